This design comes from an exercise in tuning for small area and a short achievable clock period on the open sky130 flow, not from production work.
At most, simulation tests tie the RTL to the original design; equivalence was not proved.
Runs are listed by start time; runs that overlapped did not see each other's results, and the first one shown may already differ from the original design.
The series may have gaps, and a smaller design here may also do less where the tests do not look.
The RTL of runs 1, 2, 7 to 10, 15 to 18, 20 to 26 and 30 was laid out without a check of its function.

==> design/flow/design.v <==
module lane_fma (
    input  wire        clk,
    input  wire        rst,
    input  wire        in_valid,
    input  wire [2:0]  in_op,
    input  wire [1:0]  in_mod,
    input  wire [31:0] in_a,
    input  wire [31:0] in_b,
    input  wire [31:0] in_c,
    output reg         out_valid,
    output reg  [31:0] out_res,
    output reg         out_clamp,
    output reg         out_bad
);
    localparam [2:0] OP_FADD = 3'd0, OP_FSUB = 3'd1, OP_FMUL = 3'd2,
                     OP_FMA  = 3'd3, OP_FMS  = 3'd4, OP_FNMA = 3'd5;
    localparam [31:0] ONE    = 32'h3F80_0000;
    localparam [31:0] NEG0   = 32'h8000_0000;
    localparam [30:0] MAXMAG = 31'h7F7F_FFFF;
    reg [31:0] x, y, z;
    always @(*) begin
        case (in_op)
            OP_FADD: begin x = in_a;                 y = ONE;  z = in_b;                 end
            OP_FSUB: begin x = in_a;                 y = ONE;  z = {~in_b[31], in_b[30:0]}; end
            OP_FMUL: begin x = in_a;                 y = in_b; z = NEG0;                 end
            OP_FMS:  begin x = in_a;                 y = in_b; z = {~in_c[31], in_c[30:0]}; end
            OP_FNMA: begin x = {~in_a[31], in_a[30:0]}; y = in_b; z = in_c;              end
            OP_FMA:  begin x = in_a;                 y = in_b; z = in_c;                 end
            default: begin x = in_a;                 y = in_b; z = in_c;                 end
        endcase
    end
    wire x_zero = (x[30:23] == 8'h00);           
    wire y_zero = (y[30:23] == 8'h00);
    wire z_zero = (z[30:23] == 8'h00);
    wire x_inf  = (x[30:23] == 8'hFF) && (x[22:0] == 23'd0);
    wire y_inf  = (y[30:23] == 8'hFF) && (y[22:0] == 23'd0);
    wire z_inf  = (z[30:23] == 8'hFF) && (z[22:0] == 23'd0);
    wire x_nan  = (x[30:23] == 8'hFF) && (x[22:0] != 23'd0);
    wire y_nan  = (y[30:23] == 8'hFF) && (y[22:0] != 23'd0);
    wire z_nan  = (z[30:23] == 8'hFF) && (z[22:0] != 23'd0);
    wire p_sign = x[31] ^ y[31];
    wire p_zero = x_zero || y_zero;
    wire p_inf  = x_inf || y_inf;
    reg        sp_hit;
    reg [31:0] sp_res;
    reg        sp_bad;
    always @(*) begin
        sp_hit = 1'b1;
        sp_res = 32'd0;
        sp_bad = 1'b0;
        if (x_nan || y_nan || z_nan) begin
            sp_bad = 1'b1;                               
        end else if (p_inf) begin
            if (p_zero || (z_inf && (z[31] != p_sign)))
                sp_bad = 1'b1;                           
            else
                sp_res = {p_sign, 8'hFF, 23'd0};
        end else if (z_inf) begin
            sp_res = {z[31], 8'hFF, 23'd0};
        end else if (p_zero) begin
            if (z_zero)
                sp_res = {p_sign & z[31], 31'd0};        
            else
                sp_res = z;
        end else begin
            sp_hit = 1'b0;
        end
    end
    reg        s1_valid;
    reg [1:0]  s1_mod;
    reg        s1_sp_hit, s1_sp_bad;
    reg [31:0] s1_sp_res;
    reg        s1_psign, s1_zsign, s1_zzero;
    reg [7:0]  s1_ex, s1_ey, s1_ez;
    reg [23:0] s1_mx, s1_my, s1_mz;
    always @(posedge clk) begin
        if (rst) s1_valid <= 1'b0;
        else     s1_valid <= in_valid;
        s1_mod    <= in_mod;
        s1_sp_hit <= sp_hit;
        s1_sp_bad <= sp_bad;
        s1_sp_res <= sp_res;
        s1_psign  <= p_sign;
        s1_zsign  <= z[31];
        s1_zzero  <= z_zero;
        s1_ex     <= x[30:23];
        s1_ey     <= y[30:23];
        s1_ez     <= z[30:23];
        s1_mx     <= {1'b1, x[22:0]};
        s1_my     <= {1'b1, y[22:0]};
        s1_mz     <= z_zero ? 24'd0 : {1'b1, z[22:0]};
    end
    wire [47:0]        prod   = s1_mx * s1_my;
    wire signed [10:0] adist   = $signed({3'b000, s1_ez}) - $signed({3'b000, s1_ex})
                              - $signed({3'b000, s1_ey}) + 11'sd127;
    wire               far    = !s1_zzero && (adist > 11'sd27);
    wire signed [10:0] shamt  = far ? 11'sd0 : (11'sd27 - adist);
    wire signed [10:0] ebase  = far ? ($signed({3'b000, s1_ez}) - 11'sd75)
                                    : ($signed({3'b000, s1_ex}) + $signed({3'b000, s1_ey}) - 11'sd175);
    reg        s2_valid;
    reg [1:0]  s2_mod;
    reg        s2_sp_hit, s2_sp_bad;
    reg [31:0] s2_sp_res;
    reg        s2_psign, s2_zsign;
    reg [47:0] s2_prod;
    reg        s2_far;
    reg [6:0]  s2_shamt;
    reg signed [10:0] s2_ebase;
    reg [23:0] s2_mz;
    always @(posedge clk) begin
        if (rst) s2_valid <= 1'b0;
        else     s2_valid <= s1_valid;
        s2_mod    <= s1_mod;
        s2_sp_hit <= s1_sp_hit;
        s2_sp_bad <= s1_sp_bad;
        s2_sp_res <= s1_sp_res;
        s2_psign  <= s1_psign;
        s2_zsign  <= s1_zsign;
        s2_prod   <= prod;
        s2_far    <= far;
        s2_shamt  <= (shamt > 11'sd76) ? 7'd76 : shamt[6:0];
        s2_ebase  <= ebase;
        s2_mz     <= s1_mz;
    end
    wire [99:0] add_full  = {s2_mz, 76'd0} >> s2_shamt;
    wire [76:0] add_win   = {1'b0, add_full[99:24]} | {76'd0, |add_full[23:0]};
    wire [76:0] prod_win  = s2_far ? {76'd0, (s2_prod != 48'd0)}
                                   : {27'd0, s2_prod, 2'b00};
    wire        eff_sub   = s2_psign ^ s2_zsign;
    wire [77:0] sum_raw   = eff_sub ? ({1'b0, prod_win} - {1'b0, add_win})
                                    : ({1'b0, prod_win} + {1'b0, add_win});
    wire        sum_neg   = eff_sub && sum_raw[77];
    wire [76:0] sum_mag   = sum_neg ? (~sum_raw[76:0] + 77'd1) : sum_raw[76:0];
    reg        s3_valid;
    reg [1:0]  s3_mod;
    reg        s3_sp_hit, s3_sp_bad;
    reg [31:0] s3_sp_res;
    reg        s3_sign;
    reg [76:0] s3_mag;
    reg signed [10:0] s3_ebase;
    always @(posedge clk) begin
        if (rst) s3_valid <= 1'b0;
        else     s3_valid <= s2_valid;
        s3_mod    <= s2_mod;
        s3_sp_hit <= s2_sp_hit;
        s3_sp_bad <= s2_sp_bad;
        s3_sp_res <= s2_sp_res;
        s3_sign   <= s2_psign ^ sum_neg;
        s3_mag    <= sum_mag;
        s3_ebase  <= s2_ebase;
    end
    reg [6:0] lz;
    integer   i;
    always @(*) begin
        lz = 7'd77;
        for (i = 0; i <= 76; i = i + 1)
            if (s3_mag[i]) lz = 7'd76 - i[6:0];
    end
    wire [76:0]        norm    = s3_mag << lz;
    wire [23:0]        mant    = norm[76:53];
    wire               rbit    = norm[52];
    wire               sticky  = |norm[51:0];
    wire signed [10:0] epre    = s3_ebase + 11'sd76 - $signed({4'b0000, lz});
    wire               rup     = rbit && (sticky || mant[0]);
    wire [24:0]        mrnd    = {1'b0, mant} + {24'd0, rup};
    wire signed [10:0] ernd    = mrnd[24] ? (epre + 11'sd1) : epre;
    reg [31:0] ar_res;
    reg        ar_clamp;
    always @(*) begin
        ar_clamp = 1'b0;
        if (s3_mag == 77'd0) begin
            ar_res = 32'd0;                                  
        end else if (epre < 11'sd1) begin
            if (epre == 11'sd0 && mant == 24'hFF_FFFF)
                ar_res = {s3_sign, 8'h01, 23'd0};
            else
                ar_res = {s3_sign, 31'd0};
        end else if (ernd > 11'sd254) begin
            ar_res   = {s3_sign, MAXMAG};
            ar_clamp = 1'b1;
        end else begin
            ar_res = {s3_sign, ernd[7:0], mrnd[24] ? mrnd[23:1] : mrnd[22:0]};
        end
    end
    wire [31:0] pre_res   = s3_sp_hit ? s3_sp_res : ar_res;
    wire        pre_clamp = !s3_sp_hit && ar_clamp;
    wire        pre_bad   = s3_sp_hit && s3_sp_bad;
    wire above_one = !pre_res[31] && (pre_res[30:0] > ONE[30:0]);
    wire below_m1  =  pre_res[31] && (pre_res[30:0] > ONE[30:0]);
    wire below_0   =  pre_res[31] && (pre_res[30:0] != 31'd0);
    reg [31:0] lim_res;
    always @(*) begin
        lim_res = pre_res;
        case (s3_mod)
            2'b01: begin
                if (above_one)     lim_res = ONE;
                else if (below_m1) lim_res = {1'b1, ONE[30:0]};
            end
            2'b10: begin
                if (above_one)     lim_res = ONE;
                else if (below_0)  lim_res = 32'd0;
            end
            default: ;
        endcase
    end
    always @(posedge clk) begin
        if (rst) out_valid <= 1'b0;
        else     out_valid <= s3_valid;
        out_res   <= lim_res;
        out_clamp <= pre_clamp;
        out_bad   <= pre_bad;
    end
endmodule
==> design/flow/run.sh <==
#!/bin/bash
# synth_recipe.tcl (not shown) runs the flow's synth.tcl, then flattens the netlist and writes it again
# the make line also repeats each setting of config.mk as NAME=value (left out here)
make -C /OpenROAD-flow-scripts/flow DESIGN_CONFIG=/design/flow/config.mk WORK_HOME=/design/flow/orfs CLKGATE_MAP_FILE= SYNTH_SCRIPT=/design/flow/synth_recipe.tcl finish
==> design/flow/config.mk <==
export PLATFORM = sky130hd
export DESIGN_NAME = lane_fma
export DESIGN_NICKNAME = lane_fma
export VERILOG_FILES = /design/flow/design.v
export SDC_FILE = /design/flow/constraint.sdc
export NUM_CORES = 4
export LEC_CHECK = 0
export CAP_MARGIN = 20
export CORE_MARGIN = 2
export CORE_UTILIZATION = 40
export SLEW_MARGIN = 20
==> design/flow/constraint.sdc <==
create_clock -name core_clock -period 11.0 [get_ports {clk}]
set_input_delay 2.2000 -clock core_clock [delete_from_list [all_inputs] [get_ports {clk}]]
set_output_delay 2.2000 -clock core_clock [all_outputs]
set_load 0.01 [all_outputs]
==> flow_summary_export.csv, run 1 <==
group,metric,value,unit
timing,skew,0.0250,ns
logic_synthesis,synth_cell_types,111,
route,initialDrtViolationCount,5279,
floorplanning,ioPinCount,139,
route,routed_via_density,5.94,
logic_synthesis,synth_warnings,1,
clocking,post_cts_resized,0,
logic_synthesis,synth_compound_area_share,17.4,%
logic_synthesis,avgSynthCellArea,8.09,um^2
finish,area_growth,9.33,%
logic_synthesis,synth_area,51100,um^2
critical_path,critPathLaunch,"s2_shamt[1]$_SDFF_PN0_",
placed_design,hpwl,157,mm
grt,grt_max_degree,130,
critical_path,worstSetupStartpointType,"flop",
finish,nets,7209,
placed_design,place.port_buffers,138,
floorplanning,dieArea,131000,um^2
logic_synthesis,synth_seq_cells,423,
status,status,"timing/DRC/antenna clean",
critical_path,r2r-end,"s3_mag[75]$_DFF_P_",
hold_path,hold_depth,0,
route,drc,0,
timing,relSlewSlack,17.2,%
route,drtPass1Iterations,6,
timing,tightest_slew,1.24,ns
placed_design,globalplace.congestion,1.03,
hold_path,min_path_type,"reg2reg",
logic_synthesis,synth_nets,7246,
grt,grt_usage,29.6,%
critical_path,cp.arrival,10.74,ns
route,wire_per_inst,24.7,um
timing,finalCritPeriodShare,93.1,%
critical_path,crit_family,"compound AO/OA/AOI/OAI gates",
timing,setup_tns,0,ns
timing,final_hold_viol_count,0,
clocking,cts_buffer_depth,3,
timing,finalSetupViolCount,0,
floorplanning,rows,131,
grt,gr-total-overflow,0,
critical_path,critPathSlowestCell,"dfxtp_1",
critical_path,worstSetupPathType,"reg2reg",
clocking,htreeDepth,2,
logic_synthesis,synth_xor_area_share,4.11,%
logic_synthesis,synth_comb_area_leader,"adder cells",
critical_path,rrSetupSlack,0.76,ns
critical_path,r2r_start,"s2_shamt[1]$_SDFF_PN0_",
clocking,post-cts-setup-buffer-count,0,
clocking,cts_tree,"done",
logic_synthesis,synth-simple-area-share,21.0,%
hold_path,holdCritStartpoint,"s1_sp_hit$_SDFF_PP1_",
finish,drive_gt1_share,6.38,%
critical_path,reg2reg_depth,38,
timing,drv_slew,0,
timing,min_period,10.24,ns
grt,grt_pass1_vias,47095,
logic_synthesis,synth_top_cell_by_area,"fa_1",
grt,grt_pass1_wl,298,mm
clocking,cts.clk_slew.worst_paths,0.07,ns
timing,layout_setup_ws,0.755,ns
floorplanning,coreArea,127000,um^2
clocking,cts-root-buf,"clkbuf_16",
critical_path,crit_fanout,16,
floorplanning,die_w,361,um
placed_design,pre_cts_ws,0.836,ns
flow_run,drv_cap,0,
clocking,cts_hold_buffers,0,
route,ant_nets,0,
logic_synthesis,synth_edf_count,0,
timing,grt_setup_unrepaired,"no",
critical_path,cp-end-kind,"flop",
critical_path,critPathBufInv,4,
logic_synthesis,synth_flop_cell,"dfxtp_1",
logic_synthesis,synth_mux_area_share,4.81,%
floorplanning,initial_utilization,40.2,%
finish,num_antenna_cells,0,
clocking,cts_sinks,423,
finish,fin_util,43.9,%
logic_synthesis,async_flop_share,0,%
floorplanning,chipHeight,361,um
logic_synthesis,ys_top_cells_by_area,"fa_1, dfxtp_1, ha_1",
critical_path,critical_path_cell_count,38,
critical_path,cpPeakStageDelay,0.71,ns
timing,timing.fmax,0.0976,GHz
grt,grt_antenna_before_repair,6,
logic_synthesis,netlist_instances,6318,
route,dr_total_vias,47352,
critical_path,cp-endpoint,"s3_mag[75]$_DFF_P_",
logic_synthesis,synth_fa_ha_area_share,27.3,%
critical_path,crit_required,11.49,ns
logic_synthesis,ys_seq_area_share,16.6,%
finish,fillers,12843,
route,drt-total-wl,197,mm
logic_synthesis,synth_top_area_share,19.1,%
clocking,cts_buffers,46,
clocking,worst_skew_pair.late_latency,0.63,ns
worst reg2reg max path, delay by kind of cell, from the launching register on:
| kind | cells | cell delay [ns] |
|---|---|---|
| AND/OR/NAND/NOR | 12 | 2.94 |
| flip-flops | 1 | 0.71 |
| AO/OA/AOI/OAI | 16 | 4.05 |
| buffers and inverters | 4 | 0.76 |
| multiplexers | 3 | 0.96 |
| adder cells (fa/ha/maj) | 2 | 0.53 |
| XOR/XNOR | 1 | 0.16 |
routing by layer:
metal	track usage [%]	part of all wire, %	up-vias
li1	-	-	21403
met1	39.6	42	23158
met2	46.8	44	2255
met3	4.69	7.7	528
met4	13.7	5.5	8
met5	0	0.037	-
cell type report:
type | instances | area, um^2 | share of cell area (%)
clock buffers | 54 | 1240 | 2.22
clock inverters | 28 | 337 | 0.603
repair buffers | 289 | 2590 | 4.64
multi-input cells | 4748 | 38200 | 68.5
well taps | 1662 | 2080 | 3.72
flip-flops and latches | 423 | 8470 | 15.2
inverters | 773 | 2900 | 5.20
cell families (layout without fill, tap and decap cells):
family	after synthesis	in the layout
compound gates	1328	1328
xor+xnor	240	240
fa+ha+maj	824	824
buf+inv	1147	1144
flops	423	423
mux	186	186
other cells	1	1
simple gates	2169	2169
through the flow:
step / hold slack (ns) / instances / cell area (um^2)
floorplan: 0.310 / 6318 / 51100
global placement: 0.310 / 7895 / 54300
detailed placement: 0.312 / 7895 / 54300
CTS: 0.313 / 7977 / 55800
global route: 0.325 / 7977 / 55900
finish: 0.319 / 7977 / 55900
cells in the mapped netlist, drive strengths merged, types with 65 or more instances:
cell / n
o21ai: 239
mux2i: 105
clkbuf: 283
nor2: 439
fa: 487
nand3: 107
ha: 337
a211oi: 104
xnor2: 167
a22oi: 69
inv: 771
nand2b: 65
nor3: 159
dfxtp: 423
nor4: 100
buf: 91
a21oi: 339
nand4: 66
nor2b: 95
and2: 287
xor2: 73
nand2: 659
sequential cells by signal, summed over array words and instances (netlist names), 2 cells and up:
register and flops:
out_res 32, s1_my 23, s1_mx 23, s2_ebase 10
s1_ez 8, s3_sp_res 32, s2_sp_res 32, s3_mag 77
s2_shamt 7, s2_mod 2, s1_mz 24, s1_sp_res 32
s1_mod 2, s2_mz 24, s3_ebase 10, s1_ex 8
s2_prod 48, s1_ey 8, s3_mod 2
layout by cell type, fill, tap and decap left out, types with 61 or more instances in the layout:
cell,netlist,layout
a211oi_1,104,104
a21o_1,61,61
a21oi_1,336,335
a22oi_1,69,69
and2_1,285,285
buf_4,8,145
clkdlybuf4s50_1,0,138
dfxtp_1,423,420
fa_1,487,487
ha_1,337,337
inv_1,769,768
mux2i_1,105,104
nand2_1,657,657
nand2b_1,65,65
nand3_1,107,107
nand4_1,65,65
nor2_1,438,435
nor2b_1,95,95
nor3_1,156,155
nor4_1,94,92
o21ai_0,228,228
xnor2_1,167,166
xor2_1,73,72
how the worst min path moves through the flow:
stage and end:
2_1_floorplan s2_mod[0]$_DFF_P_, 3_3_place_gp s3_sp_bad$_DFF_P_, 3_5_place_dp s2_sp_res[17]$_DFF_P_, 4_1_cts s2_mz[1]$_DFF_P_, 5_1_grt s2_mz[1]$_DFF_P_, 6_report s2_sp_hit$_DFF_P_
Power of run 1 is not shown: the default activity estimate is doubtful for this run.
## Run 2: large edit since run 1, in outline
design/flow/design.v: 213 -> 2561 lines; modules unchanged: 0
  lane_fma: edited, 213 -> 2561 lines, shown in part
==> module lane_fma, changes in run 2, first 32 of 2705 lines <==
@@ -14,190 +14,2538 @@
 );
     localparam [2:0] OP_FADD = 3'd0, OP_FSUB = 3'd1, OP_FMUL = 3'd2,
                      OP_FMA  = 3'd3, OP_FMS  = 3'd4, OP_FNMA = 3'd5;
-    localparam [31:0] ONE    = 32'h3F80_0000;
-    localparam [31:0] NEG0   = 32'h8000_0000;
-    localparam [30:0] MAXMAG = 31'h7F7F_FFFF;
-    reg [31:0] x, y, z;
-    always @(*) begin
-        case (in_op)
-            OP_FADD: begin x = in_a;                 y = ONE;  z = in_b;                 end
-            OP_FSUB: begin x = in_a;                 y = ONE;  z = {~in_b[31], in_b[30:0]}; end
-            OP_FMUL: begin x = in_a;                 y = in_b; z = NEG0;                 end
-            OP_FMS:  begin x = in_a;                 y = in_b; z = {~in_c[31], in_c[30:0]}; end
-            OP_FNMA: begin x = {~in_a[31], in_a[30:0]}; y = in_b; z = in_c;              end
-            OP_FMA:  begin x = in_a;                 y = in_b; z = in_c;                 end
-            default: begin x = in_a;                 y = in_b; z = in_c;                 end
-        endcase
-    end
-    wire x_zero = (x[30:23] == 8'h00);           
-    wire y_zero = (y[30:23] == 8'h00);
-    wire z_zero = (z[30:23] == 8'h00);
-    wire x_inf  = (x[30:23] == 8'hFF) && (x[22:0] == 23'd0);
-    wire y_inf  = (y[30:23] == 8'hFF) && (y[22:0] == 23'd0);
-    wire z_inf  = (z[30:23] == 8'hFF) && (z[22:0] == 23'd0);
-    wire x_nan  = (x[30:23] == 8'hFF) && (x[22:0] != 23'd0);
-    wire y_nan  = (y[30:23] == 8'hFF) && (y[22:0] != 23'd0);
-    wire z_nan  = (z[30:23] == 8'hFF) && (z[22:0] != 23'd0);
-    wire p_sign = x[31] ^ y[31];
+    wire op_add = (in_op == OP_FADD) || (in_op == OP_FSUB);    
+    wire op_mul = (in_op == OP_FMUL);                           
+    wire        xs = in_a[31] ^ (in_op == OP_FNMA);
==> run 2 against run 1 <==
  * Still clean
  * Cell count decreased by 24%
  * Synthesized cell count is 26% lower
  * Count of clock-buffer cells in the layout shrank 7
  * Fmax up 25%
  * Critical path depth is 15 lower
  * First-iteration DRC count is 28% lower
  * Register-to-register slack improved by 2.1 ns
  * Die area down 19%
  * Via count down 24%
  * Core utilization up 0.50 points
  * Area after synthesis down 19%
  * Wire length fell by 28%
==> flow_summary_export.csv, run 2 <==
group,metric,value,unit
critical_path,cp-end-kind,"flop",
timing,final_hold_viol_count,0,
clocking,post-cts-setup-buffer-count,0,
route,wire_per_inst,23.6,um
status,status,"timing/DRC/antenna clean",
logic_synthesis,synth_common_cells,"dfxtp_1, inv_1, nor2_1",
grt,grt_antenna_before_repair,0,
floorplanning,die_w,325,um
grt,grt_pass1_vias,35723,
logic_synthesis,synth_nets,5251,
clocking,htreeDepth,2,
clocking,cts_tree,"done",
route,ant_nets,0,
timing,skew,0.0409,ns
finish,seqCellArea,7640,um^2
logic_synthesis,synth_top_cell_by_area,"dfxtp_1",
critical_path,r2r_start,"r3_lz[0]$_DFF_P_",
clocking,cts-root-buf,"clkbuf_16",
critical_path,cp-endpoint,"out_res[21]$_DFF_P_",
timing,setup_tns,0,ns
clocking,cts_buffers,43,
clocking,cts.clk_slew.worst_paths,0.06,ns
critical_path,reg2reg_depth,23,
logic_synthesis,avgSynthCellArea,8.84,um^2
timing,drv_slew,0,
grt,grt_max_degree,80,
critical_path,worstSetupStartpointType,"flop",
placed_design,place.port_buffers,138,
clocking,cts_sinks,381,
timing,tightest_slew,1.17,ns
placed_design,hpwl,106,mm
critical_path,r2r-end,"out_res[21]$_DFF_P_",
clocking,worst_skew_pair.late_latency,0.61,ns
logic_synthesis,synthMostInstantiatedCell,"dfxtp_1",
route,drtPass1Iterations,9,
floorplanning,initial_utilization,40.4,%
floorplanning,dieArea,106000,um^2
logic_synthesis,synth_flop_cell,"dfxtp_1",
clocking,cts_buffer_depth,3,
clocking,cts_hold_buffers,0,
finish,largest_register,"r2_q",
logic_synthesis,synth_area,41200,um^2
critical_path,crit_fanout,47,
route,dr_total_vias,36219,
grt,grt_pass1_wl,218,mm
finish,final_cell_mix,"dfxtp_1, inv_1, nor2_1",
logic_synthesis,synth_warnings,1,
finish,nets,5206,
finish,multiInputGateArea,30900,um^2
floorplanning,ioPinCount,139,
grt,grt_usage,26.2,%
logic_synthesis,async_flop_share,0,%
flow_run,drv_cap,0,
timing,finalCritPeriodShare,74.4,%
logic_synthesis,synth_top_area_share,18.5,%
floorplanning,chipHeight,325,um
placed_design,globalplace.congestion,0.986,
floorplanning,rows,117,
finish,fillers,10004,
critical_path,worstSetupPathType,"reg2reg",
route,drt-total-wl,142,mm
finish,drive_gt1_share,9.34,%
timing,finalSetupViolCount,0,
clocking,post_cts_resized,0,
logic_synthesis,synth_seq_cells,381,
logic_synthesis,synth_edf_count,0,
finish,final_common_cell,"dfxtp_1",
route,initialDrtViolationCount,3794,
logic_synthesis,ys_top_cells_by_area,"dfxtp_1, fa_1, xor2_1",
route,routed_via_density,6.01,
logic_synthesis,ys_seq_area_share,18.5,%
finish,area_growth,9.90,%
critical_path,crit_required,11.48,ns
finish,largest_reg_flops,127,
timing,relSlewSlack,21.6,%
timing,timing.fmax,0.122,GHz
logic_synthesis,netlist_instances,4667,
floorplanning,coreArea,102000,um^2
critical_path,critPathLaunch,"r3_lz[0]$_DFF_P_",
critical_path,cp.arrival,8.66,ns
critical_path,rrSetupSlack,2.82,ns
logic_synthesis,synth_cell_types,118,
route,drc,0,
timing,grt_setup_unrepaired,"no",
hold_path,min_path_type,"reg2reg",
timing,min_period,8.18,ns
finish,largestRegisters,"r2_q x127, r3_mag x77, out_res x32",
grt,gr-total-overflow,0,
## run 2: cell types whose count changed in the layout (fill, tap and decap cells not counted), moves of 131 or more
cell,previous run,this run
a21oi_1,335,204
a22oi_1,69,302
and2_1,285,80
fa_1,487,307
ha_1,337,171
inv_1,768,363
nand2_1,657,276
xor2_1,72,297
## run 2: how the worst min path moves through the flow
stage,end,depth (start not counted),startpoint
finish,r2_e76[7]$_DFF_P_,0,r1_e76[7]$_DFF_P_
global route,r3_sp_bad$_DFF_P_,0,r2_sp_bad$_DFF_P_
CTS,r2_e76[5]$_DFF_P_,0,r1_e76[5]$_DFF_P_
detailed placement,r2_e76[5]$_DFF_P_,0,r1_e76[5]$_DFF_P_
global placement,r3_e76[9]$_DFF_P_,0,r2_e76[9]$_DFF_P_
floorplan,r2_e76[0]$_DFF_P_,0,r1_e76[0]$_DFF_P_
## run 2: kinds of logic after synthesis
family	after synthesis	synth area share (%)
AO/OA/AOI/OAI	1136	19.0
XOR/XNOR	508	10.8
adder cells (fa/ha/maj)	485	20.3
buffers and inverters	693	6.79
flip-flops	381	18.5
multiplexers	280	10.2
AND/OR/NAND/NOR	1184	14.4
## run 2: worst max-delay path, cell delays in order (launching register included)
cell,delay (ns)
dfxtp_4,0.89
buf_4,0.71
mux4_2,0.36
mux2_2,0.20
inv_1,0.04
mux4_2,0.46
o21ai_0,0.46
nand4bb_1,0.25
or2_2,0.36
nor3_1,0.25
and3_1,0.23
ha_1,0.19
ha_1,0.22
nand2_1,0.12
or4_1,0.44
nor4_1,0.29
o32ai_1,0.18
nor2_1,0.69
nand2_1,0.16
o41ai_1,0.44
nand4_1,0.14
o211ai_1,0.27
a21bo_2,0.41
a211oi_1,0.29
## run 2: layer usage
metal	up-vias	track usage [%]	wire length (um)
met3	425	3.93	11600
li1	16456	-	-
met1	17488	34.7	59000
met5	-	0	0
met4	0	12.9	7680
met2	1850	41.7	63800
## run 2: final cells by class
cell class | count | share of cell area [%]
inverters | 373 | 3.09
multi-input cells | 3593 | 68.2
clock inverters | 33 | 0.906
repair buffers | 230 | 4.60
clock buffers | 47 | 2.52
flip-flops and latches | 381 | 16.9
diodes | 1 | 0.00552
well taps | 1368 | 3.78
## run 2: stage by stage
step                setup WS, ns  instance area [um^2]  hold WS, ns  std cells  util, %
finish                      2.82                 45300        0.323       6026     44.4
global placement            3.06                 43700        0.311       5944     42.9
detailed placement          2.89                 43700        0.312       5944     42.9
floorplan                   4.51                 41200        0.310       4667        -
global route                2.09                 45300        0.330       6025     44.4
CTS                         2.82                 45300        0.325       6024     44.4
Power of run 2 is left out: the tool's default activity adds up to more than one toggle a clock period on the data nets, which glitch-free logic cannot reach.
==> run 3, diff against run 2 <==
--- a/design/flow/design.v
+++ b/design/flow/design.v
@@ -47,13 +47,16 @@
     wire sp_bad = sp_nan || (p_inf && (p_zero || (z_inf && (zs != p_sign))));
     wire sp_inf = p_inf || z_inf;
     wire sp_sgn = p_inf ? p_sign : z_inf ? zs : (p_sign & zs);
-    wire [9:0]        exy   = {2'b00, xe} + {2'b00, ye};
-    wire signed [10:0] adist = $signed({3'b000, ze}) - $signed({1'b0, exy}) + 11'sd127;
-    wire              far   = !z_zero && (p_zero || (adist > 11'sd27));
-    wire signed [10:0] sh_n  = 11'sd27 - adist;
+    wire [8:0]        exy_m = {1'b0, xe} + {1'b0, in_b[30:23]};
+    wire signed [10:0] sh_a = $signed({3'b000, xe}) - $signed({3'b000, in_b[30:23]}) + 11'sd27;
+    wire signed [10:0] sh_m = $signed({2'b00, exy_m}) - $signed({3'b000, in_c[30:23]}) - 11'sd100;
+    wire signed [10:0] sh_n = op_add ? sh_a : sh_m;
+    wire              far   = !z_zero && (p_zero || sh_n[10]);
     wire [6:0]        shamt = far ? 7'd0 : (sh_n > 11'sd76) ? 7'd76 : sh_n[6:0];
+    wire signed [10:0] e76_a = $signed({3'b000, xe}) + 11'sd28;
+    wire signed [10:0] e76_m = $signed({2'b00, exy_m}) - 11'sd99;
     wire signed [10:0] e76  = far ? ($signed({3'b000, ze}) + 11'sd1)
-                                  : ($signed({1'b0, exy}) - 11'sd99);
+                                  : (op_add ? e76_a : e76_m);
     reg        r1_valid;
     reg [1:0]  r1_mod;
     reg        r1_sp_hit, r1_sp_bad, r1_sp_inf, r1_sp_sgn;
@@ -2508,48 +2511,45 @@
     wire signed [10:0] epre = r3_e76 - $signed({4'b0000, r3_lz});
     wire        rup  = rbit && (sticky || mant[0]);
     wire        mall = &mant;
-    wire        mcy  = mall && rup;
-    wire [23:0] mrnd = mant + {23'd0, rup};
-    wire signed [10:0] ernd = epre + $signed({10'd0, mcy});
-    reg [31:0] ar_res;
-    reg        ar_clamp;
+    wire        mcy  = mall && rup;                  
+    wire [22:0] frac = mant[22:0] + {22'd0, rup};    
+    wire [7:0]  eout = epre[7:0] + {7'd0, mcy};
+    wire        fnz  = (|mant[22:0]) || rup;         
+    wire e_lt1 = epre < 11'sd1;
+    wire e_eq0 = epre == 11'sd0;
+    wire e_ovf = (epre > 11'sd254) || ((epre == 11'sd254) && mcy);
+    wire e_gt1 = (epre > 11'sd127) || ((epre == 11'sd127) && (mcy || fnz));
+    wire uf     = !r3_zero && e_lt1;                 
+    wire minn   = uf && e_eq0 && mall;               
+    wire ovf    = !r3_zero && !e_lt1 && e_ovf;       
+    wire normal = !r3_zero && !e_lt1 && !e_ovf;
+    reg [31:0] pre_res;
     always @(*) begin
-        ar_clamp = 1'b0;
-        if (r3_zero) begin
-            ar_res = 32'd0;                                  
-        end else if (epre < 11'sd1) begin
-            if (epre == 11'sd0 && mall)
-                ar_res = {r3_sign, 8'h01, 23'd0};
-            else
-                ar_res = {r3_sign, 31'd0};
-        end else if (ernd > 11'sd254) begin
-            ar_res   = {r3_sign, 31'h7F7F_FFFF};
-            ar_clamp = 1'b1;
-        end else begin
-            ar_res = {r3_sign, ernd[7:0], mrnd[22:0]};
-        end
+        if (r3_sp_hit)
+            pre_res = r3_sp_bad ? 32'd0 : {r3_sp_sgn, {8{r3_sp_inf}}, 23'd0};
+        else if (normal)
+            pre_res = {r3_sign, eout, frac};
+        else if (ovf)
+            pre_res = {r3_sign, 31'h7F7F_FFFF};
+        else if (uf)
+            pre_res = {r3_sign, 7'd0, minn, 23'd0};
+        else
+            pre_res = 32'd0;                              
     end
-    wire [31:0] sp_res    = r3_sp_bad ? 32'd0 : {r3_sp_sgn, {8{r3_sp_inf}}, 23'd0};
-    wire [31:0] pre_res   = r3_sp_hit ? sp_res : ar_res;
-    wire        pre_clamp = !r3_sp_hit && ar_clamp;
-    wire        pre_bad   = r3_sp_hit && r3_sp_bad;
-    wire above_one = !pre_res[31] && (pre_res[30:0] > 31'h3F80_0000);
-    wire below_m1  =  pre_res[31] && (pre_res[30:0] > 31'h3F80_0000);
-    wire below_0   =  pre_res[31] && (pre_res[30:0] != 31'd0);
+    wire pre_clamp = !r3_sp_hit && ovf;
+    wire pre_bad   = r3_sp_hit && r3_sp_bad;
+    wire sp_val = r3_sp_inf && !r3_sp_bad;
+    wire sg  = r3_sp_hit ? (r3_sp_sgn && !r3_sp_bad) : (r3_sign && !r3_zero);
+    wire gt1 = r3_sp_hit ? sp_val : (ovf || (normal && e_gt1));
+    wire nz  = r3_sp_hit ? sp_val : (!r3_zero && (!uf || minn));
+    wire m1  = (r3_mod == 2'b01);
+    wire m2  = (r3_mod == 2'b10);
     reg [31:0] lim_res;
     always @(*) begin
-        lim_res = pre_res;
-        case (r3_mod)
-            2'b01: begin
-                if (above_one)     lim_res = 32'h3F80_0000;
-                else if (below_m1) lim_res = 32'hBF80_0000;
-            end
-            2'b10: begin
-                if (above_one)     lim_res = 32'h3F80_0000;
-                else if (below_0)  lim_res = 32'd0;
-            end
-            default: ;
-        endcase
+        if ((m1 || m2) && !sg && gt1) lim_res = 32'h3F80_0000;
+        else if (m1 && sg && gt1)      lim_res = 32'hBF80_0000;
+        else if (m2 && sg && nz)       lim_res = 32'd0;
+        else                           lim_res = pre_res;
     end
     always @(posedge clk) begin
         if (rst) out_valid <= 1'b0;
--- a/design/flow/config.mk
+++ b/design/flow/config.mk
@@ -8,4 +8,5 @@
 export CAP_MARGIN = 20
 export CORE_MARGIN = 2
 export CORE_UTILIZATION = 40
+export SETUP_SLACK_MARGIN = 3.5
 export SLEW_MARGIN = 20
==> run 3 against run 2 <==
  * Core utilization hardly changed
  * Final area barely moved
  * Worst setup slack improved by 1.4 ns
  * First-iteration DRC count increased by 2.6%
  * Wire length is 0.12% higher
  * Count of clock-buffer cells in the layout is 2 higher
  * Critical path type unchanged
  * Largest cell class unchanged
  * Register-to-register slack better by 1.4 ns
  * Clock skew fell by 0.021 ns
  * Global-route usage decreased by 0.057 points
  * Worst hold slack improved by 0.0026 ns
  * Critical path depth is 5 lower
  * Via count rose by 0.97%
==> flow_summary_export.csv, run 3 <==
group,metric,value,unit
status,status,"timing/DRC/antenna clean",
route,wire_per_inst,23.1,um
finish,fillers,10204,
hold_path,min_path_type,"reg2reg",
logic_synthesis,ys_seq_area_share,18.5,%
clocking,cts_hold_buffers,0,
hold_path,holdCritStartpoint,"r2_sp_inf$_DFF_P_",
timing,finalSetupViolCount,0,
floorplanning,ioPinCount,139,
logic_synthesis,netlist_instances,4802,
timing,skew,0.0198,ns
grt,grt_max_degree,76,
finish,final_cell_mix,"inv_1, dfxtp_1, nand2_1",
critical_path,critPathLaunch,"r2_q[30]$_DFF_P_",
clocking,cts_buffers,43,
finish,largestRegisters,"r2_q x127, r3_mag x77, out_res x32",
logic_synthesis,avgSynthCellArea,8.59,um^2
logic_synthesis,synth_edf_count,0,
logic_synthesis,synth_flop_cell,"dfxtp_1",
grt,grt_pass1_vias,35981,
logic_synthesis,ys_top_cells_by_area,"dfxtp_1, fa_1, xor2_1",
critical_path,cp-end-kind,"flop",
clocking,cts_sinks,381,
timing,min_period,6.80,ns
finish,largest_register,"r2_q",
critical_path,r2r_start,"r2_q[30]$_DFF_P_",
finish,largest_reg_flops,127,
floorplanning,coreArea,102000,um^2
critical_path,rrSetupSlack,4.20,ns
floorplanning,rows,117,
flow_run,drv_cap,0,
logic_synthesis,synth_seq_cells,381,
grt,grt_antenna_before_repair,2,
timing,drv_slew,0,
floorplanning,initial_utilization,40.4,%
critical_path,worstSetupStartpointType,"flop",
critical_path,crit_required,11.49,ns
timing,tightest_slew,1.04,ns
route,drtPass1Iterations,6,
placed_design,hpwl,106,mm
timing,timing.fmax,0.147,GHz
critical_path,crit_fanout,75,
placed_design,place.port_buffers,138,
logic_synthesis,synthMostInstantiatedCell,"dfxtp_1",
clocking,post_cts_resized,0,
placed_design,globalplace.congestion,0.907,
clocking,htreeDepth,2,
route,dr_total_vias,36570,
timing,finalCritPeriodShare,61.8,%
logic_synthesis,async_flop_share,0,%
finish,drive_gt1_share,8.21,%
clocking,post-cts-setup-buffer-count,0,
logic_synthesis,synth_top_cell_by_area,"dfxtp_1",
logic_synthesis,synth_cell_types,101,
floorplanning,dieArea,106000,um^2
clocking,cts-root-buf,"clkbuf_16",
clocking,cts.clk_slew.worst_paths,0.06,ns
route,drt-total-wl,142,mm
timing,grt_setup_unrepaired,"no",
logic_synthesis,synth_warnings,1,
finish,area_growth,9.72,%
floorplanning,chipHeight,325,um
finish,nets,5334,
grt,grt_pass1_wl,218,mm
timing,final_hold_viol_count,0,
grt,gr-total-overflow,0,
route,ant_nets,0,
critical_path,worstSetupPathType,"reg2reg",
clocking,cts_buffer_depth,3,
finish,final_common_cell,"inv_1",
route,initialDrtViolationCount,3894,
logic_synthesis,synth_nets,5397,
route,drc,0,
floorplanning,die_w,325,um
logic_synthesis,synth_common_cells,"dfxtp_1, inv_1, nand2_1",
clocking,worst_skew_pair.late_latency,0.61,ns
clocking,cts_tree,"done",
logic_synthesis,synth_top_area_share,18.5,%
grt,grt_usage,26.2,%
timing,relSlewSlack,30.8,%
timing,setup_tns,0,ns
route,routed_via_density,5.95,
logic_synthesis,synth_area,41300,um^2
critical_path,cp.arrival,7.29,ns
==> run 3: critical path: stages (launching register included) <==
cell and delay [ns]:
dfxtp_1 0.31, ha_1 0.43, nand4_1 0.25, nor2_1 0.67, a211oi_1 0.29, a21oi_1 0.30
nor3_1 0.08, buf_4 0.20, o311ai_4 0.25, buf_4 0.36, buf_4 0.70, mux2i_1 0.20
xnor2_1 0.41, nand4bb_1 0.21, nor4bb_1 0.67, nand2_1 0.31, nor4_4 0.49, o211ai_1 0.28
o311ai_0 0.16
==> run 3: metal layers <==
metal,vias up,share of wire (%),wire [um],GRT usage (%)
met5,-,0.0091,13,0
met4,2,4.6,6500,11.6
met3,368,7.9,11200,4.43
met2,1697,45,64600,41.8
met1,17687,42,59800,34.7
li1,16816,-,-,-
==> run 3: worst paths after layout <==
kind,end,cells past startpoint
setup / recovery,r3_lz[1]$_DFF_P_,18
hold / removal,r3_sp_inf$_DFF_P_,0
setup reg to reg,r3_lz[1]$_DFF_P_,18
hold reg to reg,r3_sp_inf$_DFF_P_,0
==> run 3: cells by family after synthesis <==
family          count (synthesis)  synth area share [%]
simple gates                 1267                  15.2
compound gates               1202                  19.4
buf+inv                       727                  6.85
xor+xnor                      500                  10.6
fa+ha+maj                     493                  20.5
flops                         381                  18.5
mux                           232                  8.84
==> run 3: final cells by class <==
cell class                      count  area [um^2]  area share, %
Tap cell                         1368         1710           3.78
Sequential cell                   381         7640           16.9
Antenna cell                        1         2.50        0.00553
Clock buffer                       49         1110           2.45
Clock inverter                     30          345          0.763
Multi-Input combinational cell   3694        30900           68.3
Inverter                          385         1450           3.19
Timing Repair Buffer              234         2100           4.64
==> run 3: stage by stage <==
stage | instance area (um^2) | cells | util, % | setup WS (ns) | hold WS (ns)
after global routing | 45300 | 6141 | 44.4 | 3.87 | 0.331
after global placement | 43800 | 6061 | 42.9 | 3.89 | 0.313
final | 45300 | 6142 | 44.4 | 4.20 | 0.326
after CTS | 45300 | 6140 | 44.4 | 4.38 | 0.327
after detailed placement | 43800 | 6061 | 42.9 | 3.86 | 0.312
after floorplan | 41300 | 4802 | - | 4.97 | 0.310
Power of run 3 is left out for the same reason.
==> run 4, diff against run 3 <==
--- a/design/flow/config.mk
+++ b/design/flow/config.mk
@@ -8,5 +8,5 @@
 export CAP_MARGIN = 20
 export CORE_MARGIN = 2
 export CORE_UTILIZATION = 40
-export SETUP_SLACK_MARGIN = 3.5
+export SETUP_SLACK_MARGIN = 5
 export SLEW_MARGIN = 20
==> run 4 against run 3 <==
  * Wire length is 0.52% higher
  * Clock skew grew 0.010 ns
  * Non-clock buffer count increased by 16
  * Sequential share of layout area shrank 0.15 points
==> flow_summary_export.csv, run 4 <==
group,metric,value,unit
status,status,"timing/DRC/antenna clean",
timing,grt_setup_unrepaired,"no",
timing,min_period,5.77,ns
finish,final_cell_mix,"inv_1, dfxtp_1, nand2_1",
floorplanning,coreArea,102000,um^2
hold_path,holdCritStartpoint,"r1_mod[0]$_DFF_P_",
clocking,cts-root-buf,"clkbuf_16",
logic_synthesis,synth_flop_cell,"dfxtp_1",
logic_synthesis,synthMostInstantiatedCell,"dfxtp_1",
critical_path,reg2reg_depth,20,
logic_synthesis,synth_top_cell_by_area,"dfxtp_1",
clocking,cts_sinks,381,
finish,area_growth,10.7,%
route,routed_via_density,5.95,
finish,multiInputGateArea,31200,um^2
logic_synthesis,synth_cell_types,101,
critical_path,cp-end-kind,"flop",
hold_path,min_path_type,"reg2reg",
floorplanning,dieArea,106000,um^2
logic_synthesis,synth_nets,5397,
finish,seqCellArea,7650,um^2
floorplanning,ioPinCount,139,
critical_path,worstSetupPathType,"in2reg",
finish,final_common_cell,"inv_1",
route,dr_total_vias,36650,
hold_path,hold_depth,0,
grt,grt_max_degree,83,
finish,num_antenna_cells,0,
critical_path,crit_family,"compound AO/OA/AOI/OAI gates",
grt,gr-total-overflow,0,
critical_path,critPathSlowestCell,"or4b_2",
placed_design,globalplace.congestion,0.913,
logic_synthesis,synth_warnings,1,
logic_synthesis,avgSynthCellArea,8.59,um^2
timing,finalCritPeriodShare,52.4,%
finish,stdcell_count,6159,
floorplanning,rows,117,
finish,largestRegisters,"r2_q x127, r3_mag x77, out_res x32",
logic_synthesis,synth_common_cells,"dfxtp_1, inv_1, nand2_1",
critical_path,critPathBufInv,3,
critical_path,cpPeakStageDelay,0.58,ns
clocking,worst_skew_pair.late_latency,0.61,ns
route,drc,0,
critical_path,cp.arrival,6.27,ns
hold_path,hold_path_end,"r2_mod[0]$_DFF_P_",
logic_synthesis,synth_edf_count,0,
floorplanning,chipHeight,325,um
finish,nets,5352,
finish,largest_register,"r2_q",
grt,grt_pass1_wl,218,mm
finish,drive_gt1_share,9.43,%
critical_path,path_cells,"dlygate4sd2_1 -> ha_1 -> inv_1 -> a21oi_1 -> nor2_1 -> nor2_2 -> xnor2_2 -> inv_1 -> ha_1 -> a21boi_0 -> o21ai_0 -> nand2_1 -> xor2_2 -> xor2_1 -> o211a_4 -> or4b_2 -> nand2_1 -> a21oi_1 -> a2bb2oi_2 -> o21ai_2 -> a211oi_1",
critical_path,worstSetupStartpointType,"input port",
route,wire_per_inst,23.2,um
timing,tightest_slew,1.06,ns
placed_design,place.port_buffers,138,
clocking,cts_buffers,44,
finish,largest_reg_flops,127,
timing,skew,0.0302,ns
route,ant_nets,0,
floorplanning,initial_utilization,40.4,%
timing,setup_tns,0,ns
critical_path,r2r_start,"r2_q[77]$_DFF_P_",
grt,grt_pass1_vias,35832,
critical_path,r2r-end,"r3_lz[1]$_DFF_P_",
critical_path,crit_required,11.50,ns
placed_design,hpwl,106,mm
clocking,htreeDepth,2,
floorplanning,die_w,325,um
timing,drv_slew,0,
critical_path,rrSetupSlack,5.25,ns
flow_run,drv_cap,0,
logic_synthesis,ys_top_cells_by_area,"dfxtp_1, fa_1, xor2_1",
logic_synthesis,netlist_instances,4802,
clocking,cts_tree,"done",
timing,final_hold_viol_count,0,
placed_design,dp_cells,6061,
timing,finalSetupViolCount,0,
clocking,cts.clk_slew.worst_paths,0.06,ns
logic_synthesis,synth_top_area_share,18.5,%
route,drt-total-wl,143,mm
timing,relSlewSlack,28.1,%
logic_synthesis,ys_seq_area_share,18.5,%
logic_synthesis,synth_area,41300,um^2
route,initialDrtViolationCount,3597,
finish,fillers,10173,
timing,timing.fmax,0.173,GHz
critical_path,crit_fanout,7,
logic_synthesis,synth_seq_cells,381,
clocking,cts_buffer_depth,3,
logic_synthesis,async_flop_share,0,%
grt,grt_usage,26.4,%
clocking,cts_hold_buffers,0,
grt,grt_antenna_before_repair,4,
route,drtPass1Iterations,7,
timing,fin_hold_ws,0.326,ns
==> run 4: cell families after synthesis <==
group | count (synthesis) | synth area share [%]
adders and majority gates | 493 | 20.5
DFF | 381 | 18.5
buffers and inverters | 727 | 6.85
and+or+nand+nor | 1267 | 15.2
muxes | 232 | 8.84
AOI/OAI and AO/OA | 1202 | 19.4
xor gates and xnor gates | 500 | 10.6
==> run 4: final cells by class <==
type                       instances  share of cell area (%)
multi-input combinational       3695                    68.2
clock inverter                    26                   0.586
tap                             1368                    3.74
inverter                         385                    3.16
clock buffer                      54                    2.67
timing repair buffer             250                    4.93
sequential                       381                    16.7
==> run 4: worst max-delay path by stage <==
stage,start,to,slack (ns),cells after the start
CTS,in_b[25],r1_shamt[1]$_SDFF_PP0_,4.98,22
floorplan,in_a[23],r1_shamt[0]$_SDFF_PP0_,5.03,20
finish,in_a[24],r1_shamt[0]$_SDFF_PP0_,5.23,21
global route,in_a[24],r1_shamt[0]$_SDFF_PP0_,5.00,21
global placement,in_b[24],r1_shamt[1]$_SDFF_PP0_,3.86,24
detailed placement,in_b[24],r1_shamt[1]$_SDFF_PP0_,3.83,24
==> run 4: worst register-to-register path, stage by stage, from the launching register on <==
cell	delay, ns
dfxtp_4	0.45
inv_1	0.09
buf_4	0.44
ha_1	0.42
nand4_1	0.13
nand3_1	0.14
or3_1	0.37
a31oi_1	0.36
o311a_4	0.42
clkbuf_8	0.40
buf_4	0.42
nor3_1	0.10
a211oi_1	0.23
xor2_1	0.19
nor4_2	0.44
nand4_1	0.22
buf_4	0.22
nor4_4	0.12
buf_4	0.18
o211ai_1	0.16
o311ai_0	0.14
==> run 4: per-layer routing <==
metal | track usage (%) | part of all wire, %
met1 | 34.9 | 42
met2 | 41.9 | 45
met3 | 4.70 | 8.3
met4 | 12.0 | 4.8
met5 | 0 | 0.0098
==> run 4: timing repair <==
action	CTS	global route
pin swaps	6	12
cloned	0	1
endpoints found under the setup margin	76	75
resized for setup	25	41
setup buffers	8	9
==> run 4: per-stage QoR <==
step           utilization [%]  area, um^2  worst slack, ns
2_1_floorplan                -       41300             5.03
3_3_place_gp              43.0       43800             3.86
3_5_place_dp              43.0       43800             3.83
4_1_cts                   44.5       45500             4.98
5_1_grt                   44.8       45700             5.00
6_report                  44.8       45700             5.23
Power of run 4 is left out for the same reason.
==> run 5, diff against run 4 <==
==> design/flow/flow/run.sh (new file) <==
#!/bin/bash
cp standard.sh synth_recipe.tcl config.mk flow/ 2>/dev/null
export SETUP_SLACK_MARGIN=7
bash standard.sh > standard.log 2>&1
==> design/flow/flow/synth_recipe.tcl (new file) <==
proc synth {args} { yosys synth -nofsm -noshare {*}$args }
source $::env(SCRIPTS_DIR)/synth.tcl
# left out here: clear keep_hierarchy, flatten, clean up, hide names made inside functions, write 1_2_yosys.v
==> design/flow/flow/config.mk (new file) <==
export PLATFORM = sky130hd
export DESIGN_NAME = lane_fma
export DESIGN_NICKNAME = bench
export VERILOG_FILES = /design/flow/design.v
export SDC_FILE = /design/flow/constraint.sdc
export NUM_CORES = 4
export LEC_CHECK = 0
export CAP_MARGIN = 20
export CORE_MARGIN = 2
export CORE_UTILIZATION = 40
export SLEW_MARGIN = 20
==> design/flow/flow/standard.sh (new file) <==
#!/bin/bash
# The standard flow's own layout of this design, on the ORFS make targets given (by default finish). After
# finish it leaves the final layout's DEF at /design/flow/out/final.def.
set -euo pipefail
make -C /OpenROAD-flow-scripts/flow DESIGN_CONFIG=/design/flow/config.mk WORK_HOME=/design/flow/orfs CLKGATE_MAP_FILE= SYNTH_SCRIPT=/design/flow/synth_recipe.tcl CAP_MARGIN=20 CORE_MARGIN=2 CORE_UTILIZATION=40 SLEW_MARGIN=20 "${@:-finish}"
if [[ -f /design/flow/orfs/results/sky130hd/lane_fma/base/6_final.odb ]]; then
  : # left out here: write the final layout as DEF
fi
==> design/flow/standard.sh (new file) <==
#!/bin/bash
# synth_recipe.tcl (not shown) runs the flow's synth.tcl, then flattens the netlist and writes it again
# the make line also repeats each setting of config.mk as NAME=value (left out here)
make -C /OpenROAD-flow-scripts/flow DESIGN_CONFIG=/design/flow/config.mk WORK_HOME=/design/flow/orfs CLKGATE_MAP_FILE= SYNTH_SCRIPT=/design/flow/synth_recipe.tcl "${@:-finish}"
--- a/design/flow/config.mk
+++ b/design/flow/config.mk
@@ -8,5 +8,4 @@
 export CAP_MARGIN = 20
 export CORE_MARGIN = 2
 export CORE_UTILIZATION = 40
-export SETUP_SLACK_MARGIN = 5
 export SLEW_MARGIN = 20
removed: design/flow/run.sh
==> run 5 against run 4 <==
  * First-iteration DRC count is 24% higher
  * Cell count is 7.0% higher
  * Die area stayed put
  * Flip-flop and latch count stayed put
  * Final area is 20% higher
  * Core utilization is 9.1 points higher
  * Fmax is 10% higher
  * Global-route usage is 3.3 points higher
  * Clock skew is 0.018 ns higher
  * Non-clock buffer count is 409 higher
  * Area after synthesis stayed put
==> flow_summary_export.csv, run 5 <==
group,metric,value,unit
status,status,"timing/DRC/antenna clean",
finish,multiInputGateArea,35400,um^2
timing,drv_slew,0,
finish,drive_gt1_share,30.3,%
route,drc,0,
finish,design_area,55000,um^2
finish,nets,5779,
grt,grt_antenna_before_repair,1,
timing,fin_hold_ws,0.323,ns
finish,area_growth,33.4,%
clocking,htreeDepth,2,
route,wire_per_inst,25.3,um
floorplanning,ioPinCount,139,
hold_path,min_path_type,"reg2reg",
finish,seqCellArea,7720,um^2
floorplanning,initial_utilization,40.4,%
finish,num_antenna_cells,0,
hold_path,hold_depth,0,
flow_run,drv_cap,0,
timing,skew,0.0480,ns
route,drtPass1Iterations,6,
hold_path,holdCritStartpoint,"r1_e76[4]$_DFF_P_",
hold_path,hold_path_end,"r2_e76[4]$_DFF_P_",
logic_synthesis,synth_warnings,1,
floorplanning,die_w,325,um
logic_synthesis,synth_flop_cell,"dfxtp_1",
critical_path,crit_required,11.51,ns
logic_synthesis,ys_seq_area_share,18.5,%
timing,timing.fmax,0.191,GHz
finish,final_cell_mix,"nand2_1, dfxtp_1, buf_4",
critical_path,crit_family,"compound AO/OA/AOI/OAI gates",
clocking,cts_tree,"done",
critical_path,reg2reg_depth,23,
clocking,cts_sinks,381,
critical_path,worstSetupPathType,"in2reg",
grt,grt_max_degree,69,
logic_synthesis,synth_nets,5397,
logic_synthesis,ys_top_cells_by_area,"dfxtp_1, fa_1, xor2_1",
route,initialDrtViolationCount,4461,
finish,largest_reg_flops,127,
clocking,cts.clk_slew.worst_paths,0.06,ns
logic_synthesis,synth_area,41300,um^2
timing,setup_tns,0,ns
finish,fin_util,53.9,%
grt,grt_usage,29.7,%
logic_synthesis,netlist_instances,4802,
finish,largest_register,"r2_q",
critical_path,path_cells,"buf_8 -> ha_4 -> fa_2 -> fa_1 -> a21o_1 -> a21oi_4 -> xnor2_2 -> nor3b_2 -> xor2_2 -> o211a_4 -> or4b_4 -> nand2_2 -> a21oi_2 -> a2bb2oi_2 -> o21ai_2 -> a211oi_1",
timing,min_period,5.23,ns
critical_path,r2r_start,"r2_q[101]$_DFF_P_",
floorplanning,rows,117,
timing,finalCritPeriodShare,47.5,%
critical_path,worstSetupStartpointType,"input port",
critical_path,critPathBufInv,1,
floorplanning,coreArea,102000,um^2
route,drt-total-wl,167,mm
logic_synthesis,async_flop_share,0,%
critical_path,rrSetupSlack,6.26,ns
placed_design,hpwl,105,mm
finish,largestRegisters,"r2_q x127, r3_mag x77, out_res x32",
grt,grt_pass1_wl,243,mm
logic_synthesis,synth_top_area_share,18.5,%
logic_synthesis,synth_edf_count,0,
floorplanning,dieArea,106000,um^2
critical_path,critPathSlowestCell,"fa_1",
logic_synthesis,synth_seq_cells,381,
placed_design,dpl_cell_area,44500,um^2
placed_design,place.port_buffers,138,
logic_synthesis,synthMostInstantiatedCell,"dfxtp_1",
floorplanning,chipHeight,325,um
route,routed_via_density,6.10,
route,ant_nets,0,
clocking,cts_hold_buffers,0,
critical_path,cpPeakStageDelay,0.48,ns
logic_synthesis,avgSynthCellArea,8.59,um^2
timing,relSlewSlack,22.6,%
critical_path,r2r-end,"r3_lz[2]$_DFF_P_",
logic_synthesis,synth_common_cells,"dfxtp_1, inv_1, nand2_1",
route,dr_total_vias,40195,
placed_design,globalplace.congestion,0.940,
clocking,cts-root-buf,"clkbuf_16",
grt,grt_pass1_vias,38875,
critical_path,cp-end-kind,"flop",
timing,final_hold_viol_count,0,
grt,gr-total-overflow,0,
logic_synthesis,synth_top_cell_by_area,"dfxtp_1",
timing,grt_setup_unrepaired,"yes",
critical_path,crit_fanout,4,
finish,fillers,9020,
timing,finalSetupViolCount,0,
clocking,cts_buffers,45,
critical_path,cp.arrival,5.74,ns
logic_synthesis,synth_cell_types,101,
clocking,worst_skew_pair.late_latency,0.64,ns
timing,tightest_slew,1.16,ns
clocking,cts_buffer_depth,3,
==> run 5: cell families after synthesis <==
kind of cell	share of synthesized area (%)
AOI/OAI and AO/OA	19.4
xor gates and xnor gates	10.6
adders and majority gates	20.5
buffers and inverters	6.85
DFF	18.5
muxes	8.84
and+or+nand+nor	15.2
==> run 5: metrics by stage <==
stage	cells	setup slack, ns
after CTS	6468	5.76
after detailed placement	6040	3.87
after global routing	6589	5.55
final	6589	5.77
after floorplan	4802	5.35
after global placement	6040	3.81
==> run 5: worst max path at each step <==
stage | start | to | depth (start not counted)
after detailed placement | in_b[24] | r1_mx[14]$_SDFF_PN0_ | 22
after global placement | in_b[24] | r1_mx[9]$_SDFF_PN0_ | 22
final | in_b[23] | r1_shamt[1]$_SDFF_PP0_ | 16
after global routing | in_b[23] | r1_shamt[1]$_SDFF_PP0_ | 23
after CTS | in_b[24] | r1_shamt[5]$_SDFF_PP0_ | 22
after floorplan | in_a[23] | r1_shamt[5]$_SDFF_PP0_ | 20
==> run 5: final cells by class <==
cell class / count / area share (%)
Multi-Input combinational cell: 3712 / 64.3
Timing Repair Buffer: 659 / 13.0
Clock inverter: 22 / 0.505
Sequential cell: 381 / 14.0
Clock buffer: 62 / 2.35
Tap cell: 1368 / 3.11
Inverter: 385 / 2.72
==> run 5: repair_timing <==
item                                    4_1_cts  5_1_grt
pin swaps                                   265      215
setup buffers                               303      113
gates resized for setup                     713      334
cloned                                       41        8
endpoints found under the setup margin      233      154
==> run 5: routing by layer <==
layer  wire length (um)  vias up  part of all wire, %  GRT usage (%)
li1                   -    17766                    -              -
met1              64300    19333                   39           37.3
met2              75000     2421                   45           47.5
met3              15400      675                  9.3           5.71
met4              11800        0                  7.1           17.3
met5                  0        -                    0              0
Power of run 5 is left out for the same reason.
==> run 6, diff against run 5 <==
==> design/flow/run.sh (new file) <==
#!/bin/bash
# synth_recipe.tcl (not shown) runs the flow's synth.tcl, then flattens the netlist and writes it again
# the make line also repeats each setting of config.mk as NAME=value (left out here)
make -C /OpenROAD-flow-scripts/flow DESIGN_CONFIG=/design/flow/config.mk WORK_HOME=/design/flow/orfs CLKGATE_MAP_FILE= SYNTH_SCRIPT=/design/flow/synth_recipe.tcl finish
--- a/design/flow/config.mk
+++ b/design/flow/config.mk
@@ -5,7 +5,9 @@
 export SDC_FILE = /design/flow/constraint.sdc
 export NUM_CORES = 4
 export LEC_CHECK = 0
+export ABC_AREA = 1
 export CAP_MARGIN = 20
 export CORE_MARGIN = 2
-export CORE_UTILIZATION = 40
+export CORE_UTILIZATION = 55
+export SETUP_SLACK_MARGIN = 5
 export SLEW_MARGIN = 20
removed: design/flow/flow/run.sh
removed: design/flow/flow/synth_recipe.tcl
removed: design/flow/flow/config.mk
removed: design/flow/flow/standard.sh
removed: design/flow/standard.sh
==> run 6 against run 5 <==
  * Non-clock buffer count down 447
  * Critical path type unchanged
  * Clock skew decreased by 0.0083 ns
  * Synthesized cell count increased by 30%
  * Highest routed layer unchanged
  * Still clean
==> flow_summary_export.csv, run 6 <==
group,metric,value,unit
logic_synthesis,synthMostInstantiatedCell,"nand2_1",
timing,final_hold_viol_count,0,
critical_path,crit_fanout,23,
clocking,htreeDepth,2,
critical_path,worstSetupPathType,"in2reg",
route,ant_nets,0,
logic_synthesis,synth_flop_cell,"dfxtp_1",
route,dr_total_vias,42051,
floorplanning,ioPinCount,139,
logic_synthesis,synth_top_cell_by_area,"dfxtp_1",
logic_synthesis,avgSynthCellArea,6.79,um^2
route,drc,0,
critical_path,cp-end-kind,"flop",
finish,final_cell_mix,"nand2_1, inv_1, nor2_1",
finish,final_common_cell,"nand2_1",
floorplanning,chipHeight,281,um
finish,largest_reg_flops,127,
clocking,cts_buffer_depth,3,
grt,grt_pass1_wl,228,mm
timing,grt_setup_unrepaired,"no",
critical_path,cp.arrival,6.30,ns
timing,relSlewSlack,20.0,%
critical_path,path_cells,"clkdlybuf4s50_1 -> ha_1 -> fa_2 -> a21oi_1 -> o21bai_1 -> a21oi_1 -> o21bai_1 -> xor2_1 -> inv_1 -> ha_1 -> inv_1 -> o21bai_1 -> a21oi_2 -> xnor2_1 -> o21ai_0 -> or2_2 -> nand2_1 -> nand2_2 -> nand2_4 -> inv_2 -> nor2_4 -> inv_8 -> nor2_1",
timing,finalSetupViolCount,0,
critical_path,worstSetupStartpointType,"input port",
timing,timing.fmax,0.173,GHz
critical_path,worst_path_most_repeated_cell,"o21bai_1",
placed_design,place.port_buffers,138,
floorplanning,coreArea,76100,um^2
finish,largestRegisters,"r2_q x127, r3_mag x77, out_res x32",
route,routed_via_density,5.80,
grt,grt_usage,36.8,%
timing,tightest_slew,1.20,ns
finish,largest_register,"r2_q",
critical_path,critPathSlowestCell,"clkdlybuf4s50_1",
clocking,cts_sinks,381,
critical_path,rrSetupSlack,5.26,ns
logic_synthesis,ys_seq_area_share,18.0,%
logic_synthesis,synth_top_area_share,18.0,%
logic_synthesis,synth_nets,6822,
grt,grt_pass1_vias,39718,
finish,drive_gt1_share,5.02,%
logic_synthesis,synth_area,42300,um^2
route,wire_per_inst,20.3,um
grt,grt_max_degree,87,
status,status,"timing/DRC/antenna clean",
route,drtPass1Iterations,8,
finish,nets,6777,
floorplanning,die_w,281,um
clocking,cts_hold_buffers,0,
route,initialDrtViolationCount,4719,
clocking,cts.clk_slew.worst_paths,0.07,ns
timing,finalCritPeriodShare,52.5,%
grt,grt_antenna_before_repair,2,
logic_synthesis,synth_warnings,1,
placed_design,globalplace.congestion,0.993,
hold_path,min_path_type,"reg2reg",
floorplanning,dieArea,79200,um^2
critical_path,critPathBufInv,5,
logic_synthesis,synth_cell_types,69,
timing,skew,0.0398,ns
floorplanning,initial_utilization,55.6,%
finish,fillers,7266,
logic_synthesis,async_flop_share,0,%
route,drt-total-wl,147,mm
clocking,cts_buffers,47,
clocking,cts_tree,"done",
logic_synthesis,synth_common_cells,"nand2_1, inv_1, nor2_1",
critical_path,cpPeakStageDelay,0.48,ns
placed_design,hpwl,113,mm
timing,drv_slew,0,
critical_path,crit_required,11.52,ns
clocking,worst_skew_pair.late_latency,0.60,ns
logic_synthesis,synth_seq_cells,381,
logic_synthesis,synth_edf_count,0,
flow_run,drv_cap,0,
grt,gr-total-overflow,0,
clocking,cts-root-buf,"clkbuf_16",
logic_synthesis,ys_top_cells_by_area,"dfxtp_1, fa_1, nand2_1",
finish,area_growth,8.72,%
critical_path,crit_family,"adder cells",
logic_synthesis,netlist_instances,6227,
floorplanning,rows,101,
timing,min_period,5.77,ns
timing,setup_tns,0,ns
## run 6: kinds of logic after synthesis
family,synth area share (%)
flip-flops,18.0
XOR/XNOR,9.87
AND/OR/NAND/NOR,25.4
AO/OA/AOI/OAI,15.1
buffers and inverters,10.6
adder cells (fa/ha/maj),20.0
multiplexers,0.994
## run 6: cell type report
cell class,instances,area [um^2],area share [%]
Multi-Input combinational cell,4697,30300,65.9
Sequential cell,381,7640,16.6
Tap cell,1030,1290,2.80
Inverter,843,3170,6.90
Clock inverter,26,304,0.661
Timing Repair Buffer,212,1940,4.22
Clock buffer,61,1330,2.89
Antenna cell,1,2.50,0.00544
## run 6: stage by stage
| stage | utilization (%) | area (um^2) | instances | setup WS [ns] | hold WS, ns |
|---|---|---|---|---|---|
| floorplan | - | 42300 | 6227 | 5.40 | 0.310 |
| global route | 60.5 | 46000 | 7250 | 4.95 | 0.318 |
| detailed placement | 58.1 | 44200 | 7153 | 3.73 | 0.312 |
| finish | 60.5 | 46000 | 7251 | 5.23 | 0.315 |
| global placement | 58.1 | 44200 | 7153 | 3.82 | 0.311 |
| CTS | 60.3 | 45900 | 7240 | 5.00 | 0.316 |
## run 6: final timing paths
kind,startpoint,to,cells after the start
setup / recovery,in_a[23],r1_mx[11]$_SDFF_PN0_,23
hold / removal,r2_e76[3]$_DFF_P_,r3_e76[3]$_DFF_P_,0
setup reg to reg,r1_shamt[1]$_SDFF_PP0_,r2_q[102]$_DFF_P_,14
hold reg to reg,r2_e76[3]$_DFF_P_,r3_e76[3]$_DFF_P_,0
## run 6: layer usage
metal / vias up / wire length, um / track usage, %
li1: 19973 / - / -
met1: 19441 / 61500 / 49.9
met2: 2226 / 63200 / 56.6
met3: 411 / 15900 / 8.92
met4: 0 / 6360 / 14.2
met5: - / 0 / 0.244
## run 6: worst register-to-register path: stages (launching register included)
cell and delay, ns:
dfxtp_1 0.99, clkinv_1 0.95, nand3_1 0.38, o21ai_0 0.20
mux2i_1 0.29, mux2i_1 0.14, nand2_1 0.09, o21ai_0 0.14
o32ai_1 0.24, xor2_1 0.60, fa_1 0.53, inv_1 0.08
fa_1 0.40, inv_1 0.10, fa_1 0.48
## run 6: timing repair
action / 4_1_cts / 5_1_grt
setup endpoints to repair: 33 / 65
setup buffers: 0 / 9
gates cloned: 0 / 1
pin swaps: 0 / 7
resized for setup: 6 / 18
Power of run 6 is left out for the same reason.
==> run 7, diff against run 6 <==
--- a/design/flow/design.v
+++ b/design/flow/design.v
@@ -47,25 +47,23 @@
     wire sp_bad = sp_nan || (p_inf && (p_zero || (z_inf && (zs != p_sign))));
     wire sp_inf = p_inf || z_inf;
     wire sp_sgn = p_inf ? p_sign : z_inf ? zs : (p_sign & zs);
-    wire [8:0]        exy_m = {1'b0, xe} + {1'b0, in_b[30:23]};
     wire signed [10:0] sh_a = $signed({3'b000, xe}) - $signed({3'b000, in_b[30:23]}) + 11'sd27;
-    wire signed [10:0] sh_m = $signed({2'b00, exy_m}) - $signed({3'b000, in_c[30:23]}) - 11'sd100;
+    wire signed [10:0] sh_m = $signed({3'b000, xe}) + $signed({3'b000, in_b[30:23]})
+                            - $signed({3'b000, in_c[30:23]}) - 11'sd100;
     wire signed [10:0] sh_n = op_add ? sh_a : sh_m;
-    wire              far   = !z_zero && (p_zero || sh_n[10]);
-    wire [6:0]        shamt = far ? 7'd0 : (sh_n > 11'sd76) ? 7'd76 : sh_n[6:0];
     wire signed [10:0] e76_a = $signed({3'b000, xe}) + 11'sd28;
-    wire signed [10:0] e76_m = $signed({2'b00, exy_m}) - 11'sd99;
-    wire signed [10:0] e76  = far ? ($signed({3'b000, ze}) + 11'sd1)
-                                  : (op_add ? e76_a : e76_m);
+    wire signed [10:0] e76_m = $signed({3'b000, xe}) + $signed({3'b000, in_b[30:23]}) - 11'sd99;
+    wire signed [10:0] e76n  = op_add ? e76_a : e76_m;
     reg        r1_valid;
     reg [1:0]  r1_mod;
     reg        r1_sp_hit, r1_sp_bad, r1_sp_inf, r1_sp_sgn;
-    reg        r1_psign, r1_esub, r1_fsticky;
+    reg        r1_psign, r1_esub, r1_pz, r1_zz;
     reg [23:0] r1_mx;
     reg [22:0] r1_yf;
     reg [23:0] r1_mz;
-    reg [6:0]  r1_shamt;
-    reg signed [10:0] r1_e76;
+    reg signed [10:0] r1_shn;
+    reg signed [10:0] r1_e76n;
+    reg [7:0]  r1_ze;
     always @(posedge clk) begin
         if (rst) r1_valid <= 1'b0;
         else     r1_valid <= in_valid;
@@ -76,13 +74,19 @@
         r1_sp_sgn  <= sp_sgn;
         r1_psign   <= p_sign;
         r1_esub    <= p_sign ^ zs;
-        r1_fsticky <= far && !p_zero;
-        r1_mx      <= (p_zero || far) ? 24'd0 : {1'b1, xf};
+        r1_pz      <= p_zero;
+        r1_zz      <= z_zero;
+        r1_mx      <= p_zero ? 24'd0 : {1'b1, xf};
         r1_yf      <= yf;
         r1_mz      <= z_zero ? 24'd0 : {1'b1, zf};
-        r1_shamt   <= shamt;
-        r1_e76     <= e76;
+        r1_shn     <= sh_n;
+        r1_e76n    <= e76n;
+        r1_ze      <= ze;
     end
+    wire        far      = !r1_zz && (r1_pz || r1_shn[10]);
+    wire        fsticky  = far && !r1_pz;
+    wire [6:0]  r1_shamt = far ? 7'd0 : (r1_shn > 11'sd76) ? 7'd76 : r1_shn[6:0];
+    wire signed [10:0] r1_e76 = far ? ($signed({3'b000, r1_ze}) + 11'sd1) : r1_e76n;
     wire [23:0] bx = r1_mx;
     wire [25:0] by = {2'b00, 1'b1, r1_yf};       
     wire [12:0] bneg, bone, btwo;
@@ -91,9 +95,9 @@
         wire b2 = by[2*gi+1];
         wire b1 = by[2*gi];
         wire b0 = (gi == 0) ? 1'b0 : by[(gi == 0) ? 0 : 2*gi-1];
-        assign bneg[gi] = b2 & ~(b1 & b0);
-        assign bone[gi] = b1 ^ b0;
-        assign btwo[gi] = (b2 & ~b1 & ~b0) | (~b2 & b1 & b0);
+        assign bneg[gi] = b2 & ~(b1 & b0) & ~far;
+        assign bone[gi] = (b1 ^ b0) & ~far;
+        assign btwo[gi] = ((b2 & ~b1 & ~b0) | (~b2 & b1 & b0)) & ~far;
     end endgenerate
     wire [24:0] bx1 = {1'b0, bx};
     wire [24:0] bx2 = {bx, 1'b0};
@@ -118,7 +122,7 @@
         for (j = 0; j < 24; j = j + 1)
             if (r1_shamt >= 7'd52 + j[6:0]) alow = alow | r1_mz[j];
     end
-    wire [76:0] awin = {1'b0, ash[75:1], ash[0] | alow | r1_fsticky};
+    wire [76:0] awin = {1'b0, ash[75:1], ash[0] | alow | fsticky};
     wire [77:0] arow = {78{r1_esub}} ^ {1'b0, awin};
     wire [297:0] fs, fc;
     wire [12:0] hs, hc;
@@ -138,8 +142,8 @@
     assign fc[6] = (bneg[3] & pp0[6]) | (pp1[4] & (bneg[3] ^ pp0[6]));
     assign fs[7] = pp2[2] ^ pp3[0] ^ fc[4];
     assign fc[7] = (pp2[2] & pp3[0]) | (fc[4] & (pp2[2] ^ pp3[0]));
-    assign fs[8] = fs[6] ^ fs[7] ^ arow[8];
-    assign fc[8] = (fs[6] & fs[7]) | (arow[8] & (fs[6] ^ fs[7]));
+    assign fs[8] = fs[6] ^ fs[7] ^ fc[5];
+    assign fc[8] = (fs[6] & fs[7]) | (fc[5] & (fs[6] ^ fs[7]));
     assign fs[9] = pp0[7] ^ pp1[5] ^ pp2[3];
     assign fc[9] = (pp0[7] & pp1[5]) | (pp2[3] & (pp0[7] ^ pp1[5]));
     assign fs[10] = pp3[1] ^ fc[6] ^ fs[9];
@@ -160,8 +164,8 @@
     assign fc[17] = (pp3[3] & pp4[1]) | (fc[12] & (pp3[3] ^ pp4[1]));
     assign fs[18] = fc[13] ^ fs[16] ^ fc[14];
     assign fc[18] = (fc[13] & fs[16]) | (fc[14] & (fc[13] ^ fs[16]));
-    assign fs[19] = fs[17] ^ arow[11] ^ fs[18];
-    assign fc[19] = (fs[17] & arow[11]) | (fs[18] & (fs[17] ^ arow[11]));
+    assign fs[19] = fs[17] ^ fs[18] ^ arow[11];
+    assign fc[19] = (fs[17] & fs[18]) | (arow[11] & (fs[17] ^ fs[18]));
     assign fs[20] = bneg[5] ^ pp0[10] ^ pp1[8];
     assign fc[20] = (bneg[5] & pp0[10]) | (pp1[8] & (bneg[5] ^ pp0[10]));
     assign fs[21] = pp2[6] ^ pp3[4] ^ pp4[2];
@@ -170,8 +174,8 @@
     assign fc[22] = (pp5[0] & fc[16]) | (fs[20] & (pp5[0] ^ fc[16]));
     assign fs[23] = fs[21] ^ fc[17] ^ fs[22];
     assign fc[23] = (fs[21] & fc[17]) | (fs[22] & (fs[21] ^ fc[17]));
-    assign fs[24] = fc[18] ^ arow[12] ^ fs[23];
-    assign fc[24] = (fc[18] & arow[12]) | (fs[23] & (fc[18] ^ arow[12]));
+    assign fs[24] = fc[18] ^ fs[23] ^ arow[12];
+    assign fc[24] = (fc[18] & fs[23]) | (arow[12] & (fc[18] ^ fs[23]));
     assign fs[25] = pp0[11] ^ pp1[9] ^ pp2[7];
     assign fc[25] = (pp0[11] & pp1[9]) | (pp2[7] & (pp0[11] ^ pp1[9]));
     assign fs[26] = pp3[5] ^ pp4[3] ^ pp5[1];
@@ -180,8 +184,8 @@
     assign fc[27] = (fc[20] & fc[21]) | (fs[25] & (fc[20] ^ fc[21]));
     assign fs[28] = fs[26] ^ fc[22] ^ fs[27];
     assign fc[28] = (fs[26] & fc[22]) | (fs[27] & (fs[26] ^ fc[22]));
-    assign fs[29] = arow[13] ^ fc[23] ^ fs[28];
-    assign fc[29] = (arow[13] & fc[23]) | (fs[28] & (arow[13] ^ fc[23]));
+    assign fs[29] = fc[23] ^ fs[28] ^ arow[13];
+    assign fc[29] = (fc[23] & fs[28]) | (arow[13] & (fc[23] ^ fs[28]));
     assign fs[30] = bneg[6] ^ pp0[12] ^ pp1[10];
     assign fc[30] = (bneg[6] & pp0[12]) | (pp1[10] & (bneg[6] ^ pp0[12]));
     assign fs[31] = pp2[8] ^ pp3[6] ^ pp4[4];
@@ -192,8 +196,8 @@
     assign fc[33] = (fc[26] & fs[30]) | (fs[31] & (fc[26] ^ fs[30]));
     assign fs[34] = fc[27] ^ fs[32] ^ fs[33];
     assign fc[34] = (fc[27] & fs[32]) | (fs[33] & (fc[27] ^ fs[32]));
-    assign fs[35] = arow[14] ^ fc[28] ^ fs[34];
-    assign fc[35] = (arow[14] & fc[28]) | (fs[34] & (arow[14] ^ fc[28]));
+    assign fs[35] = fc[28] ^ fs[34] ^ arow[14];
+    assign fc[35] = (fc[28] & fs[34]) | (arow[14] & (fc[28] ^ fs[34]));
     assign fs[36] = pp0[13] ^ pp1[11] ^ pp2[9];
     assign fc[36] = (pp0[13] & pp1[11]) | (pp2[9] & (pp0[13] ^ pp1[11]));
     assign fs[37] = pp3[7] ^ pp4[5] ^ pp5[3];
@@ -204,8 +208,8 @@
     assign fc[39] = (fs[36] & fs[37]) | (fc[32] & (fs[36] ^ fs[37]));
     assign fs[40] = fc[33] ^ fs[38] ^ fs[39];
     assign fc[40] = (fc[33] & fs[38]) | (fs[39] & (fc[33] ^ fs[38]));
-    assign fs[41] = arow[15] ^ fc[34] ^ fs[40];
-    assign fc[41] = (arow[15] & fc[34]) | (fs[40] & (arow[15] ^ fc[34]));
+    assign fs[41] = fc[34] ^ fs[40] ^ arow[15];
+    assign fc[41] = (fc[34] & fs[40]) | (arow[15] & (fc[34] ^ fs[40]));
     assign fs[42] = bneg[7] ^ pp0[14] ^ pp1[12];
     assign fc[42] = (bneg[7] & pp0[14]) | (pp1[12] & (bneg[7] ^ pp0[14]));
     assign fs[43] = pp2[10] ^ pp3[8] ^ pp4[6];
@@ -218,8 +222,8 @@
     assign fc[46] = (fs[43] & fs[44]) | (fc[38] & (fs[43] ^ fs[44]));
     assign fs[47] = fs[45] ^ fc[39] ^ fs[46];
     assign fc[47] = (fs[45] & fc[39]) | (fs[46] & (fs[45] ^ fc[39]));
-    assign fs[48] = arow[16] ^ fc[40] ^ fs[47];
-    assign fc[48] = (arow[16] & fc[40]) | (fs[47] & (arow[16] ^ fc[40]));
+    assign fs[48] = fc[40] ^ fs[47] ^ arow[16];
+    assign fc[48] = (fc[40] & fs[47]) | (arow[16] & (fc[40] ^ fs[47]));
     assign fs[49] = pp0[15] ^ pp1[13] ^ pp2[11];
     assign fc[49] = (pp0[15] & pp1[13]) | (pp2[11] & (pp0[15] ^ pp1[13]));
     assign fs[50] = pp3[9] ^ pp4[7] ^ pp5[5];
@@ -230,10 +234,10 @@
     assign fc[52] = (fc[43] & fc[44]) | (fs[49] & (fc[43] ^ fc[44]));
     assign fs[53] = fs[50] ^ fc[45] ^ fs[51];
     assign fc[53] = (fs[50] & fc[45]) | (fs[51] & (fs[50] ^ fc[45]));
-    assign fs[54] = fs[52] ^ fc[46] ^ arow[17];
-    assign fc[54] = (fs[52] & fc[46]) | (arow[17] & (fs[52] ^ fc[46]));
-    assign fs[55] = fs[53] ^ fc[47] ^ fs[54];
-    assign fc[55] = (fs[53] & fc[47]) | (fs[54] & (fs[53] ^ fc[47]));
+    assign fs[54] = fs[52] ^ fc[46] ^ fs[53];
+    assign fc[54] = (fs[52] & fc[46]) | (fs[53] & (fs[52] ^ fc[46]));
+    assign fs[55] = fc[47] ^ fs[54] ^ arow[17];
+    assign fc[55] = (fc[47] & fs[54]) | (arow[17] & (fc[47] ^ fs[54]));
     assign fs[56] = bneg[8] ^ pp0[16] ^ pp1[14];
     assign fc[56] = (bneg[8] & pp0[16]) | (pp1[14] & (bneg[8] ^ pp0[16]));
     assign fs[57] = pp2[12] ^ pp3[10] ^ pp4[8];
@@ -246,10 +250,10 @@
     assign fc[60] = (fs[56] & fs[57]) | (fs[58] & (fs[56] ^ fs[57]));
     assign fs[61] = fc[51] ^ fc[52] ^ fs[59];
     assign fc[61] = (fc[51] & fc[52]) | (fs[59] & (fc[51] ^ fc[52]));
-    assign fs[62] = fs[60] ^ fc[53] ^ arow[18];
-    assign fc[62] = (fs[60] & fc[53]) | (arow[18] & (fs[60] ^ fc[53]));
-    assign fs[63] = fs[61] ^ fc[54] ^ fs[62];
-    assign fc[63] = (fs[61] & fc[54]) | (fs[62] & (fs[61] ^ fc[54]));
+    assign fs[62] = fs[60] ^ fc[53] ^ fs[61];
+    assign fc[62] = (fs[60] & fc[53]) | (fs[61] & (fs[60] ^ fc[53]));
+    assign fs[63] = fc[54] ^ fs[62] ^ arow[18];
+    assign fc[63] = (fc[54] & fs[62]) | (arow[18] & (fc[54] ^ fs[62]));
     assign fs[64] = pp0[17] ^ pp1[15] ^ pp2[13];
     assign fc[64] = (pp0[17] & pp1[15]) | (pp2[13] & (pp0[17] ^ pp1[15]));
     assign fs[65] = pp3[11] ^ pp4[9] ^ pp5[7];
@@ -262,10 +266,10 @@
     assign fc[68] = (fs[64] & fs[65]) | (fs[66] & (fs[64] ^ fs[65]));
     assign fs[69] = fc[59] ^ fc[60] ^ fs[67];
     assign fc[69] = (fc[59] & fc[60]) | (fs[67] & (fc[59] ^ fc[60]));
-    assign fs[70] = fs[68] ^ fc[61] ^ arow[19];
-    assign fc[70] = (fs[68] & fc[61]) | (arow[19] & (fs[68] ^ fc[61]));
-    assign fs[71] = fs[69] ^ fc[62] ^ fs[70];
-    assign fc[71] = (fs[69] & fc[62]) | (fs[70] & (fs[69] ^ fc[62]));
+    assign fs[70] = fs[68] ^ fc[61] ^ fs[69];
+    assign fc[70] = (fs[68] & fc[61]) | (fs[69] & (fs[68] ^ fc[61]));
+    assign fs[71] = fc[62] ^ fs[70] ^ arow[19];
+    assign fc[71] = (fc[62] & fs[70]) | (arow[19] & (fc[62] ^ fs[70]));
     assign fs[72] = bneg[9] ^ pp0[18] ^ pp1[16];
     assign fc[72] = (bneg[9] & pp0[18]) | (pp1[16] & (bneg[9] ^ pp0[18]));
     assign fs[73] = pp2[14] ^ pp3[12] ^ pp4[10];
@@ -280,10 +284,10 @@
     assign fc[77] = (fs[73] & fs[74]) | (fc[67] & (fs[73] ^ fs[74]));
     assign fs[78] = fc[68] ^ fs[75] ^ fs[76];
     assign fc[78] = (fc[68] & fs[75]) | (fs[76] & (fc[68] ^ fs[75]));
-    assign fs[79] = fc[69] ^ fs[77] ^ arow[20];
-    assign fc[79] = (fc[69] & fs[77]) | (arow[20] & (fc[69] ^ fs[77]));
-    assign fs[80] = fs[78] ^ fc[70] ^ fs[79];
-    assign fc[80] = (fs[78] & fc[70]) | (fs[79] & (fs[78] ^ fc[70]));
+    assign fs[79] = fc[69] ^ fs[77] ^ fs[78];
+    assign fc[79] = (fc[69] & fs[77]) | (fs[78] & (fc[69] ^ fs[77]));
+    assign fs[80] = fc[70] ^ fs[79] ^ arow[20];
+    assign fc[80] = (fc[70] & fs[79]) | (arow[20] & (fc[70] ^ fs[79]));
     assign fs[81] = pp0[19] ^ pp1[17] ^ pp2[15];
     assign fc[81] = (pp0[19] & pp1[17]) | (pp2[15] & (pp0[19] ^ pp1[17]));
     assign fs[82] = pp3[13] ^ pp4[11] ^ pp5[9];
@@ -298,10 +302,10 @@
     assign fc[86] = (fs[83] & fc[75]) | (fc[76] & (fs[83] ^ fc[75]));
     assign fs[87] = fs[84] ^ fs[85] ^ fc[77];
     assign fc[87] = (fs[84] & fs[85]) | (fc[77] & (fs[84] ^ fs[85]));
-    assign fs[88] = arow[21] ^ fc[78] ^ fs[86];
-    assign fc[88] = (arow[21] & fc[78]) | (fs[86] & (arow[21] ^ fc[78]));
-    assign fs[89] = fs[87] ^ fc[79] ^ fs[88];
-    assign fc[89] = (fs[87] & fc[79]) | (fs[88] & (fs[87] ^ fc[79]));
+    assign fs[88] = fc[78] ^ fs[86] ^ fs[87];
+    assign fc[88] = (fc[78] & fs[86]) | (fs[87] & (fc[78] ^ fs[86]));
+    assign fs[89] = fc[79] ^ arow[21] ^ fs[88];
+    assign fc[89] = (fc[79] & arow[21]) | (fs[88] & (fc[79] ^ arow[21]));
     assign fs[90] = bneg[10] ^ pp0[20] ^ pp1[18];
     assign fc[90] = (bneg[10] & pp0[20]) | (pp1[18] & (bneg[10] ^ pp0[20]));
     assign fs[91] = pp2[16] ^ pp3[14] ^ pp4[12];
@@ -318,10 +322,10 @@
     assign fc[96] = (fs[93] & fc[84]) | (fc[85] & (fs[93] ^ fc[84]));
     assign fs[97] = fs[94] ^ fs[95] ^ fc[86];
     assign fc[97] = (fs[94] & fs[95]) | (fc[86] & (fs[94] ^ fs[95]));
-    assign fs[98] = arow[22] ^ fs[96] ^ fc[87];
-    assign fc[98] = (arow[22] & fs[96]) | (fc[87] & (arow[22] ^ fs[96]));
-    assign fs[99] = fc[88] ^ fs[97] ^ fs[98];
-    assign fc[99] = (fc[88] & fs[97]) | (fs[98] & (fc[88] ^ fs[97]));
+    assign fs[98] = fs[96] ^ fc[87] ^ fs[97];
+    assign fc[98] = (fs[96] & fc[87]) | (fs[97] & (fs[96] ^ fc[87]));
+    assign fs[99] = arow[22] ^ fc[88] ^ fs[98];
+    assign fc[99] = (arow[22] & fc[88]) | (fs[98] & (arow[22] ^ fc[88]));
     assign fs[100] = pp0[21] ^ pp1[19] ^ pp2[17];
     assign fc[100] = (pp0[21] & pp1[19]) | (pp2[17] & (pp0[21] ^ pp1[19]));
     assign fs[101] = pp3[15] ^ pp4[13] ^ pp5[11];
@@ -338,10 +342,10 @@
     assign fc[106] = (fc[94] & fc[95]) | (fs[103] & (fc[94] ^ fc[95]));
     assign fs[107] = fs[104] ^ fs[105] ^ fc[96];
     assign fc[107] = (fs[104] & fs[105]) | (fc[96] & (fs[104] ^ fs[105]));
-    assign fs[108] = arow[23] ^ fs[106] ^ fc[97];
-    assign fc[108] = (arow[23] & fs[106]) | (fc[97] & (arow[23] ^ fs[106]));
-    assign fs[109] = fs[107] ^ fc[98] ^ fs[108];
-    assign fc[109] = (fs[107] & fc[98]) | (fs[108] & (fs[107] ^ fc[98]));
+    assign fs[108] = fs[106] ^ fc[97] ^ fs[107];
+    assign fc[108] = (fs[106] & fc[97]) | (fs[107] & (fs[106] ^ fc[97]));
+    assign fs[109] = arow[23] ^ fc[98] ^ fs[108];
+    assign fc[109] = (arow[23] & fc[98]) | (fs[108] & (arow[23] ^ fc[98]));
     assign fs[110] = bneg[11] ^ pp0[22] ^ pp1[20];
     assign fc[110] = (bneg[11] & pp0[22]) | (pp1[20] & (bneg[11] ^ pp0[22]));
     assign fs[111] = pp2[18] ^ pp3[16] ^ pp4[14];
@@ -360,10 +364,10 @@
     assign fc[117] = (fc[104] & fc[105]) | (fs[114] & (fc[104] ^ fc[105]));
     assign fs[118] = fs[115] ^ fc[106] ^ fs[116];
     assign fc[118] = (fs[115] & fc[106]) | (fs[116] & (fs[115] ^ fc[106]));
-    assign fs[119] = arow[24] ^ fs[117] ^ fc[107];
-    assign fc[119] = (arow[24] & fs[117]) | (fc[107] & (arow[24] ^ fs[117]));
-    assign fs[120] = fs[118] ^ fc[108] ^ fs[119];
-    assign fc[120] = (fs[118] & fc[108]) | (fs[119] & (fs[118] ^ fc[108]));
+    assign fs[119] = fs[117] ^ fc[107] ^ fs[118];
+    assign fc[119] = (fs[117] & fc[107]) | (fs[118] & (fs[117] ^ fc[107]));
+    assign fs[120] = arow[24] ^ fc[108] ^ fs[119];
+    assign fc[120] = (arow[24] & fc[108]) | (fs[119] & (arow[24] ^ fc[108]));
     assign fs[121] = pp0[23] ^ pp1[21] ^ pp2[19];
     assign fc[121] = (pp0[23] & pp1[21]) | (pp2[19] & (pp0[23] ^ pp1[21]));
     assign fs[122] = pp3[17] ^ pp4[15] ^ pp5[13];
@@ -382,10 +386,10 @@
     assign fc[128] = (fc[115] & fs[125]) | (fs[126] & (fc[115] ^ fs[125]));
     assign fs[129] = fc[116] ^ fc[117] ^ fs[127];
     assign fc[129] = (fc[116] & fc[117]) | (fs[127] & (fc[116] ^ fc[117]));
-    assign fs[130] = arow[25] ^ fs[128] ^ fc[118];
-    assign fc[130] = (arow[25] & fs[128]) | (fc[118] & (arow[25] ^ fs[128]));
-    assign fs[131] = fs[129] ^ fc[119] ^ fs[130];
-    assign fc[131] = (fs[129] & fc[119]) | (fs[130] & (fs[129] ^ fc[119]));
+    assign fs[130] = fs[128] ^ fc[118] ^ fs[129];
+    assign fc[130] = (fs[128] & fc[118]) | (fs[129] & (fs[128] ^ fc[118]));
+    assign fs[131] = arow[25] ^ fc[119] ^ fs[130];
+    assign fc[131] = (arow[25] & fc[119]) | (fs[130] & (arow[25] ^ fc[119]));
     assign fs[132] = pp0[24] ^ pp1[22] ^ pp2[20];
     assign fc[132] = (pp0[24] & pp1[22]) | (pp2[20] & (pp0[24] ^ pp1[22]));
     assign fs[133] = pp3[18] ^ pp4[16] ^ pp5[14];
@@ -404,12 +408,12 @@
     assign fc[139] = (fc[125] & fc[126]) | (fs[136] & (fc[125] ^ fc[126]));
     assign fs[140] = fs[137] ^ fs[138] ^ fc[127];
     assign fc[140] = (fs[137] & fs[138]) | (fc[127] & (fs[137] ^ fs[138]));
-    assign fs[141] = arow[26] ^ fc[128] ^ fs[139];
-    assign fc[141] = (arow[26] & fc[128]) | (fs[139] & (arow[26] ^ fc[128]));
-    assign fs[142] = fc[129] ^ fs[140] ^ fs[141];
-    assign fc[142] = (fc[129] & fs[140]) | (fs[141] & (fc[129] ^ fs[140]));
-    assign fs[143] = fc[130] ^ fs[142] ^ fc[131];
-    assign fc[143] = (fc[130] & fs[142]) | (fc[131] & (fc[130] ^ fs[142]));
+    assign fs[141] = fc[128] ^ fs[139] ^ fc[129];
+    assign fc[141] = (fc[128] & fs[139]) | (fc[129] & (fc[128] ^ fs[139]));
+    assign fs[142] = fs[140] ^ arow[26] ^ fc[130];
+    assign fc[142] = (fs[140] & arow[26]) | (fc[130] & (fs[140] ^ arow[26]));
+    assign fs[143] = fs[141] ^ fc[131] ^ fs[142];
+    assign fc[143] = (fs[141] & fc[131]) | (fs[142] & (fs[141] ^ fc[131]));
     assign hs[0] = ~(~bneg[0] ^ pp1[23]);
     assign hc[0] = ~bneg[0] | pp1[23];
     assign fs[144] = pp2[21] ^ pp3[19] ^ pp4[17];
@@ -430,10 +434,10 @@
     assign fc[151] = (fc[137] & fc[138]) | (fs[148] & (fc[137] ^ fc[138]));
     assign fs[152] = fs[149] ^ fc[139] ^ fs[150];
     assign fc[152] = (fs[149] & fc[139]) | (fs[150] & (fs[149] ^ fc[139]));
-    assign fs[153] = arow[27] ^ fs[151] ^ fc[140];
-    assign fc[153] = (arow[27] & fs[151]) | (fc[140] & (arow[27] ^ fs[151]));
-    assign fs[154] = fc[141] ^ fs[152] ^ fs[153];
-    assign fc[154] = (fc[141] & fs[152]) | (fs[153] & (fc[141] ^ fs[152]));
+    assign fs[153] = fs[151] ^ fc[140] ^ fs[152];
+    assign fc[153] = (fs[151] & fc[140]) | (fs[152] & (fs[151] ^ fc[140]));
+    assign fs[154] = arow[27] ^ fc[141] ^ fs[153];
+    assign fc[154] = (arow[27] & fc[141]) | (fs[153] & (arow[27] ^ fc[141]));
     assign hs[1] = ~(pp1[24] ^ pp2[22]);
     assign hc[1] = pp1[24] | pp2[22];
     assign fs[155] = pp3[20] ^ pp4[18] ^ pp5[16];
@@ -454,10 +458,10 @@
     assign fc[162] = (fc[149] & fs[159]) | (fs[160] & (fc[149] ^ fs[159]));
     assign fs[163] = fc[150] ^ fc[151] ^ fs[161];
     assign fc[163] = (fc[150] & fc[151]) | (fs[161] & (fc[150] ^ fc[151]));
-    assign fs[164] = arow[28] ^ fs[162] ^ fc[152];
-    assign fc[164] = (arow[28] & fs[162]) | (fc[152] & (arow[28] ^ fs[162]));
-    assign fs[165] = fs[163] ^ fc[153] ^ fs[164];
-    assign fc[165] = (fs[163] & fc[153]) | (fs[164] & (fs[163] ^ fc[153]));
+    assign fs[164] = fs[162] ^ fc[152] ^ fs[163];
+    assign fc[164] = (fs[162] & fc[152]) | (fs[163] & (fs[162] ^ fc[152]));
+    assign fs[165] = arow[28] ^ fc[153] ^ fs[164];
+    assign fc[165] = (arow[28] & fc[153]) | (fs[164] & (arow[28] ^ fc[153]));
     assign fs[166] = ~bneg[1] ^ pp2[23] ^ pp3[21];
     assign fc[166] = (~bneg[1] & pp2[23]) | (pp3[21] & (~bneg[1] ^ pp2[23]));
     assign fs[167] = pp4[19] ^ pp5[17] ^ pp6[15];
@@ -476,12 +480,12 @@
     assign fc[173] = (fc[159] & fc[160]) | (fs[170] & (fc[159] ^ fc[160]));
     assign fs[174] = fs[171] ^ fs[172] ^ fc[161];
     assign fc[174] = (fs[171] & fs[172]) | (fc[161] & (fs[171] ^ fs[172]));
-    assign fs[175] = arow[29] ^ fc[162] ^ fs[173];
-    assign fc[175] = (arow[29] & fc[162]) | (fs[173] & (arow[29] ^ fc[162]));
-    assign fs[176] = fc[163] ^ fs[174] ^ fs[175];
-    assign fc[176] = (fc[163] & fs[174]) | (fs[175] & (fc[163] ^ fs[174]));
-    assign fs[177] = fc[164] ^ fs[176] ^ fc[165];
-    assign fc[177] = (fc[164] & fs[176]) | (fc[165] & (fc[164] ^ fs[176]));
+    assign fs[175] = fc[162] ^ fs[173] ^ fc[163];
+    assign fc[175] = (fc[162] & fs[173]) | (fc[163] & (fc[162] ^ fs[173]));
+    assign fs[176] = fs[174] ^ arow[29] ^ fc[164];
+    assign fc[176] = (fs[174] & arow[29]) | (fc[164] & (fs[174] ^ arow[29]));
+    assign fs[177] = fs[175] ^ fc[165] ^ fs[176];
+    assign fc[177] = (fs[175] & fc[165]) | (fs[176] & (fs[175] ^ fc[165]));
     assign hs[2] = ~(pp2[24] ^ pp3[22]);
     assign hc[2] = pp2[24] | pp3[22];
     assign fs[178] = pp4[20] ^ pp5[18] ^ pp6[16];
@@ -500,10 +504,10 @@
     assign fc[184] = (fc[171] & fs[181]) | (fs[182] & (fc[171] ^ fs[181]));
     assign fs[185] = fc[172] ^ fc[173] ^ fs[183];
     assign fc[185] = (fc[172] & fc[173]) | (fs[183] & (fc[172] ^ fc[173]));
-    assign fs[186] = arow[30] ^ fs[184] ^ fc[174];
-    assign fc[186] = (arow[30] & fs[184]) | (fc[174] & (arow[30] ^ fs[184]));
-    assign fs[187] = fc[175] ^ fs[185] ^ fs[186];
-    assign fc[187] = (fc[175] & fs[185]) | (fs[186] & (fc[175] ^ fs[185]));
+    assign fs[186] = fs[184] ^ fc[174] ^ fs[185];
+    assign fc[186] = (fs[184] & fc[174]) | (fs[185] & (fs[184] ^ fc[174]));
+    assign fs[187] = arow[30] ^ fc[175] ^ fs[186];
+    assign fc[187] = (arow[30] & fc[175]) | (fs[186] & (arow[30] ^ fc[175]));
     assign fs[188] = ~bneg[2] ^ pp3[23] ^ pp4[21];
     assign fc[188] = (~bneg[2] & pp3[23]) | (pp4[21] & (~bneg[2] ^ pp3[23]));
     assign fs[189] = pp5[19] ^ pp6[17] ^ pp7[15];
@@ -520,12 +524,12 @@
     assign fc[194] = (fs[191] & fc[181]) | (fc[182] & (fs[191] ^ fc[181]));
     assign fs[195] = fs[192] ^ fs[193] ^ fc[183];
     assign fc[195] = (fs[192] & fs[193]) | (fc[183] & (fs[192] ^ fs[193]));
-    assign fs[196] = arow[31] ^ fc[184] ^ fs[194];
-    assign fc[196] = (arow[31] & fc[184]) | (fs[194] & (arow[31] ^ fc[184]));
-    assign fs[197] = fc[185] ^ fs[195] ^ fs[196];
-    assign fc[197] = (fc[185] & fs[195]) | (fs[196] & (fc[185] ^ fs[195]));
-    assign fs[198] = fc[186] ^ fs[197] ^ fc[187];
-    assign fc[198] = (fc[186] & fs[197]) | (fc[187] & (fc[186] ^ fs[197]));
+    assign fs[196] = fc[184] ^ fs[194] ^ fc[185];
+    assign fc[196] = (fc[184] & fs[194]) | (fc[185] & (fc[184] ^ fs[194]));
+    assign fs[197] = fs[195] ^ arow[31] ^ fc[186];
+    assign fc[197] = (fs[195] & arow[31]) | (fc[186] & (fs[195] ^ arow[31]));
+    assign fs[198] = fs[196] ^ fc[187] ^ fs[197];
+    assign fc[198] = (fs[196] & fc[187]) | (fs[197] & (fs[196] ^ fc[187]));
     assign hs[3] = ~(pp3[24] ^ pp4[22]);
     assign hc[3] = pp3[24] | pp4[22];
     assign fs[199] = pp5[20] ^ pp6[18] ^ pp7[16];
@@ -542,10 +546,10 @@
     assign fc[204] = (fs[201] & fc[192]) | (fc[193] & (fs[201] ^ fc[192]));
     assign fs[205] = fs[202] ^ fs[203] ^ fc[194];
     assign fc[205] = (fs[202] & fs[203]) | (fc[194] & (fs[202] ^ fs[203]));
-    assign fs[206] = arow[32] ^ fs[204] ^ fc[195];
-    assign fc[206] = (arow[32] & fs[204]) | (fc[195] & (arow[32] ^ fs[204]));
-    assign fs[207] = fc[196] ^ fs[205] ^ fs[206];
-    assign fc[207] = (fc[196] & fs[205]) | (fs[206] & (fc[196] ^ fs[205]));
+    assign fs[206] = fs[204] ^ fc[195] ^ fs[205];
+    assign fc[206] = (fs[204] & fc[195]) | (fs[205] & (fs[204] ^ fc[195]));
+    assign fs[207] = arow[32] ^ fc[196] ^ fs[206];
+    assign fc[207] = (arow[32] & fc[196]) | (fs[206] & (arow[32] ^ fc[196]));
     assign fs[208] = ~bneg[3] ^ pp4[23] ^ pp5[21];
     assign fc[208] = (~bneg[3] & pp4[23]) | (pp5[21] & (~bneg[3] ^ pp4[23]));
     assign fs[209] = pp6[19] ^ pp7[17] ^ pp8[15];
@@ -560,10 +564,10 @@
     assign fc[213] = (fs[210] & fc[201]) | (fc[202] & (fs[210] ^ fc[201]));
     assign fs[214] = fs[211] ^ fs[212] ^ fc[203];
     assign fc[214] = (fs[211] & fs[212]) | (fc[203] & (fs[211] ^ fs[212]));
-    assign fs[215] = fc[204] ^ fs[213] ^ arow[33];
-    assign fc[215] = (fc[204] & fs[213]) | (arow[33] & (fc[204] ^ fs[213]));
-    assign fs[216] = fs[214] ^ fc[205] ^ fs[215];
-    assign fc[216] = (fs[214] & fc[205]) | (fs[215] & (fs[214] ^ fc[205]));
+    assign fs[215] = fc[204] ^ fs[213] ^ fs[214];
+    assign fc[215] = (fc[204] & fs[213]) | (fs[214] & (fc[204] ^ fs[213]));
+    assign fs[216] = fc[205] ^ arow[33] ^ fs[215];
+    assign fc[216] = (fc[205] & arow[33]) | (fs[215] & (fc[205] ^ arow[33]));
     assign fs[217] = fc[206] ^ fs[216] ^ fc[207];
     assign fc[217] = (fc[206] & fs[216]) | (fc[207] & (fc[206] ^ fs[216]));
     assign hs[4] = ~(pp4[24] ^ pp5[22]);
@@ -580,10 +584,10 @@
     assign fc[222] = (fs[219] & fc[211]) | (fc[212] & (fs[219] ^ fc[211]));
     assign fs[223] = fs[220] ^ fs[221] ^ fc[213];
     assign fc[223] = (fs[220] & fs[221]) | (fc[213] & (fs[220] ^ fs[221]));
-    assign fs[224] = arow[34] ^ fs[222] ^ fc[214];
-    assign fc[224] = (arow[34] & fs[222]) | (fc[214] & (arow[34] ^ fs[222]));
-    assign fs[225] = fs[223] ^ fc[215] ^ fs[224];
-    assign fc[225] = (fs[223] & fc[215]) | (fs[224] & (fs[223] ^ fc[215]));
+    assign fs[224] = fs[222] ^ fc[214] ^ fs[223];
+    assign fc[224] = (fs[222] & fc[214]) | (fs[223] & (fs[222] ^ fc[214]));
+    assign fs[225] = fc[215] ^ arow[34] ^ fs[224];
+    assign fc[225] = (fc[215] & arow[34]) | (fs[224] & (fc[215] ^ arow[34]));
     assign fs[226] = ~bneg[4] ^ pp5[23] ^ pp6[21];
     assign fc[226] = (~bneg[4] & pp5[23]) | (pp6[21] & (~bneg[4] ^ pp5[23]));
     assign fs[227] = pp7[19] ^ pp8[17] ^ pp9[15];
@@ -596,10 +600,10 @@
     assign fc[230] = (fs[226] & fs[227]) | (fs[228] & (fs[226] ^ fs[227]));
     assign fs[231] = fc[220] ^ fc[221] ^ fs[229];
     assign fc[231] = (fc[220] & fc[221]) | (fs[229] & (fc[220] ^ fc[221]));
-    assign fs[232] = fs[230] ^ fc[222] ^ arow[35];
-    assign fc[232] = (fs[230] & fc[222]) | (arow[35] & (fs[230] ^ fc[222]));
-    assign fs[233] = fs[231] ^ fc[223] ^ fs[232];
-    assign fc[233] = (fs[231] & fc[223]) | (fs[232] & (fs[231] ^ fc[223]));
+    assign fs[232] = fs[230] ^ fc[222] ^ fs[231];
+    assign fc[232] = (fs[230] & fc[222]) | (fs[231] & (fs[230] ^ fc[222]));
+    assign fs[233] = fc[223] ^ fs[232] ^ arow[35];
+    assign fc[233] = (fc[223] & fs[232]) | (arow[35] & (fc[223] ^ fs[232]));
     assign fs[234] = fc[224] ^ fs[233] ^ fc[225];
     assign fc[234] = (fc[224] & fs[233]) | (fc[225] & (fc[224] ^ fs[233]));
     assign hs[5] = ~(pp5[24] ^ pp6[22]);
@@ -614,10 +618,10 @@
     assign fc[238] = (fc[228] & fs[235]) | (fs[236] & (fc[228] ^ fs[235]));
     assign fs[239] = fc[229] ^ fc[230] ^ fs[237];
     assign fc[239] = (fc[229] & fc[230]) | (fs[237] & (fc[229] ^ fc[230]));
-    assign fs[240] = fs[238] ^ fc[231] ^ arow[36];
-    assign fc[240] = (fs[238] & fc[231]) | (arow[36] & (fs[238] ^ fc[231]));
-    assign fs[241] = fs[239] ^ fc[232] ^ fs[240];
-    assign fc[241] = (fs[239] & fc[232]) | (fs[240] & (fs[239] ^ fc[232]));
+    assign fs[240] = fs[238] ^ fc[231] ^ fs[239];
+    assign fc[240] = (fs[238] & fc[231]) | (fs[239] & (fs[238] ^ fc[231]));
+    assign fs[241] = fc[232] ^ fs[240] ^ arow[36];
+    assign fc[241] = (fc[232] & fs[240]) | (arow[36] & (fc[232] ^ fs[240]));
     assign fs[242] = ~bneg[5] ^ pp6[23] ^ pp7[21];
     assign fc[242] = (~bneg[5] & pp6[23]) | (pp7[21] & (~bneg[5] ^ pp6[23]));
     assign fs[243] = pp8[19] ^ pp9[17] ^ pp10[15];
@@ -630,10 +634,10 @@
     assign fc[246] = (fs[243] & fs[244]) | (fc[237] & (fs[243] ^ fs[244]));
     assign fs[247] = fc[238] ^ fs[245] ^ fc[239];
     assign fc[247] = (fc[238] & fs[245]) | (fc[239] & (fc[238] ^ fs[245]));
-    assign fs[248] = fs[246] ^ arow[37] ^ fc[240];
-    assign fc[248] = (fs[246] & arow[37]) | (fc[240] & (fs[246] ^ arow[37]));
-    assign fs[249] = fs[247] ^ fc[241] ^ fs[248];
-    assign fc[249] = (fs[247] & fc[241]) | (fs[248] & (fs[247] ^ fc[241]));
+    assign fs[248] = fs[246] ^ fc[240] ^ fs[247];
+    assign fc[248] = (fs[246] & fc[240]) | (fs[247] & (fs[246] ^ fc[240]));
+    assign fs[249] = arow[37] ^ fs[248] ^ fc[241];
+    assign fc[249] = (arow[37] & fs[248]) | (fc[241] & (arow[37] ^ fs[248]));
     assign hs[6] = ~(pp6[24] ^ pp7[22]);
     assign hc[6] = pp6[24] | pp7[22];
     assign fs[250] = pp8[20] ^ pp9[18] ^ pp10[16];
@@ -644,10 +648,10 @@
     assign fc[252] = (fc[242] & fc[243]) | (fs[250] & (fc[242] ^ fc[243]));
     assign fs[253] = fc[244] ^ fs[251] ^ fc[245];
     assign fc[253] = (fc[244] & fs[251]) | (fc[245] & (fc[244] ^ fs[251]));
-    assign fs[254] = fs[252] ^ fc[246] ^ arow[38];
-    assign fc[254] = (fs[252] & fc[246]) | (arow[38] & (fs[252] ^ fc[246]));
-    assign fs[255] = fs[253] ^ fc[247] ^ fs[254];
-    assign fc[255] = (fs[253] & fc[247]) | (fs[254] & (fs[253] ^ fc[247]));
+    assign fs[254] = fs[252] ^ fc[246] ^ fs[253];
+    assign fc[254] = (fs[252] & fc[246]) | (fs[253] & (fs[252] ^ fc[246]));
+    assign fs[255] = fc[247] ^ fs[254] ^ arow[38];
+    assign fc[255] = (fc[247] & fs[254]) | (arow[38] & (fc[247] ^ fs[254]));
     assign fs[256] = ~bneg[6] ^ pp7[23] ^ pp8[21];
     assign fc[256] = (~bneg[6] & pp7[23]) | (pp8[21] & (~bneg[6] ^ pp7[23]));
     assign fs[257] = pp9[19] ^ pp10[17] ^ pp11[15];
@@ -658,10 +662,10 @@
     assign fc[259] = (fs[256] & fs[257]) | (fc[251] & (fs[256] ^ fs[257]));
     assign fs[260] = fc[252] ^ fs[258] ^ fs[259];
     assign fc[260] = (fc[252] & fs[258]) | (fs[259] & (fc[252] ^ fs[258]));
-    assign fs[261] = fc[253] ^ arow[39] ^ fs[260];
-    assign fc[261] = (fc[253] & arow[39]) | (fs[260] & (fc[253] ^ arow[39]));
-    assign fs[262] = fc[254] ^ fs[261] ^ fc[255];
-    assign fc[262] = (fc[254] & fs[261]) | (fc[255] & (fc[254] ^ fs[261]));
+    assign fs[261] = fc[253] ^ fs[260] ^ fc[254];
+    assign fc[261] = (fc[253] & fs[260]) | (fc[254] & (fc[253] ^ fs[260]));
+    assign fs[262] = arow[39] ^ fs[261] ^ fc[255];
+    assign fc[262] = (arow[39] & fs[261]) | (fc[255] & (arow[39] ^ fs[261]));
     assign hs[7] = ~(pp7[24] ^ pp8[22]);
     assign hc[7] = pp7[24] | pp8[22];
     assign fs[263] = pp9[20] ^ pp10[18] ^ pp11[16];
@@ -672,8 +676,8 @@
     assign fc[265] = (fc[257] & fs[263]) | (fc[258] & (fc[257] ^ fs[263]));
     assign fs[266] = fs[264] ^ fc[259] ^ fs[265];
     assign fc[266] = (fs[264] & fc[259]) | (fs[265] & (fs[264] ^ fc[259]));
-    assign fs[267] = arow[40] ^ fc[260] ^ fs[266];
-    assign fc[267] = (arow[40] & fc[260]) | (fs[266] & (arow[40] ^ fc[260]));
+    assign fs[267] = fc[260] ^ fs[266] ^ arow[40];
+    assign fc[267] = (fc[260] & fs[266]) | (arow[40] & (fc[260] ^ fs[266]));
     assign fs[268] = ~bneg[7] ^ pp8[23] ^ pp9[21];
     assign fc[268] = (~bneg[7] & pp8[23]) | (pp9[21] & (~bneg[7] ^ pp8[23]));
     assign fs[269] = pp10[19] ^ pp11[17] ^ pp12[15];
@@ -682,10 +686,10 @@
     assign fc[270] = (hc[7] & fc[263]) | (fs[268] & (hc[7] ^ fc[263]));
     assign fs[271] = fs[269] ^ fc[264] ^ fs[270];
     assign fc[271] = (fs[269] & fc[264]) | (fs[270] & (fs[269] ^ fc[264]));
-    assign fs[272] = fc[265] ^ arow[41] ^ fs[271];
-    assign fc[272] = (fc[265] & arow[41]) | (fs[271] & (fc[265] ^ arow[41]));
-    assign fs[273] = fc[266] ^ fs[272] ^ fc[267];
-    assign fc[273] = (fc[266] & fs[272]) | (fc[267] & (fc[266] ^ fs[272]));
+    assign fs[272] = fc[265] ^ fs[271] ^ fc[266];
+    assign fc[272] = (fc[265] & fs[271]) | (fc[266] & (fc[265] ^ fs[271]));
+    assign fs[273] = arow[41] ^ fs[272] ^ fc[267];
+    assign fc[273] = (arow[41] & fs[272]) | (fc[267] & (arow[41] ^ fs[272]));
     assign hs[8] = ~(pp8[24] ^ pp9[22]);
     assign hc[8] = pp8[24] | pp9[22];
     assign fs[274] = pp10[20] ^ pp11[18] ^ pp12[16];
@@ -694,8 +698,8 @@
     assign fc[275] = (hs[8] & fc[268]) | (fc[269] & (hs[8] ^ fc[268]));
     assign fs[276] = fs[274] ^ fc[270] ^ fs[275];
     assign fc[276] = (fs[274] & fc[270]) | (fs[275] & (fs[274] ^ fc[270]));
-    assign fs[277] = arow[42] ^ fc[271] ^ fs[276];
-    assign fc[277] = (arow[42] & fc[271]) | (fs[276] & (arow[42] ^ fc[271]));
+    assign fs[277] = fc[271] ^ fs[276] ^ arow[42];
+    assign fc[277] = (fc[271] & fs[276]) | (arow[42] & (fc[271] ^ fs[276]));
     assign fs[278] = ~bneg[8] ^ pp9[23] ^ pp10[21];
     assign fc[278] = (~bneg[8] & pp9[23]) | (pp10[21] & (~bneg[8] ^ pp9[23]));
     assign fs[279] = pp11[19] ^ pp12[17] ^ hc[8];
@@ -704,30 +708,30 @@
     assign fc[280] = (fc[274] & fs[278]) | (fs[279] & (fc[274] ^ fs[278]));
     assign fs[281] = fc[275] ^ fs[280] ^ fc[276];
     assign fc[281] = (fc[275] & fs[280]) | (fc[276] & (fc[275] ^ fs[280]));
-    assign fs[282] = arow[43] ^ fc[277] ^ fs[281];
-    assign fc[282] = (arow[43] & fc[277]) | (fs[281] & (arow[43] ^ fc[277]));
+    assign fs[282] = fs[281] ^ arow[43] ^ fc[277];
+    assign fc[282] = (fs[281] & arow[43]) | (fc[277] & (fs[281] ^ arow[43]));
     assign hs[9] = ~(pp9[24] ^ pp10[22]);
     assign hc[9] = pp9[24] | pp10[22];
     assign fs[283] = pp11[20] ^ pp12[18] ^ hs[9];
     assign fc[283] = (pp11[20] & pp12[18]) | (hs[9] & (pp11[20] ^ pp12[18]));
     assign fs[284] = fc[278] ^ fc[279] ^ fs[283];
     assign fc[284] = (fc[278] & fc[279]) | (fs[283] & (fc[278] ^ fc[279]));
-    assign fs[285] = fc[280] ^ fs[284] ^ arow[44];
-    assign fc[285] = (fc[280] & fs[284]) | (arow[44] & (fc[280] ^ fs[284]));
+    assign fs[285] = fc[280] ^ fs[284] ^ fc[281];
+    assign fc[285] = (fc[280] & fs[284]) | (fc[281] & (fc[280] ^ fs[284]));
     assign fs[286] = ~bneg[9] ^ pp10[23] ^ pp11[21];
     assign fc[286] = (~bneg[9] & pp10[23]) | (pp11[21] & (~bneg[9] ^ pp10[23]));
     assign fs[287] = pp12[19] ^ hc[9] ^ fs[286];
     assign fc[287] = (pp12[19] & hc[9]) | (fs[286] & (pp12[19] ^ hc[9]));
     assign fs[288] = fc[283] ^ fs[287] ^ fc[284];
     assign fc[288] = (fc[283] & fs[287]) | (fc[284] & (fc[283] ^ fs[287]));
-    assign fs[289] = arow[45] ^ fs[288] ^ fc[285];
-    assign fc[289] = (arow[45] & fs[288]) | (fc[285] & (arow[45] ^ fs[288]));
+    assign fs[289] = fs[288] ^ arow[45] ^ fc[285];
+    assign fc[289] = (fs[288] & arow[45]) | (fc[285] & (fs[288] ^ arow[45]));
     assign hs[10] = ~(pp10[24] ^ pp11[22]);
     assign hc[10] = pp10[24] | pp11[22];
     assign fs[290] = pp12[20] ^ hs[10] ^ fc[286];
     assign fc[290] = (pp12[20] & hs[10]) | (fc[286] & (pp12[20] ^ hs[10]));
-    assign fs[291] = fc[287] ^ fs[290] ^ arow[46];
-    assign fc[291] = (fc[287] & fs[290]) | (arow[46] & (fc[287] ^ fs[290]));
+    assign fs[291] = fc[287] ^ fs[290] ^ fc[288];
+    assign fc[291] = (fc[287] & fs[290]) | (fc[288] & (fc[287] ^ fs[290]));
     assign fs[292] = ~bneg[10] ^ pp11[23] ^ pp12[21];
     assign fc[292] = (~bneg[10] & pp11[23]) | (pp12[21] & (~bneg[10] ^ pp11[23]));
     assign fs[293] = hc[10] ^ fs[292] ^ fc[290];
@@ -740,8 +744,8 @@
     assign fc[295] = (hs[11] & fc[292]) | (fc[293] & (hs[11] ^ fc[292]));
     assign fs[296] = ~bneg[11] ^ pp12[23] ^ hc[11];
     assign fc[296] = (~bneg[11] & pp12[23]) | (hc[11] & (~bneg[11] ^ pp12[23]));
-    assign fs[297] = fs[296] ^ arow[49] ^ fc[295];
-    assign fc[297] = (fs[296] & arow[49]) | (fc[295] & (fs[296] ^ arow[49]));
+    assign fs[297] = fs[296] ^ fc[295] ^ arow[49];
+    assign fc[297] = (fs[296] & fc[295]) | (arow[49] & (fs[296] ^ fc[295]));
     assign hs[12] = ~(fc[296] ^ arow[50]);
     assign hc[12] = fc[296] | arow[50];
     wire [35:0] xs2, xc2;
@@ -755,14 +759,14 @@
     assign xc2[3] = xc2[2] & fs[1];
     assign xs2[4] = xc2[3] ^ fs[3];
     assign xc2[4] = xc2[3] & fs[3];
-    assign xs2[5] = arow[7] ^ xc2[4];
-    assign xc2[5] = arow[7] & xc2[4];
-    assign xs2[6] = fc[5] ^ xc2[5];
-    assign xc2[6] = fc[5] & xc2[5];
-    assign xs2[7] = fc[8] ^ fs[11];
-    assign xc2[7] = fc[8] & fs[11];
-    assign xs2[8] = fc[11] ^ fs[15];
-    assign xc2[8] = fc[11] & fs[15];
+    assign xs2[5] = xc2[4] ^ fs[5];
+    assign xc2[5] = xc2[4] & fs[5];
+    assign xs2[6] = xc2[5] ^ arow[8];
+    assign xc2[6] = xc2[5] & arow[8];
+    assign xs2[7] = fc[8] ^ xc2[6];
+    assign xc2[7] = fc[8] & xc2[6];
+    assign xs2[8] = fc[11] ^ xc2[7];
+    assign xc2[8] = fc[11] & xc2[7];
     assign xs2[9] = fc[15] ^ fs[19];
     assign xc2[9] = fc[15] & fs[19];
     assign xs2[10] = fc[19] ^ fs[24];
@@ -771,8 +775,8 @@
     assign xc2[11] = fc[24] & fs[29];
     assign xs2[12] = fc[29] ^ fs[35];
     assign xc2[12] = fc[29] & fs[35];
-    assign xs2[13] = fc[35] ^ xc2[12];
-    assign xc2[13] = fc[35] & xc2[12];
+    assign xs2[13] = fc[35] ^ fs[41];
+    assign xc2[13] = fc[35] & fs[41];
     assign xs2[14] = fc[41] ^ fs[48];
     assign xc2[14] = fc[41] & fs[48];
     assign xs2[15] = fc[48] ^ fs[55];
@@ -785,8 +789,8 @@
     assign xc2[18] = fc[71] & fs[80];
     assign xs2[19] = fc[80] ^ fs[89];
     assign xc2[19] = fc[80] & fs[89];
-    assign xs2[20] = fc[89] ^ xc2[19];
-    assign xc2[20] = fc[89] & xc2[19];
+    assign xs2[20] = fc[89] ^ fs[99];
+    assign xc2[20] = fc[89] & fs[99];
     assign xs2[21] = fc[99] ^ fs[109];
     assign xc2[21] = fc[99] & fs[109];
     assign xs2[22] = fc[109] ^ fs[120];
@@ -811,12 +815,12 @@
     assign xc2[31] = fc[261] & fs[267];
     assign xs2[32] = fc[272] ^ fs[277];
     assign xc2[32] = fc[272] & fs[277];
-    assign xs2[33] = fc[281] ^ fs[285];
-    assign xc2[33] = fc[281] & fs[285];
-    assign xs2[34] = fc[288] ^ fs[291];
-    assign xc2[34] = fc[288] & fs[291];
-    assign xs2[35] = arow[48] ^ fs[295];
-    assign xc2[35] = arow[48] & fs[295];
+    assign xs2[33] = arow[44] ^ fs[285];
+    assign xc2[33] = arow[44] & fs[285];
+    assign xs2[34] = arow[46] ^ fs[291];
+    assign xc2[34] = arow[46] & fs[291];
+    assign xs2[35] = fs[295] ^ arow[48];
+    assign xc2[35] = fs[295] & arow[48];
     reg        r2_valid;
     reg [1:0]  r2_mod;
     reg        r2_sp_hit, r2_sp_bad, r2_sp_inf, r2_sp_sgn;
@@ -841,22 +845,22 @@
         r2_q[4] <= arow[4];
         r2_q[5] <= arow[5];
         r2_q[6] <= arow[6];
-        r2_q[7] <= fs[5];
+        r2_q[7] <= arow[7];
         r2_q[8] <= fs[8];
-        r2_q[9] <= xc2[6];
-        r2_q[10] <= xc2[7];
+        r2_q[9] <= fs[11];
+        r2_q[10] <= fs[15];
         r2_q[11] <= xc2[8];
         r2_q[12] <= xc2[9];
         r2_q[13] <= xc2[10];
         r2_q[14] <= xc2[11];
-        r2_q[15] <= fs[41];
+        r2_q[15] <= xc2[12];
         r2_q[16] <= xc2[13];
         r2_q[17] <= xc2[14];
         r2_q[18] <= xc2[15];
         r2_q[19] <= xc2[16];
         r2_q[20] <= xc2[17];
         r2_q[21] <= xc2[18];
-        r2_q[22] <= fs[99];
+        r2_q[22] <= xc2[19];
         r2_q[23] <= xc2[20];
         r2_q[24] <= xc2[21];
         r2_q[25] <= xc2[22];
--- a/design/flow/config.mk
+++ b/design/flow/config.mk
@@ -5,9 +5,8 @@
 export SDC_FILE = /design/flow/constraint.sdc
 export NUM_CORES = 4
 export LEC_CHECK = 0
-export ABC_AREA = 1
 export CAP_MARGIN = 20
 export CORE_MARGIN = 2
-export CORE_UTILIZATION = 55
+export CORE_UTILIZATION = 40
 export SETUP_SLACK_MARGIN = 5
 export SLEW_MARGIN = 20
==> run 7 against run 6 <==
  * Clock skew is 0.022 ns higher
  * Register-to-register slack worse by 0.09 ns
  * Worst hold slack improved by 0.0099 ns
  * Non-clock buffer count increased by 34
  * Flip-flop and latch count is 13 higher
  * Worst setup slack worse by 0.056 ns
  * Global-route usage is 8.8 points lower
  * Still clean on timing, DRC and antenna
  * Via count is 11% lower
  * Critical path type is now reg2reg
  * Core utilization down 16 points
  * Fmax decreased by 0.96%
  * Area after synthesis fell by 0.62%
==> flow_summary_export.csv, run 7 <==
group,metric,value,unit
status,status,"timing/DRC/antenna clean",
timing,finalCritPeriodShare,53.0,%
route,ant_nets,0,
finish,stdcell_count,6175,
critical_path,cp.arrival,6.32,ns
logic_synthesis,synth_seq_cells,394,
clocking,cts_sinks,394,
grt,grt_antenna_before_repair,7,
grt,grt_pass1_wl,232,mm
timing,timing.fmax,0.172,GHz
route,wire_per_inst,25.0,um
critical_path,worst_path_most_repeated_cell,"fa_1",
timing,min_period,5.83,ns
critical_path,rrSetupSlack,5.17,ns
hold_path,hold_depth,0,
logic_synthesis,ys_top_cells_by_area,"dfxtp_1, fa_1, xor2_1",
logic_synthesis,synth_fa_ha_area_share,20.3,%
logic_synthesis,async_flop_share,0,%
placed_design,place.port_buffers,138,
timing,setup_tns,0,ns
hold_path,holdCritStartpoint,"r2_sp_sgn$_DFF_P_",
floorplanning,die_w,328,um
floorplanning,initial_utilization,40.5,%
route,routed_via_density,6.05,
logic_synthesis,ys_seq_area_share,18.8,%
critical_path,worstSetupStartpointType,"flop",
placed_design,dpl_cell_area,44500,um^2
grt,grt_pass1_vias,36867,
logic_synthesis,synth_nets,5427,
finish,largestRegisters,"r2_q x127, r3_mag x77, out_res x32",
logic_synthesis,synth_flop_cell,"dfxtp_1",
clocking,worst_skew_pair.late_latency,0.63,ns
route,drc,0,
floorplanning,dieArea,108000,um^2
floorplanning,rows,118,
finish,design_area,46500,um^2
logic_synthesis,synth_comb_area_leader,"adder cells",
logic_synthesis,synth_mux_area_share,9.83,%
critical_path,worstSetupPathType,"reg2reg",
route,drt-total-wl,155,mm
critical_path,cp-end-kind,"flop",
critical_path,r2r-end,"r2_q[107]$_DFF_P_",
clocking,cts_buffer_depth,3,
logic_synthesis,synth_area,42000,um^2
logic_synthesis,synthMostInstantiatedCell,"dfxtp_1",
finish,area_growth,10.5,%
logic_synthesis,avgSynthCellArea,8.71,um^2
placed_design,hpwl,116,mm
finish,largest_register,"r2_q",
finish,final_common_cell,"dfxtp_1",
logic_synthesis,synth_cell_types,111,
logic_synthesis,synth_top_area_share,18.8,%
logic_synthesis,synth_xor_area_share,10.6,%
critical_path,path_cells,"nor2_4 -> or2_4 -> and2_1 -> buf_4 -> a22oi_1 -> xor2_1 -> fa_1 -> fa_1 -> fa_1 -> fa_1 -> inv_1 -> fa_1 -> inv_1 -> fa_1 -> inv_1 -> fa_1",
critical_path,crit_fanout,15,
critical_path,critPathBufInv,4,
logic_synthesis,synth_top_cell_by_area,"dfxtp_1",
logic_synthesis,synth_common_cells,"dfxtp_1, nor2_1, inv_1",
hold_path,min_path_type,"reg2reg",
grt,grt_usage,28.0,%
clocking,htreeDepth,2,
route,dr_total_vias,37343,
finish,drive_gt1_share,9.20,%
critical_path,critPathSlowestCell,"and2_1",
clocking,cts_tree,"done",
finish,largest_reg_flops,127,
critical_path,crit_required,11.49,ns
timing,grt_setup_unrepaired,"yes",
finish,nets,5353,
critical_path,crit_family,"adder cells",
clocking,cts.clk_slew.worst_paths,0.06,ns
timing,tightest_slew,1.30,ns
grt,gr-total-overflow,0,
route,drtPass1Iterations,9,
floorplanning,coreArea,104000,um^2
floorplanning,ioPinCount,139,
timing,skew,0.0617,ns
logic_synthesis,netlist_instances,4828,
placed_design,globalplace.congestion,1.02,
grt,grt_max_degree,75,
logic_synthesis,synth_compound_area_share,19.0,%
placed_design,dp_cells,6064,
critical_path,reg2reg_depth,16,
clocking,cts-root-buf,"clkbuf_16",
critical_path,r2r_start,"r1_pz$_DFF_P_",
logic_synthesis,synth-simple-area-share,14.8,%
floorplanning,chipHeight,328,um
logic_synthesis,synth_warnings,1,
critical_path,cpPeakStageDelay,0.54,ns
clocking,cts_buffers,47,
flow_run,drv_cap,0,
route,initialDrtViolationCount,3839,
logic_synthesis,synth_edf_count,0,
timing,drv_slew,0,
timing,relSlewSlack,12.6,%
timing,finalSetupViolCount,0,
critical_path,critical_path_cell_count,16,
finish,final_cell_mix,"dfxtp_1, nor2_1, inv_1",
timing,final_hold_viol_count,0,
hold_path,hold_path_end,"r3_sp_sgn$_DFF_P_",
timing,fin_hold_ws,0.325,ns
run 7: area by class of cell:
| type | count | area (um^2) |
|---|---|---|
| antenna | 4 | 10.0 |
| inverter | 353 | 1330 |
| sequential | 394 | 7900 |
| timing repair buffer | 246 | 2270 |
| multi-input combinational | 3712 | 31600 |
| tap | 1380 | 1730 |
| clock inverter | 20 | 253 |
| clock buffer | 66 | 1410 |
| fill | 10216 | 57500 |
run 7: how the worst max path moves through the flow:
stage / start / end / slack, ns
3_3_place_gp: r1_pz$_DFF_P_ / r2_q[107]$_DFF_P_ / 4.70
2_1_floorplan: r2_q[77]$_DFF_P_ / r3_lz[0]$_DFF_P_ / 5.54
5_1_grt: r2_q[42]$_DFF_P_ / r3_lz[0]$_DFF_P_ / 4.98
4_1_cts: r2_q[109]$_DFF_P_ / r3_lz[3]$_DFF_P_ / 5.05
6_report: r1_pz$_DFF_P_ / r2_q[107]$_DFF_P_ / 5.17
3_5_place_dp: r1_pz$_DFF_P_ / r2_q[107]$_DFF_P_ / 4.79
run 7: what timing repair did:
item / in CTS / in global routing
resized for setup: 10 / 31
setup endpoints to repair: 20 / 39
hold buffers: 0 / 0
gates cloned: 0 / 1
pin swaps: 0 / 7
setup buffers: 0 / 20
run 7: kinds of logic after synthesis:
kind of cell,count (synthesis)
XOR/XNOR,511
multiplexers,286
buffers and inverters,723
AO/OA/AOI/OAI,1168
flip-flops,394
AND/OR/NAND/NOR,1248
adder cells (fa/ha/maj),498
run 7: layer usage:
layer  global-route usage [%]  vias up  part of all wire, %
met5                        0        -                0.037
met4                     15.3        8                  6.2
met3                     4.80      442                  8.6
met2                     45.1     1937                   46
met1                     35.8    18057                   40
li1                         -    16899                    -
run 7: per-stage QoR:
step           setup WS, ns  util, %
4_1_cts                5.05     44.4
2_1_floorplan          5.54        -
6_report               5.17     44.7
5_1_grt                4.98     44.7
3_3_place_gp           4.70     42.8
3_5_place_dp           4.79     42.8
run 7: worst reg2reg max path: stages (launching register included):
cell and delay, ns:
dfxtp_1 0.34, nor2_4 0.30, or2_4 0.34, and2_1 0.55
buf_4 0.38, a22oi_1 0.15, xor2_1 0.22, fa_1 0.52
fa_1 0.43, fa_1 0.47, fa_1 0.52, inv_1 0.05
fa_1 0.49, inv_1 0.06, fa_1 0.36, inv_1 0.09
fa_1 0.44
Power of run 7 is left out for the same reason.
==> run 8, diff against run 7 <==
==> design/flow/flow/run.sh (new file) <==
#!/bin/bash
export SETUP_SLACK_MARGIN=6.5
bash standard.sh > standard.log 2>&1
==> design/flow/standard.sh (new file) <==
#!/bin/bash
# synth_recipe.tcl (not shown) runs the flow's synth.tcl, then flattens the netlist and writes it again
# the make line also repeats each setting of config.mk as NAME=value (left out here)
make -C /OpenROAD-flow-scripts/flow DESIGN_CONFIG=/design/flow/config.mk WORK_HOME=/design/flow/orfs CLKGATE_MAP_FILE= SYNTH_SCRIPT=/design/flow/synth_recipe.tcl "${@:-finish}"
--- a/design/flow/config.mk
+++ b/design/flow/config.mk
@@ -8,5 +8,4 @@
 export CAP_MARGIN = 20
 export CORE_MARGIN = 2
 export CORE_UTILIZATION = 40
-export SETUP_SLACK_MARGIN = 5
 export SLEW_MARGIN = 20
removed: design/flow/run.sh
==> run 8 against run 7 <==
  * Still clean on timing, DRC and antenna
  * Clock skew shrank 0.024 ns
  * First-iteration DRC count grew 19%
  * Cell count grew 4.4%
  * Non-clock buffer count grew 265
  * Flip-flop and latch count is the same
  * Worst setup slack gained 0.88 ns
  * Core utilization grew 6.3 points
  * Final area grew 14%
  * Global-route usage grew 2.8 points
  * Via count grew 6.3%
  * Critical path depth grew 1
==> flow_summary_export.csv, run 8 <==
group,metric,value,unit
finish,largestRegisters,"r2_q x127, r3_mag x77, out_res x32",
finish,drive_gt1_share,25.3,%
critical_path,cp-end-kind,"flop",
floorplanning,die_w,328,um
route,wire_per_inst,26.7,um
route,initialDrtViolationCount,4573,
timing,timing.fmax,0.202,GHz
critical_path,worstSetupPathType,"reg2reg",
logic_synthesis,synth_common_cells,"dfxtp_1, nor2_1, inv_1",
flow_run,drv_cap,0,
timing,finalSetupViolCount,0,
critical_path,worstSetupStartpointType,"flop",
finish,area_growth,26.2,%
route,drt-total-wl,172,mm
clocking,cts.clk_slew.worst_paths,0.06,ns
critical_path,crit_fanout,12,
clocking,worst_skew_pair.late_latency,0.64,ns
logic_synthesis,synth_top_cell_by_area,"dfxtp_1",
logic_synthesis,ys_seq_area_share,18.8,%
critical_path,path_cells,"nor2_4 -> or2_4 -> buf_16 -> and2_4 -> buf_12 -> a22oi_2 -> xor2_2 -> fa_2 -> fa_2 -> fa_1 -> fa_2 -> inv_1 -> fa_2 -> inv_2 -> fa_2 -> inv_2 -> fa_2",
logic_synthesis,async_flop_share,0,%
clocking,cts-root-buf,"clkbuf_16",
clocking,cts_tree,"done",
logic_synthesis,synth_nets,5427,
route,ant_nets,0,
critical_path,cp.arrival,5.47,ns
logic_synthesis,synth_flop_cell,"dfxtp_1",
logic_synthesis,synth_warnings,1,
logic_synthesis,synth_cell_types,111,
floorplanning,chipHeight,328,um
hold_path,min_path_type,"reg2reg",
route,drc,0,
clocking,cts_hold_buffers,0,
timing,grt_setup_unrepaired,"yes",
grt,gr-total-overflow,0,
grt,grt_pass1_vias,38428,
finish,largest_register,"r2_q",
finish,nets,5624,
clocking,cts_buffer_depth,3,
route,dr_total_vias,39698,
clocking,cts_sinks,394,
logic_synthesis,synth_edf_count,0,
route,drtPass1Iterations,9,
floorplanning,coreArea,104000,um^2
logic_synthesis,netlist_instances,4828,
timing,layout_setup_ws,6.05,ns
clocking,htreeDepth,2,
logic_synthesis,avgSynthCellArea,8.71,um^2
timing,min_period,4.95,ns
grt,grt_usage,30.8,%
logic_synthesis,synth_seq_cells,394,
timing,tightest_slew,0.922,ns
critical_path,crit_required,11.51,ns
critical_path,critPathSlowestCell,"fa_2",
timing,relSlewSlack,38.5,%
finish,final_common_cell,"dfxtp_1",
floorplanning,dieArea,108000,um^2
finish,fin_util,51.1,%
logic_synthesis,synthMostInstantiatedCell,"dfxtp_1",
clocking,cts_buffers,47,
critical_path,worst_path_most_repeated_cell,"fa_2",
placed_design,hpwl,118,mm
status,status,"timing/DRC/antenna clean",
critical_path,cpPeakStageDelay,0.60,ns
placed_design,globalplace.congestion,0.987,
timing,skew,0.0381,ns
timing,final_hold_viol_count,0,
route,routed_via_density,6.16,
logic_synthesis,synth_area,42000,um^2
placed_design,place.port_buffers,138,
timing,finalCritPeriodShare,45.0,%
floorplanning,initial_utilization,40.5,%
grt,grt_antenna_before_repair,7,
placed_design,pre_cts_ws,4.58,ns
floorplanning,rows,118,
timing,drv_slew,0,
logic_synthesis,synth_top_area_share,18.8,%
timing,fin_hold_ws,0.327,ns
logic_synthesis,ys_top_cells_by_area,"dfxtp_1, fa_1, xor2_1",
floorplanning,ioPinCount,139,
finish,largest_reg_flops,127,
timing,setup_tns,0,ns
finish,final_cell_mix,"dfxtp_1, nor2_1, nand2_1",
grt,grt_max_degree,61,
grt,grt_pass1_wl,251,mm
==> run 8: metrics by stage <==
step	cells	area (um^2)
after floorplan	4828	42800
final	6445	53100
after CTS	6364	51000
after global routing	6444	53100
after detailed placement	6070	45000
after global placement	6070	45000
==> run 8: path summary, 6_finish.rpt <==
check | startpoint | cells past startpoint | endpoint | slack [ns]
worst max register to register | r1_shn[10]$_DFF_P_ | 17 | r2_q[107]$_DFF_P_ | 6.05
worst min-delay path | r2_mod[0]$_DFF_P_ | 0 | r3_mod[0]$_DFF_P_ | 0.33
worst max-delay path | r1_shn[10]$_DFF_P_ | 17 | r2_q[107]$_DFF_P_ | 6.05
worst min register to register | r2_mod[0]$_DFF_P_ | 0 | r3_mod[0]$_DFF_P_ | 0.33
==> run 8: layout make-up <==
type | instances | area [um^2]
diodes | 2 | 5.00
clock buffers | 58 | 1290
clock inverters | 29 | 372
fillers | 9557 | 50900
inverters | 353 | 1390
multi-input cells | 3717 | 34600
flip-flops and latches | 394 | 7960
well taps | 1380 | 1730
repair buffers | 511 | 5710
repair inverters | 1 | 8.76
==> run 8: cell families after synthesis <==
logic type	count (synthesis)	share of synthesized area, %
AO/OA/AOI/OAI	1168	19.0
XOR/XNOR	511	10.6
adder cells (fa/ha/maj)	498	20.3
buffers and inverters	723	6.73
flip-flops	394	18.8
multiplexers	286	9.83
AND/OR/NAND/NOR	1248	14.8
==> run 8: repair_timing <==
item,CTS,global route
endpoints found under the setup margin,206,118
gates resized for setup,525,306
cloned,33,6
setup buffers,174,73
pin swaps,153,156
==> run 8: metal layers <==
layer  vias up  track usage (%)  routed length [um]
met5         -            0.222                  62
met4         6             19.7               13400
met3       674             6.84               15900
met2      2316             48.7               77000
met1     19277             37.9               65500
li1      17425                -                   -
==> run 8: critical path: cells and delay by family, from the launching register on <==
kind	cells	cell delay [ns]
AND/OR/NAND/NOR	3	0.46
AO/OA/AOI/OAI	1	0.22
adder cells (fa/ha/maj)	7	3.17
XOR/XNOR	1	0.12
buffers and inverters	5	0.48
flip-flops	1	0.36
Power of run 8 is left out for the same reason.
==> run 9, diff against run 8 <==
==> design/flow/flow/run.sh (replaced) <==
#!/bin/bash
export SETUP_SLACK_MARGIN=6
bash standard.sh > standard.log 2>&1
==> run 9 against run 8 <==
  * Worst hold slack worse by 0.00056 ns
  * Worst setup slack got worse by 0.16 ns
  * Clock skew grew 0.00077 ns
  * Count of clock-buffer cells in the layout grew 2
  * Final area is 5.2% lower
  * Flip-flop and latch count is the same
  * Critical path type unchanged
  * Critical endpoint unchanged
  * Highest routed layer unchanged
==> flow_summary_export.csv, run 9 <==
group,metric,value,unit
status,status,"timing/DRC/antenna clean",
timing,setup_tns,0,ns
grt,grt_usage,29.1,%
timing,drv_slew,0,
critical_path,worstSetupStartpointType,"flop",
finish,largest_reg_flops,127,
placed_design,dpl_cell_area,44500,um^2
logic_synthesis,netlist_instances,4828,
finish,design_area,50300,um^2
timing,grt_setup_unrepaired,"yes",
timing,min_period,5.11,ns
logic_synthesis,synth_top_area_share,18.8,%
critical_path,cp-end-kind,"flop",
hold_path,min_path_type,"reg2reg",
critical_path,crit_required,11.49,ns
floorplanning,initial_utilization,40.5,%
clocking,cts_hold_buffers,0,
clocking,cts_buffers,47,
grt,use_met3,5.53,%
grt,busiest_layer,"met2",
grt,grt_pass1_wl,238,mm
clocking,cts_tree,"done",
critical_path,cp.arrival,5.61,ns
route,wire_per_inst,26.2,um
grt,globalRouteMet2Util,46.8,%
timing,timing.fmax,0.196,GHz
route,drtPass1Iterations,6,
clocking,cts.clk_slew.worst_paths,0.06,ns
timing,finalCritPeriodShare,46.5,%
floorplanning,chipHeight,328,um
finish,largest_register,"r2_q",
grt,use_met1,36.2,%
flow_run,drv_cap,0,
logic_synthesis,synthMostInstantiatedCell,"dfxtp_1",
route,routed_via_density,6.13,
route,initialDrtViolationCount,4628,
logic_synthesis,synth_edf_count,0,
timing,relSlewSlack,27.3,%
route,ant_nets,0,
logic_synthesis,async_flop_share,0,%
grt,grt_max_degree,61,
timing,final_hold_viol_count,0,
critical_path,worstSetupPathType,"reg2reg",
logic_synthesis,synth_compound_area_share,19.0,%
floorplanning,rows,118,
logic_synthesis,synth_top_cell_by_area,"dfxtp_1",
finish,drive_gt1_share,17.4,%
finish,largestRegisters,"r2_q x127, r3_mag x77, out_res x32",
logic_synthesis,synth_mux_area_share,9.83,%
timing,tightest_slew,1.09,ns
logic_synthesis,synth_area,42000,um^2
logic_synthesis,avgSynthCellArea,8.71,um^2
finish,nets,5514,
logic_synthesis,synth_comb_area_leader,"adder cells",
clocking,cts_sinks,394,
logic_synthesis,ys_seq_area_share,18.8,%
logic_synthesis,synth_flop_cell,"dfxtp_1",
finish,area_growth,19.6,%
logic_synthesis,synth_cell_types,111,
clocking,htreeDepth,2,
floorplanning,dieArea,108000,um^2
floorplanning,die_w,328,um
floorplanning,coreArea,104000,um^2
route,dr_total_vias,38823,
timing,skew,0.0389,ns
clocking,cts-root-buf,"clkbuf_16",
placed_design,globalplace.congestion,0.989,
timing,finalSetupViolCount,0,
logic_synthesis,synth-simple-area-share,14.8,%
placed_design,hpwl,116,mm
clocking,cts_buffer_depth,3,
logic_synthesis,synth_common_cells,"dfxtp_1, nor2_1, inv_1",
route,drt-total-wl,166,mm
logic_synthesis,synth_seq_cells,394,
logic_synthesis,synth_warnings,1,
logic_synthesis,synth_xor_area_share,10.6,%
floorplanning,ioPinCount,139,
finish,fin_util,48.4,%
logic_synthesis,synth_nets,5427,
clocking,worst_skew_pair.late_latency,0.65,ns
grt,gr-total-overflow,0,
finish,final_cell_mix,"dfxtp_1, inv_1, nor2_1",
logic_synthesis,ys_top_cells_by_area,"dfxtp_1, fa_1, xor2_1",
grt,grt_antenna_before_repair,5,
route,drc,0,
logic_synthesis,synth_fa_ha_area_share,20.3,%
critical_path,crit_fanout,25,
placed_design,place.port_buffers,138,
grt,grt_pass1_vias,37112,
finish,final_common_cell,"dfxtp_1",
run 9: cell counts after synthesis:
Identical to the previous run, type by type.
run 9: logic make-up after synthesis:
logic type | count (synthesis)
xor+xnor | 511
flops | 394
mux | 286
fa+ha+maj | 498
compound gates | 1168
simple gates | 1248
buf+inv | 723
run 9: worst paths after layout:
| kind | start | end | slack (ns) | depth (start not counted) |
|---|---|---|---|---|
| worst max-delay path | r1_yf[22]$_DFF_P_ | r2_q[107]$_DFF_P_ | 5.89 | 16 |
| worst min-delay path | r1_mod[0]$_DFF_P_ | r2_mod[0]$_DFF_P_ | 0.33 | 0 |
| worst max register to register | r1_yf[22]$_DFF_P_ | r2_q[107]$_DFF_P_ | 5.89 | 16 |
| worst min register to register | r1_mod[0]$_DFF_P_ | r2_mod[0]$_DFF_P_ | 0.33 | 0 |
run 9: area by class of cell:
type	count	area, um^2
Inverter	353	1350
Clock buffer	60	1310
Multi-Input combinational cell	3713	33000
Clock inverter	26	328
Fill cell	9896	53700
Timing Repair Buffer	406	4660
Sequential cell	394	7940
Tap cell	1380	1730
Antenna cell	1	2.50
run 9: timing repair:
action,CTS,global route
endpoints found under the setup margin,106,53
cloned,19,17
resized for setup,255,252
setup buffers,72,69
pin swaps,61,122
run 9: critical path: stages (launching register included):
cell	delay [ns]
dfxtp_1	0.54
inv_1	0.11
ha_1	0.28
buf_4	0.33
a22oi_1	0.14
xor2_1	0.16
nand2_1	0.09
fa_1	0.53
fa_2	0.39
fa_2	0.39
fa_1	0.55
inv_1	0.05
fa_1	0.49
inv_1	0.06
fa_2	0.33
inv_2	0.06
fa_1	0.45
run 9: per-stage QoR:
step                      setup WS, ns  cells  hold slack (ns)
after floorplan                   6.00   4828            0.310
after global routing              5.80   6332            0.335
after CTS                         5.98   6246            0.325
after detailed placement          4.55   6069            0.312
after global placement            4.62   6069            0.312
final                             5.89   6333            0.327
run 9: metal layers:
metal  share of wire, %  routed length, um  vias up
met1                 38              63700    18645
met2                 45              74100     2298
met5              0.017                 29        -
met4                8.0              13300        4
met3                9.0              15000      654
li1                   -                  -    17222
Power of run 9 is left out for the same reason.
==> run 10, diff against run 9 <==
==> design/flow/flow/run.sh (replaced) <==
#!/bin/bash
# The standard layout (standard.sh, unchanged synthesis), with two
# settings outside config.mk's list: timing repair aims for 5 ns of setup
# slack, and the port buffers are buf_1 cells. make's full output goes to
# standard.log; each ORFS step logs under orfs/logs/.
export SETUP_SLACK_MARGIN=5
export BUFFER_PORTS_ARGS="-buffer_cell sky130_fd_sc_hd__buf_1"
bash standard.sh > standard.log 2>&1
--- a/design/flow/config.mk
+++ b/design/flow/config.mk
@@ -7,5 +7,6 @@
 export LEC_CHECK = 0
 export CAP_MARGIN = 20
 export CORE_MARGIN = 2
-export CORE_UTILIZATION = 40
+export CORE_UTILIZATION = 65
+export CTS_BUF_LIST = sky130_fd_sc_hd__clkbuf_4 sky130_fd_sc_hd__clkbuf_8
 export SLEW_MARGIN = 20
==> run 10 against run 9 <==
  * Wire length is 9.2% lower
  * Final area is 11% lower
  * First-iteration DRC count is 3.4% higher
  * Clock skew is 0.0034 ns higher
  * Critical path depth is 1 lower
  * Area after synthesis stayed put
  * Non-clock buffer count is 162 lower
  * Worst setup slack worse by 0.76 ns
  * Register-to-register slack worse by 0.76 ns
  * Global-route usage is 15 points higher
  * Cell count is 10% lower
  * Fmax is 13% lower
  * Highest routed layer unchanged
==> flow_summary_export.csv, run 10 <==
group,metric,value,unit
status,status,"timing/DRC/antenna clean",
hold_path,min_path_type,"reg2reg",
logic_synthesis,synth_nets,5427,
clocking,htreeDepth,3,
clocking,cts_buffer_depth,3,
route,routed_via_density,6.78,
critical_path,path_cells,"nor2_4 -> buf_4 -> nor3b_2 -> inv_4 -> xnor2_1 -> fa_1 -> fa_1 -> fa_1 -> fa_1 -> inv_1 -> fa_1 -> inv_1 -> fa_1 -> inv_1 -> fa_1",
route,ant_nets,0,
hold_path,holdCritStartpoint,"r2_e76[6]$_DFF_P_",
placed_design,hpwl,112,mm
critical_path,crit_family,"adder cells",
logic_synthesis,async_flop_share,0,%
logic_synthesis,synthMostInstantiatedCell,"dfxtp_1",
critical_path,worst_path_most_repeated_cell,"fa_1",
finish,nets,5376,
logic_synthesis,synth_top_area_share,18.8,%
finish,largest_reg_flops,127,
finish,seqCellArea,7900,um^2
logic_synthesis,synth_common_cells,"dfxtp_1, nor2_1, inv_1",
grt,grt_antenna_before_repair,7,
logic_synthesis,synth_comb_area_leader,"adder cells",
clocking,cts_tree,"done",
floorplanning,coreArea,64200,um^2
timing,relSlewSlack,11.0,%
critical_path,cp.arrival,6.43,ns
finish,largestRegisters,"r2_q x127, r3_mag x77, out_res x32",
logic_synthesis,synth_flop_cell,"dfxtp_1",
timing,skew,0.0423,ns
timing,tightest_slew,1.33,ns
timing,drv_slew,0,
grt,grt_usage,44.5,%
floorplanning,chipHeight,258,um
critical_path,reg2reg_depth,15,
clocking,cts.clk_slew.worst_paths,0.06,ns
critical_path,crit_fanout,54,
logic_synthesis,avgSynthCellArea,8.71,um^2
critical_path,rrSetupSlack,5.12,ns
floorplanning,dieArea,66700,um^2
route,drt-total-wl,151,mm
logic_synthesis,synth_cell_types,111,
grt,grt_pass1_wl,227,mm
timing,fin_hold_ws,0.326,ns
finish,final_common_cell,"dfxtp_1",
floorplanning,initial_utilization,65.5,%
logic_synthesis,synth_top_cell_by_area,"dfxtp_1",
logic_synthesis,ys_top_cells_by_area,"dfxtp_1, fa_1, xor2_1",
logic_synthesis,ys_seq_area_share,18.8,%
logic_synthesis,netlist_instances,4828,
critical_path,r2r-end,"r2_q[107]$_DFF_P_",
clocking,cts_sinks,394,
placed_design,place.port_buffers,138,
flow_run,drv_cap,0,
timing,setup_tns,0,ns
route,wire_per_inst,26.5,um
timing,final_hold_viol_count,0,
critical_path,worstSetupStartpointType,"flop",
finish,final_cell_mix,"dfxtp_1, nor2_1, inv_1",
logic_synthesis,synth_seq_cells,394,
timing,grt_setup_unrepaired,"yes",
clocking,cts_buffers,69,
route,drc,0,
finish,largest_register,"r2_q",
critical_path,critPathSlowestCell,"buf_4",
logic_synthesis,synth-simple-area-share,14.8,%
logic_synthesis,synth_compound_area_share,19.0,%
floorplanning,rows,93,
route,drtPass1Iterations,18,
grt,grt_pass1_vias,37090,
finish,multiInputGateArea,31600,um^2
timing,finalCritPeriodShare,53.4,%
critical_path,critPathBufInv,5,
hold_path,hold_depth,0,
critical_path,r2r_start,"r1_zz$_DFF_P_",
critical_path,worstSetupPathType,"reg2reg",
placed_design,globalplace.congestion,1.04,
finish,drive_gt1_share,10.0,%
logic_synthesis,synth_warnings,1,
critical_path,cpPeakStageDelay,0.68,ns
finish,area_growth,6.66,%
critical_path,crit_required,11.55,ns
grt,gr-total-overflow,0,
hold_path,hold_path_end,"r3_e76[6]$_DFF_P_",
clocking,cts_hold_buffers,0,
clocking,worst_skew_pair.late_latency,0.71,ns
grt,grt_max_degree,75,
logic_synthesis,synth_edf_count,0,
logic_synthesis,synth_mux_area_share,9.83,%
route,dr_total_vias,38566,
floorplanning,ioPinCount,139,
timing,timing.fmax,0.170,GHz
floorplanning,die_w,258,um
clocking,cts-root-buf,"clkbuf_8",
logic_synthesis,synth_xor_area_share,10.6,%
finish,fillers,5236,
timing,finalSetupViolCount,0,
logic_synthesis,synth_fa_ha_area_share,20.3,%
timing,min_period,5.88,ns
critical_path,cp-end-kind,"flop",
route,initialDrtViolationCount,4787,
logic_synthesis,synth_area,42000,um^2
[run 10: area by class of cell]
class | instances | share of cell area (%)
flip-flops and latches | 394 | 17.6
well taps | 855 | 2.39
diodes | 3 | 0.0167
multi-input cells | 3715 | 70.5
repair buffers | 244 | 3.02
clock inverters | 23 | 0.622
clock buffers | 100 | 2.86
inverters | 353 | 2.97
[run 10: worst max path at each step]
stage	from	end	slack, ns	cells past startpoint
2_1_floorplan	r2_q[77]$_DFF_P_	r3_lz[0]$_DFF_P_	5.54	21
3_5_place_dp	r1_pz$_DFF_P_	r2_q[107]$_DFF_P_	4.60	16
5_1_grt	r3_lz[1]$_DFF_P_	out_res[23]$_SDFF_PP1_	4.85	15
4_1_cts	r1_pz$_DFF_P_	r2_q[107]$_DFF_P_	5.02	16
3_3_place_gp	r1_pz$_DFF_P_	r2_q[107]$_DFF_P_	4.62	16
6_report	r1_zz$_DFF_P_	r2_q[107]$_DFF_P_	5.12	15
[run 10: repair_timing]
action,4_1_cts,5_1_grt
setup buffers,1,10
pin swaps,2,6
setup endpoints to repair,26,44
resized for setup,6,35
gates cloned,2,2
[run 10: per-stage QoR]
step / setup WS (ns) / std cells / util, % / cell area (um^2)
after CTS: 5.02 / 5672 / 69.4 / 44600
after global placement: 4.62 / 5546 / 66.9 / 43000
after floorplan: 5.54 / 4828 / - / 42000
after detailed placement: 4.60 / 5546 / 66.9 / 43000
after global routing: 4.85 / 5685 / 69.8 / 44800
final: 5.12 / 5687 / 69.8 / 44800
[run 10: kinds of logic (layout without fill, tap and decap cells)]
family / count (synthesis) / count (layout)
and+or+nand+nor: 1248 / 1249
AOI/OAI and AO/OA: 1168 / 1171
xor gates and xnor gates: 511 / 511
DFF: 394 / 394
other: 0 / 3
muxes: 286 / 286
buffers and inverters: 723 / 720
adders and majority gates: 498 / 498
[run 10: per-layer routing]
layer  vias up  track usage, %  routed length [um]
li1      16961               -                   -
met3       667            11.4               16900
met1     18359            54.4               54600
met4        10            29.4               12300
met2      2569            69.9               67100
met5         -               0                  67
[run 10: worst register-to-register path, stage by stage, from the launching register on]
cell and delay (ns):
dfxtp_1 0.44, nor2_4 0.23, buf_4 0.69, nor3b_2 0.27, inv_4 0.49, xnor2_1 0.21
fa_1 0.52, fa_1 0.42, fa_1 0.43, fa_1 0.54, inv_1 0.07, fa_1 0.49
inv_1 0.07, fa_1 0.35, inv_1 0.08, fa_1 0.45
Power of run 10 is left out for the same reason.
==> run 11, diff against run 10 <==
--- a/design/flow/design.v
+++ b/design/flow/design.v
@@ -54,12 +54,24 @@
     wire signed [10:0] e76_a = $signed({3'b000, xe}) + 11'sd28;
     wire signed [10:0] e76_m = $signed({3'b000, xe}) + $signed({3'b000, in_b[30:23]}) - 11'sd99;
     wire signed [10:0] e76n  = op_add ? e76_a : e76_m;
+    wire [25:0] by0 = {2'b00, 1'b1, yf};
+    wire [12:0] e_neg, e_one, e_two;
+    genvar gi;
+    generate for (gi = 0; gi < 13; gi = gi + 1) begin : benc
+        wire b2 = by0[2*gi+1];
+        wire b1 = by0[2*gi];
+        wire b0 = (gi == 0) ? 1'b0 : by0[(gi == 0) ? 0 : 2*gi-1];
+        assign e_neg[gi] = b2 & ~(b1 & b0);
+        assign e_one[gi] = b1 ^ b0;
+        assign e_two[gi] = (b2 & ~b1 & ~b0) | (~b2 & b1 & b0);
+    end endgenerate
     reg        r1_valid;
     reg [1:0]  r1_mod;
     reg        r1_sp_hit, r1_sp_bad, r1_sp_inf, r1_sp_sgn;
-    reg        r1_psign, r1_esub, r1_pz, r1_zz;
+    reg        r1_psign, r1_esub, r1_pz, r1_zz, r1_far;
     reg [23:0] r1_mx;
     reg [22:0] r1_yf;
+    reg [12:0] r1_bneg, r1_bone, r1_btwo;
     reg [23:0] r1_mz;
     reg signed [10:0] r1_shn;
     reg signed [10:0] r1_e76n;
@@ -76,29 +88,26 @@
         r1_esub    <= p_sign ^ zs;
         r1_pz      <= p_zero;
         r1_zz      <= z_zero;
+        r1_far     <= !z_zero && (p_zero || sh_n[10]);
         r1_mx      <= p_zero ? 24'd0 : {1'b1, xf};
         r1_yf      <= yf;
+        r1_bneg    <= e_neg;
+        r1_bone    <= e_one;
+        r1_btwo    <= e_two;
         r1_mz      <= z_zero ? 24'd0 : {1'b1, zf};
         r1_shn     <= sh_n;
         r1_e76n    <= e76n;
         r1_ze      <= ze;
     end
-    wire        far      = !r1_zz && (r1_pz || r1_shn[10]);
+    wire        far      = r1_far;
     wire        fsticky  = far && !r1_pz;
     wire [6:0]  r1_shamt = far ? 7'd0 : (r1_shn > 11'sd76) ? 7'd76 : r1_shn[6:0];
     wire signed [10:0] r1_e76 = far ? ($signed({3'b000, r1_ze}) + 11'sd1) : r1_e76n;
     wire [23:0] bx = r1_mx;
     wire [25:0] by = {2'b00, 1'b1, r1_yf};       
-    wire [12:0] bneg, bone, btwo;
-    genvar gi;
-    generate for (gi = 0; gi < 13; gi = gi + 1) begin : benc
-        wire b2 = by[2*gi+1];
-        wire b1 = by[2*gi];
-        wire b0 = (gi == 0) ? 1'b0 : by[(gi == 0) ? 0 : 2*gi-1];
-        assign bneg[gi] = b2 & ~(b1 & b0) & ~far;
-        assign bone[gi] = (b1 ^ b0) & ~far;
-        assign btwo[gi] = ((b2 & ~b1 & ~b0) | (~b2 & b1 & b0)) & ~far;
-    end endgenerate
+    wire [12:0] bneg = r1_bneg & {13{~far}};
+    wire [12:0] bone = r1_bone & {13{~far}};
+    wire [12:0] btwo = r1_btwo & {13{~far}};
     wire [24:0] bx1 = {1'b0, bx};
     wire [24:0] bx2 = {bx, 1'b0};
     wire [24:0] pp0 = (({25{bone[0]}} & bx1) | ({25{btwo[0]}} & bx2)) ^ {25{bneg[0]}};
@@ -148,8 +157,8 @@
     assign fc[9] = (pp0[7] & pp1[5]) | (pp2[3] & (pp0[7] ^ pp1[5]));
     assign fs[10] = pp3[1] ^ fc[6] ^ fs[9];
     assign fc[10] = (pp3[1] & fc[6]) | (fs[9] & (pp3[1] ^ fc[6]));
-    assign fs[11] = fc[7] ^ fs[10] ^ arow[9];
-    assign fc[11] = (fc[7] & fs[10]) | (arow[9] & (fc[7] ^ fs[10]));
+    assign fs[11] = fc[7] ^ fs[10] ^ fc[8];
+    assign fc[11] = (fc[7] & fs[10]) | (fc[8] & (fc[7] ^ fs[10]));
     assign fs[12] = bneg[4] ^ pp0[8] ^ pp1[6];
     assign fc[12] = (bneg[4] & pp0[8]) | (pp1[6] & (bneg[4] ^ pp0[8]));
     assign fs[13] = pp2[4] ^ pp3[2] ^ pp4[0];
@@ -304,8 +313,8 @@
     assign fc[87] = (fs[84] & fs[85]) | (fc[77] & (fs[84] ^ fs[85]));
     assign fs[88] = fc[78] ^ fs[86] ^ fs[87];
     assign fc[88] = (fc[78] & fs[86]) | (fs[87] & (fc[78] ^ fs[86]));
-    assign fs[89] = fc[79] ^ arow[21] ^ fs[88];
-    assign fc[89] = (fc[79] & arow[21]) | (fs[88] & (fc[79] ^ arow[21]));
+    assign fs[89] = fc[79] ^ fs[88] ^ arow[21];
+    assign fc[89] = (fc[79] & fs[88]) | (arow[21] & (fc[79] ^ fs[88]));
     assign fs[90] = bneg[10] ^ pp0[20] ^ pp1[18];
     assign fc[90] = (bneg[10] & pp0[20]) | (pp1[18] & (bneg[10] ^ pp0[20]));
     assign fs[91] = pp2[16] ^ pp3[14] ^ pp4[12];
@@ -324,8 +333,8 @@
     assign fc[97] = (fs[94] & fs[95]) | (fc[86] & (fs[94] ^ fs[95]));
     assign fs[98] = fs[96] ^ fc[87] ^ fs[97];
     assign fc[98] = (fs[96] & fc[87]) | (fs[97] & (fs[96] ^ fc[87]));
-    assign fs[99] = arow[22] ^ fc[88] ^ fs[98];
-    assign fc[99] = (arow[22] & fc[88]) | (fs[98] & (arow[22] ^ fc[88]));
+    assign fs[99] = fc[88] ^ arow[22] ^ fs[98];
+    assign fc[99] = (fc[88] & arow[22]) | (fs[98] & (fc[88] ^ arow[22]));
     assign fs[100] = pp0[21] ^ pp1[19] ^ pp2[17];
     assign fc[100] = (pp0[21] & pp1[19]) | (pp2[17] & (pp0[21] ^ pp1[19]));
     assign fs[101] = pp3[15] ^ pp4[13] ^ pp5[11];
@@ -344,8 +353,8 @@
     assign fc[107] = (fs[104] & fs[105]) | (fc[96] & (fs[104] ^ fs[105]));
     assign fs[108] = fs[106] ^ fc[97] ^ fs[107];
     assign fc[108] = (fs[106] & fc[97]) | (fs[107] & (fs[106] ^ fc[97]));
-    assign fs[109] = arow[23] ^ fc[98] ^ fs[108];
-    assign fc[109] = (arow[23] & fc[98]) | (fs[108] & (arow[23] ^ fc[98]));
+    assign fs[109] = fc[98] ^ arow[23] ^ fs[108];
+    assign fc[109] = (fc[98] & arow[23]) | (fs[108] & (fc[98] ^ arow[23]));
     assign fs[110] = bneg[11] ^ pp0[22] ^ pp1[20];
     assign fc[110] = (bneg[11] & pp0[22]) | (pp1[20] & (bneg[11] ^ pp0[22]));
     assign fs[111] = pp2[18] ^ pp3[16] ^ pp4[14];
@@ -366,8 +375,8 @@
     assign fc[118] = (fs[115] & fc[106]) | (fs[116] & (fs[115] ^ fc[106]));
     assign fs[119] = fs[117] ^ fc[107] ^ fs[118];
     assign fc[119] = (fs[117] & fc[107]) | (fs[118] & (fs[117] ^ fc[107]));
-    assign fs[120] = arow[24] ^ fc[108] ^ fs[119];
-    assign fc[120] = (arow[24] & fc[108]) | (fs[119] & (arow[24] ^ fc[108]));
+    assign fs[120] = fc[108] ^ arow[24] ^ fs[119];
+    assign fc[120] = (fc[108] & arow[24]) | (fs[119] & (fc[108] ^ arow[24]));
     assign fs[121] = pp0[23] ^ pp1[21] ^ pp2[19];
     assign fc[121] = (pp0[23] & pp1[21]) | (pp2[19] & (pp0[23] ^ pp1[21]));
     assign fs[122] = pp3[17] ^ pp4[15] ^ pp5[13];
@@ -388,8 +397,8 @@
     assign fc[129] = (fc[116] & fc[117]) | (fs[127] & (fc[116] ^ fc[117]));
     assign fs[130] = fs[128] ^ fc[118] ^ fs[129];
     assign fc[130] = (fs[128] & fc[118]) | (fs[129] & (fs[128] ^ fc[118]));
-    assign fs[131] = arow[25] ^ fc[119] ^ fs[130];
-    assign fc[131] = (arow[25] & fc[119]) | (fs[130] & (arow[25] ^ fc[119]));
+    assign fs[131] = fc[119] ^ arow[25] ^ fs[130];
+    assign fc[131] = (fc[119] & arow[25]) | (fs[130] & (fc[119] ^ arow[25]));
     assign fs[132] = pp0[24] ^ pp1[22] ^ pp2[20];
     assign fc[132] = (pp0[24] & pp1[22]) | (pp2[20] & (pp0[24] ^ pp1[22]));
     assign fs[133] = pp3[18] ^ pp4[16] ^ pp5[14];
@@ -410,10 +419,10 @@
     assign fc[140] = (fs[137] & fs[138]) | (fc[127] & (fs[137] ^ fs[138]));
     assign fs[141] = fc[128] ^ fs[139] ^ fc[129];
     assign fc[141] = (fc[128] & fs[139]) | (fc[129] & (fc[128] ^ fs[139]));
-    assign fs[142] = fs[140] ^ arow[26] ^ fc[130];
-    assign fc[142] = (fs[140] & arow[26]) | (fc[130] & (fs[140] ^ arow[26]));
-    assign fs[143] = fs[141] ^ fc[131] ^ fs[142];
-    assign fc[143] = (fs[141] & fc[131]) | (fs[142] & (fs[141] ^ fc[131]));
+    assign fs[142] = fs[140] ^ fc[130] ^ fs[141];
+    assign fc[142] = (fs[140] & fc[130]) | (fs[141] & (fs[140] ^ fc[130]));
+    assign fs[143] = arow[26] ^ fc[131] ^ fs[142];
+    assign fc[143] = (arow[26] & fc[131]) | (fs[142] & (arow[26] ^ fc[131]));
     assign hs[0] = ~(~bneg[0] ^ pp1[23]);
     assign hc[0] = ~bneg[0] | pp1[23];
     assign fs[144] = pp2[21] ^ pp3[19] ^ pp4[17];
@@ -436,8 +445,8 @@
     assign fc[152] = (fs[149] & fc[139]) | (fs[150] & (fs[149] ^ fc[139]));
     assign fs[153] = fs[151] ^ fc[140] ^ fs[152];
     assign fc[153] = (fs[151] & fc[140]) | (fs[152] & (fs[151] ^ fc[140]));
-    assign fs[154] = arow[27] ^ fc[141] ^ fs[153];
-    assign fc[154] = (arow[27] & fc[141]) | (fs[153] & (arow[27] ^ fc[141]));
+    assign fs[154] = fc[141] ^ arow[27] ^ fs[153];
+    assign fc[154] = (fc[141] & arow[27]) | (fs[153] & (fc[141] ^ arow[27]));
     assign hs[1] = ~(pp1[24] ^ pp2[22]);
     assign hc[1] = pp1[24] | pp2[22];
     assign fs[155] = pp3[20] ^ pp4[18] ^ pp5[16];
@@ -460,8 +469,8 @@
     assign fc[163] = (fc[150] & fc[151]) | (fs[161] & (fc[150] ^ fc[151]));
     assign fs[164] = fs[162] ^ fc[152] ^ fs[163];
     assign fc[164] = (fs[162] & fc[152]) | (fs[163] & (fs[162] ^ fc[152]));
-    assign fs[165] = arow[28] ^ fc[153] ^ fs[164];
-    assign fc[165] = (arow[28] & fc[153]) | (fs[164] & (arow[28] ^ fc[153]));
+    assign fs[165] = fc[153] ^ arow[28] ^ fs[164];
+    assign fc[165] = (fc[153] & arow[28]) | (fs[164] & (fc[153] ^ arow[28]));
     assign fs[166] = ~bneg[1] ^ pp2[23] ^ pp3[21];
     assign fc[166] = (~bneg[1] & pp2[23]) | (pp3[21] & (~bneg[1] ^ pp2[23]));
     assign fs[167] = pp4[19] ^ pp5[17] ^ pp6[15];
@@ -482,10 +491,10 @@
     assign fc[174] = (fs[171] & fs[172]) | (fc[161] & (fs[171] ^ fs[172]));
     assign fs[175] = fc[162] ^ fs[173] ^ fc[163];
     assign fc[175] = (fc[162] & fs[173]) | (fc[163] & (fc[162] ^ fs[173]));
-    assign fs[176] = fs[174] ^ arow[29] ^ fc[164];
-    assign fc[176] = (fs[174] & arow[29]) | (fc[164] & (fs[174] ^ arow[29]));
-    assign fs[177] = fs[175] ^ fc[165] ^ fs[176];
-    assign fc[177] = (fs[175] & fc[165]) | (fs[176] & (fs[175] ^ fc[165]));
+    assign fs[176] = fs[174] ^ fc[164] ^ fs[175];
+    assign fc[176] = (fs[174] & fc[164]) | (fs[175] & (fs[174] ^ fc[164]));
+    assign fs[177] = arow[29] ^ fc[165] ^ fs[176];
+    assign fc[177] = (arow[29] & fc[165]) | (fs[176] & (arow[29] ^ fc[165]));
     assign hs[2] = ~(pp2[24] ^ pp3[22]);
     assign hc[2] = pp2[24] | pp3[22];
     assign fs[178] = pp4[20] ^ pp5[18] ^ pp6[16];
@@ -506,8 +515,8 @@
     assign fc[185] = (fc[172] & fc[173]) | (fs[183] & (fc[172] ^ fc[173]));
     assign fs[186] = fs[184] ^ fc[174] ^ fs[185];
     assign fc[186] = (fs[184] & fc[174]) | (fs[185] & (fs[184] ^ fc[174]));
-    assign fs[187] = arow[30] ^ fc[175] ^ fs[186];
-    assign fc[187] = (arow[30] & fc[175]) | (fs[186] & (arow[30] ^ fc[175]));
+    assign fs[187] = fc[175] ^ arow[30] ^ fs[186];
+    assign fc[187] = (fc[175] & arow[30]) | (fs[186] & (fc[175] ^ arow[30]));
     assign fs[188] = ~bneg[2] ^ pp3[23] ^ pp4[21];
     assign fc[188] = (~bneg[2] & pp3[23]) | (pp4[21] & (~bneg[2] ^ pp3[23]));
     assign fs[189] = pp5[19] ^ pp6[17] ^ pp7[15];
@@ -526,10 +535,10 @@
     assign fc[195] = (fs[192] & fs[193]) | (fc[183] & (fs[192] ^ fs[193]));
     assign fs[196] = fc[184] ^ fs[194] ^ fc[185];
     assign fc[196] = (fc[184] & fs[194]) | (fc[185] & (fc[184] ^ fs[194]));
-    assign fs[197] = fs[195] ^ arow[31] ^ fc[186];
-    assign fc[197] = (fs[195] & arow[31]) | (fc[186] & (fs[195] ^ arow[31]));
-    assign fs[198] = fs[196] ^ fc[187] ^ fs[197];
-    assign fc[198] = (fs[196] & fc[187]) | (fs[197] & (fs[196] ^ fc[187]));
+    assign fs[197] = fs[195] ^ fc[186] ^ fs[196];
+    assign fc[197] = (fs[195] & fc[186]) | (fs[196] & (fs[195] ^ fc[186]));
+    assign fs[198] = arow[31] ^ fc[187] ^ fs[197];
+    assign fc[198] = (arow[31] & fc[187]) | (fs[197] & (arow[31] ^ fc[187]));
     assign hs[3] = ~(pp3[24] ^ pp4[22]);
     assign hc[3] = pp3[24] | pp4[22];
     assign fs[199] = pp5[20] ^ pp6[18] ^ pp7[16];
@@ -548,8 +557,8 @@
     assign fc[205] = (fs[202] & fs[203]) | (fc[194] & (fs[202] ^ fs[203]));
     assign fs[206] = fs[204] ^ fc[195] ^ fs[205];
     assign fc[206] = (fs[204] & fc[195]) | (fs[205] & (fs[204] ^ fc[195]));
-    assign fs[207] = arow[32] ^ fc[196] ^ fs[206];
-    assign fc[207] = (arow[32] & fc[196]) | (fs[206] & (arow[32] ^ fc[196]));
+    assign fs[207] = fc[196] ^ arow[32] ^ fs[206];
+    assign fc[207] = (fc[196] & arow[32]) | (fs[206] & (fc[196] ^ arow[32]));
     assign fs[208] = ~bneg[3] ^ pp4[23] ^ pp5[21];
     assign fc[208] = (~bneg[3] & pp4[23]) | (pp5[21] & (~bneg[3] ^ pp4[23]));
     assign fs[209] = pp6[19] ^ pp7[17] ^ pp8[15];
@@ -566,10 +575,10 @@
     assign fc[214] = (fs[211] & fs[212]) | (fc[203] & (fs[211] ^ fs[212]));
     assign fs[215] = fc[204] ^ fs[213] ^ fs[214];
     assign fc[215] = (fc[204] & fs[213]) | (fs[214] & (fc[204] ^ fs[213]));
-    assign fs[216] = fc[205] ^ arow[33] ^ fs[215];
-    assign fc[216] = (fc[205] & arow[33]) | (fs[215] & (fc[205] ^ arow[33]));
-    assign fs[217] = fc[206] ^ fs[216] ^ fc[207];
-    assign fc[217] = (fc[206] & fs[216]) | (fc[207] & (fc[206] ^ fs[216]));
+    assign fs[216] = fc[205] ^ fs[215] ^ fc[206];
+    assign fc[216] = (fc[205] & fs[215]) | (fc[206] & (fc[205] ^ fs[215]));
+    assign fs[217] = arow[33] ^ fc[207] ^ fs[216];
+    assign fc[217] = (arow[33] & fc[207]) | (fs[216] & (arow[33] ^ fc[207]));
     assign hs[4] = ~(pp4[24] ^ pp5[22]);
     assign hc[4] = pp4[24] | pp5[22];
     assign fs[218] = pp6[20] ^ pp7[18] ^ pp8[16];
@@ -586,8 +595,8 @@
     assign fc[223] = (fs[220] & fs[221]) | (fc[213] & (fs[220] ^ fs[221]));
     assign fs[224] = fs[222] ^ fc[214] ^ fs[223];
     assign fc[224] = (fs[222] & fc[214]) | (fs[223] & (fs[222] ^ fc[214]));
-    assign fs[225] = fc[215] ^ arow[34] ^ fs[224];
-    assign fc[225] = (fc[215] & arow[34]) | (fs[224] & (fc[215] ^ arow[34]));
+    assign fs[225] = fc[215] ^ fs[224] ^ arow[34];
+    assign fc[225] = (fc[215] & fs[224]) | (arow[34] & (fc[215] ^ fs[224]));
     assign fs[226] = ~bneg[4] ^ pp5[23] ^ pp6[21];
     assign fc[226] = (~bneg[4] & pp5[23]) | (pp6[21] & (~bneg[4] ^ pp5[23]));
     assign fs[227] = pp7[19] ^ pp8[17] ^ pp9[15];
@@ -602,10 +611,10 @@
     assign fc[231] = (fc[220] & fc[221]) | (fs[229] & (fc[220] ^ fc[221]));
     assign fs[232] = fs[230] ^ fc[222] ^ fs[231];
     assign fc[232] = (fs[230] & fc[222]) | (fs[231] & (fs[230] ^ fc[222]));
-    assign fs[233] = fc[223] ^ fs[232] ^ arow[35];
-    assign fc[233] = (fc[223] & fs[232]) | (arow[35] & (fc[223] ^ fs[232]));
-    assign fs[234] = fc[224] ^ fs[233] ^ fc[225];
-    assign fc[234] = (fc[224] & fs[233]) | (fc[225] & (fc[224] ^ fs[233]));
+    assign fs[233] = fc[223] ^ fs[232] ^ fc[224];
+    assign fc[233] = (fc[223] & fs[232]) | (fc[224] & (fc[223] ^ fs[232]));
+    assign fs[234] = arow[35] ^ fs[233] ^ fc[225];
+    assign fc[234] = (arow[35] & fs[233]) | (fc[225] & (arow[35] ^ fs[233]));
     assign hs[5] = ~(pp5[24] ^ pp6[22]);
     assign hc[5] = pp5[24] | pp6[22];
     assign fs[235] = pp7[20] ^ pp8[18] ^ pp9[16];
@@ -650,8 +659,8 @@
     assign fc[253] = (fc[244] & fs[251]) | (fc[245] & (fc[244] ^ fs[251]));
     assign fs[254] = fs[252] ^ fc[246] ^ fs[253];
     assign fc[254] = (fs[252] & fc[246]) | (fs[253] & (fs[252] ^ fc[246]));
-    assign fs[255] = fc[247] ^ fs[254] ^ arow[38];
-    assign fc[255] = (fc[247] & fs[254]) | (arow[38] & (fc[247] ^ fs[254]));
+    assign fs[255] = fc[247] ^ fs[254] ^ fc[248];
+    assign fc[255] = (fc[247] & fs[254]) | (fc[248] & (fc[247] ^ fs[254]));
     assign fs[256] = ~bneg[6] ^ pp7[23] ^ pp8[21];
     assign fc[256] = (~bneg[6] & pp7[23]) | (pp8[21] & (~bneg[6] ^ pp7[23]));
     assign fs[257] = pp9[19] ^ pp10[17] ^ pp11[15];
@@ -676,8 +685,8 @@
     assign fc[265] = (fc[257] & fs[263]) | (fc[258] & (fc[257] ^ fs[263]));
     assign fs[266] = fs[264] ^ fc[259] ^ fs[265];
     assign fc[266] = (fs[264] & fc[259]) | (fs[265] & (fs[264] ^ fc[259]));
-    assign fs[267] = fc[260] ^ fs[266] ^ arow[40];
-    assign fc[267] = (fc[260] & fs[266]) | (arow[40] & (fc[260] ^ fs[266]));
+    assign fs[267] = fc[260] ^ fs[266] ^ fc[261];
+    assign fc[267] = (fc[260] & fs[266]) | (fc[261] & (fc[260] ^ fs[266]));
     assign fs[268] = ~bneg[7] ^ pp8[23] ^ pp9[21];
     assign fc[268] = (~bneg[7] & pp8[23]) | (pp9[21] & (~bneg[7] ^ pp8[23]));
     assign fs[269] = pp10[19] ^ pp11[17] ^ pp12[15];
@@ -688,8 +697,8 @@
     assign fc[271] = (fs[269] & fc[264]) | (fs[270] & (fs[269] ^ fc[264]));
     assign fs[272] = fc[265] ^ fs[271] ^ fc[266];
     assign fc[272] = (fc[265] & fs[271]) | (fc[266] & (fc[265] ^ fs[271]));
-    assign fs[273] = arow[41] ^ fs[272] ^ fc[267];
-    assign fc[273] = (arow[41] & fs[272]) | (fc[267] & (arow[41] ^ fs[272]));
+    assign fs[273] = fs[272] ^ arow[41] ^ fc[267];
+    assign fc[273] = (fs[272] & arow[41]) | (fc[267] & (fs[272] ^ arow[41]));
     assign hs[8] = ~(pp8[24] ^ pp9[22]);
     assign hc[8] = pp8[24] | pp9[22];
     assign fs[274] = pp10[20] ^ pp11[18] ^ pp12[16];
@@ -698,8 +707,8 @@
     assign fc[275] = (hs[8] & fc[268]) | (fc[269] & (hs[8] ^ fc[268]));
     assign fs[276] = fs[274] ^ fc[270] ^ fs[275];
     assign fc[276] = (fs[274] & fc[270]) | (fs[275] & (fs[274] ^ fc[270]));
-    assign fs[277] = fc[271] ^ fs[276] ^ arow[42];
-    assign fc[277] = (fc[271] & fs[276]) | (arow[42] & (fc[271] ^ fs[276]));
+    assign fs[277] = fc[271] ^ fs[276] ^ fc[272];
+    assign fc[277] = (fc[271] & fs[276]) | (fc[272] & (fc[271] ^ fs[276]));
     assign fs[278] = ~bneg[8] ^ pp9[23] ^ pp10[21];
     assign fc[278] = (~bneg[8] & pp9[23]) | (pp10[21] & (~bneg[8] ^ pp9[23]));
     assign fs[279] = pp11[19] ^ pp12[17] ^ hc[8];
@@ -724,8 +733,8 @@
     assign fc[287] = (pp12[19] & hc[9]) | (fs[286] & (pp12[19] ^ hc[9]));
     assign fs[288] = fc[283] ^ fs[287] ^ fc[284];
     assign fc[288] = (fc[283] & fs[287]) | (fc[284] & (fc[283] ^ fs[287]));
-    assign fs[289] = fs[288] ^ arow[45] ^ fc[285];
-    assign fc[289] = (fs[288] & arow[45]) | (fc[285] & (fs[288] ^ arow[45]));
+    assign fs[289] = fs[288] ^ fc[285] ^ arow[45];
+    assign fc[289] = (fs[288] & fc[285]) | (arow[45] & (fs[288] ^ fc[285]));
     assign hs[10] = ~(pp10[24] ^ pp11[22]);
     assign hc[10] = pp10[24] | pp11[22];
     assign fs[290] = pp12[20] ^ hs[10] ^ fc[286];
@@ -736,8 +745,8 @@
     assign fc[292] = (~bneg[10] & pp11[23]) | (pp12[21] & (~bneg[10] ^ pp11[23]));
     assign fs[293] = hc[10] ^ fs[292] ^ fc[290];
     assign fc[293] = (hc[10] & fs[292]) | (fc[290] & (hc[10] ^ fs[292]));
-    assign fs[294] = fs[293] ^ arow[47] ^ fc[291];
-    assign fc[294] = (fs[293] & arow[47]) | (fc[291] & (fs[293] ^ arow[47]));
+    assign fs[294] = fs[293] ^ fc[291] ^ arow[47];
+    assign fc[294] = (fs[293] & fc[291]) | (arow[47] & (fs[293] ^ fc[291]));
     assign hs[11] = ~(pp11[24] ^ pp12[22]);
     assign hc[11] = pp11[24] | pp12[22];
     assign fs[295] = hs[11] ^ fc[292] ^ fc[293];
@@ -761,10 +770,10 @@
     assign xc2[4] = xc2[3] & fs[3];
     assign xs2[5] = xc2[4] ^ fs[5];
     assign xc2[5] = xc2[4] & fs[5];
-    assign xs2[6] = xc2[5] ^ arow[8];
-    assign xc2[6] = xc2[5] & arow[8];
-    assign xs2[7] = fc[8] ^ xc2[6];
-    assign xc2[7] = fc[8] & xc2[6];
+    assign xs2[6] = xc2[5] ^ fs[8];
+    assign xc2[6] = xc2[5] & fs[8];
+    assign xs2[7] = arow[9] ^ xc2[6];
+    assign xc2[7] = arow[9] & xc2[6];
     assign xs2[8] = fc[11] ^ xc2[7];
     assign xc2[8] = fc[11] & xc2[7];
     assign xs2[9] = fc[15] ^ fs[19];
@@ -809,16 +818,16 @@
     assign xc2[28] = fc[216] & fs[225];
     assign xs2[29] = fc[233] ^ fs[241];
     assign xc2[29] = fc[233] & fs[241];
-    assign xs2[30] = fc[248] ^ fs[255];
-    assign xc2[30] = fc[248] & fs[255];
-    assign xs2[31] = fc[261] ^ fs[267];
-    assign xc2[31] = fc[261] & fs[267];
-    assign xs2[32] = fc[272] ^ fs[277];
-    assign xc2[32] = fc[272] & fs[277];
-    assign xs2[33] = arow[44] ^ fs[285];
-    assign xc2[33] = arow[44] & fs[285];
-    assign xs2[34] = arow[46] ^ fs[291];
-    assign xc2[34] = arow[46] & fs[291];
+    assign xs2[30] = arow[38] ^ fs[255];
+    assign xc2[30] = arow[38] & fs[255];
+    assign xs2[31] = arow[40] ^ fs[267];
+    assign xc2[31] = arow[40] & fs[267];
+    assign xs2[32] = arow[42] ^ fs[277];
+    assign xc2[32] = arow[42] & fs[277];
+    assign xs2[33] = fs[285] ^ arow[44];
+    assign xc2[33] = fs[285] & arow[44];
+    assign xs2[34] = fs[291] ^ arow[46];
+    assign xc2[34] = fs[291] & arow[46];
     assign xs2[35] = fs[295] ^ arow[48];
     assign xc2[35] = fs[295] & arow[48];
     reg        r2_valid;
@@ -846,7 +855,7 @@
         r2_q[5] <= arow[5];
         r2_q[6] <= arow[6];
         r2_q[7] <= arow[7];
-        r2_q[8] <= fs[8];
+        r2_q[8] <= arow[8];
         r2_q[9] <= fs[11];
         r2_q[10] <= fs[15];
         r2_q[11] <= xc2[8];
@@ -2232,25 +2241,58 @@
     wire        sneg = r2_esub & su[77];
     wire [76:0] mag  = !r2_esub ? st[76:0] : sneg ? ~st[76:0] : su[76:0];
     wire [127:0] lzv = {mag, 51'd0};
-    wire lz_z0 = ~lzv[127] & ~lzv[126];
-    wire lz_z1 = ~lzv[125] & ~lzv[124];
+    wire [31:0] lzg;
+    assign lzg[0] = |lzv[3:0];
+    assign lzg[1] = |lzv[7:4];
+    assign lzg[2] = |lzv[11:8];
+    assign lzg[3] = |lzv[15:12];
+    assign lzg[4] = |lzv[19:16];
+    assign lzg[5] = |lzv[23:20];
+    assign lzg[6] = |lzv[27:24];
+    assign lzg[7] = |lzv[31:28];
+    assign lzg[8] = |lzv[35:32];
+    assign lzg[9] = |lzv[39:36];
+    assign lzg[10] = |lzv[43:40];
+    assign lzg[11] = |lzv[47:44];
+    assign lzg[12] = |lzv[51:48];
+    assign lzg[13] = |lzv[55:52];
+    assign lzg[14] = |lzv[59:56];
+    assign lzg[15] = |lzv[63:60];
+    assign lzg[16] = |lzv[67:64];
+    assign lzg[17] = |lzv[71:68];
+    assign lzg[18] = |lzv[75:72];
+    assign lzg[19] = |lzv[79:76];
+    assign lzg[20] = |lzv[83:80];
+    assign lzg[21] = |lzv[87:84];
+    assign lzg[22] = |lzv[91:88];
+    assign lzg[23] = |lzv[95:92];
+    assign lzg[24] = |lzv[99:96];
+    assign lzg[25] = |lzv[103:100];
+    assign lzg[26] = |lzv[107:104];
+    assign lzg[27] = |lzv[111:108];
+    assign lzg[28] = |lzv[115:112];
+    assign lzg[29] = |lzv[119:116];
+    assign lzg[30] = |lzv[123:120];
+    assign lzg[31] = |lzv[127:124];
+    wire lz_z0 = ~lzg[31] & ~lzg[30];
+    wire lz_z1 = ~lzg[29] & ~lzg[28];
     wire lz_z2 = lz_z0 & lz_z1;
-    wire lz_c2_0 = lz_z0 ? ~lzv[125] : ~lzv[127];
-    wire lz_z3 = ~lzv[123] & ~lzv[122];
-    wire lz_z4 = ~lzv[121] & ~lzv[120];
+    wire lz_c2_0 = lz_z0 ? ~lzg[29] : ~lzg[31];
+    wire lz_z3 = ~lzg[27] & ~lzg[26];
+    wire lz_z4 = ~lzg[25] & ~lzg[24];
     wire lz_z5 = lz_z3 & lz_z4;
-    wire lz_c5_0 = lz_z3 ? ~lzv[121] : ~lzv[123];
+    wire lz_c5_0 = lz_z3 ? ~lzg[25] : ~lzg[27];
     wire lz_z6 = lz_z2 & lz_z5;
     wire lz_c6_0 = lz_z2 ? lz_z3 : lz_z0;
     wire lz_c6_1 = lz_z2 ? lz_c5_0 : lz_c2_0;
-    wire lz_z7 = ~lzv[119] & ~lzv[118];
-    wire lz_z8 = ~lzv[117] & ~lzv[116];
+    wire lz_z7 = ~lzg[23] & ~lzg[22];
+    wire lz_z8 = ~lzg[21] & ~lzg[20];
     wire lz_z9 = lz_z7 & lz_z8;
-    wire lz_c9_0 = lz_z7 ? ~lzv[117] : ~lzv[119];
-    wire lz_z10 = ~lzv[115] & ~lzv[114];
-    wire lz_z11 = ~lzv[113] & ~lzv[112];
+    wire lz_c9_0 = lz_z7 ? ~lzg[21] : ~lzg[23];
+    wire lz_z10 = ~lzg[19] & ~lzg[18];
+    wire lz_z11 = ~lzg[17] & ~lzg[16];
     wire lz_z12 = lz_z10 & lz_z11;
-    wire lz_c12_0 = lz_z10 ? ~lzv[113] : ~lzv[115];
+    wire lz_c12_0 = lz_z10 ? ~lzg[17] : ~lzg[19];
     wire lz_z13 = lz_z9 & lz_z12;
     wire lz_c13_0 = lz_z9 ? lz_z10 : lz_z7;
     wire lz_c13_1 = lz_z9 ? lz_c12_0 : lz_c9_0;
@@ -2258,25 +2300,25 @@
     wire lz_c14_0 = lz_z6 ? lz_z9 : lz_z2;
     wire lz_c14_1 = lz_z6 ? lz_c13_0 : lz_c6_0;
     wire lz_c14_2 = lz_z6 ? lz_c13_1 : lz_c6_1;
-    wire lz_z15 = ~lzv[111] & ~lzv[110];
-    wire lz_z16 = ~lzv[109] & ~lzv[108];
+    wire lz_z15 = ~lzg[15] & ~lzg[14];
+    wire lz_z16 = ~lzg[13] & ~lzg[12];
     wire lz_z17 = lz_z15 & lz_z16;
-    wire lz_c17_0 = lz_z15 ? ~lzv[109] : ~lzv[111];
-    wire lz_z18 = ~lzv[107] & ~lzv[106];
-    wire lz_z19 = ~lzv[105] & ~lzv[104];
+    wire lz_c17_0 = lz_z15 ? ~lzg[13] : ~lzg[15];
+    wire lz_z18 = ~lzg[11] & ~lzg[10];
+    wire lz_z19 = ~lzg[9] & ~lzg[8];
     wire lz_z20 = lz_z18 & lz_z19;
-    wire lz_c20_0 = lz_z18 ? ~lzv[105] : ~lzv[107];
+    wire lz_c20_0 = lz_z18 ? ~lzg[9] : ~lzg[11];
     wire lz_z21 = lz_z17 & lz_z20;
     wire lz_c21_0 = lz_z17 ? lz_z18 : lz_z15;
     wire lz_c21_1 = lz_z17 ? lz_c20_0 : lz_c17_0;
-    wire lz_z22 = ~lzv[103] & ~lzv[102];
-    wire lz_z23 = ~lzv[101] & ~lzv[100];
+    wire lz_z22 = ~lzg[7] & ~lzg[6];
+    wire lz_z23 = ~lzg[5] & ~lzg[4];
     wire lz_z24 = lz_z22 & lz_z23;
-    wire lz_c24_0 = lz_z22 ? ~lzv[101] : ~lzv[103];
-    wire lz_z25 = ~lzv[99] & ~lzv[98];
-    wire lz_z26 = ~lzv[97] & ~lzv[96];
+    wire lz_c24_0 = lz_z22 ? ~lzg[5] : ~lzg[7];
+    wire lz_z25 = ~lzg[3] & ~lzg[2];
+    wire lz_z26 = ~lzg[1] & ~lzg[0];
     wire lz_z27 = lz_z25 & lz_z26;
-    wire lz_c27_0 = lz_z25 ? ~lzv[97] : ~lzv[99];
+    wire lz_c27_0 = lz_z25 ? ~lzg[1] : ~lzg[3];
     wire lz_z28 = lz_z24 & lz_z27;
     wire lz_c28_0 = lz_z24 ? lz_z25 : lz_z22;
     wire lz_c28_1 = lz_z24 ? lz_c27_0 : lz_c24_0;
@@ -2289,204 +2331,15 @@
     wire lz_c30_1 = lz_z14 ? lz_c29_0 : lz_c14_0;
     wire lz_c30_2 = lz_z14 ? lz_c29_1 : lz_c14_1;
     wire lz_c30_3 = lz_z14 ? lz_c29_2 : lz_c14_2;
-    wire lz_z31 = ~lzv[95] & ~lzv[94];
-    wire lz_z32 = ~lzv[93] & ~lzv[92];
-    wire lz_z33 = lz_z31 & lz_z32;
-    wire lz_c33_0 = lz_z31 ? ~lzv[93] : ~lzv[95];
-    wire lz_z34 = ~lzv[91] & ~lzv[90];
-    wire lz_z35 = ~lzv[89] & ~lzv[88];
-    wire lz_z36 = lz_z34 & lz_z35;
-    wire lz_c36_0 = lz_z34 ? ~lzv[89] : ~lzv[91];
-    wire lz_z37 = lz_z33 & lz_z36;
-    wire lz_c37_0 = lz_z33 ? lz_z34 : lz_z31;
-    wire lz_c37_1 = lz_z33 ? lz_c36_0 : lz_c33_0;
-    wire lz_z38 = ~lzv[87] & ~lzv[86];
-    wire lz_z39 = ~lzv[85] & ~lzv[84];
-    wire lz_z40 = lz_z38 & lz_z39;
-    wire lz_c40_0 = lz_z38 ? ~lzv[85] : ~lzv[87];
-    wire lz_z41 = ~lzv[83] & ~lzv[82];
-    wire lz_z42 = ~lzv[81] & ~lzv[80];
-    wire lz_z43 = lz_z41 & lz_z42;
-    wire lz_c43_0 = lz_z41 ? ~lzv[81] : ~lzv[83];
-    wire lz_z44 = lz_z40 & lz_z43;
-    wire lz_c44_0 = lz_z40 ? lz_z41 : lz_z38;
-    wire lz_c44_1 = lz_z40 ? lz_c43_0 : lz_c40_0;
-    wire lz_z45 = lz_z37 & lz_z44;
-    wire lz_c45_0 = lz_z37 ? lz_z40 : lz_z33;
-    wire lz_c45_1 = lz_z37 ? lz_c44_0 : lz_c37_0;
-    wire lz_c45_2 = lz_z37 ? lz_c44_1 : lz_c37_1;
-    wire lz_z46 = ~lzv[79] & ~lzv[78];
-    wire lz_z47 = ~lzv[77] & ~lzv[76];
-    wire lz_z48 = lz_z46 & lz_z47;
-    wire lz_c48_0 = lz_z46 ? ~lzv[77] : ~lzv[79];
-    wire lz_z49 = ~lzv[75] & ~lzv[74];
-    wire lz_z50 = ~lzv[73] & ~lzv[72];
-    wire lz_z51 = lz_z49 & lz_z50;
-    wire lz_c51_0 = lz_z49 ? ~lzv[73] : ~lzv[75];
-    wire lz_z52 = lz_z48 & lz_z51;
-    wire lz_c52_0 = lz_z48 ? lz_z49 : lz_z46;
-    wire lz_c52_1 = lz_z48 ? lz_c51_0 : lz_c48_0;
-    wire lz_z53 = ~lzv[71] & ~lzv[70];
-    wire lz_z54 = ~lzv[69] & ~lzv[68];
-    wire lz_z55 = lz_z53 & lz_z54;
-    wire lz_c55_0 = lz_z53 ? ~lzv[69] : ~lzv[71];
-    wire lz_z56 = ~lzv[67] & ~lzv[66];
-    wire lz_z57 = ~lzv[65] & ~lzv[64];
-    wire lz_z58 = lz_z56 & lz_z57;
-    wire lz_c58_0 = lz_z56 ? ~lzv[65] : ~lzv[67];
-    wire lz_z59 = lz_z55 & lz_z58;
-    wire lz_c59_0 = lz_z55 ? lz_z56 : lz_z53;
-    wire lz_c59_1 = lz_z55 ? lz_c58_0 : lz_c55_0;
-    wire lz_z60 = lz_z52 & lz_z59;
-    wire lz_c60_0 = lz_z52 ? lz_z55 : lz_z48;
-    wire lz_c60_1 = lz_z52 ? lz_c59_0 : lz_c52_0;
-    wire lz_c60_2 = lz_z52 ? lz_c59_1 : lz_c52_1;
-    wire lz_z61 = lz_z45 & lz_z60;
-    wire lz_c61_0 = lz_z45 ? lz_z52 : lz_z37;
-    wire lz_c61_1 = lz_z45 ? lz_c60_0 : lz_c45_0;
-    wire lz_c61_2 = lz_z45 ? lz_c60_1 : lz_c45_1;
-    wire lz_c61_3 = lz_z45 ? lz_c60_2 : lz_c45_2;
-    wire lz_z62 = lz_z30 & lz_z61;
-    wire lz_c62_0 = lz_z30 ? lz_z45 : lz_z14;
-    wire lz_c62_1 = lz_z30 ? lz_c61_0 : lz_c30_0;
-    wire lz_c62_2 = lz_z30 ? lz_c61_1 : lz_c30_1;
-    wire lz_c62_3 = lz_z30 ? lz_c61_2 : lz_c30_2;
-    wire lz_c62_4 = lz_z30 ? lz_c61_3 : lz_c30_3;
-    wire lz_z63 = ~lzv[63] & ~lzv[62];
-    wire lz_z64 = ~lzv[61] & ~lzv[60];
-    wire lz_z65 = lz_z63 & lz_z64;
-    wire lz_c65_0 = lz_z63 ? ~lzv[61] : ~lzv[63];
-    wire lz_z66 = ~lzv[59] & ~lzv[58];
-    wire lz_z67 = ~lzv[57] & ~lzv[56];
-    wire lz_z68 = lz_z66 & lz_z67;
-    wire lz_c68_0 = lz_z66 ? ~lzv[57] : ~lzv[59];
-    wire lz_z69 = lz_z65 & lz_z68;
-    wire lz_c69_0 = lz_z65 ? lz_z66 : lz_z63;
-    wire lz_c69_1 = lz_z65 ? lz_c68_0 : lz_c65_0;
-    wire lz_z70 = ~lzv[55] & ~lzv[54];
-    wire lz_z71 = ~lzv[53] & ~lzv[52];
-    wire lz_z72 = lz_z70 & lz_z71;
-    wire lz_c72_0 = lz_z70 ? ~lzv[53] : ~lzv[55];
-    wire lz_z73 = ~lzv[51] & ~lzv[50];
-    wire lz_z74 = ~lzv[49] & ~lzv[48];
-    wire lz_z75 = lz_z73 & lz_z74;
-    wire lz_c75_0 = lz_z73 ? ~lzv[49] : ~lzv[51];
-    wire lz_z76 = lz_z72 & lz_z75;
-    wire lz_c76_0 = lz_z72 ? lz_z73 : lz_z70;
-    wire lz_c76_1 = lz_z72 ? lz_c75_0 : lz_c72_0;
-    wire lz_z77 = lz_z69 & lz_z76;
-    wire lz_c77_0 = lz_z69 ? lz_z72 : lz_z65;
-    wire lz_c77_1 = lz_z69 ? lz_c76_0 : lz_c69_0;
-    wire lz_c77_2 = lz_z69 ? lz_c76_1 : lz_c69_1;
-    wire lz_z78 = ~lzv[47] & ~lzv[46];
-    wire lz_z79 = ~lzv[45] & ~lzv[44];
-    wire lz_z80 = lz_z78 & lz_z79;
-    wire lz_c80_0 = lz_z78 ? ~lzv[45] : ~lzv[47];
-    wire lz_z81 = ~lzv[43] & ~lzv[42];
-    wire lz_z82 = ~lzv[41] & ~lzv[40];
-    wire lz_z83 = lz_z81 & lz_z82;
-    wire lz_c83_0 = lz_z81 ? ~lzv[41] : ~lzv[43];
-    wire lz_z84 = lz_z80 & lz_z83;
-    wire lz_c84_0 = lz_z80 ? lz_z81 : lz_z78;
-    wire lz_c84_1 = lz_z80 ? lz_c83_0 : lz_c80_0;
-    wire lz_z85 = ~lzv[39] & ~lzv[38];
-    wire lz_z86 = ~lzv[37] & ~lzv[36];
-    wire lz_z87 = lz_z85 & lz_z86;
-    wire lz_c87_0 = lz_z85 ? ~lzv[37] : ~lzv[39];
-    wire lz_z88 = ~lzv[35] & ~lzv[34];
-    wire lz_z89 = ~lzv[33] & ~lzv[32];
-    wire lz_z90 = lz_z88 & lz_z89;
-    wire lz_c90_0 = lz_z88 ? ~lzv[33] : ~lzv[35];
-    wire lz_z91 = lz_z87 & lz_z90;
-    wire lz_c91_0 = lz_z87 ? lz_z88 : lz_z85;
-    wire lz_c91_1 = lz_z87 ? lz_c90_0 : lz_c87_0;
-    wire lz_z92 = lz_z84 & lz_z91;
-    wire lz_c92_0 = lz_z84 ? lz_z87 : lz_z80;
-    wire lz_c92_1 = lz_z84 ? lz_c91_0 : lz_c84_0;
-    wire lz_c92_2 = lz_z84 ? lz_c91_1 : lz_c84_1;
-    wire lz_z93 = lz_z77 & lz_z92;
-    wire lz_c93_0 = lz_z77 ? lz_z84 : lz_z69;
-    wire lz_c93_1 = lz_z77 ? lz_c92_0 : lz_c77_0;
-    wire lz_c93_2 = lz_z77 ? lz_c92_1 : lz_c77_1;
-    wire lz_c93_3 = lz_z77 ? lz_c92_2 : lz_c77_2;
-    wire lz_z94 = ~lzv[31] & ~lzv[30];
-    wire lz_z95 = ~lzv[29] & ~lzv[28];
-    wire lz_z96 = lz_z94 & lz_z95;
-    wire lz_c96_0 = lz_z94 ? ~lzv[29] : ~lzv[31];
-    wire lz_z97 = ~lzv[27] & ~lzv[26];
-    wire lz_z98 = ~lzv[25] & ~lzv[24];
-    wire lz_z99 = lz_z97 & lz_z98;
-    wire lz_c99_0 = lz_z97 ? ~lzv[25] : ~lzv[27];
-    wire lz_z100 = lz_z96 & lz_z99;
-    wire lz_c100_0 = lz_z96 ? lz_z97 : lz_z94;
-    wire lz_c100_1 = lz_z96 ? lz_c99_0 : lz_c96_0;
-    wire lz_z101 = ~lzv[23] & ~lzv[22];
-    wire lz_z102 = ~lzv[21] & ~lzv[20];
-    wire lz_z103 = lz_z101 & lz_z102;
-    wire lz_c103_0 = lz_z101 ? ~lzv[21] : ~lzv[23];
-    wire lz_z104 = ~lzv[19] & ~lzv[18];
-    wire lz_z105 = ~lzv[17] & ~lzv[16];
-    wire lz_z106 = lz_z104 & lz_z105;
-    wire lz_c106_0 = lz_z104 ? ~lzv[17] : ~lzv[19];
-    wire lz_z107 = lz_z103 & lz_z106;
-    wire lz_c107_0 = lz_z103 ? lz_z104 : lz_z101;
-    wire lz_c107_1 = lz_z103 ? lz_c106_0 : lz_c103_0;
-    wire lz_z108 = lz_z100 & lz_z107;
-    wire lz_c108_0 = lz_z100 ? lz_z103 : lz_z96;
-    wire lz_c108_1 = lz_z100 ? lz_c107_0 : lz_c100_0;
-    wire lz_c108_2 = lz_z100 ? lz_c107_1 : lz_c100_1;
-    wire lz_z109 = ~lzv[15] & ~lzv[14];
-    wire lz_z110 = ~lzv[13] & ~lzv[12];
-    wire lz_z111 = lz_z109 & lz_z110;
-    wire lz_c111_0 = lz_z109 ? ~lzv[13] : ~lzv[15];
-    wire lz_z112 = ~lzv[11] & ~lzv[10];
-    wire lz_z113 = ~lzv[9] & ~lzv[8];
-    wire lz_z114 = lz_z112 & lz_z113;
-    wire lz_c114_0 = lz_z112 ? ~lzv[9] : ~lzv[11];
-    wire lz_z115 = lz_z111 & lz_z114;
-    wire lz_c115_0 = lz_z111 ? lz_z112 : lz_z109;
-    wire lz_c115_1 = lz_z111 ? lz_c114_0 : lz_c111_0;
-    wire lz_z116 = ~lzv[7] & ~lzv[6];
-    wire lz_z117 = ~lzv[5] & ~lzv[4];
-    wire lz_z118 = lz_z116 & lz_z117;
-    wire lz_c118_0 = lz_z116 ? ~lzv[5] : ~lzv[7];
-    wire lz_z119 = ~lzv[3] & ~lzv[2];
-    wire lz_z120 = ~lzv[1] & ~lzv[0];
-    wire lz_z121 = lz_z119 & lz_z120;
-    wire lz_c121_0 = lz_z119 ? ~lzv[1] : ~lzv[3];
-    wire lz_z122 = lz_z118 & lz_z121;
-    wire lz_c122_0 = lz_z118 ? lz_z119 : lz_z116;
-    wire lz_c122_1 = lz_z118 ? lz_c121_0 : lz_c118_0;
-    wire lz_z123 = lz_z115 & lz_z122;
-    wire lz_c123_0 = lz_z115 ? lz_z118 : lz_z111;
-    wire lz_c123_1 = lz_z115 ? lz_c122_0 : lz_c115_0;
-    wire lz_c123_2 = lz_z115 ? lz_c122_1 : lz_c115_1;
-    wire lz_z124 = lz_z108 & lz_z123;
-    wire lz_c124_0 = lz_z108 ? lz_z115 : lz_z100;
-    wire lz_c124_1 = lz_z108 ? lz_c123_0 : lz_c108_0;
-    wire lz_c124_2 = lz_z108 ? lz_c123_1 : lz_c108_1;
-    wire lz_c124_3 = lz_z108 ? lz_c123_2 : lz_c108_2;
-    wire lz_z125 = lz_z93 & lz_z124;
-    wire lz_c125_0 = lz_z93 ? lz_z108 : lz_z77;
-    wire lz_c125_1 = lz_z93 ? lz_c124_0 : lz_c93_0;
-    wire lz_c125_2 = lz_z93 ? lz_c124_1 : lz_c93_1;
-    wire lz_c125_3 = lz_z93 ? lz_c124_2 : lz_c93_2;
-    wire lz_c125_4 = lz_z93 ? lz_c124_3 : lz_c93_3;
-    wire lz_z126 = lz_z62 & lz_z125;
-    wire lz_c126_0 = lz_z62 ? lz_z93 : lz_z30;
-    wire lz_c126_1 = lz_z62 ? lz_c125_0 : lz_c62_0;
-    wire lz_c126_2 = lz_z62 ? lz_c125_1 : lz_c62_1;
-    wire lz_c126_3 = lz_z62 ? lz_c125_2 : lz_c62_2;
-    wire lz_c126_4 = lz_z62 ? lz_c125_3 : lz_c62_3;
-    wire lz_c126_5 = lz_z62 ? lz_c125_4 : lz_c62_4;
-    wire       lzero = lz_z126;
-    wire [6:0] lzc = {lz_z62, lz_c126_0, lz_c126_1, lz_c126_2, lz_c126_3, lz_c126_4, lz_c126_5};
+    wire       lzero = lz_z30;
+    wire [4:0] lzc = {lz_z14, lz_c30_0, lz_c30_1, lz_c30_2, lz_c30_3};
+    wire [76:0] mag_ps = mag << {lz_z14, lz_c30_0, 5'd0};
     reg        r3_valid;
     reg [1:0]  r3_mod;
     reg        r3_sp_hit, r3_sp_bad, r3_sp_inf, r3_sp_sgn;
     reg        r3_sign, r3_zero;
     reg [76:0] r3_mag;
-    reg [6:0]  r3_lz;
+    reg [4:0]  r3_lz;
     reg signed [10:0] r3_e76;
     always @(posedge clk) begin
         if (rst) r3_valid <= 1'b0;
@@ -2498,31 +2351,52 @@
         r3_sp_sgn <= r2_sp_sgn;
         r3_sign   <= r2_psign ^ sneg;
         r3_zero   <= lzero;
-        r3_mag    <= mag;
+        r3_mag    <= mag_ps;
         r3_lz     <= lzc;
         r3_e76    <= r2_e76;
     end
-    wire [76:0] norm = r3_mag << r3_lz;
+    wire [76:0] nrm4 = r3_mag << {r3_lz[2:0], 2'b00};
+    wire [1:0]  f    = nrm4[76] ? 2'd0 : nrm4[75] ? 2'd1 : nrm4[74] ? 2'd2 : 2'd3;
+    wire [76:0] norm = nrm4 << f;
     wire [23:0] mant = norm[76:53];
     wire        rbit = norm[52];
-    reg         sticky;
+    reg         stc;
     integer     k;
     always @(*) begin
-        sticky = 1'b0;
-        for (k = 0; k < 52; k = k + 1)
-            if ({1'b0, r3_lz} < 8'd52 - k[7:0]) sticky = sticky | r3_mag[k];
+        stc = 1'b0;
+        for (k = 0; k < 49; k = k + 1)
+            if ({1'b0, r3_lz[2:0], 2'b00} < 8'd49 - k[7:0]) stc = stc | r3_mag[k];
     end
-    wire signed [10:0] epre = r3_e76 - $signed({4'b0000, r3_lz});
+    wire sticky = stc | (nrm4[51] && f <= 2'd0) | (nrm4[50] && f <= 2'd1) | (nrm4[49] && f <= 2'd2);
+    wire signed [10:0] ec   = r3_e76 - $signed({4'b0000, r3_lz, 2'b00});
+    wire signed [10:0] epre = ec - $signed({9'd0, f});
     wire        rup  = rbit && (sticky || mant[0]);
     wire        mall = &mant;
     wire        mcy  = mall && rup;                  
     wire [22:0] frac = mant[22:0] + {22'd0, rup};    
-    wire [7:0]  eout = epre[7:0] + {7'd0, mcy};
     wire        fnz  = (|mant[22:0]) || rup;         
-    wire e_lt1 = epre < 11'sd1;
-    wire e_eq0 = epre == 11'sd0;
-    wire e_ovf = (epre > 11'sd254) || ((epre == 11'sd254) && mcy);
-    wire e_gt1 = (epre > 11'sd127) || ((epre == 11'sd127) && (mcy || fnz));
+    reg [7:0] eo_c, eo1_c;
+    reg lt1_c, eq0_c, g254_c, e254_c, g127_c, e127_c;
+    integer q;
+    reg signed [10:0] ek;
+    always @(*) begin
+        eo_c = 8'd0; eo1_c = 8'd0; lt1_c = 1'b0; eq0_c = 1'b0;
+        g254_c = 1'b0; e254_c = 1'b0; g127_c = 1'b0; e127_c = 1'b0;
+        for (q = 0; q < 4; q = q + 1) begin
+            ek = ec - q;
+            if (f == q) begin
+                eo_c = ek[7:0]; eo1_c = ek[7:0] + 8'd1;
+                lt1_c = ek < 11'sd1; eq0_c = ek == 11'sd0;
+                g254_c = ek > 11'sd254; e254_c = ek == 11'sd254;
+                g127_c = ek > 11'sd127; e127_c = ek == 11'sd127;
+            end
+        end
+    end
+    wire [7:0] eout = mcy ? eo1_c : eo_c;
+    wire e_lt1 = lt1_c;
+    wire e_eq0 = eq0_c;
+    wire e_ovf = g254_c || (e254_c && mcy);
+    wire e_gt1 = g127_c || (e127_c && (mcy || fnz));
     wire uf     = !r3_zero && e_lt1;                 
     wire minn   = uf && e_eq0 && mall;               
     wire ovf    = !r3_zero && !e_lt1 && e_ovf;       
--- a/design/flow/config.mk
+++ b/design/flow/config.mk
@@ -7,6 +7,5 @@
 export LEC_CHECK = 0
 export CAP_MARGIN = 20
 export CORE_MARGIN = 2
-export CORE_UTILIZATION = 65
-export CTS_BUF_LIST = sky130_fd_sc_hd__clkbuf_4 sky130_fd_sc_hd__clkbuf_8
+export CORE_UTILIZATION = 60
 export SLEW_MARGIN = 20
==> run 11 against run 10 <==
  * Still clean on timing, DRC and antenna
  * Final area grew 0.24%
  * Register-to-register slack hardly changed
  * Core utilization fell by 5.4 points
  * Clock skew down 0.0055 ns
  * Sequential share of layout area up 0.44 points
  * Critical path depth up 1
  * Fmax barely moved
  * Synthesized cell count grew 4.4%
  * Global-route usage decreased by 3.3 points
  * Die area grew 8.3%
  * Wire length is 0.70% lower
==> flow_summary_export.csv, run 11 <==
group,metric,value,unit
critical_path,crit_fanout,15,
timing,finalSetupViolCount,0,
floorplanning,dieArea,72300,um^2
timing,grt_setup_unrepaired,"yes",
critical_path,worstSetupStartpointType,"flop",
logic_synthesis,avgSynthCellArea,8.35,um^2
timing,skew,0.0368,ns
critical_path,critPathSlowestCell,"or4_4",
clocking,cts.clk_slew.worst_paths,0.07,ns
finish,largestRegisters,"r2_q x127, r3_mag x77, out_res x32",
finish,area_growth,6.80,%
timing,setup_tns,0,ns
timing,relSlewSlack,22.5,%
logic_synthesis,synth_compound_area_share,19.0,%
timing,final_hold_viol_count,0,
clocking,cts-root-buf,"clkbuf_16",
critical_path,cpPeakStageDelay,0.73,ns
finish,final_cell_mix,"nand2_1, dfxtp_1, xnor2_1",
critical_path,crit_family,"simple AND/OR/NAND/NOR gates",
grt,grt_pass1_wl,227,mm
route,drtPass1Iterations,8,
route,drc,0,
placed_design,globalplace.congestion,1.03,
grt,grt_usage,41.2,%
floorplanning,chipHeight,269,um
logic_synthesis,ys_seq_area_share,19.3,%
logic_synthesis,synth_edf_count,0,
clocking,cts_buffers,47,
flow_run,drv_cap,0,
logic_synthesis,synth_mux_area_share,6.69,%
logic_synthesis,synth_comb_area_leader,"adder cells",
timing,tightest_slew,1.15,ns
logic_synthesis,synth-simple-area-share,16.7,%
finish,fin_util,64.4,%
clocking,cts_sinks,405,
route,routed_via_density,6.57,
finish,largest_register,"r2_q",
logic_synthesis,synth_top_cell_by_area,"dfxtp_1",
logic_synthesis,synth_warnings,1,
hold_path,min_path_type,"reg2reg",
logic_synthesis,synth_cell_types,115,
floorplanning,initial_utilization,60.3,%
finish,nets,5582,
critical_path,crit_required,11.48,ns
route,initialDrtViolationCount,4591,
logic_synthesis,synth_top_area_share,19.3,%
clocking,cts_hold_buffers,0,
route,dr_total_vias,39168,
critical_path,worstSetupPathType,"reg2reg",
timing,finalCritPeriodShare,53.4,%
logic_synthesis,synth_common_cells,"nand2_1, dfxtp_1, xnor2_1",
critical_path,critPathBufInv,1,
route,wl_met2,65.3,mm
placed_design,hpwl,112,mm
logic_synthesis,synth_flop_cell,"dfxtp_1",
logic_synthesis,synth_fa_ha_area_share,20.4,%
finish,drive_gt1_share,7.14,%
logic_synthesis,synth_seq_cells,405,
logic_synthesis,synthMostInstantiatedCell,"nand2_1",
grt,grt_pass1_vias,37183,
placed_design,place.port_buffers,138,
route,ant_nets,0,
finish,final_common_cell,"nand2_1",
critical_path,cp.arrival,6.36,ns
grt,gr-total-overflow,0,
logic_synthesis,synth_area,42100,um^2
timing,min_period,5.88,ns
floorplanning,rows,97,
floorplanning,die_w,269,um
floorplanning,ioPinCount,139,
route,wire_per_inst,25.2,um
logic_synthesis,async_flop_share,0,%
clocking,htreeDepth,2,
clocking,cts_buffer_depth,3,
timing,drv_slew,0,
route,drt-total-wl,150,mm
route,routed.top_layer,"met5",
floorplanning,coreArea,69800,um^2
finish,largest_reg_flops,127,
clocking,cts_tree,"done",
logic_synthesis,netlist_instances,5042,
timing,timing.fmax,0.170,GHz
logic_synthesis,synth_nets,5648,
grt,grt_max_degree,168,
grt,grt_antenna_before_repair,5,
logic_synthesis,ys_top_cells_by_area,"dfxtp_1, fa_1, xnor2_1",
critical_path,cp-end-kind,"flop",
status,status,"timing/DRC/antenna clean",
logic_synthesis,synth_xor_area_share,11.4,%
clocking,worst_skew_pair.late_latency,0.63,ns
route,wl_met3,16.9,mm
critical_path,path_cells,"ha_1 -> fa_1 -> a21o_1 -> a221o_1 -> a221oi_4 -> buf_4 -> or2_1 -> nand3_1 -> o21ai_2 -> o211ai_2 -> xor2_1 -> and4bb_1 -> nand4_1 -> or4_4 -> nor3_2 -> a221oi_1",
route,met1Wirelength,58.8,mm
-- run 11: cell count changes in the layout (fill, tap and decap cells not counted), sizes merged, moves of 19 or more --
cell,change
xor2,-130
o211ai,-19
clkbuf,-35
mux4,-52
nand3,+29
o21ai,+42
inv,-29
a22oi,+38
and2,-47
nor2b,+19
xnor2,+163
a21oi,-22
nand2,+245
-- run 11: logic make-up (layout without fill, tap and decap cells) --
logic type	after synthesis	after routing
compound gates	1183	1183
mux	221	221
other cells	0	3
xor+xnor	545	545
flops	405	405
fa+ha+maj	503	503
simple gates	1495	1495
buf+inv	690	663
-- run 11: path summary, 6_finish.rpt --
kind                                        start           endpoint  slack, ns  depth (start not counted)
worst max register to register    r2_q[2]$_DFF_P_   r3_lz[1]$_DFF_P_       5.12                         16
worst max-delay path              r2_q[2]$_DFF_P_   r3_lz[1]$_DFF_P_       5.12                         16
worst min register to register  r1_mod[0]$_DFF_P_  r2_mod[0]$_DFF_P_       0.32                          0
worst min-delay path            r1_mod[0]$_DFF_P_  r2_mod[0]$_DFF_P_       0.32                          0
-- run 11: routing by layer --
metal / up-vias / GRT usage [%]
li1: 17401 / -
met3: 527 / 10.7
met1: 18726 / 53.9
met4: 4 / 21.9
met5: - / 0.473
met2: 2510 / 62.3
-- run 11: area by class of cell --
class | count | area, um^2
multi-input cells | 3947 | 31400
fillers | 6224 | 24800
flip-flops and latches | 405 | 8120
repair buffers | 253 | 1410
clock buffers | 65 | 1330
inverters | 322 | 1220
well taps | 940 | 1180
clock inverters | 23 | 308
diodes | 3 | 7.51
-- run 11: per-stage QoR --
stage          cell area (um^2)  setup WS (ns)  cells  hold slack [ns]
5_1_grt                   45000           4.99   5957            0.322
4_1_cts                   44800           5.00   5947            0.317
3_3_place_gp              43100           4.33   5856            0.310
2_1_floorplan             42100           5.63   5042            0.310
3_5_place_dp              43100           4.28   5856            0.312
6_report                  45000           5.12   5958            0.317
-- run 11: repair_timing --
action / in CTS / in global routing
pin swaps: 2 / 3
gates resized for setup: 13 / 13
setup endpoints to repair: 114 / 114
setup buffers: 3 / 8
Power of run 11 is left out for the same reason.
==> run 12, diff against run 11 <==
==> design/flow/flow/run.sh (replaced) <==
#!/bin/bash
# The standard layout (standard.sh, unchanged synthesis), with two
# settings outside config.mk's list: timing repair aims for 7 ns of setup
# slack, and the port buffers are buf_1 cells. make's full output goes to
# standard.log; each ORFS step logs under orfs/logs/.
export SETUP_SLACK_MARGIN=7
export BUFFER_PORTS_ARGS="-buffer_cell sky130_fd_sc_hd__buf_1"
bash standard.sh > standard.log 2>&1
==> run 12 against run 11 <==
  * Cell count increased by 8.2%
  * Count of clock-buffer cells in the layout decreased by 8
  * Fmax increased by 13%
  * Core utilization increased by 17 points
  * First-iteration DRC count increased by 44%
  * Register-to-register slack improved by 0.70 ns
  * Critical path depth unchanged
  * Sequential share of layout area decreased by 3.7 points
  * Flip-flop and latch count unchanged
  * Worst hold slack improved by 0.0043 ns
  * Clock skew increased by 0.0082 ns
  * Worst setup slack improved by 0.70 ns
==> flow_summary_export.csv, run 12 <==
group,metric,value,unit
finish,fin_util,81.3,%
logic_synthesis,netlist_instances,5042,
critical_path,cp-end-kind,"flop",
timing,drv_slew,0,
route,initialDrtViolationCount,6625,
timing,finalCritPeriodShare,47.1,%
route,dr_total_vias,45110,
logic_synthesis,synth_top_cell_by_area,"dfxtp_1",
status,status,"timing/DRC/antenna clean",
logic_synthesis,synth_warnings,1,
finish,largest_register,"r2_q",
timing,tightest_slew,1.16,ns
finish,largestRegisters,"r2_q x127, r3_mag x77, out_res x32",
placed_design,globalplace.congestion,1.04,
finish,area_growth,34.7,%
timing,setup_tns,0,ns
logic_synthesis,async_flop_share,0,%
logic_synthesis,synth_edf_count,0,
clocking,htreeDepth,2,
timing,skew,0.0450,ns
route,drt-total-wl,187,mm
clocking,cts_buffers,46,
timing,finalSetupViolCount,0,
floorplanning,coreArea,69800,um^2
floorplanning,rows,97,
timing,relSlewSlack,21.6,%
floorplanning,dieArea,72300,um^2
grt,grt_max_degree,61,
logic_synthesis,avgSynthCellArea,8.35,um^2
logic_synthesis,ys_top_cells_by_area,"dfxtp_1, fa_1, xnor2_1",
placed_design,pre_cts_ws,4.33,ns
floorplanning,initial_utilization,60.3,%
clocking,cts_sinks,405,
critical_path,crit_fanout,8,
clocking,cts_buffer_depth,3,
critical_path,crit_required,11.49,ns
critical_path,cp.arrival,5.67,ns
logic_synthesis,synth_seq_cells,405,
finish,largest_reg_flops,127,
critical_path,critPathSlowestCell,"a41oi_1",
finish,nets,6071,
route,routed_via_density,7.00,
flow_run,drv_cap,0,
finish,drive_gt1_share,32.0,%
grt,grt_usage,47.9,%
timing,min_period,5.18,ns
logic_synthesis,synth_common_cells,"nand2_1, dfxtp_1, xnor2_1",
placed_design,place.port_buffers,138,
timing,layout_setup_ws,5.82,ns
logic_synthesis,synth_cell_types,115,
clocking,cts.clk_slew.worst_paths,0.07,ns
grt,grt_antenna_before_repair,9,
grt,grt_pass1_wl,261,mm
clocking,cts_tree,"done",
critical_path,worstSetupPathType,"reg2reg",
placed_design,dpl_cell_area,43900,um^2
critical_path,path_cells,"ha_4 -> fa_2 -> a21o_1 -> a221o_2 -> a221oi_4 -> buf_6 -> or2_1 -> nand3_2 -> o21ai_1 -> a41oi_1 -> nor2_1 -> nand4_1 -> buf_4 -> or4_4 -> nand4_1 -> o21ai_1",
clocking,cts-root-buf,"clkbuf_16",
finish,final_cell_mix,"nand2_1, dfxtp_1, xnor2_1",
route,ant_nets,0,
timing,timing.fmax,0.193,GHz
route,wire_per_inst,29.0,um
placed_design,hpwl,113,mm
clocking,worst_skew_pair.late_latency,0.64,ns
hold_path,min_path_type,"reg2reg",
finish,fillers,4194,
logic_synthesis,ys_seq_area_share,19.3,%
route,drc,0,
critical_path,crit_family,"compound AO/OA/AOI/OAI gates",
critical_path,cpPeakStageDelay,0.59,ns
clocking,cts_hold_buffers,0,
floorplanning,chipHeight,269,um
critical_path,critPathBufInv,2,
logic_synthesis,synth_area,42100,um^2
logic_synthesis,synthMostInstantiatedCell,"nand2_1",
floorplanning,die_w,269,um
logic_synthesis,synth_top_area_share,19.3,%
floorplanning,ioPinCount,139,
finish,design_area,56700,um^2
logic_synthesis,synth_flop_cell,"dfxtp_1",
timing,grt_setup_unrepaired,"yes",
grt,gr-total-overflow,0,
critical_path,worstSetupStartpointType,"flop",
logic_synthesis,synth_nets,5648,
finish,final_common_cell,"nand2_1",
grt,grt_pass1_vias,42827,
timing,final_hold_viol_count,0,
route,drtPass1Iterations,10,
run 12: cells by family after synthesis:
kind of cell	Yosys count	share of synthesized area, %
adder cells (fa/ha/maj)	503	20.4
flip-flops	405	19.3
AND/OR/NAND/NOR	1495	16.7
AO/OA/AOI/OAI	1183	19.0
buffers and inverters	690	6.54
multiplexers	221	6.69
XOR/XNOR	545	11.4
run 12: area by class of cell:
type	count	area, um^2	share of cell area, %
Inverter	322	1250	2.20
Tap cell	940	1180	2.07
Clock inverter	25	315	0.556
Timing Repair inverter	7	123	0.216
Antenna cell	6	15.0	0.0265
Clock buffer	57	1290	2.28
Sequential cell	405	8160	14.4
Timing Repair Buffer	719	7330	12.9
Multi-Input combinational cell	3964	37100	65.3
run 12: through the flow:
step | hold WS [ns] | instances
after global placement | 0.310 | 5854
after CTS | 0.324 | 6311
after global routing | 0.326 | 6441
final | 0.322 | 6445
after floorplan | 0.310 | 5042
after detailed placement | 0.312 | 5854
run 12: worst paths after layout:
path / from / endpoint / slack, ns / cells past startpoint
hold / removal: r2_e76[2]$_DFF_P_ / r3_e76[2]$_DFF_P_ / 0.32 / 0
hold reg to reg: r2_e76[2]$_DFF_P_ / r3_e76[2]$_DFF_P_ / 0.32 / 0
setup / recovery: r2_q[2]$_DFF_P_ / r3_mag[35]$_SDFF_PP0_ / 5.82 / 16
setup reg to reg: r2_q[2]$_DFF_P_ / r3_mag[35]$_SDFF_PP0_ / 5.82 / 16
run 12: what timing repair did:
action / in CTS / in global routing
pin swaps: 254 / 221
resized for setup: 960 / 454
setup buffers: 316 / 120
endpoints found under the setup margin: 220 / 208
cloned: 59 / 8
run 12: metal layers:
layer | share of wire [%] | track usage, % | vias to the layer above
li1 | - | - | 18483
met1 | 34 | 56.8 | 21272
met2 | 42 | 70.6 | 3974
met3 | 15 | 19.6 | 1365
met4 | 9.2 | 32.9 | 16
met5 | 0.12 | 1.08 | -
Power of run 12 is left out for the same reason.
==> run 13, diff against run 12 <==
==> design/flow/flow/run.sh (replaced) <==
#!/bin/bash
# The standard layout (standard.sh, unchanged synthesis), with two
# settings outside config.mk's list: timing repair aims for 6.5 ns of setup
# slack, and the port buffers are buf_1 cells. make's full output goes to
# standard.log; each ORFS step logs under orfs/logs/.
export SETUP_SLACK_MARGIN=6.5
export BUFFER_PORTS_ARGS="-buffer_cell sky130_fd_sc_hd__buf_1"
bash standard.sh > standard.log 2>&1
==> run 13 against run 12 <==
  * Core utilization is 9.1 points lower
  * Final area is 11% lower
  * Die area stayed put
  * Flip-flop and latch count stayed put
  * Register-to-register slack better by 0.24 ns
  * Fmax is 4.9% higher
  * Area after synthesis stayed put
  * Sequential share of layout area is 1.9 points higher
  * Synthesized cell count stayed put
  * Worst setup slack better by 0.24 ns
==> flow_summary_export.csv, run 13 <==
group,metric,value,unit
critical_path,crit_fanout,17,
hold_path,min_path_type,"reg2reg",
timing,tightest_slew,1.37,ns
critical_path,worstSetupPathType,"reg2reg",
grt,use_met1,56.1,%
critical_path,cp.arrival,5.46,ns
finish,area_growth,19.7,%
hold_path,hold_path_end,"r2_sp_inf$_DFF_P_",
critical_path,cpPeakStageDelay,0.63,ns
route,initialDrtViolationCount,5628,
finish,final_cell_mix,"nand2_1, xnor2_1, dfxtp_1",
route,drtPass1Iterations,7,
logic_synthesis,async_flop_share,0,%
finish,nets,5798,
critical_path,critPathLaunch,"r2_q[104]$_DFF_P_",
logic_synthesis,avgSynthCellArea,8.35,um^2
clocking,htreeDepth,2,
critical_path,critPathSlowestCell,"or4_4",
route,routed_via_density,6.67,
route,wire_per_inst,26.5,um
finish,num_antenna_cells,0,
critical_path,crit_required,11.53,ns
critical_path,path_cells,"ha_2 -> nand4_1 -> nor4_4 -> nand3_1 -> nor2_4 -> nor3_4 -> buf_4 -> a31o_4 -> or4_1 -> o211a_4 -> and4b_1 -> nand4_1 -> buf_4 -> or4_4 -> buf_12 -> o21a_1 -> o21ai_1",
clocking,cts_tree,"done",
logic_synthesis,synth_common_cells,"nand2_1, dfxtp_1, xnor2_1",
route,drt-total-wl,163,mm
clocking,cts_buffer_depth,3,
critical_path,r2r-end,"r3_mag[74]$_DFF_P_",
grt,grt_pass1_vias,38399,
hold_path,holdCritStartpoint,"r1_sp_inf$_DFF_P_",
finish,largest_reg_flops,127,
critical_path,rrSetupSlack,6.06,ns
critical_path,cp-end-kind,"flop",
floorplanning,die_w,269,um
timing,setup_tns,0,ns
timing,drv_slew,0,
clocking,cts-root-buf,"clkbuf_16",
clocking,cts.clk_slew.worst_paths,0.06,ns
clocking,cts_hold_buffers,0,
timing,min_period,4.94,ns
critical_path,worstSetupStartpointType,"flop",
logic_synthesis,synthMostInstantiatedCell,"nand2_1",
grt,busiest_layer,"met2",
floorplanning,dieArea,72300,um^2
timing,finalSetupViolCount,0,
logic_synthesis,synth_nets,5648,
logic_synthesis,synth_cell_types,115,
grt,use_met3,10.6,%
grt,gr-total-overflow,0,
timing,skew,0.0426,ns
floorplanning,ioPinCount,139,
finish,largestRegisters,"r2_q x127, r3_mag x77, out_res x32",
timing,finalCritPeriodShare,44.9,%
flow_run,drv_cap,0,
route,ant_nets,0,
clocking,cts_buffers,45,
finish,stdcell_count,6166,
timing,layout_setup_ws,6.06,ns
grt,globalRouteMet2Util,65.2,%
critical_path,r2r_start,"r2_q[104]$_DFF_P_",
floorplanning,initial_utilization,60.3,%
clocking,worst_skew_pair.late_latency,0.63,ns
route,drc,0,
placed_design,dp_cells,5850,
placed_design,globalplace.congestion,1.03,
finish,drive_gt1_share,18.9,%
placed_design,pre_cts_ws,3.98,ns
logic_synthesis,synth_area,42100,um^2
finish,largest_register,"r2_q",
placed_design,hpwl,109,mm
logic_synthesis,ys_top_cells_by_area,"dfxtp_1, fa_1, xnor2_1",
timing,final_hold_viol_count,0,
logic_synthesis,synth_top_area_share,19.3,%
timing,grt_setup_unrepaired,"yes",
clocking,cts_sinks,405,
status,status,"timing/DRC/antenna clean",
floorplanning,chipHeight,269,um
placed_design,place.port_buffers,138,
logic_synthesis,synth_edf_count,0,
grt,grt_antenna_before_repair,4,
logic_synthesis,synth_top_cell_by_area,"dfxtp_1",
critical_path,reg2reg_depth,17,
finish,fin_util,72.2,%
finish,final_common_cell,"nand2_1",
route,dr_total_vias,41118,
logic_synthesis,synth_flop_cell,"dfxtp_1",
floorplanning,rows,97,
grt,grt_max_degree,74,
timing,relSlewSlack,8.19,%
logic_synthesis,synth_warnings,1,
floorplanning,coreArea,69800,um^2
timing,timing.fmax,0.203,GHz
grt,grt_pass1_wl,236,mm
logic_synthesis,synth_seq_cells,405,
logic_synthesis,netlist_instances,5042,
hold_path,hold_depth,0,
grt,grt_usage,43.2,%
logic_synthesis,ys_seq_area_share,19.3,%
==> run 13: layout make-up <==
| cell class | count | area (um^2) |
|---|---|---|
| Clock buffer | 59 | 1210 |
| Inverter | 322 | 1240 |
| Clock inverter | 22 | 289 |
| Fill cell | 5442 | 19400 |
| Tap cell | 940 | 1180 |
| Sequential cell | 405 | 8210 |
| Timing Repair inverter | 2 | 28.8 |
| Multi-Input combinational cell | 3960 | 34000 |
| Timing Repair Buffer | 456 | 4240 |
==> run 13: repair_timing <==
item,in CTS,in global routing
endpoints found under the hold margin,0,0
gates cloned,22,15
pin swaps,101,110
resized for setup,442,360
setup buffers,111,87
endpoints found under the setup margin,179,175
==> run 13: cell families (layout without fill, tap and decap cells) <==
family | after synthesis | in the layout | synth area share (%)
multiplexers | 221 | 221 | 6.69
AO/OA/AOI/OAI | 1183 | 1186 | 19.0
flip-flops | 405 | 405 | 19.3
adder cells (fa/ha/maj) | 503 | 503 | 20.4
AND/OR/NAND/NOR | 1495 | 1505 | 16.7
XOR/XNOR | 545 | 545 | 11.4
buffers and inverters | 690 | 861 | 6.54
==> run 13: worst max path at each step <==
| stage | slack [ns] | end |
|---|---|---|
| after floorplan | 6.08 | r1_far$_DFF_P_ |
| after global placement | 4.08 | r3_mag[4]$_SDFF_PP0_ |
| after detailed placement | 3.98 | r3_mag[51]$_SDFF_PP0_ |
| after CTS | 6.20 | r3_mag[74]$_DFF_P_ |
| after global routing | 5.95 | r3_mag[74]$_DFF_P_ |
| final | 6.06 | r3_mag[74]$_DFF_P_ |
==> run 13: worst max-delay path, delay by kind of cell, from the launching register on <==
family                   cells  cell delay, ns
AO/OA/AOI/OAI                4            0.80
adder cells (fa/ha/maj)      1            0.43
buffers and inverters        3            0.52
flip-flops                   1            0.32
AND/OR/NAND/NOR              9            2.75
==> run 13: stage by stage <==
stage	hold WS [ns]	area, um^2
2_1_floorplan	0.310	42300
3_3_place_gp	0.310	43200
3_5_place_dp	0.312	43200
4_1_cts	0.327	47900
5_1_grt	0.330	50400
6_report	0.326	50400
==> run 13: layer usage <==
layer	vias up	wire, um
met5	-	130
met4	8	11900
met3	710	20700
met2	2975	70000
met1	19545	60700
li1	17880	-
Power of run 13 is left out for the same reason.
==> run 14, diff against run 13 <==
==> design/flow/flow/run.sh (replaced) <==
#!/bin/bash
# The standard layout (standard.sh, unchanged synthesis), with two
# settings outside config.mk's list: timing repair aims for 6 ns of setup
# slack, and the port buffers are buf_1 cells. make's full output goes to
# standard.log; each ORFS step logs under orfs/logs/.
export SETUP_SLACK_MARGIN=6
export BUFFER_PORTS_ARGS="-buffer_cell sky130_fd_sc_hd__buf_1"
bash standard.sh > standard.log 2>&1
==> run 14 against run 13 <==
  * Worst setup slack worse by 0.060 ns
  * Still clean on timing, DRC and antenna
  * Synthesized cell count unchanged
  * Clock skew down 0.018 ns
  * Count of clock-buffer cells in the layout down 9
  * Cell count down 2.4%
  * First-iteration DRC count down 7.6%
  * Fmax down 1.2%
  * Final area down 7.7%
  * Critical path depth down 1
  * Core utilization down 5.6 points
==> flow_summary_export.csv, run 14 <==
group,metric,value,unit
logic_synthesis,synth_area,42100,um^2
logic_synthesis,synth_cell_types,115,
route,routed_via_density,6.55,
critical_path,crit_fanout,6,
clocking,cts-root-buf,"clkbuf_16",
clocking,cts.clk_slew.worst_paths,0.06,ns
critical_path,cp.arrival,5.53,ns
timing,relSlewSlack,22.9,%
logic_synthesis,synth_seq_cells,405,
timing,grt_setup_unrepaired,"yes",
critical_path,cp-end-kind,"flop",
floorplanning,coreArea,69800,um^2
placed_design,place.port_buffers,138,
critical_path,crit_required,11.53,ns
floorplanning,die_w,269,um
clocking,cts_buffer_depth,3,
logic_synthesis,synth_edf_count,0,
clocking,worst_skew_pair.late_latency,0.61,ns
clocking,cts_sinks,405,
route,ant_nets,0,
route,initialDrtViolationCount,5203,
grt,grt_pass1_wl,227,mm
timing,finalSetupViolCount,0,
logic_synthesis,synth_top_area_share,19.3,%
timing,min_period,5.00,ns
timing,tightest_slew,1.15,ns
route,drc,0,
timing,drv_slew,0,
flow_run,drv_cap,0,
timing,setup_tns,0,ns
floorplanning,chipHeight,269,um
timing,final_hold_viol_count,0,
logic_synthesis,synth_top_cell_by_area,"dfxtp_1",
floorplanning,ioPinCount,139,
placed_design,hpwl,112,mm
logic_synthesis,synth_warnings,1,
finish,largest_reg_flops,127,
finish,final_cell_mix,"nand2_1, dfxtp_1, xnor2_1",
finish,seqCellArea,8130,um^2
floorplanning,rows,97,
finish,largestRegisters,"r2_q x127, r3_mag x77, out_res x32",
route,drtPass1Iterations,6,
finish,drive_gt1_share,11.2,%
critical_path,worstSetupStartpointType,"flop",
logic_synthesis,ys_top_cells_by_area,"dfxtp_1, fa_1, xnor2_1",
finish,fin_util,66.6,%
logic_synthesis,async_flop_share,0,%
placed_design,globalplace.congestion,1.04,
timing,skew,0.0243,ns
floorplanning,initial_utilization,60.3,%
floorplanning,dieArea,72300,um^2
grt,grt_antenna_before_repair,10,
clocking,cts_hold_buffers,0,
grt,grt_max_degree,133,
finish,fillers,6012,
clocking,htreeDepth,2,
clocking,cts_buffers,46,
hold_path,min_path_type,"reg2reg",
finish,area_growth,10.4,%
route,drt-total-wl,153,mm
logic_synthesis,synth_nets,5648,
route,dr_total_vias,39425,
grt,grt_usage,41.4,%
logic_synthesis,ys_seq_area_share,19.3,%
finish,multiInputGateArea,32400,um^2
logic_synthesis,synth_common_cells,"nand2_1, dfxtp_1, xnor2_1",
critical_path,worstSetupPathType,"reg2reg",
grt,grt_pass1_vias,36726,
status,status,"timing/DRC/antenna clean",
logic_synthesis,avgSynthCellArea,8.35,um^2
grt,gr-total-overflow,0,
finish,nets,5641,
timing,timing.fmax,0.200,GHz
logic_synthesis,synthMostInstantiatedCell,"nand2_1",
route,wire_per_inst,25.4,um
finish,final_common_cell,"nand2_1",
timing,finalCritPeriodShare,45.4,%
finish,largest_register,"r2_q",
logic_synthesis,synth_flop_cell,"dfxtp_1",
clocking,cts_tree,"done",
logic_synthesis,netlist_instances,5042,
## run 14: area by class of cell
class                           instances  area share (%)
Multi-Input combinational cell       3949            69.7
Sequential cell                       405            17.5
Timing Repair Buffer                  311            4.23
Inverter                              322            2.68
Clock buffer                           50            2.53
Tap cell                              940            2.53
Clock inverter                         33           0.837
Antenna cell                            7          0.0377
## run 14: final timing paths
path	start	to	slack (ns)	depth (start not counted)
setup / recovery	r2_q[2]$_DFF_P_	r3_mag[69]$_DFF_P_	6.00	16
hold / removal	r2_e76[9]$_SDFF_PP0_	r3_e76[9]$_DFF_P_	0.33	0
setup reg to reg	r2_q[2]$_DFF_P_	r3_mag[69]$_DFF_P_	6.00	16
hold reg to reg	r2_e76[9]$_SDFF_PP0_	r3_e76[9]$_DFF_P_	0.33	0
## run 14: critical path: stages, from the launching register on
cell       delay (ns)
dfxtp_1          0.35
ha_4             0.17
fa_2             0.38
a21o_1           0.21
a221o_2          0.41
a221oi_4         0.27
buf_6            0.19
inv_2            0.04
fa_2             0.34
a21o_4           0.22
o211ai_1         0.51
xor2_2           0.31
and4b_1          0.26
nand4_1          0.17
or4_4            0.68
o2111ai_2        0.23
a21boi_2         0.18
## run 14: cells by family after synthesis
group	Yosys count	synth area share [%]
adders and majority gates	503	20.4
muxes	221	6.69
DFF	405	19.3
and+or+nand+nor	1495	16.7
buffers and inverters	690	6.54
xor gates and xnor gates	545	11.4
AOI/OAI and AO/OA	1183	19.0
## run 14: metrics by stage
stage	instances	setup slack (ns)	hold WS [ns]	instance area, um^2
after floorplan	5042	6.00	0.310	42200
after global placement	5852	4.25	0.310	43100
after detailed placement	5852	4.15	0.312	43100
after CTS	5983	5.90	0.326	45600
after global routing	6014	5.90	0.329	46500
final	6017	6.00	0.326	46500
## run 14: routing by layer
metal / GRT usage (%) / vias to the layer above / part of all wire, %
met5: 0 / - / 0.026
met4: 21.0 / 6 / 6.0
met3: 12.9 / 524 / 13
met2: 60.7 / 2671 / 42
met1: 54.8 / 18673 / 39
li1: - / 17551 / -
## run 14: timing repair
| action | CTS | global route |
|---|---|---|
| setup buffers | 44 | 26 |
| hold endpoints to repair | 0 | 0 |
| cloned | 4 | 1 |
| endpoints found under the setup margin | 158 | 169 |
| pin swaps | 25 | 36 |
| resized for setup | 112 | 140 |
Power of run 14 is left out for the same reason.
==> run 15, diff against run 14 <==
--- a/design/flow/design.v
+++ b/design/flow/design.v
@@ -2334,11 +2334,13 @@
     wire       lzero = lz_z30;
     wire [4:0] lzc = {lz_z14, lz_c30_0, lz_c30_1, lz_c30_2, lz_c30_3};
     wire [76:0] mag_ps = mag << {lz_z14, lz_c30_0, 5'd0};
+    wire        stl_ps = ~(lz_z14 | lz_c30_0) & (|mag[20:0]);
     reg        r3_valid;
     reg [1:0]  r3_mod;
     reg        r3_sp_hit, r3_sp_bad, r3_sp_inf, r3_sp_sgn;
     reg        r3_sign, r3_zero;
-    reg [76:0] r3_mag;
+    reg [76:21] r3_mag;
+    reg        r3_stl;
     reg [4:0]  r3_lz;
     reg signed [10:0] r3_e76;
     always @(posedge clk) begin
@@ -2351,11 +2353,12 @@
         r3_sp_sgn <= r2_sp_sgn;
         r3_sign   <= r2_psign ^ sneg;
         r3_zero   <= lzero;
-        r3_mag    <= mag_ps;
+        r3_mag    <= mag_ps[76:21];
+        r3_stl    <= stl_ps;
         r3_lz     <= lzc;
         r3_e76    <= r2_e76;
     end
-    wire [76:0] nrm4 = r3_mag << {r3_lz[2:0], 2'b00};
+    wire [76:0] nrm4 = {r3_mag, 21'd0} << {r3_lz[2:0], 2'b00};
     wire [1:0]  f    = nrm4[76] ? 2'd0 : nrm4[75] ? 2'd1 : nrm4[74] ? 2'd2 : 2'd3;
     wire [76:0] norm = nrm4 << f;
     wire [23:0] mant = norm[76:53];
@@ -2364,7 +2367,8 @@
     integer     k;
     always @(*) begin
         stc = 1'b0;
-        for (k = 0; k < 49; k = k + 1)
+        stc = r3_stl;
+        for (k = 21; k < 49; k = k + 1)
             if ({1'b0, r3_lz[2:0], 2'b00} < 8'd49 - k[7:0]) stc = stc | r3_mag[k];
     end
     wire sticky = stc | (nrm4[51] && f <= 2'd0) | (nrm4[50] && f <= 2'd1) | (nrm4[49] && f <= 2'd2);
==> run 15 against run 14 <==
  * Still clean on timing, DRC and antenna
  * Global-route usage is essentially flat
  * Register-to-register slack lost 0.55 ns
  * Cell count shrank 1.2%
  * Worst hold slack lost 0.0015 ns
  * Critical path depth grew 6
  * Largest cell class unchanged
==> flow_summary_export.csv, run 15 <==
group,metric,value,unit
timing,min_period,5.55,ns
critical_path,crit_required,11.56,ns
finish,stdcell_count,5945,
route,drtPass1Iterations,7,
floorplanning,die_w,266,um
clocking,cts-root-buf,"clkbuf_16",
timing,grt_setup_unrepaired,"yes",
clocking,cts.clk_slew.worst_paths,0.06,ns
placed_design,hpwl,109,mm
grt,grt_pass1_vias,36747,
placed_design,pre_cts_ws,4.19,ns
logic_synthesis,synth_common_cells,"nand2_1, xnor2_1, dfxtp_1",
grt,grt_usage,41.4,%
logic_synthesis,ys_seq_area_share,18.7,%
clocking,cts_buffers,44,
logic_synthesis,synth_seq_cells,385,
timing,timing.fmax,0.180,GHz
grt,grt_max_degree,125,
logic_synthesis,synth_nets,5577,
floorplanning,rows,96,
logic_synthesis,synthMostInstantiatedCell,"nand2_1",
grt,grt_antenna_before_repair,1,
critical_path,worstSetupPathType,"reg2reg",
grt,gr-total-overflow,0,
finish,drive_gt1_share,12.6,%
hold_path,min_path_type,"reg2reg",
timing,relSlewSlack,30.2,%
timing,drv_slew,0,
logic_synthesis,avgSynthCellArea,8.29,um^2
critical_path,cp-end-kind,"flop",
floorplanning,dieArea,70800,um^2
finish,nets,5633,
floorplanning,chipHeight,266,um
finish,fillers,5813,
flow_run,drv_cap,0,
grt,grt_pass1_wl,224,mm
route,dr_total_vias,39444,
timing,finalSetupViolCount,0,
clocking,htreeDepth,2,
placed_design,dp_cells,5729,
route,ant_nets,0,
finish,multiInputGateArea,32100,um^2
timing,tightest_slew,1.04,ns
clocking,cts_hold_buffers,0,
logic_synthesis,synth_area,41200,um^2
timing,skew,0.0466,ns
timing,layout_setup_ws,5.45,ns
finish,final_common_cell,"nand2_1",
clocking,cts_sinks,385,
logic_synthesis,ys_top_cells_by_area,"dfxtp_1, fa_1, xnor2_1",
route,wire_per_inst,25.7,um
logic_synthesis,synth_top_cell_by_area,"dfxtp_1",
logic_synthesis,synth_warnings,1,
placed_design,place.port_buffers,138,
critical_path,cp.arrival,6.11,ns
logic_synthesis,synth_top_area_share,18.7,%
logic_synthesis,async_flop_share,0,%
route,drc,0,
clocking,cts_buffer_depth,3,
finish,largest_reg_flops,127,
route,drt-total-wl,153,mm
logic_synthesis,synth_cell_types,103,
floorplanning,ioPinCount,139,
finish,largest_register,"r2_q",
floorplanning,coreArea,68300,um^2
status,status,"timing/DRC/antenna clean",
floorplanning,initial_utilization,60.3,%
finish,largestRegisters,"r2_q x127, r3_mag x56, out_res x32",
timing,final_hold_viol_count,0,
route,initialDrtViolationCount,5191,
finish,seqCellArea,7730,um^2
clocking,worst_skew_pair.late_latency,0.62,ns
timing,finalCritPeriodShare,50.5,%
route,routed_via_density,6.63,
critical_path,worstSetupStartpointType,"flop",
placed_design,globalplace.congestion,1.06,
finish,area_growth,12.7,%
timing,fin_hold_ws,0.324,ns
clocking,cts_tree,"done",
timing,setup_tns,0,ns
finish,final_cell_mix,"nand2_1, xnor2_1, dfxtp_1",
critical_path,crit_fanout,7,
logic_synthesis,netlist_instances,4970,
logic_synthesis,synth_edf_count,0,
logic_synthesis,synth_flop_cell,"dfxtp_1",
[run 15: metrics by stage]
stage	util [%]	cell area, um^2
floorplan	-	41300
detailed placement	61.9	42300
CTS	65.5	44800
finish	68.0	46500
global placement	61.9	42300
global route	68.0	46400
[run 15: per-layer routing]
metal	vias to the layer above	track usage [%]	part of all wire, %
li1	17405	-	-
met1	18779	54.4	39
met2	2635	62.6	43
met3	623	10.0	12
met4	2	22.8	6.8
met5	-	0	0.0085
[run 15: timing repair]
action	CTS	global route
gates resized for setup	117	200
setup buffers	38	76
pin swaps	33	62
setup endpoints to repair	126	139
cloned	9	10
[run 15: worst paths after layout]
kind	startpoint	to	slack, ns	cells after the start
hold / removal	r2_sp_hit$_DFF_P_	r3_sp_hit$_DFF_P_	0.32	0
setup / recovery	r2_q[78]$_DFF_P_	r3_mag[34]$_SDFF_PP0_	5.45	22
setup reg to reg	r2_q[78]$_DFF_P_	r3_mag[34]$_SDFF_PP0_	5.45	22
hold reg to reg	r2_sp_hit$_DFF_P_	r3_sp_hit$_DFF_P_	0.32	0
[run 15: cell type report]
cell class / count / area share [%]
Clock buffer: 59 / 2.62
Clock inverter: 23 / 0.620
Multi-Input combinational cell: 3902 / 69.2
Antenna cell: 1 / 0.00539
Sequential cell: 385 / 16.6
Inverter: 319 / 2.72
Timing Repair Buffer: 371 / 5.81
Tap cell: 882 / 2.38
Timing Repair inverter: 3 / 0.0566
[run 15: cell families after synthesis]
| group | Yosys count | synth area share [%] |
|---|---|---|
| AOI/OAI and AO/OA | 1172 | 19.4 |
| xor gates and xnor gates | 555 | 11.8 |
| adders and majority gates | 503 | 20.9 |
| buffers and inverters | 690 | 6.48 |
| DFF | 385 | 18.7 |
| muxes | 218 | 6.68 |
| and+or+nand+nor | 1447 | 16.0 |
[run 15: critical path, stage by stage, from the launching register on]
cell	delay, ns
dfxtp_2	0.33
ha_4	0.15
fa_2	0.34
a21o_1	0.19
a221o_1	0.40
inv_2	0.11
o2111a_2	0.26
inv_4	0.06
a31o_4	0.24
a21oi_4	0.17
buf_12	0.18
buf_4	0.15
o2111ai_1	0.14
and4_1	0.22
a211oi_1	0.27
o21ai_0	0.26
nor4b_4	0.52
nand2_1	0.32
or4_4	0.61
nor2_4	0.17
buf_6	0.13
buf_16	0.10
a22o_1	0.13
Power of run 15 is left out for the same reason.
==> run 16, diff against run 15 <==
--- a/design/flow/design.v
+++ b/design/flow/design.v
@@ -47,9 +47,96 @@
     wire sp_bad = sp_nan || (p_inf && (p_zero || (z_inf && (zs != p_sign))));
     wire sp_inf = p_inf || z_inf;
     wire sp_sgn = p_inf ? p_sign : z_inf ? zs : (p_sign & zs);
-    wire signed [10:0] sh_a = $signed({3'b000, xe}) - $signed({3'b000, in_b[30:23]}) + 11'sd27;
-    wire signed [10:0] sh_m = $signed({3'b000, xe}) + $signed({3'b000, in_b[30:23]})
-                            - $signed({3'b000, in_c[30:23]}) - 11'sd100;
+    wire [10:0] sh_a_o0 = {3'b000, xe};
+    wire [10:0] sh_a_o1 = ~{3'b000, in_b[30:23]};
+    wire [10:0] sh_a_o2 = 11'd28;
+    wire [10:0] sh_a_s0 = sh_a_o0 ^ sh_a_o1 ^ sh_a_o2;
+    wire [10:0] sh_a_m0 = (sh_a_o0 & sh_a_o1) | (sh_a_o2 & (sh_a_o0 ^ sh_a_o1));
+    wire [10:0] sh_a_c0 = {sh_a_m0[9:0], 1'b0};
+    wire [10:0] sh_a_g = sh_a_s0 & sh_a_c0;
+    wire [10:0] sh_a_p = sh_a_s0 ^ sh_a_c0;
+    wire sh_a_G0_1 = sh_a_g[1] | (sh_a_p[1] & sh_a_g[0]);
+    wire sh_a_P0_1 = sh_a_p[1] & sh_a_p[0];
+    wire sh_a_G0_3 = sh_a_g[3] | (sh_a_p[3] & sh_a_g[2]);
+    wire sh_a_P0_3 = sh_a_p[3] & sh_a_p[2];
+    wire sh_a_G0_5 = sh_a_g[5] | (sh_a_p[5] & sh_a_g[4]);
+    wire sh_a_P0_5 = sh_a_p[5] & sh_a_p[4];
+    wire sh_a_G0_7 = sh_a_g[7] | (sh_a_p[7] & sh_a_g[6]);
+    wire sh_a_P0_7 = sh_a_p[7] & sh_a_p[6];
+    wire sh_a_G0_9 = sh_a_g[9] | (sh_a_p[9] & sh_a_g[8]);
+    wire sh_a_P0_9 = sh_a_p[9] & sh_a_p[8];
+    wire sh_a_G1_2 = sh_a_g[2] | (sh_a_p[2] & sh_a_G0_1);
+    wire sh_a_P1_2 = sh_a_p[2] & sh_a_P0_1;
+    wire sh_a_G1_3 = sh_a_G0_3 | (sh_a_P0_3 & sh_a_G0_1);
+    wire sh_a_P1_3 = sh_a_P0_3 & sh_a_P0_1;
+    wire sh_a_G1_6 = sh_a_g[6] | (sh_a_p[6] & sh_a_G0_5);
+    wire sh_a_P1_6 = sh_a_p[6] & sh_a_P0_5;
+    wire sh_a_G1_7 = sh_a_G0_7 | (sh_a_P0_7 & sh_a_G0_5);
+    wire sh_a_P1_7 = sh_a_P0_7 & sh_a_P0_5;
+    wire sh_a_G1_10 = sh_a_g[10] | (sh_a_p[10] & sh_a_G0_9);
+    wire sh_a_P1_10 = sh_a_p[10] & sh_a_P0_9;
+    wire sh_a_G2_4 = sh_a_g[4] | (sh_a_p[4] & sh_a_G1_3);
+    wire sh_a_P2_4 = sh_a_p[4] & sh_a_P1_3;
+    wire sh_a_G2_5 = sh_a_G0_5 | (sh_a_P0_5 & sh_a_G1_3);
+    wire sh_a_P2_5 = sh_a_P0_5 & sh_a_P1_3;
+    wire sh_a_G2_6 = sh_a_G1_6 | (sh_a_P1_6 & sh_a_G1_3);
+    wire sh_a_P2_6 = sh_a_P1_6 & sh_a_P1_3;
+    wire sh_a_G2_7 = sh_a_G1_7 | (sh_a_P1_7 & sh_a_G1_3);
+    wire sh_a_P2_7 = sh_a_P1_7 & sh_a_P1_3;
+    wire sh_a_G3_8 = sh_a_g[8] | (sh_a_p[8] & sh_a_G2_7);
+    wire sh_a_P3_8 = sh_a_p[8] & sh_a_P2_7;
+    wire sh_a_G3_9 = sh_a_G0_9 | (sh_a_P0_9 & sh_a_G2_7);
+    wire sh_a_P3_9 = sh_a_P0_9 & sh_a_P2_7;
+    wire sh_a_G3_10 = sh_a_G1_10 | (sh_a_P1_10 & sh_a_G2_7);
+    wire sh_a_P3_10 = sh_a_P1_10 & sh_a_P2_7;
+    wire [10:0] sh_a = sh_a_p ^ {sh_a_G3_9, sh_a_G3_8, sh_a_G2_7, sh_a_G2_6, sh_a_G2_5, sh_a_G2_4, sh_a_G1_3, sh_a_G1_2, sh_a_G0_1, sh_a_g[0], 1'b0};
+    wire [10:0] sh_m_o0 = {3'b000, xe};
+    wire [10:0] sh_m_o1 = {3'b000, in_b[30:23]};
+    wire [10:0] sh_m_o2 = ~{3'b000, in_c[30:23]};
+    wire [10:0] sh_m_o3 = 11'd1949;
+    wire [10:0] sh_m_s0 = sh_m_o0 ^ sh_m_o1 ^ sh_m_o2;
+    wire [10:0] sh_m_m0 = (sh_m_o0 & sh_m_o1) | (sh_m_o2 & (sh_m_o0 ^ sh_m_o1));
+    wire [10:0] sh_m_c0 = {sh_m_m0[9:0], 1'b0};
+    wire [10:0] sh_m_s1 = sh_m_o3 ^ sh_m_s0 ^ sh_m_c0;
+    wire [10:0] sh_m_m1 = (sh_m_o3 & sh_m_s0) | (sh_m_c0 & (sh_m_o3 ^ sh_m_s0));
+    wire [10:0] sh_m_c1 = {sh_m_m1[9:0], 1'b0};
+    wire [10:0] sh_m_g = sh_m_s1 & sh_m_c1;
+    wire [10:0] sh_m_p = sh_m_s1 ^ sh_m_c1;
+    wire sh_m_G0_1 = sh_m_g[1] | (sh_m_p[1] & sh_m_g[0]);
+    wire sh_m_P0_1 = sh_m_p[1] & sh_m_p[0];
+    wire sh_m_G0_3 = sh_m_g[3] | (sh_m_p[3] & sh_m_g[2]);
+    wire sh_m_P0_3 = sh_m_p[3] & sh_m_p[2];
+    wire sh_m_G0_5 = sh_m_g[5] | (sh_m_p[5] & sh_m_g[4]);
+    wire sh_m_P0_5 = sh_m_p[5] & sh_m_p[4];
+    wire sh_m_G0_7 = sh_m_g[7] | (sh_m_p[7] & sh_m_g[6]);
+    wire sh_m_P0_7 = sh_m_p[7] & sh_m_p[6];
+    wire sh_m_G0_9 = sh_m_g[9] | (sh_m_p[9] & sh_m_g[8]);
+    wire sh_m_P0_9 = sh_m_p[9] & sh_m_p[8];
+    wire sh_m_G1_2 = sh_m_g[2] | (sh_m_p[2] & sh_m_G0_1);
+    wire sh_m_P1_2 = sh_m_p[2] & sh_m_P0_1;
+    wire sh_m_G1_3 = sh_m_G0_3 | (sh_m_P0_3 & sh_m_G0_1);
+    wire sh_m_P1_3 = sh_m_P0_3 & sh_m_P0_1;
+    wire sh_m_G1_6 = sh_m_g[6] | (sh_m_p[6] & sh_m_G0_5);
+    wire sh_m_P1_6 = sh_m_p[6] & sh_m_P0_5;
+    wire sh_m_G1_7 = sh_m_G0_7 | (sh_m_P0_7 & sh_m_G0_5);
+    wire sh_m_P1_7 = sh_m_P0_7 & sh_m_P0_5;
+    wire sh_m_G1_10 = sh_m_g[10] | (sh_m_p[10] & sh_m_G0_9);
+    wire sh_m_P1_10 = sh_m_p[10] & sh_m_P0_9;
+    wire sh_m_G2_4 = sh_m_g[4] | (sh_m_p[4] & sh_m_G1_3);
+    wire sh_m_P2_4 = sh_m_p[4] & sh_m_P1_3;
+    wire sh_m_G2_5 = sh_m_G0_5 | (sh_m_P0_5 & sh_m_G1_3);
+    wire sh_m_P2_5 = sh_m_P0_5 & sh_m_P1_3;
+    wire sh_m_G2_6 = sh_m_G1_6 | (sh_m_P1_6 & sh_m_G1_3);
+    wire sh_m_P2_6 = sh_m_P1_6 & sh_m_P1_3;
+    wire sh_m_G2_7 = sh_m_G1_7 | (sh_m_P1_7 & sh_m_G1_3);
+    wire sh_m_P2_7 = sh_m_P1_7 & sh_m_P1_3;
+    wire sh_m_G3_8 = sh_m_g[8] | (sh_m_p[8] & sh_m_G2_7);
+    wire sh_m_P3_8 = sh_m_p[8] & sh_m_P2_7;
+    wire sh_m_G3_9 = sh_m_G0_9 | (sh_m_P0_9 & sh_m_G2_7);
+    wire sh_m_P3_9 = sh_m_P0_9 & sh_m_P2_7;
+    wire sh_m_G3_10 = sh_m_G1_10 | (sh_m_P1_10 & sh_m_G2_7);
+    wire sh_m_P3_10 = sh_m_P1_10 & sh_m_P2_7;
+    wire [10:0] sh_m = sh_m_p ^ {sh_m_G3_9, sh_m_G3_8, sh_m_G2_7, sh_m_G2_6, sh_m_G2_5, sh_m_G2_4, sh_m_G1_3, sh_m_G1_2, sh_m_G0_1, sh_m_g[0], 1'b0};
     wire signed [10:0] sh_n = op_add ? sh_a : sh_m;
     wire signed [10:0] e76_a = $signed({3'b000, xe}) + 11'sd28;
     wire signed [10:0] e76_m = $signed({3'b000, xe}) + $signed({3'b000, in_b[30:23]}) - 11'sd99;
==> run 16 against run 15 <==
  * Still clean
  * Wire length rose by 0.11%
  * Synthesized cell count up 0.34%
  * Core utilization shrank 0.37 points
  * First-iteration DRC count fell by 7.3%
  * Clock skew shrank 0.011 ns
  * Register-to-register slack gained 0.50 ns
  * Flip-flop and latch count decreased by 1
  * Highest routed layer unchanged
==> flow_summary_export.csv, run 16 <==
group,metric,value,unit
status,status,"timing/DRC/antenna clean",
timing,skew,0.0360,ns
finish,area_growth,11.7,%
finish,largest_reg_flops,127,
logic_synthesis,synth_warnings,1,
clocking,cts.clk_slew.worst_paths,0.06,ns
finish,largest_register,"r2_q",
clocking,htreeDepth,2,
logic_synthesis,ys_top_cells_by_area,"dfxtp_1, fa_1, xnor2_1",
route,wl_met2,66.6,mm
floorplanning,initial_utilization,60.5,%
grt,grt_pass1_wl,226,mm
logic_synthesis,synth_top_cell_by_area,"dfxtp_1",
logic_synthesis,async_flop_share,0,%
timing,drv_slew,0,
clocking,worst_skew_pair.late_latency,0.61,ns
timing,grt_setup_unrepaired,"yes",
grt,grt_pass1_vias,37010,
floorplanning,ioPinCount,139,
finish,drive_gt1_share,11.8,%
logic_synthesis,synthMostInstantiatedCell,"nand2_1",
route,dr_total_vias,39429,
logic_synthesis,synth_compound_area_share,19.3,%
timing,finalSetupViolCount,0,
timing,timing.fmax,0.198,GHz
route,routed.top_layer,"met5",
finish,final_common_cell,"nand2_1",
critical_path,crit_required,11.47,ns
critical_path,rrSetupSlack,5.95,ns
route,drc,0,
grt,gr-total-overflow,0,
route,ant_nets,0,
clocking,cts_tree,"done",
floorplanning,chipHeight,267,um
floorplanning,die_w,267,um
hold_path,min_path_type,"reg2reg",
finish,final_cell_mix,"nand2_1, xnor2_1, dfxtp_1",
finish,largestRegisters,"r2_q x127, r3_mag x56, out_res x32",
logic_synthesis,synth_area,41500,um^2
grt,grt_antenna_before_repair,5,
logic_synthesis,synth_mux_area_share,5.96,%
clocking,cts_sinks,384,
route,wire_per_inst,25.6,um
logic_synthesis,synth_xor_area_share,11.2,%
logic_synthesis,synth_cell_types,103,
logic_synthesis,ys_seq_area_share,18.5,%
timing,finalCritPeriodShare,45.9,%
route,drtPass1Iterations,8,
critical_path,cp-end-kind,"flop",
critical_path,crit_fanout,10,
timing,tightest_slew,1.09,ns
route,wl_met3,17.6,mm
timing,min_period,5.05,ns
logic_synthesis,synth_seq_cells,384,
critical_path,worstSetupStartpointType,"flop",
timing,final_hold_viol_count,0,
placed_design,globalplace.congestion,0.994,
route,drt-total-wl,153,mm
floorplanning,dieArea,71300,um^2
logic_synthesis,synth_comb_area_leader,"adder cells",
logic_synthesis,synth_edf_count,0,
logic_synthesis,synth-simple-area-share,16.8,%
logic_synthesis,synth_common_cells,"nand2_1, xnor2_1, dfxtp_1",
logic_synthesis,synth_fa_ha_area_share,21.6,%
flow_run,drv_cap,0,
logic_synthesis,avgSynthCellArea,8.32,um^2
timing,relSlewSlack,27.0,%
grt,grt_usage,41.4,%
finish,nets,5635,
floorplanning,coreArea,68600,um^2
clocking,cts_buffers,42,
logic_synthesis,synth_flop_cell,"dfxtp_1",
timing,setup_tns,0,ns
critical_path,cp.arrival,5.53,ns
logic_synthesis,synth_top_area_share,18.5,%
placed_design,place.port_buffers,138,
floorplanning,rows,96,
route,initialDrtViolationCount,4810,
route,met1Wirelength,59.4,mm
route,routed_via_density,6.60,
clocking,cts-root-buf,"clkbuf_16",
placed_design,hpwl,108,mm
grt,grt_max_degree,132,
critical_path,worstSetupPathType,"reg2reg",
clocking,cts_buffer_depth,3,
logic_synthesis,netlist_instances,4987,
logic_synthesis,synth_nets,5615,
## run 16: metal layers
layer	global-route usage, %	up-vias
li1	-	17452
met2	63.5	2688
met4	21.4	4
met1	54.6	18683
met3	9.65	602
met5	0	-
## run 16: worst paths after layout
check                                   endpoint             start  cells past startpoint
worst max-delay path            r3_lz[1]$_DFF_P_  r2_q[82]$_DFF_P_                     17
worst min-delay path            r2_psign$_DFF_P_  r1_psign$_DFF_P_                      0
worst max register to register  r3_lz[1]$_DFF_P_  r2_q[82]$_DFF_P_                     17
worst min register to register  r2_psign$_DFF_P_  r1_psign$_DFF_P_                      0
## run 16: critical path, stage by stage (launching register included)
cell and delay, ns:
dfxtp_1 0.33, ha_4 0.29, nand4_1 0.21, nor4b_4 0.43, nand2_2 0.15, or4_4 0.44
and3b_4 0.24, a211oi_4 0.27, buf_6 0.16, nor2_4 0.06, buf_4 0.20, xnor2_1 0.17
a222oi_1 0.13, or3_4 0.42, nor3_1 0.68, nand2_1 0.17, o211a_1 0.28, mux2_1 0.29
## run 16: cell families after synthesis
family	after synthesis
compound gates	1173
fa+ha+maj	525
buf+inv	702
mux	193
xor+xnor	530
flops	384
simple gates	1480
## run 16: stage by stage
step / hold slack (ns) / worst slack [ns] / cells / util (%) / area (um^2)
after floorplan: 0.310 / 5.99 / 4987 / - / 41500
after global placement: 0.310 / 4.34 / 5787 / 62.0 / 42500
after detailed placement: 0.312 / 4.31 / 5787 / 62.0 / 42500
after CTS: 0.311 / 5.98 / 5912 / 65.8 / 45200
after global routing: 0.323 / 5.94 / 5969 / 67.6 / 46400
final: 0.316 / 5.95 / 5971 / 67.6 / 46400
## run 16: area by class of cell
cell class,count,area [um^2]
inverter,330,1270
clock inverter,20,348
multi-input combinational,3908,32300
tap,931,1160
timing repair buffer,341,2330
fill,5748,22200
sequential,384,7730
clock buffer,55,1160
antenna,2,5.00
## run 16: timing repair
item	CTS	global route
setup buffers	44	50
cloned	6	7
pin swaps	29	44
gates resized for setup	156	140
setup endpoints to repair	129	122
hold buffers	0	0
Power of run 16 is not shown: the default activity estimate is doubtful for this run.
==> run 17, diff against run 16 <==
--- a/design/flow/design.v
+++ b/design/flow/design.v
@@ -2329,38 +2329,38 @@
     wire [76:0] mag  = !r2_esub ? st[76:0] : sneg ? ~st[76:0] : su[76:0];
     wire [127:0] lzv = {mag, 51'd0};
     wire [31:0] lzg;
-    assign lzg[0] = |lzv[3:0];
-    assign lzg[1] = |lzv[7:4];
-    assign lzg[2] = |lzv[11:8];
-    assign lzg[3] = |lzv[15:12];
-    assign lzg[4] = |lzv[19:16];
-    assign lzg[5] = |lzv[23:20];
-    assign lzg[6] = |lzv[27:24];
-    assign lzg[7] = |lzv[31:28];
-    assign lzg[8] = |lzv[35:32];
-    assign lzg[9] = |lzv[39:36];
-    assign lzg[10] = |lzv[43:40];
-    assign lzg[11] = |lzv[47:44];
-    assign lzg[12] = |lzv[51:48];
-    assign lzg[13] = |lzv[55:52];
-    assign lzg[14] = |lzv[59:56];
-    assign lzg[15] = |lzv[63:60];
-    assign lzg[16] = |lzv[67:64];
-    assign lzg[17] = |lzv[71:68];
-    assign lzg[18] = |lzv[75:72];
-    assign lzg[19] = |lzv[79:76];
-    assign lzg[20] = |lzv[83:80];
-    assign lzg[21] = |lzv[87:84];
-    assign lzg[22] = |lzv[91:88];
-    assign lzg[23] = |lzv[95:92];
-    assign lzg[24] = |lzv[99:96];
-    assign lzg[25] = |lzv[103:100];
-    assign lzg[26] = |lzv[107:104];
-    assign lzg[27] = |lzv[111:108];
-    assign lzg[28] = |lzv[115:112];
-    assign lzg[29] = |lzv[119:116];
-    assign lzg[30] = |lzv[123:120];
-    assign lzg[31] = |lzv[127:124];
+    assign lzg[0] = 1'b0;
+    assign lzg[1] = 1'b0;
+    assign lzg[2] = 1'b0;
+    assign lzg[3] = 1'b0;
+    assign lzg[4] = 1'b0;
+    assign lzg[5] = 1'b0;
+    assign lzg[6] = 1'b0;
+    assign lzg[7] = 1'b0;
+    assign lzg[8] = 1'b0;
+    assign lzg[9] = 1'b0;
+    assign lzg[10] = 1'b0;
+    assign lzg[11] = 1'b0;
+    assign lzg[12] = !r2_esub ? (|st[0:0]) : sneg ? ~(&st[0:0]) : (|su[0:0]);
+    assign lzg[13] = !r2_esub ? (|st[4:1]) : sneg ? ~(&st[4:1]) : (|su[4:1]);
+    assign lzg[14] = !r2_esub ? (|st[8:5]) : sneg ? ~(&st[8:5]) : (|su[8:5]);
+    assign lzg[15] = !r2_esub ? (|st[12:9]) : sneg ? ~(&st[12:9]) : (|su[12:9]);
+    assign lzg[16] = !r2_esub ? (|st[16:13]) : sneg ? ~(&st[16:13]) : (|su[16:13]);
+    assign lzg[17] = !r2_esub ? (|st[20:17]) : sneg ? ~(&st[20:17]) : (|su[20:17]);
+    assign lzg[18] = !r2_esub ? (|st[24:21]) : sneg ? ~(&st[24:21]) : (|su[24:21]);
+    assign lzg[19] = !r2_esub ? (|st[28:25]) : sneg ? ~(&st[28:25]) : (|su[28:25]);
+    assign lzg[20] = !r2_esub ? (|st[32:29]) : sneg ? ~(&st[32:29]) : (|su[32:29]);
+    assign lzg[21] = !r2_esub ? (|st[36:33]) : sneg ? ~(&st[36:33]) : (|su[36:33]);
+    assign lzg[22] = !r2_esub ? (|st[40:37]) : sneg ? ~(&st[40:37]) : (|su[40:37]);
+    assign lzg[23] = !r2_esub ? (|st[44:41]) : sneg ? ~(&st[44:41]) : (|su[44:41]);
+    assign lzg[24] = !r2_esub ? (|st[48:45]) : sneg ? ~(&st[48:45]) : (|su[48:45]);
+    assign lzg[25] = !r2_esub ? (|st[52:49]) : sneg ? ~(&st[52:49]) : (|su[52:49]);
+    assign lzg[26] = !r2_esub ? (|st[56:53]) : sneg ? ~(&st[56:53]) : (|su[56:53]);
+    assign lzg[27] = !r2_esub ? (|st[60:57]) : sneg ? ~(&st[60:57]) : (|su[60:57]);
+    assign lzg[28] = !r2_esub ? (|st[64:61]) : sneg ? ~(&st[64:61]) : (|su[64:61]);
+    assign lzg[29] = !r2_esub ? (|st[68:65]) : sneg ? ~(&st[68:65]) : (|su[68:65]);
+    assign lzg[30] = !r2_esub ? (|st[72:69]) : sneg ? ~(&st[72:69]) : (|su[72:69]);
+    assign lzg[31] = !r2_esub ? (|st[76:73]) : sneg ? ~(&st[76:73]) : (|su[76:73]);
     wire lz_z0 = ~lzg[31] & ~lzg[30];
     wire lz_z1 = ~lzg[29] & ~lzg[28];
     wire lz_z2 = lz_z0 & lz_z1;
==> run 17 against run 16 <==
  * Via count is 7.3% higher
  * Register-to-register slack improved by 0.06 ns
  * Sequential share of layout area down 0.85 points
  * Critical path type unchanged
  * Final area grew 5.2%
  * Area after synthesis grew 6.5%
  * Largest cell class unchanged
  * Fmax grew 1.2%
==> flow_summary_export.csv, run 17 <==
group,metric,value,unit
grt,gr-total-overflow,0,
route,drt-total-wl,162,mm
finish,multiInputGateArea,34600,um^2
critical_path,cp.arrival,5.49,ns
logic_synthesis,synth_area,44200,um^2
clocking,worst_skew_pair.late_latency,0.60,ns
timing,finalSetupViolCount,0,
finish,drive_gt1_share,10.5,%
timing,drv_slew,0,
route,drtPass1Iterations,8,
finish,area_growth,10.4,%
route,drc,0,
hold_path,hold_path_end,"r3_sp_bad$_DFF_P_",
grt,grt_usage,41.3,%
critical_path,worstSetupStartpointType,"flop",
logic_synthesis,synth_top_area_share,17.4,%
floorplanning,dieArea,75800,um^2
clocking,cts.clk_slew.worst_paths,0.07,ns
critical_path,crit_fanout,11,
logic_synthesis,synthMostInstantiatedCell,"nand2_1",
critical_path,cpPeakStageDelay,0.44,ns
grt,grt_antenna_before_repair,5,
floorplanning,die_w,275,um
clocking,htreeDepth,2,
timing,relSlewSlack,15.5,%
placed_design,place.port_buffers,138,
route,wire_per_inst,25.3,um
finish,largestRegisters,"r2_q x127, r3_mag x56, out_res x32",
route,ant_nets,0,
placed_design,hpwl,119,mm
critical_path,path_cells,"ha_4 -> fa_2 -> a21o_1 -> a221o_2 -> clkinv_4 -> o221a_4 -> clkinvlp_4 -> buf_12 -> a211oi_4 -> buf_6 -> nor3_1 -> o21a_1 -> a2111o_1 -> o31ai_4 -> a21oi_2 -> and4bb_4 -> and4_4 -> buf_12 -> mux2_2",
critical_path,worstSetupPathType,"reg2reg",
logic_synthesis,avgSynthCellArea,8.13,um^2
clocking,cts_buffer_depth,3,
logic_synthesis,synth_flop_cell,"dfxtp_1",
critical_path,cp-end-kind,"flop",
timing,skew,0.0191,ns
hold_path,holdCritStartpoint,"r2_sp_bad$_DFF_P_",
clocking,cts_buffers,45,
logic_synthesis,synth_cell_types,113,
finish,largest_register,"r2_q",
logic_synthesis,netlist_instances,5434,
clocking,cts_sinks,384,
timing,layout_setup_ws,6.01,ns
critical_path,critPathSlowestCell,"a2111o_1",
critical_path,rrSetupSlack,6.01,ns
grt,grt_pass1_vias,39191,
route,initialDrtViolationCount,5182,
logic_synthesis,ys_seq_area_share,17.4,%
timing,min_period,4.99,ns
finish,final_cell_mix,"nand2_1, xnor2_1, nor2_1",
logic_synthesis,synth_common_cells,"nand2_1, xnor2_1, nor2_1",
logic_synthesis,async_flop_share,0,%
critical_path,r2r_start,"r2_q[2]$_DFF_P_",
timing,fin_hold_ws,0.325,ns
floorplanning,ioPinCount,139,
timing,timing.fmax,0.200,GHz
grt,grt_pass1_wl,241,mm
critical_path,worst_path_most_repeated_cell,"buf_12",
critical_path,r2r-end,"r3_mag[38]$_SDFF_PP0_",
critical_path,reg2reg_depth,19,
timing,final_hold_viol_count,0,
hold_path,hold_depth,0,
logic_synthesis,synth_warnings,1,
logic_synthesis,synth_nets,6063,
route,dr_total_vias,42290,
floorplanning,initial_utilization,60.6,%
timing,tightest_slew,1.25,ns
logic_synthesis,synth_edf_count,0,
timing,grt_setup_unrepaired,"yes",
finish,final_common_cell,"nand2_1",
timing,finalCritPeriodShare,45.4,%
logic_synthesis,synth_top_cell_by_area,"dfxtp_1",
status,status,"timing/DRC/antenna clean",
finish,fillers,6218,
timing,setup_tns,0,ns
placed_design,dp_cells,6209,
finish,nets,6028,
clocking,cts_hold_buffers,0,
logic_synthesis,ys_top_cells_by_area,"dfxtp_1, fa_1, xnor2_1",
floorplanning,chipHeight,275,um
clocking,cts-root-buf,"clkbuf_16",
finish,seqCellArea,7720,um^2
clocking,cts_tree,"done",
finish,largest_reg_flops,127,
placed_design,pre_cts_ws,4.27,ns
placed_design,globalplace.congestion,1.03,
logic_synthesis,synth_seq_cells,384,
flow_run,drv_cap,0,
floorplanning,coreArea,73000,um^2
finish,stdcell_count,6394,
route,routed_via_density,6.61,
floorplanning,rows,99,
grt,grt_max_degree,119,
hold_path,min_path_type,"reg2reg",
critical_path,crit_required,11.49,ns
-- run 17: cell count changes in the layout (fill, tap and decap cells not counted), moves of 28 or more --
| cell | before | now |
|---|---|---|
| nand2_1 | 573 | 621 |
| o21ai_0 | 142 | 188 |
| ha_1 | 164 | 199 |
| nand3_1 | 77 | 112 |
| nor2_1 | 340 | 375 |
| xor2_1 | 134 | 166 |
| ha_4 | 30 | 1 |
| a21oi_1 | 219 | 247 |
-- run 17: worst max path at each step --
stage | end | from | depth (start not counted) | slack (ns)
final | r3_mag[38]$_SDFF_PP0_ | r2_q[2]$_DFF_P_ | 19 | 6.01
after global placement | out_res[29]$_SDFF_PP1_ | r3_lz[2]$_DFF_P_ | 14 | 4.02
after global routing | r3_mag[65]$_DFF_P_ | r2_q[2]$_DFF_P_ | 22 | 5.85
after CTS | out_res[29]$_SDFF_PP1_ | r3_lz[1]$_DFF_P_ | 16 | 6.00
after detailed placement | out_res[29]$_SDFF_PP1_ | r3_lz[2]$_DFF_P_ | 14 | 4.27
after floorplan | r3_lz[1]$_DFF_P_ | r2_q[2]$_DFF_P_ | 22 | 6.00
-- run 17: logic make-up after synthesis --
| group | synth area share [%] |
|---|---|
| adders and majority gates | 20.3 |
| buffers and inverters | 6.77 |
| muxes | 5.57 |
| DFF | 17.4 |
| xor gates and xnor gates | 11.6 |
| and+or+nand+nor | 17.5 |
| AOI/OAI and AO/OA | 20.8 |
-- run 17: layer usage --
metal  global-route usage (%)  share of wire, %  routed length [um]
met3                     8.98                10               16700
met2                     65.6                45               72800
met4                     22.0               6.1                9880
met5                        0             0.014                  23
met1                     52.6                39               62600
-- run 17: critical path, delay by kind of cell, from the launching register on --
family / cells / cell delay [ns]
compound gates: 8 / 2.14
fa+ha+maj: 2 / 0.53
buf+inv: 5 / 0.78
flops: 1 / 0.36
mux: 1 / 0.33
simple gates: 3 / 0.76
-- run 17: final cells by class --
class | count | share of cell area, %
clock buffers | 55 | 2.51
diodes | 3 | 0.0154
repair buffers | 335 | 4.76
well taps | 959 | 2.46
flip-flops and latches | 384 | 15.8
multi-input cells | 4294 | 71.0
inverters | 339 | 2.67
clock inverters | 25 | 0.741
-- run 17: what timing repair did --
| action | in CTS | in global routing |
|---|---|---|
| setup endpoints to repair | 158 | 126 |
| gates cloned | 8 | 4 |
| resized for setup | 114 | 164 |
| setup buffers | 49 | 41 |
| pin swaps | 31 | 63 |
-- run 17: per-stage QoR --
stage	cell area [um^2]	util, %
after floorplan	44200	-
after global placement	45000	61.7
after detailed placement	45000	61.7
after CTS	47700	65.3
after global routing	48800	66.9
final	48800	66.9
Power of run 17 is not shown: default switching activity piles up to over one toggle a cycle in this logic, so the estimate is an artifact.
==> run 18, diff against run 17 <==
--- a/design/flow/design.v
+++ b/design/flow/design.v
@@ -2328,58 +2328,42 @@
     wire        sneg = r2_esub & su[77];
     wire [76:0] mag  = !r2_esub ? st[76:0] : sneg ? ~st[76:0] : su[76:0];
     wire [127:0] lzv = {mag, 51'd0};
-    wire [31:0] lzg;
-    assign lzg[0] = 1'b0;
-    assign lzg[1] = 1'b0;
-    assign lzg[2] = 1'b0;
-    assign lzg[3] = 1'b0;
-    assign lzg[4] = 1'b0;
-    assign lzg[5] = 1'b0;
-    assign lzg[6] = 1'b0;
-    assign lzg[7] = 1'b0;
-    assign lzg[8] = 1'b0;
-    assign lzg[9] = 1'b0;
-    assign lzg[10] = 1'b0;
-    assign lzg[11] = 1'b0;
-    assign lzg[12] = !r2_esub ? (|st[0:0]) : sneg ? ~(&st[0:0]) : (|su[0:0]);
-    assign lzg[13] = !r2_esub ? (|st[4:1]) : sneg ? ~(&st[4:1]) : (|su[4:1]);
-    assign lzg[14] = !r2_esub ? (|st[8:5]) : sneg ? ~(&st[8:5]) : (|su[8:5]);
-    assign lzg[15] = !r2_esub ? (|st[12:9]) : sneg ? ~(&st[12:9]) : (|su[12:9]);
-    assign lzg[16] = !r2_esub ? (|st[16:13]) : sneg ? ~(&st[16:13]) : (|su[16:13]);
-    assign lzg[17] = !r2_esub ? (|st[20:17]) : sneg ? ~(&st[20:17]) : (|su[20:17]);
-    assign lzg[18] = !r2_esub ? (|st[24:21]) : sneg ? ~(&st[24:21]) : (|su[24:21]);
-    assign lzg[19] = !r2_esub ? (|st[28:25]) : sneg ? ~(&st[28:25]) : (|su[28:25]);
-    assign lzg[20] = !r2_esub ? (|st[32:29]) : sneg ? ~(&st[32:29]) : (|su[32:29]);
-    assign lzg[21] = !r2_esub ? (|st[36:33]) : sneg ? ~(&st[36:33]) : (|su[36:33]);
-    assign lzg[22] = !r2_esub ? (|st[40:37]) : sneg ? ~(&st[40:37]) : (|su[40:37]);
-    assign lzg[23] = !r2_esub ? (|st[44:41]) : sneg ? ~(&st[44:41]) : (|su[44:41]);
-    assign lzg[24] = !r2_esub ? (|st[48:45]) : sneg ? ~(&st[48:45]) : (|su[48:45]);
-    assign lzg[25] = !r2_esub ? (|st[52:49]) : sneg ? ~(&st[52:49]) : (|su[52:49]);
-    assign lzg[26] = !r2_esub ? (|st[56:53]) : sneg ? ~(&st[56:53]) : (|su[56:53]);
-    assign lzg[27] = !r2_esub ? (|st[60:57]) : sneg ? ~(&st[60:57]) : (|su[60:57]);
-    assign lzg[28] = !r2_esub ? (|st[64:61]) : sneg ? ~(&st[64:61]) : (|su[64:61]);
-    assign lzg[29] = !r2_esub ? (|st[68:65]) : sneg ? ~(&st[68:65]) : (|su[68:65]);
-    assign lzg[30] = !r2_esub ? (|st[72:69]) : sneg ? ~(&st[72:69]) : (|su[72:69]);
-    assign lzg[31] = !r2_esub ? (|st[76:73]) : sneg ? ~(&st[76:73]) : (|su[76:73]);
-    wire lz_z0 = ~lzg[31] & ~lzg[30];
-    wire lz_z1 = ~lzg[29] & ~lzg[28];
+    wire [15:0] lzg;
+    assign lzg[0] = |lzv[7:0];
+    assign lzg[1] = |lzv[15:8];
+    assign lzg[2] = |lzv[23:16];
+    assign lzg[3] = |lzv[31:24];
+    assign lzg[4] = |lzv[39:32];
+    assign lzg[5] = |lzv[47:40];
+    assign lzg[6] = |lzv[55:48];
+    assign lzg[7] = |lzv[63:56];
+    assign lzg[8] = |lzv[71:64];
+    assign lzg[9] = |lzv[79:72];
+    assign lzg[10] = |lzv[87:80];
+    assign lzg[11] = |lzv[95:88];
+    assign lzg[12] = |lzv[103:96];
+    assign lzg[13] = |lzv[111:104];
+    assign lzg[14] = |lzv[119:112];
+    assign lzg[15] = |lzv[127:120];
+    wire lz_z0 = ~lzg[15] & ~lzg[14];
+    wire lz_z1 = ~lzg[13] & ~lzg[12];
     wire lz_z2 = lz_z0 & lz_z1;
-    wire lz_c2_0 = lz_z0 ? ~lzg[29] : ~lzg[31];
-    wire lz_z3 = ~lzg[27] & ~lzg[26];
-    wire lz_z4 = ~lzg[25] & ~lzg[24];
+    wire lz_c2_0 = lz_z0 ? ~lzg[13] : ~lzg[15];
+    wire lz_z3 = ~lzg[11] & ~lzg[10];
+    wire lz_z4 = ~lzg[9] & ~lzg[8];
     wire lz_z5 = lz_z3 & lz_z4;
-    wire lz_c5_0 = lz_z3 ? ~lzg[25] : ~lzg[27];
+    wire lz_c5_0 = lz_z3 ? ~lzg[9] : ~lzg[11];
     wire lz_z6 = lz_z2 & lz_z5;
     wire lz_c6_0 = lz_z2 ? lz_z3 : lz_z0;
     wire lz_c6_1 = lz_z2 ? lz_c5_0 : lz_c2_0;
-    wire lz_z7 = ~lzg[23] & ~lzg[22];
-    wire lz_z8 = ~lzg[21] & ~lzg[20];
+    wire lz_z7 = ~lzg[7] & ~lzg[6];
+    wire lz_z8 = ~lzg[5] & ~lzg[4];
     wire lz_z9 = lz_z7 & lz_z8;
-    wire lz_c9_0 = lz_z7 ? ~lzg[21] : ~lzg[23];
-    wire lz_z10 = ~lzg[19] & ~lzg[18];
-    wire lz_z11 = ~lzg[17] & ~lzg[16];
+    wire lz_c9_0 = lz_z7 ? ~lzg[5] : ~lzg[7];
+    wire lz_z10 = ~lzg[3] & ~lzg[2];
+    wire lz_z11 = ~lzg[1] & ~lzg[0];
     wire lz_z12 = lz_z10 & lz_z11;
-    wire lz_c12_0 = lz_z10 ? ~lzg[17] : ~lzg[19];
+    wire lz_c12_0 = lz_z10 ? ~lzg[1] : ~lzg[3];
     wire lz_z13 = lz_z9 & lz_z12;
     wire lz_c13_0 = lz_z9 ? lz_z10 : lz_z7;
     wire lz_c13_1 = lz_z9 ? lz_c12_0 : lz_c9_0;
@@ -2387,48 +2371,17 @@
     wire lz_c14_0 = lz_z6 ? lz_z9 : lz_z2;
     wire lz_c14_1 = lz_z6 ? lz_c13_0 : lz_c6_0;
     wire lz_c14_2 = lz_z6 ? lz_c13_1 : lz_c6_1;
-    wire lz_z15 = ~lzg[15] & ~lzg[14];
-    wire lz_z16 = ~lzg[13] & ~lzg[12];
-    wire lz_z17 = lz_z15 & lz_z16;
-    wire lz_c17_0 = lz_z15 ? ~lzg[13] : ~lzg[15];
-    wire lz_z18 = ~lzg[11] & ~lzg[10];
-    wire lz_z19 = ~lzg[9] & ~lzg[8];
-    wire lz_z20 = lz_z18 & lz_z19;
-    wire lz_c20_0 = lz_z18 ? ~lzg[9] : ~lzg[11];
-    wire lz_z21 = lz_z17 & lz_z20;
-    wire lz_c21_0 = lz_z17 ? lz_z18 : lz_z15;
-    wire lz_c21_1 = lz_z17 ? lz_c20_0 : lz_c17_0;
-    wire lz_z22 = ~lzg[7] & ~lzg[6];
-    wire lz_z23 = ~lzg[5] & ~lzg[4];
-    wire lz_z24 = lz_z22 & lz_z23;
-    wire lz_c24_0 = lz_z22 ? ~lzg[5] : ~lzg[7];
-    wire lz_z25 = ~lzg[3] & ~lzg[2];
-    wire lz_z26 = ~lzg[1] & ~lzg[0];
-    wire lz_z27 = lz_z25 & lz_z26;
-    wire lz_c27_0 = lz_z25 ? ~lzg[1] : ~lzg[3];
-    wire lz_z28 = lz_z24 & lz_z27;
-    wire lz_c28_0 = lz_z24 ? lz_z25 : lz_z22;
-    wire lz_c28_1 = lz_z24 ? lz_c27_0 : lz_c24_0;
-    wire lz_z29 = lz_z21 & lz_z28;
-    wire lz_c29_0 = lz_z21 ? lz_z24 : lz_z17;
-    wire lz_c29_1 = lz_z21 ? lz_c28_0 : lz_c21_0;
-    wire lz_c29_2 = lz_z21 ? lz_c28_1 : lz_c21_1;
-    wire lz_z30 = lz_z14 & lz_z29;
-    wire lz_c30_0 = lz_z14 ? lz_z21 : lz_z6;
-    wire lz_c30_1 = lz_z14 ? lz_c29_0 : lz_c14_0;
-    wire lz_c30_2 = lz_z14 ? lz_c29_1 : lz_c14_1;
-    wire lz_c30_3 = lz_z14 ? lz_c29_2 : lz_c14_2;
-    wire       lzero = lz_z30;
-    wire [4:0] lzc = {lz_z14, lz_c30_0, lz_c30_1, lz_c30_2, lz_c30_3};
-    wire [76:0] mag_ps = mag << {lz_z14, lz_c30_0, 5'd0};
-    wire        stl_ps = ~(lz_z14 | lz_c30_0) & (|mag[20:0]);
+    wire       lzero = lz_z14;
+    wire [3:0] lzc = {lz_z6, lz_c14_0, lz_c14_1, lz_c14_2};
+    wire [76:0] mag_ps = mag << {lz_z6, lz_c14_0, 5'd0};
+    wire        stl_ps = ~(lz_z6 | lz_c14_0) & (|mag[20:0]);
     reg        r3_valid;
     reg [1:0]  r3_mod;
     reg        r3_sp_hit, r3_sp_bad, r3_sp_inf, r3_sp_sgn;
     reg        r3_sign, r3_zero;
     reg [76:21] r3_mag;
     reg        r3_stl;
-    reg [4:0]  r3_lz;
+    reg [3:0]  r3_lz;
     reg signed [10:0] r3_e76;
     always @(posedge clk) begin
         if (rst) r3_valid <= 1'b0;
@@ -2445,8 +2398,8 @@
         r3_lz     <= lzc;
         r3_e76    <= r2_e76;
     end
-    wire [76:0] nrm4 = {r3_mag, 21'd0} << {r3_lz[2:0], 2'b00};
-    wire [1:0]  f    = nrm4[76] ? 2'd0 : nrm4[75] ? 2'd1 : nrm4[74] ? 2'd2 : 2'd3;
+    wire [76:0] nrm4 = {r3_mag, 21'd0} << {r3_lz[1:0], 3'b000};
+    wire [2:0]  f    = nrm4[76] ? 3'd0 : nrm4[75] ? 3'd1 : nrm4[74] ? 3'd2 : nrm4[73] ? 3'd3 : nrm4[72] ? 3'd4 : nrm4[71] ? 3'd5 : nrm4[70] ? 3'd6 : 3'd7;
     wire [76:0] norm = nrm4 << f;
     wire [23:0] mant = norm[76:53];
     wire        rbit = norm[52];
@@ -2455,12 +2408,12 @@
     always @(*) begin
         stc = 1'b0;
         stc = r3_stl;
-        for (k = 21; k < 49; k = k + 1)
-            if ({1'b0, r3_lz[2:0], 2'b00} < 8'd49 - k[7:0]) stc = stc | r3_mag[k];
+        for (k = 21; k < 45; k = k + 1)
+            if ({1'b0, r3_lz[1:0], 3'b000} < 8'd45 - k[7:0]) stc = stc | r3_mag[k];
     end
-    wire sticky = stc | (nrm4[51] && f <= 2'd0) | (nrm4[50] && f <= 2'd1) | (nrm4[49] && f <= 2'd2);
-    wire signed [10:0] ec   = r3_e76 - $signed({4'b0000, r3_lz, 2'b00});
-    wire signed [10:0] epre = ec - $signed({9'd0, f});
+    wire sticky = stc | (nrm4[51] && f <= 3'd0) | (nrm4[50] && f <= 3'd1) | (nrm4[49] && f <= 3'd2) | (nrm4[48] && f <= 3'd3) | (nrm4[47] && f <= 3'd4) | (nrm4[46] && f <= 3'd5) | (nrm4[45] && f <= 3'd6);
+    wire signed [10:0] ec   = r3_e76 - $signed({4'b0000, r3_lz, 3'b000});
+    wire signed [10:0] epre = ec - $signed({8'd0, f});
     wire        rup  = rbit && (sticky || mant[0]);
     wire        mall = &mant;
     wire        mcy  = mall && rup;                  
@@ -2473,7 +2426,7 @@
     always @(*) begin
         eo_c = 8'd0; eo1_c = 8'd0; lt1_c = 1'b0; eq0_c = 1'b0;
         g254_c = 1'b0; e254_c = 1'b0; g127_c = 1'b0; e127_c = 1'b0;
-        for (q = 0; q < 4; q = q + 1) begin
+        for (q = 0; q < 8; q = q + 1) begin
             ek = ec - q;
             if (f == q) begin
                 eo_c = ek[7:0]; eo1_c = ek[7:0] + 8'd1;
==> run 18 against run 17 <==
  * Area after synthesis is 1.4% lower
  * Synthesized cell count decreased by 1.8%
  * Worst hold slack improved by 0.0011 ns
  * Count of clock-buffer cells in the layout shrank 3
  * Via count is 3.4% higher
  * Clock skew up 0.032 ns
  * Final area rose by 3.0%
  * Sequential share of layout area shrank 0.48 points
  * Non-clock buffer count increased by 111
  * Register-to-register slack worse by 0.58 ns
  * Die area shrank 1.4%
  * Worst setup slack worse by 0.58 ns
  * Critical path type unchanged
  * Critical endpoint is now r3_mag[65]$_DFF_P_
  * Largest cell class unchanged
==> flow_summary_export.csv, run 18 <==
group,metric,value,unit
route,routed_via_density,6.83,
placed_design,hpwl,119,mm
timing,grt_setup_unrepaired,"yes",
route,dr_total_vias,43742,
logic_synthesis,synth_flop_cell,"dfxtp_1",
critical_path,crit_required,11.47,ns
logic_synthesis,synth_cell_types,107,
grt,globalRouteMet2Util,64.9,%
finish,nets,6053,
logic_synthesis,synth_edf_count,0,
logic_synthesis,synth_warnings,1,
logic_synthesis,synth_top_cell_by_area,"dfxtp_1",
finish,design_area,50300,um^2
grt,use_met3,13.1,%
clocking,cts.clk_slew.worst_paths,0.06,ns
grt,grt_pass1_wl,253,mm
logic_synthesis,synth_nets,5969,
route,drt-total-wl,175,mm
grt,grt_usage,44.2,%
logic_synthesis,netlist_instances,5335,
logic_synthesis,synthMostInstantiatedCell,"nand2_1",
clocking,cts_tree,"done",
timing,layout_setup_ws,5.43,ns
timing,relSlewSlack,7.70,%
timing,setup_tns,0,ns
finish,stdcell_count,6404,
route,ant_nets,0,
placed_design,pre_cts_ws,3.34,ns
critical_path,cp.arrival,6.04,ns
route,wire_per_inst,27.3,um
floorplanning,ioPinCount,139,
logic_synthesis,ys_seq_area_share,17.6,%
logic_synthesis,synth_seq_cells,383,
grt,grt_max_degree,87,
status,status,"timing/DRC/antenna clean",
finish,final_common_cell,"nand2_1",
floorplanning,initial_utilization,60.7,%
timing,tightest_slew,1.37,ns
logic_synthesis,async_flop_share,0,%
finish,largest_register,"r2_q",
finish,area_growth,15.4,%
critical_path,worstSetupPathType,"reg2reg",
clocking,cts_hold_buffers,0,
grt,gr-total-overflow,0,
hold_path,min_path_type,"reg2reg",
clocking,cts_sinks,383,
timing,min_period,5.57,ns
finish,final_cell_mix,"nand2_1, xnor2_1, dfxtp_1",
critical_path,crit_fanout,11,
clocking,htreeDepth,2,
logic_synthesis,synth_common_cells,"nand2_1, xnor2_1, dfxtp_1",
grt,grt_antenna_before_repair,5,
route,initialDrtViolationCount,6346,
placed_design,dpl_cell_area,44400,um^2
logic_synthesis,synth_area,43600,um^2
clocking,worst_skew_pair.late_latency,0.62,ns
logic_synthesis,ys_top_cells_by_area,"dfxtp_1, fa_1, xnor2_1",
critical_path,cp-end-kind,"flop",
logic_synthesis,synth_top_area_share,17.6,%
clocking,cts-root-buf,"clkbuf_16",
flow_run,drv_cap,0,
timing,timing.fmax,0.179,GHz
logic_synthesis,avgSynthCellArea,8.17,um^2
placed_design,dp_cells,6116,
grt,busiest_layer,"met2",
timing,skew,0.0512,ns
timing,finalSetupViolCount,0,
floorplanning,die_w,273,um
timing,finalCritPeriodShare,50.7,%
timing,drv_slew,0,
clocking,cts_buffer_depth,3,
route,drtPass1Iterations,10,
finish,drive_gt1_share,14.6,%
finish,largestRegisters,"r2_q x127, r3_mag x56, out_res x32",
floorplanning,rows,98,
clocking,cts_buffers,43,
grt,use_met1,59.5,%
route,drc,0,
placed_design,place.port_buffers,138,
finish,largest_reg_flops,127,
grt,grt_pass1_vias,40828,
floorplanning,dieArea,74800,um^2
critical_path,worstSetupStartpointType,"flop",
timing,final_hold_viol_count,0,
placed_design,globalplace.congestion,1.04,
floorplanning,coreArea,71700,um^2
floorplanning,chipHeight,273,um
-- run 18: cell types whose count changed in the layout (fill, tap and decap cells not counted), moves of 24 or more --
| cell | before | now |
|---|---|---|
| buf_4 | 165 | 235 |
| nand2_1 | 621 | 534 |
| xor2_1 | 166 | 141 |
| mux4_2 | 41 | 17 |
| o21ai_0 | 188 | 154 |
-- run 18: metal layers --
layer  share of wire, %  up-vias
li1                   -    18747
met1                 38    20738
met2                 41     3446
met3                 14      809
met4                6.1        2
met5              0.011        -
-- run 18: critical path, stage by stage (launching register included) --
cell,delay [ns]
dfxtp_2,0.33
ha_4,0.30
and4_4,0.26
nand4_1,0.16
or4_4,0.57
a21oi_4,0.18
or3_4,0.20
o211ai_4,0.13
a21oi_4,0.31
buf_4,0.20
clkbuf_16,0.18
mux2i_1,0.09
xnor2_1,1.02
nor3_1,0.13
nand3_1,0.24
and4bb_4,0.26
buf_6,0.13
buf_8,0.13
a2111oi_1,0.49
a211oi_2,0.09
-- run 18: worst paths after layout --
path	startpoint	endpoint	slack (ns)	cells past startpoint
max	r2_q[100]$_DFF_P_	r3_mag[65]$_DFF_P_	5.43	19
min	r2_e76[1]$_DFF_P_	r3_e76[1]$_DFF_P_	0.33	0
max reg2reg	r2_q[100]$_DFF_P_	r3_mag[65]$_DFF_P_	5.43	19
min reg2reg	r2_e76[1]$_DFF_P_	r3_e76[1]$_DFF_P_	0.33	0
-- run 18: through the flow --
stage | utilization (%) | hold slack [ns]
global route | 70.0 | 0.332
CTS | 67.3 | 0.326
global placement | 61.9 | 0.310
floorplan | - | 0.310
finish | 70.1 | 0.326
detailed placement | 61.9 | 0.312
-- run 18: cell families after synthesis --
| logic type | synth area share (%) |
|---|---|
| DFF | 17.6 |
| xor gates and xnor gates | 11.9 |
| muxes | 5.60 |
| buffers and inverters | 7.00 |
| adders and majority gates | 20.7 |
| AOI/OAI and AO/OA | 19.7 |
| and+or+nand+nor | 17.5 |
-- run 18: what timing repair did --
action                                  CTS  global route
cloned                                   18             8
endpoints found under the setup margin  167           140
setup buffers                            86            96
resized for setup                       237           248
pin swaps                                52            88
-- run 18: final cells by class --
cell class / count / area [um^2]
multi-input cells: 4192 / 34700
fillers: 5786 / 21500
flip-flops and latches: 383 / 7710
repair buffers: 446 / 3660
inverters: 352 / 1360
well taps: 950 / 1190
clock buffers: 52 / 1170
clock inverters: 25 / 393
repair inverters: 1 / 11.3
diodes: 3 / 7.51
Power of run 18 is left out for the same reason.
==> run 19, diff against run 18 <==
==> design/flow/design.v: back to that of run 11 <==
==> design/flow/flow/run.sh (replaced) <==
#!/bin/bash
# The standard layout (standard.sh, unchanged synthesis), with two
# settings outside config.mk's list: timing repair aims for 6.25 ns of setup
# slack, and the port buffers are buf_1 cells. make's full output goes to
# standard.log; each ORFS step logs under orfs/logs/.
export SETUP_SLACK_MARGIN=6.25
export BUFFER_PORTS_ARGS="-buffer_cell sky130_fd_sc_hd__buf_1"
bash standard.sh > standard.log 2>&1
==> run 19 against run 18 <==
  * Count of clock-buffer cells in the layout is 7 higher
  * Worst hold slack worse by 0.016 ns
  * Fmax is 13% higher
  * Cell count is 5.3% lower
  * Clock skew is 0.012 ns lower
==> flow_summary_export.csv, run 19 <==
group,metric,value,unit
critical_path,cp-end-kind,"flop",
grt,use_met3,9.58,%
grt,grt_antenna_before_repair,4,
timing,layout_setup_ws,6.05,ns
hold_path,hold_depth,0,
route,routed_via_density,6.59,
route,wire_per_inst,25.6,um
timing,grt_setup_unrepaired,"yes",
grt,busiest_layer,"met2",
grt,use_met1,54.3,%
finish,fin_util,68.7,%
critical_path,r2r_start,"r2_q[2]$_DFF_P_",
finish,stdcell_count,6062,
logic_synthesis,synth_edf_count,0,
finish,seqCellArea,8180,um^2
clocking,cts_hold_buffers,0,
route,initialDrtViolationCount,5501,
logic_synthesis,synth_area,42100,um^2
critical_path,r2r-end,"r3_mag[76]$_DFF_P_",
logic_synthesis,ys_top_cells_by_area,"dfxtp_1, fa_1, xnor2_1",
clocking,cts_buffer_depth,3,
timing,setup_tns,0,ns
logic_synthesis,avgSynthCellArea,8.35,um^2
critical_path,crit_family,"compound AO/OA/AOI/OAI gates",
placed_design,place.port_buffers,138,
logic_synthesis,synth_warnings,1,
critical_path,worstSetupPathType,"reg2reg",
critical_path,cpPeakStageDelay,0.65,ns
critical_path,cp.arrival,5.46,ns
timing,timing.fmax,0.202,GHz
placed_design,globalplace.congestion,1.03,
critical_path,rrSetupSlack,6.05,ns
grt,gr-total-overflow,0,
finish,largest_reg_flops,127,
hold_path,holdCritStartpoint,"r2_sp_inf$_DFF_P_",
placed_design,dp_cells,5852,
floorplanning,rows,97,
grt,grt_max_degree,128,
clocking,cts_tree,"done",
floorplanning,ioPinCount,139,
hold_path,min_path_type,"reg2reg",
critical_path,crit_required,11.51,ns
grt,grt_pass1_wl,229,mm
status,status,"timing/DRC/antenna clean",
finish,num_antenna_cells,0,
finish,nets,5694,
critical_path,crit_fanout,7,
finish,final_cell_mix,"nand2_1, xnor2_1, dfxtp_1",
logic_synthesis,synthMostInstantiatedCell,"nand2_1",
hold_path,hold_path_end,"r3_sp_inf$_DFF_P_",
finish,largestRegisters,"r2_q x127, r3_mag x77, out_res x32",
logic_synthesis,synth_common_cells,"nand2_1, dfxtp_1, xnor2_1",
logic_synthesis,synth_flop_cell,"dfxtp_1",
timing,finalCritPeriodShare,45.0,%
timing,final_hold_viol_count,0,
route,drt-total-wl,155,mm
finish,area_growth,14.0,%
clocking,cts_sinks,405,
timing,min_period,4.95,ns
placed_design,pre_cts_ws,3.99,ns
logic_synthesis,synth_nets,5648,
flow_run,drv_cap,0,
floorplanning,dieArea,72300,um^2
route,ant_nets,0,
critical_path,worstSetupStartpointType,"flop",
clocking,worst_skew_pair.late_latency,0.60,ns
grt,globalRouteMet2Util,62.8,%
route,drc,0,
route,dr_total_vias,39941,
clocking,cts.clk_slew.worst_paths,0.06,ns
clocking,cts_buffers,44,
logic_synthesis,synth_cell_types,115,
floorplanning,initial_utilization,60.3,%
critical_path,reg2reg_depth,18,
logic_synthesis,netlist_instances,5042,
placed_design,hpwl,110,mm
floorplanning,chipHeight,269,um
finish,final_common_cell,"nand2_1",
clocking,cts-root-buf,"clkbuf_16",
logic_synthesis,async_flop_share,0,%
critical_path,critPathSlowestCell,"or4_4",
clocking,htreeDepth,2,
finish,multiInputGateArea,33000,um^2
grt,grt_usage,41.5,%
floorplanning,coreArea,69800,um^2
finish,drive_gt1_share,14.0,%
critical_path,critPathBufInv,3,
grt,grt_pass1_vias,37260,
critical_path,path_cells,"ha_4 -> fa_2 -> a21o_1 -> a221o_2 -> a221oi_4 -> buf_6 -> o211a_4 -> clkinv_8 -> fa_2 -> a221oi_2 -> nand3_2 -> xor2_2 -> and3_4 -> nand4_1 -> or4_4 -> buf_6 -> o21a_1 -> o22ai_2",
timing,tightest_slew,1.02,ns
logic_synthesis,ys_seq_area_share,19.3,%
route,drtPass1Iterations,10,
timing,drv_slew,0,
timing,skew,0.0393,ns
logic_synthesis,synth_seq_cells,405,
logic_synthesis,synth_top_cell_by_area,"dfxtp_1",
timing,relSlewSlack,31.5,%
timing,finalSetupViolCount,0,
logic_synthesis,synth_top_area_share,19.3,%
floorplanning,die_w,269,um
finish,largest_register,"r2_q",
finish,fillers,5817,
run 19: cell types whose count changed after synthesis, sizes merged, moves of 17 or more:
cell and delta:
nand2 +31, mux2 -18, inv -29, nor2 -19, ha -17, o211ai -22
a21oi -50, o21ai +26, clkbuf -41, mux4 +29, dfxtp +22, nor2b -17
xnor2 -43, and2 -21
run 19: routing by layer:
| metal | wire [um] | part of all wire (%) | vias to the layer above |
|---|---|---|---|
| met3 | 17700 | 11 | 581 |
| met1 | 59900 | 39 | 19069 |
| met5 | 61 | 0.039 | - |
| li1 | - | - | 17671 |
| met4 | 11000 | 7.0 | 8 |
| met2 | 66800 | 43 | 2612 |
run 19: worst max-delay path by stage:
stage                          from  slack (ns)  cells after the start                     to
floorplan                  in_a[23]        6.08                     19         r1_far$_DFF_P_
global placement    r2_q[2]$_DFF_P_        4.12                     17   r3_mag[4]$_SDFF_PP0_
detailed placement  r2_q[2]$_DFF_P_        3.99                     15  r3_mag[51]$_SDFF_PP0_
CTS                 r2_q[2]$_DFF_P_        6.18                     19     r3_mag[76]$_DFF_P_
global route        r2_q[2]$_DFF_P_        5.98                     20  r3_mag[39]$_SDFF_PP0_
finish              r2_q[2]$_DFF_P_        6.05                     18     r3_mag[76]$_DFF_P_
run 19: final cells by class:
type                            count  share of cell area (%)
Timing Repair Buffer              362                    5.82
Clock buffer                       59                    2.67
Multi-Input combinational cell   3952                    68.8
Inverter                          322                    2.62
Clock inverter                     21                   0.540
Sequential cell                   405                    17.0
Timing Repair inverter              1                  0.0235
Tap cell                          940                    2.45
run 19: through the flow:
step / hold WS, ns / instance area, um^2
after CTS: 0.314 / 46400
after floorplan: 0.310 / 42200
after global placement: 0.311 / 43200
after detailed placement: 0.312 / 43200
final: 0.311 / 48000
after global routing: 0.317 / 48000
run 19: cell families (layout without fill, tap and decap cells):
logic type	count (synthesis)	after routing	share of synthesized area, %
and+or+nand+nor	1495	1500	16.7
AOI/OAI and AO/OA	1183	1183	19.0
buffers and inverters	690	765	6.54
xor gates and xnor gates	545	545	11.4
adders and majority gates	503	503	20.4
DFF	405	405	19.3
muxes	221	221	6.69
run 19: timing repair:
item	CTS	global route
setup endpoints to repair	196	155
cloned	3	12
setup buffers	68	47
resized for setup	236	246
pin swaps	53	73
Power of run 19 is left out for the same reason.
==> run 20, diff against run 19 <==
--- a/design/flow/design.v
+++ b/design/flow/design.v
@@ -99,7 +99,7 @@
         r1_e76n    <= e76n;
         r1_ze      <= ze;
     end
-    wire        far      = r1_far;
+    wire        far      = !r1_zz && (r1_pz || r1_shn[10]);
     wire        fsticky  = far && !r1_pz;
     wire [6:0]  r1_shamt = far ? 7'd0 : (r1_shn > 11'sd76) ? 7'd76 : r1_shn[6:0];
     wire signed [10:0] r1_e76 = far ? ($signed({3'b000, r1_ze}) + 11'sd1) : r1_e76n;
@@ -2333,12 +2333,13 @@
     wire lz_c30_3 = lz_z14 ? lz_c29_2 : lz_c14_2;
     wire       lzero = lz_z30;
     wire [4:0] lzc = {lz_z14, lz_c30_0, lz_c30_1, lz_c30_2, lz_c30_3};
-    wire [76:0] mag_ps = mag << {lz_z14, lz_c30_0, 5'd0};
+    wire [76:0] mag_ps = mag << {lz_z14, 6'd0};
     reg        r3_valid;
     reg [1:0]  r3_mod;
     reg        r3_sp_hit, r3_sp_bad, r3_sp_inf, r3_sp_sgn;
     reg        r3_sign, r3_zero;
     reg [76:0] r3_mag;
+    reg        r3_stl;
     reg [4:0]  r3_lz;
     reg signed [10:0] r3_e76;
     always @(posedge clk) begin
@@ -2351,11 +2352,12 @@
         r3_sp_sgn <= r2_sp_sgn;
         r3_sign   <= r2_psign ^ sneg;
         r3_zero   <= lzero;
-        r3_mag    <= mag_ps;
+        r3_mag    <= mag_ps[76:0];
+        r3_stl    <= 1'b0;
         r3_lz     <= lzc;
         r3_e76    <= r2_e76;
     end
-    wire [76:0] nrm4 = r3_mag << {r3_lz[2:0], 2'b00};
+    wire [76:0] nrm4 = r3_mag << {r3_lz[3:0], 2'b00};
     wire [1:0]  f    = nrm4[76] ? 2'd0 : nrm4[75] ? 2'd1 : nrm4[74] ? 2'd2 : 2'd3;
     wire [76:0] norm = nrm4 << f;
     wire [23:0] mant = norm[76:53];
@@ -2364,8 +2366,9 @@
     integer     k;
     always @(*) begin
         stc = 1'b0;
+        stc = r3_stl;
         for (k = 0; k < 49; k = k + 1)
-            if ({1'b0, r3_lz[2:0], 2'b00} < 8'd49 - k[7:0]) stc = stc | r3_mag[k];
+            if ({1'b0, r3_lz[3:0], 2'b00} < 8'd49 - k[7:0]) stc = stc | r3_mag[k];
     end
     wire sticky = stc | (nrm4[51] && f <= 2'd0) | (nrm4[50] && f <= 2'd1) | (nrm4[49] && f <= 2'd2);
     wire signed [10:0] ec   = r3_e76 - $signed({4'b0000, r3_lz, 2'b00});
==> design/flow/flow/run.sh (replaced) <==
#!/bin/bash
# The standard layout (standard.sh, unchanged synthesis), with two
# settings outside config.mk's list: timing repair aims for 6 ns of setup
# slack, and the port buffers are buf_1 cells. make's full output goes to
# standard.log; each ORFS step logs under orfs/logs/.
export SETUP_SLACK_MARGIN=6
export BUFFER_PORTS_ARGS="-buffer_cell sky130_fd_sc_hd__buf_1"
bash standard.sh > standard.log 2>&1
--- a/design/flow/config.mk
+++ b/design/flow/config.mk
@@ -8,4 +8,6 @@
 export CAP_MARGIN = 20
 export CORE_MARGIN = 2
 export CORE_UTILIZATION = 60
+export CTS_CLUSTER_DIAMETER = 100
+export CTS_CLUSTER_SIZE = 30
 export SLEW_MARGIN = 20
==> run 20 against run 19 <==
  * Register-to-register slack got worse by 0.04 ns
  * Worst hold slack better by 0.024 ns
  * Critical endpoint is now out_res[11]$_SDFF_PP0_
  * Core utilization fell by 1.4 points
  * Still clean on timing, DRC and antenna
==> flow_summary_export.csv, run 20 <==
group,metric,value,unit
status,status,"timing/DRC/antenna clean",
finish,drive_gt1_share,12.5,%
timing,grt_setup_unrepaired,"yes",
floorplanning,dieArea,72100,um^2
logic_synthesis,avgSynthCellArea,8.48,um^2
floorplanning,coreArea,68900,um^2
floorplanning,chipHeight,268,um
finish,nets,5596,
timing,finalSetupViolCount,0,
grt,grt_pass1_vias,36508,
route,drc,0,
route,dr_total_vias,39057,
clocking,htreeDepth,1,
grt,grt_usage,40.3,%
grt,grt_antenna_before_repair,7,
timing,fin_hold_ws,0.335,ns
placed_design,hpwl,107,mm
timing,finalCritPeriodShare,45.3,%
logic_synthesis,synth_warnings,1,
flow_run,drv_cap,0,
route,ant_nets,0,
clocking,cts-root-buf,"clkbuf_16",
placed_design,dp_cells,5741,
clocking,cts_buffer_depth,3,
route,drt-total-wl,149,mm
critical_path,cp-end-kind,"flop",
finish,largestRegisters,"r2_q x127, r3_mag x77, out_res x32",
finish,area_growth,10.7,%
finish,final_cell_mix,"nand2_1, dfxtp_1, xnor2_1",
critical_path,crit_fanout,8,
critical_path,worstSetupPathType,"reg2reg",
critical_path,crit_required,11.53,ns
grt,gr-total-overflow,0,
grt,grt_pass1_wl,222,mm
clocking,cts_sinks,405,
finish,fin_util,67.4,%
logic_synthesis,netlist_instances,4948,
logic_synthesis,synth_nets,5554,
timing,drv_slew,0,
finish,largest_reg_flops,127,
logic_synthesis,synth_common_cells,"nand2_1, dfxtp_1, xnor2_1",
floorplanning,rows,96,
critical_path,worstSetupStartpointType,"flop",
timing,skew,0.0792,ns
placed_design,place.port_buffers,138,
logic_synthesis,async_flop_share,0,%
floorplanning,initial_utilization,60.9,%
finish,stdcell_count,5933,
logic_synthesis,synth_flop_cell,"dfxtp_1",
logic_synthesis,synth_edf_count,0,
floorplanning,die_w,268,um
clocking,cts_tree,"done",
timing,timing.fmax,0.201,GHz
route,routed_via_density,6.58,
clocking,cts_hold_buffers,0,
grt,grt_max_degree,98,
finish,final_common_cell,"nand2_1",
logic_synthesis,synth_cell_types,101,
logic_synthesis,synth_area,42000,um^2
logic_synthesis,synth_top_area_share,19.3,%
timing,tightest_slew,1.12,ns
critical_path,cp.arrival,5.51,ns
logic_synthesis,synth_top_cell_by_area,"dfxtp_1",
route,wire_per_inst,25.2,um
critical_path,worst_path_most_repeated_cell,"mux2i_1",
route,drtPass1Iterations,8,
clocking,cts.clk_slew.worst_paths,0.11,ns
finish,largest_register,"r2_q",
timing,min_period,4.98,ns
critical_path,cpPeakStageDelay,0.91,ns
logic_synthesis,ys_seq_area_share,19.3,%
route,initialDrtViolationCount,4825,
timing,setup_tns,0,ns
logic_synthesis,synth_seq_cells,405,
critical_path,path_cells,"buf_12 -> buf_4 -> mux2i_1 -> mux2i_1 -> and2_1 -> o31ai_1 -> mux4_2 -> nand4_1 -> or3_4 -> nor4_4 -> o21a_1 -> o21ai_1 -> and3_4 -> or4b_4 -> a21oi_2",
timing,relSlewSlack,25.0,%
placed_design,globalplace.congestion,1.00,
critical_path,critPathSlowestCell,"o31ai_1",
floorplanning,ioPinCount,139,
hold_path,min_path_type,"reg2reg",
clocking,worst_skew_pair.late_latency,0.63,ns
logic_synthesis,ys_top_cells_by_area,"dfxtp_1, fa_1, xnor2_1",
timing,final_hold_viol_count,0,
clocking,cts_buffers,22,
logic_synthesis,synthMostInstantiatedCell,"nand2_1",
## run 20: stage by stage
stage	setup slack (ns)	cell area, um^2
after floorplan	6.02	42000
after global placement	4.18	42800
after detailed placement	4.03	42800
after CTS	6.00	45100
after global routing	5.91	46500
final	6.02	46500
## run 20: critical path: cells and delay by family, from the launching register on
kind | cells | cell delay [ns]
buf+inv | 2 | 0.34
simple gates | 6 | 1.89
mux | 3 | 0.92
compound gates | 4 | 1.28
flops | 1 | 0.45
## run 20: kinds of logic after synthesis
group	Yosys count	share of synthesized area, %
and+or+nand+nor	1432	15.9
AOI/OAI and AO/OA	1109	17.8
buffers and inverters	690	6.62
xor gates and xnor gates	552	11.5
adders and majority gates	502	20.5
DFF	405	19.3
muxes	258	8.34
## run 20: routing by layer
metal  part of all wire, %  global-route usage [%]  up-vias
met4                   7.0                    22.9       12
li1                      -                       -    17297
met1                    39                    52.3    18581
met2                    44                    63.1     2570
met3                    10                    7.74      597
met5                 0.068                   0.405        -
## run 20: worst paths after layout
path	startpoint	end	slack, ns	cells after the start
worst min register to register	r2_sp_bad$_DFF_P_	r3_sp_bad$_DFF_P_	0.33	0
worst max-delay path	r3_lz[0]$_DFF_P_	out_res[11]$_SDFF_PP0_	6.02	15
worst min-delay path	r2_sp_bad$_DFF_P_	r3_sp_bad$_DFF_P_	0.33	0
worst max register to register	r3_lz[0]$_DFF_P_	out_res[11]$_SDFF_PP0_	6.02	15
## run 20: final cells by class
cell class / instances / area (um^2)
antenna: 1 / 2.50
clock buffer: 23 / 554
clock inverter: 12 / 240
fill: 5814 / 22500
inverter: 326 / 1270
multi-input combinational: 3862 / 32400
sequential: 405 / 8140
tap: 931 / 1160
timing repair buffer: 372 / 2720
timing repair inverter: 1 / 3.75
## run 20: timing repair
action,in CTS,in global routing
endpoints found under the setup margin,134,117
setup buffers,57,81
hold endpoints to repair,0,0
cloned,13,5
pin swaps,27,44
gates resized for setup,147,155
Power of run 20 is left out for the same reason.
==> run 21, diff against run 20 <==
--- a/design/flow/design.v
+++ b/design/flow/design.v
@@ -2333,7 +2333,7 @@
     wire lz_c30_3 = lz_z14 ? lz_c29_2 : lz_c14_2;
     wire       lzero = lz_z30;
     wire [4:0] lzc = {lz_z14, lz_c30_0, lz_c30_1, lz_c30_2, lz_c30_3};
-    wire [76:0] mag_ps = mag << {lz_z14, 6'd0};
+    wire [76:0] mag_ps = mag;
     reg        r3_valid;
     reg [1:0]  r3_mod;
     reg        r3_sp_hit, r3_sp_bad, r3_sp_inf, r3_sp_sgn;
@@ -2357,7 +2357,7 @@
         r3_lz     <= lzc;
         r3_e76    <= r2_e76;
     end
-    wire [76:0] nrm4 = r3_mag << {r3_lz[3:0], 2'b00};
+    wire [76:0] nrm4 = r3_mag << {r3_lz[4:0], 2'b00};
     wire [1:0]  f    = nrm4[76] ? 2'd0 : nrm4[75] ? 2'd1 : nrm4[74] ? 2'd2 : 2'd3;
     wire [76:0] norm = nrm4 << f;
     wire [23:0] mant = norm[76:53];
@@ -2368,7 +2368,7 @@
         stc = 1'b0;
         stc = r3_stl;
         for (k = 0; k < 49; k = k + 1)
-            if ({1'b0, r3_lz[3:0], 2'b00} < 8'd49 - k[7:0]) stc = stc | r3_mag[k];
+            if ({1'b0, r3_lz[4:0], 2'b00} < 8'd49 - k[7:0]) stc = stc | r3_mag[k];
     end
     wire sticky = stc | (nrm4[51] && f <= 2'd0) | (nrm4[50] && f <= 2'd1) | (nrm4[49] && f <= 2'd2);
     wire signed [10:0] ec   = r3_e76 - $signed({4'b0000, r3_lz, 2'b00});
@@ -2404,39 +2404,52 @@
     wire minn   = uf && e_eq0 && mall;               
     wire ovf    = !r3_zero && !e_lt1 && e_ovf;       
     wire normal = !r3_zero && !e_lt1 && !e_ovf;
+    reg        q_sp_hit, q_sp_bad, q_sp_inf, q_sp_sgn;
+    reg        q_normal, q_ovf, q_uf, q_minn, q_zero, q_gt1;
+    reg [1:0]  q_mod;
+    reg [31:0] q_ar;
+    always @(posedge clk) begin
+        if (rst) out_valid <= 1'b0;
+        else     out_valid <= r3_valid;
+        out_clamp <= !r3_sp_hit && ovf;
+        out_bad   <= r3_sp_hit && r3_sp_bad;
+        q_sp_hit  <= r3_sp_hit;
+        q_sp_bad  <= r3_sp_bad;
+        q_sp_inf  <= r3_sp_inf;
+        q_sp_sgn  <= r3_sp_sgn;
+        q_normal  <= normal;
+        q_ovf     <= ovf;
+        q_uf      <= uf;
+        q_minn    <= minn;
+        q_zero    <= r3_zero;
+        q_gt1     <= e_gt1;
+        q_mod     <= r3_mod;
+        q_ar      <= {r3_sign, eout, frac};
+    end
+    wire q_sign = q_ar[31];
     reg [31:0] pre_res;
     always @(*) begin
-        if (r3_sp_hit)
-            pre_res = r3_sp_bad ? 32'd0 : {r3_sp_sgn, {8{r3_sp_inf}}, 23'd0};
-        else if (normal)
-            pre_res = {r3_sign, eout, frac};
-        else if (ovf)
-            pre_res = {r3_sign, 31'h7F7F_FFFF};
-        else if (uf)
-            pre_res = {r3_sign, 7'd0, minn, 23'd0};
+        if (q_sp_hit)
+            pre_res = q_sp_bad ? 32'd0 : {q_sp_sgn, {8{q_sp_inf}}, 23'd0};
+        else if (q_normal)
+            pre_res = q_ar;
+        else if (q_ovf)
+            pre_res = {q_sign, 31'h7F7F_FFFF};
+        else if (q_uf)
+            pre_res = {q_sign, 7'd0, q_minn, 23'd0};
         else
             pre_res = 32'd0;                              
     end
-    wire pre_clamp = !r3_sp_hit && ovf;
-    wire pre_bad   = r3_sp_hit && r3_sp_bad;
-    wire sp_val = r3_sp_inf && !r3_sp_bad;
-    wire sg  = r3_sp_hit ? (r3_sp_sgn && !r3_sp_bad) : (r3_sign && !r3_zero);
-    wire gt1 = r3_sp_hit ? sp_val : (ovf || (normal && e_gt1));
-    wire nz  = r3_sp_hit ? sp_val : (!r3_zero && (!uf || minn));
-    wire m1  = (r3_mod == 2'b01);
-    wire m2  = (r3_mod == 2'b10);
-    reg [31:0] lim_res;
+    wire sp_val = q_sp_inf && !q_sp_bad;
+    wire sg  = q_sp_hit ? (q_sp_sgn && !q_sp_bad) : (q_sign && !q_zero);
+    wire gt1 = q_sp_hit ? sp_val : (q_ovf || (q_normal && q_gt1));
+    wire nz  = q_sp_hit ? sp_val : (!q_zero && (!q_uf || q_minn));
+    wire m1  = (q_mod == 2'b01);
+    wire m2  = (q_mod == 2'b10);
     always @(*) begin
-        if ((m1 || m2) && !sg && gt1) lim_res = 32'h3F80_0000;
-        else if (m1 && sg && gt1)      lim_res = 32'hBF80_0000;
-        else if (m2 && sg && nz)       lim_res = 32'd0;
-        else                           lim_res = pre_res;
-    end
-    always @(posedge clk) begin
-        if (rst) out_valid <= 1'b0;
-        else     out_valid <= r3_valid;
-        out_res   <= lim_res;
-        out_clamp <= pre_clamp;
-        out_bad   <= pre_bad;
+        if ((m1 || m2) && !sg && gt1) out_res = 32'h3F80_0000;
+        else if (m1 && sg && gt1)      out_res = 32'hBF80_0000;
+        else if (m2 && sg && nz)       out_res = 32'd0;
+        else                           out_res = pre_res;
     end
 endmodule
--- a/design/flow/config.mk
+++ b/design/flow/config.mk
@@ -8,6 +8,4 @@
 export CAP_MARGIN = 20
 export CORE_MARGIN = 2
 export CORE_UTILIZATION = 60
-export CTS_CLUSTER_DIAMETER = 100
-export CTS_CLUSTER_SIZE = 30
 export SLEW_MARGIN = 20
==> run 21 against run 20 <==
  * Global-route usage up 0.64 points
  * Synthesized cell count increased by 3.5%
  * Fmax down 0.51%
  * First-iteration DRC count increased by 8.3%
  * Register-to-register slack worse by 0.03 ns
  * Worst hold slack lost 0.010 ns
  * Final area increased by 2.5%
  * Clock skew is 0.056 ns lower
  * Area after synthesis is 2.5% higher
  * Die area up 2.4%
  * Wire length is 4.7% higher
  * Flip-flop and latch count increased by 12
  * Critical endpoint is now r3_lz[1]$_DFF_P_
==> flow_summary_export.csv, run 21 <==
group,metric,value,unit
floorplanning,rows,98,
logic_synthesis,synth_nets,5726,
critical_path,r2r-end,"r3_lz[1]$_DFF_P_",
route,drtPass1Iterations,9,
logic_synthesis,async_flop_share,0,%
placed_design,globalplace.congestion,1.04,
grt,grt_pass1_vias,38511,
logic_synthesis,netlist_instances,5119,
logic_synthesis,synth_cell_types,100,
clocking,cts_buffer_depth,3,
route,drt-total-wl,156,mm
hold_path,hold_path_end,"r3_e76[6]$_DFF_P_",
route,drc,0,
timing,drv_slew,0,
route,initialDrtViolationCount,5225,
grt,grt_antenna_before_repair,8,
clocking,cts_tree,"done",
logic_synthesis,ys_seq_area_share,19.4,%
critical_path,reg2reg_depth,18,
floorplanning,coreArea,71200,um^2
timing,finalSetupViolCount,0,
finish,largest_reg_flops,127,
timing,skew,0.0227,ns
critical_path,cp.arrival,5.53,ns
critical_path,crit_required,11.52,ns
critical_path,r2r_start,"r2_q[78]$_DFF_P_",
timing,grt_setup_unrepaired,"yes",
logic_synthesis,synth_top_area_share,19.4,%
timing,setup_tns,0,ns
floorplanning,dieArea,73800,um^2
critical_path,rrSetupSlack,5.99,ns
grt,gr-total-overflow,0,
grt,grt_pass1_wl,233,mm
finish,largest_register,"r2_q",
logic_synthesis,ys_top_cells_by_area,"dfxtp_1, fa_1, xnor2_1",
finish,final_cell_mix,"nand2_1, dfxtp_1, xnor2_1",
logic_synthesis,synth_top_cell_by_area,"dfxtp_1",
logic_synthesis,synth_edf_count,0,
timing,fin_hold_ws,0.325,ns
logic_synthesis,synth_flop_cell,"dfxtp_1",
placed_design,dp_cells,5923,
critical_path,worstSetupPathType,"reg2reg",
clocking,cts_buffers,47,
floorplanning,initial_utilization,60.3,%
hold_path,min_path_type,"reg2reg",
critical_path,critPathLaunch,"r2_q[78]$_DFF_P_",
grt,grt_usage,40.9,%
logic_synthesis,synth_seq_cells,417,
route,wire_per_inst,25.6,um
finish,stdcell_count,6110,
clocking,htreeDepth,2,
floorplanning,ioPinCount,139,
finish,drive_gt1_share,11.3,%
logic_synthesis,synth_common_cells,"nand2_1, dfxtp_1, xnor2_1",
clocking,worst_skew_pair.late_latency,0.61,ns
clocking,cts_hold_buffers,0,
logic_synthesis,synth_area,43000,um^2
floorplanning,chipHeight,272,um
logic_synthesis,synthMostInstantiatedCell,"nand2_1",
hold_path,holdCritStartpoint,"r2_e76[6]$_DFF_P_",
placed_design,hpwl,111,mm
clocking,cts-root-buf,"clkbuf_16",
flow_run,drv_cap,0,
timing,final_hold_viol_count,0,
route,dr_total_vias,40599,
grt,grt_max_degree,115,
critical_path,cp-end-kind,"flop",
timing,finalCritPeriodShare,45.5,%
clocking,cts.clk_slew.worst_paths,0.06,ns
route,ant_nets,0,
finish,fillers,6126,
critical_path,worstSetupStartpointType,"flop",
clocking,cts_sinks,417,
timing,relSlewSlack,24.5,%
timing,tightest_slew,1.12,ns
finish,largestRegisters,"r2_q x127, r3_mag x77, q_ar x32",
route,routed_via_density,6.64,
finish,final_common_cell,"nand2_1",
hold_path,hold_depth,0,
timing,min_period,5.01,ns
finish,nets,5726,
finish,area_growth,10.8,%
critical_path,crit_fanout,6,
status,status,"timing/DRC/antenna clean",
logic_synthesis,avgSynthCellArea,8.40,um^2
timing,timing.fmax,0.200,GHz
floorplanning,die_w,272,um
logic_synthesis,synth_warnings,1,
placed_design,place.port_buffers,138,
==> run 21: worst max path at each step <==
| stage | endpoint | slack (ns) | depth (start not counted) |
|---|---|---|---|
| 2_1_floorplan | r2_q[102]$_DFF_P_ | 5.95 | 16 |
| 3_3_place_gp | r3_lz[0]$_DFF_P_ | 5.09 | 15 |
| 3_5_place_dp | r3_lz[1]$_DFF_P_ | 4.99 | 15 |
| 4_1_cts | r3_lz[1]$_DFF_P_ | 5.97 | 17 |
| 5_1_grt | r3_lz[1]$_DFF_P_ | 5.88 | 18 |
| 6_report | r3_lz[1]$_DFF_P_ | 5.99 | 18 |
==> run 21: layout make-up <==
type	instances	area (um^2)	share of cell area [%]
Multi-Input combinational cell	3978	32800	68.9
Clock inverter	20	253	0.531
Timing Repair Buffer	332	2340	4.92
Timing Repair inverter	1	5.00	0.0105
Sequential cell	417	8380	17.6
Antenna cell	4	10.0	0.0210
Tap cell	950	1190	2.50
Clock buffer	66	1350	2.84
Inverter	342	1290	2.72
==> run 21: through the flow <==
step | setup slack [ns] | cell area [um^2] | utilization (%)
3_3_place_gp | 5.09 | 44000 | 61.8
2_1_floorplan | 5.95 | 43000 | -
4_1_cts | 5.97 | 46600 | 65.4
3_5_place_dp | 4.99 | 44000 | 61.8
6_report | 5.99 | 47600 | 66.8
5_1_grt | 5.88 | 47600 | 66.8
==> run 21: kinds of logic after synthesis <==
kind of cell | after synthesis | share of synthesized area [%]
xor gates and xnor gates | 552 | 11.3
muxes | 218 | 7.30
buffers and inverters | 726 | 6.57
AOI/OAI and AO/OA | 1180 | 18.7
DFF | 417 | 19.4
adders and majority gates | 503 | 20.0
and+or+nand+nor | 1523 | 16.7
==> run 21: worst max-delay path, stage by stage (launching register included) <==
cell	delay (ns)
dfxtp_2	0.34
ha_4	0.16
fa_2	0.37
a21o_1	0.20
a221o_2	0.40
a21oi_4	0.18
a21oi_4	0.09
or3_4	0.44
o21ai_4	0.21
buf_12	0.15
nand2_8	0.06
buf_12	0.16
buf_12	0.14
buf_4	0.14
o41ai_1	0.41
xnor2_1	0.23
or4_4	0.63
nor4_4	0.37
mux2i_1	0.23
==> run 21: routing by layer <==
layer / vias to the layer above / global-route usage (%) / wire length, um
met2: 2600 / 65.5 / 69900
met3: 705 / 8.90 / 15900
met5: - / 0 / 54
met4: 8 / 24.5 / 11400
li1: 17951 / - / -
met1: 19335 / 50.8 / 59200
==> run 21: what timing repair did <==
| item | 4_1_cts | 5_1_grt |
|---|---|---|
| pin swaps | 26 | 52 |
| setup endpoints to repair | 96 | 76 |
| gates cloned | 6 | 5 |
| endpoints found under the hold margin | 0 | 0 |
| setup buffers | 41 | 45 |
| gates resized for setup | 113 | 130 |
Power of run 21 is not shown: the default activity estimate is doubtful for this run.
==> run 22, diff against run 21 <==
--- a/design/flow/design.v
+++ b/design/flow/design.v
@@ -2333,7 +2333,7 @@
     wire lz_c30_3 = lz_z14 ? lz_c29_2 : lz_c14_2;
     wire       lzero = lz_z30;
     wire [4:0] lzc = {lz_z14, lz_c30_0, lz_c30_1, lz_c30_2, lz_c30_3};
-    wire [76:0] mag_ps = mag;
+    wire [76:0] mag_ps = mag << {lz_z14, 6'd0};
     reg        r3_valid;
     reg [1:0]  r3_mod;
     reg        r3_sp_hit, r3_sp_bad, r3_sp_inf, r3_sp_sgn;
@@ -2357,7 +2357,7 @@
         r3_lz     <= lzc;
         r3_e76    <= r2_e76;
     end
-    wire [76:0] nrm4 = r3_mag << {r3_lz[4:0], 2'b00};
+    wire [76:0] nrm4 = r3_mag << {r3_lz[3:0], 2'b00};
     wire [1:0]  f    = nrm4[76] ? 2'd0 : nrm4[75] ? 2'd1 : nrm4[74] ? 2'd2 : 2'd3;
     wire [76:0] norm = nrm4 << f;
     wire [23:0] mant = norm[76:53];
@@ -2368,7 +2368,7 @@
         stc = 1'b0;
         stc = r3_stl;
         for (k = 0; k < 49; k = k + 1)
-            if ({1'b0, r3_lz[4:0], 2'b00} < 8'd49 - k[7:0]) stc = stc | r3_mag[k];
+            if ({1'b0, r3_lz[3:0], 2'b00} < 8'd49 - k[7:0]) stc = stc | r3_mag[k];
     end
     wire sticky = stc | (nrm4[51] && f <= 2'd0) | (nrm4[50] && f <= 2'd1) | (nrm4[49] && f <= 2'd2);
     wire signed [10:0] ec   = r3_e76 - $signed({4'b0000, r3_lz, 2'b00});
==> run 22 against run 21 <==
  * Synthesized cell count is 1.1% lower
  * Final area decreased by 0.34%
  * Area after synthesis is 0.38% lower
  * Wire length rose by 0.15%
  * Count of clock-buffer cells in the layout decreased by 6
  * Clock skew grew 0.018 ns
  * Sequential share of layout area is 0.065 points higher
  * Via count decreased by 1.1%
  * Worst setup slack improved by 0.055 ns
  * Core utilization up 0.58 points
  * Flip-flop and latch count unchanged
  * Critical path type unchanged
  * Critical endpoint is now r2_q[103]$_DFF_P_
  * Highest routed layer unchanged
==> flow_summary_export.csv, run 22 <==
group,metric,value,unit
status,status,"timing/DRC/antenna clean",
finish,largestRegisters,"r2_q x127, r3_mag x77, q_ar x32",
finish,multiInputGateArea,32500,um^2
floorplanning,rows,97,
logic_synthesis,synth_top_area_share,19.5,%
logic_synthesis,synth_common_cells,"nand2_1, dfxtp_1, xnor2_1",
grt,grt_pass1_wl,235,mm
finish,largest_register,"r2_q",
floorplanning,chipHeight,271,um
placed_design,dpl_cell_area,43800,um^2
clocking,cts.clk_slew.worst_paths,0.06,ns
logic_synthesis,synth_nets,5671,
finish,seqCellArea,8380,um^2
finish,nets,5679,
logic_synthesis,ys_seq_area_share,19.5,%
critical_path,cp-end-kind,"flop",
timing,setup_tns,0,ns
logic_synthesis,netlist_instances,5064,
logic_synthesis,synthMostInstantiatedCell,"nand2_1",
placed_design,pre_cts_ws,5.04,ns
route,initialDrtViolationCount,4785,
grt,grt_usage,41.3,%
clocking,cts-root-buf,"clkbuf_16",
timing,layout_setup_ws,6.05,ns
route,drc,0,
grt,grt_max_degree,66,
timing,tightest_slew,1.06,ns
critical_path,crit_fanout,27,
logic_synthesis,synth_cell_types,111,
timing,min_period,4.95,ns
logic_synthesis,synth_flop_cell,"dfxtp_1",
clocking,cts_sinks,417,
floorplanning,coreArea,70400,um^2
logic_synthesis,synth_area,42800,um^2
logic_synthesis,synth_seq_cells,417,
finish,fillers,5984,
grt,grt_antenna_before_repair,7,
timing,relSlewSlack,28.7,%
timing,timing.fmax,0.202,GHz
clocking,cts_tree,"done",
logic_synthesis,synth_top_cell_by_area,"dfxtp_1",
floorplanning,dieArea,73500,um^2
timing,skew,0.0405,ns
placed_design,globalplace.congestion,1.03,
route,dr_total_vias,40133,
logic_synthesis,ys_top_cells_by_area,"dfxtp_1, fa_1, xnor2_1",
critical_path,crit_required,11.49,ns
timing,grt_setup_unrepaired,"yes",
floorplanning,initial_utilization,60.8,%
route,drtPass1Iterations,7,
flow_run,drv_cap,0,
clocking,cts_buffers,48,
finish,drive_gt1_share,11.4,%
hold_path,min_path_type,"reg2reg",
finish,final_common_cell,"nand2_1",
timing,drv_slew,0,
floorplanning,die_w,271,um
floorplanning,ioPinCount,139,
timing,finalSetupViolCount,0,
logic_synthesis,synth_warnings,1,
logic_synthesis,synth_edf_count,0,
route,ant_nets,0,
route,routed_via_density,6.63,
route,drt-total-wl,157,mm
finish,area_growth,10.8,%
clocking,htreeDepth,2,
finish,largest_reg_flops,127,
critical_path,worstSetupStartpointType,"flop",
route,wire_per_inst,25.9,um
placed_design,hpwl,110,mm
clocking,worst_skew_pair.late_latency,0.63,ns
critical_path,cp.arrival,5.44,ns
critical_path,rrSetupSlack,6.05,ns
grt,grt_pass1_vias,38482,
finish,design_area,47500,um^2
clocking,cts_buffer_depth,3,
logic_synthesis,avgSynthCellArea,8.46,um^2
logic_synthesis,async_flop_share,0,%
critical_path,worstSetupPathType,"reg2reg",
grt,gr-total-overflow,0,
placed_design,place.port_buffers,138,
timing,finalCritPeriodShare,45.0,%
finish,final_cell_mix,"nand2_1, dfxtp_1, xnor2_1",
timing,final_hold_viol_count,0,
==> run 22: kinds of logic (layout without fill, tap and decap cells) <==
group	after synthesis	count (layout)	share of synthesized area, %
AOI/OAI and AO/OA	1134	1134	17.9
xor gates and xnor gates	550	550	11.2
adders and majority gates	504	504	20.1
buffers and inverters	726	767	6.70
DFF	417	417	19.5
muxes	247	249	8.14
other	0	3	0
and+or+nand+nor	1486	1489	16.4
==> run 22: metrics by stage <==
step / cells / hold slack, ns / util, %
final: 6053 / 0.325 / 67.4
after global routing: 6050 / 0.328 / 67.4
after CTS: 5986 / 0.324 / 65.7
after detailed placement: 5865 / 0.312 / 62.2
after global placement: 5865 / 0.310 / 62.2
after floorplan: 5064 / 0.310 / -
==> run 22: worst paths after layout <==
check | startpoint | to | cells after the start
setup / recovery | r1_shn[3]$_DFF_P_ | r2_q[103]$_DFF_P_ | 17
hold / removal | r2_sp_hit$_DFF_P_ | r3_sp_hit$_DFF_P_ | 0
setup reg to reg | r1_shn[3]$_DFF_P_ | r2_q[103]$_DFF_P_ | 17
hold reg to reg | r2_sp_hit$_DFF_P_ | r3_sp_hit$_DFF_P_ | 0
==> run 22: area by class of cell <==
type / count / share of cell area [%]
Clock inverter: 28 / 0.778
Sequential cell: 417 / 17.7
Timing Repair inverter: 1 / 0.0105
Clock buffer: 60 / 2.84
Timing Repair Buffer: 328 / 4.89
Tap cell: 940 / 2.48
Antenna cell: 3 / 0.0158
Multi-Input combinational cell: 3926 / 68.5
Inverter: 350 / 2.81
==> run 22: layer usage <==
layer | vias up | GRT usage, % | part of all wire (%)
met4 | 8 | 25.3 | 7.3
met3 | 672 | 8.68 | 11
met1 | 19042 | 53.0 | 38
met5 | - | 0 | 0.035
met2 | 2767 | 64.1 | 44
li1 | 17644 | - | -
==> run 22: timing repair <==
action / CTS / global route
resized for setup: 77 / 146
pin swaps: 9 / 35
setup buffers: 24 / 58
gates cloned: 9 / 6
endpoints found under the setup margin: 136 / 108
hold buffers: 0 / 0
==> run 22: critical path, stage by stage, from the launching register on <==
cell and delay [ns]:
dfxtp_2 0.52, o211a_1 0.21, o31ai_1 0.09, a21o_1 0.30, nand3_1 0.12, buf_4 0.37, mux2i_1 0.49, mux2i_1 0.20
mux2i_1 0.26, mux2i_1 0.15, a21oi_1 0.24, nor2_1 0.06, nor2_1 0.24, nor2_1 0.10, xnor2_1 0.59, fa_1 0.54
inv_1 0.07, ha_1 0.26
Power of run 22 is not shown: the default activity estimate is doubtful for this run.
==> run 23, diff against run 22 <==
==> design/flow/flow/run.sh (replaced) <==
#!/bin/bash
# The standard layout (standard.sh, unchanged synthesis), with two
# settings outside config.mk's list: timing repair aims for 6.5 ns of setup
# slack, and the port buffers are buf_1 cells. make's full output goes to
# standard.log; each ORFS step logs under orfs/logs/.
export SETUP_SLACK_MARGIN=6.5
export BUFFER_PORTS_ARGS="-buffer_cell sky130_fd_sc_hd__buf_1"
bash standard.sh > standard.log 2>&1
==> run 23 against run 22 <==
  * Wire length rose by 6.4%
  * Via count rose by 4.4%
  * First-iteration DRC count rose by 27%
  * Clock skew fell by 0.0079 ns
  * Non-clock buffer count rose by 164
  * Global-route usage rose by 1.5 points
  * Flip-flop and latch count did not move
  * Core utilization rose by 5.7 points
  * Worst hold slack got worse by 0.012 ns
  * Final area rose by 8.4%
  * Area after synthesis did not move
  * Critical path depth rose by 1
  * Critical endpoint is now r3_mag[64]$_DFF_P_
==> flow_summary_export.csv, run 23 <==
group,metric,value,unit
status,status,"timing/DRC/antenna clean",
clocking,cts_hold_buffers,0,
finish,drive_gt1_share,21.7,%
critical_path,worstSetupStartpointType,"flop",
logic_synthesis,synth_nets,5671,
clocking,cts.clk_slew.worst_paths,0.07,ns
clocking,cts_buffer_depth,3,
timing,final_hold_viol_count,0,
placed_design,pre_cts_ws,5.12,ns
hold_path,min_path_type,"reg2reg",
finish,area_growth,20.2,%
critical_path,critPathSlowestCell,"or4_4",
clocking,htreeDepth,2,
floorplanning,ioPinCount,139,
critical_path,cpPeakStageDelay,0.60,ns
critical_path,critPathBufInv,4,
logic_synthesis,synth_seq_cells,417,
logic_synthesis,synthMostInstantiatedCell,"nand2_1",
hold_path,hold_depth,0,
floorplanning,coreArea,70400,um^2
floorplanning,dieArea,73500,um^2
route,routed_via_density,6.73,
floorplanning,rows,97,
timing,relSlewSlack,31.9,%
timing,timing.fmax,0.207,GHz
logic_synthesis,synth_edf_count,0,
floorplanning,chipHeight,271,um
timing,grt_setup_unrepaired,"yes",
critical_path,crit_family,"simple AND/OR/NAND/NOR gates",
logic_synthesis,netlist_instances,5064,
grt,grt_max_degree,61,
logic_synthesis,async_flop_share,0,%
finish,largestRegisters,"r2_q x127, r3_mag x77, q_ar x32",
finish,final_cell_mix,"nand2_1, dfxtp_1, xnor2_1",
clocking,cts_tree,"done",
route,drtPass1Iterations,8,
timing,drv_slew,0,
route,ant_nets,0,
logic_synthesis,synth_common_cells,"nand2_1, dfxtp_1, xnor2_1",
finish,final_common_cell,"nand2_1",
hold_path,hold_path_end,"r3_sp_inf$_DFF_P_",
placed_design,place.port_buffers,138,
timing,layout_setup_ws,6.17,ns
critical_path,cp.arrival,5.38,ns
finish,largest_reg_flops,127,
timing,skew,0.0326,ns
grt,grt_pass1_wl,242,mm
clocking,cts_sinks,417,
clocking,worst_skew_pair.late_latency,0.63,ns
timing,finalCritPeriodShare,43.9,%
clocking,cts_buffers,47,
critical_path,r2r_start,"r2_q[61]$_DFF_P_",
logic_synthesis,ys_top_cells_by_area,"dfxtp_1, fa_1, xnor2_1",
critical_path,crit_required,11.55,ns
grt,gr-total-overflow,0,
route,drc,0,
floorplanning,die_w,271,um
timing,min_period,4.83,ns
critical_path,cp-end-kind,"flop",
route,dr_total_vias,41918,
finish,largest_register,"r2_q",
timing,fin_hold_ws,0.313,ns
logic_synthesis,synth_top_area_share,19.5,%
timing,tightest_slew,1.01,ns
hold_path,holdCritStartpoint,"r2_sp_inf$_DFF_P_",
critical_path,worstSetupPathType,"reg2reg",
timing,finalSetupViolCount,0,
finish,nets,5849,
critical_path,worst_path_most_repeated_cell,"or4_4",
grt,grt_pass1_vias,39249,
logic_synthesis,synth_flop_cell,"dfxtp_1",
placed_design,globalplace.congestion,1.02,
critical_path,reg2reg_depth,18,
route,drt-total-wl,167,mm
critical_path,crit_fanout,8,
logic_synthesis,avgSynthCellArea,8.46,um^2
placed_design,hpwl,111,mm
route,initialDrtViolationCount,6062,
placed_design,dp_cells,5860,
critical_path,critical_path_cell_count,18,
route,wire_per_inst,26.8,um
critical_path,path_cells,"inv_1 -> ha_4 -> nand4_1 -> or4_4 -> a211o_1 -> o211ai_4 -> o41a_4 -> buf_12 -> buf_8 -> o211ai_1 -> a31oi_1 -> xnor2_1 -> or4_4 -> nor4b_4 -> nor2b_4 -> nand3_4 -> clkinv_8 -> mux2i_1",
finish,stdcell_count,6224,
flow_run,drv_cap,0,
timing,setup_tns,0,ns
logic_synthesis,synth_cell_types,111,
logic_synthesis,synth_top_cell_by_area,"dfxtp_1",
logic_synthesis,synth_area,42800,um^2
logic_synthesis,synth_warnings,1,
floorplanning,initial_utilization,60.8,%
grt,grt_antenna_before_repair,7,
critical_path,rrSetupSlack,6.17,ns
clocking,cts-root-buf,"clkbuf_16",
grt,grt_usage,42.8,%
critical_path,r2r-end,"r3_mag[64]$_DFF_P_",
logic_synthesis,ys_seq_area_share,19.5,%
-- run 23: cell counts after synthesis --
No cell type changed its count.
-- run 23: timing repair --
action | CTS | global route
gates resized for setup | 344 | 387
pin swaps | 124 | 192
endpoints found under the setup margin | 172 | 135
hold endpoints to repair | 0 | 0
gates cloned | 35 | 13
setup buffers | 105 | 120
-- run 23: routing by layer --
layer  routed length, um  GRT usage, %  up-vias
li1                    -             -    17998
met5                  90         0.642        -
met1               60000          54.2    19923
met2               73300          66.4     3170
met4               13500          27.0        7
met3               19800          9.66      820
-- run 23: worst max-delay path by stage --
| stage | startpoint | to |
|---|---|---|
| global placement | r2_q[66]$_DFF_P_ | r3_mag[64]$_DFF_P_ |
| detailed placement | r2_q[2]$_DFF_P_ | r3_mag[64]$_DFF_P_ |
| CTS | r2_q[78]$_DFF_P_ | r3_mag[64]$_DFF_P_ |
| floorplan | in_a[23] | r1_shn[8]$_DFF_P_ |
| global route | r2_q[52]$_DFF_P_ | r3_mag[67]$_DFF_P_ |
| finish | r2_q[61]$_DFF_P_ | r3_mag[64]$_DFF_P_ |
-- run 23: final cells by class --
type / count / area, um^2
Antenna cell: 4 / 10.0
Clock buffer: 63 / 1350
Clock inverter: 24 / 305
Fill cell: 5281 / 18900
Inverter: 350 / 1340
Multi-Input combinational cell: 3933 / 34400
Sequential cell: 417 / 8420
Tap cell: 940 / 1180
Timing Repair Buffer: 492 / 4480
Timing Repair inverter: 1 / 8.76
-- run 23: logic make-up after synthesis --
logic type / share of synthesized area, %
xor+xnor: 11.2
simple gates: 16.4
buf+inv: 6.70
fa+ha+maj: 20.1
mux: 8.14
flops: 19.5
compound gates: 17.9
-- run 23: worst reg2reg max path, stage by stage, from the launching register on --
cell	delay, ns
dfxtp_2	0.35
inv_1	0.07
ha_4	0.32
nand4_1	0.23
or4_4	0.57
a211o_1	0.29
o211ai_4	0.13
o41a_4	0.29
buf_12	0.16
buf_8	0.14
o211ai_1	0.10
a31oi_1	0.27
xnor2_1	0.16
or4_4	0.60
nor4b_4	0.27
nor2b_4	0.24
nand3_4	0.22
clkinv_8	0.14
mux2i_1	0.21
-- run 23: metrics by stage --
stage / area (um^2) / util [%]
2_1_floorplan: 43200 / -
3_3_place_gp: 43900 / 62.4
3_5_place_dp: 43900 / 62.4
4_1_cts: 48600 / 69.0
5_1_grt: 51500 / 73.1
6_report: 51500 / 73.1
Power of run 23 is not shown: the default activity estimate is doubtful for this run.
==> run 24, diff against run 23 <==
--- a/design/flow/design.v
+++ b/design/flow/design.v
@@ -2333,7 +2333,7 @@
     wire lz_c30_3 = lz_z14 ? lz_c29_2 : lz_c14_2;
     wire       lzero = lz_z30;
     wire [4:0] lzc = {lz_z14, lz_c30_0, lz_c30_1, lz_c30_2, lz_c30_3};
-    wire [76:0] mag_ps = mag << {lz_z14, 6'd0};
+    wire [76:0] mag_ps = mag;
     reg        r3_valid;
     reg [1:0]  r3_mod;
     reg        r3_sp_hit, r3_sp_bad, r3_sp_inf, r3_sp_sgn;
@@ -2357,7 +2357,7 @@
         r3_lz     <= lzc;
         r3_e76    <= r2_e76;
     end
-    wire [76:0] nrm4 = r3_mag << {r3_lz[3:0], 2'b00};
+    wire [76:0] nrm4 = r3_mag << {r3_lz[4:0], 2'b00};
     wire [1:0]  f    = nrm4[76] ? 2'd0 : nrm4[75] ? 2'd1 : nrm4[74] ? 2'd2 : 2'd3;
     wire [76:0] norm = nrm4 << f;
     wire [23:0] mant = norm[76:53];
@@ -2368,7 +2368,7 @@
         stc = 1'b0;
         stc = r3_stl;
         for (k = 0; k < 49; k = k + 1)
-            if ({1'b0, r3_lz[3:0], 2'b00} < 8'd49 - k[7:0]) stc = stc | r3_mag[k];
+            if ({1'b0, r3_lz[4:0], 2'b00} < 8'd49 - k[7:0]) stc = stc | r3_mag[k];
     end
     wire sticky = stc | (nrm4[51] && f <= 2'd0) | (nrm4[50] && f <= 2'd1) | (nrm4[49] && f <= 2'd2);
     wire signed [10:0] ec   = r3_e76 - $signed({4'b0000, r3_lz, 2'b00});
==> run 24 against run 23 <==
  * Synthesized cell count grew 1.1%
  * Wire length decreased by 1.1%
  * Via count fell by 0.84%
  * Die area increased by 0.37%
  * Cell count is 0.32% lower
  * Critical path depth unchanged
  * First-iteration DRC count shrank 8.2%
  * Clock skew is 0.0074 ns lower
  * Critical path type unchanged
  * Highest routed layer unchanged
==> flow_summary_export.csv, run 24 <==
group,metric,value,unit
route,dr_total_vias,41566,
logic_synthesis,ys_top_cells_by_area,"dfxtp_1, fa_1, xnor2_1",
critical_path,crit_fanout,7,
floorplanning,dieArea,73800,um^2
floorplanning,chipHeight,272,um
flow_run,drv_cap,0,
logic_synthesis,synth_top_cell_by_area,"dfxtp_1",
grt,grt_pass1_wl,237,mm
route,drc,0,
finish,design_area,50100,um^2
timing,min_period,5.01,ns
logic_synthesis,synth_seq_cells,417,
critical_path,reg2reg_depth,18,
route,wire_per_inst,26.6,um
route,wl_met3,18.8,mm
route,drt-total-wl,165,mm
critical_path,rrSetupSlack,6.00,ns
timing,setup_tns,0,ns
timing,timing.fmax,0.200,GHz
critical_path,cpPeakStageDelay,0.58,ns
floorplanning,rows,98,
floorplanning,ioPinCount,139,
finish,largest_reg_flops,127,
logic_synthesis,synth_edf_count,0,
route,initialDrtViolationCount,5566,
finish,final_common_cell,"nand2_1",
route,ant_nets,0,
critical_path,worstSetupStartpointType,"flop",
critical_path,r2r-end,"r3_lz[1]$_DFF_P_",
clocking,cts_sinks,417,
critical_path,critPathSlowestCell,"or4_4",
clocking,cts-root-buf,"clkbuf_16",
placed_design,dpl_cell_area,44200,um^2
critical_path,worstSetupPathType,"reg2reg",
route,drtPass1Iterations,9,
logic_synthesis,async_flop_share,0,%
clocking,cts_buffer_depth,3,
timing,finalSetupViolCount,0,
hold_path,min_path_type,"reg2reg",
route,routed_via_density,6.70,
timing,final_hold_viol_count,0,
logic_synthesis,synth_common_cells,"nand2_1, dfxtp_1, xnor2_1",
placed_design,place.port_buffers,138,
logic_synthesis,netlist_instances,5119,
route,wl_met2,73.1,mm
floorplanning,initial_utilization,60.3,%
logic_synthesis,synth_top_area_share,19.4,%
critical_path,path_cells,"ha_1 -> nand4_1 -> buf_4 -> nor4_4 -> nand2_2 -> nor4_4 -> a22o_1 -> o21ai_4 -> buf_6 -> buf_12 -> buf_6 -> a21oi_1 -> o2bb2ai_2 -> xnor2_2 -> or4_4 -> or4_4 -> nor4_4 -> mux2i_1",
finish,largestRegisters,"r2_q x127, r3_mag x77, q_ar x32",
timing,finalCritPeriodShare,45.5,%
finish,largest_register,"r2_q",
status,status,"timing/DRC/antenna clean",
grt,gr-total-overflow,0,
floorplanning,coreArea,71200,um^2
finish,fillers,5747,
logic_synthesis,avgSynthCellArea,8.40,um^2
route,met1Wirelength,59.7,mm
critical_path,cp-endpoint,"r3_lz[1]$_DFF_P_",
grt,grt_pass1_vias,38464,
finish,drive_gt1_share,18.2,%
floorplanning,die_w,272,um
logic_synthesis,synth_area,43000,um^2
timing,grt_setup_unrepaired,"yes",
timing,relSlewSlack,21.2,%
critical_path,crit_required,11.53,ns
clocking,cts_tree,"done",
critical_path,cp.arrival,5.54,ns
critical_path,worst_path_most_repeated_cell,"nor4_4",
route,routed.top_layer,"met5",
timing,layout_setup_ws,6.00,ns
critical_path,r2r_start,"r2_q[41]$_DFF_P_",
timing,tightest_slew,1.17,ns
critical_path,critPathLaunch,"r2_q[41]$_DFF_P_",
finish,area_growth,16.5,%
logic_synthesis,synth_warnings,1,
logic_synthesis,synthMostInstantiatedCell,"nand2_1",
placed_design,hpwl,113,mm
timing,drv_slew,0,
clocking,worst_skew_pair.late_latency,0.61,ns
clocking,cts_buffers,47,
placed_design,globalplace.congestion,1.04,
finish,final_cell_mix,"nand2_1, dfxtp_1, xnor2_1",
clocking,cts.clk_slew.worst_paths,0.06,ns
grt,grt_max_degree,69,
timing,skew,0.0252,ns
finish,nets,5821,
critical_path,cp-end-kind,"flop",
placed_design,pre_cts_ws,5.26,ns
logic_synthesis,synth_nets,5726,
logic_synthesis,ys_seq_area_share,19.4,%
logic_synthesis,synth_flop_cell,"dfxtp_1",
logic_synthesis,synth_cell_types,100,
clocking,cts_hold_buffers,0,
grt,grt_usage,41.8,%
grt,grt_antenna_before_repair,5,
clocking,htreeDepth,2,
[run 24: changes by cell type in the layout (fill, tap and decap cells not counted), sizes merged, moves of 9 or more]
cell	previous run	this run
buf	469	401
nor2	347	325
mux2i	149	130
nand3	84	101
a22oi	329	344
o21ai	198	184
a21oi	230	243
nor4	65	76
nand2	581	571
nand4	50	60
o221ai	11	20
[run 24: layer usage]
metal | global-route usage, % | vias to the layer above
li1 | - | 18189
met1 | 52.1 | 19603
met2 | 66.2 | 2969
met3 | 9.58 | 797
met4 | 24.8 | 8
met5 | 0 | -
[run 24: kinds of logic after synthesis]
| family | Yosys count | share of synthesized area (%) |
|---|---|---|
| AO/OA/AOI/OAI | 1180 | 18.7 |
| XOR/XNOR | 552 | 11.3 |
| adder cells (fa/ha/maj) | 503 | 20.0 |
| buffers and inverters | 726 | 6.57 |
| flip-flops | 417 | 19.4 |
| multiplexers | 218 | 7.30 |
| AND/OR/NAND/NOR | 1523 | 16.7 |
[run 24: final cells by class]
class                   count  area (um^2)  area share [%]
diodes                      1         2.50         0.00500
clock buffers              65         1400            2.79
clock inverters            23          224           0.447
inverters                 342         1290            2.58
multi-input cells        3984        33800            67.5
flip-flops and latches    417         8420            16.8
well taps                 950         1190            2.37
repair buffers            422         3780            7.54
[run 24: stage by stage]
step                std cells  hold slack, ns  utilization [%]
global route             6203           0.328             70.3
finish                   6204           0.326             70.3
floorplan                5119           0.310                -
detailed placement       5922           0.312             62.1
CTS                      6096           0.326             66.6
global placement         5922           0.310             62.1
[run 24: how the worst min path moves through the flow]
stage,startpoint,end,cells after the start
2_1_floorplan,r3_sign$_DFF_P_,q_ar[31]$_DFF_P_,0
5_1_grt,r2_e76[6]$_DFF_P_,r3_e76[6]$_DFF_P_,0
3_5_place_dp,r1_sp_inf$_DFF_P_,r2_sp_inf$_DFF_P_,0
4_1_cts,r1_sp_inf$_DFF_P_,r2_sp_inf$_DFF_P_,0
3_3_place_gp,r1_mod[0]$_DFF_P_,r2_mod[0]$_DFF_P_,0
6_report,r2_sp_hit$_DFF_P_,r3_sp_hit$_DFF_P_,0
[run 24: repair_timing]
action / 4_1_cts / 5_1_grt
endpoints found under the setup margin: 163 / 121
resized for setup: 198 / 418
pin swaps: 48 / 168
gates cloned: 13 / 21
setup buffers: 73 / 86
[run 24: critical path: cells and delay by family, from the launching register on]
family / cells / cell delay, ns
and+or+nand+nor: 7 / 2.59
AOI/OAI and AO/OA: 4 / 0.72
buffers and inverters: 4 / 0.57
adders and majority gates: 1 / 0.40
DFF: 1 / 0.30
muxes: 1 / 0.22
xor gates and xnor gates: 1 / 0.11
Power of run 24 is not shown: default switching activity piles up to over one toggle a cycle in this logic, so the estimate is an artifact.
==> run 25, diff against run 24 <==
--- a/design/flow/design.v
+++ b/design/flow/design.v
@@ -2241,58 +2241,42 @@
     wire        sneg = r2_esub & su[77];
     wire [76:0] mag  = !r2_esub ? st[76:0] : sneg ? ~st[76:0] : su[76:0];
     wire [127:0] lzv = {mag, 51'd0};
-    wire [31:0] lzg;
-    assign lzg[0] = |lzv[3:0];
-    assign lzg[1] = |lzv[7:4];
-    assign lzg[2] = |lzv[11:8];
-    assign lzg[3] = |lzv[15:12];
-    assign lzg[4] = |lzv[19:16];
-    assign lzg[5] = |lzv[23:20];
-    assign lzg[6] = |lzv[27:24];
-    assign lzg[7] = |lzv[31:28];
-    assign lzg[8] = |lzv[35:32];
-    assign lzg[9] = |lzv[39:36];
-    assign lzg[10] = |lzv[43:40];
-    assign lzg[11] = |lzv[47:44];
-    assign lzg[12] = |lzv[51:48];
-    assign lzg[13] = |lzv[55:52];
-    assign lzg[14] = |lzv[59:56];
-    assign lzg[15] = |lzv[63:60];
-    assign lzg[16] = |lzv[67:64];
-    assign lzg[17] = |lzv[71:68];
-    assign lzg[18] = |lzv[75:72];
-    assign lzg[19] = |lzv[79:76];
-    assign lzg[20] = |lzv[83:80];
-    assign lzg[21] = |lzv[87:84];
-    assign lzg[22] = |lzv[91:88];
-    assign lzg[23] = |lzv[95:92];
-    assign lzg[24] = |lzv[99:96];
-    assign lzg[25] = |lzv[103:100];
-    assign lzg[26] = |lzv[107:104];
-    assign lzg[27] = |lzv[111:108];
-    assign lzg[28] = |lzv[115:112];
-    assign lzg[29] = |lzv[119:116];
-    assign lzg[30] = |lzv[123:120];
-    assign lzg[31] = |lzv[127:124];
-    wire lz_z0 = ~lzg[31] & ~lzg[30];
-    wire lz_z1 = ~lzg[29] & ~lzg[28];
+    wire [15:0] lzg;
+    assign lzg[0] = |lzv[7:0];
+    assign lzg[1] = |lzv[15:8];
+    assign lzg[2] = |lzv[23:16];
+    assign lzg[3] = |lzv[31:24];
+    assign lzg[4] = |lzv[39:32];
+    assign lzg[5] = |lzv[47:40];
+    assign lzg[6] = |lzv[55:48];
+    assign lzg[7] = |lzv[63:56];
+    assign lzg[8] = |lzv[71:64];
+    assign lzg[9] = |lzv[79:72];
+    assign lzg[10] = |lzv[87:80];
+    assign lzg[11] = |lzv[95:88];
+    assign lzg[12] = |lzv[103:96];
+    assign lzg[13] = |lzv[111:104];
+    assign lzg[14] = |lzv[119:112];
+    assign lzg[15] = |lzv[127:120];
+    wire lz_z0 = ~lzg[15] & ~lzg[14];
+    wire lz_z1 = ~lzg[13] & ~lzg[12];
     wire lz_z2 = lz_z0 & lz_z1;
-    wire lz_c2_0 = lz_z0 ? ~lzg[29] : ~lzg[31];
-    wire lz_z3 = ~lzg[27] & ~lzg[26];
-    wire lz_z4 = ~lzg[25] & ~lzg[24];
+    wire lz_c2_0 = lz_z0 ? ~lzg[13] : ~lzg[15];
+    wire lz_z3 = ~lzg[11] & ~lzg[10];
+    wire lz_z4 = ~lzg[9] & ~lzg[8];
     wire lz_z5 = lz_z3 & lz_z4;
-    wire lz_c5_0 = lz_z3 ? ~lzg[25] : ~lzg[27];
+    wire lz_c5_0 = lz_z3 ? ~lzg[9] : ~lzg[11];
     wire lz_z6 = lz_z2 & lz_z5;
     wire lz_c6_0 = lz_z2 ? lz_z3 : lz_z0;
     wire lz_c6_1 = lz_z2 ? lz_c5_0 : lz_c2_0;
-    wire lz_z7 = ~lzg[23] & ~lzg[22];
-    wire lz_z8 = ~lzg[21] & ~lzg[20];
+    wire lz_z7 = ~lzg[7] & ~lzg[6];
+    wire lz_z8 = ~lzg[5] & ~lzg[4];
     wire lz_z9 = lz_z7 & lz_z8;
-    wire lz_c9_0 = lz_z7 ? ~lzg[21] : ~lzg[23];
-    wire lz_z10 = ~lzg[19] & ~lzg[18];
-    wire lz_z11 = ~lzg[17] & ~lzg[16];
+    wire lz_c9_0 = lz_z7 ? ~lzg[5] : ~lzg[7];
+    wire lz_z10 = ~lzg[3] & ~lzg[2];
+    wire lz_z11 = ~lzg[1] & ~lzg[0];
     wire lz_z12 = lz_z10 & lz_z11;
-    wire lz_c12_0 = lz_z10 ? ~lzg[17] : ~lzg[19];
+    wire lz_c12_0 = lz_z10 ? ~lzg[1] : ~lzg[3];
     wire lz_z13 = lz_z9 & lz_z12;
     wire lz_c13_0 = lz_z9 ? lz_z10 : lz_z7;
     wire lz_c13_1 = lz_z9 ? lz_c12_0 : lz_c9_0;
@@ -2300,39 +2284,8 @@
     wire lz_c14_0 = lz_z6 ? lz_z9 : lz_z2;
     wire lz_c14_1 = lz_z6 ? lz_c13_0 : lz_c6_0;
     wire lz_c14_2 = lz_z6 ? lz_c13_1 : lz_c6_1;
-    wire lz_z15 = ~lzg[15] & ~lzg[14];
-    wire lz_z16 = ~lzg[13] & ~lzg[12];
-    wire lz_z17 = lz_z15 & lz_z16;
-    wire lz_c17_0 = lz_z15 ? ~lzg[13] : ~lzg[15];
-    wire lz_z18 = ~lzg[11] & ~lzg[10];
-    wire lz_z19 = ~lzg[9] & ~lzg[8];
-    wire lz_z20 = lz_z18 & lz_z19;
-    wire lz_c20_0 = lz_z18 ? ~lzg[9] : ~lzg[11];
-    wire lz_z21 = lz_z17 & lz_z20;
-    wire lz_c21_0 = lz_z17 ? lz_z18 : lz_z15;
-    wire lz_c21_1 = lz_z17 ? lz_c20_0 : lz_c17_0;
-    wire lz_z22 = ~lzg[7] & ~lzg[6];
-    wire lz_z23 = ~lzg[5] & ~lzg[4];
-    wire lz_z24 = lz_z22 & lz_z23;
-    wire lz_c24_0 = lz_z22 ? ~lzg[5] : ~lzg[7];
-    wire lz_z25 = ~lzg[3] & ~lzg[2];
-    wire lz_z26 = ~lzg[1] & ~lzg[0];
-    wire lz_z27 = lz_z25 & lz_z26;
-    wire lz_c27_0 = lz_z25 ? ~lzg[1] : ~lzg[3];
-    wire lz_z28 = lz_z24 & lz_z27;
-    wire lz_c28_0 = lz_z24 ? lz_z25 : lz_z22;
-    wire lz_c28_1 = lz_z24 ? lz_c27_0 : lz_c24_0;
-    wire lz_z29 = lz_z21 & lz_z28;
-    wire lz_c29_0 = lz_z21 ? lz_z24 : lz_z17;
-    wire lz_c29_1 = lz_z21 ? lz_c28_0 : lz_c21_0;
-    wire lz_c29_2 = lz_z21 ? lz_c28_1 : lz_c21_1;
-    wire lz_z30 = lz_z14 & lz_z29;
-    wire lz_c30_0 = lz_z14 ? lz_z21 : lz_z6;
-    wire lz_c30_1 = lz_z14 ? lz_c29_0 : lz_c14_0;
-    wire lz_c30_2 = lz_z14 ? lz_c29_1 : lz_c14_1;
-    wire lz_c30_3 = lz_z14 ? lz_c29_2 : lz_c14_2;
-    wire       lzero = lz_z30;
-    wire [4:0] lzc = {lz_z14, lz_c30_0, lz_c30_1, lz_c30_2, lz_c30_3};
+    wire       lzero = lz_z14;
+    wire [3:0] lzc = {lz_z6, lz_c14_0, lz_c14_1, lz_c14_2};
     wire [76:0] mag_ps = mag;
     reg        r3_valid;
     reg [1:0]  r3_mod;
@@ -2340,7 +2293,7 @@
     reg        r3_sign, r3_zero;
     reg [76:0] r3_mag;
     reg        r3_stl;
-    reg [4:0]  r3_lz;
+    reg [3:0]  r3_lz;
     reg signed [10:0] r3_e76;
     always @(posedge clk) begin
         if (rst) r3_valid <= 1'b0;
@@ -2357,8 +2310,8 @@
         r3_lz     <= lzc;
         r3_e76    <= r2_e76;
     end
-    wire [76:0] nrm4 = r3_mag << {r3_lz[4:0], 2'b00};
-    wire [1:0]  f    = nrm4[76] ? 2'd0 : nrm4[75] ? 2'd1 : nrm4[74] ? 2'd2 : 2'd3;
+    wire [76:0] nrm4 = r3_mag << {r3_lz[3:0], 3'b000};
+    wire [2:0]  f    = nrm4[76] ? 3'd0 : nrm4[75] ? 3'd1 : nrm4[74] ? 3'd2 : nrm4[73] ? 3'd3 : nrm4[72] ? 3'd4 : nrm4[71] ? 3'd5 : nrm4[70] ? 3'd6 : 3'd7;
     wire [76:0] norm = nrm4 << f;
     wire [23:0] mant = norm[76:53];
     wire        rbit = norm[52];
@@ -2367,12 +2320,12 @@
     always @(*) begin
         stc = 1'b0;
         stc = r3_stl;
-        for (k = 0; k < 49; k = k + 1)
-            if ({1'b0, r3_lz[4:0], 2'b00} < 8'd49 - k[7:0]) stc = stc | r3_mag[k];
+        for (k = 0; k < 45; k = k + 1)
+            if ({1'b0, r3_lz[3:0], 3'b000} < 8'd45 - k[7:0]) stc = stc | r3_mag[k];
     end
-    wire sticky = stc | (nrm4[51] && f <= 2'd0) | (nrm4[50] && f <= 2'd1) | (nrm4[49] && f <= 2'd2);
-    wire signed [10:0] ec   = r3_e76 - $signed({4'b0000, r3_lz, 2'b00});
-    wire signed [10:0] epre = ec - $signed({9'd0, f});
+    wire sticky = stc | (nrm4[51] && f <= 3'd0) | (nrm4[50] && f <= 3'd1) | (nrm4[49] && f <= 3'd2) | (nrm4[48] && f <= 3'd3) | (nrm4[47] && f <= 3'd4) | (nrm4[46] && f <= 3'd5) | (nrm4[45] && f <= 3'd6);
+    wire signed [10:0] ec   = r3_e76 - $signed({4'b0000, r3_lz, 3'b000});
+    wire signed [10:0] epre = ec - $signed({8'd0, f});
     wire        rup  = rbit && (sticky || mant[0]);
     wire        mall = &mant;
     wire        mcy  = mall && rup;                  
@@ -2385,7 +2338,7 @@
     always @(*) begin
         eo_c = 8'd0; eo1_c = 8'd0; lt1_c = 1'b0; eq0_c = 1'b0;
         g254_c = 1'b0; e254_c = 1'b0; g127_c = 1'b0; e127_c = 1'b0;
-        for (q = 0; q < 4; q = q + 1) begin
+        for (q = 0; q < 8; q = q + 1) begin
             ek = ec - q;
             if (f == q) begin
                 eo_c = ek[7:0]; eo1_c = ek[7:0] + 8'd1;
==> design/flow/flow/run.sh (replaced) <==
#!/bin/bash
# The standard layout (standard.sh, unchanged synthesis), with two
# settings outside config.mk's list: timing repair aims for 6 ns of setup
# slack, and the port buffers are buf_1 cells. make's full output goes to
# standard.log; each ORFS step logs under orfs/logs/.
export SETUP_SLACK_MARGIN=6
export BUFFER_PORTS_ARGS="-buffer_cell sky130_fd_sc_hd__buf_1"
bash standard.sh > standard.log 2>&1
==> run 25 against run 24 <==
  * Area after synthesis is 3.0% higher
  * Flip-flop and latch count down 1
  * Global-route usage grew 0.37 points
  * Critical endpoint is now r2_q[101]$_DFF_P_
==> flow_summary_export.csv, run 25 <==
group,metric,value,unit
logic_synthesis,ys_top_cells_by_area,"dfxtp_1, fa_1, xnor2_1",
logic_synthesis,netlist_instances,5449,
finish,drive_gt1_share,8.14,%
flow_run,drv_cap,0,
finish,nets,6011,
logic_synthesis,synth_top_cell_by_area,"dfxtp_1",
grt,grt_max_degree,106,
finish,area_growth,8.04,%
critical_path,crit_fanout,30,
logic_synthesis,async_flop_share,0,%
clocking,cts.clk_slew.worst_paths,0.06,ns
route,routed_via_density,6.70,
floorplanning,ioPinCount,139,
logic_synthesis,synth_area,44300,um^2
floorplanning,dieArea,76000,um^2
logic_synthesis,synth_cell_types,124,
grt,grt_antenna_before_repair,6,
finish,largest_register,"r2_q",
critical_path,crit_required,11.52,ns
placed_design,globalplace.congestion,1.01,
placed_design,hpwl,119,mm
clocking,cts_tree,"done",
hold_path,min_path_type,"reg2reg",
logic_synthesis,synth_top_area_share,18.8,%
placed_design,pre_cts_ws,4.99,ns
critical_path,rrSetupSlack,6.08,ns
timing,final_hold_viol_count,0,
grt,grt_pass1_wl,246,mm
clocking,cts_sinks,416,
clocking,cts-root-buf,"clkbuf_16",
grt,gr-total-overflow,0,
timing,finalCritPeriodShare,44.7,%
route,drt-total-wl,164,mm
clocking,htreeDepth,2,
status,status,"timing/DRC/antenna clean",
finish,final_common_cell,"nand2_1",
finish,largest_reg_flops,127,
floorplanning,initial_utilization,60.7,%
timing,skew,0.0547,ns
logic_synthesis,synthMostInstantiatedCell,"nand2_1",
route,wire_per_inst,25.7,um
critical_path,worstSetupStartpointType,"flop",
floorplanning,chipHeight,276,um
finish,final_cell_mix,"nand2_1, xnor2_1, dfxtp_1",
route,dr_total_vias,42813,
timing,tightest_slew,1.10,ns
route,met1Wirelength,63.9,mm
route,wl_met2,69.8,mm
route,ant_nets,0,
route,drtPass1Iterations,9,
logic_synthesis,synth_flop_cell,"dfxtp_1",
timing,drv_slew,0,
floorplanning,coreArea,73000,um^2
placed_design,place.port_buffers,138,
timing,setup_tns,0,ns
floorplanning,die_w,276,um
timing,grt_setup_unrepaired,"yes",
clocking,cts_buffer_depth,3,
timing,layout_setup_ws,6.08,ns
timing,timing.fmax,0.203,GHz
route,routed.top_layer,"met5",
logic_synthesis,synth_warnings,1,
route,wl_met3,21.5,mm
finish,largestRegisters,"r2_q x127, r3_mag x77, q_ar x32",
timing,fin_hold_ws,0.318,ns
grt,grt_pass1_vias,40101,
logic_synthesis,synth_seq_cells,416,
logic_synthesis,ys_seq_area_share,18.8,%
timing,relSlewSlack,26.2,%
route,initialDrtViolationCount,5914,
critical_path,cp.arrival,5.44,ns
clocking,worst_skew_pair.late_latency,0.63,ns
timing,finalSetupViolCount,0,
logic_synthesis,avgSynthCellArea,8.12,um^2
grt,grt_usage,42.1,%
floorplanning,rows,99,
logic_synthesis,synth_nets,6063,
logic_synthesis,synth_edf_count,0,
clocking,cts_buffers,47,
critical_path,cp-end-kind,"flop",
critical_path,worstSetupPathType,"reg2reg",
logic_synthesis,synth_common_cells,"nand2_1, xnor2_1, dfxtp_1",
route,drc,0,
timing,min_period,4.92,ns
==> run 25: metal layers <==
metal	track usage (%)	up-vias
li1	-	18875
met1	57.0	20233
met3	11.3	612
met2	62.6	3085
met4	19.6	8
met5	1.00	-
==> run 25: path summary, 6_finish.rpt <==
kind | start | to | cells after the start
max | r1_shn[10]$_DFF_P_ | r2_q[101]$_DFF_P_ | 17
min | r3_mod[1]$_DFF_P_ | q_mod[1]$_DFF_P_ | 0
max reg2reg | r1_shn[10]$_DFF_P_ | r2_q[101]$_DFF_P_ | 17
min reg2reg | r3_mod[1]$_DFF_P_ | q_mod[1]$_DFF_P_ | 0
==> run 25: final cells by class <==
class | instances | area (um^2)
multi-input combinational | 4298 | 33400
fill | 6312 | 25100
clock buffer | 59 | 1290
clock inverter | 25 | 309
tap | 959 | 1200
inverter | 338 | 1270
sequential | 416 | 8360
antenna | 1 | 2.50
timing repair buffer | 296 | 1980
==> run 25: what timing repair did <==
item | 4_1_cts | 5_1_grt
hold endpoints to repair | 0 | 0
setup endpoints to repair | 101 | 71
cloned | 6 | 4
setup buffers | 17 | 22
hold buffers | 0 | 0
gates resized for setup | 61 | 63
pin swaps | 5 | 13
==> run 25: logic make-up (layout without fill, tap and decap cells) <==
kind of cell | Yosys count | after routing | synth area share [%]
multiplexers | 180 | 180 | 4.40
AO/OA/AOI/OAI | 1345 | 1346 | 20.6
adder cells (fa/ha/maj) | 510 | 510 | 19.6
buffers and inverters | 739 | 718 | 6.74
other | 0 | 1 | 0
AND/OR/NAND/NOR | 1655 | 1658 | 17.8
XOR/XNOR | 604 | 604 | 12.0
flip-flops | 416 | 416 | 18.8
==> run 25: through the flow <==
| stage | instance area, um^2 | std cells | utilization (%) |
|---|---|---|---|
| floorplan | 44300 | 5449 | - |
| global placement | 45200 | 6257 | 61.9 |
| detailed placement | 45200 | 6257 | 61.9 |
| CTS | 47200 | 6364 | 64.8 |
| global route | 47800 | 6392 | 65.5 |
| finish | 47800 | 6392 | 65.5 |
==> run 25: critical path, stage by stage, from the launching register on <==
cell,delay (ns)
dfxtp_1,0.37
nor2_2,0.08
or2_4,0.30
buf_4,0.20
buf_4,0.21
nand3_1,0.10
buf_4,0.40
mux2i_1,0.35
mux2i_1,0.18
mux2i_1,0.29
mux2i_1,0.17
a32oi_1,0.44
o22ai_1,0.17
nand2_1,0.10
xor2_1,0.51
fa_1,0.63
inv_1,0.10
ha_1,0.22
Power of run 25 is left out for the same reason.
==> run 26, diff against run 25 <==
--- a/design/flow/design.v
+++ b/design/flow/design.v
@@ -2286,7 +2286,7 @@
     wire lz_c14_2 = lz_z6 ? lz_c13_1 : lz_c6_1;
     wire       lzero = lz_z14;
     wire [3:0] lzc = {lz_z6, lz_c14_0, lz_c14_1, lz_c14_2};
-    wire [76:0] mag_ps = mag;
+    wire [76:0] mag_ps = mag << {lz_z6, 6'd0};
     reg        r3_valid;
     reg [1:0]  r3_mod;
     reg        r3_sp_hit, r3_sp_bad, r3_sp_inf, r3_sp_sgn;
@@ -2310,7 +2310,7 @@
         r3_lz     <= lzc;
         r3_e76    <= r2_e76;
     end
-    wire [76:0] nrm4 = r3_mag << {r3_lz[3:0], 3'b000};
+    wire [76:0] nrm4 = r3_mag << {r3_lz[2:0], 3'b000};
     wire [2:0]  f    = nrm4[76] ? 3'd0 : nrm4[75] ? 3'd1 : nrm4[74] ? 3'd2 : nrm4[73] ? 3'd3 : nrm4[72] ? 3'd4 : nrm4[71] ? 3'd5 : nrm4[70] ? 3'd6 : 3'd7;
     wire [76:0] norm = nrm4 << f;
     wire [23:0] mant = norm[76:53];
@@ -2321,7 +2321,7 @@
         stc = 1'b0;
         stc = r3_stl;
         for (k = 0; k < 45; k = k + 1)
-            if ({1'b0, r3_lz[3:0], 3'b000} < 8'd45 - k[7:0]) stc = stc | r3_mag[k];
+            if ({1'b0, r3_lz[2:0], 3'b000} < 8'd45 - k[7:0]) stc = stc | r3_mag[k];
     end
     wire sticky = stc | (nrm4[51] && f <= 3'd0) | (nrm4[50] && f <= 3'd1) | (nrm4[49] && f <= 3'd2) | (nrm4[48] && f <= 3'd3) | (nrm4[47] && f <= 3'd4) | (nrm4[46] && f <= 3'd5) | (nrm4[45] && f <= 3'd6);
     wire signed [10:0] ec   = r3_e76 - $signed({4'b0000, r3_lz, 3'b000});
==> run 26 against run 25 <==
  * Still clean on timing, DRC and antenna
  * Synthesized cell count is 1.2% lower
  * Sequential share of layout area is 0.39 points lower
  * Core utilization is 1.7 points higher
  * Fmax is 3.2% lower
  * Non-clock buffer count is 60 higher
  * Worst hold slack better by 0.0049 ns
  * Register-to-register slack worse by 0.16 ns
  * Largest cell class unchanged
==> flow_summary_export.csv, run 26 <==
group,metric,value,unit
timing,timing.fmax,0.197,GHz
hold_path,min_path_type,"reg2reg",
critical_path,crit_fanout,8,
floorplanning,coreArea,72700,um^2
finish,nets,6013,
finish,drive_gt1_share,11.2,%
placed_design,hpwl,119,mm
logic_synthesis,netlist_instances,5381,
finish,largest_reg_flops,127,
grt,grt_antenna_before_repair,5,
critical_path,worstSetupStartpointType,"flop",
clocking,cts_buffers,45,
grt,globalRouteMet2Util,65.1,%
logic_synthesis,avgSynthCellArea,8.16,um^2
grt,grt_max_degree,104,
grt,grt_pass1_vias,39964,
timing,finalSetupViolCount,0,
grt,use_met1,55.5,%
finish,largestRegisters,"r2_q x127, r3_mag x77, q_ar x32",
logic_synthesis,synth_cell_types,91,
finish,largest_register,"r2_q",
route,drtPass1Iterations,8,
flow_run,drv_cap,0,
critical_path,path_cells,"ha_4 -> fa_2 -> a21o_1 -> a221o_2 -> a222oi_1 -> buf_4 -> nand3_4 -> a21oi_4 -> buf_8 -> a21o_4 -> buf_16 -> a211oi_4 -> o31a_1 -> or4_4 -> nor4b_4 -> and2_4 -> or4b_4 -> buf_6 -> o22ai_2",
logic_synthesis,synth_seq_cells,416,
clocking,htreeDepth,2,
logic_synthesis,synth_common_cells,"nand2_1, xnor2_1, dfxtp_1",
clocking,cts-root-buf,"clkbuf_16",
route,ant_nets,0,
grt,busiest_layer,"met2",
logic_synthesis,synth_nets,5995,
logic_synthesis,synth_flop_cell,"dfxtp_1",
critical_path,critPathBufInv,4,
logic_synthesis,synth-simple-area-share,17.4,%
route,dr_total_vias,42465,
timing,tightest_slew,1.06,ns
logic_synthesis,synth_comb_area_leader,"adder cells",
floorplanning,initial_utilization,60.4,%
finish,multiInputGateArea,33700,um^2
grt,grt_usage,42.4,%
timing,finalCritPeriodShare,46.2,%
timing,skew,0.0289,ns
logic_synthesis,synth_top_cell_by_area,"dfxtp_1",
critical_path,worstSetupPathType,"reg2reg",
floorplanning,ioPinCount,139,
logic_synthesis,synthMostInstantiatedCell,"nand2_1",
logic_synthesis,async_flop_share,0,%
placed_design,globalplace.congestion,1.02,
route,initialDrtViolationCount,5758,
timing,drv_slew,0,
route,drt-total-wl,165,mm
timing,relSlewSlack,28.9,%
route,drc,0,
finish,seqCellArea,8350,um^2
floorplanning,dieArea,75400,um^2
finish,final_cell_mix,"nand2_1, xnor2_1, dfxtp_1",
critical_path,cpPeakStageDelay,0.59,ns
critical_path,crit_family,"simple AND/OR/NAND/NOR gates",
status,status,"timing/DRC/antenna clean",
critical_path,cp.arrival,5.61,ns
finish,final_common_cell,"nand2_1",
floorplanning,rows,99,
clocking,cts_sinks,416,
critical_path,critPathSlowestCell,"or4b_4",
logic_synthesis,synth_fa_ha_area_share,19.8,%
grt,use_met3,8.88,%
critical_path,cp-end-kind,"flop",
logic_synthesis,synth_mux_area_share,6.50,%
grt,gr-total-overflow,0,
logic_synthesis,synth_xor_area_share,12.1,%
logic_synthesis,synth_warnings,1,
logic_synthesis,synth_compound_area_share,18.8,%
logic_synthesis,ys_top_cells_by_area,"dfxtp_1, fa_1, xnor2_1",
logic_synthesis,synth_edf_count,0,
timing,min_period,5.08,ns
finish,fillers,6128,
floorplanning,chipHeight,275,um
finish,area_growth,11.3,%
clocking,cts_tree,"done",
grt,grt_pass1_wl,244,mm
critical_path,crit_required,11.52,ns
clocking,worst_skew_pair.late_latency,0.60,ns
clocking,cts_buffer_depth,3,
placed_design,place.port_buffers,138,
floorplanning,die_w,275,um
logic_synthesis,synth_area,43900,um^2
route,wire_per_inst,25.8,um
timing,final_hold_viol_count,0,
logic_synthesis,synth_top_area_share,19.0,%
route,routed_via_density,6.64,
timing,grt_setup_unrepaired,"yes",
logic_synthesis,ys_seq_area_share,19.0,%
timing,setup_tns,0,ns
clocking,cts.clk_slew.worst_paths,0.06,ns
## run 26: changes by cell type after synthesis, moves of 20 or more
cell,change
o22ai_1,-39
mux4_2,+25
nand3_1,-21
nor2_1,-20
o21ai_0,+21
nor3_1,+29
a21oi_1,-56
## run 26: final cells by class
type                            count  area share (%)
Inverter                          348            2.71
Timing Repair inverter              1          0.0128
Antenna cell                        1         0.00512
Sequential cell                   416            17.1
Clock inverter                     21           0.627
Multi-Input combinational cell   4231            68.9
Timing Repair Buffer              356            5.47
Tap cell                          959            2.45
Clock buffer                       63            2.71
## run 26: final timing paths
kind                                        start  cells after the start                  to  slack [ns]
worst max-delay path             r2_q[78]$_DFF_P_                     19  r3_mag[72]$_DFF_P_        5.92
worst min-delay path            r2_e76[8]$_DFF_P_                      0   r3_e76[8]$_DFF_P_        0.32
worst max register to register   r2_q[78]$_DFF_P_                     19  r3_mag[72]$_DFF_P_        5.92
worst min register to register  r2_e76[8]$_DFF_P_                      0   r3_e76[8]$_DFF_P_        0.32
## run 26: through the flow
stage                     hold WS, ns  cells  utilization (%)  instance area (um^2)  setup WS, ns
after global routing            0.328   6396             67.2                 48900          5.79
final                           0.323   6396             67.2                 48900          5.92
after global placement          0.310   6198             61.9                 45000          4.42
after floorplan                 0.310   5381                -                 43900          6.00
after detailed placement        0.312   6198             61.9                 45000          4.35
after CTS                       0.322   6351             66.0                 48000          5.84
## run 26: timing repair
item                                    in CTS  in global routing
resized for setup                          147                124
hold buffers                                 0                  0
pin swaps                                   65                 42
setup buffers                               57                 35
cloned                                      12                  7
endpoints found under the setup margin     159                104
## run 26: logic make-up after synthesis
family,Yosys count
fa+ha+maj,510
simple gates,1640
buf+inv,738
xor+xnor,605
flops,416
mux,238
compound gates,1234
## run 26: worst register-to-register path: cells and delay by family, from the launching register on
family                     cells  cell delay (ns)
buffers and inverters          4             0.72
adders and majority gates      2             0.50
AOI/OAI and AO/OA              8             1.69
DFF                            1             0.34
and+or+nand+nor                5             1.77
## run 26: layer usage
layer | wire length, um | vias to the layer above
met3 | 19000 | 713
met2 | 71400 | 2985
met5 | 50 | -
li1 | - | 18712
met4 | 11800 | 8
met1 | 62700 | 20047
Power of run 26 is left out for the same reason.
==> run 27, diff against run 26 <==
==> design/flow/design.v: back to that of run 11 <==
==> design/flow/flow/run.sh (replaced) <==
#!/bin/bash
# The standard layout (standard.sh, unchanged synthesis), with two
# settings outside config.mk's list: timing repair aims for 5.75 ns of setup
# slack, and the port buffers are buf_1 cells. make's full output goes to
# standard.log; each ORFS step logs under orfs/logs/.
export SETUP_SLACK_MARGIN=5.75
export BUFFER_PORTS_ARGS="-buffer_cell sky130_fd_sc_hd__buf_1"
bash standard.sh > standard.log 2>&1
==> run 27 against run 26 <==
  * Sequential share of layout area grew 0.71 points
  * Flip-flop and latch count shrank 11
  * Count of clock-buffer cells in the layout is the same
  * Still clean on timing, DRC and antenna
  * Critical endpoint is now r3_mag[36]$_SDFF_PP0_
  * Via count down 7.4%
  * Worst hold slack got worse by 0.018 ns
==> flow_summary_export.csv, run 27 <==
group,metric,value,unit
floorplanning,rows,97,
grt,grt_usage,40.9,%
route,drtPass1Iterations,6,
logic_synthesis,synth_seq_cells,405,
clocking,worst_skew_pair.late_latency,0.62,ns
critical_path,rrSetupSlack,5.81,ns
critical_path,critPathBufInv,3,
placed_design,pre_cts_ws,4.54,ns
logic_synthesis,synth_area,42100,um^2
critical_path,cpPeakStageDelay,0.52,ns
timing,skew,0.0282,ns
timing,min_period,5.19,ns
logic_synthesis,ys_seq_area_share,19.3,%
logic_synthesis,synth_edf_count,0,
logic_synthesis,synth_cell_types,115,
timing,finalCritPeriodShare,47.2,%
floorplanning,dieArea,72300,um^2
floorplanning,chipHeight,269,um
clocking,cts-root-buf,"clkbuf_16",
critical_path,worstSetupPathType,"reg2reg",
finish,largest_reg_flops,127,
hold_path,holdCritStartpoint,"r2_e76[5]$_DFF_P_",
critical_path,crit_required,11.47,ns
placed_design,globalplace.congestion,1.03,
logic_synthesis,synth_flop_cell,"dfxtp_1",
logic_synthesis,synth_nets,5648,
grt,grt_pass1_vias,37050,
route,ant_nets,0,
critical_path,crit_family,"simple AND/OR/NAND/NOR gates",
hold_path,min_path_type,"reg2reg",
route,drc,0,
timing,drv_slew,0,
flow_run,drv_cap,0,
timing,finalSetupViolCount,0,
finish,largestRegisters,"r2_q x127, r3_mag x77, out_res x32",
grt,gr-total-overflow,0,
clocking,htreeDepth,2,
status,status,"timing/DRC/antenna clean",
timing,relSlewSlack,29.3,%
clocking,cts_buffers,47,
logic_synthesis,synth_common_cells,"nand2_1, dfxtp_1, xnor2_1",
logic_synthesis,synth_top_area_share,19.3,%
placed_design,place.port_buffers,138,
route,dr_total_vias,39339,
timing,fin_hold_ws,0.305,ns
route,routed_via_density,6.58,
clocking,cts_tree,"done",
critical_path,critical_path_cell_count,17,
timing,grt_setup_unrepaired,"yes",
timing,tightest_slew,1.05,ns
finish,final_common_cell,"nand2_1",
finish,drive_gt1_share,8.90,%
finish,largest_register,"r2_q",
critical_path,crit_fanout,11,
finish,area_growth,8.48,%
floorplanning,coreArea,69800,um^2
floorplanning,initial_utilization,60.3,%
placed_design,hpwl,113,mm
critical_path,reg2reg_depth,17,
timing,layout_setup_ws,5.81,ns
critical_path,critPathLaunch,"r2_q[57]$_DFF_P_",
logic_synthesis,synth_top_cell_by_area,"dfxtp_1",
finish,nets,5609,
clocking,cts.clk_slew.worst_paths,0.07,ns
route,initialDrtViolationCount,4389,
logic_synthesis,netlist_instances,5042,
grt,grt_antenna_before_repair,2,
critical_path,critPathSlowestCell,"nor3_1",
timing,timing.fmax,0.193,GHz
clocking,cts_buffer_depth,3,
logic_synthesis,synthMostInstantiatedCell,"nand2_1",
route,drt-total-wl,150,mm
finish,fillers,6017,
placed_design,dp_cells,5861,
grt,grt_max_degree,127,
critical_path,worst_path_most_repeated_cell,"buf_4",
critical_path,r2r_start,"r2_q[57]$_DFF_P_",
timing,setup_tns,0,ns
logic_synthesis,avgSynthCellArea,8.35,um^2
critical_path,path_cells,"inv_1 -> ha_1 -> nand4_4 -> or3_4 -> a21o_1 -> and3_1 -> nor3_1 -> o21ai_4 -> o211ai_1 -> xor2_2 -> and4b_1 -> nand4_1 -> buf_4 -> nor4_4 -> buf_4 -> nor4_1 -> o21bai_1",
floorplanning,ioPinCount,139,
logic_synthesis,ys_top_cells_by_area,"dfxtp_1, fa_1, xnor2_1",
logic_synthesis,synth_warnings,1,
finish,final_cell_mix,"nand2_1, dfxtp_1, xnor2_1",
timing,final_hold_viol_count,0,
critical_path,r2r-end,"r3_mag[36]$_SDFF_PP0_",
finish,stdcell_count,5977,
floorplanning,die_w,269,um
critical_path,cp-endpoint,"r3_mag[36]$_SDFF_PP0_",
clocking,cts_sinks,405,
logic_synthesis,async_flop_share,0,%
critical_path,worstSetupStartpointType,"flop",
critical_path,cp.arrival,5.66,ns
critical_path,cp-end-kind,"flop",
grt,grt_pass1_wl,226,mm
route,wire_per_inst,25.1,um
[run 27: repair_timing]
item / in CTS / in global routing
gates cloned: 2 / 0
gates resized for setup: 66 / 91
hold buffers: 0 / 0
pin swaps: 9 / 8
setup buffers: 15 / 16
setup endpoints to repair: 145 / 149
[run 27: worst min-delay path by stage]
stage	to	slack (ns)	cells after the start
final	r3_e76[5]$_DFF_P_	0.31	0
after global routing	r3_e76[5]$_DFF_P_	0.31	0
after CTS	r3_e76[5]$_DFF_P_	0.31	0
after detailed placement	r2_sp_sgn$_DFF_P_	0.31	0
after global placement	r3_mod[0]$_DFF_P_	0.31	0
after floorplan	r2_mod[0]$_DFF_P_	0.31	0
[run 27: cell type report]
type,count,area (um^2),share of cell area (%)
clock inverters,18,210,0.460
repair buffers,279,1690,3.70
inverters,322,1230,2.70
well taps,940,1180,2.58
diodes,2,5.00,0.0110
multi-input cells,3948,31900,69.9
flip-flops and latches,405,8120,17.8
clock buffers,63,1300,2.84
[run 27: cells by family (layout without fill, tap and decap cells)]
family | after synthesis | in the layout | synth area share, %
AND/OR/NAND/NOR | 1495 | 1496 | 16.7
AO/OA/AOI/OAI | 1183 | 1183 | 19.0
buffers and inverters | 690 | 682 | 6.54
XOR/XNOR | 545 | 545 | 11.4
adder cells (fa/ha/maj) | 503 | 503 | 20.4
flip-flops | 405 | 405 | 19.3
multiplexers | 221 | 221 | 6.69
other | 0 | 2 | 0
[run 27: routing by layer]
layer	GRT usage, %	vias up	wire length (um)
met2	60.7	2534	64400
met3	10.9	488	17200
met5	0.608	-	43
li1	-	17492	-
met1	54.3	18821	59200
met4	21.7	4	8900
[run 27: metrics by stage]
step	utilization, %	area (um^2)
final	65.4	45700
after global placement	61.8	43100
after floorplan	-	42100
after CTS	64.6	45100
after detailed placement	61.8	43100
after global routing	65.4	45700
Power of run 27 is left out for the same reason.
==> run 28, diff against run 27 <==
==> design/flow/flow/run.sh (replaced) <==
#!/bin/bash
# The standard layout (standard.sh, unchanged synthesis), with two
# settings outside config.mk's list: timing repair aims for 6 ns of setup
# slack, and the port buffers are buf_1 cells. make's full output goes to
# standard.log; each ORFS step logs under orfs/logs/.
export SETUP_SLACK_MARGIN=6
export BUFFER_PORTS_ARGS="-buffer_cell sky130_fd_sc_hd__buf_1"
bash standard.sh > standard.log 2>&1
--- a/design/flow/config.mk
+++ b/design/flow/config.mk
@@ -8,4 +8,6 @@
 export CAP_MARGIN = 20
 export CORE_MARGIN = 2
 export CORE_UTILIZATION = 60
+export CTS_CLUSTER_DIAMETER = 100
+export CTS_CLUSTER_SIZE = 25
 export SLEW_MARGIN = 20
==> run 28 against run 27 <==
  * Still clean on timing, DRC and antenna
  * Clock skew is 0.0013 ns higher
  * Fmax up 2.5%
  * Flip-flop and latch count did not move
  * Die area stayed put
  * Count of clock-buffer cells in the layout shrank 37
  * Worst hold slack better by 0.027 ns
  * Area after synthesis did not move
  * Synthesized cell count is the same
  * Global-route usage is 0.15 points higher
  * Cell count barely moved
  * Via count shrank 0.38%
  * Sequential share of layout area decreased by 0.071 points
==> flow_summary_export.csv, run 28 <==
group,metric,value,unit
status,status,"timing/DRC/antenna clean",
route,initialDrtViolationCount,5263,
route,drt-total-wl,152,mm
placed_design,dp_cells,5852,
critical_path,cp.arrival,5.63,ns
hold_path,holdCritStartpoint,"r2_e76[9]$_SDFF_PP0_",
clocking,cts_sinks,405,
timing,finalSetupViolCount,0,
finish,area_growth,9.19,%
critical_path,cpPeakStageDelay,0.56,ns
critical_path,critPathLaunch,"r2_q[2]$_DFF_P_",
finish,stdcell_count,5976,
floorplanning,die_w,269,um
critical_path,path_cells,"ha_4 -> fa_2 -> a21o_1 -> a221o_2 -> a221oi_4 -> buf_6 -> o211a_4 -> inv_4 -> fa_2 -> buf_4 -> nor2_1 -> a221oi_2 -> nand3_2 -> xor2_2 -> and3_1 -> nand4_1 -> buf_4 -> or4_4 -> o21a_1 -> o22ai_2",
timing,timing.fmax,0.197,GHz
finish,nets,5628,
grt,gr-total-overflow,0,
floorplanning,dieArea,72300,um^2
timing,skew,0.0295,ns
logic_synthesis,ys_seq_area_share,19.3,%
critical_path,worstSetupStartpointType,"flop",
finish,drive_gt1_share,10.8,%
placed_design,hpwl,112,mm
route,dr_total_vias,39191,
logic_synthesis,synth_nets,5648,
logic_synthesis,synth_common_cells,"nand2_1, dfxtp_1, xnor2_1",
clocking,cts_buffers,25,
logic_synthesis,async_flop_share,0,%
floorplanning,initial_utilization,60.3,%
critical_path,crit_required,11.56,ns
logic_synthesis,synth_edf_count,0,
route,drc,0,
timing,grt_setup_unrepaired,"yes",
logic_synthesis,synthMostInstantiatedCell,"nand2_1",
finish,final_cell_mix,"nand2_1, dfxtp_1, xnor2_1",
clocking,cts_buffer_depth,3,
finish,largestRegisters,"r2_q x127, r3_mag x77, out_res x32",
route,wire_per_inst,25.4,um
logic_synthesis,synth_flop_cell,"dfxtp_1",
clocking,htreeDepth,1,
placed_design,dpl_cell_area,43100,um^2
logic_synthesis,synth_seq_cells,405,
finish,largest_reg_flops,127,
grt,grt_antenna_before_repair,5,
grt,grt_usage,41.0,%
timing,drv_slew,0,
logic_synthesis,ys_top_cells_by_area,"dfxtp_1, fa_1, xnor2_1",
clocking,cts_hold_buffers,0,
critical_path,critPathSlowestCell,"or4_4",
critical_path,crit_fanout,14,
clocking,worst_skew_pair.late_latency,0.62,ns
timing,finalCritPeriodShare,46.0,%
logic_synthesis,avgSynthCellArea,8.35,um^2
logic_synthesis,synth_warnings,1,
logic_synthesis,netlist_instances,5042,
grt,grt_pass1_wl,226,mm
logic_synthesis,synth_area,42100,um^2
route,drtPass1Iterations,7,
hold_path,min_path_type,"reg2reg",
finish,largest_register,"r2_q",
timing,tightest_slew,1.14,ns
timing,final_hold_viol_count,0,
finish,design_area,46000,um^2
clocking,cts-root-buf,"clkbuf_16",
logic_synthesis,synth_top_cell_by_area,"dfxtp_1",
critical_path,worstSetupPathType,"reg2reg",
floorplanning,chipHeight,269,um
floorplanning,ioPinCount,139,
grt,grt_pass1_vias,36413,
critical_path,r2r_start,"r2_q[2]$_DFF_P_",
clocking,cts_tree,"done",
grt,grt_max_degree,133,
route,ant_nets,0,
placed_design,pre_cts_ws,4.15,ns
flow_run,drv_cap,0,
critical_path,crit_family,"compound AO/OA/AOI/OAI gates",
timing,layout_setup_ws,5.93,ns
critical_path,cp-end-kind,"flop",
route,routed_via_density,6.56,
logic_synthesis,synth_cell_types,115,
placed_design,globalplace.congestion,1.04,
clocking,cts.clk_slew.worst_paths,0.10,ns
floorplanning,rows,97,
critical_path,critPathBufInv,4,
finish,final_common_cell,"nand2_1",
logic_synthesis,synth_top_area_share,19.3,%
timing,min_period,5.07,ns
timing,setup_tns,0,ns
floorplanning,coreArea,69800,um^2
placed_design,place.port_buffers,138,
timing,relSlewSlack,23.6,%
finish,fillers,6067,
## run 28: timing repair
item	CTS	global route
setup buffers	38	38
gates resized for setup	112	155
pin swaps	21	33
gates cloned	4	3
endpoints found under the setup margin	157	171
## run 28: layer usage
layer	global-route usage (%)	wire, um
met3	11.1	19500
met5	0	0
met4	21.2	8950
met1	55.5	59400
met2	60.0	63700
## run 28: area by class of cell
cell class | instances | area, um^2 | area share, %
Multi-Input combinational cell | 3949 | 32500 | 70.6
Sequential cell | 405 | 8140 | 17.7
Timing Repair Buffer | 319 | 2070 | 4.51
Inverter | 322 | 1240 | 2.71
Tap cell | 940 | 1180 | 2.56
Clock buffer | 26 | 639 | 1.39
Clock inverter | 12 | 214 | 0.466
Antenna cell | 3 | 7.51 | 0.0163
## run 28: through the flow
step / util, % / hold WS (ns)
5_1_grt: 65.9 / 0.338
3_3_place_gp: 61.8 / 0.310
3_5_place_dp: 61.8 / 0.312
6_report: 65.9 / 0.332
4_1_cts: 64.2 / 0.333
2_1_floorplan: - / 0.310
## run 28: worst paths after layout
path | to | slack (ns) | depth (start not counted)
max | r3_mag[76]$_DFF_P_ | 5.93 | 20
min | r3_e76[9]$_DFF_P_ | 0.33 | 0
max reg2reg | r3_mag[76]$_DFF_P_ | 5.93 | 20
min reg2reg | r3_e76[9]$_DFF_P_ | 0.33 | 0
## run 28: kinds of logic (layout without fill, tap and decap cells)
kind of cell	count (synthesis)	after routing	share of synthesized area (%)
other	0	3	0
flip-flops	405	405	19.3
AND/OR/NAND/NOR	1495	1496	16.7
XOR/XNOR	545	545	11.4
buffers and inverters	690	679	6.54
multiplexers	221	221	6.69
adder cells (fa/ha/maj)	503	503	20.4
AO/OA/AOI/OAI	1183	1184	19.0
Power of run 28 is left out for the same reason.
==> run 29, diff against run 28 <==
--- a/design/flow/config.mk
+++ b/design/flow/config.mk
@@ -9,5 +9,5 @@
 export CORE_MARGIN = 2
 export CORE_UTILIZATION = 60
 export CTS_CLUSTER_DIAMETER = 100
-export CTS_CLUSTER_SIZE = 25
+export CTS_CLUSTER_SIZE = 30
 export SLEW_MARGIN = 20
==> run 29 against run 28 <==
  * Still clean
  * Worst setup slack gained 0.062 ns
  * Cell count shrank 0.13%
  * Wire length grew 0.23%
  * Register-to-register slack gained 0.06 ns
  * Core utilization shrank 0.26 points
  * Via count grew 0.20%
  * Critical path type unchanged
  * Largest cell class unchanged
  * Highest routed layer unchanged
==> flow_summary_export.csv, run 29 <==
group,metric,value,unit
logic_synthesis,synth_cell_types,115,
floorplanning,initial_utilization,60.3,%
grt,grt_pass1_vias,36365,
logic_synthesis,synth_common_cells,"nand2_1, dfxtp_1, xnor2_1",
route,initialDrtViolationCount,5499,
route,routed.top_layer,"met4",
finish,seqCellArea,8140,um^2
grt,grt_pass1_wl,226,mm
timing,finalSetupViolCount,0,
finish,area_growth,8.76,%
logic_synthesis,avgSynthCellArea,8.35,um^2
finish,final_common_cell,"nand2_1",
grt,grt_antenna_before_repair,4,
route,drtPass1Iterations,7,
logic_synthesis,synth_seq_cells,405,
critical_path,worstSetupPathType,"reg2reg",
logic_synthesis,synth_warnings,1,
critical_path,crit_fanout,41,
floorplanning,die_w,269,um
critical_path,crit_family,"compound AO/OA/AOI/OAI gates",
critical_path,cp.arrival,5.54,ns
timing,drv_slew,0,
route,dr_total_vias,39268,
logic_synthesis,ys_top_cells_by_area,"dfxtp_1, fa_1, xnor2_1",
critical_path,critPathBufInv,1,
route,met1Wirelength,59.6,mm
status,status,"timing/DRC/antenna clean",
logic_synthesis,synth_nets,5648,
floorplanning,rows,97,
clocking,cts_hold_buffers,0,
logic_synthesis,ys_seq_area_share,19.3,%
finish,largestRegisters,"r2_q x127, r3_mag x77, out_res x32",
critical_path,worstSetupStartpointType,"flop",
finish,drive_gt1_share,10.5,%
clocking,cts_buffer_depth,3,
logic_synthesis,synth_area,42100,um^2
critical_path,cp-end-kind,"flop",
logic_synthesis,async_flop_share,0,%
floorplanning,coreArea,69800,um^2
clocking,worst_skew_pair.late_latency,0.63,ns
logic_synthesis,synth_flop_cell,"dfxtp_1",
clocking,cts-root-buf,"clkbuf_16",
timing,timing.fmax,0.200,GHz
timing,relSlewSlack,23.9,%
critical_path,path_cells,"ha_4 -> fa_2 -> a21o_1 -> a221o_2 -> buf_4 -> o21ai_1 -> a21oi_1 -> nor3_4 -> a21boi_0 -> xnor2_1 -> a22oi_1 -> o21ai_0 -> and3b_1 -> and4_4 -> nand2_8 -> mux2_2",
route,wl_met3,19.5,mm
timing,min_period,5.00,ns
grt,gr-total-overflow,0,
critical_path,cpPeakStageDelay,0.50,ns
finish,nets,5617,
logic_synthesis,synthMostInstantiatedCell,"nand2_1",
logic_synthesis,netlist_instances,5042,
clocking,cts_buffers,22,
finish,largest_register,"r2_q",
placed_design,hpwl,112,mm
clocking,cts_tree,"done",
finish,largest_reg_flops,127,
timing,setup_tns,0,ns
clocking,cts_sinks,405,
logic_synthesis,synth_edf_count,0,
placed_design,place.port_buffers,138,
logic_synthesis,synth_top_area_share,19.3,%
finish,multiInputGateArea,32400,um^2
finish,final_cell_mix,"nand2_1, dfxtp_1, xnor2_1",
timing,grt_setup_unrepaired,"yes",
route,drc,0,
flow_run,drv_cap,0,
critical_path,rrSetupSlack,6.00,ns
route,ant_nets,0,
route,wl_met2,63.9,mm
route,drt-total-wl,152,mm
route,wire_per_inst,25.5,um
finish,fillers,6096,
grt,grt_usage,41.0,%
timing,finalCritPeriodShare,45.5,%
hold_path,min_path_type,"reg2reg",
timing,tightest_slew,1.13,ns
grt,grt_max_degree,133,
critical_path,crit_required,11.53,ns
clocking,htreeDepth,1,
floorplanning,chipHeight,269,um
critical_path,critPathSlowestCell,"o21ai_1",
floorplanning,dieArea,72300,um^2
placed_design,globalplace.congestion,1.04,
clocking,cts.clk_slew.worst_paths,0.12,ns
logic_synthesis,synth_top_cell_by_area,"dfxtp_1",
timing,skew,0.0701,ns
floorplanning,ioPinCount,139,
timing,final_hold_viol_count,0,
route,routed_via_density,6.58,
## run 29: final timing paths
path,from,cells past startpoint,end
worst max-delay path,r2_q[78]$_DFF_P_,16,r3_mag[51]$_SDFF_PP0_
worst min register to register,r2_e76[9]$_SDFF_PP0_,0,r3_e76[9]$_DFF_P_
worst min-delay path,r2_e76[9]$_SDFF_PP0_,0,r3_e76[9]$_DFF_P_
worst max register to register,r2_q[78]$_DFF_P_,16,r3_mag[51]$_SDFF_PP0_
## run 29: timing repair
| item | in CTS | in global routing |
|---|---|---|
| setup endpoints to repair | 159 | 168 |
| setup buffers | 40 | 29 |
| resized for setup | 112 | 149 |
| cloned | 4 | 2 |
| pin swaps | 22 | 35 |
| hold endpoints to repair | 0 | 0 |
## run 29: cells by family after synthesis
| group | share of synthesized area (%) |
|---|---|
| AO/OA/AOI/OAI | 19.0 |
| XOR/XNOR | 11.4 |
| adder cells (fa/ha/maj) | 20.4 |
| buffers and inverters | 6.54 |
| flip-flops | 19.3 |
| multiplexers | 6.69 |
| AND/OR/NAND/NOR | 16.7 |
## run 29: area by class of cell
cell class                 count  area share [%]
antenna                        3          0.0164
multi-input combinational   3949            70.8
inverter                     322            2.72
timing repair buffer         311            4.36
clock buffer                  25            1.30
tap                          940            2.57
clock inverter                13           0.435
sequential                   405            17.8
## run 29: layer usage
metal	vias up	global-route usage, %
met1	18644	55.1
met5	-	0
met3	497	11.8
met4	0	20.6
li1	17491	-
met2	2636	60.0
## run 29: stage by stage
| step | instance area [um^2] | hold slack, ns | setup slack, ns | utilization [%] | cells |
|---|---|---|---|---|---|
| 6_report | 45800 | 0.335 | 6.00 | 65.6 | 5968 |
| 5_1_grt | 45800 | 0.341 | 5.90 | 65.6 | 5967 |
| 4_1_cts | 44800 | 0.336 | 5.97 | 64.2 | 5934 |
| 3_5_place_dp | 43100 | 0.312 | 4.15 | 61.8 | 5852 |
| 3_3_place_gp | 43100 | 0.310 | 4.25 | 61.8 | 5852 |
| 2_1_floorplan | 42200 | 0.310 | 6.00 | - | 5042 |
Power of run 29 is left out for the same reason.
==> run 30, diff against run 29 <==
==> design/flow/design.v: back to that of run 25 <==
==> design/flow/flow/run.sh (replaced) <==
#!/bin/bash
# The standard layout (standard.sh, unchanged synthesis), with two
# settings outside config.mk's list: timing repair aims for 6.5 ns of setup
# slack, and the port buffers are buf_1 cells. make's full output goes to
# standard.log; each ORFS step logs under orfs/logs/.
export SETUP_SLACK_MARGIN=6.5
export BUFFER_PORTS_ARGS="-buffer_cell sky130_fd_sc_hd__buf_1"
bash standard.sh > standard.log 2>&1
--- a/design/flow/config.mk
+++ b/design/flow/config.mk
@@ -8,6 +8,4 @@
 export CAP_MARGIN = 20
 export CORE_MARGIN = 2
 export CORE_UTILIZATION = 60
-export CTS_CLUSTER_DIAMETER = 100
-export CTS_CLUSTER_SIZE = 30
 export SLEW_MARGIN = 20
==> run 30 against run 29 <==
  * Wire length up 16%
  * Fmax up 7.6%
  * Register-to-register slack improved by 0.35 ns
  * Area after synthesis increased by 5.2%
  * Clock skew is 0.020 ns lower
  * Die area grew 5.1%
  * Cell count is 9.9% higher
  * Final area increased by 12%
==> flow_summary_export.csv, run 30 <==
group,metric,value,unit
route,drtPass1Iterations,10,
floorplanning,die_w,276,um
finish,final_cell_mix,"nand2_1, xnor2_1, dfxtp_1",
finish,nets,6173,
logic_synthesis,synth_cell_types,124,
timing,finalCritPeriodShare,42.3,%
timing,drv_slew,0,
placed_design,dpl_cell_area,45300,um^2
clocking,cts_buffers,47,
clocking,cts.clk_slew.worst_paths,0.06,ns
timing,skew,0.0502,ns
grt,grt_antenna_before_repair,5,
hold_path,min_path_type,"reg2reg",
timing,tightest_slew,1.07,ns
timing,timing.fmax,0.215,GHz
logic_synthesis,netlist_instances,5449,
logic_synthesis,avgSynthCellArea,8.12,um^2
floorplanning,chipHeight,276,um
placed_design,dp_cells,6254,
route,ant_nets,0,
logic_synthesis,synthMostInstantiatedCell,"nand2_1",
placed_design,globalplace.congestion,1.02,
logic_synthesis,synth_seq_cells,416,
finish,largest_reg_flops,127,
clocking,htreeDepth,2,
finish,multiInputGateArea,34900,um^2
logic_synthesis,synth_top_area_share,18.8,%
timing,layout_setup_ws,6.35,ns
finish,largest_register,"r2_q",
route,dr_total_vias,44613,
logic_synthesis,async_flop_share,0,%
floorplanning,dieArea,76000,um^2
route,wire_per_inst,26.9,um
critical_path,cp.arrival,5.17,ns
route,routed_via_density,6.80,
finish,stdcell_count,6559,
finish,design_area,51400,um^2
route,drt-total-wl,177,mm
timing,grt_setup_unrepaired,"yes",
timing,relSlewSlack,28.0,%
clocking,cts_tree,"done",
finish,fillers,5779,
flow_run,drv_cap,0,
logic_synthesis,ys_top_cells_by_area,"dfxtp_1, fa_1, xnor2_1",
timing,finalSetupViolCount,0,
placed_design,hpwl,118,mm
logic_synthesis,synth_common_cells,"nand2_1, xnor2_1, dfxtp_1",
clocking,cts_sinks,416,
floorplanning,coreArea,73000,um^2
logic_synthesis,synth_edf_count,0,
finish,seqCellArea,8400,um^2
route,initialDrtViolationCount,6431,
critical_path,worstSetupPathType,"reg2reg",
route,drc,0,
finish,largestRegisters,"r2_q x127, r3_mag x77, q_ar x32",
floorplanning,ioPinCount,139,
logic_synthesis,synth_warnings,1,
placed_design,place.port_buffers,138,
critical_path,worstSetupStartpointType,"flop",
logic_synthesis,synth_flop_cell,"dfxtp_1",
timing,min_period,4.65,ns
critical_path,cp-end-kind,"flop",
logic_synthesis,synth_top_cell_by_area,"dfxtp_1",
critical_path,crit_fanout,5,
logic_synthesis,ys_seq_area_share,18.8,%
grt,gr-total-overflow,0,
clocking,worst_skew_pair.late_latency,0.63,ns
placed_design,pre_cts_ws,4.55,ns
grt,grt_usage,43.9,%
grt,grt_max_degree,64,
grt,grt_pass1_vias,41435,
finish,area_growth,16.2,%
timing,final_hold_viol_count,0,
critical_path,crit_required,11.52,ns
finish,final_common_cell,"nand2_1",
floorplanning,initial_utilization,60.7,%
logic_synthesis,synth_nets,6063,
timing,setup_tns,0,ns
clocking,cts-root-buf,"clkbuf_16",
logic_synthesis,synth_area,44300,um^2
finish,drive_gt1_share,16.1,%
grt,grt_pass1_wl,254,mm
status,status,"timing/DRC/antenna clean",
floorplanning,rows,99,
clocking,cts_buffer_depth,3,
-- run 30: path summary, 6_finish.rpt --
path                           end  slack, ns        startpoint  cells after the start
hold / removal    r2_psign$_DFF_P_       0.31  r1_psign$_DFF_P_                      0
setup reg to reg  r3_lz[0]$_DFF_P_       6.35   r2_q[2]$_DFF_P_                     18
hold reg to reg   r2_psign$_DFF_P_       0.31  r1_psign$_DFF_P_                      0
setup / recovery  r3_lz[0]$_DFF_P_       6.35   r2_q[2]$_DFF_P_                     18
-- run 30: critical path: stages, from the launching register on --
cell and delay [ns]:
dfxtp_2 0.34, ha_4 0.16, fa_2 0.34, a21o_1 0.17, a221o_2 0.41, a22oi_4 0.32, nand4_4 0.20, a311o_1 0.40
a21oi_4 0.23, buf_12 0.17, buf_6 0.13, clkbuf_16 0.16, nor2_1 0.05, or3_1 0.37, a22oi_1 0.25, o211ai_1 0.28
nor3_1 0.22, o21ai_0 0.16, a21boi_1 0.16
-- run 30: metrics by stage --
stage	hold slack, ns	utilization (%)
6_report	0.313	70.5
3_5_place_dp	0.312	62.0
5_1_grt	0.319	70.5
4_1_cts	0.309	67.1
3_3_place_gp	0.310	62.0
2_1_floorplan	0.310	-
-- run 30: timing repair --
action	in CTS	in global routing
gates cloned	24	12
pin swaps	70	121
gates resized for setup	257	320
setup buffers	73	106
endpoints found under the setup margin	158	113
hold buffers	0	0
-- run 30: cell type report --
type	instances	share of cell area [%]
Clock inverter	26	0.616
Inverter	338	2.49
Sequential cell	416	16.3
Tap cell	959	2.33
Timing Repair Buffer	454	7.71
Clock buffer	61	2.58
Antenna cell	3	0.0146
Multi-Input combinational cell	4302	67.9
-- run 30: logic make-up (layout without fill, tap and decap cells) --
kind of cell	count (synthesis)	after routing	synth area share (%)
buffers and inverters	739	879	6.74
AOI/OAI and AO/OA	1345	1345	20.6
muxes	180	180	4.40
DFF	416	416	18.8
other	0	3	0
adders and majority gates	510	510	19.6
xor gates and xnor gates	604	604	12.0
and+or+nand+nor	1655	1663	17.8
-- run 30: layer usage --
layer	GRT usage [%]	routed length [um]
met1	56.6	65100
met2	65.3	73600
met3	14.8	24900
met4	22.7	12900
met5	0	41
Power of run 30 is not shown: the default activity estimate is doubtful for this run.

[afterwards: timing with drivers on the ports]
The flow's constraints put no driver on any port. The routed layouts listed below were extracted and timed again, unchanged, in two steps.
Step 1 assumes that a clkbuf_16 drives the clock port and a buf_2 every other input.
Step 2, shift: input delay + t, output delay - t, t = (earliest + latest rising clock arrival at the registers) / 2. This alone moves slack from input paths to output paths.
Slacks: no drivers / after step 1 / after step 2; pairs: no drivers / after step 1.
run	shift t [ns]	setup slack, ns	worst hold slack (ns)	worst register clock-pin slew, ns
run 1	0.685	0.755 / 0.755 / 0.755	0.319 / 0.319 / 0.319	0.07 / 0.07
run 2	0.663	2.816 / 2.816 / 2.816	0.323 / 0.323 / 0.323	0.08 / 0.08
run 3	0.670	4.200 / 4.200 / 3.795	0.326 / 0.326 / 0.326	0.07 / 0.07
run 4	0.674	5.233 / 5.252 / 4.617	0.326 / 0.326 / 0.326	0.08 / 0.08
run 5	0.694	5.775 / 5.804 / 5.110	0.323 / 0.323 / 0.323	0.07 / 0.07
run 6	0.650	5.225 / 5.260 / 4.620	0.315 / 0.315 / 0.315	0.07 / 0.07
run 7	0.682	5.170 / 5.170 / 4.942	0.325 / 0.325 / 0.325	0.07 / 0.07
run 8	0.695	6.046 / 6.046 / 5.876	0.327 / 0.327 / 0.327	0.07 / 0.07
run 9	0.698	5.887 / 5.887 / 5.524	0.327 / 0.327 / 0.327	0.07 / 0.07
run 10	0.753	5.124 / 5.124 / 5.124	0.326 / 0.326 / 0.326	0.07 / 0.07
run 11	0.680	5.125 / 5.125 / 5.125	0.317 / 0.317 / 0.317	0.07 / 0.07
run 12	0.690	5.821 / 5.821 / 5.687	0.322 / 0.322 / 0.322	0.07 / 0.07
run 13	0.677	6.064 / 6.064 / 5.586	0.326 / 0.326 / 0.326	0.08 / 0.08
run 14	0.667	6.003 / 6.003 / 5.552	0.326 / 0.326 / 0.326	0.09 / 0.09
run 15	0.670	5.450 / 5.450 / 5.450	0.324 / 0.324 / 0.324	0.07 / 0.07
run 16	0.664	5.946 / 5.946 / 5.522	0.316 / 0.316 / 0.316	0.08 / 0.08
run 17	0.665	6.007 / 6.007 / 5.559	0.325 / 0.325 / 0.325	0.07 / 0.07
run 18	0.669	5.428 / 5.428 / 5.428	0.326 / 0.326 / 0.326	0.07 / 0.07
run 19	0.653	6.054 / 6.054 / 5.638	0.311 / 0.311 / 0.311	0.07 / 0.07
run 20	0.667	6.017 / 6.017 / 5.598	0.335 / 0.335 / 0.335	0.12 / 0.12
run 21	0.668	5.991 / 5.991 / 5.616	0.325 / 0.325 / 0.325	0.08 / 0.08
run 22	0.674	6.046 / 6.046 / 5.584	0.325 / 0.325 / 0.325	0.08 / 0.08
run 23	0.686	6.168 / 6.168 / 5.874	0.313 / 0.313 / 0.313	0.07 / 0.07
run 24	0.667	5.995 / 5.995 / 5.877	0.326 / 0.326 / 0.326	0.07 / 0.07
run 25	0.682	6.080 / 6.080 / 5.543	0.318 / 0.318 / 0.318	0.07 / 0.07
run 26	0.665	5.918 / 5.918 / 5.609	0.323 / 0.323 / 0.323	0.08 / 0.08
run 27	0.673	5.808 / 5.808 / 5.293	0.305 / 0.305 / 0.305	0.07 / 0.07
run 28	0.681	5.935 / 5.935 / 5.509	0.332 / 0.332 / 0.332	0.11 / 0.11
run 29	0.661	5.997 / 5.997 / 5.545	0.335 / 0.335 / 0.335	0.12 / 0.12
run 30	0.685	6.348 / 6.348 / 5.711	0.313 / 0.313 / 0.313	0.07 / 0.07
After both steps setup and hold are still met in every run listed. The setup slack of run 5, which loses most, moves by +0.029 ns with the drivers and by -0.665 ns with both steps.
